What follows belongs to an exercise in optimizing a design on an open flow for small area and a short achievable clock period; a production flow would make more cautious choices. Where RTL was checked, it was by simulation tests only, not by an equivalence proof against the original. Order is by start time. A run may have started before the one above it ended, and the first run may already hold edits. The series may have gaps, and a smaller design here may also do less where the tests do not look. Only the layout flow was run in runs 5 to 9, 11, 17 and 18; the RTL was not checked for function there.

[design/flow/run.sh]
#!/bin/bash
# synth_recipe.tcl (not shown) runs the flow's synth.tcl, then flattens the netlist and writes it again
# the make line also repeats each setting of config.mk as NAME=value (left out here)
make -C /OpenROAD-flow-scripts/flow DESIGN_CONFIG=/design/flow/config.mk WORK_HOME=/design/flow/orfs CLKGATE_MAP_FILE= SYNTH_SCRIPT=/design/flow/synth_recipe.tcl finish
[design/flow/constraint.sdc]
create_clock -name core_clock -period 16.0 [get_ports {clk}]
set_input_delay 3.2000 -clock core_clock [delete_from_list [all_inputs] [get_ports {clk}]]
set_output_delay 3.2000 -clock core_clock [all_outputs]
set_load 0.01 [all_outputs]
[design/flow/design.v]
function automatic [7:0] gf_mul(input [7:0] a, input [7:0] b);
  reg [7:0] acc;
  reg [7:0] sh;
  integer k;
  begin
    acc = 8'h00;
    sh  = a;
    for (k = 0; k < 8; k = k + 1) begin
      if (b[k]) acc = acc ^ sh;
      sh = {sh[6:0], 1'b0} ^ (sh[7] ? 8'h1D : 8'h00);
    end
    gf_mul = acc;
  end
endfunction
function automatic [7:0] gf_inv(input [7:0] a);
  begin
    case (a)
      8'h00: gf_inv = 8'h00;
      8'h01: gf_inv = 8'h01;
      8'h02: gf_inv = 8'h8E;
      8'h03: gf_inv = 8'hF4;
      8'h04: gf_inv = 8'h47;
      8'h05: gf_inv = 8'hA7;
      8'h06: gf_inv = 8'h7A;
      8'h07: gf_inv = 8'hBA;
      8'h08: gf_inv = 8'hAD;
      8'h09: gf_inv = 8'h9D;
      8'h0A: gf_inv = 8'hDD;
      8'h0B: gf_inv = 8'h98;
      8'h0C: gf_inv = 8'h3D;
      8'h0D: gf_inv = 8'hAA;
      8'h0E: gf_inv = 8'h5D;
      8'h0F: gf_inv = 8'h96;
      8'h10: gf_inv = 8'hD8;
      8'h11: gf_inv = 8'h72;
      8'h12: gf_inv = 8'hC0;
      8'h13: gf_inv = 8'h58;
      8'h14: gf_inv = 8'hE0;
      8'h15: gf_inv = 8'h3E;
      8'h16: gf_inv = 8'h4C;
      8'h17: gf_inv = 8'h66;
      8'h18: gf_inv = 8'h90;
      8'h19: gf_inv = 8'hDE;
      8'h1A: gf_inv = 8'h55;
      8'h1B: gf_inv = 8'h80;
      8'h1C: gf_inv = 8'hA0;
      8'h1D: gf_inv = 8'h83;
      8'h1E: gf_inv = 8'h4B;
      8'h1F: gf_inv = 8'h2A;
      8'h20: gf_inv = 8'h6C;
      8'h21: gf_inv = 8'hED;
      8'h22: gf_inv = 8'h39;
      8'h23: gf_inv = 8'h51;
      8'h24: gf_inv = 8'h60;
      8'h25: gf_inv = 8'h56;
      8'h26: gf_inv = 8'h2C;
      8'h27: gf_inv = 8'h8A;
      8'h28: gf_inv = 8'h70;
      8'h29: gf_inv = 8'hD0;
      8'h2A: gf_inv = 8'h1F;
      8'h2B: gf_inv = 8'h4A;
      8'h2C: gf_inv = 8'h26;
      8'h2D: gf_inv = 8'h8B;
      8'h2E: gf_inv = 8'h33;
      8'h2F: gf_inv = 8'h6E;
      8'h30: gf_inv = 8'h48;
      8'h31: gf_inv = 8'h89;
      8'h32: gf_inv = 8'h6F;
      8'h33: gf_inv = 8'h2E;
      8'h34: gf_inv = 8'hA4;
      8'h35: gf_inv = 8'hC3;
      8'h36: gf_inv = 8'h40;
      8'h37: gf_inv = 8'h5E;
      8'h38: gf_inv = 8'h50;
      8'h39: gf_inv = 8'h22;
      8'h3A: gf_inv = 8'hCF;
      8'h3B: gf_inv = 8'hA9;
      8'h3C: gf_inv = 8'hAB;
      8'h3D: gf_inv = 8'h0C;
      8'h3E: gf_inv = 8'h15;
      8'h3F: gf_inv = 8'hE1;
      8'h40: gf_inv = 8'h36;
      8'h41: gf_inv = 8'h5F;
      8'h42: gf_inv = 8'hF8;
      8'h43: gf_inv = 8'hD5;
      8'h44: gf_inv = 8'h92;
      8'h45: gf_inv = 8'h4E;
      8'h46: gf_inv = 8'hA6;
      8'h47: gf_inv = 8'h04;
      8'h48: gf_inv = 8'h30;
      8'h49: gf_inv = 8'h88;
      8'h4A: gf_inv = 8'h2B;
      8'h4B: gf_inv = 8'h1E;
      8'h4C: gf_inv = 8'h16;
      8'h4D: gf_inv = 8'h67;
      8'h4E: gf_inv = 8'h45;
      8'h4F: gf_inv = 8'h93;
      8'h50: gf_inv = 8'h38;
      8'h51: gf_inv = 8'h23;
      8'h52: gf_inv = 8'h68;
      8'h53: gf_inv = 8'h8C;
      8'h54: gf_inv = 8'h81;
      8'h55: gf_inv = 8'h1A;
      8'h56: gf_inv = 8'h25;
      8'h57: gf_inv = 8'h61;
      8'h58: gf_inv = 8'h13;
      8'h59: gf_inv = 8'hC1;
      8'h5A: gf_inv = 8'hCB;
      8'h5B: gf_inv = 8'h63;
      8'h5C: gf_inv = 8'h97;
      8'h5D: gf_inv = 8'h0E;
      8'h5E: gf_inv = 8'h37;
      8'h5F: gf_inv = 8'h41;
      8'h60: gf_inv = 8'h24;
      8'h61: gf_inv = 8'h57;
      8'h62: gf_inv = 8'hCA;
      8'h63: gf_inv = 8'h5B;
      8'h64: gf_inv = 8'hB9;
      8'h65: gf_inv = 8'hC4;
      8'h66: gf_inv = 8'h17;
      8'h67: gf_inv = 8'h4D;
      8'h68: gf_inv = 8'h52;
      8'h69: gf_inv = 8'h8D;
      8'h6A: gf_inv = 8'hEF;
      8'h6B: gf_inv = 8'hB3;
      8'h6C: gf_inv = 8'h20;
      8'h6D: gf_inv = 8'hEC;
      8'h6E: gf_inv = 8'h2F;
      8'h6F: gf_inv = 8'h32;
      8'h70: gf_inv = 8'h28;
      8'h71: gf_inv = 8'hD1;
      8'h72: gf_inv = 8'h11;
      8'h73: gf_inv = 8'hD9;
      8'h74: gf_inv = 8'hE9;
      8'h75: gf_inv = 8'hFB;
      8'h76: gf_inv = 8'hDA;
      8'h77: gf_inv = 8'h79;
      8'h78: gf_inv = 8'hDB;
      8'h79: gf_inv = 8'h77;
      8'h7A: gf_inv = 8'h06;
      8'h7B: gf_inv = 8'hBB;
      8'h7C: gf_inv = 8'h84;
      8'h7D: gf_inv = 8'hCD;
      8'h7E: gf_inv = 8'hFE;
      8'h7F: gf_inv = 8'hFC;
      8'h80: gf_inv = 8'h1B;
      8'h81: gf_inv = 8'h54;
      8'h82: gf_inv = 8'hA1;
      8'h83: gf_inv = 8'h1D;
      8'h84: gf_inv = 8'h7C;
      8'h85: gf_inv = 8'hCC;
      8'h86: gf_inv = 8'hE4;
      8'h87: gf_inv = 8'hB0;
      8'h88: gf_inv = 8'h49;
      8'h89: gf_inv = 8'h31;
      8'h8A: gf_inv = 8'h27;
      8'h8B: gf_inv = 8'h2D;
      8'h8C: gf_inv = 8'h53;
      8'h8D: gf_inv = 8'h69;
      8'h8E: gf_inv = 8'h02;
      8'h8F: gf_inv = 8'hF5;
      8'h90: gf_inv = 8'h18;
      8'h91: gf_inv = 8'hDF;
      8'h92: gf_inv = 8'h44;
      8'h93: gf_inv = 8'h4F;
      8'h94: gf_inv = 8'h9B;
      8'h95: gf_inv = 8'hBC;
      8'h96: gf_inv = 8'h0F;
      8'h97: gf_inv = 8'h5C;
      8'h98: gf_inv = 8'h0B;
      8'h99: gf_inv = 8'hDC;
      8'h9A: gf_inv = 8'hBD;
      8'h9B: gf_inv = 8'h94;
      8'h9C: gf_inv = 8'hAC;
      8'h9D: gf_inv = 8'h09;
      8'h9E: gf_inv = 8'hC7;
      8'h9F: gf_inv = 8'hA2;
      8'hA0: gf_inv = 8'h1C;
      8'hA1: gf_inv = 8'h82;
      8'hA2: gf_inv = 8'h9F;
      8'hA3: gf_inv = 8'hC6;
      8'hA4: gf_inv = 8'h34;
      8'hA5: gf_inv = 8'hC2;
      8'hA6: gf_inv = 8'h46;
      8'hA7: gf_inv = 8'h05;
      8'hA8: gf_inv = 8'hCE;
      8'hA9: gf_inv = 8'h3B;
      8'hAA: gf_inv = 8'h0D;
      8'hAB: gf_inv = 8'h3C;
      8'hAC: gf_inv = 8'h9C;
      8'hAD: gf_inv = 8'h08;
      8'hAE: gf_inv = 8'hBE;
      8'hAF: gf_inv = 8'hB7;
      8'hB0: gf_inv = 8'h87;
      8'hB1: gf_inv = 8'hE5;
      8'hB2: gf_inv = 8'hEE;
      8'hB3: gf_inv = 8'h6B;
      8'hB4: gf_inv = 8'hEB;
      8'hB5: gf_inv = 8'hF2;
      8'hB6: gf_inv = 8'hBF;
      8'hB7: gf_inv = 8'hAF;
      8'hB8: gf_inv = 8'hC5;
      8'hB9: gf_inv = 8'h64;
      8'hBA: gf_inv = 8'h07;
      8'hBB: gf_inv = 8'h7B;
      8'hBC: gf_inv = 8'h95;
      8'hBD: gf_inv = 8'h9A;
      8'hBE: gf_inv = 8'hAE;
      8'hBF: gf_inv = 8'hB6;
      8'hC0: gf_inv = 8'h12;
      8'hC1: gf_inv = 8'h59;
      8'hC2: gf_inv = 8'hA5;
      8'hC3: gf_inv = 8'h35;
      8'hC4: gf_inv = 8'h65;
      8'hC5: gf_inv = 8'hB8;
      8'hC6: gf_inv = 8'hA3;
      8'hC7: gf_inv = 8'h9E;
      8'hC8: gf_inv = 8'hD2;
      8'hC9: gf_inv = 8'hF7;
      8'hCA: gf_inv = 8'h62;
      8'hCB: gf_inv = 8'h5A;
      8'hCC: gf_inv = 8'h85;
      8'hCD: gf_inv = 8'h7D;
      8'hCE: gf_inv = 8'hA8;
      8'hCF: gf_inv = 8'h3A;
      8'hD0: gf_inv = 8'h29;
      8'hD1: gf_inv = 8'h71;
      8'hD2: gf_inv = 8'hC8;
      8'hD3: gf_inv = 8'hF6;
      8'hD4: gf_inv = 8'hF9;
      8'hD5: gf_inv = 8'h43;
      8'hD6: gf_inv = 8'hD7;
      8'hD7: gf_inv = 8'hD6;
      8'hD8: gf_inv = 8'h10;
      8'hD9: gf_inv = 8'h73;
      8'hDA: gf_inv = 8'h76;
      8'hDB: gf_inv = 8'h78;
      8'hDC: gf_inv = 8'h99;
      8'hDD: gf_inv = 8'h0A;
      8'hDE: gf_inv = 8'h19;
      8'hDF: gf_inv = 8'h91;
      8'hE0: gf_inv = 8'h14;
      8'hE1: gf_inv = 8'h3F;
      8'hE2: gf_inv = 8'hE6;
      8'hE3: gf_inv = 8'hF0;
      8'hE4: gf_inv = 8'h86;
      8'hE5: gf_inv = 8'hB1;
      8'hE6: gf_inv = 8'hE2;
      8'hE7: gf_inv = 8'hF1;
      8'hE8: gf_inv = 8'hFA;
      8'hE9: gf_inv = 8'h74;
      8'hEA: gf_inv = 8'hF3;
      8'hEB: gf_inv = 8'hB4;
      8'hEC: gf_inv = 8'h6D;
      8'hED: gf_inv = 8'h21;
      8'hEE: gf_inv = 8'hB2;
      8'hEF: gf_inv = 8'h6A;
      8'hF0: gf_inv = 8'hE3;
      8'hF1: gf_inv = 8'hE7;
      8'hF2: gf_inv = 8'hB5;
      8'hF3: gf_inv = 8'hEA;
      8'hF4: gf_inv = 8'h03;
      8'hF5: gf_inv = 8'h8F;
      8'hF6: gf_inv = 8'hD3;
      8'hF7: gf_inv = 8'hC9;
      8'hF8: gf_inv = 8'h42;
      8'hF9: gf_inv = 8'hD4;
      8'hFA: gf_inv = 8'hE8;
      8'hFB: gf_inv = 8'h75;
      8'hFC: gf_inv = 8'h7F;
      8'hFD: gf_inv = 8'hFF;
      8'hFE: gf_inv = 8'h7E;
      8'hFF: gf_inv = 8'hFD;
      default: gf_inv = 8'h00;
    endcase
  end
endfunction
function automatic [7:0] gf_alpha_pow(input [4:0] i);
  begin
    case (i)
      5'd0: gf_alpha_pow = 8'h01;
      5'd1: gf_alpha_pow = 8'h02;
      5'd2: gf_alpha_pow = 8'h04;
      5'd3: gf_alpha_pow = 8'h08;
      5'd4: gf_alpha_pow = 8'h10;
      5'd5: gf_alpha_pow = 8'h20;
      5'd6: gf_alpha_pow = 8'h40;
      5'd7: gf_alpha_pow = 8'h80;
      5'd8: gf_alpha_pow = 8'h1D;
      5'd9: gf_alpha_pow = 8'h3A;
      5'd10: gf_alpha_pow = 8'h74;
      5'd11: gf_alpha_pow = 8'hE8;
      5'd12: gf_alpha_pow = 8'hCD;
      5'd13: gf_alpha_pow = 8'h87;
      5'd14: gf_alpha_pow = 8'h13;
      5'd15: gf_alpha_pow = 8'h26;
      5'd16: gf_alpha_pow = 8'h4C;
      5'd17: gf_alpha_pow = 8'h98;
      5'd18: gf_alpha_pow = 8'h2D;
      5'd19: gf_alpha_pow = 8'h5A;
      default: gf_alpha_pow = 8'h00;
    endcase
  end
endfunction
function automatic [4:0] dev_pos(input [4:0] d);
  begin
    dev_pos = (d < 5'd16) ? d + 5'd4 : d - 5'd16;
  end
endfunction
module rs_enc (
    input  wire         clk,
    input  wire         rst,
    input  wire         in_valid,
    input  wire [127:0] in_data,
    output reg          out_valid,
    output reg  [31:0]  out_check
);
function automatic [7:0] gf_mul(input [7:0] a, input [7:0] b);
  reg [7:0] acc;
  reg [7:0] sh;
  integer k;
  begin
    acc = 8'h00;
    sh  = a;
    for (k = 0; k < 8; k = k + 1) begin
      if (b[k]) acc = acc ^ sh;
      sh = {sh[6:0], 1'b0} ^ (sh[7] ? 8'h1D : 8'h00);
    end
    gf_mul = acc;
  end
endfunction
function automatic [7:0] gf_inv(input [7:0] a);
  begin
    case (a)
      8'h00: gf_inv = 8'h00;
      8'h01: gf_inv = 8'h01;
      8'h02: gf_inv = 8'h8E;
      8'h03: gf_inv = 8'hF4;
      8'h04: gf_inv = 8'h47;
      8'h05: gf_inv = 8'hA7;
      8'h06: gf_inv = 8'h7A;
      8'h07: gf_inv = 8'hBA;
      8'h08: gf_inv = 8'hAD;
      8'h09: gf_inv = 8'h9D;
      8'h0A: gf_inv = 8'hDD;
      8'h0B: gf_inv = 8'h98;
      8'h0C: gf_inv = 8'h3D;
      8'h0D: gf_inv = 8'hAA;
      8'h0E: gf_inv = 8'h5D;
      8'h0F: gf_inv = 8'h96;
      8'h10: gf_inv = 8'hD8;
      8'h11: gf_inv = 8'h72;
      8'h12: gf_inv = 8'hC0;
      8'h13: gf_inv = 8'h58;
      8'h14: gf_inv = 8'hE0;
      8'h15: gf_inv = 8'h3E;
      8'h16: gf_inv = 8'h4C;
      8'h17: gf_inv = 8'h66;
      8'h18: gf_inv = 8'h90;
      8'h19: gf_inv = 8'hDE;
      8'h1A: gf_inv = 8'h55;
      8'h1B: gf_inv = 8'h80;
      8'h1C: gf_inv = 8'hA0;
      8'h1D: gf_inv = 8'h83;
      8'h1E: gf_inv = 8'h4B;
      8'h1F: gf_inv = 8'h2A;
      8'h20: gf_inv = 8'h6C;
      8'h21: gf_inv = 8'hED;
      8'h22: gf_inv = 8'h39;
      8'h23: gf_inv = 8'h51;
      8'h24: gf_inv = 8'h60;
      8'h25: gf_inv = 8'h56;
      8'h26: gf_inv = 8'h2C;
      8'h27: gf_inv = 8'h8A;
      8'h28: gf_inv = 8'h70;
      8'h29: gf_inv = 8'hD0;
      8'h2A: gf_inv = 8'h1F;
      8'h2B: gf_inv = 8'h4A;
      8'h2C: gf_inv = 8'h26;
      8'h2D: gf_inv = 8'h8B;
      8'h2E: gf_inv = 8'h33;
      8'h2F: gf_inv = 8'h6E;
      8'h30: gf_inv = 8'h48;
      8'h31: gf_inv = 8'h89;
      8'h32: gf_inv = 8'h6F;
      8'h33: gf_inv = 8'h2E;
      8'h34: gf_inv = 8'hA4;
      8'h35: gf_inv = 8'hC3;
      8'h36: gf_inv = 8'h40;
      8'h37: gf_inv = 8'h5E;
      8'h38: gf_inv = 8'h50;
      8'h39: gf_inv = 8'h22;
      8'h3A: gf_inv = 8'hCF;
      8'h3B: gf_inv = 8'hA9;
      8'h3C: gf_inv = 8'hAB;
      8'h3D: gf_inv = 8'h0C;
      8'h3E: gf_inv = 8'h15;
      8'h3F: gf_inv = 8'hE1;
      8'h40: gf_inv = 8'h36;
      8'h41: gf_inv = 8'h5F;
      8'h42: gf_inv = 8'hF8;
      8'h43: gf_inv = 8'hD5;
      8'h44: gf_inv = 8'h92;
      8'h45: gf_inv = 8'h4E;
      8'h46: gf_inv = 8'hA6;
      8'h47: gf_inv = 8'h04;
      8'h48: gf_inv = 8'h30;
      8'h49: gf_inv = 8'h88;
      8'h4A: gf_inv = 8'h2B;
      8'h4B: gf_inv = 8'h1E;
      8'h4C: gf_inv = 8'h16;
      8'h4D: gf_inv = 8'h67;
      8'h4E: gf_inv = 8'h45;
      8'h4F: gf_inv = 8'h93;
      8'h50: gf_inv = 8'h38;
      8'h51: gf_inv = 8'h23;
      8'h52: gf_inv = 8'h68;
      8'h53: gf_inv = 8'h8C;
      8'h54: gf_inv = 8'h81;
      8'h55: gf_inv = 8'h1A;
      8'h56: gf_inv = 8'h25;
      8'h57: gf_inv = 8'h61;
      8'h58: gf_inv = 8'h13;
      8'h59: gf_inv = 8'hC1;
      8'h5A: gf_inv = 8'hCB;
      8'h5B: gf_inv = 8'h63;
      8'h5C: gf_inv = 8'h97;
      8'h5D: gf_inv = 8'h0E;
      8'h5E: gf_inv = 8'h37;
      8'h5F: gf_inv = 8'h41;
      8'h60: gf_inv = 8'h24;
      8'h61: gf_inv = 8'h57;
      8'h62: gf_inv = 8'hCA;
      8'h63: gf_inv = 8'h5B;
      8'h64: gf_inv = 8'hB9;
      8'h65: gf_inv = 8'hC4;
      8'h66: gf_inv = 8'h17;
      8'h67: gf_inv = 8'h4D;
      8'h68: gf_inv = 8'h52;
      8'h69: gf_inv = 8'h8D;
      8'h6A: gf_inv = 8'hEF;
      8'h6B: gf_inv = 8'hB3;
      8'h6C: gf_inv = 8'h20;
      8'h6D: gf_inv = 8'hEC;
      8'h6E: gf_inv = 8'h2F;
      8'h6F: gf_inv = 8'h32;
      8'h70: gf_inv = 8'h28;
      8'h71: gf_inv = 8'hD1;
      8'h72: gf_inv = 8'h11;
      8'h73: gf_inv = 8'hD9;
      8'h74: gf_inv = 8'hE9;
      8'h75: gf_inv = 8'hFB;
      8'h76: gf_inv = 8'hDA;
      8'h77: gf_inv = 8'h79;
      8'h78: gf_inv = 8'hDB;
      8'h79: gf_inv = 8'h77;
      8'h7A: gf_inv = 8'h06;
      8'h7B: gf_inv = 8'hBB;
      8'h7C: gf_inv = 8'h84;
      8'h7D: gf_inv = 8'hCD;
      8'h7E: gf_inv = 8'hFE;
      8'h7F: gf_inv = 8'hFC;
      8'h80: gf_inv = 8'h1B;
      8'h81: gf_inv = 8'h54;
      8'h82: gf_inv = 8'hA1;
      8'h83: gf_inv = 8'h1D;
      8'h84: gf_inv = 8'h7C;
      8'h85: gf_inv = 8'hCC;
      8'h86: gf_inv = 8'hE4;
      8'h87: gf_inv = 8'hB0;
      8'h88: gf_inv = 8'h49;
      8'h89: gf_inv = 8'h31;
      8'h8A: gf_inv = 8'h27;
      8'h8B: gf_inv = 8'h2D;
      8'h8C: gf_inv = 8'h53;
      8'h8D: gf_inv = 8'h69;
      8'h8E: gf_inv = 8'h02;
      8'h8F: gf_inv = 8'hF5;
      8'h90: gf_inv = 8'h18;
      8'h91: gf_inv = 8'hDF;
      8'h92: gf_inv = 8'h44;
      8'h93: gf_inv = 8'h4F;
      8'h94: gf_inv = 8'h9B;
      8'h95: gf_inv = 8'hBC;
      8'h96: gf_inv = 8'h0F;
      8'h97: gf_inv = 8'h5C;
      8'h98: gf_inv = 8'h0B;
      8'h99: gf_inv = 8'hDC;
      8'h9A: gf_inv = 8'hBD;
      8'h9B: gf_inv = 8'h94;
      8'h9C: gf_inv = 8'hAC;
      8'h9D: gf_inv = 8'h09;
      8'h9E: gf_inv = 8'hC7;
      8'h9F: gf_inv = 8'hA2;
      8'hA0: gf_inv = 8'h1C;
      8'hA1: gf_inv = 8'h82;
      8'hA2: gf_inv = 8'h9F;
      8'hA3: gf_inv = 8'hC6;
      8'hA4: gf_inv = 8'h34;
      8'hA5: gf_inv = 8'hC2;
      8'hA6: gf_inv = 8'h46;
      8'hA7: gf_inv = 8'h05;
      8'hA8: gf_inv = 8'hCE;
      8'hA9: gf_inv = 8'h3B;
      8'hAA: gf_inv = 8'h0D;
      8'hAB: gf_inv = 8'h3C;
      8'hAC: gf_inv = 8'h9C;
      8'hAD: gf_inv = 8'h08;
      8'hAE: gf_inv = 8'hBE;
      8'hAF: gf_inv = 8'hB7;
      8'hB0: gf_inv = 8'h87;
      8'hB1: gf_inv = 8'hE5;
      8'hB2: gf_inv = 8'hEE;
      8'hB3: gf_inv = 8'h6B;
      8'hB4: gf_inv = 8'hEB;
      8'hB5: gf_inv = 8'hF2;
      8'hB6: gf_inv = 8'hBF;
      8'hB7: gf_inv = 8'hAF;
      8'hB8: gf_inv = 8'hC5;
      8'hB9: gf_inv = 8'h64;
      8'hBA: gf_inv = 8'h07;
      8'hBB: gf_inv = 8'h7B;
      8'hBC: gf_inv = 8'h95;
      8'hBD: gf_inv = 8'h9A;
      8'hBE: gf_inv = 8'hAE;
      8'hBF: gf_inv = 8'hB6;
      8'hC0: gf_inv = 8'h12;
      8'hC1: gf_inv = 8'h59;
      8'hC2: gf_inv = 8'hA5;
      8'hC3: gf_inv = 8'h35;
      8'hC4: gf_inv = 8'h65;
      8'hC5: gf_inv = 8'hB8;
      8'hC6: gf_inv = 8'hA3;
      8'hC7: gf_inv = 8'h9E;
      8'hC8: gf_inv = 8'hD2;
      8'hC9: gf_inv = 8'hF7;
      8'hCA: gf_inv = 8'h62;
      8'hCB: gf_inv = 8'h5A;
      8'hCC: gf_inv = 8'h85;
      8'hCD: gf_inv = 8'h7D;
      8'hCE: gf_inv = 8'hA8;
      8'hCF: gf_inv = 8'h3A;
      8'hD0: gf_inv = 8'h29;
      8'hD1: gf_inv = 8'h71;
      8'hD2: gf_inv = 8'hC8;
      8'hD3: gf_inv = 8'hF6;
      8'hD4: gf_inv = 8'hF9;
      8'hD5: gf_inv = 8'h43;
      8'hD6: gf_inv = 8'hD7;
      8'hD7: gf_inv = 8'hD6;
      8'hD8: gf_inv = 8'h10;
      8'hD9: gf_inv = 8'h73;
      8'hDA: gf_inv = 8'h76;
      8'hDB: gf_inv = 8'h78;
      8'hDC: gf_inv = 8'h99;
      8'hDD: gf_inv = 8'h0A;
      8'hDE: gf_inv = 8'h19;
      8'hDF: gf_inv = 8'h91;
      8'hE0: gf_inv = 8'h14;
      8'hE1: gf_inv = 8'h3F;
      8'hE2: gf_inv = 8'hE6;
      8'hE3: gf_inv = 8'hF0;
      8'hE4: gf_inv = 8'h86;
      8'hE5: gf_inv = 8'hB1;
      8'hE6: gf_inv = 8'hE2;
      8'hE7: gf_inv = 8'hF1;
      8'hE8: gf_inv = 8'hFA;
      8'hE9: gf_inv = 8'h74;
      8'hEA: gf_inv = 8'hF3;
      8'hEB: gf_inv = 8'hB4;
      8'hEC: gf_inv = 8'h6D;
      8'hED: gf_inv = 8'h21;
      8'hEE: gf_inv = 8'hB2;
      8'hEF: gf_inv = 8'h6A;
      8'hF0: gf_inv = 8'hE3;
      8'hF1: gf_inv = 8'hE7;
      8'hF2: gf_inv = 8'hB5;
      8'hF3: gf_inv = 8'hEA;
      8'hF4: gf_inv = 8'h03;
      8'hF5: gf_inv = 8'h8F;
      8'hF6: gf_inv = 8'hD3;
      8'hF7: gf_inv = 8'hC9;
      8'hF8: gf_inv = 8'h42;
      8'hF9: gf_inv = 8'hD4;
      8'hFA: gf_inv = 8'hE8;
      8'hFB: gf_inv = 8'h75;
      8'hFC: gf_inv = 8'h7F;
      8'hFD: gf_inv = 8'hFF;
      8'hFE: gf_inv = 8'h7E;
      8'hFF: gf_inv = 8'hFD;
      default: gf_inv = 8'h00;
    endcase
  end
endfunction
function automatic [7:0] gf_alpha_pow(input [4:0] i);
  begin
    case (i)
      5'd0: gf_alpha_pow = 8'h01;
      5'd1: gf_alpha_pow = 8'h02;
      5'd2: gf_alpha_pow = 8'h04;
      5'd3: gf_alpha_pow = 8'h08;
      5'd4: gf_alpha_pow = 8'h10;
      5'd5: gf_alpha_pow = 8'h20;
      5'd6: gf_alpha_pow = 8'h40;
      5'd7: gf_alpha_pow = 8'h80;
      5'd8: gf_alpha_pow = 8'h1D;
      5'd9: gf_alpha_pow = 8'h3A;
      5'd10: gf_alpha_pow = 8'h74;
      5'd11: gf_alpha_pow = 8'hE8;
      5'd12: gf_alpha_pow = 8'hCD;
      5'd13: gf_alpha_pow = 8'h87;
      5'd14: gf_alpha_pow = 8'h13;
      5'd15: gf_alpha_pow = 8'h26;
      5'd16: gf_alpha_pow = 8'h4C;
      5'd17: gf_alpha_pow = 8'h98;
      5'd18: gf_alpha_pow = 8'h2D;
      5'd19: gf_alpha_pow = 8'h5A;
      default: gf_alpha_pow = 8'h00;
    endcase
  end
endfunction
function automatic [4:0] dev_pos(input [4:0] d);
  begin
    dev_pos = (d < 5'd16) ? d + 5'd4 : d - 5'd16;
  end
endfunction
    localparam [7:0] G0 = 8'h40, G1 = 8'h78, G2 = 8'h36, G3 = 8'h0F;
    reg         v0;
    reg [127:0] d0;
    always @(posedge clk) begin
        if (rst) v0 <= 1'b0;
        else     v0 <= in_valid;
        d0 <= in_data;
    end
    reg [7:0] r0, r1, r2, r3, fb;
    integer j;
    always @(*) begin
        r0 = 8'h00; r1 = 8'h00; r2 = 8'h00; r3 = 8'h00;
        for (j = 15; j >= 0; j = j - 1) begin
            fb = d0[8*j +: 8] ^ r3;
            r3 = r2 ^ gf_mul(fb, G3);
            r2 = r1 ^ gf_mul(fb, G2);
            r1 = r0 ^ gf_mul(fb, G1);
            r0 = gf_mul(fb, G0);
        end
    end
    always @(posedge clk) begin
        if (rst) out_valid <= 1'b0;
        else     out_valid <= v0;
        out_check <= {r3, r2, r1, r0};
    end
endmodule
module rs_dec (
    input  wire         clk,
    input  wire         rst,
    input  wire         in_valid,
    input  wire [159:0] in_word,
    input  wire [19:0]  in_erase,
    output reg          out_valid,
    output reg  [127:0] out_data,
    output reg          out_corrected,
    output reg          out_uncorrectable,
    output reg  [4:0]   out_last_dev
);
function automatic [7:0] gf_mul(input [7:0] a, input [7:0] b);
  reg [7:0] acc;
  reg [7:0] sh;
  integer k;
  begin
    acc = 8'h00;
    sh  = a;
    for (k = 0; k < 8; k = k + 1) begin
      if (b[k]) acc = acc ^ sh;
      sh = {sh[6:0], 1'b0} ^ (sh[7] ? 8'h1D : 8'h00);
    end
    gf_mul = acc;
  end
endfunction
function automatic [7:0] gf_inv(input [7:0] a);
  begin
    case (a)
      8'h00: gf_inv = 8'h00;
      8'h01: gf_inv = 8'h01;
      8'h02: gf_inv = 8'h8E;
      8'h03: gf_inv = 8'hF4;
      8'h04: gf_inv = 8'h47;
      8'h05: gf_inv = 8'hA7;
      8'h06: gf_inv = 8'h7A;
      8'h07: gf_inv = 8'hBA;
      8'h08: gf_inv = 8'hAD;
      8'h09: gf_inv = 8'h9D;
      8'h0A: gf_inv = 8'hDD;
      8'h0B: gf_inv = 8'h98;
      8'h0C: gf_inv = 8'h3D;
      8'h0D: gf_inv = 8'hAA;
      8'h0E: gf_inv = 8'h5D;
      8'h0F: gf_inv = 8'h96;
      8'h10: gf_inv = 8'hD8;
      8'h11: gf_inv = 8'h72;
      8'h12: gf_inv = 8'hC0;
      8'h13: gf_inv = 8'h58;
      8'h14: gf_inv = 8'hE0;
      8'h15: gf_inv = 8'h3E;
      8'h16: gf_inv = 8'h4C;
      8'h17: gf_inv = 8'h66;
      8'h18: gf_inv = 8'h90;
      8'h19: gf_inv = 8'hDE;
      8'h1A: gf_inv = 8'h55;
      8'h1B: gf_inv = 8'h80;
      8'h1C: gf_inv = 8'hA0;
      8'h1D: gf_inv = 8'h83;
      8'h1E: gf_inv = 8'h4B;
      8'h1F: gf_inv = 8'h2A;
      8'h20: gf_inv = 8'h6C;
      8'h21: gf_inv = 8'hED;
      8'h22: gf_inv = 8'h39;
      8'h23: gf_inv = 8'h51;
      8'h24: gf_inv = 8'h60;
      8'h25: gf_inv = 8'h56;
      8'h26: gf_inv = 8'h2C;
      8'h27: gf_inv = 8'h8A;
      8'h28: gf_inv = 8'h70;
      8'h29: gf_inv = 8'hD0;
      8'h2A: gf_inv = 8'h1F;
      8'h2B: gf_inv = 8'h4A;
      8'h2C: gf_inv = 8'h26;
      8'h2D: gf_inv = 8'h8B;
      8'h2E: gf_inv = 8'h33;
      8'h2F: gf_inv = 8'h6E;
      8'h30: gf_inv = 8'h48;
      8'h31: gf_inv = 8'h89;
      8'h32: gf_inv = 8'h6F;
      8'h33: gf_inv = 8'h2E;
      8'h34: gf_inv = 8'hA4;
      8'h35: gf_inv = 8'hC3;
      8'h36: gf_inv = 8'h40;
      8'h37: gf_inv = 8'h5E;
      8'h38: gf_inv = 8'h50;
      8'h39: gf_inv = 8'h22;
      8'h3A: gf_inv = 8'hCF;
      8'h3B: gf_inv = 8'hA9;
      8'h3C: gf_inv = 8'hAB;
      8'h3D: gf_inv = 8'h0C;
      8'h3E: gf_inv = 8'h15;
      8'h3F: gf_inv = 8'hE1;
      8'h40: gf_inv = 8'h36;
      8'h41: gf_inv = 8'h5F;
      8'h42: gf_inv = 8'hF8;
      8'h43: gf_inv = 8'hD5;
      8'h44: gf_inv = 8'h92;
      8'h45: gf_inv = 8'h4E;
      8'h46: gf_inv = 8'hA6;
      8'h47: gf_inv = 8'h04;
      8'h48: gf_inv = 8'h30;
      8'h49: gf_inv = 8'h88;
      8'h4A: gf_inv = 8'h2B;
      8'h4B: gf_inv = 8'h1E;
      8'h4C: gf_inv = 8'h16;
      8'h4D: gf_inv = 8'h67;
      8'h4E: gf_inv = 8'h45;
      8'h4F: gf_inv = 8'h93;
      8'h50: gf_inv = 8'h38;
      8'h51: gf_inv = 8'h23;
      8'h52: gf_inv = 8'h68;
      8'h53: gf_inv = 8'h8C;
      8'h54: gf_inv = 8'h81;
      8'h55: gf_inv = 8'h1A;
      8'h56: gf_inv = 8'h25;
      8'h57: gf_inv = 8'h61;
      8'h58: gf_inv = 8'h13;
      8'h59: gf_inv = 8'hC1;
      8'h5A: gf_inv = 8'hCB;
      8'h5B: gf_inv = 8'h63;
      8'h5C: gf_inv = 8'h97;
      8'h5D: gf_inv = 8'h0E;
      8'h5E: gf_inv = 8'h37;
      8'h5F: gf_inv = 8'h41;
      8'h60: gf_inv = 8'h24;
      8'h61: gf_inv = 8'h57;
      8'h62: gf_inv = 8'hCA;
      8'h63: gf_inv = 8'h5B;
      8'h64: gf_inv = 8'hB9;
      8'h65: gf_inv = 8'hC4;
      8'h66: gf_inv = 8'h17;
      8'h67: gf_inv = 8'h4D;
      8'h68: gf_inv = 8'h52;
      8'h69: gf_inv = 8'h8D;
      8'h6A: gf_inv = 8'hEF;
      8'h6B: gf_inv = 8'hB3;
      8'h6C: gf_inv = 8'h20;
      8'h6D: gf_inv = 8'hEC;
      8'h6E: gf_inv = 8'h2F;
      8'h6F: gf_inv = 8'h32;
      8'h70: gf_inv = 8'h28;
      8'h71: gf_inv = 8'hD1;
      8'h72: gf_inv = 8'h11;
      8'h73: gf_inv = 8'hD9;
      8'h74: gf_inv = 8'hE9;
      8'h75: gf_inv = 8'hFB;
      8'h76: gf_inv = 8'hDA;
      8'h77: gf_inv = 8'h79;
      8'h78: gf_inv = 8'hDB;
      8'h79: gf_inv = 8'h77;
      8'h7A: gf_inv = 8'h06;
      8'h7B: gf_inv = 8'hBB;
      8'h7C: gf_inv = 8'h84;
      8'h7D: gf_inv = 8'hCD;
      8'h7E: gf_inv = 8'hFE;
      8'h7F: gf_inv = 8'hFC;
      8'h80: gf_inv = 8'h1B;
      8'h81: gf_inv = 8'h54;
      8'h82: gf_inv = 8'hA1;
      8'h83: gf_inv = 8'h1D;
      8'h84: gf_inv = 8'h7C;
      8'h85: gf_inv = 8'hCC;
      8'h86: gf_inv = 8'hE4;
      8'h87: gf_inv = 8'hB0;
      8'h88: gf_inv = 8'h49;
      8'h89: gf_inv = 8'h31;
      8'h8A: gf_inv = 8'h27;
      8'h8B: gf_inv = 8'h2D;
      8'h8C: gf_inv = 8'h53;
      8'h8D: gf_inv = 8'h69;
      8'h8E: gf_inv = 8'h02;
      8'h8F: gf_inv = 8'hF5;
      8'h90: gf_inv = 8'h18;
      8'h91: gf_inv = 8'hDF;
      8'h92: gf_inv = 8'h44;
      8'h93: gf_inv = 8'h4F;
      8'h94: gf_inv = 8'h9B;
      8'h95: gf_inv = 8'hBC;
      8'h96: gf_inv = 8'h0F;
      8'h97: gf_inv = 8'h5C;
      8'h98: gf_inv = 8'h0B;
      8'h99: gf_inv = 8'hDC;
      8'h9A: gf_inv = 8'hBD;
      8'h9B: gf_inv = 8'h94;
      8'h9C: gf_inv = 8'hAC;
      8'h9D: gf_inv = 8'h09;
      8'h9E: gf_inv = 8'hC7;
      8'h9F: gf_inv = 8'hA2;
      8'hA0: gf_inv = 8'h1C;
      8'hA1: gf_inv = 8'h82;
      8'hA2: gf_inv = 8'h9F;
      8'hA3: gf_inv = 8'hC6;
      8'hA4: gf_inv = 8'h34;
      8'hA5: gf_inv = 8'hC2;
      8'hA6: gf_inv = 8'h46;
      8'hA7: gf_inv = 8'h05;
      8'hA8: gf_inv = 8'hCE;
      8'hA9: gf_inv = 8'h3B;
      8'hAA: gf_inv = 8'h0D;
      8'hAB: gf_inv = 8'h3C;
      8'hAC: gf_inv = 8'h9C;
      8'hAD: gf_inv = 8'h08;
      8'hAE: gf_inv = 8'hBE;
      8'hAF: gf_inv = 8'hB7;
      8'hB0: gf_inv = 8'h87;
      8'hB1: gf_inv = 8'hE5;
      8'hB2: gf_inv = 8'hEE;
      8'hB3: gf_inv = 8'h6B;
      8'hB4: gf_inv = 8'hEB;
      8'hB5: gf_inv = 8'hF2;
      8'hB6: gf_inv = 8'hBF;
      8'hB7: gf_inv = 8'hAF;
      8'hB8: gf_inv = 8'hC5;
      8'hB9: gf_inv = 8'h64;
      8'hBA: gf_inv = 8'h07;
      8'hBB: gf_inv = 8'h7B;
      8'hBC: gf_inv = 8'h95;
      8'hBD: gf_inv = 8'h9A;
      8'hBE: gf_inv = 8'hAE;
      8'hBF: gf_inv = 8'hB6;
      8'hC0: gf_inv = 8'h12;
      8'hC1: gf_inv = 8'h59;
      8'hC2: gf_inv = 8'hA5;
      8'hC3: gf_inv = 8'h35;
      8'hC4: gf_inv = 8'h65;
      8'hC5: gf_inv = 8'hB8;
      8'hC6: gf_inv = 8'hA3;
      8'hC7: gf_inv = 8'h9E;
      8'hC8: gf_inv = 8'hD2;
      8'hC9: gf_inv = 8'hF7;
      8'hCA: gf_inv = 8'h62;
      8'hCB: gf_inv = 8'h5A;
      8'hCC: gf_inv = 8'h85;
      8'hCD: gf_inv = 8'h7D;
      8'hCE: gf_inv = 8'hA8;
      8'hCF: gf_inv = 8'h3A;
      8'hD0: gf_inv = 8'h29;
      8'hD1: gf_inv = 8'h71;
      8'hD2: gf_inv = 8'hC8;
      8'hD3: gf_inv = 8'hF6;
      8'hD4: gf_inv = 8'hF9;
      8'hD5: gf_inv = 8'h43;
      8'hD6: gf_inv = 8'hD7;
      8'hD7: gf_inv = 8'hD6;
      8'hD8: gf_inv = 8'h10;
      8'hD9: gf_inv = 8'h73;
      8'hDA: gf_inv = 8'h76;
      8'hDB: gf_inv = 8'h78;
      8'hDC: gf_inv = 8'h99;
      8'hDD: gf_inv = 8'h0A;
      8'hDE: gf_inv = 8'h19;
      8'hDF: gf_inv = 8'h91;
      8'hE0: gf_inv = 8'h14;
      8'hE1: gf_inv = 8'h3F;
      8'hE2: gf_inv = 8'hE6;
      8'hE3: gf_inv = 8'hF0;
      8'hE4: gf_inv = 8'h86;
      8'hE5: gf_inv = 8'hB1;
      8'hE6: gf_inv = 8'hE2;
      8'hE7: gf_inv = 8'hF1;
      8'hE8: gf_inv = 8'hFA;
      8'hE9: gf_inv = 8'h74;
      8'hEA: gf_inv = 8'hF3;
      8'hEB: gf_inv = 8'hB4;
      8'hEC: gf_inv = 8'h6D;
      8'hED: gf_inv = 8'h21;
      8'hEE: gf_inv = 8'hB2;
      8'hEF: gf_inv = 8'h6A;
      8'hF0: gf_inv = 8'hE3;
      8'hF1: gf_inv = 8'hE7;
      8'hF2: gf_inv = 8'hB5;
      8'hF3: gf_inv = 8'hEA;
      8'hF4: gf_inv = 8'h03;
      8'hF5: gf_inv = 8'h8F;
      8'hF6: gf_inv = 8'hD3;
      8'hF7: gf_inv = 8'hC9;
      8'hF8: gf_inv = 8'h42;
      8'hF9: gf_inv = 8'hD4;
      8'hFA: gf_inv = 8'hE8;
      8'hFB: gf_inv = 8'h75;
      8'hFC: gf_inv = 8'h7F;
      8'hFD: gf_inv = 8'hFF;
      8'hFE: gf_inv = 8'h7E;
      8'hFF: gf_inv = 8'hFD;
      default: gf_inv = 8'h00;
    endcase
  end
endfunction
function automatic [7:0] gf_alpha_pow(input [4:0] i);
  begin
    case (i)
      5'd0: gf_alpha_pow = 8'h01;
      5'd1: gf_alpha_pow = 8'h02;
      5'd2: gf_alpha_pow = 8'h04;
      5'd3: gf_alpha_pow = 8'h08;
      5'd4: gf_alpha_pow = 8'h10;
      5'd5: gf_alpha_pow = 8'h20;
      5'd6: gf_alpha_pow = 8'h40;
      5'd7: gf_alpha_pow = 8'h80;
      5'd8: gf_alpha_pow = 8'h1D;
      5'd9: gf_alpha_pow = 8'h3A;
      5'd10: gf_alpha_pow = 8'h74;
      5'd11: gf_alpha_pow = 8'hE8;
      5'd12: gf_alpha_pow = 8'hCD;
      5'd13: gf_alpha_pow = 8'h87;
      5'd14: gf_alpha_pow = 8'h13;
      5'd15: gf_alpha_pow = 8'h26;
      5'd16: gf_alpha_pow = 8'h4C;
      5'd17: gf_alpha_pow = 8'h98;
      5'd18: gf_alpha_pow = 8'h2D;
      5'd19: gf_alpha_pow = 8'h5A;
      default: gf_alpha_pow = 8'h00;
    endcase
  end
endfunction
function automatic [4:0] dev_pos(input [4:0] d);
  begin
    dev_pos = (d < 5'd16) ? d + 5'd4 : d - 5'd16;
  end
endfunction
    reg         v0;
    reg [159:0] w0;
    reg [19:0]  e0;
    always @(posedge clk) begin
        if (rst) v0 <= 1'b0;
        else     v0 <= in_valid;
        w0 <= in_word;
        e0 <= in_erase;
    end
    integer d1;
    reg [7:0] s0_c, s1_c, s2_c, s3_c;
    reg [7:0] sym, term, x;
    reg [1:0] ecnt_c;       
    reg [4:0] ea_c, eb_c;   
    always @(*) begin
        s0_c = 8'h00; s1_c = 8'h00; s2_c = 8'h00; s3_c = 8'h00;
        for (d1 = 0; d1 < 20; d1 = d1 + 1) begin
            sym  = w0[8*d1 +: 8];
            x    = gf_alpha_pow(dev_pos(d1[4:0]));
            term = sym;
            s0_c = s0_c ^ term;
            term = gf_mul(term, x);
            s1_c = s1_c ^ term;
            term = gf_mul(term, x);
            s2_c = s2_c ^ term;
            term = gf_mul(term, x);
            s3_c = s3_c ^ term;
        end
        ecnt_c = 2'd0;
        ea_c   = 5'd0;
        eb_c   = 5'd0;
        for (d1 = 0; d1 < 20; d1 = d1 + 1) begin
            if (e0[d1]) begin
                if (ecnt_c == 2'd0) ea_c = d1[4:0];
                if (ecnt_c == 2'd1) eb_c = d1[4:0];
                if (ecnt_c != 2'd3) ecnt_c = ecnt_c + 2'd1;
            end
        end
    end
    reg         v1;
    reg [127:0] data1;
    reg [19:0]  e1;
    reg [7:0]   s0_1, s1_1, s2_1, s3_1;
    reg [1:0]   ecnt1;
    reg [4:0]   ea1, eb1;
    always @(posedge clk) begin
        if (rst) v1 <= 1'b0;
        else     v1 <= v0;
        data1 <= w0[127:0];
        e1    <= e0;
        s0_1  <= s0_c;
        s1_1  <= s1_c;
        s2_1  <= s2_c;
        s3_1  <= s3_c;
        ecnt1 <= ecnt_c;
        ea1   <= ea_c;
        eb1   <= eb_c;
    end
    integer d2;
    reg [7:0] xc;
    reg [7:0] det, lam1, lam2, xsq, xsingle, xa, t0, t1, t2, xt;
    reg [1:0] nroot;
    reg [4:0] root_a, root_b;
    reg       single_hit, t_hit;
    reg [4:0] single_dev, t_dev;
    reg       szero, tzero;
    reg [1:0] n_c;          
    reg [4:0] la_c, lb_c;   
    reg       fail_c;
    always @(*) begin
        szero = (s0_1 == 8'h00) && (s1_1 == 8'h00) && (s2_1 == 8'h00) && (s3_1 == 8'h00);
        det   = gf_mul(s1_1, s1_1) ^ gf_mul(s0_1, s2_1);
        lam1  = gf_mul(gf_mul(s0_1, s3_1) ^ gf_mul(s1_1, s2_1), gf_inv(det));
        lam2  = gf_mul(gf_mul(s1_1, s3_1) ^ gf_mul(s2_1, s2_1), gf_inv(det));
        nroot  = 2'd0;
        root_a = 5'd0;
        root_b = 5'd0;
        for (d2 = 0; d2 < 20; d2 = d2 + 1) begin
            xc   = gf_alpha_pow(dev_pos(d2[4:0]));
            xsq = gf_mul(xc, xc) ^ gf_mul(lam1, xc) ^ lam2;
            if (xsq == 8'h00) begin
                if (nroot == 2'd0) root_a = d2[4:0];
                if (nroot == 2'd1) root_b = d2[4:0];
                if (nroot != 2'd3) nroot = nroot + 2'd1;
            end
        end
        xsingle    = gf_mul(s1_1, gf_inv(s0_1));
        single_hit = 1'b0;
        single_dev = 5'd0;
        for (d2 = 0; d2 < 20; d2 = d2 + 1) begin
            if (gf_alpha_pow(dev_pos(d2[4:0])) == xsingle) begin
                single_hit = 1'b1;
                single_dev = d2[4:0];
            end
        end
        xa    = gf_alpha_pow(dev_pos(ea1));
        t0    = s1_1 ^ gf_mul(xa, s0_1);
        t1    = s2_1 ^ gf_mul(xa, s1_1);
        t2    = s3_1 ^ gf_mul(xa, s2_1);
        tzero = (t0 == 8'h00) && (t1 == 8'h00) && (t2 == 8'h00);
        xt    = gf_mul(t1, gf_inv(t0));
        t_hit = 1'b0;
        t_dev = 5'd0;
        for (d2 = 0; d2 < 20; d2 = d2 + 1) begin
            if (gf_alpha_pow(dev_pos(d2[4:0])) == xt && d2[4:0] != ea1) begin
                t_hit = 1'b1;
                t_dev = d2[4:0];
            end
        end
        n_c    = 2'd0;
        la_c   = 5'd0;
        lb_c   = 5'd0;
        fail_c = 1'b0;
        case (ecnt1)
            2'd0: begin
                if (szero) begin
                    n_c = 2'd0;
                end else if (det != 8'h00) begin
                    n_c    = 2'd2;
                    la_c   = root_a;
                    lb_c   = root_b;
                    fail_c = (nroot != 2'd2);
                end else begin
                    n_c    = 2'd1;
                    la_c   = single_dev;
                    fail_c = (s0_1 == 8'h00) || !single_hit;
                end
            end
            2'd1: begin
                if (tzero) begin
                    n_c  = 2'd1;
                    la_c = ea1;
                end else begin
                    n_c    = 2'd2;
                    la_c   = ea1;
                    lb_c   = t_dev;
                    fail_c = (t0 == 8'h00) || !t_hit;
                end
            end
            2'd2: begin
                n_c  = 2'd2;
                la_c = ea1;
                lb_c = eb1;
            end
            default: begin
                fail_c = 1'b1;
            end
        endcase
    end
    reg         v2;
    reg [127:0] data2;
    reg [19:0]  e2;
    reg [7:0]   s0_2, s1_2, s2_2, s3_2;
    reg [1:0]   n2;
    reg [4:0]   la2, lb2;
    reg         fail2;
    always @(posedge clk) begin
        if (rst) v2 <= 1'b0;
        else     v2 <= v1;
        data2 <= data1;
        e2    <= e1;
        s0_2  <= s0_1;
        s1_2  <= s1_1;
        s2_2  <= s2_1;
        s3_2  <= s3_1;
        n2    <= n_c;
        la2   <= la_c;
        lb2   <= lb_c;
        fail2 <= fail_c;
    end
    integer d3;
    reg [7:0] xla, xlb, xla2, xla3, xlb2, xlb3, ya, yb;
    reg       ok, use_a, use_b, corr_c;
    reg [4:0] last_c;
    reg [127:0] data_c;
    always @(*) begin
        xla  = gf_alpha_pow(dev_pos(la2));
        xlb  = gf_alpha_pow(dev_pos(lb2));
        xla2 = gf_mul(xla, xla);
        xla3 = gf_mul(xla2, xla);
        xlb2 = gf_mul(xlb, xlb);
        xlb3 = gf_mul(xlb2, xlb);
        ya = 8'h00;
        yb = 8'h00;
        ok = 1'b0;
        case (n2)
            2'd0: begin
                ok = (s0_2 == 8'h00) && (s1_2 == 8'h00) && (s2_2 == 8'h00) && (s3_2 == 8'h00);
            end
            2'd1: begin
                ya = s0_2;
                ok = (s1_2 == gf_mul(ya, xla)) && (s2_2 == gf_mul(ya, xla2)) &&
                     (s3_2 == gf_mul(ya, xla3));
            end
            default: begin
                ya = gf_mul(s1_2 ^ gf_mul(xlb, s0_2), gf_inv(xla ^ xlb));
                yb = s0_2 ^ ya;
                ok = (s2_2 == (gf_mul(ya, xla2) ^ gf_mul(yb, xlb2))) &&
                     (s3_2 == (gf_mul(ya, xla3) ^ gf_mul(yb, xlb3)));
            end
        endcase
        ok = ok && !fail2;
        use_a  = ok && (n2 != 2'd0) && !e2[la2] && (ya != 8'h00);
        use_b  = ok && (n2 == 2'd2) && !e2[lb2] && (yb != 8'h00);
        corr_c = use_a || use_b;
        last_c = 5'd0;
        if (use_a) last_c = la2;
        if (use_b && lb2 > last_c) last_c = lb2;
        data_c = data2;
        if (ok) begin
            for (d3 = 0; d3 < 16; d3 = d3 + 1) begin
                if (n2 != 2'd0 && la2 == d3[4:0]) data_c[8*d3 +: 8] = data_c[8*d3 +: 8] ^ ya;
                if (n2 == 2'd2 && lb2 == d3[4:0]) data_c[8*d3 +: 8] = data_c[8*d3 +: 8] ^ yb;
            end
        end
    end
    always @(posedge clk) begin
        if (rst) out_valid <= 1'b0;
        else     out_valid <= v2;
        out_data          <= data_c;
        out_corrected     <= corr_c;
        out_uncorrectable <= !ok;
        out_last_dev      <= last_c;
    end
endmodule
module case_ecc_codec (
    input  wire         clk,
    input  wire         rst,
    input  wire         enc_valid,
    input  wire [127:0] enc_data,
    output wire         enc_out_valid,
    output wire [31:0]  enc_out_check,
    input  wire         dec_valid,
    input  wire [159:0] dec_word,
    input  wire [19:0]  dec_erase,
    output wire         dec_out_valid,
    output wire [127:0] dec_out_data,
    output wire         dec_out_corrected,
    output wire         dec_out_uncorrectable,
    output wire [4:0]   dec_out_last_dev
);
    rs_enc u_enc (
        .clk       (clk),
        .rst       (rst),
        .in_valid  (enc_valid),
        .in_data   (enc_data),
        .out_valid (enc_out_valid),
        .out_check (enc_out_check)
    );
    rs_dec u_dec (
        .clk               (clk),
        .rst               (rst),
        .in_valid          (dec_valid),
        .in_word           (dec_word),
        .in_erase          (dec_erase),
        .out_valid         (dec_out_valid),
        .out_data          (dec_out_data),
        .out_corrected     (dec_out_corrected),
        .out_uncorrectable (dec_out_uncorrectable),
        .out_last_dev      (dec_out_last_dev)
    );
endmodule
[design/flow/config.mk]
export PLATFORM = sky130hd
export DESIGN_NAME = case_ecc_codec
export DESIGN_NICKNAME = case_ecc_codec
export VERILOG_FILES = /design/flow/design.v
export SDC_FILE = /design/flow/constraint.sdc
export NUM_CORES = 4
export LEC_CHECK = 0
export CAP_MARGIN = 20
export CORE_MARGIN = 2
export CORE_UTILIZATION = 40
export SLEW_MARGIN = 20
==> results.rst, run 1 <==
.. list-table::
   :header-rows: 1

   * - Metric
     - Value
   * - Maximum fanout count along the critical path
     - 9
   * - Number of endpoints failing setup at the final stage
     - 0
   * - Number of cells on the worst reg-to-reg path
     - 42
   * - Worst Hold Endpoint
     - u_dec.data2[113]
   * - Capturing element type of the critical path
     - flip-flop
   * - Worst path max stage delay
     - 0.67 ns
   * - Number of buffers added to fix hold violations after cts
     - 0
   * - Via Count
     - 89.61k
   * - Global-route total usage across every layer
     - 0.3156
   * - Synth warnings
     - 2
   * - Area of the die
     - 0.2483 mm²
   * - Mux share of post-synthesis cell area
     - 0.01863
   * - Max-cap violations
     - 0
   * - Boundary pin count
     - 481
   * - Die span in x
     - 498.3 µm
   * - CTS Buf Count
     - 100
   * - Hold slack final
     - 0.2911 ns
   * - Distinct cells, synth
     - 92
   * - Crit path DAT
     - 16.03 ns
   * - Main combinational cell family by area after synthesis
     - XOR/XNOR gates
   * - Net count after synthesis
     - 12.58k
   * - Critical Path Most Common Cell
     - sky130_fd_sc_hd__xnor3_1
   * - Top cell type's share of synthesized area
     - 0.2961
   * - Detail-routed via count per cell
     - 5.685
   * - Simple-gate share of the synthesized area
     - 0.1505
   * - Flop-to-flop setup slack
     - 0.58 ns
   * - Detailed-router iteration count before antenna repair
     - 8
   * - Share of the clock period used by the worst path
     - 0.9637
   * - Worst min path class
     - reg2reg
   * - Fmax achieved
     - 0.06485 GHz
   * - Post-synth top cells
     - sky130_fd_sc_hd__xnor2_1 (3304), sky130_fd_sc_hd__nand2_1 (1621), sky130_fd_sc_hd__nor2_1 (1043)
   * - Register clock-pin slew on the reported worst setup and hold paths
     - 0.07 ns
   * - Clock net sink count
     - 874
   * - Shortest clock period the worst path allows after layout
     - 15.42 ns
   * - Root cell of the clock tree
     - sky130_fd_sc_hd__clkbuf_16
   * - DR DRC count
     - 0
   * - Gate count after technology mapping
     - 12.17k
   * - Adder and majority gate portion of the synthesized area
     - 0.01347
   * - Fill cell total of the finished layout
     - 23.97k
   * - Final estimated routing congestion in global placement
     - 1.067
   * - TritonCTS clock tree
     - done
   * - Startpoint of the worst hold path
     - u_dec.data1[113]
   * - Xor-xnor portion of the synthesized cell area
     - 0.4681
   * - Count of cells along the worst hold path
     - 0
   * - Register area
     - 0.01752 mm²
   * - Endpoints failing hold
     - 0
   * - Multi-input gate area in the final layout
     - 0.07723 mm²
   * - Cell Area, Placed
     - 0.1080 mm²
   * - CORE AREA
     - 0.2430 mm²
   * - Share of the core filled with cells
     - 0.4597
   * - Initial Util
     - 0.4021
   * - Initial antenna violation count
     - 61
   * - Detailed Place HPWL
     - 312500 µm
   * - Post-synthesis instance area
     - 0.09772 mm²
   * - Total of flip-flops plus latches after synthesis
     - 874
   * - Unrepaired setup endpoints after global routing
     - yes
   * - Data required time at the worst endpoint
     - 16.61 ns
   * - Slowest stage cell on the critical path
     - sky130_fd_sc_hd__dfxtp_1
   * - Number of nets in the finished design
     - 12.87k
   * - Launching point of the worst reg2reg path
     - u_enc.d0[118]
   * - Number of H-tree levels
     - 3
   * - Number of global-route vias before repair
     - 82.39k
   * - Share of the synthesized area in compound gates (AO/OA/AOI/OAI)
     - 0.1319
   * - Reg-to-reg endpoint
     - u_enc.out_check[13]
   * - Synthesized area divided by synthesized cell count
     - 8.032 µm²
   * - Post-synth EDFFs
     - 0
   * - Worst Max-Slew Pin Slew
     - 1.148 ns
   * - Final global-route overflow total
     - 0
   * - Worst Skew
     - 0.08401 ns
   * - Largest net degree at the start of global routing
     - 130
   * - Sequential area share after synthesis
     - 0.1790
   * - Most frequently used cell type in the post-synthesis netlist
     - sky130_fd_sc_hd__xnor2_1
   * - Top flip-flop cell by instance count after synthesis
     - sky130_fd_sc_hd__dfxtp_1
   * - Final-report max-slew violation count
     - 0
   * - Mean routed wirelength per cell
     - 25.99 µm
   * - Post-layout worst setup margin
     - 0.5809 ns
   * - Final wirelength
     - 409700 µm
   * - Area overhead of the layout relative to synthesis
     - 14.32%
   * - First-pass GRT wire length
     - 588400 µm
   * - Floorplan die height
     - 498.3 µm
   * - Library cell with the largest summed area after synthesis
     - sky130_fd_sc_hd__xnor2_1
   * - Clock latency on the worst-skew pair
     - 0.80 ns
   * - Share of final-layout standard cells stronger than drive strength 1
     - 0.08459
   * - Number of DRC markers after the initial detailed-route iteration
     - 12.62k
   * - Max Buffers Root-to-Sink
     - 3
   * - Result of the run
     - timing/DRC/antenna clean
   * - Type of origin of the critical path
     - flip-flop
   * - Final standard cell area without fillers
     - 0.1117 mm²
   * - Placement row count
     - 181
   * - Placement-stage worst setup slack
     - 0.5238 ns
   * - Async set-reset flop share out of synthesis
     - 0
   * - Count of buffers inserted at the top-level ports
     - 480
   * - Antenna Nets Post-Route
     - 0
   * - Top area cells in the synthesized netlist
     - sky130_fd_sc_hd__xnor2_1 (30%), sky130_fd_sc_hd__dfxtp_1 (18%), sky130_fd_sc_hd__xor2_1 (7.7%)
   * - Headroom to the max-slew limit
     - 0.2295
   * - Critical path start-end classification
     - reg2reg
worst max path at each step:
| stage | slack [ns] | end | startpoint | depth (start not counted) |
|---|---|---|---|---|
| 4_1_cts | 0.43 | u_enc.out_check[13] | u_enc.d0[121] | 43 |
| 3_5_place_dp | 0.52 | u_enc.out_check[13] | u_enc.d0[121] | 44 |
| 6_report | 0.58 | u_enc.out_check[13] | u_enc.d0[118] | 42 |
| 2_1_floorplan | 1.36 | u_enc.out_check[13] | u_enc.d0[125] | 41 |
| 5_1_grt | -0.002 | u_enc.out_check[13] | u_enc.d0[126] | 43 |
| 3_3_place_gp | 0.65 | u_enc.out_check[13] | u_enc.d0[121] | 44 |
final cells by class:
| cell class | instances | share of cell area |
|---|---|---|
| sequential | 874 | 0.1569 |
| timing repair buffer | 1012 | 0.07929 |
| inverter | 154 | 0.005174 |
| tap | 3202 | 0.03586 |
| clock buffer | 132 | 0.02501 |
| antenna | 29 | 0.0006496 |
| clock inverter | 50 | 0.005869 |
| multi-input combinational | 10310 | 0.6913 |
per-stage QoR:
step           instances   TNS [ns]
2_1_floorplan      12170          0
3_3_place_gp       15540          0
3_5_place_dp       15540          0
4_1_cts            15720          0
5_1_grt            15750  -0.001954
6_report           15760          0
timing repair:
item                                    CTS  global route
endpoints found under the setup margin    0            24
setup buffers                             0            11
gates resized for setup                   0            22
cells by family (layout without fill, tap and decap cells):
| group | after synthesis | after routing |
|---|---|---|
| mux | 145 | 145 |
| buf+inv | 983 | 1348 |
| flops | 874 | 874 |
| xor+xnor | 4586 | 4586 |
| other cells | 0 | 29 |
| fa+ha+maj | 106 | 106 |
| compound gates | 2007 | 2007 |
| simple gates | 3465 | 3465 |
layer usage:
metal	vias up	routed length, µm	GRT usage
met5	-	444	0
li1	41010	-	-
met4	70	27290	0.1734
met3	1065	41480	0.06234
met2	5234	175000	0.4784
met1	42220	165400	0.4191
flip-flops by register name, summed over array words and instances (netlist names), 5 cells and up, named ones only:
signal,flops
u_dec.data1,128
u_dec.data2,128
u_dec.e0,20
u_dec.e1,20
u_dec.e2,20
u_dec.ea1,5
u_dec.eb1,5
u_dec.la2,5
u_dec.lb2,5
u_dec.out_data,128
u_dec.out_last_dev,5
u_dec.s0_1,8
u_dec.s0_2,8
u_dec.s1_1,8
u_dec.s1_2,8
u_dec.s2_1,8
u_dec.s2_2,8
u_dec.s3_1,8
u_dec.s3_2,8
u_dec.w0,160
u_enc.d0,128
u_enc.out_check,32
critical path, delay by kind of cell, from the launching register on:
| family | cells | cell delay, ns |
|---|---|---|
| buffers and inverters | 2 | 0.36 |
| xor gates and xnor gates | 40 | 14.22 |
| DFF | 1 | 0.67 |
cell usage in the layout (no fill, tap or decap), types with 102 or more instances in the layout:
cell type,instances
sky130_fd_sc_hd__inv_1,128
sky130_fd_sc_hd__nor2_1,1037
sky130_fd_sc_hd__clkdlybuf4s50_1,480
sky130_fd_sc_hd__nand3_1,181
sky130_fd_sc_hd__nor3_1,162
sky130_fd_sc_hd__xnor2_1,3257
sky130_fd_sc_hd__o21ai_0,505
sky130_fd_sc_hd__nand2_1,1621
sky130_fd_sc_hd__dfxtp_1,852
sky130_fd_sc_hd__ha_1,102
sky130_fd_sc_hd__xnor3_1,242
sky130_fd_sc_hd__xor2_1,836
sky130_fd_sc_hd__a21oi_1,520
sky130_fd_sc_hd__buf_4,526
Power of run 1 is not shown: default switching activity piles up to over one toggle a cycle in this logic, so the estimate is an artifact.
==> run 2, diff against run 1 <==
--- a/design/flow/design.v
+++ b/design/flow/design.v
@@ -277,26 +277,26 @@
 endfunction
-function automatic [7:0] gf_alpha_pow(input [4:0] i);
+function automatic [7:0] dev_x(input integer d);
   begin
-    case (i)
-      5'd0: gf_alpha_pow = 8'h01;
-      5'd1: gf_alpha_pow = 8'h02;
-      5'd2: gf_alpha_pow = 8'h04;
-      5'd3: gf_alpha_pow = 8'h08;
-      5'd4: gf_alpha_pow = 8'h10;
-      5'd5: gf_alpha_pow = 8'h20;
-      5'd6: gf_alpha_pow = 8'h40;
-      5'd7: gf_alpha_pow = 8'h80;
-      5'd8: gf_alpha_pow = 8'h1D;
-      5'd9: gf_alpha_pow = 8'h3A;
-      5'd10: gf_alpha_pow = 8'h74;
-      5'd11: gf_alpha_pow = 8'hE8;
-      5'd12: gf_alpha_pow = 8'hCD;
-      5'd13: gf_alpha_pow = 8'h87;
-      5'd14: gf_alpha_pow = 8'h13;
-      5'd15: gf_alpha_pow = 8'h26;
-      5'd16: gf_alpha_pow = 8'h4C;
-      5'd17: gf_alpha_pow = 8'h98;
-      5'd18: gf_alpha_pow = 8'h2D;
-      5'd19: gf_alpha_pow = 8'h5A;
-      default: gf_alpha_pow = 8'h00;
+    case (d)
+      0: dev_x = 8'h10;
+      1: dev_x = 8'h20;
+      2: dev_x = 8'h40;
+      3: dev_x = 8'h80;
+      4: dev_x = 8'h1D;
+      5: dev_x = 8'h3A;
+      6: dev_x = 8'h74;
+      7: dev_x = 8'hE8;
+      8: dev_x = 8'hCD;
+      9: dev_x = 8'h87;
+      10: dev_x = 8'h13;
+      11: dev_x = 8'h26;
+      12: dev_x = 8'h4C;
+      13: dev_x = 8'h98;
+      14: dev_x = 8'h2D;
+      15: dev_x = 8'h5A;
+      16: dev_x = 8'h01;
+      17: dev_x = 8'h02;
+      18: dev_x = 8'h04;
+      19: dev_x = 8'h08;
+      default: dev_x = 8'h00;
     endcase
@@ -304,5 +304,71 @@
 endfunction
-function automatic [4:0] dev_pos(input [4:0] d);
+function automatic [7:0] enc_k(input integer m, input integer j);
   begin
-    dev_pos = (d < 5'd16) ? d + 5'd4 : d - 5'd16;
+    case (m*16+j)
+      0: enc_k = 8'h40;
+      1: enc_k = 8'hE7;
+      2: enc_k = 8'hE5;
+      3: enc_k = 8'h9E;
+      4: enc_k = 8'hA4;
+      5: enc_k = 8'hB2;
+      6: enc_k = 8'h84;
+      7: enc_k = 8'h8C;
+      8: enc_k = 8'h71;
+      9: enc_k = 8'h22;
+      10: enc_k = 8'h4B;
+      11: enc_k = 8'hB7;
+      12: enc_k = 8'h5F;
+      13: enc_k = 8'h67;
+      14: enc_k = 8'hA2;
+      15: enc_k = 8'hD1;
+      16: enc_k = 8'h78;
+      17: enc_k = 8'hD2;
+      18: enc_k = 8'hBF;
+      19: enc_k = 8'h47;
+      20: enc_k = 8'hDB;
+      21: enc_k = 8'hBC;
+      22: enc_k = 8'hCB;
+      23: enc_k = 8'hF2;
+      24: enc_k = 8'hB3;
+      25: enc_k = 8'h87;
+      26: enc_k = 8'hFA;
+      27: enc_k = 8'hBF;
+      28: enc_k = 8'hF8;
+      29: enc_k = 8'h3D;
+      30: enc_k = 8'h61;
+      31: enc_k = 8'h51;
+      32: enc_k = 8'h36;
+      33: enc_k = 8'h57;
+      34: enc_k = 8'h07;
+      35: enc_k = 8'h8C;
+      36: enc_k = 8'hD9;
+      37: enc_k = 8'hD5;
+      38: enc_k = 8'h39;
+      39: enc_k = 8'h81;
+      40: enc_k = 8'h21;
+      41: enc_k = 8'h52;
+      42: enc_k = 8'hF9;
+      43: enc_k = 8'h60;
+      44: enc_k = 8'hAB;
+      45: enc_k = 8'hBB;
+      46: enc_k = 8'hB0;
+      47: enc_k = 8'hC5;
+      48: enc_k = 8'h0F;
+      49: enc_k = 8'h63;
+      50: enc_k = 8'h5C;
+      51: enc_k = 8'h54;
+      52: enc_k = 8'hA7;
+      53: enc_k = 8'hDA;
+      54: enc_k = 8'h77;
+      55: enc_k = 8'hFE;
+      56: enc_k = 8'hE2;
+      57: enc_k = 8'hF6;
+      58: enc_k = 8'h49;
+      59: enc_k = 8'h69;
+      60: enc_k = 8'h0D;
+      61: enc_k = 8'hE0;
+      62: enc_k = 8'h72;
+      63: enc_k = 8'h44;
+      default: enc_k = 8'h00;
+    endcase
   end
@@ -594,26 +660,26 @@
 endfunction
-function automatic [7:0] gf_alpha_pow(input [4:0] i);
+function automatic [7:0] dev_x(input integer d);
   begin
-    case (i)
-      5'd0: gf_alpha_pow = 8'h01;
-      5'd1: gf_alpha_pow = 8'h02;
-      5'd2: gf_alpha_pow = 8'h04;
-      5'd3: gf_alpha_pow = 8'h08;
-      5'd4: gf_alpha_pow = 8'h10;
-      5'd5: gf_alpha_pow = 8'h20;
-      5'd6: gf_alpha_pow = 8'h40;
-      5'd7: gf_alpha_pow = 8'h80;
-      5'd8: gf_alpha_pow = 8'h1D;
-      5'd9: gf_alpha_pow = 8'h3A;
-      5'd10: gf_alpha_pow = 8'h74;
-      5'd11: gf_alpha_pow = 8'hE8;
-      5'd12: gf_alpha_pow = 8'hCD;
-      5'd13: gf_alpha_pow = 8'h87;
-      5'd14: gf_alpha_pow = 8'h13;
-      5'd15: gf_alpha_pow = 8'h26;
-      5'd16: gf_alpha_pow = 8'h4C;
-      5'd17: gf_alpha_pow = 8'h98;
-      5'd18: gf_alpha_pow = 8'h2D;
-      5'd19: gf_alpha_pow = 8'h5A;
-      default: gf_alpha_pow = 8'h00;
+    case (d)
+      0: dev_x = 8'h10;
+      1: dev_x = 8'h20;
+      2: dev_x = 8'h40;
+      3: dev_x = 8'h80;
+      4: dev_x = 8'h1D;
+      5: dev_x = 8'h3A;
+      6: dev_x = 8'h74;
+      7: dev_x = 8'hE8;
+      8: dev_x = 8'hCD;
+      9: dev_x = 8'h87;
+      10: dev_x = 8'h13;
+      11: dev_x = 8'h26;
+      12: dev_x = 8'h4C;
+      13: dev_x = 8'h98;
+      14: dev_x = 8'h2D;
+      15: dev_x = 8'h5A;
+      16: dev_x = 8'h01;
+      17: dev_x = 8'h02;
+      18: dev_x = 8'h04;
+      19: dev_x = 8'h08;
+      default: dev_x = 8'h00;
     endcase
@@ -621,26 +687,80 @@
 endfunction
-function automatic [4:0] dev_pos(input [4:0] d);
+function automatic [7:0] enc_k(input integer m, input integer j);
   begin
-    dev_pos = (d < 5'd16) ? d + 5'd4 : d - 5'd16;
+    case (m*16+j)
+      0: enc_k = 8'h40;
+      1: enc_k = 8'hE7;
+      2: enc_k = 8'hE5;
+      3: enc_k = 8'h9E;
+      4: enc_k = 8'hA4;
+      5: enc_k = 8'hB2;
+      6: enc_k = 8'h84;
+      7: enc_k = 8'h8C;
+      8: enc_k = 8'h71;
+      9: enc_k = 8'h22;
+      10: enc_k = 8'h4B;
+      11: enc_k = 8'hB7;
+      12: enc_k = 8'h5F;
+      13: enc_k = 8'h67;
+      14: enc_k = 8'hA2;
+      15: enc_k = 8'hD1;
+      16: enc_k = 8'h78;
+      17: enc_k = 8'hD2;
+      18: enc_k = 8'hBF;
+      19: enc_k = 8'h47;
+      20: enc_k = 8'hDB;
+      21: enc_k = 8'hBC;
+      22: enc_k = 8'hCB;
+      23: enc_k = 8'hF2;
+      24: enc_k = 8'hB3;
+      25: enc_k = 8'h87;
+      26: enc_k = 8'hFA;
+      27: enc_k = 8'hBF;
+      28: enc_k = 8'hF8;
+      29: enc_k = 8'h3D;
+      30: enc_k = 8'h61;
+      31: enc_k = 8'h51;
+      32: enc_k = 8'h36;
+      33: enc_k = 8'h57;
+      34: enc_k = 8'h07;
+      35: enc_k = 8'h8C;
+      36: enc_k = 8'hD9;
+      37: enc_k = 8'hD5;
+      38: enc_k = 8'h39;
+      39: enc_k = 8'h81;
+      40: enc_k = 8'h21;
+      41: enc_k = 8'h52;
+      42: enc_k = 8'hF9;
+      43: enc_k = 8'h60;
+      44: enc_k = 8'hAB;
+      45: enc_k = 8'hBB;
+      46: enc_k = 8'hB0;
+      47: enc_k = 8'hC5;
+      48: enc_k = 8'h0F;
+      49: enc_k = 8'h63;
+      50: enc_k = 8'h5C;
+      51: enc_k = 8'h54;
+      52: enc_k = 8'hA7;
+      53: enc_k = 8'hDA;
+      54: enc_k = 8'h77;
+      55: enc_k = 8'hFE;
+      56: enc_k = 8'hE2;
+      57: enc_k = 8'hF6;
+      58: enc_k = 8'h49;
+      59: enc_k = 8'h69;
+      60: enc_k = 8'h0D;
+      61: enc_k = 8'hE0;
+      62: enc_k = 8'h72;
+      63: enc_k = 8'h44;
+      default: enc_k = 8'h00;
+    endcase
   end
 endfunction
-    localparam [7:0] G0 = 8'h40, G1 = 8'h78, G2 = 8'h36, G3 = 8'h0F;
-    reg         v0;
-    reg [127:0] d0;
-    always @(posedge clk) begin
-        if (rst) v0 <= 1'b0;
-        else     v0 <= in_valid;
-        d0 <= in_data;
-    end
-    reg [7:0] r0, r1, r2, r3, fb;
-    integer j;
+    reg [31:0] chk;
+    integer m, j;
     always @(*) begin
-        r0 = 8'h00; r1 = 8'h00; r2 = 8'h00; r3 = 8'h00;
-        for (j = 15; j >= 0; j = j - 1) begin
-            fb = d0[8*j +: 8] ^ r3;
-            r3 = r2 ^ gf_mul(fb, G3);
-            r2 = r1 ^ gf_mul(fb, G2);
-            r1 = r0 ^ gf_mul(fb, G1);
-            r0 = gf_mul(fb, G0);
-        end
+        chk = 32'd0;
+        for (m = 0; m < 4; m = m + 1)
+            for (j = 0; j < 16; j = j + 1)
+                chk[8*m +: 8] = chk[8*m +: 8] ^ gf_mul(in_data[8*j +: 8], enc_k(m, j));
     end
@@ -648,4 +768,4 @@
         if (rst) out_valid <= 1'b0;
-        else     out_valid <= v0;
-        out_check <= {r3, r2, r1, r0};
+        else     out_valid <= in_valid;
+        out_check <= chk;
     end
@@ -941,26 +1061,26 @@
 endfunction
-function automatic [7:0] gf_alpha_pow(input [4:0] i);
+function automatic [7:0] dev_x(input integer d);
   begin
-    case (i)
-      5'd0: gf_alpha_pow = 8'h01;
-      5'd1: gf_alpha_pow = 8'h02;
-      5'd2: gf_alpha_pow = 8'h04;
-      5'd3: gf_alpha_pow = 8'h08;
-      5'd4: gf_alpha_pow = 8'h10;
-      5'd5: gf_alpha_pow = 8'h20;
-      5'd6: gf_alpha_pow = 8'h40;
-      5'd7: gf_alpha_pow = 8'h80;
-      5'd8: gf_alpha_pow = 8'h1D;
-      5'd9: gf_alpha_pow = 8'h3A;
-      5'd10: gf_alpha_pow = 8'h74;
-      5'd11: gf_alpha_pow = 8'hE8;
-      5'd12: gf_alpha_pow = 8'hCD;
-      5'd13: gf_alpha_pow = 8'h87;
-      5'd14: gf_alpha_pow = 8'h13;
-      5'd15: gf_alpha_pow = 8'h26;
-      5'd16: gf_alpha_pow = 8'h4C;
-      5'd17: gf_alpha_pow = 8'h98;
-      5'd18: gf_alpha_pow = 8'h2D;
-      5'd19: gf_alpha_pow = 8'h5A;
-      default: gf_alpha_pow = 8'h00;
+    case (d)
+      0: dev_x = 8'h10;
+      1: dev_x = 8'h20;
+      2: dev_x = 8'h40;
+      3: dev_x = 8'h80;
+      4: dev_x = 8'h1D;
+      5: dev_x = 8'h3A;
+      6: dev_x = 8'h74;
+      7: dev_x = 8'hE8;
+      8: dev_x = 8'hCD;
+      9: dev_x = 8'h87;
+      10: dev_x = 8'h13;
+      11: dev_x = 8'h26;
+      12: dev_x = 8'h4C;
+      13: dev_x = 8'h98;
+      14: dev_x = 8'h2D;
+      15: dev_x = 8'h5A;
+      16: dev_x = 8'h01;
+      17: dev_x = 8'h02;
+      18: dev_x = 8'h04;
+      19: dev_x = 8'h08;
+      default: dev_x = 8'h00;
     endcase
@@ -968,45 +1088,92 @@
 endfunction
-function automatic [4:0] dev_pos(input [4:0] d);
+function automatic [7:0] enc_k(input integer m, input integer j);
   begin
-    dev_pos = (d < 5'd16) ? d + 5'd4 : d - 5'd16;
+    case (m*16+j)
+      0: enc_k = 8'h40;
+      1: enc_k = 8'hE7;
+      2: enc_k = 8'hE5;
+      3: enc_k = 8'h9E;
+      4: enc_k = 8'hA4;
+      5: enc_k = 8'hB2;
+      6: enc_k = 8'h84;
+      7: enc_k = 8'h8C;
+      8: enc_k = 8'h71;
+      9: enc_k = 8'h22;
+      10: enc_k = 8'h4B;
+      11: enc_k = 8'hB7;
+      12: enc_k = 8'h5F;
+      13: enc_k = 8'h67;
+      14: enc_k = 8'hA2;
+      15: enc_k = 8'hD1;
+      16: enc_k = 8'h78;
+      17: enc_k = 8'hD2;
+      18: enc_k = 8'hBF;
+      19: enc_k = 8'h47;
+      20: enc_k = 8'hDB;
+      21: enc_k = 8'hBC;
+      22: enc_k = 8'hCB;
+      23: enc_k = 8'hF2;
+      24: enc_k = 8'hB3;
+      25: enc_k = 8'h87;
+      26: enc_k = 8'hFA;
+      27: enc_k = 8'hBF;
+      28: enc_k = 8'hF8;
+      29: enc_k = 8'h3D;
+      30: enc_k = 8'h61;
+      31: enc_k = 8'h51;
+      32: enc_k = 8'h36;
+      33: enc_k = 8'h57;
+      34: enc_k = 8'h07;
+      35: enc_k = 8'h8C;
+      36: enc_k = 8'hD9;
+      37: enc_k = 8'hD5;
+      38: enc_k = 8'h39;
+      39: enc_k = 8'h81;
+      40: enc_k = 8'h21;
+      41: enc_k = 8'h52;
+      42: enc_k = 8'hF9;
+      43: enc_k = 8'h60;
+      44: enc_k = 8'hAB;
+      45: enc_k = 8'hBB;
+      46: enc_k = 8'hB0;
+      47: enc_k = 8'hC5;
+      48: enc_k = 8'h0F;
+      49: enc_k = 8'h63;
+      50: enc_k = 8'h5C;
+      51: enc_k = 8'h54;
+      52: enc_k = 8'hA7;
+      53: enc_k = 8'hDA;
+      54: enc_k = 8'h77;
+      55: enc_k = 8'hFE;
+      56: enc_k = 8'hE2;
+      57: enc_k = 8'hF6;
+      58: enc_k = 8'h49;
+      59: enc_k = 8'h69;
+      60: enc_k = 8'h0D;
+      61: enc_k = 8'hE0;
+      62: enc_k = 8'h72;
+      63: enc_k = 8'h44;
+      default: enc_k = 8'h00;
+    endcase
   end
 endfunction
-    reg         v0;
-    reg [159:0] w0;
-    reg [19:0]  e0;
-    always @(posedge clk) begin
-        if (rst) v0 <= 1'b0;
-        else     v0 <= in_valid;
-        w0 <= in_word;
-        e0 <= in_erase;
-    end
-    integer d1;
-    reg [7:0] s0_c, s1_c, s2_c, s3_c;
-    reg [7:0] sym, term, x;
+    integer j;
+    reg [7:0] s0_c, s1_c, s2_c, s3_c, x;
     reg [1:0] ecnt_c;       
-    reg [4:0] ea_c, eb_c;   
+    reg [7:0] xa_c;         
     always @(*) begin
         s0_c = 8'h00; s1_c = 8'h00; s2_c = 8'h00; s3_c = 8'h00;
-        for (d1 = 0; d1 < 20; d1 = d1 + 1) begin
-            sym  = w0[8*d1 +: 8];
-            x    = gf_alpha_pow(dev_pos(d1[4:0]));
-            term = sym;
-            s0_c = s0_c ^ term;
-            term = gf_mul(term, x);
-            s1_c = s1_c ^ term;
-            term = gf_mul(term, x);
-            s2_c = s2_c ^ term;
-            term = gf_mul(term, x);
-            s3_c = s3_c ^ term;
+        for (j = 0; j < 20; j = j + 1) begin
+            x    = dev_x(j);
+            s0_c = s0_c ^ in_word[8*j +: 8];
+            s1_c = s1_c ^ gf_mul(in_word[8*j +: 8], x);
+            s2_c = s2_c ^ gf_mul(in_word[8*j +: 8], gf_mul(x, x));
+            s3_c = s3_c ^ gf_mul(in_word[8*j +: 8], gf_mul(gf_mul(x, x), x));
         end
         ecnt_c = 2'd0;
-        ea_c   = 5'd0;
-        eb_c   = 5'd0;
-        for (d1 = 0; d1 < 20; d1 = d1 + 1) begin
-            if (e0[d1]) begin
-                if (ecnt_c == 2'd0) ea_c = d1[4:0];
-                if (ecnt_c == 2'd1) eb_c = d1[4:0];
-                if (ecnt_c != 2'd3) ecnt_c = ecnt_c + 2'd1;
-            end
-        end
+        xa_c   = 8'h00;
+        for (j = 19; j >= 0; j = j - 1)
+            if (in_erase[j]) xa_c = dev_x(j);
+        for (j = 0; j < 20; j = j + 1)
+            if (in_erase[j] && ecnt_c != 2'd3) ecnt_c = ecnt_c + 2'd1;
     end
@@ -1015,10 +1182,9 @@
     reg [19:0]  e1;
-    reg [7:0]   s0_1, s1_1, s2_1, s3_1;
+    reg [7:0]   s0_1, s1_1, s2_1, s3_1, xa1;
     reg [1:0]   ecnt1;
-    reg [4:0]   ea1, eb1;
     always @(posedge clk) begin
         if (rst) v1 <= 1'b0;
-        else     v1 <= v0;
-        data1 <= w0[127:0];
-        e1    <= e0;
+        else     v1 <= in_valid;
+        data1 <= in_word[127:0];
+        e1    <= in_erase;
         s0_1  <= s0_c;
@@ -1027,96 +1193,26 @@
         s3_1  <= s3_c;
+        xa1   <= xa_c;
         ecnt1 <= ecnt_c;
-        ea1   <= ea_c;
-        eb1   <= eb_c;
     end
-    integer d2;
-    reg [7:0] xc;
-    reg [7:0] det, lam1, lam2, xsq, xsingle, xa, t0, t1, t2, xt;
-    reg [1:0] nroot;
-    reg [4:0] root_a, root_b;
-    reg       single_hit, t_hit;
-    reg [4:0] single_dev, t_dev;
-    reg       szero, tzero;
-    reg [1:0] n_c;          
-    reg [4:0] la_c, lb_c;   
-    reg       fail_c;
+    reg [7:0]  t0, t1, t2, vv, xa_sq, dd, pp, qq;
+    reg [19:0] hita_c, hitb_c;
+    reg        tzero_c, t0nz_c, chka_c, dnz_c;
     always @(*) begin
-        szero = (s0_1 == 8'h00) && (s1_1 == 8'h00) && (s2_1 == 8'h00) && (s3_1 == 8'h00);
-        det   = gf_mul(s1_1, s1_1) ^ gf_mul(s0_1, s2_1);
-        lam1  = gf_mul(gf_mul(s0_1, s3_1) ^ gf_mul(s1_1, s2_1), gf_inv(det));
-        lam2  = gf_mul(gf_mul(s1_1, s3_1) ^ gf_mul(s2_1, s2_1), gf_inv(det));
-        nroot  = 2'd0;
-        root_a = 5'd0;
-        root_b = 5'd0;
-        for (d2 = 0; d2 < 20; d2 = d2 + 1) begin
-            xc   = gf_alpha_pow(dev_pos(d2[4:0]));
-            xsq = gf_mul(xc, xc) ^ gf_mul(lam1, xc) ^ lam2;
-            if (xsq == 8'h00) begin
-                if (nroot == 2'd0) root_a = d2[4:0];
-                if (nroot == 2'd1) root_b = d2[4:0];
-                if (nroot != 2'd3) nroot = nroot + 2'd1;
-            end
-        end
-        xsingle    = gf_mul(s1_1, gf_inv(s0_1));
-        single_hit = 1'b0;
-        single_dev = 5'd0;
-        for (d2 = 0; d2 < 20; d2 = d2 + 1) begin
-            if (gf_alpha_pow(dev_pos(d2[4:0])) == xsingle) begin
-                single_hit = 1'b1;
-                single_dev = d2[4:0];
-            end
+        xa_sq = gf_mul(xa1, xa1);
+        t0 = s1_1 ^ gf_mul(xa1, s0_1);
+        t1 = s2_1 ^ gf_mul(xa1, s1_1);
+        t2 = s3_1 ^ gf_mul(xa1, s2_1);
+        vv = s2_1 ^ gf_mul(xa_sq, s0_1);
+        tzero_c = (t0 == 8'h00) && (t1 == 8'h00) && (t2 == 8'h00);
+        t0nz_c  = (t0 != 8'h00);
+        chka_c  = (gf_mul(t0, t2) == gf_mul(t1, t1));
+        dd = gf_mul(s1_1, s1_1) ^ gf_mul(s0_1, s2_1);
+        pp = gf_mul(s0_1 ^ s1_1, s2_1 ^ s3_1) ^ gf_mul(s0_1, s2_1) ^ gf_mul(s1_1, s3_1);
+        qq = gf_mul(s1_1, s3_1) ^ gf_mul(s2_1, s2_1);
+        dnz_c = (dd != 8'h00);
+        for (j = 0; j < 20; j = j + 1) begin
+            x = dev_x(j);
+            hita_c[j] = ((t1 ^ gf_mul(t0, x)) == 8'h00);
+            hitb_c[j] = ((gf_mul(dd, gf_mul(x, x)) ^ gf_mul(pp, x) ^ qq) == 8'h00);
         end
-        xa    = gf_alpha_pow(dev_pos(ea1));
-        t0    = s1_1 ^ gf_mul(xa, s0_1);
-        t1    = s2_1 ^ gf_mul(xa, s1_1);
-        t2    = s3_1 ^ gf_mul(xa, s2_1);
-        tzero = (t0 == 8'h00) && (t1 == 8'h00) && (t2 == 8'h00);
-        xt    = gf_mul(t1, gf_inv(t0));
-        t_hit = 1'b0;
-        t_dev = 5'd0;
-        for (d2 = 0; d2 < 20; d2 = d2 + 1) begin
-            if (gf_alpha_pow(dev_pos(d2[4:0])) == xt && d2[4:0] != ea1) begin
-                t_hit = 1'b1;
-                t_dev = d2[4:0];
-            end
-        end
-        n_c    = 2'd0;
-        la_c   = 5'd0;
-        lb_c   = 5'd0;
-        fail_c = 1'b0;
-        case (ecnt1)
-            2'd0: begin
-                if (szero) begin
-                    n_c = 2'd0;
-                end else if (det != 8'h00) begin
-                    n_c    = 2'd2;
-                    la_c   = root_a;
-                    lb_c   = root_b;
-                    fail_c = (nroot != 2'd2);
-                end else begin
-                    n_c    = 2'd1;
-                    la_c   = single_dev;
-                    fail_c = (s0_1 == 8'h00) || !single_hit;
-                end
-            end
-            2'd1: begin
-                if (tzero) begin
-                    n_c  = 2'd1;
-                    la_c = ea1;
-                end else begin
-                    n_c    = 2'd2;
-                    la_c   = ea1;
-                    lb_c   = t_dev;
-                    fail_c = (t0 == 8'h00) || !t_hit;
-                end
-            end
-            2'd2: begin
-                n_c  = 2'd2;
-                la_c = ea1;
-                lb_c = eb1;
-            end
-            default: begin
-                fail_c = 1'b1;
-            end
-        endcase
     end
@@ -1124,7 +1220,6 @@
     reg [127:0] data2;
-    reg [19:0]  e2;
-    reg [7:0]   s0_2, s1_2, s2_2, s3_2;
-    reg [1:0]   n2;
-    reg [4:0]   la2, lb2;
-    reg         fail2;
+    reg [19:0]  e2, hita2, hitb2;
+    reg [1:0]   ecnt2;
+    reg [7:0]   s0_2, t0_2, iv2, s0d2, s1d2, ip2;
+    reg         tzero2, t0nz2, chka2, dnz2;
     always @(posedge clk) begin
@@ -1132,59 +1227,79 @@
         else     v2 <= v1;
-        data2 <= data1;
-        e2    <= e1;
-        s0_2  <= s0_1;
-        s1_2  <= s1_1;
-        s2_2  <= s2_1;
-        s3_2  <= s3_1;
-        n2    <= n_c;
-        la2   <= la_c;
-        lb2   <= lb_c;
-        fail2 <= fail_c;
+        data2  <= data1;
+        e2     <= e1;
+        ecnt2  <= ecnt1;
+        hita2  <= hita_c;
+        hitb2  <= hitb_c;
+        s0_2   <= s0_1;
+        t0_2   <= t0;
+        iv2    <= gf_inv(vv);
+        s0d2   <= gf_mul(s0_1, dd);
+        s1d2   <= gf_mul(s1_1, dd);
+        ip2    <= gf_inv(pp);
+        tzero2 <= tzero_c;
+        t0nz2  <= t0nz_c;
+        chka2  <= chka_c;
+        dnz2   <= dnz_c;
     end
-    integer d3;
-    reg [7:0] xla, xlb, xla2, xla3, xlb2, xlb3, ya, yb;
-    reg       ok, use_a, use_b, corr_c;
-    reg [4:0] last_c;
+    reg [7:0]  ye, ya, y1, y2, x2;
+    reg [19:0] lowb, m1, m2, fixed, below;
+    reg [1:0]  nb;
+    reg        two_ok, e0, ok, corr, useb, szero;
+    reg [4:0]  last;
     reg [127:0] data_c;
     always @(*) begin
-        xla  = gf_alpha_pow(dev_pos(la2));
-        xlb  = gf_alpha_pow(dev_pos(lb2));
-        xla2 = gf_mul(xla, xla);
-        xla3 = gf_mul(xla2, xla);
-        xlb2 = gf_mul(xlb, xlb);
-        xlb3 = gf_mul(xlb2, xlb);
-        ya = 8'h00;
-        yb = 8'h00;
-        ok = 1'b0;
-        case (n2)
-            2'd0: begin
-                ok = (s0_2 == 8'h00) && (s1_2 == 8'h00) && (s2_2 == 8'h00) && (s3_2 == 8'h00);
-            end
-            2'd1: begin
-                ya = s0_2;
-                ok = (s1_2 == gf_mul(ya, xla)) && (s2_2 == gf_mul(ya, xla2)) &&
-                     (s3_2 == gf_mul(ya, xla3));
-            end
-            default: begin
-                ya = gf_mul(s1_2 ^ gf_mul(xlb, s0_2), gf_inv(xla ^ xlb));
-                yb = s0_2 ^ ya;
-                ok = (s2_2 == (gf_mul(ya, xla2) ^ gf_mul(yb, xlb2))) &&
-                     (s3_2 == (gf_mul(ya, xla3) ^ gf_mul(yb, xlb3)));
-            end
+        ye = gf_mul(gf_mul(t0_2, t0_2), iv2);
+        ya = s0_2 ^ ye;
+        below = 20'd0;
+        for (j = 1; j < 20; j = j + 1)
+            below[j] = below[j-1] | hitb2[j-1];
+        nb = 2'd0;
+        for (j = 0; j < 20; j = j + 1)
+            if (hitb2[j] && nb != 2'd3) nb = nb + 2'd1;
+        x2 = 8'h00;
+        for (j = 0; j < 20; j = j + 1)
+            if (hitb2[j] && below[j]) x2 = x2 | dev_x(j);
+        y1 = gf_mul(s1d2 ^ gf_mul(x2, s0d2), ip2);
+        y2 = s0_2 ^ y1;
+        e0     = (ecnt2 == 2'd0);
+        two_ok = (nb == 2'd2);
+        useb   = e0 && dnz2;
+        szero  = tzero2 && (s0_2 == 8'h00);
+        case (ecnt2)
+            2'd0: ok = dnz2 ? two_ok
+                            : (szero || (t0nz2 && chka2 && (hita2 != 20'd0)));
+            2'd1: ok = tzero2 || (t0nz2 && chka2 && ((hita2 & ~e2) != 20'd0));
+            2'd2: ok = tzero2 || (t0nz2 && chka2 && ((hita2 & e2 & below_e(e2)) != 20'd0));
+            default: ok = 1'b0;
         endcase
-        ok = ok && !fail2;
-        use_a  = ok && (n2 != 2'd0) && !e2[la2] && (ya != 8'h00);
-        use_b  = ok && (n2 == 2'd2) && !e2[lb2] && (yb != 8'h00);
-        corr_c = use_a || use_b;
-        last_c = 5'd0;
-        if (use_a) last_c = la2;
-        if (use_b && lb2 > last_c) last_c = lb2;
-        data_c = data2;
-        if (ok) begin
-            for (d3 = 0; d3 < 16; d3 = d3 + 1) begin
-                if (n2 != 2'd0 && la2 == d3[4:0]) data_c[8*d3 +: 8] = data_c[8*d3 +: 8] ^ ya;
-                if (n2 == 2'd2 && lb2 == d3[4:0]) data_c[8*d3 +: 8] = data_c[8*d3 +: 8] ^ yb;
-            end
+        corr = ok && (e0 ? !szero : (ecnt2 == 2'd1) && !tzero2);
+        if (useb) begin
+            m1 = hitb2 & ~below;
+            m2 = hitb2 & below;
+            fixed = hitb2;
+        end else begin
+            m1 = e2 & ~below_e(e2);
+            m2 = (ecnt2 == 2'd2) ? (e2 & below_e(e2)) : (hita2 & ~e2);
+            fixed = hita2 & ~e2;
+        end
+        if (!ok) begin
+            m1 = 20'd0; m2 = 20'd0;
         end
+        if (!corr) fixed = 20'd0;
+        last = 5'd0;
+        for (j = 0; j < 20; j = j + 1)
+            if (fixed[j]) last = j;
+        data_c = data2;
+        for (j = 0; j < 16; j = j + 1)
+            data_c[8*j +: 8] = data2[8*j +: 8] ^ (m1[j] ? (useb ? y1 : ya) : 8'h00)
+                                                ^ (m2[j] ? (useb ? y2 : ye) : 8'h00);
     end
+    function automatic [19:0] below_e(input [19:0] e);
+        integer k;
+        begin
+            below_e = 20'd0;
+            for (k = 1; k < 20; k = k + 1)
+                below_e[k] = below_e[k-1] | e[k-1];
+        end
+    endfunction
     always @(posedge clk) begin
@@ -1193,5 +1308,5 @@
         out_data          <= data_c;
-        out_corrected     <= corr_c;
+        out_corrected     <= corr;
         out_uncorrectable <= !ok;
-        out_last_dev      <= last_c;
+        out_last_dev      <= last;
     end
==> results.rst, run 2 <==
.. list-table::
   :header-rows: 1

   * - Metric
     - Value
   * - Gate count after technology mapping
     - 9056
   * - Flop-to-flop setup slack
     - 0.93 ns
   * - Top flip-flop cell by instance count after synthesis
     - sky130_fd_sc_hd__dfxtp_1
   * - Distinct cells, synth
     - 102
   * - Final global-route overflow total
     - 0
   * - Final-report max-slew violation count
     - 0
   * - Initial Util
     - 0.4034
   * - Post-layout worst setup margin
     - 0.7255 ns
   * - Capturing element type of the critical path
     - flip-flop
   * - Result of the run
     - timing/DRC/antenna clean
   * - CORE AREA
     - 0.1788 mm²
   * - Initial antenna violation count
     - 29
   * - Synthesized area divided by synthesized cell count
     - 7.965 µm²
   * - Post-synth EDFFs
     - 0
   * - Via Count
     - 69.55k
   * - Worst Skew
     - 0.05400 ns
   * - Synth warnings
     - 2
   * - Area overhead of the layout relative to synthesis
     - 16.48%
   * - Number of cells on the worst reg-to-reg path
     - 84
   * - Root cell of the clock tree
     - sky130_fd_sc_hd__clkbuf_16
   * - Shortest clock period the worst path allows after layout
     - 15.27 ns
   * - Launching point of the worst reg2reg path
     - u_dec.hitb2[0]
   * - First-pass GRT wire length
     - 515400 µm
   * - Detailed Place HPWL
     - 289700 µm
   * - Placement-stage worst setup slack
     - -0.05163 ns
   * - Total of flip-flops plus latches after synthesis
     - 603
   * - Async set-reset flop share out of synthesis
     - 0
   * - Reg-to-reg endpoint
     - u_dec.out_data[6]
   * - Max-cap violations
     - 0
   * - Post-Route Setup TNS
     - 0 ns
   * - Library cell with the largest summed area after synthesis
     - sky130_fd_sc_hd__xnor2_1
   * - Worst path max stage delay
     - 0.50 ns
   * - Startpoint of the worst hold path
     - u_dec.data1[26]
   * - Number of nets in the finished design
     - 9793
   * - Antenna Nets Post-Route
     - 0
   * - Area of the die
     - 0.1837 mm²
   * - Slowest stage cell on the critical path
     - sky130_fd_sc_hd__clkdlybuf4s50_1
   * - Worst Max-Slew Pin Slew
     - 1.285 ns
   * - Final estimated routing congestion in global placement
     - 1.062
   * - Number of endpoints failing setup at the final stage
     - 0
   * - Commonest cells after routing, fill and taps aside
     - sky130_fd_sc_hd__xnor2_1 (3172), sky130_fd_sc_hd__nand2_1 (905), sky130_fd_sc_hd__xor2_1 (841)
   * - Register clock-pin slew on the reported worst setup and hold paths
     - 0.06 ns
   * - Endpoints failing hold
     - 0
   * - Number of global-route vias before repair
     - 65.53k
   * - Final wirelength
     - 373600 µm
   * - Detailed-router iteration count before antenna repair
     - 7
   * - Clock latency on the worst-skew pair
     - 0.73 ns
   * - Placement row count
     - 155
   * - Boundary pin count
     - 481
   * - Largest net degree at the start of global routing
     - 78
   * - CTS Buf Count
     - 74
   * - Critical Path Most Common Cell
     - sky130_fd_sc_hd__ha_1
   * - Top area cells in the synthesized netlist
     - sky130_fd_sc_hd__xnor2_1 (39%), sky130_fd_sc_hd__dfxtp_1 (17%), sky130_fd_sc_hd__xor2_1 (10%)
   * - Share of the clock period used by the worst path
     - 0.9547
   * - Global-route total usage across every layer
     - 0.3888
   * - Largest registers
     - u_dec.data1 (128), u_dec.data2 (128), u_dec.out_data (128)
   * - Clock net sink count
     - 603
   * - Post-synthesis instance area
     - 0.07213 mm²
   * - Number of H-tree levels
     - 3
   * - Net count after synthesis
     - 9462
   * - Fmax achieved
     - 0.06547 GHz
   * - Data required time at the worst endpoint
     - 16.58 ns
   * - Count of buffers inserted at the top-level ports
     - 480
   * - Setup crit end
     - u_dec.ecnt1[1]
   * - Most frequently used cell type in the post-synthesis netlist
     - sky130_fd_sc_hd__xnor2_1
   * - Start point of the critical path
     - dec_erase[1]
   * - Die span in x
     - 428.6 µm
   * - Sequential area share after synthesis
     - 0.1674
   * - Detail-routed via count per cell
     - 5.888
   * - Worst min path class
     - reg2reg
   * - Headroom to the max-slew limit
     - 0.1372
   * - Mean routed wirelength per cell
     - 31.63 µm
   * - Crit path DAT
     - 15.85 ns
   * - Number of DRC markers after the initial detailed-route iteration
     - 10.09k
   * - Top cell type's share of synthesized area
     - 0.3915
   * - Share of final-layout standard cells stronger than drive strength 1
     - 0.08174
   * - Most common cell after layout, fill and taps aside
     - sky130_fd_sc_hd__xnor2_1
   * - Floorplan die height
     - 428.6 µm
   * - Post-synth top cells
     - sky130_fd_sc_hd__xnor2_1 (3224), sky130_fd_sc_hd__nand2_1 (908), sky130_fd_sc_hd__xor2_1 (858)
   * - Critical path start-end classification
     - in2reg
   * - DR DRC count
     - 0
   * - Max Buffers Root-to-Sink
     - 3
   * - Fill cell total of the finished layout
     - 17.63k
   * - Unrepaired setup endpoints after global routing
     - yes
   * - TritonCTS clock tree
     - done
   * - Type of origin of the critical path
     - primary input
   * - Maximum fanout count along the critical path
     - 3
==> run 2: cells by family after synthesis <==
group | synth area share
flip-flops | 0.1674
AO/OA/AOI/OAI | 0.1153
buffers and inverters | 0.04096
AND/OR/NAND/NOR | 0.1277
adder cells (fa/ha/maj) | 0.01672
multiplexers | 0.01337
XOR/XNOR | 0.5186
==> run 2: worst max-delay path, delay by kind of cell <==
kind,cells,cell delay [ns]
muxes,10,3.43
adders and majority gates,18,3.49
xor gates and xnor gates,3,0.89
AOI/OAI and AO/OA,7,1.19
and+or+nand+nor,20,2.74
buffers and inverters,5,0.90
==> run 2: cell type report <==
class                      instances  area, µm²  share of cell area
timing repair buffer             905       8015             0.09540
multi-input combinational       7686      57890              0.6891
clock inverter                    40      583.1            0.006940
clock buffer                      94       2017             0.02401
tap                             2355       2947             0.03507
inverter                         117      440.4            0.005242
sequential                       603      12090              0.1439
antenna                           12      30.03           0.0003574
==> run 2: worst min-delay path by stage <==
stage / end / depth (start not counted)
after floorplan: u_dec.data2[0] / 0
after global placement: u_dec.data2[37] / 0
after detailed placement: u_dec.data2[120] / 0
after CTS: u_dec.data2[72] / 0
after global routing: u_dec.data2[30] / 0
final: u_dec.data2[26] / 0
==> run 2: metal layers <==
layer	track usage	share of wire
met5	0	0.00021
met4	0.2694	0.083
met3	0.06889	0.098
met2	0.6028	0.43
met1	0.4888	0.39
==> run 2: timing repair <==
action,4_1_cts,5_1_grt
setup buffers,0,3
endpoints found under the setup margin,16,137
pin swaps,0,9
resized for setup,3,45
hold buffers,0,0
==> run 2: through the flow <==
| step | cell area [µm²] | hold WS, ns | std cells | util |
|---|---|---|---|---|
| 2_1_floorplan | 72130 | 0.3096 | 9056 | - |
| 3_3_place_gp | 81080 | 0.3100 | 11660 | 0.4535 |
| 3_5_place_dp | 81130 | 0.3121 | 11660 | 0.4537 |
| 4_1_cts | 83740 | 0.3228 | 11800 | 0.4683 |
| 5_1_grt | 83990 | 0.3285 | 11800 | 0.4697 |
| 6_report | 84020 | 0.3209 | 11810 | 0.4699 |
Power of run 2 is left out for the same reason.
--- run 3: outline of the changes from run 2 ---
design/flow/design.v: 1350 -> 3503 lines; modules unchanged: 1
  rs_enc: edited, 397 -> 867 lines, not shown
  rs_dec: edited, 541 -> 2289 lines, shown in part
  code outside the modules changed too, not shown
==> module rs_dec as of run 3, first 65 of 2289 lines <==
module rs_dec (
    input  wire         clk,
    input  wire         rst,
    input  wire         in_valid,
    input  wire [159:0] in_word,
    input  wire [19:0]  in_erase,
    output reg          out_valid,
    output reg  [127:0] out_data,
    output reg          out_corrected,
    output reg          out_uncorrectable,
    output reg  [4:0]   out_last_dev
);
function automatic [7:0] gf_mul(input [7:0] a, input [7:0] b);
  reg [7:0] acc;
  reg [7:0] sh;
  integer k;
  begin
    acc = 8'h00;
    sh  = a;
    for (k = 0; k < 8; k = k + 1) begin
      if (b[k]) acc = acc ^ sh;
      sh = {sh[6:0], 1'b0} ^ (sh[7] ? 8'h1D : 8'h00);
    end
    gf_mul = acc;
  end
endfunction
function automatic [7:0] gf_inv(input [7:0] a);
  begin
    case (a)
      8'h00: gf_inv = 8'h00;
      8'h01: gf_inv = 8'h01;
      8'h02: gf_inv = 8'h8E;
      8'h03: gf_inv = 8'hF4;
      8'h04: gf_inv = 8'h47;
      8'h05: gf_inv = 8'hA7;
      8'h06: gf_inv = 8'h7A;
      8'h07: gf_inv = 8'hBA;
      8'h08: gf_inv = 8'hAD;
      8'h09: gf_inv = 8'h9D;
      8'h0A: gf_inv = 8'hDD;
      8'h0B: gf_inv = 8'h98;
      8'h0C: gf_inv = 8'h3D;
      8'h0D: gf_inv = 8'hAA;
      8'h0E: gf_inv = 8'h5D;
      8'h0F: gf_inv = 8'h96;
      8'h10: gf_inv = 8'hD8;
      8'h11: gf_inv = 8'h72;
      8'h12: gf_inv = 8'hC0;
      8'h13: gf_inv = 8'h58;
      8'h14: gf_inv = 8'hE0;
      8'h15: gf_inv = 8'h3E;
      8'h16: gf_inv = 8'h4C;
      8'h17: gf_inv = 8'h66;
      8'h18: gf_inv = 8'h90;
      8'h19: gf_inv = 8'hDE;
      8'h1A: gf_inv = 8'h55;
      8'h1B: gf_inv = 8'h80;
      8'h1C: gf_inv = 8'hA0;
      8'h1D: gf_inv = 8'h83;
      8'h1E: gf_inv = 8'h4B;
      8'h1F: gf_inv = 8'h2A;
      8'h20: gf_inv = 8'h6C;
      8'h21: gf_inv = 8'hED;
      8'h22: gf_inv = 8'h39;
      8'h23: gf_inv = 8'h51;
removed: design/flow/run.sh
==> design/flow/flow/run.sh (new file) <==
#!/bin/bash
# Standard ORFS layout (standard.sh), with timing repair aiming below the
# clock period: repair_timing's setup margin set so that it keeps
# improving the worst paths well past the 16 ns constraint.
bash standard.sh SETUP_SLACK_MARGIN=10 TNS_END_PERCENT=100 finish > standard.log 2>&1
==> design/flow/standard.sh (new file) <==
#!/bin/bash
# synth_recipe.tcl (not shown) runs the flow's synth.tcl, then flattens the netlist and writes it again
# the make line also repeats each setting of config.mk as NAME=value (left out here)
make -C /OpenROAD-flow-scripts/flow DESIGN_CONFIG=/design/flow/config.mk WORK_HOME=/design/flow/orfs CLKGATE_MAP_FILE= SYNTH_SCRIPT=/design/flow/synth_recipe.tcl "${@:-finish}"
--- a/design/flow/config.mk
+++ b/design/flow/config.mk
@@ -9,3 +9,3 @@
 export CORE_MARGIN = 2
-export CORE_UTILIZATION = 40
+export CORE_UTILIZATION = 35
 export SLEW_MARGIN = 20
==> results.rst, run 3 <==
.. list-table::
   :header-rows: 1

   * - Metric
     - Value
   * - Critical Path Most Common Cell
     - sky130_fd_sc_hd__xnor2_1
   * - Post-synth top cells
     - sky130_fd_sc_hd__xnor2_1 (2241), sky130_fd_sc_hd__xor2_1 (668), sky130_fd_sc_hd__dfxtp_1 (599)
   * - Distinct cells, synth
     - 96
   * - Area overhead of the layout relative to synthesis
     - 20.82%
   * - Largest net degree at the start of global routing
     - 103
   * - Placement row count
     - 153
   * - Number of endpoints failing setup at the final stage
     - 0
   * - Count of buffers inserted at the top-level ports
     - 480
   * - Top flip-flop cell by instance count after synthesis
     - sky130_fd_sc_hd__dfxtp_1
   * - Critical path, cell by cell
     - clkdlybuf4s50_1, xor2_2, xnor2_1, xnor2_1, xnor2_1, xor2_1, xnor2_1, xnor2_1, xnor2_1
   * - Most common cell after layout, fill and taps aside
     - sky130_fd_sc_hd__xnor2_1
   * - First-pass GRT wire length
     - 439900 µm
   * - Number of buffers added to fix hold violations after cts
     - 0
   * - Shortest clock period the worst path allows after layout
     - 6.152 ns
   * - Capturing element type of the critical path
     - flip-flop
   * - Share of the clock period used by the worst path
     - 0.3845
   * - Maximum fanout count along the critical path
     - 3
   * - Library cell with the largest summed area after synthesis
     - sky130_fd_sc_hd__xnor2_1
   * - Async set-reset flop share out of synthesis
     - 0
   * - Initial antenna violation count
     - 50
   * - Number of H-tree levels
     - 3
   * - Initial Util
     - 0.3522
   * - Final wirelength
     - 323100 µm
   * - Number of nets in the finished design
     - 8316
   * - Floorplan die height
     - 422.5 µm
   * - Register clock-pin slew on the reported worst setup and hold paths
     - 0.07 ns
   * - Number of DRC markers after the initial detailed-route iteration
     - 8390
   * - DR DRC count
     - 0
   * - Mean routed wirelength per cell
     - 31.13 µm
   * - TritonCTS clock tree
     - done
   * - Post-synth EDFFs
     - 0
   * - Max Buffers Root-to-Sink
     - 3
   * - Commonest cells after routing, fill and taps aside
     - sky130_fd_sc_hd__xnor2_1 (2151), sky130_fd_sc_hd__xor2_1 (640), sky130_fd_sc_hd__dfxtp_1 (584)
   * - Fmax achieved
     - 0.1626 GHz
   * - Cell class contributing the biggest share of worst-path delay
     - XOR/XNOR gates
   * - Via Count
     - 60.52k
   * - Share of final-layout standard cells stronger than drive strength 1
     - 0.09415
   * - Synth warnings
     - 2
   * - Critical path start-end classification
     - in2reg
   * - Result of the run
     - timing/DRC/antenna clean
   * - Root cell of the clock tree
     - sky130_fd_sc_hd__clkbuf_16
   * - Final-report max-slew violation count
     - 0
   * - CORE AREA
     - 0.1740 mm²
   * - Worst Max-Slew Pin Slew
     - 1.222 ns
   * - Headroom to the max-slew limit
     - 0.1792
   * - Synthesized area divided by synthesized cell count
     - 7.986 µm²
   * - Endpoints failing hold
     - 0
   * - Slowest stage cell on the critical path
     - sky130_fd_sc_hd__clkdlybuf4s50_1
   * - Area of the die
     - 0.1785 mm²
   * - Worst Skew
     - 0.07687 ns
   * - Detailed-router iteration count before antenna repair
     - 8
   * - Final global-route overflow total
     - 0
   * - Worst min path class
     - reg2reg
   * - Unrepaired setup endpoints after global routing
     - yes
   * - Data required time at the worst endpoint
     - 16.50 ns
   * - Total of flip-flops plus latches after synthesis
     - 599
   * - Post-Route Setup TNS
     - 0 ns
   * - Gate count after technology mapping
     - 7674
   * - Net count after synthesis
     - 8017
   * - Boundary pin count
     - 481
   * - Sequential area share after synthesis
     - 0.1957
   * - Global-route total usage across every layer
     - 0.3419
   * - Most frequently used cell type in the post-synthesis netlist
     - sky130_fd_sc_hd__xnor2_1
   * - Type of origin of the critical path
     - primary input
   * - Final standard cell area without fillers
     - 0.07405 mm²
   * - Cell Area, Placed
     - 0.06886 mm²
   * - Worst path max stage delay
     - 0.73 ns
   * - Final estimated routing congestion in global placement
     - 1.048
   * - Max-cap violations
     - 0
   * - Detailed Place HPWL
     - 249400 µm
   * - Largest registers
     - u_dec.data1 (128), u_dec.data2 (128), u_dec.out_data (128)
   * - Top cell type's share of synthesized area
     - 0.3203
   * - Clock latency on the worst-skew pair
     - 0.71 ns
   * - Die span in x
     - 422.5 µm
   * - Buffer and inverter count on the worst path
     - 1
   * - Clock net sink count
     - 599
   * - Detail-routed via count per cell
     - 5.831
   * - Top area cells in the synthesized netlist
     - sky130_fd_sc_hd__xnor2_1 (32%), sky130_fd_sc_hd__dfxtp_1 (20%), sky130_fd_sc_hd__xor2_1 (9.5%)
   * - Antenna Nets Post-Route
     - 0
   * - Number of global-route vias before repair
     - 56.17k
   * - Crit path DAT
     - 6.66 ns
   * - Flop-to-flop setup slack
     - 10.03 ns
   * - Post-synthesis instance area
     - 0.06129 mm²
   * - CTS Buf Count
     - 72
## run 3: changes by cell type after synthesis, moves of 49 or more
cell | before | now
sky130_fd_sc_hd__nand4_1 | 34 | 234
sky130_fd_sc_hd__ha_1 | 94 | 31
sky130_fd_sc_hd__clkbuf_1 | 527 | 379
sky130_fd_sc_hd__xnor2_1 | 3224 | 2241
sky130_fd_sc_hd__nand2_1 | 908 | 517
sky130_fd_sc_hd__o21ai_0 | 299 | 223
sky130_fd_sc_hd__xor2_1 | 858 | 668
sky130_fd_sc_hd__nand3_1 | 129 | 299
sky130_fd_sc_hd__o221ai_1 | 61 | 12
sky130_fd_sc_hd__or3_1 | 35 | 99
## run 3: timing repair
item,in CTS,in global routing
pin swaps,14,29
setup buffers,30,35
endpoints found under the setup margin,194,160
resized for setup,173,130
gates cloned,6,12
## run 3: cell families (layout without fill, tap and decap cells)
group / Yosys count / count (layout) / synth area share
xor gates and xnor gates: 2978 / 2979 / 0.4403
and+or+nand+nor: 2215 / 2216 / 0.1759
adders and majority gates: 39 / 39 / 0.007635
other: 0 / 24 / 0
muxes: 121 / 121 / 0.02238
AOI/OAI and AO/OA: 1095 / 1095 / 0.1180
buffers and inverters: 627 / 981 / 0.04018
DFF: 599 / 599 / 0.1957
## run 3: per-stage QoR
| stage | hold slack (ns) | cells | setup WS [ns] | util |
|---|---|---|---|---|
| 4_1_cts | 0.2796 | 10310 | 9.985 | 0.4182 |
| 5_1_grt | 0.3067 | 10370 | 9.981 | 0.4253 |
| 6_report | 0.2892 | 10380 | 9.848 | 0.4255 |
| 3_5_place_dp | 0.3121 | 10140 | 6.940 | 0.3957 |
| 2_1_floorplan | 0.3096 | 7674 | 10.01 | - |
| 3_3_place_gp | 0.3109 | 10140 | 7.044 | 0.3957 |
## run 3: path summary, 6_finish.rpt
path / from / end / depth (start not counted)
min: u_dec.data1[68] / u_dec.data2[68] / 0
max reg2reg: u_dec.hitb2[1] / u_dec.out_data[62] / 17
max: enc_data[22] / u_enc.out_check[7] / 9
min reg2reg: u_dec.data1[68] / u_dec.data2[68] / 0
## run 3: cell type report
type                            count  area, µm²
Tap cell                         2325       2909
Fill cell                       17380      99970
Clock buffer                       89       1956
Sequential cell                   599      12020
Timing Repair Buffer              776       7645
Antenna cell                       24      60.06
Multi-Input combinational cell   6450      48510
Inverter                           74      309.0
Clock inverter                     42      646.9
## run 3: metal layers
layer | vias up | wire length, µm | GRT usage
met3 | 876 | 28200 | 0.06397
met2 | 3935 | 143200 | 0.5378
met5 | - | 120 | 0
met4 | 18 | 25990 | 0.2243
met1 | 28960 | 125600 | 0.4260
li1 | 26730 | - | -
Power of run 3 is left out for the same reason.
==> run 4, diff against run 3 <==
==> design/flow/flow/run.sh (replaced) <==
#!/bin/bash
# Standard ORFS layout (standard.sh) with two changes:
#  - the port buffers are buf_2 cells instead of the delay buffers that
#    buffer_ports picks by default (every port still gets its buffer);
#  - timing repair aims below the clock period (repair_timing's setup
#    margin), so it keeps improving the worst paths past the constraint.
bash standard.sh SETUP_SLACK_MARGIN=10.5 TNS_END_PERCENT=100 \
    "BUFFER_PORTS_ARGS=-buffer_cell sky130_fd_sc_hd__buf_2" finish > standard.log 2>&1
==> results.rst, run 4 <==
.. list-table::
   :header-rows: 1

   * - Metric
     - Value
   * - Top flip-flop cell by instance count after synthesis
     - sky130_fd_sc_hd__dfxtp_1
   * - Net count after synthesis
     - 8017
   * - Worst min path class
     - reg2reg
   * - Data required time at the worst endpoint
     - 16.56 ns
   * - Number of endpoints failing setup at the final stage
     - 0
   * - Number of cells on the worst reg-to-reg path
     - 17
   * - Number of H-tree levels
     - 3
   * - Die span in x
     - 422.5 µm
   * - Xor-xnor portion of the synthesized cell area
     - 0.4403
   * - Final wirelength
     - 331500 µm
   * - Total of flip-flops plus latches after synthesis
     - 599
   * - Start point of the critical path
     - u_dec.e2[0]
   * - Area of the die
     - 0.1785 mm²
   * - Clock net sink count
     - 599
   * - Placement row count
     - 153
   * - Most common cell after layout, fill and taps aside
     - sky130_fd_sc_hd__xnor2_1
   * - Share of the clock period used by the worst path
     - 0.3501
   * - Type of origin of the critical path
     - flip-flop
   * - Unrepaired setup endpoints after global routing
     - yes
   * - Worst Max-Slew Pin Slew
     - 1.314 ns
   * - Number of DRC markers after the initial detailed-route iteration
     - 8415
   * - CORE AREA
     - 0.1740 mm²
   * - Adder and majority gate portion of the synthesized area
     - 0.007635
   * - Distinct cells, synth
     - 96
   * - Reg-to-reg endpoint
     - u_dec.out_data[28]
   * - Post-synthesis instance area
     - 0.06129 mm²
   * - Critical path start-end classification
     - reg2reg
   * - Share of final-layout standard cells stronger than drive strength 1
     - 0.1908
   * - Post-layout worst setup margin
     - 10.40 ns
   * - Initial Util
     - 0.3522
   * - Via Count
     - 62.45k
   * - Area overhead of the layout relative to synthesis
     - 22.16%
   * - Commonest cells after routing, fill and taps aside
     - sky130_fd_sc_hd__xnor2_1 (2140), sky130_fd_sc_hd__xor2_1 (624), sky130_fd_sc_hd__dfxtp_1 (569)
   * - Post-synth top cells
     - sky130_fd_sc_hd__xnor2_1 (2241), sky130_fd_sc_hd__xor2_1 (668), sky130_fd_sc_hd__dfxtp_1 (599)
   * - Count of buffers inserted at the top-level ports
     - 480
   * - Detailed-router iteration count before antenna repair
     - 11
   * - Number of nets in the finished design
     - 8480
   * - CTS Buf Count
     - 73
   * - Final estimated routing congestion in global placement
     - 1.035
   * - Main combinational cell family by area after synthesis
     - XOR/XNOR gates
   * - Number of global-route vias before repair
     - 57.30k
   * - Library cell with the largest summed area after synthesis
     - sky130_fd_sc_hd__xnor2_1
   * - Most frequently used cell type in the post-synthesis netlist
     - sky130_fd_sc_hd__xnor2_1
   * - Capturing element type of the critical path
     - flip-flop
   * - Result of the run
     - timing/DRC/antenna clean
   * - Final standard cell area without fillers
     - 0.07487 mm²
   * - Fmax achieved
     - 0.1785 GHz
   * - Setup crit end
     - u_dec.out_data[28]
   * - Max-cap violations
     - 0
   * - Largest registers
     - u_dec.data1 (128), u_dec.data2 (128), u_dec.out_data (128)
   * - Top area cells in the synthesized netlist
     - sky130_fd_sc_hd__xnor2_1 (32%), sky130_fd_sc_hd__dfxtp_1 (20%), sky130_fd_sc_hd__xor2_1 (9.5%)
   * - Headroom to the max-slew limit
     - 0.1180
   * - Top cell type's share of synthesized area
     - 0.3203
   * - Initial antenna violation count
     - 52
   * - Boundary pin count
     - 481
   * - Antenna Nets Post-Route
     - 0
   * - Cell Area, Placed
     - 0.06637 mm²
   * - Number of buffers added to fix hold violations after cts
     - 0
   * - Launching point of the worst reg2reg path
     - u_dec.e2[0]
   * - Final-report max-slew violation count
     - 0
   * - Gate count after technology mapping
     - 7674
   * - Share of the synthesized area in compound gates (AO/OA/AOI/OAI)
     - 0.1180
   * - Simple-gate share of the synthesized area
     - 0.1759
   * - Max Buffers Root-to-Sink
     - 3
   * - DR DRC count
     - 0
   * - Flop-to-flop setup slack
     - 10.40 ns
   * - First-pass GRT wire length
     - 446400 µm
   * - Maximum fanout count along the critical path
     - 11
   * - TritonCTS clock tree
     - done
   * - Endpoints failing hold
     - 0
   * - Placement-stage worst setup slack
     - 7.760 ns
   * - Post-synth EDFFs
     - 0
   * - Final global-route overflow total
     - 0
   * - Global-route total usage across every layer
     - 0.3476
   * - Detail-routed via count per cell
     - 5.917
   * - Synthesized area divided by synthesized cell count
     - 7.986 µm²
   * - Register clock-pin slew on the reported worst setup and hold paths
     - 0.07 ns
   * - Sequential area share after synthesis
     - 0.1957
   * - Largest net degree at the start of global routing
     - 100
   * - Startpoint of the worst hold path
     - u_dec.data1[93]
   * - Post-Route Setup TNS
     - 0 ns
   * - Clock latency on the worst-skew pair
     - 0.72 ns
   * - Mux share of post-synthesis cell area
     - 0.02238
   * - Shortest clock period the worst path allows after layout
     - 5.602 ns
   * - Crit path DAT
     - 6.16 ns
   * - Root cell of the clock tree
     - sky130_fd_sc_hd__clkbuf_16
   * - Mean routed wirelength per cell
     - 31.41 µm
   * - Detailed Place HPWL
     - 245900 µm
   * - Floorplan die height
     - 422.5 µm
   * - Synth warnings
     - 2
   * - Async set-reset flop share out of synthesis
     - 0
   * - Worst Skew
     - 0.07326 ns
run 4: cell types whose count changed in the layout (fill, tap and decap cells not counted), moves of 13 or more:
| cell | before | now |
|---|---|---|
| sky130_fd_sc_hd__diode_2 | 24 | 38 |
| sky130_fd_sc_hd__or3_1 | 95 | 82 |
| sky130_fd_sc_hd__buf_2 | 1 | 482 |
| sky130_fd_sc_hd__buf_4 | 244 | 334 |
| sky130_fd_sc_hd__xor2_1 | 640 | 624 |
| sky130_fd_sc_hd__buf_6 | 11 | 35 |
| sky130_fd_sc_hd__buf_16 | 3 | 19 |
| sky130_fd_sc_hd__buf_12 | 16 | 33 |
| sky130_fd_sc_hd__dfxtp_1 | 584 | 569 |
| sky130_fd_sc_hd__clkdlybuf4s50_1 | 478 | 0 |
| sky130_fd_sc_hd__o21ai_0 | 217 | 202 |
run 4: worst max-delay path, stage by stage (launching register included):
cell and delay [ns]:
sky130_fd_sc_hd__dfxtp_4 0.38, sky130_fd_sc_hd__or4_4 0.58, sky130_fd_sc_hd__or4_4 0.45, sky130_fd_sc_hd__or4_4 0.47, sky130_fd_sc_hd__or4_4 0.45, sky130_fd_sc_hd__or3_4 0.38, sky130_fd_sc_hd__a211o_1 0.30, sky130_fd_sc_hd__o21ai_1 0.09
sky130_fd_sc_hd__a31oi_2 0.14, sky130_fd_sc_hd__a211oi_4 0.26, sky130_fd_sc_hd__buf_6 0.17, sky130_fd_sc_hd__buf_4 0.17, sky130_fd_sc_hd__or3_1 0.57, sky130_fd_sc_hd__nor2_1 0.21, sky130_fd_sc_hd__nand3_1 0.18, sky130_fd_sc_hd__a21oi_1 0.11
sky130_fd_sc_hd__nor4_2 0.39, sky130_fd_sc_hd__o311ai_1 0.17
run 4: repair_timing:
item	4_1_cts	5_1_grt
setup endpoints to repair	199	177
resized for setup	316	276
pin swaps	53	95
setup buffers	104	106
cloned	29	27
run 4: how the worst min path moves through the flow:
stage | endpoint | slack [ns] | cells after the start
floorplan | u_dec.data2[0] | 0.31 | 0
global placement | u_dec.data2[8] | 0.31 | 0
detailed placement | u_dec.data2[0] | 0.31 | 0
CTS | u_dec.data2[93] | 0.28 | 0
global route | u_dec.data2[93] | 0.31 | 0
finish | u_dec.data2[93] | 0.28 | 0
run 4: final cells by class:
class	instances	area (µm²)
Antenna cell	38	95.09
Multi-Input combinational cell	6454	49640
Fill cell	17240	99150
Tap cell	2325	2909
Inverter	74	349.1
Clock buffer	90	1981
Sequential cell	599	12060
Timing Repair Buffer	935	7328
Clock inverter	40	496.7
run 4: metrics by stage:
step,hold slack [ns],cells,utilization
after floorplan,0.3096,7674,-
after global placement,0.3101,10120,0.3813
after detailed placement,0.3121,10120,0.3814
after CTS,0.2849,10380,0.4139
after global routing,0.3088,10530,0.4299
final,0.2823,10560,0.4302
run 4: layer usage:
metal | vias to the layer above | track usage | wire length, µm
met5 | - | 0 | 219
met4 | 16 | 0.2465 | 30710
met2 | 4371 | 0.5414 | 143800
met3 | 1128 | 0.06789 | 31910
met1 | 29840 | 0.4289 | 124800
li1 | 27100 | - | -
run 4: cell families (layout without fill, tap and decap cells):
| kind of cell | count (synthesis) | in the layout |
|---|---|---|
| and+or+nand+nor | 2215 | 2219 |
| DFF | 599 | 599 |
| other | 0 | 38 |
| buffers and inverters | 627 | 1139 |
| xor gates and xnor gates | 2978 | 2978 |
| adders and majority gates | 39 | 39 |
| muxes | 121 | 123 |
| AOI/OAI and AO/OA | 1095 | 1095 |
Power of run 4 is left out for the same reason.
## Run 5: large edit since run 4, in outline
design/flow/design.v: 3503 -> 3522 lines; modules unchanged: 1
  rs_enc: edited, 867 -> 874 lines, not shown
  rs_dec: edited, 2289 -> 2301 lines, shown in part
==> module rs_dec, changes in run 5, first 46 of 868 lines <==
@@ -338,78 +338,87 @@
     endfunction
+    reg         v0;
+    reg [159:0] w0;
+    reg [19:0]  e0r;
+    always @(posedge clk) begin
+        if (rst) v0 <= 1'b0;
+        else     v0 <= in_valid;
+        w0  <= in_word;
+        e0r <= in_erase;
+    end
     wire [7:0] s0_c, s1_c, s2_c, s3_c;
-    wire sx0 = in_word[109] ^ in_word[125];
-    wire sx1 = in_word[22] ^ in_word[50];
-    wire sx2 = in_word[84] ^ in_word[118];
-    wire sx3 = in_word[119] ^ in_word[124];
-    wire sx4 = in_word[4] ^ in_word[52];
-    wire sx5 = in_word[11] ^ in_word[64];
-    wire sx6 = in_word[15] ^ in_word[57];
-    wire sx7 = in_word[27] ^ in_word[87];
-    wire sx8 = in_word[32] ^ in_word[150];
-    wire sx9 = in_word[46] ^ in_word[158];
-    wire sx10 = in_word[56] ^ in_word[116];
-    wire sx11 = in_word[79] ^ in_word[115];
-    wire sx12 = in_word[111] ^ in_word[123];
-    wire sx13 = in_word[10] ^ in_word[58];
-    wire sx14 = in_word[18] ^ in_word[143];
-    wire sx15 = in_word[20] ^ in_word[122];
-    wire sx16 = in_word[37] ^ in_word[43];
-    wire sx17 = in_word[38] ^ in_word[126];
-    wire sx18 = in_word[71] ^ in_word[76];
-    wire sx19 = in_word[77] ^ in_word[82];
-    wire sx20 = in_word[93] ^ in_word[114];
-    wire sx21 = in_word[99] ^ in_word[120];
-    wire sx22 = in_word[0] ^ in_word[78];
-    wire sx23 = in_word[3] ^ in_word[51];
-    wire sx24 = in_word[5] ^ in_word[12];
-    wire sx25 = in_word[6] ^ in_word[121];
-    wire sx26 = in_word[7] ^ in_word[110];
-    wire sx27 = in_word[13] ^ in_word[19];
-    wire sx28 = in_word[14] ^ in_word[62];
-    wire sx29 = in_word[21] ^ in_word[117];
-    wire sx30 = in_word[23] ^ in_word[29];
-    wire sx31 = in_word[25] ^ in_word[63];
-    wire sx32 = in_word[26] ^ in_word[92];
-    wire sx33 = in_word[30] ^ in_word[36];
--- a/design/flow/flow/run.sh
+++ b/design/flow/flow/run.sh
@@ -6,3 +6,3 @@
 #    margin), so it keeps improving the worst paths past the constraint.
-bash standard.sh SETUP_SLACK_MARGIN=10.5 TNS_END_PERCENT=100 \
+bash standard.sh SETUP_SLACK_MARGIN=11.3 TNS_END_PERCENT=100 \
     "BUFFER_PORTS_ARGS=-buffer_cell sky130_fd_sc_hd__buf_2" finish > standard.log 2>&1
==> results.rst, run 5 <==
.. list-table::
   :header-rows: 1

   * - Metric
     - Value
   * - Commonest cells after routing, fill and taps aside
     - sky130_fd_sc_hd__xnor2_1 (2155), sky130_fd_sc_hd__dfxtp_1 (842), sky130_fd_sc_hd__xor2_1 (572)
   * - Number of flip-flops in the largest register
     - 160
   * - Maximum fanout count along the critical path
     - 6
   * - Data required time at the worst endpoint
     - 16.69 ns
   * - Fill cell total of the finished layout
     - 17.11k
   * - Count of buffers inserted at the top-level ports
     - 480
   * - Distinct cells, synth
     - 92
   * - Global-route total usage across every layer
     - 0.3338
   * - Final global-route overflow total
     - 0
   * - Final standard cell area without fillers
     - 0.08179 mm²
   * - CORE AREA
     - 0.1809 mm²
   * - Placement row count
     - 156
   * - Top register by number of flip-flops
     - u_dec.w0
   * - CTS Buf Count
     - 93
   * - Top flip-flop cell by instance count after synthesis
     - sky130_fd_sc_hd__dfxtp_1
   * - Capturing element type of the critical path
     - flip-flop
   * - First-pass GRT wire length
     - 446100 µm
   * - DR DRC count
     - 0
   * - Clock latency on the worst-skew pair
     - 0.77 ns
   * - Critical path start-end classification
     - reg2reg
   * - Register clock-pin slew on the reported worst setup and hold paths
     - 0.07 ns
   * - Initial antenna violation count
     - 37
   * - Endpoints failing hold
     - 0
   * - Share of the clock period used by the worst path
     - 0.3417
   * - Worst Skew
     - 0.1014 ns
   * - Result of the run
     - timing/DRC/antenna clean
   * - Detail-routed via count per cell
     - 5.786
   * - Fmax achieved
     - 0.1829 GHz
   * - Number of buffers added to fix hold violations after cts
     - 0
   * - Max Buffers Root-to-Sink
     - 3
   * - Detailed Place HPWL
     - 235200 µm
   * - Shortest clock period the worst path allows after layout
     - 5.466 ns
   * - Clock net sink count
     - 894
   * - Number of nets in the finished design
     - 8398
   * - Synth warnings
     - 2
   * - Top cell type's share of synthesized area
     - 0.3174
   * - Root cell of the clock tree
     - sky130_fd_sc_hd__clkbuf_16
   * - Final estimated routing congestion in global placement
     - 1.006
   * - Via Count
     - 60.86k
   * - Final-report max-slew violation count
     - 0
   * - Post-Route Setup TNS
     - 0 ns
   * - Multi-input gate area in the final layout
     - 0.04892 mm²
   * - Detailed-router iteration count before antenna repair
     - 10
   * - Number of endpoints failing setup at the final stage
     - 0
   * - Post-synth EDFFs
     - 0
   * - Library cell with the largest summed area after synthesis
     - sky130_fd_sc_hd__xnor2_1
   * - Register area
     - 0.01799 mm²
   * - Final wirelength
     - 325500 µm
   * - Most frequently used cell type in the post-synthesis netlist
     - sky130_fd_sc_hd__xnor2_1
   * - Hold slack final
     - 0.2420 ns
   * - Area of the die
     - 0.1857 mm²
   * - Total of flip-flops plus latches after synthesis
     - 894
   * - Share of final-layout standard cells stronger than drive strength 1
     - 0.2301
   * - Antenna Nets Post-Route
     - 0
   * - Area overhead of the layout relative to synthesis
     - 28.24%
   * - Cell Area, Placed
     - 0.06989 mm²
   * - Floorplan die height
     - 430.9 µm
   * - Unrepaired setup endpoints after global routing
     - yes
   * - Most common cell after layout, fill and taps aside
     - sky130_fd_sc_hd__xnor2_1
   * - Post-synthesis instance area
     - 0.06378 mm²
   * - Top area cells in the synthesized netlist
     - sky130_fd_sc_hd__xnor2_1 (32%), sky130_fd_sc_hd__dfxtp_1 (28%), sky130_fd_sc_hd__xor2_1 (8.5%)
   * - Mean routed wirelength per cell
     - 30.95 µm
   * - Die span in x
     - 430.9 µm
   * - Worst min path class
     - reg2reg
   * - Gate count after technology mapping
     - 7423
   * - Initial Util
     - 0.3525
   * - Synthesized area divided by synthesized cell count
     - 8.592 µm²
   * - Async set-reset flop share out of synthesis
     - 0
   * - Boundary pin count
     - 481
   * - Post-synth top cells
     - sky130_fd_sc_hd__xnor2_1 (2311), sky130_fd_sc_hd__dfxtp_1 (894), sky130_fd_sc_hd__xor2_1 (618)
   * - Number of global-route vias before repair
     - 57.82k
   * - TritonCTS clock tree
     - done
   * - Largest net degree at the start of global routing
     - 85
   * - Crit path DAT
     - 6.16 ns
   * - Max-cap violations
     - 0
   * - Type of origin of the critical path
     - flip-flop
   * - Net count after synthesis
     - 7761
   * - Worst Max-Slew Pin Slew
     - 1.323 ns
   * - Headroom to the max-slew limit
     - 0.1149
   * - Sequential area share after synthesis
     - 0.2806
   * - Number of DRC markers after the initial detailed-route iteration
     - 7490
   * - Number of H-tree levels
     - 3
[run 5: cell types whose count changed in the layout (fill, tap and decap cells not counted), sizes merged, moves of 55 or more]
cell	delta
nand3	-116
dfxtp	+295
nor2	-78
nand4	-161
nor3	-55
nand2	-56
xnor2	+68
buf	+79
or3	-63
[run 5: kinds of logic (layout without fill, tap and decap cells)]
| kind of cell | count (synthesis) | count (layout) | synth area share |
|---|---|---|---|
| adder cells (fa/ha/maj) | 31 | 31 | 0.005885 |
| multiplexers | 77 | 77 | 0.01234 |
| flip-flops | 894 | 894 | 0.2806 |
| AND/OR/NAND/NOR | 1701 | 1702 | 0.1266 |
| AO/OA/AOI/OAI | 1188 | 1188 | 0.1249 |
| XOR/XNOR | 2967 | 2984 | 0.4157 |
| other | 0 | 10 | 0 |
| buffers and inverters | 565 | 1263 | 0.03398 |
[run 5: critical path, cell delays in order (launching register included)]
cell,delay [ns]
sky130_fd_sc_hd__dfxtp_4,0.36
sky130_fd_sc_hd__buf_12,0.15
sky130_fd_sc_hd__clkinv_16,0.06
sky130_fd_sc_hd__ha_4,0.27
sky130_fd_sc_hd__buf_4,0.16
sky130_fd_sc_hd__buf_4,0.13
sky130_fd_sc_hd__xor2_1,0.15
sky130_fd_sc_hd__a221oi_1,0.31
sky130_fd_sc_hd__a21oi_1,0.10
sky130_fd_sc_hd__o21ai_0,0.23
sky130_fd_sc_hd__nand3_1,0.17
sky130_fd_sc_hd__o31ai_4,0.40
sky130_fd_sc_hd__xor2_2,0.23
sky130_fd_sc_hd__buf_6,0.19
sky130_fd_sc_hd__xnor2_4,0.11
sky130_fd_sc_hd__and4_4,0.21
sky130_fd_sc_hd__a311oi_4,0.37
sky130_fd_sc_hd__xor2_4,0.23
sky130_fd_sc_hd__xnor2_4,0.16
sky130_fd_sc_hd__xnor2_4,0.13
sky130_fd_sc_hd__buf_6,0.14
sky130_fd_sc_hd__buf_12,0.13
sky130_fd_sc_hd__buf_16,0.15
sky130_fd_sc_hd__nor4_2,0.38
sky130_fd_sc_hd__o31ai_2,0.16
sky130_fd_sc_hd__xnor2_1,0.25
[run 5: worst paths after layout]
check        cells after the start           from  slack [ns]                   to
max                             25  u_dec.s0_2[4]       10.53  u_dec.out_data[124]
min                              0  u_dec.s0_1[4]        0.24        u_dec.s0_2[4]
max reg2reg                     25  u_dec.s0_2[4]       10.53  u_dec.out_data[124]
min reg2reg                      0  u_dec.s0_1[4]        0.24        u_dec.s0_2[4]
[run 5: area by class of cell]
class                   instances  share of cell area
flip-flops and latches        894              0.2199
repair inverters                1           0.0001071
clock inverters                59             0.01007
inverters                      87            0.005201
diodes                         10           0.0003060
multi-input cells            5982              0.5981
clock buffers                 115             0.03093
well taps                    2370             0.03626
repair buffers               1001             0.09913
[run 5: routing by layer]
layer | share of wire | vias to the layer above | GRT usage
met4 | 0.078 | 26 | 0.2152
met1 | 0.39 | 29290 | 0.4202
met3 | 0.11 | 1170 | 0.08950
li1 | - | 26370 | -
met2 | 0.43 | 4012 | 0.5016
met5 | 0.00045 | - | 0
[run 5: per-stage QoR]
step           cells  worst slack, ns    util
2_1_floorplan   7423            10.91       -
3_3_place_gp   10030            8.741  0.3863
3_5_place_dp   10030            8.802  0.3863
4_1_cts        10420            10.68  0.4380
5_1_grt        10510            10.41  0.4519
6_report       10520            10.53  0.4520
[run 5: what timing repair did]
item | 4_1_cts | 5_1_grt
gates cloned | 51 | 7
endpoints found under the setup margin | 183 | 165
gates resized for setup | 626 | 291
setup buffers | 165 | 87
pin swaps | 250 | 195
Power of run 5 is left out for the same reason.
==> run 6, diff against run 5 <==
--- a/design/flow/design.v
+++ b/design/flow/design.v
@@ -3182,3 +3182,3 @@
     reg        f0, ok, corr, szero;
-    reg [7:0]  ww, va, vb, x2s0;
+    reg [7:0]  s0z, va, vb, x2s0;
     reg [19:0] bel, bele, ma, mb, fixed, abv;
@@ -3187,60 +3187,60 @@
     wire [159:0] cs;    
-    wire csx0 = s0_2[6] ^ s0_2[7];
-    wire csx1 = s0_2[4] ^ s0_2[5];
-    wire csx2 = s0_2[2] ^ s0_2[3];
-    wire csx3 = s0_2[0] ^ s0_2[1];
-    wire csx4 = s0_2[1] ^ csx0;
-    wire csx5 = s0_2[6] ^ csx1;
-    wire csx6 = s0_2[1] ^ s0_2[7];
-    wire csx7 = s0_2[3] ^ csx1;
-    wire csx8 = s0_2[4] ^ csx2;
-    wire csx9 = s0_2[0] ^ s0_2[5];
-    wire csx10 = s0_2[3] ^ s0_2[6];
-    wire csx11 = s0_2[5] ^ csx3;
-    wire csx12 = s0_2[0] ^ s0_2[7];
-    wire csx13 = s0_2[5] ^ s0_2[7];
-    wire csx14 = s0_2[2] ^ csx0;
-    wire csx15 = s0_2[4] ^ csx4;
-    wire csx16 = s0_2[2] ^ csx3;
-    wire csx17 = s0_2[3] ^ csx0;
-    wire csx18 = s0_2[3] ^ s0_2[7];
-    wire csx19 = s0_2[2] ^ csx13;
-    wire csx20 = s0_2[4] ^ csx12;
+    wire csx0 = s0z[6] ^ s0z[7];
+    wire csx1 = s0z[4] ^ s0z[5];
+    wire csx2 = s0z[2] ^ s0z[3];
+    wire csx3 = s0z[0] ^ s0z[1];
+    wire csx4 = s0z[1] ^ csx0;
+    wire csx5 = s0z[6] ^ csx1;
+    wire csx6 = s0z[1] ^ s0z[7];
+    wire csx7 = s0z[3] ^ csx1;
+    wire csx8 = s0z[4] ^ csx2;
+    wire csx9 = s0z[0] ^ s0z[5];
+    wire csx10 = s0z[3] ^ s0z[6];
+    wire csx11 = s0z[5] ^ csx3;
+    wire csx12 = s0z[0] ^ s0z[7];
+    wire csx13 = s0z[5] ^ s0z[7];
+    wire csx14 = s0z[2] ^ csx0;
+    wire csx15 = s0z[4] ^ csx4;
+    wire csx16 = s0z[2] ^ csx3;
+    wire csx17 = s0z[3] ^ csx0;
+    wire csx18 = s0z[3] ^ s0z[7];
+    wire csx19 = s0z[2] ^ csx13;
+    wire csx20 = s0z[4] ^ csx12;
     wire csx21 = csx2 ^ csx6;
-    wire csx22 = s0_2[0] ^ csx5;
-    wire csx23 = s0_2[5] ^ csx4;
-    wire csx24 = s0_2[6] ^ csx16;
+    wire csx22 = s0z[0] ^ csx5;
+    wire csx23 = s0z[5] ^ csx4;
+    wire csx24 = s0z[6] ^ csx16;
     wire csx25 = csx9 ^ csx17;
-    wire csx26 = s0_2[2] ^ csx5;
-    wire csx27 = s0_2[2] ^ csx1;
-    wire csx28 = s0_2[1] ^ csx7;
-    wire csx29 = s0_2[6] ^ csx2;
-    wire csx30 = s0_2[0] ^ csx8;
-    wire csx31 = s0_2[3] ^ s0_2[4];
-    wire csx32 = s0_2[1] ^ csx2;
-    wire csx33 = s0_2[4] ^ s0_2[6];
-    wire csx34 = s0_2[7] ^ csx1;
-    wire csx35 = s0_2[3] ^ csx13;
-    wire csx36 = s0_2[4] ^ csx17;
-    wire csx37 = s0_2[4] ^ csx14;
-    wire csx38 = s0_2[5] ^ csx29;
-    wire csx39 = s0_2[1] ^ s0_2[5];
+    wire csx26 = s0z[2] ^ csx5;
+    wire csx27 = s0z[2] ^ csx1;
+    wire csx28 = s0z[1] ^ csx7;
+    wire csx29 = s0z[6] ^ csx2;
+    wire csx30 = s0z[0] ^ csx8;
+    wire csx31 = s0z[3] ^ s0z[4];
+    wire csx32 = s0z[1] ^ csx2;
+    wire csx33 = s0z[4] ^ s0z[6];
+    wire csx34 = s0z[7] ^ csx1;
+    wire csx35 = s0z[3] ^ csx13;
+    wire csx36 = s0z[4] ^ csx17;
+    wire csx37 = s0z[4] ^ csx14;
+    wire csx38 = s0z[5] ^ csx29;
+    wire csx39 = s0z[1] ^ s0z[5];
     wire csx40 = csx10 ^ csx39;
-    wire csx41 = s0_2[1] ^ csx27;
+    wire csx41 = s0z[1] ^ csx27;
     wire csx42 = csx12 ^ csx27;
     wire csx43 = csx3 ^ csx31;
-    wire csx44 = s0_2[3] ^ csx15;
+    wire csx44 = s0z[3] ^ csx15;
     wire csx45 = csx2 ^ csx12;
     wire csx46 = csx9 ^ csx29;
-    wire csx47 = s0_2[2] ^ csx4;
+    wire csx47 = s0z[2] ^ csx4;
     wire csx48 = csx6 ^ csx27;
     wire csx49 = csx0 ^ csx11;
-    wire csx50 = s0_2[4] ^ csx3;
+    wire csx50 = s0z[4] ^ csx3;
     wire csx51 = csx10 ^ csx50;
-    wire csx52 = s0_2[0] ^ csx0;
+    wire csx52 = s0z[0] ^ csx0;
     wire csx53 = csx1 ^ csx52;
-    wire csx54 = s0_2[7] ^ csx2;
+    wire csx54 = s0z[7] ^ csx2;
     wire csx55 = csx9 ^ csx54;
-    wire csx56 = s0_2[3] ^ csx5;
-    wire csx57 = s0_2[2] ^ csx15;
+    wire csx56 = s0z[3] ^ csx5;
+    wire csx57 = s0z[2] ^ csx15;
     wire csx58 = csx1 ^ csx2;
@@ -3248,3 +3248,3 @@
     wire csx60 = csx6 ^ csx8;
-    wire csx61 = s0_2[0] ^ csx27;
+    wire csx61 = s0z[0] ^ csx27;
     wire csx62 = csx0 ^ csx2;
@@ -3253,12 +3253,12 @@
     wire csx65 = csx11 ^ csx14;
-    wire csx66 = s0_2[0] ^ csx29;
+    wire csx66 = s0z[0] ^ csx29;
     wire csx67 = csx3 ^ csx5;
-    wire csx68 = s0_2[2] ^ s0_2[5];
+    wire csx68 = s0z[2] ^ s0z[5];
     wire csx69 = csx6 ^ csx68;
-    wire csx70 = s0_2[0] ^ csx7;
-    wire csx71 = s0_2[2] ^ s0_2[7];
-    wire csx72 = s0_2[0] ^ s0_2[6];
-    wire csx73 = s0_2[6] ^ csx9;
-    assign cs[0] = s0_2[4];
-    assign cs[1] = s0_2[5];
+    wire csx70 = s0z[0] ^ csx7;
+    wire csx71 = s0z[2] ^ s0z[7];
+    wire csx72 = s0z[0] ^ s0z[6];
+    wire csx73 = s0z[6] ^ csx9;
+    assign cs[0] = s0z[4];
+    assign cs[1] = s0z[5];
     assign cs[2] = csx33;
@@ -3270,3 +3270,3 @@
     assign cs[8] = csx18;
-    assign cs[9] = s0_2[4];
+    assign cs[9] = s0z[4];
     assign cs[10] = csx35;
@@ -3389,12 +3389,12 @@
     assign cs[127] = csx28;
-    assign cs[128] = s0_2[0];
-    assign cs[129] = s0_2[1];
-    assign cs[130] = s0_2[2];
-    assign cs[131] = s0_2[3];
-    assign cs[132] = s0_2[4];
-    assign cs[133] = s0_2[5];
-    assign cs[134] = s0_2[6];
-    assign cs[135] = s0_2[7];
-    assign cs[136] = s0_2[7];
-    assign cs[137] = s0_2[0];
+    assign cs[128] = s0z[0];
+    assign cs[129] = s0z[1];
+    assign cs[130] = s0z[2];
+    assign cs[131] = s0z[3];
+    assign cs[132] = s0z[4];
+    assign cs[133] = s0z[5];
+    assign cs[134] = s0z[6];
+    assign cs[135] = s0z[7];
+    assign cs[136] = s0z[7];
+    assign cs[137] = s0z[0];
     assign cs[138] = csx6;
@@ -3402,7 +3402,7 @@
     assign cs[140] = csx18;
-    assign cs[141] = s0_2[4];
-    assign cs[142] = s0_2[5];
-    assign cs[143] = s0_2[6];
-    assign cs[144] = s0_2[6];
-    assign cs[145] = s0_2[7];
+    assign cs[141] = s0z[4];
+    assign cs[142] = s0z[5];
+    assign cs[143] = s0z[6];
+    assign cs[144] = s0z[6];
+    assign cs[145] = s0z[7];
     assign cs[146] = csx72;
@@ -3411,6 +3411,6 @@
     assign cs[149] = csx18;
-    assign cs[150] = s0_2[4];
-    assign cs[151] = s0_2[5];
-    assign cs[152] = s0_2[5];
-    assign cs[153] = s0_2[6];
+    assign cs[150] = s0z[4];
+    assign cs[151] = s0z[5];
+    assign cs[152] = s0z[5];
+    assign cs[153] = s0z[6];
     assign cs[154] = csx13;
@@ -3420,3 +3420,3 @@
     assign cs[158] = csx18;
-    assign cs[159] = s0_2[4];
+    assign cs[159] = s0z[4];
     always @(*) begin
@@ -3429,2 +3429,3 @@
         end
+        s0z = gf_mul(s0_2, zz2);
         x2s0 = 8'h00;
@@ -3432,4 +3433,3 @@
             if (hit2[j] && bel[j]) x2s0 = x2s0 | cs[8*j +: 8];
-        ww = wp2 ^ (useb2 ? x2s0 : 8'h00);
-        va = gf_mul(ww, zz2);
+        va = gf_mul(wp2, zz2) ^ (useb2 ? x2s0 : 8'h00);
         vb = s0_2 ^ va;
==> results.rst, run 6 <==
.. list-table::
   :header-rows: 1

   * - Metric
     - Value
   * - Result of the run
     - timing/DRC/antenna clean
   * - Largest net degree at the start of global routing
     - 85
   * - Final global-route overflow total
     - 0
   * - Critical Path Most Common Cell
     - sky130_fd_sc_hd__buf_12
   * - CORE AREA
     - 0.1804 mm²
   * - Max-cap violations
     - 0
   * - Max Buffers Root-to-Sink
     - 3
   * - First-pass GRT wire length
     - 401300 µm
   * - Initial antenna violation count
     - 38
   * - DR DRC count
     - 0
   * - Async set-reset flop share out of synthesis
     - 0
   * - Number of H-tree levels
     - 3
   * - Library cell with the largest summed area after synthesis
     - sky130_fd_sc_hd__xnor2_1
   * - Commonest cells after routing, fill and taps aside
     - sky130_fd_sc_hd__xnor2_1 (2187), sky130_fd_sc_hd__dfxtp_1 (843), sky130_fd_sc_hd__xor2_1 (658)
   * - Clock net sink count
     - 894
   * - Amount of wire on met3 after detailed routing
     - 30870 µm
   * - Detail-routed via count per cell
     - 5.618
   * - Gate count after technology mapping
     - 7322
   * - Area overhead of the layout relative to synthesis
     - 25.35%
   * - Sequential area share after synthesis
     - 0.2824
   * - Routed met2 length
     - 127100 µm
   * - Root cell of the clock tree
     - sky130_fd_sc_hd__clkbuf_16
   * - Data required time at the worst endpoint
     - 16.67 ns
   * - Net count after synthesis
     - 7656
   * - Count of buffers inserted at the top-level ports
     - 480
   * - Endpoints failing hold
     - 0
   * - Synth warnings
     - 2
   * - Detailed Place HPWL
     - 217300 µm
   * - Number of endpoints failing setup at the final stage
     - 0
   * - Most frequently used cell type in the post-synthesis netlist
     - sky130_fd_sc_hd__xnor2_1
   * - Antenna Nets Post-Route
     - 0
   * - Floorplan die height
     - 429.5 µm
   * - Global-route total usage across every layer
     - 0.2972
   * - Worst Max-Slew Pin Slew
     - 1.239 ns
   * - Number of DRC markers after the initial detailed-route iteration
     - 7927
   * - Type of origin of the critical path
     - flip-flop
   * - Final-report max-slew violation count
     - 0
   * - Number of buffers added to fix hold violations after cts
     - 0
   * - Critical path, cell by cell
     - buf_12, buf_4, mux2_2, a221oi_4, xor2_1, xnor3_2, xnor2_4, buf_4, buf_12, xnor2_4, xor2_1, o22ai_2, a211oi_2, o211ai_1, o41ai_4, xor2_2, buf_12, o21ai_0, a21oi_2, xor2_2
   * - Synthesized area divided by synthesized cell count
     - 8.654 µm²
   * - Die span in x
     - 429.5 µm
   * - Shortest clock period the worst path allows after layout
     - 5.016 ns
   * - Crit path DAT
     - 5.69 ns
   * - Total of flip-flops plus latches after synthesis
     - 894
   * - Headroom to the max-slew limit
     - 0.1685
   * - Hold slack final
     - 0.2505 ns
   * - Mean routed wirelength per cell
     - 28.14 µm
   * - Most common cell after layout, fill and taps aside
     - sky130_fd_sc_hd__xnor2_1
   * - Post-synthesis instance area
     - 0.06337 mm²
   * - Number of global-route vias before repair
     - 54.55k
   * - Number of flip-flops in the largest register
     - 160
   * - Post-Route Setup TNS
     - 0 ns
   * - Placed Cells
     - 9938
   * - Metal1 wirelength
     - 112700 µm
   * - Fmax achieved
     - 0.1994 GHz
   * - TritonCTS clock tree
     - done
   * - Post-synth EDFFs
     - 0
   * - Via Count
     - 58.55k
   * - Initial Util
     - 0.3513
   * - Worst path max stage delay
     - 0.58 ns
   * - Top register by number of flip-flops
     - u_dec.w0
   * - Top cell type's share of synthesized area
     - 0.3236
   * - Number of nets in the finished design
     - 8297
   * - Post-synth top cells
     - sky130_fd_sc_hd__xnor2_1 (2341), sky130_fd_sc_hd__dfxtp_1 (894), sky130_fd_sc_hd__xor2_1 (708)
   * - Placement row count
     - 156
   * - Register clock-pin slew on the reported worst setup and hold paths
     - 0.07 ns
   * - CTS Buf Count
     - 90
   * - Worst Skew
     - 0.07665 ns
   * - Final wirelength
     - 293300 µm
   * - Maximum fanout count along the critical path
     - 12
   * - Clock latency on the worst-skew pair
     - 0.76 ns
   * - Top flip-flop cell by instance count after synthesis
     - sky130_fd_sc_hd__dfxtp_1
   * - Final estimated routing congestion in global placement
     - 1.065
   * - Buffer and inverter count on the worst path
     - 5
   * - Worst min path class
     - reg2reg
   * - Detailed-router iteration count before antenna repair
     - 9
   * - Critical path start-end classification
     - reg2reg
   * - Slowest stage cell on the critical path
     - sky130_fd_sc_hd__o41ai_4
   * - Capturing element type of the critical path
     - flip-flop
   * - Share of final-layout standard cells stronger than drive strength 1
     - 0.2161
   * - Max layer used
     - met5
   * - Non-Filler Instances
     - 10.42k
   * - Share of the clock period used by the worst path
     - 0.3135
   * - Unrepaired setup endpoints after global routing
     - yes
   * - Top area cells in the synthesized netlist
     - sky130_fd_sc_hd__xnor2_1 (32%), sky130_fd_sc_hd__dfxtp_1 (28%), sky130_fd_sc_hd__xor2_1 (9.8%)
   * - Area of the die
     - 0.1845 mm²
   * - Distinct cells, synth
     - 92
   * - Boundary pin count
     - 481
   * - Cell class contributing the biggest share of worst-path delay
     - compound AO/OA/AOI/OAI gates
==> run 6: logic make-up after synthesis <==
| group | after synthesis | share of synthesized area |
|---|---|---|
| xor+xnor | 3107 | 0.4416 |
| simple gates | 1607 | 0.1157 |
| compound gates | 1103 | 0.1132 |
| flops | 894 | 0.2824 |
| buf+inv | 523 | 0.03195 |
| mux | 60 | 0.009893 |
| fa+ha+maj | 28 | 0.005292 |
==> run 6: area by class of cell <==
class | instances | area (µm²)
Tap cell | 2370 | 2965
Fill cell | 17450 | 100900
Sequential cell | 894 | 17990
Clock inverter | 50 | 807.0
Antenna cell | 14 | 35.03
Inverter | 90 | 367.9
Timing Repair Buffer | 975 | 7642
Multi-Input combinational cell | 5911 | 47080
Clock buffer | 117 | 2534
Timing Repair inverter | 1 | 5.005
==> run 6: layer usage <==
layer	global-route usage	vias up
met1	0.3802	27930
met5	0	-
met3	0.06154	1106
li1	-	25540
met4	0.1814	22
met2	0.4576	3960
==> run 6: through the flow <==
stage	setup slack, ns	instance area (µm²)	utilization
6_report	10.98	79430	0.4404
5_1_grt	10.84	79400	0.4402
4_1_cts	11.10	75990	0.4213
3_5_place_dp	9.484	68990	0.3825
3_3_place_gp	9.371	68960	0.3824
2_1_floorplan	11.33	63380	-
==> run 6: path summary, 6_finish.rpt <==
| kind | from | to | cells past startpoint | slack [ns] |
|---|---|---|---|---|
| min reg2reg | u_dec.data1[37] | u_dec.data2[37] | 0 | 0.25 |
| min | u_dec.data1[37] | u_dec.data2[37] | 0 | 0.25 |
| max reg2reg | u_dec.s0_2[3] | u_dec.out_data[51] | 20 | 10.98 |
| max | u_dec.s0_2[3] | u_dec.out_data[51] | 20 | 10.98 |
==> run 6: repair_timing <==
item,in CTS,in global routing
endpoints found under the setup margin,178,170
gates cloned,19,22
pin swaps,115,220
setup buffers,139,122
resized for setup,400,424
Power of run 6 is left out for the same reason.
==> run 7, diff against run 6 <==
--- a/design/flow/design.v
+++ b/design/flow/design.v
@@ -310,2 +310,69 @@
 endfunction
+function automatic [3:0] m16(input [3:0] a, input [3:0] b);
+  reg [6:0] p;
+  integer i;
+  begin
+    p = 7'd0;
+    for (i = 0; i < 4; i = i + 1)
+      if (b[i]) p = p ^ ({3'd0, a} << i);
+    m16 = p[3:0] ^ {p[6:4], 1'b0} ^ {1'b0, p[6:4]};
+  end
+endfunction
+function automatic [3:0] inv16(input [3:0] a);
+  begin
+    case (a)
+      4'd0: inv16 = 4'd0;
+      4'd1: inv16 = 4'd1;
+      4'd2: inv16 = 4'd9;
+      4'd3: inv16 = 4'd14;
+      4'd4: inv16 = 4'd13;
+      4'd5: inv16 = 4'd11;
+      4'd6: inv16 = 4'd7;
+      4'd7: inv16 = 4'd6;
+      4'd8: inv16 = 4'd15;
+      4'd9: inv16 = 4'd2;
+      4'd10: inv16 = 4'd12;
+      4'd11: inv16 = 4'd5;
+      4'd12: inv16 = 4'd10;
+      4'd13: inv16 = 4'd4;
+      4'd14: inv16 = 4'd3;
+      4'd15: inv16 = 4'd8;
+      default: inv16 = 4'd0;
+    endcase
+  end
+endfunction
+function automatic [7:0] t_mul(input [7:0] a, input [7:0] b);
+  reg [3:0] hh, ll, mm;
+  begin
+    hh = m16(a[7:4], b[7:4]);
+    ll = m16(a[3:0], b[3:0]);
+    mm = m16(a[7:4] ^ a[3:0], b[7:4] ^ b[3:0]);
+    t_mul = {mm ^ ll, ll ^ m16(4'd8, hh)};
+  end
+endfunction
+function automatic [7:0] t_scale(input [3:0] s, input [7:0] a);
+  begin
+    t_scale = {m16(s, a[7:4]), m16(s, a[3:0])};
+  end
+endfunction
+function automatic [3:0] t_norm(input [7:0] a);
+  begin
+    t_norm = m16(4'd8, m16(a[7:4], a[7:4])) ^ m16(a[3:0], a[7:4]) ^ m16(a[3:0], a[3:0]);
+  end
+endfunction
+function automatic [7:0] t_conj(input [7:0] a);
+  begin
+    t_conj = {a[7:4], a[7:4] ^ a[3:0]};
+  end
+endfunction
+function automatic [7:0] to_tower(input [7:0] a);
+  begin
+    to_tower = {a[5], a[2] ^ a[5] ^ a[6], a[1] ^ a[3] ^ a[4], a[4] ^ a[7], a[3] ^ a[4] ^ a[5] ^ a[6], a[2] ^ a[4] ^ a[6], a[2] ^ a[3] ^ a[6] ^ a[7], a[0] ^ a[1] ^ a[2] ^ a[3] ^ a[4] ^ a[6] ^ a[7]};
+  end
+endfunction
+function automatic [7:0] to_poly(input [7:0] a);
+  begin
+    to_poly = {a[2] ^ a[4] ^ a[6] ^ a[7], a[1] ^ a[3] ^ a[4] ^ a[6], a[7], a[2] ^ a[6] ^ a[7], a[1] ^ a[2] ^ a[4], a[1] ^ a[3] ^ a[4] ^ a[7], a[1] ^ a[4] ^ a[5] ^ a[6] ^ a[7], a[0] ^ a[2] ^ a[4] ^ a[5]};
+  end
+endfunction
 module rs_enc (
@@ -1506,2 +1573,69 @@
 endfunction
+function automatic [3:0] m16(input [3:0] a, input [3:0] b);
+  reg [6:0] p;
+  integer i;
+  begin
+    p = 7'd0;
+    for (i = 0; i < 4; i = i + 1)
+      if (b[i]) p = p ^ ({3'd0, a} << i);
+    m16 = p[3:0] ^ {p[6:4], 1'b0} ^ {1'b0, p[6:4]};
+  end
+endfunction
+function automatic [3:0] inv16(input [3:0] a);
+  begin
+    case (a)
+      4'd0: inv16 = 4'd0;
+      4'd1: inv16 = 4'd1;
+      4'd2: inv16 = 4'd9;
+      4'd3: inv16 = 4'd14;
+      4'd4: inv16 = 4'd13;
+      4'd5: inv16 = 4'd11;
+      4'd6: inv16 = 4'd7;
+      4'd7: inv16 = 4'd6;
+      4'd8: inv16 = 4'd15;
+      4'd9: inv16 = 4'd2;
+      4'd10: inv16 = 4'd12;
+      4'd11: inv16 = 4'd5;
+      4'd12: inv16 = 4'd10;
+      4'd13: inv16 = 4'd4;
+      4'd14: inv16 = 4'd3;
+      4'd15: inv16 = 4'd8;
+      default: inv16 = 4'd0;
+    endcase
+  end
+endfunction
+function automatic [7:0] t_mul(input [7:0] a, input [7:0] b);
+  reg [3:0] hh, ll, mm;
+  begin
+    hh = m16(a[7:4], b[7:4]);
+    ll = m16(a[3:0], b[3:0]);
+    mm = m16(a[7:4] ^ a[3:0], b[7:4] ^ b[3:0]);
+    t_mul = {mm ^ ll, ll ^ m16(4'd8, hh)};
+  end
+endfunction
+function automatic [7:0] t_scale(input [3:0] s, input [7:0] a);
+  begin
+    t_scale = {m16(s, a[7:4]), m16(s, a[3:0])};
+  end
+endfunction
+function automatic [3:0] t_norm(input [7:0] a);
+  begin
+    t_norm = m16(4'd8, m16(a[7:4], a[7:4])) ^ m16(a[3:0], a[7:4]) ^ m16(a[3:0], a[3:0]);
+  end
+endfunction
+function automatic [7:0] t_conj(input [7:0] a);
+  begin
+    t_conj = {a[7:4], a[7:4] ^ a[3:0]};
+  end
+endfunction
+function automatic [7:0] to_tower(input [7:0] a);
+  begin
+    to_tower = {a[5], a[2] ^ a[5] ^ a[6], a[1] ^ a[3] ^ a[4], a[4] ^ a[7], a[3] ^ a[4] ^ a[5] ^ a[6], a[2] ^ a[4] ^ a[6], a[2] ^ a[3] ^ a[6] ^ a[7], a[0] ^ a[1] ^ a[2] ^ a[3] ^ a[4] ^ a[6] ^ a[7]};
+  end
+endfunction
+function automatic [7:0] to_poly(input [7:0] a);
+  begin
+    to_poly = {a[2] ^ a[4] ^ a[6] ^ a[7], a[1] ^ a[3] ^ a[4] ^ a[6], a[7], a[2] ^ a[6] ^ a[7], a[1] ^ a[2] ^ a[4], a[1] ^ a[3] ^ a[4] ^ a[7], a[1] ^ a[4] ^ a[5] ^ a[6] ^ a[7], a[0] ^ a[2] ^ a[4] ^ a[5]};
+  end
+endfunction
     integer j;
@@ -2396,3 +2530,4 @@
     end
-    reg [7:0]  t0, t1, t2, dd, pp, qq, ax, ix;
+    reg [7:0]  t0, t1, t2, dd, pp, qq, ax;
+    reg [3:0]  nx;
     reg [19:0] hita_c, hitb_c;
@@ -2411,4 +2546,4 @@
         dnz_c   = (dd != 8'h00);
-        ax = m4_1 ^ (e0_1 ? m3_1 : s2_1);
-        ix = gf_inv(ax);
+        ax = to_tower(m4_1 ^ (e0_1 ? m3_1 : s2_1));
+        nx = inv16(t_norm(ax));
     end
@@ -3176,3 +3311,3 @@
         wp2    <= e0_1 ? s1_1 : gf_sq(t0);
-        zz2    <= gf_mul(e0_1 ? dd : 8'h01, ix);    
+        zz2    <= to_poly(t_scale(nx, t_mul(to_tower(e0_1 ? dd : 8'h01), t_conj(ax))));    
         tzero2 <= tzero_c;
@@ -3183,3 +3318,3 @@
     reg [7:0]  s0z, va, vb, x2s0;
-    reg [19:0] bel, bele, ma, mb, fixed, abv;
+    reg [19:0] bel, bele, ma, mb, fixed;
     reg [4:0]  last;
@@ -3446,15 +3581,12 @@
             2'd0: begin
-                ma    = useb2 ? (hit2 & ~bel) : 20'd0;
-                mb    = useb2 ? (hit2 & bel) : hit2;
-                fixed = hit2;
+                ma = useb2 ? (hit2 & ~bel) : 20'd0;
+                mb = useb2 ? (hit2 & bel) : hit2;
             end
             2'd1: begin
-                ma    = hit2 & ~e2;
-                mb    = e2;
-                fixed = hit2 & ~e2;
+                ma = hit2 & ~e2;
+                mb = e2;
             end
             default: begin
-                ma    = e2 & bele;
-                mb    = e2 & ~bele;
-                fixed = 20'd0;
+                ma = e2 & bele;
+                mb = e2 & ~bele;
             end
@@ -3465,7 +3597,3 @@
         end
-        if (!corr) fixed = 20'd0;
-        abv = 20'd0;
-        for (j = 18; j >= 0; j = j - 1)
-            abv[j] = abv[j+1] | fixed[j+1];
-        fixed = fixed & ~abv;
+        fixed = useb2 ? (hit2 & bel) : (hit2 & ~e2);
         last = 5'd0;
@@ -3473,2 +3601,3 @@
             if (fixed[j]) last = last | j;
+        if (!corr) last = 5'd0;
         for (j = 0; j < 16; j = j + 1)
==> results.rst, run 7 <==
.. list-table::
   :header-rows: 1

   * - Metric
     - Value
   * - Share of final-layout standard cells stronger than drive strength 1
     - 0.2414
   * - Number of flip-flops in the largest register
     - 160
   * - Worst Skew
     - 0.1011 ns
   * - Area of the die
     - 0.1796 mm²
   * - CTS Buf Count
     - 90
   * - Fill cell total of the finished layout
     - 16.57k
   * - Top area cells in the synthesized netlist
     - sky130_fd_sc_hd__xnor2_1 (34%), sky130_fd_sc_hd__dfxtp_1 (29%), sky130_fd_sc_hd__xor2_1 (10%)
   * - Max-cap violations
     - 0
   * - Flop-to-flop setup slack
     - 11.05 ns
   * - Total of flip-flops plus latches after synthesis
     - 894
   * - Top register by number of flip-flops
     - u_dec.w0
   * - TritonCTS clock tree
     - done
   * - Synthesized area divided by synthesized cell count
     - 8.880 µm²
   * - Clock net sink count
     - 894
   * - Detailed-router iteration count before antenna repair
     - 8
   * - Final-report max-slew violation count
     - 0
   * - Largest net degree at the start of global routing
     - 36
   * - Final estimated routing congestion in global placement
     - 1.031
   * - Async set-reset flop share out of synthesis
     - 0
   * - Launching point of the worst reg2reg path
     - u_dec.s0_2[5]
   * - Shortest clock period the worst path allows after layout
     - 4.946 ns
   * - Max Buffers Root-to-Sink
     - 3
   * - Placement row count
     - 154
   * - Headroom to the max-slew limit
     - 0.1863
   * - Capturing element type of the critical path
     - flip-flop
   * - Number of endpoints failing setup at the final stage
     - 0
   * - Library cell with the largest summed area after synthesis
     - sky130_fd_sc_hd__xnor2_1
   * - Distinct cells, synth
     - 88
   * - CORE AREA
     - 0.1755 mm²
   * - Share of the clock period used by the worst path
     - 0.3091
   * - Number of H-tree levels
     - 3
   * - Post-synth EDFFs
     - 0
   * - Maximum fanout count along the critical path
     - 7
   * - Post-synthesis instance area
     - 0.06167 mm²
   * - Antenna Nets Post-Route
     - 0
   * - Synth warnings
     - 2
   * - Gate count after technology mapping
     - 6945
   * - Final global-route overflow total
     - 0
   * - Multi-input gate area in the final layout
     - 0.04652 mm²
   * - Net count after synthesis
     - 7274
   * - Boundary pin count
     - 481
   * - Initial antenna violation count
     - 25
   * - Type of origin of the critical path
     - flip-flop
   * - Area overhead of the layout relative to synthesis
     - 28.62%
   * - Mean routed wirelength per cell
     - 28.59 µm
   * - Number of nets in the finished design
     - 8060
   * - Critical path start-end classification
     - reg2reg
   * - Post-Route Setup TNS
     - 0 ns
   * - Data required time at the worst endpoint
     - 16.62 ns
   * - Post-synth top cells
     - sky130_fd_sc_hd__xnor2_1 (2410), sky130_fd_sc_hd__dfxtp_1 (894), sky130_fd_sc_hd__xor2_1 (708)
   * - Clock latency on the worst-skew pair
     - 0.78 ns
   * - Start point of the critical path
     - u_dec.s0_2[5]
   * - First-pass GRT wire length
     - 393500 µm
   * - Final wirelength
     - 290300 µm
   * - Commonest cells after routing, fill and taps aside
     - sky130_fd_sc_hd__xnor2_1 (2221), sky130_fd_sc_hd__dfxtp_1 (843), sky130_fd_sc_hd__xor2_1 (663)
   * - Top cell type's share of synthesized area
     - 0.3423
   * - Detail-routed via count per cell
     - 5.419
   * - Result of the run
     - timing/DRC/antenna clean
   * - Unrepaired setup endpoints after global routing
     - yes
   * - Root cell of the clock tree
     - sky130_fd_sc_hd__clkbuf_16
   * - Most common cell after layout, fill and taps aside
     - sky130_fd_sc_hd__xnor2_1
   * - Most frequently used cell type in the post-synthesis netlist
     - sky130_fd_sc_hd__xnor2_1
   * - Register clock-pin slew on the reported worst setup and hold paths
     - 0.06 ns
   * - Worst Max-Slew Pin Slew
     - 1.221 ns
   * - Initial Util
     - 0.3513
   * - DR DRC count
     - 0
   * - Fmax achieved
     - 0.2022 GHz
   * - Register area
     - 0.01799 mm²
   * - Die span in x
     - 423.8 µm
   * - Floorplan die height
     - 423.8 µm
   * - Startpoint of the worst hold path
     - u_dec.data1[7]
   * - Via Count
     - 55.03k
   * - Sequential area share after synthesis
     - 0.2902
   * - Detailed Place HPWL
     - 218000 µm
   * - Worst min path class
     - reg2reg
   * - Top flip-flop cell by instance count after synthesis
     - sky130_fd_sc_hd__dfxtp_1
   * - Global-route total usage across every layer
     - 0.3050
   * - Number of global-route vias before repair
     - 51.50k
   * - Endpoints failing hold
     - 0
   * - Crit path DAT
     - 5.57 ns
   * - Number of DRC markers after the initial detailed-route iteration
     - 6844
   * - Count of buffers inserted at the top-level ports
     - 480
-- run 7: changes by cell type in the layout (fill, tap and decap cells not counted), moves of 28 or more --
cell,previous run,this run
sky130_fd_sc_hd__nand3_1,183,107
sky130_fd_sc_hd__xnor2_1,2187,2221
sky130_fd_sc_hd__a21oi_1,193,164
sky130_fd_sc_hd__nand2_2,22,50
sky130_fd_sc_hd__buf_4,346,390
sky130_fd_sc_hd__nor3_1,144,93
sky130_fd_sc_hd__o211ai_1,88,30
sky130_fd_sc_hd__xnor2_2,130,170
sky130_fd_sc_hd__o21ai_0,233,163
sky130_fd_sc_hd__nor2_1,383,346
-- run 7: metal layers --
metal | share of wire | track usage | vias to the layer above
met5 | 0.00052 | 0.001075 | -
met4 | 0.079 | 0.1914 | 20
met3 | 0.095 | 0.05534 | 924
met2 | 0.43 | 0.4703 | 3375
met1 | 0.39 | 0.3927 | 26460
li1 | - | - | 24250
-- run 7: path summary, 6_finish.rpt --
kind,to,cells past startpoint
worst max-delay path,u_dec.out_data[54],23
worst min-delay path,u_dec.data2[7],0
worst max register to register,u_dec.out_data[54],23
worst min register to register,u_dec.data2[7],0
-- run 7: stage by stage --
step / instance area [µm²] / instances / util / hold WS (ns) / setup WS, ns
finish: 79320 / 10160 / 0.4519 / 0.2336 / 11.05
global route: 79300 / 10150 / 0.4517 / 0.2582 / 10.97
CTS: 76460 / 10030 / 0.4356 / 0.2443 / 11.15
detailed placement: 67470 / 9613 / 0.3844 / 0.3121 / 9.213
global placement: 67450 / 9612 / 0.3842 / 0.3097 / 9.344
floorplan: 61760 / 6945 / - / 0.3096 / 11.35
-- run 7: worst max-delay path, stage by stage, from the launching register on --
cell	delay (ns)
sky130_fd_sc_hd__dfxtp_4	0.37
sky130_fd_sc_hd__buf_12	0.15
sky130_fd_sc_hd__xnor2_4	0.13
sky130_fd_sc_hd__buf_4	0.16
sky130_fd_sc_hd__xnor2_4	0.24
sky130_fd_sc_hd__nand2_1	0.11
sky130_fd_sc_hd__xnor3_2	0.45
sky130_fd_sc_hd__xnor3_2	0.49
sky130_fd_sc_hd__xnor2_4	0.27
sky130_fd_sc_hd__buf_12	0.15
sky130_fd_sc_hd__xnor2_4	0.07
sky130_fd_sc_hd__a222oi_1	0.45
sky130_fd_sc_hd__o211ai_1	0.22
sky130_fd_sc_hd__o31ai_4	0.22
sky130_fd_sc_hd__buf_6	0.17
sky130_fd_sc_hd__xor2_4	0.08
sky130_fd_sc_hd__buf_12	0.18
sky130_fd_sc_hd__buf_16	0.16
sky130_fd_sc_hd__buf_4	0.15
sky130_fd_sc_hd__nor2_1	0.15
sky130_fd_sc_hd__xnor2_1	0.10
sky130_fd_sc_hd__o21ai_2	0.17
sky130_fd_sc_hd__nand2_2	0.08
sky130_fd_sc_hd__xnor2_1	0.11
-- run 7: repair_timing --
| action | CTS | global route |
|---|---|---|
| setup buffers | 222 | 95 |
| hold buffers | 0 | 0 |
| gates cloned | 34 | 12 |
| gates resized for setup | 622 | 405 |
| pin swaps | 214 | 278 |
| setup endpoints to repair | 186 | 175 |
-- run 7: logic make-up (layout without fill, tap and decap cells) --
| group | after synthesis | count (layout) | synth area share |
|---|---|---|---|
| AOI/OAI and AO/OA | 861 | 861 | 0.08756 |
| xor gates and xnor gates | 3207 | 3208 | 0.4727 |
| adders and majority gates | 23 | 23 | 0.004423 |
| buffers and inverters | 418 | 1275 | 0.02710 |
| DFF | 894 | 894 | 0.2902 |
| muxes | 59 | 60 | 0.01049 |
| other | 0 | 11 | 0 |
| and+or+nand+nor | 1483 | 1483 | 0.1075 |
-- run 7: cell type report --
class,instances,share of cell area
Clock inverter,46,0.007887
Inverter,77,0.004022
Timing Repair Buffer,1033,0.1067
Multi-Input combinational cell,5635,0.5864
Sequential cell,894,0.2268
Antenna cell,11,0.0003470
Clock buffer,119,0.03090
Tap cell,2340,0.03691
Power of run 7 is left out for the same reason.
## Run 8: large edit since run 7, in outline
design/flow/design.v: 3651 -> 3847 lines; modules unchanged: 2
  rs_dec: edited, 2363 -> 2559 lines, shown in part
==> module rs_dec, changes in run 8, first 52 of 2196 lines <==
@@ -1242,3 +1242,2 @@
     reg [7:0] xa, xa2;      
-    reg [7:0] m1, m2, m3, m4;
     always @(*) begin
@@ -1252,6 +1251,2 @@
             end
-        m1 = gf_mul(s0_c, e0 ? s2_c : xa);     
-        m2 = gf_mul(s1_c, e0 ? s3_c : xa);     
-        m3 = gf_mul(s2_c, e0 ? s1_c : xa);     
-        m4 = gf_mul(s0_c, e0 ? s3_c : xa2);    
     end
@@ -1260,3 +1255,3 @@
     reg [19:0]  e1;
-    reg [7:0]   s0_1, s1_1, s2_1, s3_1, m1_1, m2_1, m3_1, m4_1;
+    reg [7:0]   s0_1, s1_1, s2_1, s3_1, xa1, xa2_1;
     reg         e0_1;
@@ -1274,8 +1269,6 @@
         s3_1  <= s3_c;
-        m1_1  <= m1;
-        m2_1  <= m2;
-        m3_1  <= m3;
-        m4_1  <= m4;
+        xa1   <= xa;
+        xa2_1 <= xa2;
     end
-    reg [7:0]  t0, t1, t2, dd, pp, qq, ax;
+    reg [7:0]  m1, m2, m3, m4, t0, t1, t2, dd, pp, qq, ax;
     reg [3:0]  nx;
@@ -1285,8 +1278,12 @@
     always @(*) begin
-        dd = gf_sq(s1_1) ^ m1_1;
-        qq = gf_sq(s2_1) ^ m2_1;
-        pp = m3_1 ^ m4_1;
-        t0 = s1_1 ^ (e0_1 ? 8'h00 : m1_1);
-        t1 = s2_1 ^ (e0_1 ? 8'h00 : m2_1);
-        t2 = s3_1 ^ (e0_1 ? 8'h00 : m3_1);
+        m1 = gf_mul(s0_1, e0_1 ? s2_1 : xa1);     
+        m2 = gf_mul(s1_1, e0_1 ? s3_1 : xa1);     
+        m3 = gf_mul(s2_1, e0_1 ? s1_1 : xa1);     
+        m4 = gf_mul(s0_1, e0_1 ? s3_1 : xa2_1);   
+        dd = gf_sq(s1_1) ^ m1;
+        qq = gf_sq(s2_1) ^ m2;
+        pp = m3 ^ m4;
+        t0 = s1_1 ^ (e0_1 ? 8'h00 : m1);
+        t1 = s2_1 ^ (e0_1 ? 8'h00 : m2);
+        t2 = s3_1 ^ (e0_1 ? 8'h00 : m3);
         tzero_c = (t0 == 8'h00) && (t1 == 8'h00) && (t2 == 8'h00);
@@ -1295,3 +1292,3 @@
         dnz_c   = (dd != 8'h00);
-        ax = to_tower(m4_1 ^ (e0_1 ? m3_1 : s2_1));
+        ax = to_tower(m4 ^ (e0_1 ? m3 : s2_1));
         nx = inv16(t_norm(ax));
--- a/design/flow/config.mk
+++ b/design/flow/config.mk
@@ -9,3 +9,3 @@
 export CORE_MARGIN = 2
-export CORE_UTILIZATION = 35
+export CORE_UTILIZATION = 45
 export SLEW_MARGIN = 20
==> results.rst, run 8 <==
.. list-table::
   :header-rows: 1

   * - Metric
     - Value
   * - Result of the run
     - timing/DRC/antenna clean
   * - Register clock-pin slew on the reported worst setup and hold paths
     - 0.07 ns
   * - Sequential area share after synthesis
     - 0.3008
   * - Area overhead of the layout relative to synthesis
     - 26.56%
   * - Most frequently used cell type in the post-synthesis netlist
     - sky130_fd_sc_hd__xnor2_1
   * - Headroom to the max-slew limit
     - 0.1861
   * - Clock latency on the worst-skew pair
     - 0.74 ns
   * - Number of flip-flops in the largest register
     - 160
   * - Final standard cell area without fillers
     - 0.07404 mm²
   * - Clock net sink count
     - 879
   * - Largest net degree at the start of global routing
     - 50
   * - CORE AREA
     - 0.1293 mm²
   * - CTS Buf Count
     - 88
   * - Unrepaired setup endpoints after global routing
     - yes
   * - Detailed-router iteration count before antenna repair
     - 6
   * - Mean routed wirelength per cell
     - 27.60 µm
   * - Commonest cells after routing, fill and taps aside
     - sky130_fd_sc_hd__xnor2_1 (2224), sky130_fd_sc_hd__dfxtp_1 (851), sky130_fd_sc_hd__xor2_1 (586)
   * - Start point of the critical path
     - u_dec.e0_1
   * - Shortest clock period the worst path allows after layout
     - 5.073 ns
   * - Placement row count
     - 132
   * - Fmax achieved
     - 0.1971 GHz
   * - Detailed Place HPWL
     - 187600 µm
   * - Antenna Nets Post-Route
     - 0
   * - Top cell type's share of synthesized area
     - 0.3554
   * - Net count after synthesis
     - 6538
   * - Number of global-route vias before repair
     - 45.62k
   * - Via Count
     - 47.97k
   * - Async set-reset flop share out of synthesis
     - 0
   * - Max layer used
     - met5
   * - Endpoints failing hold
     - 0
   * - Metal1 wirelength
     - 99220 µm
   * - Data required time at the worst endpoint
     - 16.59 ns
   * - Critical path start-end classification
     - reg2reg
   * - Worst path max stage delay
     - 0.53 ns
   * - Buffer and inverter count on the worst path
     - 9
   * - Share of the core filled with cells
     - 0.5726
   * - Synthesized area divided by synthesized cell count
     - 9.423 µm²
   * - Share of final-layout standard cells stronger than drive strength 1
     - 0.2370
   * - First-pass GRT wire length
     - 335300 µm
   * - Top register by number of flip-flops
     - u_dec.w0
   * - Top flip-flop cell by instance count after synthesis
     - sky130_fd_sc_hd__dfxtp_1
   * - Synth warnings
     - 2
   * - Capturing element type of the critical path
     - flip-flop
   * - Crit path DAT
     - 5.66 ns
   * - Launching point of the worst reg2reg path
     - u_dec.e0_1
   * - Area of the die
     - 0.1329 mm²
   * - Final global-route overflow total
     - 0
   * - Worst Skew
     - 0.05031 ns
   * - Worst Max-Slew Pin Slew
     - 1.212 ns
   * - Post-synth EDFFs
     - 0
   * - Max-cap violations
     - 0
   * - Final estimated routing congestion in global placement
     - 1.029
   * - Startpoint of the worst hold path
     - u_dec.data1[105]
   * - Distinct cells, synth
     - 97
   * - Critical path, cell by cell
     - buf_12, buf_16, mux2i_4, buf_6, buf_6, nor2_1, xnor2_1, xnor3_2, a21oi_4, xor2_4, buf_12, xnor2_4, xor2_4, buf_4, buf_4, nand2_1, xnor3_1, xor2_2, inv_2, ha_4, inv_1, mux4_2
   * - Total of flip-flops plus latches after synthesis
     - 879
   * - DR DRC count
     - 0
   * - Fill cell total of the finished layout
     - 11.28k
   * - Detail-routed via count per cell
     - 5.420
   * - Number of DRC markers after the initial detailed-route iteration
     - 4890
   * - Final wirelength
     - 244300 µm
   * - Root cell of the clock tree
     - sky130_fd_sc_hd__clkbuf_16
   * - Routed met2 length
     - 110300 µm
   * - Amount of wire on met3 after detailed routing
     - 20920 µm
   * - Library cell with the largest summed area after synthesis
     - sky130_fd_sc_hd__xnor2_1
   * - Final-report max-slew violation count
     - 0
   * - Post-Route Setup TNS
     - 0 ns
   * - Global-route total usage across every layer
     - 0.3536
   * - Floorplan die height
     - 364.6 µm
   * - Number of endpoints failing setup at the final stage
     - 0
   * - Gate count after technology mapping
     - 6209
   * - Number of nets in the finished design
     - 7369
   * - Cell Area, Placed
     - 0.06342 mm²
   * - Maximum fanout count along the critical path
     - 8
   * - Worst min path class
     - reg2reg
   * - Max Buffers Root-to-Sink
     - 3
   * - Die span in x
     - 364.6 µm
   * - Boundary pin count
     - 481
   * - Post-synth top cells
     - sky130_fd_sc_hd__xnor2_1 (2374), sky130_fd_sc_hd__dfxtp_1 (879), sky130_fd_sc_hd__xor2_1 (662)
   * - Type of origin of the critical path
     - flip-flop
   * - TritonCTS clock tree
     - done
   * - Top area cells in the synthesized netlist
     - sky130_fd_sc_hd__xnor2_1 (36%), sky130_fd_sc_hd__dfxtp_1 (30%), sky130_fd_sc_hd__xor2_1 (9.9%)
   * - Post-synthesis instance area
     - 0.05851 mm²
   * - Initial Util
     - 0.4524
   * - Number of H-tree levels
     - 3
   * - Initial antenna violation count
     - 12
   * - Most common cell after layout, fill and taps aside
     - sky130_fd_sc_hd__xnor2_1
   * - Cell class contributing the biggest share of worst-path delay
     - XOR/XNOR gates
   * - Share of the clock period used by the worst path
     - 0.3171
   * - Count of buffers inserted at the top-level ports
     - 480
   * - Slowest stage cell on the critical path
     - sky130_fd_sc_hd__xnor3_2
run 8: layer usage:
| layer | up-vias | track usage |
|---|---|---|
| met4 | 6 | 0.1561 |
| met1 | 23130 | 0.4717 |
| met5 | - | 0 |
| met2 | 2580 | 0.5661 |
| met3 | 628 | 0.05287 |
| li1 | 21630 | - |
run 8: area by class of cell:
class	instances	area (µm²)	area share
Sequential cell	879	17660	0.2385
Multi-Input combinational cell	5015	43600	0.5889
Clock buffer	116	2459	0.03320
Inverter	63	269.0	0.003633
Antenna cell	1	2.502	0.00003380
Clock inverter	43	614.3	0.008297
Timing Repair Buffer	993	7256	0.09799
Tap cell	1742	2180	0.02944
run 8: through the flow:
| stage | setup WS [ns] | std cells | hold WS, ns |
|---|---|---|---|
| 2_1_floorplan | 11.14 | 6209 | 0.3096 |
| 3_3_place_gp | 9.338 | 8306 | 0.3098 |
| 3_5_place_dp | 9.201 | 8306 | 0.3121 |
| 4_1_cts | 10.95 | 8681 | 0.3056 |
| 5_1_grt | 10.76 | 8851 | 0.3172 |
| 6_report | 10.93 | 8852 | 0.3043 |
run 8: path summary, 6_finish.rpt:
| kind | end | slack [ns] | depth (start not counted) |
|---|---|---|---|
| max | u_dec.nx2[0] | 10.93 | 22 |
| min | u_dec.data2[105] | 0.30 | 0 |
| max reg2reg | u_dec.nx2[0] | 10.93 | 22 |
| min reg2reg | u_dec.data2[105] | 0.30 | 0 |
run 8: logic make-up after synthesis:
logic type,count (synthesis),share of synthesized area
AND/OR/NAND/NOR,1162,0.08811
adder cells (fa/ha/maj),26,0.005175
flip-flops,879,0.3008
multiplexers,91,0.01717
AO/OA/AOI/OAI,558,0.06268
XOR/XNOR,3174,0.5027
buffers and inverters,319,0.02342
run 8: repair_timing:
item,CTS,global route
setup buffers,210,166
pin swaps,94,92
gates cloned,6,4
hold buffers,0,0
endpoints found under the setup margin,169,161
gates resized for setup,415,216
Power of run 8 is left out for the same reason.
==> run 9, diff against run 8 <==
--- a/design/flow/design.v
+++ b/design/flow/design.v
@@ -385,86 +385,79 @@
 );
-    reg         v0;
-    reg [127:0] d0;
-    always @(posedge clk) begin
-        if (rst) v0 <= 1'b0;
-        else     v0 <= in_valid;
-        d0 <= in_data;
-    end
     wire [31:0] chk;
-    wire ex0 = d0[22] ^ d0[92];
-    wire ex1 = d0[5] ^ d0[127];
-    wire ex2 = d0[109] ^ d0[111];
-    wire ex3 = d0[14] ^ d0[88];
-    wire ex4 = d0[58] ^ d0[108];
-    wire ex5 = d0[61] ^ d0[115];
-    wire ex6 = d0[8] ^ d0[116];
-    wire ex7 = d0[63] ^ d0[117];
-    wire ex8 = d0[65] ^ d0[105];
-    wire ex9 = d0[80] ^ d0[96];
-    wire ex10 = d0[81] ^ d0[97];
-    wire ex11 = d0[3] ^ d0[125];
-    wire ex12 = d0[4] ^ d0[126];
-    wire ex13 = d0[9] ^ d0[33];
-    wire ex14 = d0[11] ^ d0[66];
-    wire ex15 = d0[15] ^ d0[118];
-    wire ex16 = d0[16] ^ d0[94];
-    wire ex17 = d0[21] ^ d0[42];
-    wire ex18 = d0[23] ^ d0[41];
-    wire ex19 = d0[32] ^ d0[48];
-    wire ex20 = d0[67] ^ d0[107];
-    wire ex21 = d0[86] ^ d0[101];
-    wire ex22 = d0[40] ^ ex0;
-    wire ex23 = d0[2] ^ d0[95];
-    wire ex24 = d0[13] ^ d0[20];
-    wire ex25 = d0[18] ^ d0[90];
-    wire ex26 = d0[43] ^ d0[103];
-    wire ex27 = d0[45] ^ d0[104];
-    wire ex28 = d0[60] ^ d0[114];
-    wire ex29 = d0[64] ^ d0[110];
-    wire ex30 = d0[87] ^ d0[102];
-    wire ex31 = d0[68] ^ ex4;
-    wire ex32 = d0[119] ^ ex1;
-    wire ex33 = d0[6] ^ d0[56];
-    wire ex34 = d0[10] ^ d0[44];
-    wire ex35 = d0[51] ^ d0[74];
-    wire ex36 = d0[85] ^ d0[106];
-    wire ex37 = d0[62] ^ ex6;
-    wire ex38 = d0[12] ^ d0[17];
-    wire ex39 = d0[19] ^ d0[76];
-    wire ex40 = d0[46] ^ d0[54];
-    wire ex41 = d0[47] ^ d0[55];
-    wire ex42 = d0[49] ^ d0[59];
-    wire ex43 = d0[57] ^ d0[93];
-    wire ex44 = d0[72] ^ d0[83];
-    wire ex45 = d0[82] ^ d0[98];
-    wire ex46 = d0[69] ^ ex2;
-    wire ex47 = d0[121] ^ ex11;
-    wire ex48 = d0[0] ^ d0[122];
-    wire ex49 = d0[1] ^ d0[123];
-    wire ex50 = d0[52] ^ d0[77];
-    wire ex51 = d0[53] ^ d0[78];
-    wire ex52 = d0[84] ^ d0[91];
-    wire ex53 = d0[120] ^ d0[124];
-    wire ex54 = d0[7] ^ ex8;
-    wire ex55 = d0[75] ^ ex7;
-    wire ex56 = d0[89] ^ ex5;
-    wire ex57 = d0[37] ^ d0[100];
-    wire ex58 = d0[39] ^ d0[73];
-    wire ex59 = d0[24] ^ ex15;
-    wire ex60 = d0[34] ^ ex10;
-    wire ex61 = d0[35] ^ ex14;
-    wire ex62 = d0[70] ^ ex13;
-    wire ex63 = d0[79] ^ ex36;
+    wire ex0 = in_data[22] ^ in_data[92];
+    wire ex1 = in_data[5] ^ in_data[127];
+    wire ex2 = in_data[109] ^ in_data[111];
+    wire ex3 = in_data[14] ^ in_data[88];
+    wire ex4 = in_data[58] ^ in_data[108];
+    wire ex5 = in_data[61] ^ in_data[115];
+    wire ex6 = in_data[8] ^ in_data[116];
+    wire ex7 = in_data[63] ^ in_data[117];
+    wire ex8 = in_data[65] ^ in_data[105];
+    wire ex9 = in_data[80] ^ in_data[96];
+    wire ex10 = in_data[81] ^ in_data[97];
+    wire ex11 = in_data[3] ^ in_data[125];
+    wire ex12 = in_data[4] ^ in_data[126];
+    wire ex13 = in_data[9] ^ in_data[33];
+    wire ex14 = in_data[11] ^ in_data[66];
+    wire ex15 = in_data[15] ^ in_data[118];
+    wire ex16 = in_data[16] ^ in_data[94];
+    wire ex17 = in_data[21] ^ in_data[42];
+    wire ex18 = in_data[23] ^ in_data[41];
+    wire ex19 = in_data[32] ^ in_data[48];
+    wire ex20 = in_data[67] ^ in_data[107];
+    wire ex21 = in_data[86] ^ in_data[101];
+    wire ex22 = in_data[40] ^ ex0;
+    wire ex23 = in_data[2] ^ in_data[95];
+    wire ex24 = in_data[13] ^ in_data[20];
+    wire ex25 = in_data[18] ^ in_data[90];
+    wire ex26 = in_data[43] ^ in_data[103];
+    wire ex27 = in_data[45] ^ in_data[104];
+    wire ex28 = in_data[60] ^ in_data[114];
+    wire ex29 = in_data[64] ^ in_data[110];
+    wire ex30 = in_data[87] ^ in_data[102];
+    wire ex31 = in_data[68] ^ ex4;
+    wire ex32 = in_data[119] ^ ex1;
+    wire ex33 = in_data[6] ^ in_data[56];
+    wire ex34 = in_data[10] ^ in_data[44];
+    wire ex35 = in_data[51] ^ in_data[74];
+    wire ex36 = in_data[85] ^ in_data[106];
+    wire ex37 = in_data[62] ^ ex6;
+    wire ex38 = in_data[12] ^ in_data[17];
+    wire ex39 = in_data[19] ^ in_data[76];
+    wire ex40 = in_data[46] ^ in_data[54];
+    wire ex41 = in_data[47] ^ in_data[55];
+    wire ex42 = in_data[49] ^ in_data[59];
+    wire ex43 = in_data[57] ^ in_data[93];
+    wire ex44 = in_data[72] ^ in_data[83];
+    wire ex45 = in_data[82] ^ in_data[98];
+    wire ex46 = in_data[69] ^ ex2;
+    wire ex47 = in_data[121] ^ ex11;
+    wire ex48 = in_data[0] ^ in_data[122];
+    wire ex49 = in_data[1] ^ in_data[123];
+    wire ex50 = in_data[52] ^ in_data[77];
+    wire ex51 = in_data[53] ^ in_data[78];
+    wire ex52 = in_data[84] ^ in_data[91];
+    wire ex53 = in_data[120] ^ in_data[124];
+    wire ex54 = in_data[7] ^ ex8;
+    wire ex55 = in_data[75] ^ ex7;
+    wire ex56 = in_data[89] ^ ex5;
+    wire ex57 = in_data[37] ^ in_data[100];
+    wire ex58 = in_data[39] ^ in_data[73];
+    wire ex59 = in_data[24] ^ ex15;
+    wire ex60 = in_data[34] ^ ex10;
+    wire ex61 = in_data[35] ^ ex14;
+    wire ex62 = in_data[70] ^ ex13;
+    wire ex63 = in_data[79] ^ ex36;
     wire ex64 = ex9 ^ ex20;
     wire ex65 = ex18 ^ ex21;
-    wire ex66 = d0[38] ^ ex22;
-    wire ex67 = d0[31] ^ d0[71];
-    wire ex68 = d0[99] ^ d0[113];
-    wire ex69 = d0[36] ^ ex29;
-    wire ex70 = d0[50] ^ ex3;
-    wire ex71 = d0[112] ^ ex44;
+    wire ex66 = in_data[38] ^ ex22;
+    wire ex67 = in_data[31] ^ in_data[71];
+    wire ex68 = in_data[99] ^ in_data[113];
+    wire ex69 = in_data[36] ^ ex29;
+    wire ex70 = in_data[50] ^ ex3;
+    wire ex71 = in_data[112] ^ ex44;
     wire ex72 = ex12 ^ ex16;
     wire ex73 = ex19 ^ ex25;
-    wire ex74 = d0[25] ^ ex24;
-    wire ex75 = d0[27] ^ ex35;
+    wire ex74 = in_data[25] ^ ex24;
+    wire ex75 = in_data[27] ^ ex35;
     wire ex76 = ex17 ^ ex26;
@@ -475,6 +468,6 @@
     wire ex81 = ex40 ^ ex63;
-    wire ex82 = d0[113] ^ ex53;
+    wire ex82 = in_data[113] ^ ex53;
     wire ex83 = ex34 ^ ex41;
     wire ex84 = ex48 ^ ex51;
-    wire ex85 = d0[29] ^ ex71;
+    wire ex85 = in_data[29] ^ ex71;
     wire ex86 = ex31 ^ ex42;
@@ -482,8 +475,8 @@
     wire ex88 = ex50 ^ ex55;
-    wire ex89 = d0[30] ^ d0[51];
-    wire ex90 = d0[16] ^ ex45;
-    wire ex91 = d0[26] ^ ex52;
-    wire ex92 = d0[28] ^ ex3;
+    wire ex89 = in_data[30] ^ in_data[51];
+    wire ex90 = in_data[16] ^ ex45;
+    wire ex91 = in_data[26] ^ ex52;
+    wire ex92 = in_data[28] ^ ex3;
     wire ex93 = ex39 ^ ex49;
-    wire ex94 = d0[86] ^ ex62;
+    wire ex94 = in_data[86] ^ ex62;
     wire ex95 = ex17 ^ ex70;
@@ -494,25 +487,25 @@
     wire ex100 = ex58 ^ ex72;
-    wire ex101 = d0[9] ^ d0[114];
-    wire ex102 = d0[12] ^ d0[40];
-    wire ex103 = d0[13] ^ d0[49];
-    wire ex104 = d0[24] ^ d0[102];
-    wire ex105 = d0[76] ^ d0[82];
-    wire ex106 = d0[94] ^ d0[119];
-    wire ex107 = d0[107] ^ d0[116];
-    wire ex108 = d0[22] ^ ex68;
-    wire ex109 = d0[50] ^ ex26;
-    wire ex110 = d0[85] ^ ex57;
-    wire ex111 = d0[105] ^ ex0;
-    wire ex112 = d0[106] ^ ex45;
-    wire ex113 = d0[108] ^ ex42;
-    wire ex114 = d0[118] ^ ex27;
-    wire ex115 = d0[2] ^ ex78;
-    wire ex116 = d0[21] ^ ex61;
-    wire ex117 = d0[34] ^ ex32;
-    wire ex118 = d0[43] ^ ex56;
-    wire ex119 = d0[56] ^ ex93;
-    wire ex120 = d0[100] ^ ex60;
-    wire ex121 = d0[103] ^ ex79;
-    wire ex122 = d0[115] ^ ex83;
-    wire ex123 = d0[124] ^ ex77;
+    wire ex101 = in_data[9] ^ in_data[114];
+    wire ex102 = in_data[12] ^ in_data[40];
+    wire ex103 = in_data[13] ^ in_data[49];
+    wire ex104 = in_data[24] ^ in_data[102];
+    wire ex105 = in_data[76] ^ in_data[82];
+    wire ex106 = in_data[94] ^ in_data[119];
+    wire ex107 = in_data[107] ^ in_data[116];
+    wire ex108 = in_data[22] ^ ex68;
+    wire ex109 = in_data[50] ^ ex26;
+    wire ex110 = in_data[85] ^ ex57;
+    wire ex111 = in_data[105] ^ ex0;
+    wire ex112 = in_data[106] ^ ex45;
+    wire ex113 = in_data[108] ^ ex42;
+    wire ex114 = in_data[118] ^ ex27;
+    wire ex115 = in_data[2] ^ ex78;
+    wire ex116 = in_data[21] ^ ex61;
+    wire ex117 = in_data[34] ^ ex32;
+    wire ex118 = in_data[43] ^ ex56;
+    wire ex119 = in_data[56] ^ ex93;
+    wire ex120 = in_data[100] ^ ex60;
+    wire ex121 = in_data[103] ^ ex79;
+    wire ex122 = in_data[115] ^ ex83;
+    wire ex123 = in_data[124] ^ ex77;
     wire ex124 = ex16 ^ ex22;
@@ -524,42 +517,42 @@
     wire ex130 = ex73 ^ ex80;
-    wire ex131 = d0[6] ^ d0[19];
-    wire ex132 = d0[7] ^ d0[8];
-    wire ex133 = d0[10] ^ d0[66];
-    wire ex134 = d0[11] ^ d0[47];
-    wire ex135 = d0[14] ^ d0[98];
-    wire ex136 = d0[17] ^ d0[73];
-    wire ex137 = d0[20] ^ d0[123];
-    wire ex138 = d0[25] ^ d0[91];
-    wire ex139 = d0[26] ^ d0[28];
-    wire ex140 = d0[29] ^ d0[110];
-    wire ex141 = d0[32] ^ d0[87];
-    wire ex142 = d0[33] ^ d0[90];
-    wire ex143 = d0[37] ^ d0[78];
-    wire ex144 = d0[39] ^ d0[97];
-    wire ex145 = d0[41] ^ d0[77];
-    wire ex146 = d0[42] ^ d0[57];
-    wire ex147 = d0[46] ^ d0[111];
-    wire ex148 = d0[53] ^ d0[96];
-    wire ex149 = d0[59] ^ d0[75];
-    wire ex150 = d0[60] ^ d0[101];
-    wire ex151 = d0[88] ^ d0[99];
-    wire ex152 = d0[89] ^ d0[122];
-    wire ex153 = d0[95] ^ d0[121];
-    wire ex154 = d0[110] ^ d0[112];
-    wire ex155 = d0[15] ^ ex104;
-    wire ex156 = d0[18] ^ ex103;
-    wire ex157 = d0[30] ^ ex5;
-    wire ex158 = d0[35] ^ ex13;
-    wire ex159 = d0[44] ^ ex89;
-    wire ex160 = d0[52] ^ ex49;
-    wire ex161 = d0[55] ^ ex34;
-    wire ex162 = d0[57] ^ ex20;
-    wire ex163 = d0[62] ^ ex107;
-    wire ex164 = d0[72] ^ ex35;
-    wire ex165 = d0[79] ^ ex7;
-    wire ex166 = d0[83] ^ ex2;
-    wire ex167 = d0[84] ^ ex43;
-    wire ex168 = d0[93] ^ ex29;
-    wire ex169 = d0[104] ^ ex1;
-    wire ex170 = d0[109] ^ ex24;
+    wire ex131 = in_data[6] ^ in_data[19];
+    wire ex132 = in_data[7] ^ in_data[8];
+    wire ex133 = in_data[10] ^ in_data[66];
+    wire ex134 = in_data[11] ^ in_data[47];
+    wire ex135 = in_data[14] ^ in_data[98];
+    wire ex136 = in_data[17] ^ in_data[73];
+    wire ex137 = in_data[20] ^ in_data[123];
+    wire ex138 = in_data[25] ^ in_data[91];
+    wire ex139 = in_data[26] ^ in_data[28];
+    wire ex140 = in_data[29] ^ in_data[110];
+    wire ex141 = in_data[32] ^ in_data[87];
+    wire ex142 = in_data[33] ^ in_data[90];
+    wire ex143 = in_data[37] ^ in_data[78];
+    wire ex144 = in_data[39] ^ in_data[97];
+    wire ex145 = in_data[41] ^ in_data[77];
+    wire ex146 = in_data[42] ^ in_data[57];
+    wire ex147 = in_data[46] ^ in_data[111];
+    wire ex148 = in_data[53] ^ in_data[96];
+    wire ex149 = in_data[59] ^ in_data[75];
+    wire ex150 = in_data[60] ^ in_data[101];
+    wire ex151 = in_data[88] ^ in_data[99];
+    wire ex152 = in_data[89] ^ in_data[122];
+    wire ex153 = in_data[95] ^ in_data[121];
+    wire ex154 = in_data[110] ^ in_data[112];
+    wire ex155 = in_data[15] ^ ex104;
+    wire ex156 = in_data[18] ^ ex103;
+    wire ex157 = in_data[30] ^ ex5;
+    wire ex158 = in_data[35] ^ ex13;
+    wire ex159 = in_data[44] ^ ex89;
+    wire ex160 = in_data[52] ^ ex49;
+    wire ex161 = in_data[55] ^ ex34;
+    wire ex162 = in_data[57] ^ ex20;
+    wire ex163 = in_data[62] ^ ex107;
+    wire ex164 = in_data[72] ^ ex35;
+    wire ex165 = in_data[79] ^ ex7;
+    wire ex166 = in_data[83] ^ ex2;
+    wire ex167 = in_data[84] ^ ex43;
+    wire ex168 = in_data[93] ^ ex29;
+    wire ex169 = in_data[104] ^ ex1;
+    wire ex170 = in_data[109] ^ ex24;
     wire ex171 = ex8 ^ ex9;
@@ -568,11 +561,11 @@
     wire ex174 = ex38 ^ ex137;
-    wire ex175 = d0[1] ^ ex31;
-    wire ex176 = d0[38] ^ ex112;
-    wire ex177 = d0[45] ^ ex75;
-    wire ex178 = d0[54] ^ ex47;
-    wire ex179 = d0[68] ^ ex84;
-    wire ex180 = d0[91] ^ ex76;
-    wire ex181 = d0[92] ^ ex90;
-    wire ex182 = d0[117] ^ ex76;
-    wire ex183 = d0[127] ^ ex92;
+    wire ex175 = in_data[1] ^ ex31;
+    wire ex176 = in_data[38] ^ ex112;
+    wire ex177 = in_data[45] ^ ex75;
+    wire ex178 = in_data[54] ^ ex47;
+    wire ex179 = in_data[68] ^ ex84;
+    wire ex180 = in_data[91] ^ ex76;
+    wire ex181 = in_data[92] ^ ex90;
+    wire ex182 = in_data[117] ^ ex76;
+    wire ex183 = in_data[127] ^ ex92;
     wire ex184 = ex18 ^ ex91;
@@ -582,5 +575,5 @@
     wire ex188 = ex102 ^ ex108;
-    wire ex189 = d0[58] ^ ex95;
-    wire ex190 = d0[71] ^ ex86;
-    wire ex191 = d0[126] ^ ex98;
+    wire ex189 = in_data[58] ^ ex95;
+    wire ex190 = in_data[71] ^ ex86;
+    wire ex191 = in_data[126] ^ ex98;
     wire ex192 = ex10 ^ ex123;
@@ -590,35 +583,35 @@
     wire ex196 = ex74 ^ ex117;
-    wire ex197 = d0[3] ^ d0[48];
-    wire ex198 = d0[4] ^ d0[70];
-    wire ex199 = d0[10] ^ d0[13];
-    wire ex200 = d0[14] ^ d0[113];
-    wire ex201 = d0[23] ^ d0[36];
-    wire ex202 = d0[31] ^ d0[41];
-    wire ex203 = d0[32] ^ d0[81];
-    wire ex204 = d0[63] ^ d0[121];
-    wire ex205 = d0[66] ^ d0[67];
-    wire ex206 = d0[5] ^ ex41;
-    wire ex207 = d0[6] ^ ex105;
-    wire ex208 = d0[12] ^ ex14;
-    wire ex209 = d0[17] ^ ex12;
-    wire ex210 = d0[20] ^ ex8;
-    wire ex211 = d0[22] ^ ex154;
-    wire ex212 = d0[24] ^ ex136;
-    wire ex213 = d0[34] ^ ex2;
-    wire ex214 = d0[43] ^ ex147;
-    wire ex215 = d0[52] ^ ex51;
-    wire ex216 = d0[69] ^ ex34;
-    wire ex217 = d0[74] ^ ex11;
-    wire ex218 = d0[74] ^ ex57;
-    wire ex219 = d0[77] ^ ex19;
-    wire ex220 = d0[79] ^ ex197;
-    wire ex221 = d0[80] ^ ex68;
-    wire ex222 = d0[82] ^ ex145;
-    wire ex223 = d0[90] ^ ex15;
-    wire ex224 = d0[101] ^ ex141;
-    wire ex225 = d0[105] ^ ex18;
-    wire ex226 = d0[111] ^ ex151;
-    wire ex227 = d0[116] ^ ex5;
-    wire ex228 = d0[123] ^ ex44;
-    wire ex229 = d0[125] ^ ex132;
+    wire ex197 = in_data[3] ^ in_data[48];
+    wire ex198 = in_data[4] ^ in_data[70];
+    wire ex199 = in_data[10] ^ in_data[13];
+    wire ex200 = in_data[14] ^ in_data[113];
+    wire ex201 = in_data[23] ^ in_data[36];
+    wire ex202 = in_data[31] ^ in_data[41];
+    wire ex203 = in_data[32] ^ in_data[81];
+    wire ex204 = in_data[63] ^ in_data[121];
+    wire ex205 = in_data[66] ^ in_data[67];
+    wire ex206 = in_data[5] ^ ex41;
+    wire ex207 = in_data[6] ^ ex105;
+    wire ex208 = in_data[12] ^ ex14;
+    wire ex209 = in_data[17] ^ ex12;
+    wire ex210 = in_data[20] ^ ex8;
+    wire ex211 = in_data[22] ^ ex154;
+    wire ex212 = in_data[24] ^ ex136;
+    wire ex213 = in_data[34] ^ ex2;
+    wire ex214 = in_data[43] ^ ex147;
+    wire ex215 = in_data[52] ^ ex51;
+    wire ex216 = in_data[69] ^ ex34;
+    wire ex217 = in_data[74] ^ ex11;
+    wire ex218 = in_data[74] ^ ex57;
+    wire ex219 = in_data[77] ^ ex19;
+    wire ex220 = in_data[79] ^ ex197;
+    wire ex221 = in_data[80] ^ ex68;
+    wire ex222 = in_data[82] ^ ex145;
+    wire ex223 = in_data[90] ^ ex15;
+    wire ex224 = in_data[101] ^ ex141;
+    wire ex225 = in_data[105] ^ ex18;
+    wire ex226 = in_data[111] ^ ex151;
+    wire ex227 = in_data[116] ^ ex5;
+    wire ex228 = in_data[123] ^ ex44;
+    wire ex229 = in_data[125] ^ ex132;
     wire ex230 = ex4 ^ ex202;
@@ -632,21 +625,21 @@
     wire ex238 = ex48 ^ ex148;
-    wire ex239 = d0[0] ^ ex46;
-    wire ex240 = d0[2] ^ ex111;
-    wire ex241 = d0[3] ^ ex161;
-    wire ex242 = d0[19] ^ ex70;
-    wire ex243 = d0[27] ^ ex59;
-    wire ex244 = d0[31] ^ ex32;
-    wire ex245 = d0[39] ^ ex73;
-    wire ex246 = d0[44] ^ ex73;
-    wire ex247 = d0[49] ^ ex171;
-    wire ex248 = d0[58] ^ ex75;
-    wire ex249 = d0[64] ^ ex55;
-    wire ex250 = d0[65] ^ ex169;
-    wire ex251 = d0[70] ^ ex64;
-    wire ex252 = d0[81] ^ ex160;
-    wire ex253 = d0[84] ^ ex46;
-    wire ex254 = d0[93] ^ ex31;
-    wire ex255 = d0[103] ^ ex63;
-    wire ex256 = d0[104] ^ ex113;
-    wire ex257 = d0[127] ^ ex84;
+    wire ex239 = in_data[0] ^ ex46;
+    wire ex240 = in_data[2] ^ ex111;
+    wire ex241 = in_data[3] ^ ex161;
+    wire ex242 = in_data[19] ^ ex70;
+    wire ex243 = in_data[27] ^ ex59;
+    wire ex244 = in_data[31] ^ ex32;
+    wire ex245 = in_data[39] ^ ex73;
+    wire ex246 = in_data[44] ^ ex73;
+    wire ex247 = in_data[49] ^ ex171;
+    wire ex248 = in_data[58] ^ ex75;
+    wire ex249 = in_data[64] ^ ex55;
+    wire ex250 = in_data[65] ^ ex169;
+    wire ex251 = in_data[70] ^ ex64;
+    wire ex252 = in_data[81] ^ ex160;
+    wire ex253 = in_data[84] ^ ex46;
+    wire ex254 = in_data[93] ^ ex31;
+    wire ex255 = in_data[103] ^ ex63;
+    wire ex256 = in_data[104] ^ ex113;
+    wire ex257 = in_data[127] ^ ex84;
     wire ex258 = ex2 ^ ex158;
@@ -679,10 +672,10 @@
     wire ex285 = ex201 ^ ex216;
-    wire ex286 = d0[7] ^ ex88;
-    wire ex287 = d0[15] ^ ex66;
-    wire ex288 = d0[42] ^ ex85;
-    wire ex289 = d0[53] ^ ex125;
-    wire ex290 = d0[89] ^ ex121;
-    wire ex291 = d0[108] ^ ex126;
-    wire ex292 = d0[120] ^ ex100;
-    wire ex293 = d0[126] ^ ex115;
+    wire ex286 = in_data[7] ^ ex88;
+    wire ex287 = in_data[15] ^ ex66;
+    wire ex288 = in_data[42] ^ ex85;
+    wire ex289 = in_data[53] ^ ex125;
+    wire ex290 = in_data[89] ^ ex121;
+    wire ex291 = in_data[108] ^ ex126;
+    wire ex292 = in_data[120] ^ ex100;
+    wire ex293 = in_data[126] ^ ex115;
     wire ex294 = ex1 ^ ex127;
@@ -711,3 +704,3 @@
     wire ex317 = ex200 ^ ex269;
-    wire ex318 = d0[33] ^ ex130;
+    wire ex318 = in_data[33] ^ ex130;
     wire ex319 = ex40 ^ ex191;
@@ -723,4 +716,4 @@
     wire ex329 = ex196 ^ ex198;
-    wire ex330 = d0[17] ^ d0[68];
-    wire ex331 = d0[119] ^ d0[121];
+    wire ex330 = in_data[17] ^ in_data[68];
+    wire ex331 = in_data[119] ^ in_data[121];
     wire ex332 = ex0 ^ ex131;
@@ -739,4 +732,4 @@
     wire ex345 = ex343 ^ ex344;
-    wire ex346 = d0[26] ^ d0[71];
-    wire ex347 = d0[99] ^ ex30;
+    wire ex346 = in_data[26] ^ in_data[71];
+    wire ex347 = in_data[99] ^ ex30;
     wire ex348 = ex152 ^ ex346;
@@ -754,3 +747,3 @@
     wire ex360 = ex358 ^ ex359;
-    wire ex361 = d0[75] ^ d0[85];
+    wire ex361 = in_data[75] ^ in_data[85];
     wire ex362 = ex10 ^ ex148;
@@ -769,3 +762,3 @@
     wire ex375 = ex373 ^ ex374;
-    wire ex376 = d0[97] ^ ex140;
+    wire ex376 = in_data[97] ^ ex140;
     wire ex377 = ex79 ^ ex215;
@@ -780,4 +773,4 @@
     wire ex386 = ex384 ^ ex385;
-    wire ex387 = d0[18] ^ d0[96];
-    wire ex388 = d0[114] ^ ex89;
+    wire ex387 = in_data[18] ^ in_data[96];
+    wire ex388 = in_data[114] ^ ex89;
     wire ex389 = ex107 ^ ex387;
@@ -794,3 +787,3 @@
     wire ex400 = ex398 ^ ex399;
-    wire ex401 = d0[11] ^ d0[67];
+    wire ex401 = in_data[11] ^ in_data[67];
     wire ex402 = ex12 ^ ex28;
@@ -810,3 +803,3 @@
     wire ex416 = ex414 ^ ex415;
-    wire ex417 = d0[38] ^ ex13;
+    wire ex417 = in_data[38] ^ ex13;
     wire ex418 = ex17 ^ ex135;
@@ -824,4 +817,4 @@
     wire ex430 = ex428 ^ ex429;
-    wire ex431 = d0[39] ^ d0[45];
-    wire ex432 = d0[74] ^ ex38;
+    wire ex431 = in_data[39] ^ in_data[45];
+    wire ex432 = in_data[74] ^ ex38;
     wire ex433 = ex52 ^ ex101;
@@ -841,3 +834,3 @@
     wire ex447 = ex445 ^ ex446;
-    wire ex448 = d0[122] ^ ex151;
+    wire ex448 = in_data[122] ^ ex151;
     wire ex449 = ex59 ^ ex71;
@@ -856,3 +849,3 @@
     wire ex462 = ex460 ^ ex461;
-    wire ex463 = d0[78] ^ ex33;
+    wire ex463 = in_data[78] ^ ex33;
     wire ex464 = ex34 ^ ex56;
@@ -870,3 +863,3 @@
     wire ex476 = ex474 ^ ex475;
-    wire ex477 = d0[46] ^ d0[115];
+    wire ex477 = in_data[46] ^ in_data[115];
     wire ex478 = ex23 ^ ex104;
@@ -883,4 +876,4 @@
     wire ex489 = ex487 ^ ex488;
-    wire ex490 = d0[11] ^ d0[71];
-    wire ex491 = d0[124] ^ ex19;
+    wire ex490 = in_data[11] ^ in_data[71];
+    wire ex491 = in_data[124] ^ ex19;
     wire ex492 = ex490 ^ ex74;
@@ -897,5 +890,5 @@
     wire ex503 = ex501 ^ ex502;
-    wire ex504 = d0[9] ^ d0[99];
-    wire ex505 = d0[100] ^ d0[108];
-    wire ex506 = d0[117] ^ d0[125];
+    wire ex504 = in_data[9] ^ in_data[99];
+    wire ex505 = in_data[100] ^ in_data[108];
+    wire ex506 = in_data[117] ^ in_data[125];
     wire ex507 = ex43 ^ ex89;
@@ -915,4 +908,4 @@
     wire ex521 = ex519 ^ ex520;
-    wire ex522 = d0[21] ^ d0[102];
-    wire ex523 = d0[112] ^ ex3;
+    wire ex522 = in_data[21] ^ in_data[102];
+    wire ex523 = in_data[112] ^ ex3;
     wire ex524 = ex7 ^ ex13;
@@ -933,3 +926,3 @@
     wire ex539 = ex537 ^ ex538;
-    wire ex540 = d0[37] ^ ex11;
+    wire ex540 = in_data[37] ^ ex11;
     wire ex541 = ex17 ^ ex41;
@@ -949,3 +942,3 @@
     wire ex555 = ex553 ^ ex554;
-    wire ex556 = d0[23] ^ d0[54];
+    wire ex556 = in_data[23] ^ in_data[54];
     wire ex557 = ex23 ^ ex29;
@@ -963,4 +956,4 @@
     wire ex569 = ex567 ^ ex568;
-    wire ex570 = d0[25] ^ d0[83];
-    wire ex571 = d0[120] ^ d0[122];
+    wire ex570 = in_data[25] ^ in_data[83];
+    wire ex571 = in_data[120] ^ in_data[122];
     wire ex572 = ex5 ^ ex7;
@@ -983,3 +976,3 @@
     wire ex589 = ex587 ^ ex588;
-    wire ex590 = d0[114] ^ ex103;
+    wire ex590 = in_data[114] ^ ex103;
     wire ex591 = ex134 ^ ex153;
@@ -998,4 +991,4 @@
     wire ex604 = ex602 ^ ex603;
-    wire ex605 = d0[47] ^ d0[59];
-    wire ex606 = d0[61] ^ ex4;
+    wire ex605 = in_data[47] ^ in_data[59];
+    wire ex606 = in_data[61] ^ ex4;
     wire ex607 = ex135 ^ ex138;
@@ -1016,4 +1009,4 @@
     wire ex622 = ex620 ^ ex621;
-    wire ex623 = d0[3] ^ d0[78];
-    wire ex624 = d0[113] ^ ex67;
+    wire ex623 = in_data[3] ^ in_data[78];
+    wire ex624 = in_data[113] ^ ex67;
     wire ex625 = ex139 ^ ex149;
@@ -1028,7 +1021,7 @@
     wire ex634 = ex632 ^ ex633;
-    wire ex635 = d0[8] ^ d0[19];
-    wire ex636 = d0[36] ^ d0[55];
-    wire ex637 = d0[80] ^ d0[98];
-    wire ex638 = d0[102] ^ d0[118];
-    wire ex639 = d0[119] ^ ex20;
+    wire ex635 = in_data[8] ^ in_data[19];
+    wire ex636 = in_data[36] ^ in_data[55];
+    wire ex637 = in_data[80] ^ in_data[98];
+    wire ex638 = in_data[102] ^ in_data[118];
+    wire ex639 = in_data[119] ^ ex20;
     wire ex640 = ex24 ^ ex42;
@@ -1051,5 +1044,5 @@
     wire ex657 = ex655 ^ ex656;
-    wire ex658 = d0[28] ^ d0[73];
-    wire ex659 = d0[75] ^ d0[107];
-    wire ex660 = d0[112] ^ ex29;
+    wire ex658 = in_data[28] ^ in_data[73];
+    wire ex659 = in_data[75] ^ in_data[107];
+    wire ex660 = in_data[112] ^ ex29;
     wire ex661 = ex52 ^ ex57;
@@ -1069,3 +1062,3 @@
     wire ex675 = ex673 ^ ex674;
-    wire ex676 = d0[4] ^ d0[80];
+    wire ex676 = in_data[4] ^ in_data[80];
     wire ex677 = ex105 ^ ex676;
@@ -1083,5 +1076,5 @@
     wire ex689 = ex687 ^ ex688;
-    wire ex690 = d0[40] ^ d0[50];
-    wire ex691 = d0[56] ^ d0[90];
-    wire ex692 = d0[93] ^ ex9;
+    wire ex690 = in_data[40] ^ in_data[50];
+    wire ex691 = in_data[56] ^ in_data[90];
+    wire ex692 = in_data[93] ^ ex9;
     wire ex693 = ex203 ^ ex690;
@@ -1099,4 +1092,4 @@
     wire ex705 = ex703 ^ ex704;
-    wire ex706 = d0[20] ^ d0[31];
-    wire ex707 = d0[91] ^ d0[94];
+    wire ex706 = in_data[20] ^ in_data[31];
+    wire ex707 = in_data[91] ^ in_data[94];
     wire ex708 = ex35 ^ ex58;
@@ -1112,5 +1105,5 @@
     wire ex718 = ex716 ^ ex717;
-    wire ex719 = d0[0] ^ d0[60];
-    wire ex720 = d0[79] ^ d0[95];
-    wire ex721 = d0[106] ^ ex6;
+    wire ex719 = in_data[0] ^ in_data[60];
+    wire ex720 = in_data[79] ^ in_data[95];
+    wire ex721 = in_data[106] ^ ex6;
     wire ex722 = ex20 ^ ex719;
@@ -1153,3 +1146,3 @@
     wire ex759 = ex757 ^ ex758;
-    wire ex760 = d0[35] ^ d0[87];
+    wire ex760 = in_data[35] ^ in_data[87];
     wire ex761 = ex760 ^ ex110;
@@ -1179,4 +1172,4 @@
     wire ex785 = ex783 ^ ex784;
-    wire ex786 = d0[5] ^ d0[48];
-    wire ex787 = d0[92] ^ ex67;
+    wire ex786 = in_data[5] ^ in_data[48];
+    wire ex787 = in_data[92] ^ ex67;
     wire ex788 = ex102 ^ ex786;
@@ -1197,4 +1190,4 @@
     wire ex803 = ex801 ^ ex802;
-    wire ex804 = d0[30] ^ d0[72];
-    wire ex805 = d0[100] ^ d0[104];
+    wire ex804 = in_data[30] ^ in_data[72];
+    wire ex805 = in_data[100] ^ in_data[104];
     wire ex806 = ex136 ^ ex145;
@@ -1247,3 +1240,3 @@
         if (rst) out_valid <= 1'b0;
-        else     out_valid <= v0;
+        else     out_valid <= in_valid;
         out_check <= chk;
@@ -1656,87 +1649,78 @@
     endfunction
-    reg         v0;
-    reg [159:0] w0;
-    reg [19:0]  e0r;
-    always @(posedge clk) begin
-        if (rst) v0 <= 1'b0;
-        else     v0 <= in_valid;
-        w0  <= in_word;
-        e0r <= in_erase;
-    end
     wire [7:0] s0_c, s1_c, s2_c, s3_c;
-    wire sx0 = w0[109] ^ w0[125];
-    wire sx1 = w0[22] ^ w0[50];
-    wire sx2 = w0[84] ^ w0[118];
-    wire sx3 = w0[119] ^ w0[124];
-    wire sx4 = w0[4] ^ w0[52];
-    wire sx5 = w0[11] ^ w0[64];
-    wire sx6 = w0[15] ^ w0[57];
-    wire sx7 = w0[27] ^ w0[87];
-    wire sx8 = w0[32] ^ w0[150];
-    wire sx9 = w0[46] ^ w0[158];
-    wire sx10 = w0[56] ^ w0[116];
-    wire sx11 = w0[79] ^ w0[115];
-    wire sx12 = w0[111] ^ w0[123];
-    wire sx13 = w0[10] ^ w0[58];
-    wire sx14 = w0[18] ^ w0[143];
-    wire sx15 = w0[20] ^ w0[122];
-    wire sx16 = w0[37] ^ w0[43];
-    wire sx17 = w0[38] ^ w0[126];
-    wire sx18 = w0[71] ^ w0[76];
-    wire sx19 = w0[77] ^ w0[82];
-    wire sx20 = w0[93] ^ w0[114];
-    wire sx21 = w0[99] ^ w0[120];
-    wire sx22 = w0[0] ^ w0[78];
-    wire sx23 = w0[3] ^ w0[51];
-    wire sx24 = w0[5] ^ w0[12];
-    wire sx25 = w0[6] ^ w0[121];
-    wire sx26 = w0[7] ^ w0[110];
-    wire sx27 = w0[13] ^ w0[19];
-    wire sx28 = w0[14] ^ w0[62];
-    wire sx29 = w0[21] ^ w0[117];
-    wire sx30 = w0[23] ^ w0[29];
-    wire sx31 = w0[25] ^ w0[63];
-    wire sx32 = w0[26] ^ w0[92];
-    wire sx33 = w0[30] ^ w0[36];
-    wire sx34 = w0[33] ^ w0[151];
-    wire sx35 = w0[34] ^ w0[94];
-    wire sx36 = w0[35] ^ w0[95];
-    wire sx37 = w0[41] ^ w0[101];
-    wire sx38 = w0[42] ^ w0[102];
-    wire sx39 = w0[45] ^ w0[80];
-    wire sx40 = w0[47] ^ w0[159];
-    wire sx41 = w0[48] ^ w0[108];
-    wire sx42 = w0[49] ^ w0[103];
-    wire sx43 = w0[70] ^ w0[75];
-    wire sx44 = w0[85] ^ w0[106];
-    wire sx45 = w0[86] ^ w0[107];
-    wire sx46 = w0[89] ^ w0[127];
-    wire sx47 = w0[91] ^ w0[112];
-    wire sx48 = w0[69] ^ sx0;
-    wire sx49 = w0[1] ^ w0[81];
-    wire sx50 = w0[16] ^ w0[96];
-    wire sx51 = w0[17] ^ w0[65];
-    wire sx52 = w0[24] ^ w0[72];
-    wire sx53 = w0[28] ^ w0[90];
-    wire sx54 = w0[39] ^ w0[44];
-    wire sx55 = w0[40] ^ w0[97];
-    wire sx56 = w0[55] ^ w0[104];
-    wire sx57 = w0[98] ^ w0[105];
-    wire sx58 = w0[149] ^ w0[155];
-    wire sx59 = w0[54] ^ sx5;
-    wire sx60 = w0[68] ^ sx6;
-    wire sx61 = w0[100] ^ sx11;
+    wire sx0 = in_word[109] ^ in_word[125];
+    wire sx1 = in_word[22] ^ in_word[50];
+    wire sx2 = in_word[84] ^ in_word[118];
+    wire sx3 = in_word[119] ^ in_word[124];
+    wire sx4 = in_word[4] ^ in_word[52];
+    wire sx5 = in_word[11] ^ in_word[64];
+    wire sx6 = in_word[15] ^ in_word[57];
+    wire sx7 = in_word[27] ^ in_word[87];
+    wire sx8 = in_word[32] ^ in_word[150];
+    wire sx9 = in_word[46] ^ in_word[158];
+    wire sx10 = in_word[56] ^ in_word[116];
+    wire sx11 = in_word[79] ^ in_word[115];
+    wire sx12 = in_word[111] ^ in_word[123];
+    wire sx13 = in_word[10] ^ in_word[58];
+    wire sx14 = in_word[18] ^ in_word[143];
+    wire sx15 = in_word[20] ^ in_word[122];
+    wire sx16 = in_word[37] ^ in_word[43];
+    wire sx17 = in_word[38] ^ in_word[126];
+    wire sx18 = in_word[71] ^ in_word[76];
+    wire sx19 = in_word[77] ^ in_word[82];
+    wire sx20 = in_word[93] ^ in_word[114];
+    wire sx21 = in_word[99] ^ in_word[120];
+    wire sx22 = in_word[0] ^ in_word[78];
+    wire sx23 = in_word[3] ^ in_word[51];
+    wire sx24 = in_word[5] ^ in_word[12];
+    wire sx25 = in_word[6] ^ in_word[121];
+    wire sx26 = in_word[7] ^ in_word[110];
+    wire sx27 = in_word[13] ^ in_word[19];
+    wire sx28 = in_word[14] ^ in_word[62];
+    wire sx29 = in_word[21] ^ in_word[117];
+    wire sx30 = in_word[23] ^ in_word[29];
+    wire sx31 = in_word[25] ^ in_word[63];
+    wire sx32 = in_word[26] ^ in_word[92];
+    wire sx33 = in_word[30] ^ in_word[36];
+    wire sx34 = in_word[33] ^ in_word[151];
+    wire sx35 = in_word[34] ^ in_word[94];
+    wire sx36 = in_word[35] ^ in_word[95];
+    wire sx37 = in_word[41] ^ in_word[101];
+    wire sx38 = in_word[42] ^ in_word[102];
+    wire sx39 = in_word[45] ^ in_word[80];
+    wire sx40 = in_word[47] ^ in_word[159];
+    wire sx41 = in_word[48] ^ in_word[108];
+    wire sx42 = in_word[49] ^ in_word[103];
+    wire sx43 = in_word[70] ^ in_word[75];
+    wire sx44 = in_word[85] ^ in_word[106];
+    wire sx45 = in_word[86] ^ in_word[107];
+    wire sx46 = in_word[89] ^ in_word[127];
+    wire sx47 = in_word[91] ^ in_word[112];
+    wire sx48 = in_word[69] ^ sx0;
+    wire sx49 = in_word[1] ^ in_word[81];
+    wire sx50 = in_word[16] ^ in_word[96];
+    wire sx51 = in_word[17] ^ in_word[65];
+    wire sx52 = in_word[24] ^ in_word[72];
+    wire sx53 = in_word[28] ^ in_word[90];
+    wire sx54 = in_word[39] ^ in_word[44];
+    wire sx55 = in_word[40] ^ in_word[97];
+    wire sx56 = in_word[55] ^ in_word[104];
+    wire sx57 = in_word[98] ^ in_word[105];
+    wire sx58 = in_word[149] ^ in_word[155];
+    wire sx59 = in_word[54] ^ sx5;
+    wire sx60 = in_word[68] ^ sx6;
+    wire sx61 = in_word[100] ^ sx11;
     wire sx62 = sx1 ^ sx8;
     wire sx63 = sx10 ^ sx36;
-    wire sx64 = w0[2] ^ w0[156];
-    wire sx65 = w0[53] ^ w0[74];
-    wire sx66 = w0[142] ^ w0[148];
-    wire sx67 = w0[8] ^ sx3;
-    wire sx68 = w0[31] ^ sx2;
-    wire sx69 = w0[66] ^ sx39;
-    wire sx70 = w0[67] ^ sx9;
-    wire sx71 = w0[73] ^ sx4;
-    wire sx72 = w0[113] ^ sx32;
-    wire sx73 = w0[154] ^ sx13;
-    wire sx74 = w0[157] ^ sx18;
+    wire sx64 = in_word[2] ^ in_word[156];
+    wire sx65 = in_word[53] ^ in_word[74];
+    wire sx66 = in_word[142] ^ in_word[148];
+    wire sx67 = in_word[8] ^ sx3;
+    wire sx68 = in_word[31] ^ sx2;
+    wire sx69 = in_word[66] ^ sx39;
+    wire sx70 = in_word[67] ^ sx9;
+    wire sx71 = in_word[73] ^ sx4;
+    wire sx72 = in_word[113] ^ sx32;
+    wire sx73 = in_word[154] ^ sx13;
+    wire sx74 = in_word[157] ^ sx18;
     wire sx75 = sx7 ^ sx15;
@@ -1748,9 +1732,9 @@
     wire sx81 = sx35 ^ sx61;
-    wire sx82 = w0[59] ^ sx14;
-    wire sx83 = w0[61] ^ sx43;
-    wire sx84 = w0[83] ^ sx29;
-    wire sx85 = w0[88] ^ sx54;
-    wire sx86 = w0[110] ^ sx17;
-    wire sx87 = w0[125] ^ sx30;
-    wire sx88 = w0[141] ^ sx46;
+    wire sx82 = in_word[59] ^ sx14;
+    wire sx83 = in_word[61] ^ sx43;
+    wire sx84 = in_word[83] ^ sx29;
+    wire sx85 = in_word[88] ^ sx54;
+    wire sx86 = in_word[110] ^ sx17;
+    wire sx87 = in_word[125] ^ sx30;
+    wire sx88 = in_word[141] ^ sx46;
     wire sx89 = sx28 ^ sx52;
@@ -1761,5 +1745,5 @@
     wire sx94 = sx60 ^ sx78;
-    wire sx95 = w0[9] ^ w0[153];
-    wire sx96 = w0[60] ^ w0[116];
-    wire sx97 = w0[147] ^ w0[152];
+    wire sx95 = in_word[9] ^ in_word[153];
+    wire sx96 = in_word[60] ^ in_word[116];
+    wire sx97 = in_word[147] ^ in_word[152];
     wire sx98 = sx22 ^ sx25;
@@ -1768,4 +1752,4 @@
     wire sx101 = sx49 ^ sx64;
-    wire sx102 = w0[146] ^ sx74;
-    wire sx103 = w0[159] ^ sx79;
+    wire sx102 = in_word[146] ^ sx74;
+    wire sx103 = in_word[159] ^ sx79;
     wire sx104 = sx2 ^ sx62;
@@ -1776,34 +1760,34 @@
     wire sx109 = sx66 ^ sx68;
-    wire sx110 = w0[96] ^ sx94;
+    wire sx110 = in_word[96] ^ sx94;
     wire sx111 = sx81 ^ sx91;
-    wire sx112 = w0[6] ^ w0[92];
-    wire sx113 = w0[7] ^ w0[14];
-    wire sx114 = w0[19] ^ w0[43];
-    wire sx115 = w0[22] ^ w0[86];
-    wire sx116 = w0[25] ^ w0[97];
-    wire sx117 = w0[31] ^ w0[119];
-    wire sx118 = w0[36] ^ w0[124];
-    wire sx119 = w0[41] ^ w0[105];
-    wire sx120 = w0[44] ^ w0[76];
-    wire sx121 = w0[45] ^ w0[53];
-    wire sx122 = w0[50] ^ w0[98];
-    wire sx123 = w0[51] ^ w0[58];
-    wire sx124 = w0[52] ^ w0[129];
-    wire sx125 = w0[65] ^ w0[72];
-    wire sx126 = w0[71] ^ w0[78];
-    wire sx127 = w0[75] ^ w0[115];
-    wire sx128 = w0[77] ^ w0[157];
-    wire sx129 = w0[89] ^ w0[145];
-    wire sx130 = w0[90] ^ w0[138];
-    wire sx131 = w0[100] ^ w0[156];
-    wire sx132 = w0[1] ^ sx58;
-    wire sx133 = w0[9] ^ sx1;
-    wire sx134 = w0[16] ^ sx12;
-    wire sx135 = w0[56] ^ sx23;
-    wire sx136 = w0[61] ^ sx50;
-    wire sx137 = w0[79] ^ sx20;
-    wire sx138 = w0[128] ^ sx3;
-    wire sx139 = w0[136] ^ sx0;
-    wire sx140 = w0[150] ^ sx58;
-    wire sx141 = w0[151] ^ sx19;
+    wire sx112 = in_word[6] ^ in_word[92];
+    wire sx113 = in_word[7] ^ in_word[14];
+    wire sx114 = in_word[19] ^ in_word[43];
+    wire sx115 = in_word[22] ^ in_word[86];
+    wire sx116 = in_word[25] ^ in_word[97];
+    wire sx117 = in_word[31] ^ in_word[119];
+    wire sx118 = in_word[36] ^ in_word[124];
+    wire sx119 = in_word[41] ^ in_word[105];
+    wire sx120 = in_word[44] ^ in_word[76];
+    wire sx121 = in_word[45] ^ in_word[53];
+    wire sx122 = in_word[50] ^ in_word[98];
+    wire sx123 = in_word[51] ^ in_word[58];
+    wire sx124 = in_word[52] ^ in_word[129];
+    wire sx125 = in_word[65] ^ in_word[72];
+    wire sx126 = in_word[71] ^ in_word[78];
+    wire sx127 = in_word[75] ^ in_word[115];
+    wire sx128 = in_word[77] ^ in_word[157];
+    wire sx129 = in_word[89] ^ in_word[145];
+    wire sx130 = in_word[90] ^ in_word[138];
+    wire sx131 = in_word[100] ^ in_word[156];
+    wire sx132 = in_word[1] ^ sx58;
+    wire sx133 = in_word[9] ^ sx1;
+    wire sx134 = in_word[16] ^ sx12;
+    wire sx135 = in_word[56] ^ sx23;
+    wire sx136 = in_word[61] ^ sx50;
+    wire sx137 = in_word[79] ^ sx20;
+    wire sx138 = in_word[128] ^ sx3;
+    wire sx139 = in_word[136] ^ sx0;
+    wire sx140 = in_word[150] ^ sx58;
+    wire sx141 = in_word[151] ^ sx19;
     wire sx142 = sx4 ^ sx50;
@@ -1811,11 +1795,11 @@
     wire sx144 = sx123 ^ sx125;
-    wire sx145 = w0[13] ^ sx75;
-    wire sx146 = w0[18] ^ sx73;
-    wire sx147 = w0[29] ^ sx48;
-    wire sx148 = w0[40] ^ sx70;
-    wire sx149 = w0[60] ^ sx87;
-    wire sx150 = w0[70] ^ sx86;
-    wire sx151 = w0[81] ^ sx85;
-    wire sx152 = w0[121] ^ sx48;
-    wire sx153 = w0[135] ^ sx84;
+    wire sx145 = in_word[13] ^ sx75;
+    wire sx146 = in_word[18] ^ sx73;
+    wire sx147 = in_word[29] ^ sx48;
+    wire sx148 = in_word[40] ^ sx70;
+    wire sx149 = in_word[60] ^ sx87;
+    wire sx150 = in_word[70] ^ sx86;
+    wire sx151 = in_word[81] ^ sx85;
+    wire sx152 = in_word[121] ^ sx48;
+    wire sx153 = in_word[135] ^ sx84;
     wire sx154 = sx7 ^ sx76;
@@ -1828,87 +1812,87 @@
     wire sx161 = sx88 ^ sx89;
-    wire sx162 = w0[83] ^ sx102;
+    wire sx162 = in_word[83] ^ sx102;
     wire sx163 = sx59 ^ sx104;
     wire sx164 = sx82 ^ sx105;
-    wire sx165 = w0[0] ^ w0[146];
-    wire sx166 = w0[2] ^ w0[82];
-    wire sx167 = w0[4] ^ w0[152];
-    wire sx168 = w0[5] ^ w0[17];
-    wire sx169 = w0[8] ^ w0[49];
-    wire sx170 = w0[11] ^ w0[35];
-    wire sx171 = w0[12] ^ w0[24];
-    wire sx172 = w0[12] ^ w0[84];
-    wire sx173 = w0[14] ^ w0[134];
-    wire sx174 = w0[15] ^ w0[63];
-    wire sx175 = w0[15] ^ w0[120];
-    wire sx176 = w0[19] ^ w0[23];
-    wire sx177 = w0[20] ^ w0[68];
-    wire sx178 = w0[21] ^ w0[26];
-    wire sx179 = w0[21] ^ w0[131];
-    wire sx180 = w0[26] ^ w0[74];
-    wire sx181 = w0[27] ^ w0[59];
-    wire sx182 = w0[28] ^ w0[88];
-    wire sx183 = w0[28] ^ w0[148];
-    wire sx184 = w0[30] ^ w0[102];
-    wire sx185 = w0[31] ^ w0[139];
-    wire sx186 = w0[32] ^ w0[64];
-    wire sx187 = w0[34] ^ w0[84];
-    wire sx188 = w0[37] ^ w0[95];
-    wire sx189 = w0[39] ^ w0[127];
-    wire sx190 = w0[42] ^ w0[118];
-    wire sx191 = w0[44] ^ w0[122];
-    wire sx192 = w0[46] ^ w0[67];
-    wire sx193 = w0[48] ^ w0[143];
-    wire sx194 = w0[55] ^ w0[111];
-    wire sx195 = w0[58] ^ w0[91];
-    wire sx196 = w0[62] ^ w0[132];
-    wire sx197 = w0[66] ^ w0[130];
-    wire sx198 = w0[67] ^ w0[107];
-    wire sx199 = w0[73] ^ w0[113];
-    wire sx200 = w0[80] ^ w0[144];
-    wire sx201 = w0[81] ^ w0[153];
-    wire sx202 = w0[87] ^ w0[103];
-    wire sx203 = w0[94] ^ w0[142];
-    wire sx204 = w0[101] ^ w0[115];
-    wire sx205 = w0[106] ^ w0[114];
-    wire sx206 = w0[108] ^ w0[140];
-    wire sx207 = w0[109] ^ w0[123];
-    wire sx208 = w0[112] ^ w0[120];
-    wire sx209 = w0[133] ^ w0[149];
-    wire sx210 = w0[137] ^ w0[157];
-    wire sx211 = w0[20] ^ sx32;
-    wire sx212 = w0[25] ^ sx8;
-    wire sx213 = w0[33] ^ sx119;
-    wire sx214 = w0[49] ^ sx95;
-    wire sx215 = w0[50] ^ sx13;
-    wire sx216 = w0[51] ^ sx53;
-    wire sx217 = w0[57] ^ sx16;
-    wire sx218 = w0[57] ^ sx49;
-    wire sx219 = w0[59] ^ sx24;
-    wire sx220 = w0[60] ^ sx113;
-    wire sx221 = w0[64] ^ sx26;
-    wire sx222 = w0[73] ^ sx124;
-    wire sx223 = w0[74] ^ sx30;
-    wire sx224 = w0[78] ^ sx28;
-    wire sx225 = w0[85] ^ sx34;
-    wire sx226 = w0[99] ^ sx23;
-    wire sx227 = w0[104] ^ sx52;
-    wire sx228 = w0[113] ^ sx112;
-    wire sx229 = w0[117] ^ sx15;
-    wire sx230 = w0[118] ^ sx184;
-    wire sx231 = w0[122] ^ sx27;
-    wire sx232 = w0[123] ^ sx198;
-    wire sx233 = w0[124] ^ sx6;
-    wire sx234 = w0[127] ^ sx96;
-    wire sx235 = w0[130] ^ sx40;
-    wire sx236 = w0[131] ^ sx114;
-    wire sx237 = w0[133] ^ sx182;
-    wire sx238 = w0[140] ^ sx169;
-    wire sx239 = w0[141] ^ sx29;
-    wire sx240 = w0[142] ^ sx51;
-    wire sx241 = w0[147] ^ sx34;
-    wire sx242 = w0[148] ^ sx18;
-    wire sx243 = w0[154] ^ sx25;
-    wire sx244 = w0[154] ^ sx171;
-    wire sx245 = w0[155] ^ sx127;
-    wire sx246 = w0[158] ^ sx167;
+    wire sx165 = in_word[0] ^ in_word[146];
+    wire sx166 = in_word[2] ^ in_word[82];
+    wire sx167 = in_word[4] ^ in_word[152];
+    wire sx168 = in_word[5] ^ in_word[17];
+    wire sx169 = in_word[8] ^ in_word[49];
+    wire sx170 = in_word[11] ^ in_word[35];
+    wire sx171 = in_word[12] ^ in_word[24];
+    wire sx172 = in_word[12] ^ in_word[84];
+    wire sx173 = in_word[14] ^ in_word[134];
+    wire sx174 = in_word[15] ^ in_word[63];
+    wire sx175 = in_word[15] ^ in_word[120];
+    wire sx176 = in_word[19] ^ in_word[23];
+    wire sx177 = in_word[20] ^ in_word[68];
+    wire sx178 = in_word[21] ^ in_word[26];
+    wire sx179 = in_word[21] ^ in_word[131];
+    wire sx180 = in_word[26] ^ in_word[74];
+    wire sx181 = in_word[27] ^ in_word[59];
+    wire sx182 = in_word[28] ^ in_word[88];
+    wire sx183 = in_word[28] ^ in_word[148];
+    wire sx184 = in_word[30] ^ in_word[102];
+    wire sx185 = in_word[31] ^ in_word[139];
+    wire sx186 = in_word[32] ^ in_word[64];
+    wire sx187 = in_word[34] ^ in_word[84];
+    wire sx188 = in_word[37] ^ in_word[95];
+    wire sx189 = in_word[39] ^ in_word[127];
+    wire sx190 = in_word[42] ^ in_word[118];
+    wire sx191 = in_word[44] ^ in_word[122];
+    wire sx192 = in_word[46] ^ in_word[67];
+    wire sx193 = in_word[48] ^ in_word[143];
+    wire sx194 = in_word[55] ^ in_word[111];
+    wire sx195 = in_word[58] ^ in_word[91];
+    wire sx196 = in_word[62] ^ in_word[132];
+    wire sx197 = in_word[66] ^ in_word[130];
+    wire sx198 = in_word[67] ^ in_word[107];
+    wire sx199 = in_word[73] ^ in_word[113];
+    wire sx200 = in_word[80] ^ in_word[144];
+    wire sx201 = in_word[81] ^ in_word[153];
+    wire sx202 = in_word[87] ^ in_word[103];
+    wire sx203 = in_word[94] ^ in_word[142];
+    wire sx204 = in_word[101] ^ in_word[115];
+    wire sx205 = in_word[106] ^ in_word[114];
+    wire sx206 = in_word[108] ^ in_word[140];
+    wire sx207 = in_word[109] ^ in_word[123];
+    wire sx208 = in_word[112] ^ in_word[120];
+    wire sx209 = in_word[133] ^ in_word[149];
+    wire sx210 = in_word[137] ^ in_word[157];
+    wire sx211 = in_word[20] ^ sx32;
+    wire sx212 = in_word[25] ^ sx8;
+    wire sx213 = in_word[33] ^ sx119;
+    wire sx214 = in_word[49] ^ sx95;
+    wire sx215 = in_word[50] ^ sx13;
+    wire sx216 = in_word[51] ^ sx53;
+    wire sx217 = in_word[57] ^ sx16;
+    wire sx218 = in_word[57] ^ sx49;
+    wire sx219 = in_word[59] ^ sx24;
+    wire sx220 = in_word[60] ^ sx113;
+    wire sx221 = in_word[64] ^ sx26;
+    wire sx222 = in_word[73] ^ sx124;
+    wire sx223 = in_word[74] ^ sx30;
+    wire sx224 = in_word[78] ^ sx28;
+    wire sx225 = in_word[85] ^ sx34;
+    wire sx226 = in_word[99] ^ sx23;
+    wire sx227 = in_word[104] ^ sx52;
+    wire sx228 = in_word[113] ^ sx112;
+    wire sx229 = in_word[117] ^ sx15;
+    wire sx230 = in_word[118] ^ sx184;
+    wire sx231 = in_word[122] ^ sx27;
+    wire sx232 = in_word[123] ^ sx198;
+    wire sx233 = in_word[124] ^ sx6;
+    wire sx234 = in_word[127] ^ sx96;
+    wire sx235 = in_word[130] ^ sx40;
+    wire sx236 = in_word[131] ^ sx114;
+    wire sx237 = in_word[133] ^ sx182;
+    wire sx238 = in_word[140] ^ sx169;
+    wire sx239 = in_word[141] ^ sx29;
+    wire sx240 = in_word[142] ^ sx51;
+    wire sx241 = in_word[147] ^ sx34;
+    wire sx242 = in_word[148] ^ sx18;
+    wire sx243 = in_word[154] ^ sx25;
+    wire sx244 = in_word[154] ^ sx171;
+    wire sx245 = in_word[155] ^ sx127;
+    wire sx246 = in_word[158] ^ sx167;
     wire sx247 = sx5 ^ sx9;
@@ -1927,5 +1911,5 @@
     wire sx260 = sx120 ^ sx131;
-    wire sx261 = w0[47] ^ sx74;
-    wire sx262 = w0[111] ^ sx144;
-    wire sx263 = w0[155] ^ sx137;
+    wire sx261 = in_word[47] ^ sx74;
+    wire sx262 = in_word[111] ^ sx144;
+    wire sx263 = in_word[155] ^ sx137;
     wire sx264 = sx3 ^ sx100;
@@ -1952,5 +1936,5 @@
     wire sx285 = sx142 ^ sx247;
-    wire sx286 = w0[90] ^ sx103;
-    wire sx287 = w0[117] ^ sx109;
-    wire sx288 = w0[144] ^ sx151;
+    wire sx286 = in_word[90] ^ sx103;
+    wire sx287 = in_word[117] ^ sx109;
+    wire sx288 = in_word[144] ^ sx151;
     wire sx289 = sx26 ^ sx159;
@@ -1976,7 +1960,7 @@
     wire sx309 = sx275 ^ sx298;
-    wire sx310 = w0[0] ^ w0[8];
-    wire sx311 = w0[40] ^ w0[48];
-    wire sx312 = w0[56] ^ w0[88];
-    wire sx313 = w0[128] ^ w0[136];
-    wire sx314 = w0[152] ^ sx50;
+    wire sx310 = in_word[0] ^ in_word[8];
+    wire sx311 = in_word[40] ^ in_word[48];
+    wire sx312 = in_word[56] ^ in_word[88];
+    wire sx313 = in_word[128] ^ in_word[136];
+    wire sx314 = in_word[152] ^ sx50;
     wire sx315 = sx186 ^ sx200;
@@ -1989,4 +1973,4 @@
     wire sx322 = sx320 ^ sx321;
-    wire sx323 = w0[121] ^ w0[129];
-    wire sx324 = w0[137] ^ sx51;
+    wire sx323 = in_word[121] ^ in_word[129];
+    wire sx324 = in_word[137] ^ sx51;
     wire sx325 = sx199 ^ sx323;
@@ -1997,4 +1981,4 @@
     wire sx330 = sx328 ^ sx329;
-    wire sx331 = w0[34] ^ w0[42];
-    wire sx332 = w0[122] ^ w0[146];
+    wire sx331 = in_word[34] ^ in_word[42];
+    wire sx332 = in_word[122] ^ in_word[146];
     wire sx333 = sx122 ^ sx130;
@@ -2007,4 +1991,4 @@
     wire sx340 = sx338 ^ sx339;
-    wire sx341 = w0[83] ^ w0[91];
-    wire sx342 = w0[139] ^ w0[147];
+    wire sx341 = in_word[83] ^ in_word[91];
+    wire sx342 = in_word[139] ^ in_word[147];
     wire sx343 = sx170 ^ sx181;
@@ -2016,3 +2000,3 @@
     wire sx349 = sx347 ^ sx348;
-    wire sx350 = w0[92] ^ w0[132];
+    wire sx350 = in_word[92] ^ in_word[132];
     wire sx351 = sx4 ^ sx96;
@@ -2024,6 +2008,6 @@
     wire sx357 = sx355 ^ sx356;
-    wire sx358 = w0[5] ^ w0[13];
-    wire sx359 = w0[37] ^ w0[61];
-    wire sx360 = w0[85] ^ w0[93];
-    wire sx361 = w0[101] ^ sx121;
+    wire sx358 = in_word[5] ^ in_word[13];
+    wire sx359 = in_word[37] ^ in_word[61];
+    wire sx360 = in_word[85] ^ in_word[93];
+    wire sx361 = in_word[101] ^ sx121;
     wire sx362 = sx128 ^ sx209;
@@ -2035,4 +2019,4 @@
     wire sx368 = sx366 ^ sx367;
-    wire sx369 = w0[6] ^ w0[54];
-    wire sx370 = w0[134] ^ w0[150];
+    wire sx369 = in_word[6] ^ in_word[54];
+    wire sx370 = in_word[134] ^ in_word[150];
     wire sx371 = sx203 ^ sx369;
@@ -2043,6 +2027,6 @@
     wire sx376 = sx374 ^ sx375;
-    wire sx377 = w0[7] ^ w0[23];
-    wire sx378 = w0[71] ^ w0[79];
-    wire sx379 = w0[95] ^ w0[135];
-    wire sx380 = w0[143] ^ w0[151];
+    wire sx377 = in_word[7] ^ in_word[23];
+    wire sx378 = in_word[71] ^ in_word[79];
+    wire sx379 = in_word[95] ^ in_word[135];
+    wire sx380 = in_word[143] ^ in_word[151];
     wire sx381 = sx40 ^ sx117;
@@ -2056,4 +2040,4 @@
     wire sx389 = sx387 ^ sx388;
-    wire sx390 = w0[94] ^ w0[108];
-    wire sx391 = w0[117] ^ sx5;
+    wire sx390 = in_word[94] ^ in_word[108];
+    wire sx391 = in_word[117] ^ sx5;
     wire sx392 = sx6 ^ sx31;
@@ -2084,3 +2068,3 @@
     wire sx417 = sx415 ^ sx416;
-    wire sx418 = w0[4] ^ sx25;
+    wire sx418 = in_word[4] ^ sx25;
     wire sx419 = sx46 ^ sx210;
@@ -2097,3 +2081,3 @@
     wire sx430 = sx428 ^ sx429;
-    wire sx431 = w0[138] ^ sx118;
+    wire sx431 = in_word[138] ^ sx118;
     wire sx432 = sx129 ^ sx76;
@@ -2113,5 +2097,5 @@
     wire sx446 = sx444 ^ sx445;
-    wire sx447 = w0[11] ^ w0[38];
-    wire sx448 = w0[69] ^ w0[153];
-    wire sx449 = w0[158] ^ sx21;
+    wire sx447 = in_word[11] ^ in_word[38];
+    wire sx448 = in_word[69] ^ in_word[153];
+    wire sx449 = in_word[158] ^ sx21;
     wire sx450 = sx447 ^ sx448;
@@ -2128,5 +2112,5 @@
     wire sx461 = sx459 ^ sx460;
-    wire sx462 = w0[39] ^ w0[63];
-    wire sx463 = w0[70] ^ w0[77];
-    wire sx464 = w0[84] ^ sx38;
+    wire sx462 = in_word[39] ^ in_word[63];
+    wire sx463 = in_word[70] ^ in_word[77];
+    wire sx464 = in_word[84] ^ sx38;
     wire sx465 = sx49 ^ sx178;
@@ -2146,4 +2130,4 @@
     wire sx479 = sx477 ^ sx478;
-    wire sx480 = w0[29] ^ w0[43];
-    wire sx481 = w0[54] ^ w0[89];
+    wire sx480 = in_word[29] ^ in_word[43];
+    wire sx481 = in_word[54] ^ in_word[89];
     wire sx482 = sx37 ^ sx40;
@@ -2165,4 +2149,4 @@
     wire sx498 = sx496 ^ sx497;
-    wire sx499 = w0[97] ^ w0[118];
-    wire sx500 = w0[149] ^ sx1;
+    wire sx499 = in_word[97] ^ in_word[118];
+    wire sx500 = in_word[149] ^ sx1;
     wire sx501 = sx12 ^ sx13;
@@ -2179,3 +2163,3 @@
     wire sx512 = sx510 ^ sx511;
-    wire sx513 = w0[22] ^ w0[24];
+    wire sx513 = in_word[22] ^ in_word[24];
     wire sx514 = sx0 ^ sx121;
@@ -2192,5 +2176,5 @@
     wire sx525 = sx523 ^ sx524;
-    wire sx526 = w0[46] ^ w0[53];
-    wire sx527 = w0[66] ^ w0[79];
-    wire sx528 = w0[85] ^ w0[119];
+    wire sx526 = in_word[46] ^ in_word[53];
+    wire sx527 = in_word[66] ^ in_word[79];
+    wire sx528 = in_word[85] ^ in_word[119];
     wire sx529 = sx17 ^ sx116;
@@ -2210,4 +2194,4 @@
     wire sx543 = sx541 ^ sx542;
-    wire sx544 = w0[72] ^ w0[87];
-    wire sx545 = w0[121] ^ w0[126];
+    wire sx544 = in_word[72] ^ in_word[87];
+    wire sx545 = in_word[121] ^ in_word[126];
     wire sx546 = sx64 ^ sx115;
@@ -2228,3 +2212,3 @@
     wire sx561 = sx559 ^ sx560;
-    wire sx562 = w0[93] ^ w0[143];
+    wire sx562 = in_word[93] ^ in_word[143];
     wire sx563 = sx28 ^ sx39;
@@ -2245,4 +2229,4 @@
     wire sx578 = sx576 ^ sx577;
-    wire sx579 = w0[35] ^ w0[68];
-    wire sx580 = w0[96] ^ sx14;
+    wire sx579 = in_word[35] ^ in_word[68];
+    wire sx580 = in_word[96] ^ sx14;
     wire sx581 = sx29 ^ sx127;
@@ -2264,5 +2248,5 @@
     wire sx597 = sx595 ^ sx596;
-    wire sx598 = w0[3] ^ w0[82];
-    wire sx599 = w0[145] ^ w0[151];
-    wire sx600 = w0[157] ^ sx17;
+    wire sx598 = in_word[3] ^ in_word[82];
+    wire sx599 = in_word[145] ^ in_word[151];
+    wire sx600 = in_word[157] ^ sx17;
     wire sx601 = sx31 ^ sx120;
@@ -2282,4 +2266,4 @@
     wire sx615 = sx613 ^ sx614;
-    wire sx616 = w0[9] ^ w0[10];
-    wire sx617 = w0[45] ^ w0[104];
+    wire sx616 = in_word[9] ^ in_word[10];
+    wire sx617 = in_word[45] ^ in_word[104];
     wire sx618 = sx8 ^ sx23;
@@ -2300,3 +2284,3 @@
     wire sx633 = sx631 ^ sx632;
-    wire sx634 = w0[45] ^ w0[105];
+    wire sx634 = in_word[45] ^ in_word[105];
     wire sx635 = sx2 ^ sx54;
@@ -2313,4 +2297,4 @@
     wire sx646 = sx644 ^ sx645;
-    wire sx647 = w0[88] ^ w0[98];
-    wire sx648 = w0[109] ^ w0[126];
+    wire sx647 = in_word[88] ^ in_word[98];
+    wire sx648 = in_word[109] ^ in_word[126];
     wire sx649 = sx39 ^ sx176;
@@ -2328,4 +2312,4 @@
     wire sx661 = sx659 ^ sx660;
-    wire sx662 = w0[27] ^ w0[32];
-    wire sx663 = w0[91] ^ sx172;
+    wire sx662 = in_word[27] ^ in_word[32];
+    wire sx663 = in_word[91] ^ sx172;
     wire sx664 = sx662 ^ sx135;
@@ -2342,3 +2326,3 @@
     wire sx675 = sx673 ^ sx674;
-    wire sx676 = w0[30] ^ w0[86];
+    wire sx676 = in_word[30] ^ in_word[86];
     wire sx677 = sx7 ^ sx36;
@@ -2361,3 +2345,3 @@
     wire sx694 = sx692 ^ sx693;
-    wire sx695 = w0[9] ^ w0[16];
+    wire sx695 = in_word[9] ^ in_word[16];
     wire sx696 = sx25 ^ sx37;
@@ -2382,5 +2366,5 @@
     wire sx715 = sx713 ^ sx714;
-    wire sx716 = w0[2] ^ w0[17];
-    wire sx717 = w0[36] ^ w0[114];
-    wire sx718 = w0[132] ^ w0[137];
+    wire sx716 = in_word[2] ^ in_word[17];
+    wire sx717 = in_word[36] ^ in_word[114];
+    wire sx718 = in_word[132] ^ in_word[137];
     wire sx719 = sx119 ^ sx188;
@@ -2400,3 +2384,3 @@
     wire sx733 = sx731 ^ sx732;
-    wire sx734 = w0[80] ^ w0[103];
+    wire sx734 = in_word[80] ^ in_word[103];
     wire sx735 = sx16 ^ sx18;
@@ -2418,5 +2402,5 @@
     wire sx751 = sx749 ^ sx750;
-    wire sx752 = w0[38] ^ w0[102];
-    wire sx753 = w0[114] ^ w0[134];
-    wire sx754 = w0[139] ^ sx15;
+    wire sx752 = in_word[38] ^ in_word[102];
+    wire sx753 = in_word[114] ^ in_word[134];
+    wire sx754 = in_word[139] ^ sx15;
     wire sx755 = sx47 ^ sx113;
@@ -2439,6 +2423,6 @@
     wire sx772 = sx770 ^ sx771;
-    wire sx773 = w0[5] ^ w0[69];
-    wire sx774 = w0[110] ^ w0[123];
-    wire sx775 = w0[125] ^ w0[126];
-    wire sx776 = w0[156] ^ sx11;
+    wire sx773 = in_word[5] ^ in_word[69];
+    wire sx774 = in_word[110] ^ in_word[123];
+    wire sx775 = in_word[125] ^ in_word[126];
+    wire sx776 = in_word[156] ^ sx11;
     wire sx777 = sx22 ^ sx42;
@@ -2494,3 +2478,3 @@
     always @(*) begin
-        e0  = (e0r == 20'd0);
+        e0  = (in_erase == 20'd0);
         xa  = 8'h00;
@@ -2498,3 +2482,3 @@
         for (j = 19; j >= 0; j = j - 1)
-            if (e0r[j]) begin
+            if (in_erase[j]) begin
                 xa  = dev_x(j);
@@ -2511,6 +2495,6 @@
         if (rst) v1 <= 1'b0;
-        else     v1 <= v0;
-        data1 <= w0[127:0];
-        e1    <= e0r;
-        ecnt1 <= cnt3(e0r);
+        else     v1 <= in_valid;
+        data1 <= in_word[127:0];
+        e1    <= in_erase;
+        ecnt1 <= cnt3(in_erase);
         e0_1  <= e0;
==> results.rst, run 9 <==
.. list-table::
   :header-rows: 1

   * - Metric
     - Value
   * - Number of endpoints failing setup at the final stage
     - 0
   * - Post-synthesis instance area
     - 0.05205 mm²
   * - Startpoint of the worst hold path
     - u_dec.data1[14]
   * - Global-route total usage across every layer
     - 0.4041
   * - Die span in x
     - 344.1 µm
   * - Clock latency on the worst-skew pair
     - 0.74 ns
   * - Post-layout worst setup margin
     - 10.83 ns
   * - Clock net sink count
     - 569
   * - Final global-route overflow total
     - 0
   * - Worst min path class
     - reg2reg
   * - Number of nets in the finished design
     - 7166
   * - Most frequently used cell type in the post-synthesis netlist
     - sky130_fd_sc_hd__xnor2_1
   * - Headroom to the max-slew limit
     - 0.2086
   * - CORE AREA
     - 0.1145 mm²
   * - Register clock-pin slew on the reported worst setup and hold paths
     - 0.07 ns
   * - Root cell of the clock tree
     - sky130_fd_sc_hd__clkbuf_16
   * - Start point of the critical path
     - u_dec.e0_1
   * - Top cell type's share of synthesized area
     - 0.3828
   * - Commonest cells after routing, fill and taps aside
     - sky130_fd_sc_hd__xnor2_1 (1879), sky130_fd_sc_hd__xor2_1 (645), sky130_fd_sc_hd__dfxtp_1 (541)
   * - Flop-to-flop setup slack
     - 10.83 ns
   * - Number of cells on the worst reg-to-reg path
     - 22
   * - Area overhead of the layout relative to synthesis
     - 41.31%
   * - DR DRC count
     - 0
   * - Distinct cells, synth
     - 84
   * - Initial Util
     - 0.4546
   * - Final-report max-slew violation count
     - 0
   * - First-pass GRT wire length
     - 339900 µm
   * - Area of the die
     - 0.1184 mm²
   * - Share of final-layout standard cells stronger than drive strength 1
     - 0.3354
   * - Data required time at the worst endpoint
     - 16.53 ns
   * - Worst Hold Endpoint
     - u_dec.data2[14]
   * - TritonCTS clock tree
     - done
   * - Unrepaired setup endpoints after global routing
     - yes
   * - Library cell with the largest summed area after synthesis
     - sky130_fd_sc_hd__xnor2_1
   * - Fill cell total of the finished layout
     - 9146
   * - Type of origin of the critical path
     - flip-flop
   * - Final standard cell area without fillers
     - 0.07355 mm²
   * - Capturing element type of the critical path
     - flip-flop
   * - Synthesized area divided by synthesized cell count
     - 8.960 µm²
   * - Post-synth EDFFs
     - 0
   * - Placement-stage worst setup slack
     - 9.239 ns
   * - Synth warnings
     - 2
   * - Number of DRC markers after the initial detailed-route iteration
     - 6197
   * - Max Buffers Root-to-Sink
     - 3
   * - Slowest stage cell on the critical path
     - sky130_fd_sc_hd__xor3_2
   * - Count of cells along the worst hold path
     - 0
   * - Worst path max stage delay
     - 0.47 ns
   * - Final wirelength
     - 254100 µm
   * - Detailed Place HPWL
     - 190300 µm
   * - Max-cap violations
     - 0
   * - Launching point of the worst reg2reg path
     - u_dec.e0_1
   * - Fmax achieved
     - 0.1935 GHz
   * - Antenna Nets Post-Route
     - 0
   * - Via Count
     - 48.14k
   * - Shortest clock period the worst path allows after layout
     - 5.168 ns
   * - Worst Skew
     - 0.06909 ns
   * - Top area cells in the synthesized netlist
     - sky130_fd_sc_hd__xnor2_1 (38%), sky130_fd_sc_hd__dfxtp_1 (22%), sky130_fd_sc_hd__xor2_1 (13%)
   * - Count of buffers inserted at the top-level ports
     - 480
   * - Detail-routed via count per cell
     - 5.726
   * - Critical Path Most Common Cell
     - sky130_fd_sc_hd__xnor2_2
   * - Result of the run
     - timing/DRC/antenna clean
   * - Top flip-flop cell by instance count after synthesis
     - sky130_fd_sc_hd__dfxtp_1
   * - Sequential area share after synthesis
     - 0.2188
   * - Async set-reset flop share out of synthesis
     - 0
   * - Crit path DAT
     - 5.70 ns
   * - CTS Buf Count
     - 60
   * - Endpoints failing hold
     - 0
   * - Cell Area, Placed
     - 0.05842 mm²
   * - Critical path, cell by cell
     - buf_12, buf_16, buf_6, mux2i_4, nor2_2, xnor2_2, xnor2_2, xnor2_4, a21o_1, xor3_2, xor2_4, buf_12, buf_6, nand2_1, o221ai_1, a222oi_1, xnor2_1, xnor2_2, inv_2, ha_4, inv_2, mux4_2
   * - Mean routed wirelength per cell
     - 30.23 µm
   * - Final estimated routing congestion in global placement
     - 1.050
   * - Most common cell after layout, fill and taps aside
     - sky130_fd_sc_hd__xnor2_1
   * - Largest registers
     - u_dec.data1 (128), u_dec.data2 (128), u_dec.out_data (128)
   * - Initial antenna violation count
     - 13
   * - Post-Route Setup TNS
     - 0 ns
   * - Number of H-tree levels
     - 2
   * - Hold slack final
     - 0.3217 ns
   * - Floorplan die height
     - 344.1 µm
   * - Total of flip-flops plus latches after synthesis
     - 569
   * - Largest net degree at the start of global routing
     - 33
   * - Detailed-router iteration count before antenna repair
     - 8
   * - Reg-to-reg endpoint
     - u_dec.nx2[0]
   * - Critical path start-end classification
     - reg2reg
   * - Maximum fanout count along the critical path
     - 7
   * - Net count after synthesis
     - 6137
   * - Share of the clock period used by the worst path
     - 0.3230
   * - Gate count after technology mapping
     - 5809
   * - Post-synth top cells
     - sky130_fd_sc_hd__xnor2_1 (2275), sky130_fd_sc_hd__xor2_1 (798), sky130_fd_sc_hd__dfxtp_1 (569)
   * - Worst Max-Slew Pin Slew
     - 1.187 ns
   * - Placement row count
     - 124
   * - Boundary pin count
     - 481
   * - Number of global-route vias before repair
     - 44.91k
==> run 9: changes by cell type in the layout (fill, tap and decap cells not counted), sizes merged, moves of 18 or more <==
| cell | change |
|---|---|
| a211oi | +95 |
| buf | +198 |
| clkbuf | -23 |
| dfxtp | -310 |
| nand2 | -117 |
| nor2 | -18 |
| xnor2 | -134 |
| xnor3 | +19 |
| xor2 | +139 |
==> run 9: timing repair <==
item	in CTS	in global routing
setup endpoints to repair	220	208
pin swaps	192	291
hold buffers	0	0
setup buffers	295	285
resized for setup	665	532
cloned	16	10
==> run 9: worst max-delay path: cells and delay by family, from the launching register on <==
family,cells,cell delay [ns]
xor gates and xnor gates,7,1.67
DFF,1,0.41
buffers and inverters,7,0.82
muxes,2,0.82
AOI/OAI and AO/OA,3,0.81
adders and majority gates,1,0.28
and+or+nand+nor,2,0.19
==> run 9: cell families (layout without fill, tap and decap cells) <==
family                   after synthesis  in the layout  share of synthesized area
other                                  0              5                          0
flip-flops                           569            569                     0.2188
adder cells (fa/ha/maj)               20             20                   0.004615
AND/OR/NAND/NOR                     1037           1037                    0.08998
multiplexers                          96             96                    0.01957
AO/OA/AOI/OAI                        591            596                    0.07399
XOR/XNOR                            3204           3204                     0.5708
buffers and inverters                292           1368                    0.02216
==> run 9: worst max path at each step <==
stage                     endpoint  slack (ns)  cells after the start
floorplan           u_dec.ecnt1[0]       10.64                     11
global placement      u_dec.pz2[7]        9.27                     16
detailed placement    u_dec.pz2[7]        9.24                     17
CTS                   u_dec.nx2[0]       10.99                     20
global route          u_dec.nx2[0]       10.73                     19
finish                u_dec.nx2[0]       10.83                     22
==> run 9: through the flow <==
stage | utilization | cells
2_1_floorplan | - | 5809
3_3_place_gp | 0.5099 | 7681
3_5_place_dp | 0.5102 | 7682
4_1_cts | 0.5912 | 8107
5_1_grt | 0.6423 | 8404
6_report | 0.6424 | 8407
==> run 9: layer usage <==
| metal | vias to the layer above | track usage | share of wire | wire, µm |
|---|---|---|---|---|
| met5 | - | 0 | 0.00050 | 126 |
| met4 | 18 | 0.2362 | 0.074 | 18790 |
| met3 | 863 | 0.09353 | 0.10 | 26050 |
| met2 | 3151 | 0.6191 | 0.44 | 111500 |
| met1 | 23230 | 0.5198 | 0.38 | 97690 |
| li1 | 20880 | - | - | - |
==> run 9: area by class of cell <==
class | count | area (µm²) | share of cell area
clock inverters | 33 | 415.4 | 0.005648
clock buffers | 81 | 1680 | 0.02285
repair buffers | 1204 | 9683 | 0.1316
flip-flops and latches | 569 | 11450 | 0.1556
multi-input cells | 4953 | 48220 | 0.6556
well taps | 1512 | 1892 | 0.02572
diodes | 5 | 12.51 | 0.0001701
inverters | 50 | 200.2 | 0.002722
Power of run 9 is left out for the same reason.
--- run 10: outline of the changes from run 9 ---
design/flow/design.v: 3831 -> 3847 lines; modules unchanged: 1
  rs_enc: edited, 867 -> 874 lines, not shown
  rs_dec: edited, 2550 -> 2559 lines, shown in part
==> module rs_dec, changes in run 10, first 46 of 795 lines <==
@@ -405,78 +405,87 @@
     endfunction
+    reg         v0;
+    reg [159:0] w0;
+    reg [19:0]  e0r;
+    always @(posedge clk) begin
+        if (rst) v0 <= 1'b0;
+        else     v0 <= in_valid;
+        w0  <= in_word;
+        e0r <= in_erase;
+    end
     wire [7:0] s0_c, s1_c, s2_c, s3_c;
-    wire sx0 = in_word[109] ^ in_word[125];
-    wire sx1 = in_word[22] ^ in_word[50];
-    wire sx2 = in_word[84] ^ in_word[118];
-    wire sx3 = in_word[119] ^ in_word[124];
-    wire sx4 = in_word[4] ^ in_word[52];
-    wire sx5 = in_word[11] ^ in_word[64];
-    wire sx6 = in_word[15] ^ in_word[57];
-    wire sx7 = in_word[27] ^ in_word[87];
-    wire sx8 = in_word[32] ^ in_word[150];
-    wire sx9 = in_word[46] ^ in_word[158];
-    wire sx10 = in_word[56] ^ in_word[116];
-    wire sx11 = in_word[79] ^ in_word[115];
-    wire sx12 = in_word[111] ^ in_word[123];
-    wire sx13 = in_word[10] ^ in_word[58];
-    wire sx14 = in_word[18] ^ in_word[143];
-    wire sx15 = in_word[20] ^ in_word[122];
-    wire sx16 = in_word[37] ^ in_word[43];
-    wire sx17 = in_word[38] ^ in_word[126];
-    wire sx18 = in_word[71] ^ in_word[76];
-    wire sx19 = in_word[77] ^ in_word[82];
-    wire sx20 = in_word[93] ^ in_word[114];
-    wire sx21 = in_word[99] ^ in_word[120];
-    wire sx22 = in_word[0] ^ in_word[78];
-    wire sx23 = in_word[3] ^ in_word[51];
-    wire sx24 = in_word[5] ^ in_word[12];
-    wire sx25 = in_word[6] ^ in_word[121];
-    wire sx26 = in_word[7] ^ in_word[110];
-    wire sx27 = in_word[13] ^ in_word[19];
-    wire sx28 = in_word[14] ^ in_word[62];
-    wire sx29 = in_word[21] ^ in_word[117];
-    wire sx30 = in_word[23] ^ in_word[29];
-    wire sx31 = in_word[25] ^ in_word[63];
-    wire sx32 = in_word[26] ^ in_word[92];
-    wire sx33 = in_word[30] ^ in_word[36];
--- a/design/flow/config.mk
+++ b/design/flow/config.mk
@@ -9,3 +9,3 @@
 export CORE_MARGIN = 2
-export CORE_UTILIZATION = 45
+export CORE_UTILIZATION = 50
 export SLEW_MARGIN = 20
==> results.rst, run 10 <==
.. list-table::
   :header-rows: 1

   * - Metric
     - Value
   * - Number of global-route vias before repair
     - 44.86k
   * - Maximum fanout count along the critical path
     - 7
   * - Synthesized area divided by synthesized cell count
     - 9.385 µm²
   * - Final standard cell area without fillers
     - 0.07023 mm²
   * - Worst path max stage delay
     - 0.42 ns
   * - Gate count after technology mapping
     - 6251
   * - Clock latency on the worst-skew pair
     - 0.73 ns
   * - Worst min path class
     - reg2reg
   * - Register clock-pin slew on the reported worst setup and hold paths
     - 0.06 ns
   * - Max Buffers Root-to-Sink
     - 3
   * - Number of DRC markers after the initial detailed-route iteration
     - 5350
   * - Post-Route Setup TNS
     - 0 ns
   * - Post-synth top cells
     - sky130_fd_sc_hd__xnor2_1 (2350), sky130_fd_sc_hd__dfxtp_1 (894), sky130_fd_sc_hd__xor2_1 (690)
   * - Largest net degree at the start of global routing
     - 39
   * - Top flip-flop cell by instance count after synthesis
     - sky130_fd_sc_hd__dfxtp_1
   * - CORE AREA
     - 0.1162 mm²
   * - Placement-stage worst setup slack
     - 9.399 ns
   * - Shortest clock period the worst path allows after layout
     - 4.994 ns
   * - Number of buffers added to fix hold violations after cts
     - 0
   * - Boundary pin count
     - 481
   * - Async set-reset flop share out of synthesis
     - 0
   * - Cell Area, Placed
     - 0.06352 mm²
   * - Post-layout worst setup margin
     - 11.01 ns
   * - TritonCTS clock tree
     - done
   * - Via Count
     - 46.98k
   * - Top area cells in the synthesized netlist
     - sky130_fd_sc_hd__xnor2_1 (35%), sky130_fd_sc_hd__dfxtp_1 (31%), sky130_fd_sc_hd__xor2_1 (10%)
   * - Startpoint of the worst hold path
     - u_dec.data1[22]
   * - Launching point of the worst reg2reg path
     - u_dec.e0_1
   * - Count of buffers inserted at the top-level ports
     - 480
   * - Endpoints failing hold
     - 0
   * - Final estimated routing congestion in global placement
     - 1.068
   * - Final global-route overflow total
     - 0
   * - Area overhead of the layout relative to synthesis
     - 19.71%
   * - Slowest stage cell on the critical path
     - sky130_fd_sc_hd__xnor3_2
   * - Library cell with the largest summed area after synthesis
     - sky130_fd_sc_hd__xnor2_1
   * - Data required time at the worst endpoint
     - 16.59 ns
   * - CTS Buf Count
     - 90
   * - Number of flip-flops in the largest register
     - 160
   * - Detail-routed via count per cell
     - 5.569
   * - Worst Skew
     - 0.05942 ns
   * - Floorplan die height
     - 346.5 µm
   * - Final-report max-slew violation count
     - 0
   * - Type of origin of the critical path
     - flip-flop
   * - Detailed Place HPWL
     - 177300 µm
   * - Critical Path Most Common Cell
     - sky130_fd_sc_hd__xnor2_2
   * - First-pass GRT wire length
     - 320400 µm
   * - DR DRC count
     - 0
   * - Detailed-router iteration count before antenna repair
     - 6
   * - Critical path start-end classification
     - reg2reg
   * - Most frequently used cell type in the post-synthesis netlist
     - sky130_fd_sc_hd__xnor2_1
   * - Net count after synthesis
     - 6579
   * - Placement row count
     - 125
   * - Die span in x
     - 346.5 µm
   * - Initial antenna violation count
     - 19
   * - Start point of the critical path
     - u_dec.e0_1
   * - Post-synth EDFFs
     - 0
   * - Commonest cells after routing, fill and taps aside
     - sky130_fd_sc_hd__xnor2_1 (2212), sky130_fd_sc_hd__dfxtp_1 (862), sky130_fd_sc_hd__xor2_1 (653)
   * - Share of the clock period used by the worst path
     - 0.3121
   * - Share of final-layout standard cells stronger than drive strength 1
     - 0.1913
   * - Sequential area share after synthesis
     - 0.3051
   * - Most common cell after layout, fill and taps aside
     - sky130_fd_sc_hd__xnor2_1
   * - Mean routed wirelength per cell
     - 26.94 µm
   * - Root cell of the clock tree
     - sky130_fd_sc_hd__clkbuf_16
   * - Clock net sink count
     - 894
   * - Number of endpoints failing setup at the final stage
     - 0
   * - Headroom to the max-slew limit
     - 0.1406
   * - Fill cell total of the finished layout
     - 10.15k
   * - Total of flip-flops plus latches after synthesis
     - 894
   * - Critical path, cell by cell
     - buf_12, mux2i_4, xor2_4, buf_6, xnor2_4, xnor2_2, ha_2, xnor2_2, xnor2_2, or3_4, o211ai_1, nand3_2, and2_4, mux2i_4, buf_4, xnor2_1, nor2b_1, xnor3_2, xnor2_2, xnor3_1
   * - Unrepaired setup endpoints after global routing
     - yes
   * - Capturing element type of the critical path
     - flip-flop
   * - Final wirelength
     - 227300 µm
   * - Number of nets in the finished design
     - 7161
   * - Crit path DAT
     - 5.59 ns
   * - Result of the run
     - timing/DRC/antenna clean
   * - Post-synthesis instance area
     - 0.05866 mm²
   * - Area of the die
     - 0.1201 mm²
   * - Max-cap violations
     - 0
   * - Initial Util
     - 0.5048
   * - Distinct cells, synth
     - 92
   * - Global-route total usage across every layer
     - 0.3663
   * - Fmax achieved
     - 0.2002 GHz
   * - Non-Filler Instances
     - 8436
   * - Number of H-tree levels
     - 3
   * - Antenna Nets Post-Route
     - 0
   * - Synth warnings
     - 2
   * - Placed Cells
     - 8135
   * - Worst Max-Slew Pin Slew
     - 1.272 ns
   * - Top register by number of flip-flops
     - u_dec.w0
   * - Top cell type's share of synthesized area
     - 0.3509
==> run 10: final timing paths <==
path	cells past startpoint	endpoint	slack [ns]
setup / recovery	20	u_dec.zz2[1]	11.01
hold / removal	0	u_dec.data2[22]	0.31
setup reg to reg	20	u_dec.zz2[1]	11.01
hold reg to reg	0	u_dec.data2[22]	0.31
==> run 10: kinds of logic (layout without fill, tap and decap cells) <==
group / Yosys count / count (layout) / synth area share
buffers and inverters: 348 / 1007 / 0.02299
adders and majority gates: 24 / 24 / 0.004778
DFF: 894 / 894 / 0.3051
muxes: 49 / 49 / 0.009043
other: 0 / 2 / 0
xor gates and xnor gates: 3162 / 3162 / 0.4994
AOI/OAI and AO/OA: 574 / 574 / 0.06334
and+or+nand+nor: 1200 / 1200 / 0.09534
==> run 10: what timing repair did <==
action / in CTS / in global routing
gates cloned: 7 / 0
setup endpoints to repair: 181 / 177
pin swaps: 50 / 17
resized for setup: 264 / 118
setup buffers: 97 / 26
==> run 10: through the flow <==
step	utilization	hold WS, ns
after detailed placement	0.5466	0.3121
after CTS	0.5968	0.2990
final	0.6044	0.3133
after global routing	0.6043	0.3114
after global placement	0.5464	0.3097
after floorplan	-	0.3096
==> run 10: routing by layer <==
layer | track usage | share of wire | vias to the layer above
li1 | - | - | 21350
met1 | 0.4937 | 0.41 | 22560
met2 | 0.5719 | 0.44 | 2524
met3 | 0.06338 | 0.088 | 541
met4 | 0.1667 | 0.055 | 6
met5 | 0 | 0.00015 | -
==> run 10: worst max-delay path: cells and delay by family (launching register included) <==
family	cells	cell delay [ns]
xor gates and xnor gates	9	1.87
and+or+nand+nor	4	0.96
muxes	2	0.68
buffers and inverters	3	0.48
DFF	1	0.37
AOI/OAI and AO/OA	1	0.26
adders and majority gates	1	0.25
==> run 10: final cells by class <==
class,instances,area (µm²),area share
multi-input combinational,5009,41920,0.5970
sequential,894,17940,0.2555
timing repair buffer,767,4857,0.06916
clock buffer,121,2569,0.03658
tap,1524,1907,0.02715
clock inverter,48,739.5,0.01053
inverter,70,275.3,0.003920
timing repair inverter,1,7.507,0.0001069
antenna,2,5.005,0.00007126
Power of run 10 is left out for the same reason.
==> run 11, diff against run 10 <==
--- a/design/flow/design.v
+++ b/design/flow/design.v
@@ -385,86 +385,79 @@
 );
-    reg         v0;
-    reg [127:0] d0;
-    always @(posedge clk) begin
-        if (rst) v0 <= 1'b0;
-        else     v0 <= in_valid;
-        d0 <= in_data;
-    end
     wire [31:0] chk;
-    wire ex0 = d0[22] ^ d0[92];
-    wire ex1 = d0[5] ^ d0[127];
-    wire ex2 = d0[109] ^ d0[111];
-    wire ex3 = d0[14] ^ d0[88];
-    wire ex4 = d0[58] ^ d0[108];
-    wire ex5 = d0[61] ^ d0[115];
-    wire ex6 = d0[8] ^ d0[116];
-    wire ex7 = d0[63] ^ d0[117];
-    wire ex8 = d0[65] ^ d0[105];
-    wire ex9 = d0[80] ^ d0[96];
-    wire ex10 = d0[81] ^ d0[97];
-    wire ex11 = d0[3] ^ d0[125];
-    wire ex12 = d0[4] ^ d0[126];
-    wire ex13 = d0[9] ^ d0[33];
-    wire ex14 = d0[11] ^ d0[66];
-    wire ex15 = d0[15] ^ d0[118];
-    wire ex16 = d0[16] ^ d0[94];
-    wire ex17 = d0[21] ^ d0[42];
-    wire ex18 = d0[23] ^ d0[41];
-    wire ex19 = d0[32] ^ d0[48];
-    wire ex20 = d0[67] ^ d0[107];
-    wire ex21 = d0[86] ^ d0[101];
-    wire ex22 = d0[40] ^ ex0;
-    wire ex23 = d0[2] ^ d0[95];
-    wire ex24 = d0[13] ^ d0[20];
-    wire ex25 = d0[18] ^ d0[90];
-    wire ex26 = d0[43] ^ d0[103];
-    wire ex27 = d0[45] ^ d0[104];
-    wire ex28 = d0[60] ^ d0[114];
-    wire ex29 = d0[64] ^ d0[110];
-    wire ex30 = d0[87] ^ d0[102];
-    wire ex31 = d0[68] ^ ex4;
-    wire ex32 = d0[119] ^ ex1;
-    wire ex33 = d0[6] ^ d0[56];
-    wire ex34 = d0[10] ^ d0[44];
-    wire ex35 = d0[51] ^ d0[74];
-    wire ex36 = d0[85] ^ d0[106];
-    wire ex37 = d0[62] ^ ex6;
-    wire ex38 = d0[12] ^ d0[17];
-    wire ex39 = d0[19] ^ d0[76];
-    wire ex40 = d0[46] ^ d0[54];
-    wire ex41 = d0[47] ^ d0[55];
-    wire ex42 = d0[49] ^ d0[59];
-    wire ex43 = d0[57] ^ d0[93];
-    wire ex44 = d0[72] ^ d0[83];
-    wire ex45 = d0[82] ^ d0[98];
-    wire ex46 = d0[69] ^ ex2;
-    wire ex47 = d0[121] ^ ex11;
-    wire ex48 = d0[0] ^ d0[122];
-    wire ex49 = d0[1] ^ d0[123];
-    wire ex50 = d0[52] ^ d0[77];
-    wire ex51 = d0[53] ^ d0[78];
-    wire ex52 = d0[84] ^ d0[91];
-    wire ex53 = d0[120] ^ d0[124];
-    wire ex54 = d0[7] ^ ex8;
-    wire ex55 = d0[75] ^ ex7;
-    wire ex56 = d0[89] ^ ex5;
-    wire ex57 = d0[37] ^ d0[100];
-    wire ex58 = d0[39] ^ d0[73];
-    wire ex59 = d0[24] ^ ex15;
-    wire ex60 = d0[34] ^ ex10;
-    wire ex61 = d0[35] ^ ex14;
-    wire ex62 = d0[70] ^ ex13;
-    wire ex63 = d0[79] ^ ex36;
+    wire ex0 = in_data[22] ^ in_data[92];
+    wire ex1 = in_data[5] ^ in_data[127];
+    wire ex2 = in_data[109] ^ in_data[111];
+    wire ex3 = in_data[14] ^ in_data[88];
+    wire ex4 = in_data[58] ^ in_data[108];
+    wire ex5 = in_data[61] ^ in_data[115];
+    wire ex6 = in_data[8] ^ in_data[116];
+    wire ex7 = in_data[63] ^ in_data[117];
+    wire ex8 = in_data[65] ^ in_data[105];
+    wire ex9 = in_data[80] ^ in_data[96];
+    wire ex10 = in_data[81] ^ in_data[97];
+    wire ex11 = in_data[3] ^ in_data[125];
+    wire ex12 = in_data[4] ^ in_data[126];
+    wire ex13 = in_data[9] ^ in_data[33];
+    wire ex14 = in_data[11] ^ in_data[66];
+    wire ex15 = in_data[15] ^ in_data[118];
+    wire ex16 = in_data[16] ^ in_data[94];
+    wire ex17 = in_data[21] ^ in_data[42];
+    wire ex18 = in_data[23] ^ in_data[41];
+    wire ex19 = in_data[32] ^ in_data[48];
+    wire ex20 = in_data[67] ^ in_data[107];
+    wire ex21 = in_data[86] ^ in_data[101];
+    wire ex22 = in_data[40] ^ ex0;
+    wire ex23 = in_data[2] ^ in_data[95];
+    wire ex24 = in_data[13] ^ in_data[20];
+    wire ex25 = in_data[18] ^ in_data[90];
+    wire ex26 = in_data[43] ^ in_data[103];
+    wire ex27 = in_data[45] ^ in_data[104];
+    wire ex28 = in_data[60] ^ in_data[114];
+    wire ex29 = in_data[64] ^ in_data[110];
+    wire ex30 = in_data[87] ^ in_data[102];
+    wire ex31 = in_data[68] ^ ex4;
+    wire ex32 = in_data[119] ^ ex1;
+    wire ex33 = in_data[6] ^ in_data[56];
+    wire ex34 = in_data[10] ^ in_data[44];
+    wire ex35 = in_data[51] ^ in_data[74];
+    wire ex36 = in_data[85] ^ in_data[106];
+    wire ex37 = in_data[62] ^ ex6;
+    wire ex38 = in_data[12] ^ in_data[17];
+    wire ex39 = in_data[19] ^ in_data[76];
+    wire ex40 = in_data[46] ^ in_data[54];
+    wire ex41 = in_data[47] ^ in_data[55];
+    wire ex42 = in_data[49] ^ in_data[59];
+    wire ex43 = in_data[57] ^ in_data[93];
+    wire ex44 = in_data[72] ^ in_data[83];
+    wire ex45 = in_data[82] ^ in_data[98];
+    wire ex46 = in_data[69] ^ ex2;
+    wire ex47 = in_data[121] ^ ex11;
+    wire ex48 = in_data[0] ^ in_data[122];
+    wire ex49 = in_data[1] ^ in_data[123];
+    wire ex50 = in_data[52] ^ in_data[77];
+    wire ex51 = in_data[53] ^ in_data[78];
+    wire ex52 = in_data[84] ^ in_data[91];
+    wire ex53 = in_data[120] ^ in_data[124];
+    wire ex54 = in_data[7] ^ ex8;
+    wire ex55 = in_data[75] ^ ex7;
+    wire ex56 = in_data[89] ^ ex5;
+    wire ex57 = in_data[37] ^ in_data[100];
+    wire ex58 = in_data[39] ^ in_data[73];
+    wire ex59 = in_data[24] ^ ex15;
+    wire ex60 = in_data[34] ^ ex10;
+    wire ex61 = in_data[35] ^ ex14;
+    wire ex62 = in_data[70] ^ ex13;
+    wire ex63 = in_data[79] ^ ex36;
     wire ex64 = ex9 ^ ex20;
     wire ex65 = ex18 ^ ex21;
-    wire ex66 = d0[38] ^ ex22;
-    wire ex67 = d0[31] ^ d0[71];
-    wire ex68 = d0[99] ^ d0[113];
-    wire ex69 = d0[36] ^ ex29;
-    wire ex70 = d0[50] ^ ex3;
-    wire ex71 = d0[112] ^ ex44;
+    wire ex66 = in_data[38] ^ ex22;
+    wire ex67 = in_data[31] ^ in_data[71];
+    wire ex68 = in_data[99] ^ in_data[113];
+    wire ex69 = in_data[36] ^ ex29;
+    wire ex70 = in_data[50] ^ ex3;
+    wire ex71 = in_data[112] ^ ex44;
     wire ex72 = ex12 ^ ex16;
     wire ex73 = ex19 ^ ex25;
-    wire ex74 = d0[25] ^ ex24;
-    wire ex75 = d0[27] ^ ex35;
+    wire ex74 = in_data[25] ^ ex24;
+    wire ex75 = in_data[27] ^ ex35;
     wire ex76 = ex17 ^ ex26;
@@ -475,6 +468,6 @@
     wire ex81 = ex40 ^ ex63;
-    wire ex82 = d0[113] ^ ex53;
+    wire ex82 = in_data[113] ^ ex53;
     wire ex83 = ex34 ^ ex41;
     wire ex84 = ex48 ^ ex51;
-    wire ex85 = d0[29] ^ ex71;
+    wire ex85 = in_data[29] ^ ex71;
     wire ex86 = ex31 ^ ex42;
@@ -482,8 +475,8 @@
     wire ex88 = ex50 ^ ex55;
-    wire ex89 = d0[30] ^ d0[51];
-    wire ex90 = d0[16] ^ ex45;
-    wire ex91 = d0[26] ^ ex52;
-    wire ex92 = d0[28] ^ ex3;
+    wire ex89 = in_data[30] ^ in_data[51];
+    wire ex90 = in_data[16] ^ ex45;
+    wire ex91 = in_data[26] ^ ex52;
+    wire ex92 = in_data[28] ^ ex3;
     wire ex93 = ex39 ^ ex49;
-    wire ex94 = d0[86] ^ ex62;
+    wire ex94 = in_data[86] ^ ex62;
     wire ex95 = ex17 ^ ex70;
@@ -494,25 +487,25 @@
     wire ex100 = ex58 ^ ex72;
-    wire ex101 = d0[9] ^ d0[114];
-    wire ex102 = d0[12] ^ d0[40];
-    wire ex103 = d0[13] ^ d0[49];
-    wire ex104 = d0[24] ^ d0[102];
-    wire ex105 = d0[76] ^ d0[82];
-    wire ex106 = d0[94] ^ d0[119];
-    wire ex107 = d0[107] ^ d0[116];
-    wire ex108 = d0[22] ^ ex68;
-    wire ex109 = d0[50] ^ ex26;
-    wire ex110 = d0[85] ^ ex57;
-    wire ex111 = d0[105] ^ ex0;
-    wire ex112 = d0[106] ^ ex45;
-    wire ex113 = d0[108] ^ ex42;
-    wire ex114 = d0[118] ^ ex27;
-    wire ex115 = d0[2] ^ ex78;
-    wire ex116 = d0[21] ^ ex61;
-    wire ex117 = d0[34] ^ ex32;
-    wire ex118 = d0[43] ^ ex56;
-    wire ex119 = d0[56] ^ ex93;
-    wire ex120 = d0[100] ^ ex60;
-    wire ex121 = d0[103] ^ ex79;
-    wire ex122 = d0[115] ^ ex83;
-    wire ex123 = d0[124] ^ ex77;
+    wire ex101 = in_data[9] ^ in_data[114];
+    wire ex102 = in_data[12] ^ in_data[40];
+    wire ex103 = in_data[13] ^ in_data[49];
+    wire ex104 = in_data[24] ^ in_data[102];
+    wire ex105 = in_data[76] ^ in_data[82];
+    wire ex106 = in_data[94] ^ in_data[119];
+    wire ex107 = in_data[107] ^ in_data[116];
+    wire ex108 = in_data[22] ^ ex68;
+    wire ex109 = in_data[50] ^ ex26;
+    wire ex110 = in_data[85] ^ ex57;
+    wire ex111 = in_data[105] ^ ex0;
+    wire ex112 = in_data[106] ^ ex45;
+    wire ex113 = in_data[108] ^ ex42;
+    wire ex114 = in_data[118] ^ ex27;
+    wire ex115 = in_data[2] ^ ex78;
+    wire ex116 = in_data[21] ^ ex61;
+    wire ex117 = in_data[34] ^ ex32;
+    wire ex118 = in_data[43] ^ ex56;
+    wire ex119 = in_data[56] ^ ex93;
+    wire ex120 = in_data[100] ^ ex60;
+    wire ex121 = in_data[103] ^ ex79;
+    wire ex122 = in_data[115] ^ ex83;
+    wire ex123 = in_data[124] ^ ex77;
     wire ex124 = ex16 ^ ex22;
@@ -524,42 +517,42 @@
     wire ex130 = ex73 ^ ex80;
-    wire ex131 = d0[6] ^ d0[19];
-    wire ex132 = d0[7] ^ d0[8];
-    wire ex133 = d0[10] ^ d0[66];
-    wire ex134 = d0[11] ^ d0[47];
-    wire ex135 = d0[14] ^ d0[98];
-    wire ex136 = d0[17] ^ d0[73];
-    wire ex137 = d0[20] ^ d0[123];
-    wire ex138 = d0[25] ^ d0[91];
-    wire ex139 = d0[26] ^ d0[28];
-    wire ex140 = d0[29] ^ d0[110];
-    wire ex141 = d0[32] ^ d0[87];
-    wire ex142 = d0[33] ^ d0[90];
-    wire ex143 = d0[37] ^ d0[78];
-    wire ex144 = d0[39] ^ d0[97];
-    wire ex145 = d0[41] ^ d0[77];
-    wire ex146 = d0[42] ^ d0[57];
-    wire ex147 = d0[46] ^ d0[111];
-    wire ex148 = d0[53] ^ d0[96];
-    wire ex149 = d0[59] ^ d0[75];
-    wire ex150 = d0[60] ^ d0[101];
-    wire ex151 = d0[88] ^ d0[99];
-    wire ex152 = d0[89] ^ d0[122];
-    wire ex153 = d0[95] ^ d0[121];
-    wire ex154 = d0[110] ^ d0[112];
-    wire ex155 = d0[15] ^ ex104;
-    wire ex156 = d0[18] ^ ex103;
-    wire ex157 = d0[30] ^ ex5;
-    wire ex158 = d0[35] ^ ex13;
-    wire ex159 = d0[44] ^ ex89;
-    wire ex160 = d0[52] ^ ex49;
-    wire ex161 = d0[55] ^ ex34;
-    wire ex162 = d0[57] ^ ex20;
-    wire ex163 = d0[62] ^ ex107;
-    wire ex164 = d0[72] ^ ex35;
-    wire ex165 = d0[79] ^ ex7;
-    wire ex166 = d0[83] ^ ex2;
-    wire ex167 = d0[84] ^ ex43;
-    wire ex168 = d0[93] ^ ex29;
-    wire ex169 = d0[104] ^ ex1;
-    wire ex170 = d0[109] ^ ex24;
+    wire ex131 = in_data[6] ^ in_data[19];
+    wire ex132 = in_data[7] ^ in_data[8];
+    wire ex133 = in_data[10] ^ in_data[66];
+    wire ex134 = in_data[11] ^ in_data[47];
+    wire ex135 = in_data[14] ^ in_data[98];
+    wire ex136 = in_data[17] ^ in_data[73];
+    wire ex137 = in_data[20] ^ in_data[123];
+    wire ex138 = in_data[25] ^ in_data[91];
+    wire ex139 = in_data[26] ^ in_data[28];
+    wire ex140 = in_data[29] ^ in_data[110];
+    wire ex141 = in_data[32] ^ in_data[87];
+    wire ex142 = in_data[33] ^ in_data[90];
+    wire ex143 = in_data[37] ^ in_data[78];
+    wire ex144 = in_data[39] ^ in_data[97];
+    wire ex145 = in_data[41] ^ in_data[77];
+    wire ex146 = in_data[42] ^ in_data[57];
+    wire ex147 = in_data[46] ^ in_data[111];
+    wire ex148 = in_data[53] ^ in_data[96];
+    wire ex149 = in_data[59] ^ in_data[75];
+    wire ex150 = in_data[60] ^ in_data[101];
+    wire ex151 = in_data[88] ^ in_data[99];
+    wire ex152 = in_data[89] ^ in_data[122];
+    wire ex153 = in_data[95] ^ in_data[121];
+    wire ex154 = in_data[110] ^ in_data[112];
+    wire ex155 = in_data[15] ^ ex104;
+    wire ex156 = in_data[18] ^ ex103;
+    wire ex157 = in_data[30] ^ ex5;
+    wire ex158 = in_data[35] ^ ex13;
+    wire ex159 = in_data[44] ^ ex89;
+    wire ex160 = in_data[52] ^ ex49;
+    wire ex161 = in_data[55] ^ ex34;
+    wire ex162 = in_data[57] ^ ex20;
+    wire ex163 = in_data[62] ^ ex107;
+    wire ex164 = in_data[72] ^ ex35;
+    wire ex165 = in_data[79] ^ ex7;
+    wire ex166 = in_data[83] ^ ex2;
+    wire ex167 = in_data[84] ^ ex43;
+    wire ex168 = in_data[93] ^ ex29;
+    wire ex169 = in_data[104] ^ ex1;
+    wire ex170 = in_data[109] ^ ex24;
     wire ex171 = ex8 ^ ex9;
@@ -568,11 +561,11 @@
     wire ex174 = ex38 ^ ex137;
-    wire ex175 = d0[1] ^ ex31;
-    wire ex176 = d0[38] ^ ex112;
-    wire ex177 = d0[45] ^ ex75;
-    wire ex178 = d0[54] ^ ex47;
-    wire ex179 = d0[68] ^ ex84;
-    wire ex180 = d0[91] ^ ex76;
-    wire ex181 = d0[92] ^ ex90;
-    wire ex182 = d0[117] ^ ex76;
-    wire ex183 = d0[127] ^ ex92;
+    wire ex175 = in_data[1] ^ ex31;
+    wire ex176 = in_data[38] ^ ex112;
+    wire ex177 = in_data[45] ^ ex75;
+    wire ex178 = in_data[54] ^ ex47;
+    wire ex179 = in_data[68] ^ ex84;
+    wire ex180 = in_data[91] ^ ex76;
+    wire ex181 = in_data[92] ^ ex90;
+    wire ex182 = in_data[117] ^ ex76;
+    wire ex183 = in_data[127] ^ ex92;
     wire ex184 = ex18 ^ ex91;
@@ -582,5 +575,5 @@
     wire ex188 = ex102 ^ ex108;
-    wire ex189 = d0[58] ^ ex95;
-    wire ex190 = d0[71] ^ ex86;
-    wire ex191 = d0[126] ^ ex98;
+    wire ex189 = in_data[58] ^ ex95;
+    wire ex190 = in_data[71] ^ ex86;
+    wire ex191 = in_data[126] ^ ex98;
     wire ex192 = ex10 ^ ex123;
@@ -590,35 +583,35 @@
     wire ex196 = ex74 ^ ex117;
-    wire ex197 = d0[3] ^ d0[48];
-    wire ex198 = d0[4] ^ d0[70];
-    wire ex199 = d0[10] ^ d0[13];
-    wire ex200 = d0[14] ^ d0[113];
-    wire ex201 = d0[23] ^ d0[36];
-    wire ex202 = d0[31] ^ d0[41];
-    wire ex203 = d0[32] ^ d0[81];
-    wire ex204 = d0[63] ^ d0[121];
-    wire ex205 = d0[66] ^ d0[67];
-    wire ex206 = d0[5] ^ ex41;
-    wire ex207 = d0[6] ^ ex105;
-    wire ex208 = d0[12] ^ ex14;
-    wire ex209 = d0[17] ^ ex12;
-    wire ex210 = d0[20] ^ ex8;
-    wire ex211 = d0[22] ^ ex154;
-    wire ex212 = d0[24] ^ ex136;
-    wire ex213 = d0[34] ^ ex2;
-    wire ex214 = d0[43] ^ ex147;
-    wire ex215 = d0[52] ^ ex51;
-    wire ex216 = d0[69] ^ ex34;
-    wire ex217 = d0[74] ^ ex11;
-    wire ex218 = d0[74] ^ ex57;
-    wire ex219 = d0[77] ^ ex19;
-    wire ex220 = d0[79] ^ ex197;
-    wire ex221 = d0[80] ^ ex68;
-    wire ex222 = d0[82] ^ ex145;
-    wire ex223 = d0[90] ^ ex15;
-    wire ex224 = d0[101] ^ ex141;
-    wire ex225 = d0[105] ^ ex18;
-    wire ex226 = d0[111] ^ ex151;
-    wire ex227 = d0[116] ^ ex5;
-    wire ex228 = d0[123] ^ ex44;
-    wire ex229 = d0[125] ^ ex132;
+    wire ex197 = in_data[3] ^ in_data[48];
+    wire ex198 = in_data[4] ^ in_data[70];
+    wire ex199 = in_data[10] ^ in_data[13];
+    wire ex200 = in_data[14] ^ in_data[113];
+    wire ex201 = in_data[23] ^ in_data[36];
+    wire ex202 = in_data[31] ^ in_data[41];
+    wire ex203 = in_data[32] ^ in_data[81];
+    wire ex204 = in_data[63] ^ in_data[121];
+    wire ex205 = in_data[66] ^ in_data[67];
+    wire ex206 = in_data[5] ^ ex41;
+    wire ex207 = in_data[6] ^ ex105;
+    wire ex208 = in_data[12] ^ ex14;
+    wire ex209 = in_data[17] ^ ex12;
+    wire ex210 = in_data[20] ^ ex8;
+    wire ex211 = in_data[22] ^ ex154;
+    wire ex212 = in_data[24] ^ ex136;
+    wire ex213 = in_data[34] ^ ex2;
+    wire ex214 = in_data[43] ^ ex147;
+    wire ex215 = in_data[52] ^ ex51;
+    wire ex216 = in_data[69] ^ ex34;
+    wire ex217 = in_data[74] ^ ex11;
+    wire ex218 = in_data[74] ^ ex57;
+    wire ex219 = in_data[77] ^ ex19;
+    wire ex220 = in_data[79] ^ ex197;
+    wire ex221 = in_data[80] ^ ex68;
+    wire ex222 = in_data[82] ^ ex145;
+    wire ex223 = in_data[90] ^ ex15;
+    wire ex224 = in_data[101] ^ ex141;
+    wire ex225 = in_data[105] ^ ex18;
+    wire ex226 = in_data[111] ^ ex151;
+    wire ex227 = in_data[116] ^ ex5;
+    wire ex228 = in_data[123] ^ ex44;
+    wire ex229 = in_data[125] ^ ex132;
     wire ex230 = ex4 ^ ex202;
@@ -632,21 +625,21 @@
     wire ex238 = ex48 ^ ex148;
-    wire ex239 = d0[0] ^ ex46;
-    wire ex240 = d0[2] ^ ex111;
-    wire ex241 = d0[3] ^ ex161;
-    wire ex242 = d0[19] ^ ex70;
-    wire ex243 = d0[27] ^ ex59;
-    wire ex244 = d0[31] ^ ex32;
-    wire ex245 = d0[39] ^ ex73;
-    wire ex246 = d0[44] ^ ex73;
-    wire ex247 = d0[49] ^ ex171;
-    wire ex248 = d0[58] ^ ex75;
-    wire ex249 = d0[64] ^ ex55;
-    wire ex250 = d0[65] ^ ex169;
-    wire ex251 = d0[70] ^ ex64;
-    wire ex252 = d0[81] ^ ex160;
-    wire ex253 = d0[84] ^ ex46;
-    wire ex254 = d0[93] ^ ex31;
-    wire ex255 = d0[103] ^ ex63;
-    wire ex256 = d0[104] ^ ex113;
-    wire ex257 = d0[127] ^ ex84;
+    wire ex239 = in_data[0] ^ ex46;
+    wire ex240 = in_data[2] ^ ex111;
+    wire ex241 = in_data[3] ^ ex161;
+    wire ex242 = in_data[19] ^ ex70;
+    wire ex243 = in_data[27] ^ ex59;
+    wire ex244 = in_data[31] ^ ex32;
+    wire ex245 = in_data[39] ^ ex73;
+    wire ex246 = in_data[44] ^ ex73;
+    wire ex247 = in_data[49] ^ ex171;
+    wire ex248 = in_data[58] ^ ex75;
+    wire ex249 = in_data[64] ^ ex55;
+    wire ex250 = in_data[65] ^ ex169;
+    wire ex251 = in_data[70] ^ ex64;
+    wire ex252 = in_data[81] ^ ex160;
+    wire ex253 = in_data[84] ^ ex46;
+    wire ex254 = in_data[93] ^ ex31;
+    wire ex255 = in_data[103] ^ ex63;
+    wire ex256 = in_data[104] ^ ex113;
+    wire ex257 = in_data[127] ^ ex84;
     wire ex258 = ex2 ^ ex158;
@@ -679,10 +672,10 @@
     wire ex285 = ex201 ^ ex216;
-    wire ex286 = d0[7] ^ ex88;
-    wire ex287 = d0[15] ^ ex66;
-    wire ex288 = d0[42] ^ ex85;
-    wire ex289 = d0[53] ^ ex125;
-    wire ex290 = d0[89] ^ ex121;
-    wire ex291 = d0[108] ^ ex126;
-    wire ex292 = d0[120] ^ ex100;
-    wire ex293 = d0[126] ^ ex115;
+    wire ex286 = in_data[7] ^ ex88;
+    wire ex287 = in_data[15] ^ ex66;
+    wire ex288 = in_data[42] ^ ex85;
+    wire ex289 = in_data[53] ^ ex125;
+    wire ex290 = in_data[89] ^ ex121;
+    wire ex291 = in_data[108] ^ ex126;
+    wire ex292 = in_data[120] ^ ex100;
+    wire ex293 = in_data[126] ^ ex115;
     wire ex294 = ex1 ^ ex127;
@@ -711,3 +704,3 @@
     wire ex317 = ex200 ^ ex269;
-    wire ex318 = d0[33] ^ ex130;
+    wire ex318 = in_data[33] ^ ex130;
     wire ex319 = ex40 ^ ex191;
@@ -723,4 +716,4 @@
     wire ex329 = ex196 ^ ex198;
-    wire ex330 = d0[17] ^ d0[68];
-    wire ex331 = d0[119] ^ d0[121];
+    wire ex330 = in_data[17] ^ in_data[68];
+    wire ex331 = in_data[119] ^ in_data[121];
     wire ex332 = ex0 ^ ex131;
@@ -739,4 +732,4 @@
     wire ex345 = ex343 ^ ex344;
-    wire ex346 = d0[26] ^ d0[71];
-    wire ex347 = d0[99] ^ ex30;
+    wire ex346 = in_data[26] ^ in_data[71];
+    wire ex347 = in_data[99] ^ ex30;
     wire ex348 = ex152 ^ ex346;
@@ -754,3 +747,3 @@
     wire ex360 = ex358 ^ ex359;
-    wire ex361 = d0[75] ^ d0[85];
+    wire ex361 = in_data[75] ^ in_data[85];
     wire ex362 = ex10 ^ ex148;
@@ -769,3 +762,3 @@
     wire ex375 = ex373 ^ ex374;
-    wire ex376 = d0[97] ^ ex140;
+    wire ex376 = in_data[97] ^ ex140;
     wire ex377 = ex79 ^ ex215;
@@ -780,4 +773,4 @@
     wire ex386 = ex384 ^ ex385;
-    wire ex387 = d0[18] ^ d0[96];
-    wire ex388 = d0[114] ^ ex89;
+    wire ex387 = in_data[18] ^ in_data[96];
+    wire ex388 = in_data[114] ^ ex89;
     wire ex389 = ex107 ^ ex387;
@@ -794,3 +787,3 @@
     wire ex400 = ex398 ^ ex399;
-    wire ex401 = d0[11] ^ d0[67];
+    wire ex401 = in_data[11] ^ in_data[67];
     wire ex402 = ex12 ^ ex28;
@@ -810,3 +803,3 @@
     wire ex416 = ex414 ^ ex415;
-    wire ex417 = d0[38] ^ ex13;
+    wire ex417 = in_data[38] ^ ex13;
     wire ex418 = ex17 ^ ex135;
@@ -824,4 +817,4 @@
     wire ex430 = ex428 ^ ex429;
-    wire ex431 = d0[39] ^ d0[45];
-    wire ex432 = d0[74] ^ ex38;
+    wire ex431 = in_data[39] ^ in_data[45];
+    wire ex432 = in_data[74] ^ ex38;
     wire ex433 = ex52 ^ ex101;
@@ -841,3 +834,3 @@
     wire ex447 = ex445 ^ ex446;
-    wire ex448 = d0[122] ^ ex151;
+    wire ex448 = in_data[122] ^ ex151;
     wire ex449 = ex59 ^ ex71;
@@ -856,3 +849,3 @@
     wire ex462 = ex460 ^ ex461;
-    wire ex463 = d0[78] ^ ex33;
+    wire ex463 = in_data[78] ^ ex33;
     wire ex464 = ex34 ^ ex56;
@@ -870,3 +863,3 @@
     wire ex476 = ex474 ^ ex475;
-    wire ex477 = d0[46] ^ d0[115];
+    wire ex477 = in_data[46] ^ in_data[115];
     wire ex478 = ex23 ^ ex104;
@@ -883,4 +876,4 @@
     wire ex489 = ex487 ^ ex488;
-    wire ex490 = d0[11] ^ d0[71];
-    wire ex491 = d0[124] ^ ex19;
+    wire ex490 = in_data[11] ^ in_data[71];
+    wire ex491 = in_data[124] ^ ex19;
     wire ex492 = ex490 ^ ex74;
@@ -897,5 +890,5 @@
     wire ex503 = ex501 ^ ex502;
-    wire ex504 = d0[9] ^ d0[99];
-    wire ex505 = d0[100] ^ d0[108];
-    wire ex506 = d0[117] ^ d0[125];
+    wire ex504 = in_data[9] ^ in_data[99];
+    wire ex505 = in_data[100] ^ in_data[108];
+    wire ex506 = in_data[117] ^ in_data[125];
     wire ex507 = ex43 ^ ex89;
@@ -915,4 +908,4 @@
     wire ex521 = ex519 ^ ex520;
-    wire ex522 = d0[21] ^ d0[102];
-    wire ex523 = d0[112] ^ ex3;
+    wire ex522 = in_data[21] ^ in_data[102];
+    wire ex523 = in_data[112] ^ ex3;
     wire ex524 = ex7 ^ ex13;
@@ -933,3 +926,3 @@
     wire ex539 = ex537 ^ ex538;
-    wire ex540 = d0[37] ^ ex11;
+    wire ex540 = in_data[37] ^ ex11;
     wire ex541 = ex17 ^ ex41;
@@ -949,3 +942,3 @@
     wire ex555 = ex553 ^ ex554;
-    wire ex556 = d0[23] ^ d0[54];
+    wire ex556 = in_data[23] ^ in_data[54];
     wire ex557 = ex23 ^ ex29;
@@ -963,4 +956,4 @@
     wire ex569 = ex567 ^ ex568;
-    wire ex570 = d0[25] ^ d0[83];
-    wire ex571 = d0[120] ^ d0[122];
+    wire ex570 = in_data[25] ^ in_data[83];
+    wire ex571 = in_data[120] ^ in_data[122];
     wire ex572 = ex5 ^ ex7;
@@ -983,3 +976,3 @@
     wire ex589 = ex587 ^ ex588;
-    wire ex590 = d0[114] ^ ex103;
+    wire ex590 = in_data[114] ^ ex103;
     wire ex591 = ex134 ^ ex153;
@@ -998,4 +991,4 @@
     wire ex604 = ex602 ^ ex603;
-    wire ex605 = d0[47] ^ d0[59];
-    wire ex606 = d0[61] ^ ex4;
+    wire ex605 = in_data[47] ^ in_data[59];
+    wire ex606 = in_data[61] ^ ex4;
     wire ex607 = ex135 ^ ex138;
@@ -1016,4 +1009,4 @@
     wire ex622 = ex620 ^ ex621;
-    wire ex623 = d0[3] ^ d0[78];
-    wire ex624 = d0[113] ^ ex67;
+    wire ex623 = in_data[3] ^ in_data[78];
+    wire ex624 = in_data[113] ^ ex67;
     wire ex625 = ex139 ^ ex149;
@@ -1028,7 +1021,7 @@
     wire ex634 = ex632 ^ ex633;
-    wire ex635 = d0[8] ^ d0[19];
-    wire ex636 = d0[36] ^ d0[55];
-    wire ex637 = d0[80] ^ d0[98];
-    wire ex638 = d0[102] ^ d0[118];
-    wire ex639 = d0[119] ^ ex20;
+    wire ex635 = in_data[8] ^ in_data[19];
+    wire ex636 = in_data[36] ^ in_data[55];
+    wire ex637 = in_data[80] ^ in_data[98];
+    wire ex638 = in_data[102] ^ in_data[118];
+    wire ex639 = in_data[119] ^ ex20;
     wire ex640 = ex24 ^ ex42;
@@ -1051,5 +1044,5 @@
     wire ex657 = ex655 ^ ex656;
-    wire ex658 = d0[28] ^ d0[73];
-    wire ex659 = d0[75] ^ d0[107];
-    wire ex660 = d0[112] ^ ex29;
+    wire ex658 = in_data[28] ^ in_data[73];
+    wire ex659 = in_data[75] ^ in_data[107];
+    wire ex660 = in_data[112] ^ ex29;
     wire ex661 = ex52 ^ ex57;
@@ -1069,3 +1062,3 @@
     wire ex675 = ex673 ^ ex674;
-    wire ex676 = d0[4] ^ d0[80];
+    wire ex676 = in_data[4] ^ in_data[80];
     wire ex677 = ex105 ^ ex676;
@@ -1083,5 +1076,5 @@
     wire ex689 = ex687 ^ ex688;
-    wire ex690 = d0[40] ^ d0[50];
-    wire ex691 = d0[56] ^ d0[90];
-    wire ex692 = d0[93] ^ ex9;
+    wire ex690 = in_data[40] ^ in_data[50];
+    wire ex691 = in_data[56] ^ in_data[90];
+    wire ex692 = in_data[93] ^ ex9;
     wire ex693 = ex203 ^ ex690;
@@ -1099,4 +1092,4 @@
     wire ex705 = ex703 ^ ex704;
-    wire ex706 = d0[20] ^ d0[31];
-    wire ex707 = d0[91] ^ d0[94];
+    wire ex706 = in_data[20] ^ in_data[31];
+    wire ex707 = in_data[91] ^ in_data[94];
     wire ex708 = ex35 ^ ex58;
@@ -1112,5 +1105,5 @@
     wire ex718 = ex716 ^ ex717;
-    wire ex719 = d0[0] ^ d0[60];
-    wire ex720 = d0[79] ^ d0[95];
-    wire ex721 = d0[106] ^ ex6;
+    wire ex719 = in_data[0] ^ in_data[60];
+    wire ex720 = in_data[79] ^ in_data[95];
+    wire ex721 = in_data[106] ^ ex6;
     wire ex722 = ex20 ^ ex719;
@@ -1153,3 +1146,3 @@
     wire ex759 = ex757 ^ ex758;
-    wire ex760 = d0[35] ^ d0[87];
+    wire ex760 = in_data[35] ^ in_data[87];
     wire ex761 = ex760 ^ ex110;
@@ -1179,4 +1172,4 @@
     wire ex785 = ex783 ^ ex784;
-    wire ex786 = d0[5] ^ d0[48];
-    wire ex787 = d0[92] ^ ex67;
+    wire ex786 = in_data[5] ^ in_data[48];
+    wire ex787 = in_data[92] ^ ex67;
     wire ex788 = ex102 ^ ex786;
@@ -1197,4 +1190,4 @@
     wire ex803 = ex801 ^ ex802;
-    wire ex804 = d0[30] ^ d0[72];
-    wire ex805 = d0[100] ^ d0[104];
+    wire ex804 = in_data[30] ^ in_data[72];
+    wire ex805 = in_data[100] ^ in_data[104];
     wire ex806 = ex136 ^ ex145;
@@ -1247,3 +1240,3 @@
         if (rst) out_valid <= 1'b0;
-        else     out_valid <= v0;
+        else     out_valid <= in_valid;
         out_check <= chk;
@@ -2493,3 +2486,3 @@
     reg [7:0] xa, xa2;      
-    reg [7:0] m1, m2, m3, m4;
+    reg [7:0] m1, m2, m3, m4, m5;
     always @(*) begin
@@ -2505,4 +2498,5 @@
         m2 = gf_mul(s1_c, e0 ? s3_c : xa);     
-        m3 = gf_mul(s2_c, e0 ? s1_c : xa);     
+        m3 = gf_mul(s2_c, e0 ? s1_c : 8'h01);  
         m4 = gf_mul(s0_c, e0 ? s3_c : xa2);    
+        m5 = gf_mul(s2_c, xa);                 
     end
@@ -2511,3 +2505,3 @@
     reg [19:0]  e1;
-    reg [7:0]   s0_1, s1_1, s2_1, s3_1, m1_1, m2_1, m3_1, m4_1;
+    reg [7:0]   s0_1, s1_1, s2_1, s3_1, m1_1, m2_1, m3_1, m4_1, m5_1;
     reg         e0_1;
@@ -2529,2 +2523,3 @@
         m4_1  <= m4;
+        m5_1  <= m5;
     end
@@ -2541,3 +2536,3 @@
         t1 = s2_1 ^ (e0_1 ? 8'h00 : m2_1);
-        t2 = s3_1 ^ (e0_1 ? 8'h00 : m3_1);
+        t2 = s3_1 ^ m5_1;
         tzero_c = (t0 == 8'h00) && (t1 == 8'h00) && (t2 == 8'h00);
@@ -2546,3 +2541,3 @@
         dnz_c   = (dd != 8'h00);
-        ax = to_tower(m4_1 ^ (e0_1 ? m3_1 : s2_1));
+        ax = to_tower(m4_1 ^ m3_1);
         nx = inv16(t_norm(ax));
==> results.rst, run 11 <==
.. list-table::
   :header-rows: 1

   * - Metric
     - Value
   * - Boundary pin count
     - 481
   * - Headroom to the max-slew limit
     - 0.2177
   * - Floorplan die height
     - 341.7 µm
   * - Gate count after technology mapping
     - 6324
   * - Maximum fanout count along the critical path
     - 6
   * - Register clock-pin slew on the reported worst setup and hold paths
     - 0.07 ns
   * - Area overhead of the layout relative to synthesis
     - 22.82%
   * - Startpoint of the worst hold path
     - u_dec.s0_1[3]
   * - Initial Util
     - 0.5054
   * - Synth warnings
     - 2
   * - Post-synth EDFFs
     - 0
   * - Post-synth top cells
     - sky130_fd_sc_hd__xnor2_1 (2330), sky130_fd_sc_hd__dfxtp_1 (773), sky130_fd_sc_hd__xor2_1 (765)
   * - Async set-reset flop share out of synthesis
     - 0
   * - Mean routed wirelength per cell
     - 27.73 µm
   * - Critical path start-end classification
     - reg2reg
   * - Number of endpoints failing setup at the final stage
     - 0
   * - Amount of wire on met3 after detailed routing
     - 24250 µm
   * - Global-route total usage across every layer
     - 0.3890
   * - Clock latency on the worst-skew pair
     - 0.71 ns
   * - Top register by number of flip-flops
     - u_dec.w0
   * - Shortest clock period the worst path allows after layout
     - 4.850 ns
   * - Max Buffers Root-to-Sink
     - 3
   * - Number of nets in the finished design
     - 7261
   * - Unrepaired setup endpoints after global routing
     - yes
   * - Post-Route Setup TNS
     - 0 ns
   * - Routed met2 length
     - 104500 µm
   * - Worst Max-Slew Pin Slew
     - 1.163 ns
   * - Initial antenna violation count
     - 9
   * - Count of cells along the worst hold path
     - 0
   * - Top cell type's share of synthesized area
     - 0.3580
   * - Clock net sink count
     - 773
   * - Worst Skew
     - 0.08020 ns
   * - Share of the clock period used by the worst path
     - 0.3031
   * - Buffer and inverter count on the worst path
     - 4
   * - Die span in x
     - 341.7 µm
   * - Top area cells in the synthesized netlist
     - sky130_fd_sc_hd__xnor2_1 (36%), sky130_fd_sc_hd__dfxtp_1 (27%), sky130_fd_sc_hd__xor2_1 (12%)
   * - Commonest cells after routing, fill and taps aside
     - sky130_fd_sc_hd__xnor2_1 (2074), sky130_fd_sc_hd__dfxtp_1 (714), sky130_fd_sc_hd__xor2_1 (693)
   * - Max layer used
     - met5
   * - Net count after synthesis
     - 6652
   * - Number of H-tree levels
     - 3
   * - Library cell with the largest summed area after synthesis
     - sky130_fd_sc_hd__xnor2_1
   * - Detailed-router iteration count before antenna repair
     - 5
   * - Endpoints failing hold
     - 0
   * - Area of the die
     - 0.1167 mm²
   * - CORE AREA
     - 0.1128 mm²
   * - Metal1 wirelength
     - 93570 µm
   * - Antenna Nets Post-Route
     - 0
   * - Most common cell after layout, fill and taps aside
     - sky130_fd_sc_hd__xnor2_1
   * - Top flip-flop cell by instance count after synthesis
     - sky130_fd_sc_hd__dfxtp_1
   * - Final wirelength
     - 235700 µm
   * - Sequential area share after synthesis
     - 0.2714
   * - Detail-routed via count per cell
     - 5.673
   * - Distinct cells, synth
     - 91
   * - Number of DRC markers after the initial detailed-route iteration
     - 5695
   * - Final-report max-slew violation count
     - 0
   * - Critical path, cell by cell
     - xnor2_4, buf_12, xnor3_2, clkinv_4, ha_4, xor2_2, xnor2_2, xnor2_2, xnor3_2, ha_4, or2_4, a21oi_2, a31o_4, buf_6, mux2i_2, a21oi_2, xnor2_1, buf_4, xnor3_2, xnor3_1
   * - First-pass GRT wire length
     - 327800 µm
   * - Count of buffers inserted at the top-level ports
     - 480
   * - CTS Buf Count
     - 79
   * - Placement row count
     - 123
   * - Crit path DAT
     - 5.36 ns
   * - Share of final-layout standard cells stronger than drive strength 1
     - 0.2173
   * - DR DRC count
     - 0
   * - Launching point of the worst reg2reg path
     - u_dec.m4_1[3]
   * - Worst path max stage delay
     - 0.51 ns
   * - Number of global-route vias before repair
     - 45.03k
   * - Most frequently used cell type in the post-synthesis netlist
     - sky130_fd_sc_hd__xnor2_1
   * - Synthesized area divided by synthesized cell count
     - 9.015 µm²
   * - Final estimated routing congestion in global placement
     - 1.076
   * - Cell class contributing the biggest share of worst-path delay
     - XOR/XNOR gates
   * - Slowest stage cell on the critical path
     - sky130_fd_sc_hd__xnor3_2
   * - TritonCTS clock tree
     - done
   * - Fmax achieved
     - 0.2062 GHz
   * - Final global-route overflow total
     - 0
   * - Via Count
     - 48.22k
   * - Number of stages on the worst setup path
     - 20
   * - Total of flip-flops plus latches after synthesis
     - 773
   * - Max-cap violations
     - 0
   * - Capturing element type of the critical path
     - flip-flop
   * - Number of cells on the worst reg-to-reg path
     - 20
   * - Result of the run
     - timing/DRC/antenna clean
   * - Data required time at the worst endpoint
     - 16.51 ns
   * - Start point of the critical path
     - u_dec.m4_1[3]
   * - Root cell of the clock tree
     - sky130_fd_sc_hd__clkbuf_16
   * - Number of flip-flops in the largest register
     - 160
   * - Type of origin of the critical path
     - flip-flop
   * - Detailed Place HPWL
     - 185400 µm
   * - Number of buffers added to fix hold violations after cts
     - 0
   * - Largest net degree at the start of global routing
     - 38
   * - Worst min path class
     - reg2reg
   * - Post-synthesis instance area
     - 0.05701 mm²
   * - Critical Path Most Common Cell
     - sky130_fd_sc_hd__xnor3_2
==> run 11: final cells by class <==
class / count / area, µm²
diodes: 3 / 7.507
clock buffers: 102 / 2233
clock inverters: 44 / 710.7
fillers: 9711 / 42790
inverters: 72 / 314.1
multi-input cells: 5182 / 44040
flip-flops and latches: 773 / 15570
well taps: 1500 / 1877
repair buffers: 822 / 5244
repair inverters: 3 / 22.52
==> run 11: metal layers <==
| layer | vias to the layer above | GRT usage |
|---|---|---|
| li1 | 21660 | - |
| met1 | 23090 | 0.5224 |
| met2 | 2883 | 0.6057 |
| met3 | 580 | 0.06794 |
| met4 | 2 | 0.1845 |
| met5 | - | 0 |
==> run 11: final timing paths <==
| path | to | slack (ns) |
|---|---|---|
| setup / recovery | u_dec.zz2[1] | 11.15 |
| hold / removal | u_dec.s0_2[3] | 0.29 |
| setup reg to reg | u_dec.zz2[1] | 11.15 |
| hold reg to reg | u_dec.s0_2[3] | 0.29 |
==> run 11: logic make-up after synthesis <==
kind of cell / share of synthesized area
xor gates and xnor gates: 0.5176
buffers and inverters: 0.02539
DFF: 0.2714
and+or+nand+nor: 0.09977
adders and majority gates: 0.005267
muxes: 0.01025
AOI/OAI and AO/OA: 0.07023
==> run 11: per-stage QoR <==
stage | cell area [µm²] | setup WS, ns | hold WS [ns] | utilization | cells
5_1_grt | 70010 | 10.99 | 0.2901 | 0.6206 | 8498
2_1_floorplan | 58130 | 11.04 | 0.3096 | - | 6324
3_3_place_gp | 62750 | 10.02 | 0.3095 | 0.5562 | 8178
6_report | 70020 | 11.15 | 0.2892 | 0.6207 | 8501
3_5_place_dp | 62760 | 10.09 | 0.3121 | 0.5563 | 8179
4_1_cts | 68010 | 11.20 | 0.2823 | 0.6028 | 8401
==> run 11: timing repair <==
item                                    CTS  global route
gates resized for setup                 276           200
gates cloned                              6             1
endpoints found under the setup margin  185           160
setup buffers                            70            96
pin swaps                                43            76
Power of run 11 is left out for the same reason.
==> run 12, diff against run 11 <==
--- a/design/flow/design.v
+++ b/design/flow/design.v
@@ -2486,3 +2486,3 @@
     reg [7:0] xa, xa2;      
-    reg [7:0] m1, m2, m3, m4, m5;
+    reg [7:0] m1, m2, m3, m4;
     always @(*) begin
@@ -2498,5 +2498,4 @@
         m2 = gf_mul(s1_c, e0 ? s3_c : xa);     
-        m3 = gf_mul(s2_c, e0 ? s1_c : 8'h01);  
+        m3 = gf_mul(s2_c, e0 ? s1_c : xa);     
         m4 = gf_mul(s0_c, e0 ? s3_c : xa2);    
-        m5 = gf_mul(s2_c, xa);                 
     end
@@ -2505,3 +2504,3 @@
     reg [19:0]  e1;
-    reg [7:0]   s0_1, s1_1, s2_1, s3_1, m1_1, m2_1, m3_1, m4_1, m5_1;
+    reg [7:0]   s0_1, s1_1, s2_1, s3_1, m1_1, m2_1, m3_1, m4_1;
     reg         e0_1;
@@ -2523,3 +2522,2 @@
         m4_1  <= m4;
-        m5_1  <= m5;
     end
@@ -2536,3 +2534,3 @@
         t1 = s2_1 ^ (e0_1 ? 8'h00 : m2_1);
-        t2 = s3_1 ^ m5_1;
+        t2 = s3_1 ^ (e0_1 ? 8'h00 : m3_1);
         tzero_c = (t0 == 8'h00) && (t1 == 8'h00) && (t2 == 8'h00);
@@ -2541,3 +2539,3 @@
         dnz_c   = (dd != 8'h00);
-        ax = to_tower(m4_1 ^ m3_1);
+        ax = to_tower(m4_1 ^ (e0_1 ? m3_1 : s2_1));
         nx = inv16(t_norm(ax));
==> results.rst, run 12 <==
.. list-table::
   :header-rows: 1

   * - Metric
     - Value
   * - Worst Skew
     - 0.05920 ns
   * - Critical path start-end classification
     - reg2reg
   * - CORE AREA
     - 0.1104 mm²
   * - Final wirelength
     - 233800 µm
   * - Die span in x
     - 337.2 µm
   * - Post-Route Setup TNS
     - 0 ns
   * - Antenna Nets Post-Route
     - 0
   * - Top cell type's share of synthesized area
     - 0.3938
   * - Reg-to-reg endpoint
     - u_dec.zz2[6]
   * - Headroom to the max-slew limit
     - 0.1708
   * - Register clock-pin slew on the reported worst setup and hold paths
     - 0.07 ns
   * - Area overhead of the layout relative to synthesis
     - 23.90%
   * - Post-synthesis instance area
     - 0.05552 mm²
   * - Async set-reset flop share out of synthesis
     - 0
   * - Sequential area share after synthesis
     - 0.2758
   * - Via Count
     - 46.56k
   * - Placement row count
     - 122
   * - Final-report max-slew violation count
     - 0
   * - Final estimated routing congestion in global placement
     - 1.076
   * - Crit path DAT
     - 5.56 ns
   * - Post-synth EDFFs
     - 0
   * - Capturing element type of the critical path
     - flip-flop
   * - Detailed Place HPWL
     - 181700 µm
   * - Final standard cell area without fillers
     - 0.06879 mm²
   * - Root cell of the clock tree
     - sky130_fd_sc_hd__clkbuf_16
   * - Library cell with the largest summed area after synthesis
     - sky130_fd_sc_hd__xnor2_1
   * - Boundary pin count
     - 481
   * - Detailed-router iteration count before antenna repair
     - 8
   * - Number of flip-flops in the largest register
     - 160
   * - Result of the run
     - timing/DRC/antenna clean
   * - CTS Buf Count
     - 80
   * - Cell Area, Placed
     - 0.06150 mm²
   * - Synth warnings
     - 2
   * - Net count after synthesis
     - 6478
   * - Most frequently used cell type in the post-synthesis netlist
     - sky130_fd_sc_hd__xnor2_1
   * - Global-route total usage across every layer
     - 0.3940
   * - Start point of the critical path
     - u_dec.e0_1
   * - Max-cap violations
     - 0
   * - Fill cell total of the finished layout
     - 9415
   * - Worst Max-Slew Pin Slew
     - 1.241 ns
   * - Mean routed wirelength per cell
     - 28.14 µm
   * - Launching point of the worst reg2reg path
     - u_dec.e0_1
   * - Top register by number of flip-flops
     - u_dec.w0
   * - Share of final-layout standard cells stronger than drive strength 1
     - 0.2185
   * - Share of the clock period used by the worst path
     - 0.3086
   * - Number of DRC markers after the initial detailed-route iteration
     - 4983
   * - Gate count after technology mapping
     - 6150
   * - Area of the die
     - 0.1137 mm²
   * - Initial Util
     - 0.5031
   * - Max Buffers Root-to-Sink
     - 3
   * - Total of flip-flops plus latches after synthesis
     - 765
   * - Flop-to-flop setup slack
     - 11.06 ns
   * - Setup crit end
     - u_dec.zz2[6]
   * - Hold slack final
     - 0.2967 ns
   * - Post-synth top cells
     - sky130_fd_sc_hd__xnor2_1 (2496), sky130_fd_sc_hd__dfxtp_1 (765), sky130_fd_sc_hd__xor2_1 (662)
   * - Number of H-tree levels
     - 3
   * - First-pass GRT wire length
     - 319800 µm
   * - Commonest cells after routing, fill and taps aside
     - sky130_fd_sc_hd__xnor2_1 (2228), sky130_fd_sc_hd__dfxtp_1 (726), sky130_fd_sc_hd__xor2_1 (581)
   * - Detail-routed via count per cell
     - 5.603
   * - Final global-route overflow total
     - 0
   * - Type of origin of the critical path
     - flip-flop
   * - Initial antenna violation count
     - 8
   * - TritonCTS clock tree
     - done
   * - Endpoints failing hold
     - 0
   * - Floorplan die height
     - 337.2 µm
   * - Distinct cells, synth
     - 87
   * - Top area cells in the synthesized netlist
     - sky130_fd_sc_hd__xnor2_1 (39%), sky130_fd_sc_hd__dfxtp_1 (28%), sky130_fd_sc_hd__xor2_1 (10%)
   * - Shortest clock period the worst path allows after layout
     - 4.938 ns
   * - Largest net degree at the start of global routing
     - 51
   * - Maximum fanout count along the critical path
     - 5
   * - Number of global-route vias before repair
     - 43.63k
   * - Fmax achieved
     - 0.2025 GHz
   * - DR DRC count
     - 0
   * - Number of endpoints failing setup at the final stage
     - 0
   * - Synthesized area divided by synthesized cell count
     - 9.028 µm²
   * - Most common cell after layout, fill and taps aside
     - sky130_fd_sc_hd__xnor2_1
   * - Number of cells on the worst reg-to-reg path
     - 21
   * - Unrepaired setup endpoints after global routing
     - yes
   * - Top flip-flop cell by instance count after synthesis
     - sky130_fd_sc_hd__dfxtp_1
   * - Clock net sink count
     - 765
   * - Count of buffers inserted at the top-level ports
     - 480
   * - Number of nets in the finished design
     - 7084
   * - Clock latency on the worst-skew pair
     - 0.69 ns
   * - Worst min path class
     - reg2reg
   * - Data required time at the worst endpoint
     - 16.62 ns
run 12: cell types whose count changed after synthesis, sizes merged, moves of 13 or more:
cell | before | now
xnor2 | 2354 | 2517
xor2 | 774 | 673
nor3 | 179 | 79
nand3 | 111 | 199
nor2 | 356 | 300
xnor3 | 74 | 30
a21oi | 206 | 164
nand2 | 377 | 351
clkbuf | 243 | 219
mux2i | 38 | 57
a22oi | 27 | 12
buf | 55 | 40
nor2b | 41 | 55
o211ai | 13 | 26
run 12: layout make-up:
| type | count | area [µm²] | share of cell area |
|---|---|---|---|
| Tap cell | 1488 | 1862 | 0.02707 |
| Clock buffer | 101 | 2221 | 0.03229 |
| Multi-Input combinational cell | 5057 | 43270 | 0.6291 |
| Sequential cell | 765 | 15370 | 0.2235 |
| Clock inverter | 44 | 618.1 | 0.008986 |
| Inverter | 69 | 275.3 | 0.004002 |
| Antenna cell | 2 | 5.005 | 0.00007276 |
| Timing Repair Buffer | 783 | 5162 | 0.07505 |
run 12: metrics by stage:
step	worst slack (ns)	util	cells
2_1_floorplan	11.14	-	6150
3_3_place_gp	9.087	0.5572	8020
3_5_place_dp	9.061	0.5572	8020
4_1_cts	10.97	0.6007	8217
5_1_grt	10.83	0.6232	8308
6_report	11.06	0.6233	8309
run 12: worst min-delay path by stage:
stage	startpoint	endpoint	slack, ns	depth (start not counted)
after floorplan	u_dec.data1[0]	u_dec.data2[0]	0.31	0
after global placement	u_dec.data1[36]	u_dec.data2[36]	0.31	0
after detailed placement	u_dec.data1[13]	u_dec.data2[13]	0.31	0
after CTS	u_dec.data1[84]	u_dec.data2[84]	0.29	0
after global routing	u_dec.data1[108]	u_dec.data2[108]	0.32	0
final	u_dec.data1[84]	u_dec.data2[84]	0.30	0
run 12: critical path, stage by stage, from the launching register on:
cell	delay, ns
sky130_fd_sc_hd__dfxtp_4	0.38
sky130_fd_sc_hd__buf_12	0.14
sky130_fd_sc_hd__mux2i_4	0.30
sky130_fd_sc_hd__xor2_4	0.19
sky130_fd_sc_hd__xnor3_2	0.47
sky130_fd_sc_hd__xnor3_2	0.43
sky130_fd_sc_hd__ha_4	0.20
sky130_fd_sc_hd__xnor2_4	0.13
sky130_fd_sc_hd__xnor2_2	0.18
sky130_fd_sc_hd__xnor2_2	0.15
sky130_fd_sc_hd__buf_4	0.17
sky130_fd_sc_hd__ha_4	0.28
sky130_fd_sc_hd__inv_4	0.04
sky130_fd_sc_hd__mux2_4	0.27
sky130_fd_sc_hd__mux2_4	0.29
sky130_fd_sc_hd__nand2_2	0.08
sky130_fd_sc_hd__xnor2_2	0.12
sky130_fd_sc_hd__xnor2_2	0.14
sky130_fd_sc_hd__xnor3_2	0.35
sky130_fd_sc_hd__xnor2_4	0.19
sky130_fd_sc_hd__xor2_2	0.22
sky130_fd_sc_hd__xor2_1	0.16
run 12: routing by layer:
| layer | GRT usage | up-vias | routed length (µm) |
|---|---|---|---|
| met5 | 0 | - | 27 |
| met4 | 0.2017 | 4 | 15150 |
| met3 | 0.07078 | 658 | 22180 |
| met2 | 0.6186 | 2613 | 103500 |
| met1 | 0.5175 | 22290 | 92900 |
| li1 | - | 21000 | - |
run 12: logic make-up after synthesis:
group / Yosys count / synth area share
compound gates: 562 / 0.06256
fa+ha+maj: 23 / 0.004868
flops: 765 / 0.2758
buf+inv: 328 / 0.02276
mux: 70 / 0.01395
simple gates: 1179 / 0.09810
xor+xnor: 3223 / 0.5219
run 12: what timing repair did:
| item | CTS | global route |
|---|---|---|
| pin swaps | 30 | 78 |
| setup endpoints to repair | 209 | 192 |
| hold buffers | 0 | 0 |
| endpoints found under the hold margin | 0 | 0 |
| cloned | 5 | 8 |
| setup buffers | 47 | 82 |
| resized for setup | 206 | 251 |
Power of run 12 is left out for the same reason.
==> run 13, diff against run 12 <==
==> design/flow/flow/run.sh (replaced) <==
#!/bin/bash
# Standard ORFS layout (standard.sh) with two changes:
#  - the port buffers are buf_1 cells instead of the delay buffers that
#    buffer_ports picks by default (every port still gets its buffer);
#  - timing repair aims below the clock period (repair_timing's setup
#    margin), so it keeps improving the worst paths past the constraint.
bash standard.sh SETUP_SLACK_MARGIN=11.6 TNS_END_PERCENT=100 \
    "BUFFER_PORTS_ARGS=-buffer_cell sky130_fd_sc_hd__buf_1" finish > standard.log 2>&1
--- a/design/flow/config.mk
+++ b/design/flow/config.mk
@@ -10,2 +10,3 @@
 export CORE_UTILIZATION = 50
+export CTS_BUF_LIST = sky130_fd_sc_hd__clkbuf_4 sky130_fd_sc_hd__clkbuf_8
 export SLEW_MARGIN = 20
==> results.rst, run 13 <==
.. list-table::
   :header-rows: 1

   * - Metric
     - Value
   * - Count of buffers inserted at the top-level ports
     - 480
   * - Number of flip-flops in the largest register
     - 160
   * - Cell class contributing the biggest share of worst-path delay
     - XOR/XNOR gates
   * - Top area cells in the synthesized netlist
     - sky130_fd_sc_hd__xnor2_1 (39%), sky130_fd_sc_hd__dfxtp_1 (28%), sky130_fd_sc_hd__xor2_1 (10%)
   * - Top register by number of flip-flops
     - u_dec.w0
   * - Post-synth EDFFs
     - 0
   * - Crit path DAT
     - 5.81 ns
   * - Final-report max-slew violation count
     - 0
   * - Buffer and inverter count on the worst path
     - 4
   * - Clock net sink count
     - 765
   * - Type of origin of the critical path
     - flip-flop
   * - Final wirelength
     - 259600 µm
   * - Root cell of the clock tree
     - sky130_fd_sc_hd__clkbuf_8
   * - Mean routed wirelength per cell
     - 30.35 µm
   * - CORE AREA
     - 0.1104 mm²
   * - CTS Buf Count
     - 131
   * - Max-cap violations
     - 0
   * - Synthesized area divided by synthesized cell count
     - 9.028 µm²
   * - Critical Path Most Common Cell
     - sky130_fd_sc_hd__xnor2_4
   * - Top flip-flop cell by instance count after synthesis
     - sky130_fd_sc_hd__dfxtp_1
   * - Number of DRC markers after the initial detailed-route iteration
     - 5813
   * - Detail-routed via count per cell
     - 5.765
   * - Floorplan die height
     - 337.2 µm
   * - Share of final-layout standard cells stronger than drive strength 1
     - 0.2929
   * - Number of global-route vias before repair
     - 46.64k
   * - Number of endpoints failing setup at the final stage
     - 0
   * - Number of cells on the worst reg-to-reg path
     - 20
   * - First-pass GRT wire length
     - 349500 µm
   * - Number of H-tree levels
     - 4
   * - Worst Skew
     - 0.09023 ns
   * - Critical path, cell by cell
     - buf_12, mux2i_4, buf_4, xnor2_4, buf_4, or4_1, nand3_2, xnor2_2, xnor3_2, ha_4, inv_4, mux2_4, mux2_4, nand2_4, xnor2_4, xnor2_2, xnor3_2, xnor2_4, xor2_2, xor2_1
   * - Share of the clock period used by the worst path
     - 0.3156
   * - Register clock-pin slew on the reported worst setup and hold paths
     - 0.06 ns
   * - Sequential area share after synthesis
     - 0.2758
   * - Placement-stage worst setup slack
     - 9.566 ns
   * - Hold slack final
     - 0.2811 ns
   * - Worst path max stage delay
     - 0.56 ns
   * - Library cell with the largest summed area after synthesis
     - sky130_fd_sc_hd__xnor2_1
   * - Endpoints failing hold
     - 0
   * - Worst min path class
     - reg2reg
   * - Most frequently used cell type in the post-synthesis netlist
     - sky130_fd_sc_hd__xnor2_1
   * - Gate count after technology mapping
     - 6150
   * - Initial antenna violation count
     - 19
   * - Number of stages on the worst setup path
     - 20
   * - Post-layout worst setup margin
     - 10.95 ns
   * - Non-Filler Instances
     - 8554
   * - Headroom to the max-slew limit
     - 0.1336
   * - DR DRC count
     - 0
   * - Async set-reset flop share out of synthesis
     - 0
   * - Post-synthesis instance area
     - 0.05552 mm²
   * - Data required time at the worst endpoint
     - 16.76 ns
   * - Capturing element type of the critical path
     - flip-flop
   * - Placement row count
     - 122
   * - Synth warnings
     - 2
   * - Net count after synthesis
     - 6478
   * - Initial Util
     - 0.5031
   * - Die span in x
     - 337.2 µm
   * - Number of nets in the finished design
     - 7289
   * - Final estimated routing congestion in global placement
     - 1.096
   * - Final global-route overflow total
     - 0
   * - Count of cells along the worst hold path
     - 0
   * - Top cell type's share of synthesized area
     - 0.3938
   * - Global-route total usage across every layer
     - 0.4347
   * - Detailed Place HPWL
     - 190300 µm
   * - Distinct cells, synth
     - 87
   * - Most common cell after layout, fill and taps aside
     - sky130_fd_sc_hd__xnor2_1
   * - Area overhead of the layout relative to synthesis
     - 37.46%
   * - Boundary pin count
     - 481
   * - Maximum fanout count along the critical path
     - 5
   * - Fill cell total of the finished layout
     - 8297
   * - TritonCTS clock tree
     - done
   * - Commonest cells after routing, fill and taps aside
     - sky130_fd_sc_hd__xnor2_1 (2024), sky130_fd_sc_hd__dfxtp_1 (552), sky130_fd_sc_hd__xor2_1 (545)
   * - Clock latency on the worst-skew pair
     - 0.88 ns
   * - Largest net degree at the start of global routing
     - 38
   * - Post-synth top cells
     - sky130_fd_sc_hd__xnor2_1 (2496), sky130_fd_sc_hd__dfxtp_1 (765), sky130_fd_sc_hd__xor2_1 (662)
   * - Total of flip-flops plus latches after synthesis
     - 765
   * - Result of the run
     - timing/DRC/antenna clean
   * - Fmax achieved
     - 0.1980 GHz
   * - Post-Route Setup TNS
     - 0 ns
   * - Critical path start-end classification
     - reg2reg
   * - Max Buffers Root-to-Sink
     - 3
   * - Via Count
     - 49.31k
   * - Area of the die
     - 0.1137 mm²
   * - Detailed-router iteration count before antenna repair
     - 8
   * - Number of buffers added to fix hold violations after cts
     - 0
   * - Shortest clock period the worst path allows after layout
     - 5.049 ns
   * - Placed Cells
     - 8007
   * - Antenna Nets Post-Route
     - 0
   * - Slowest stage cell on the critical path
     - sky130_fd_sc_hd__xnor3_2
   * - Worst Max-Slew Pin Slew
     - 1.296 ns
   * - Unrepaired setup endpoints after global routing
     - yes
-- run 13: layout make-up --
cell class / instances / area, µm² / share of cell area
Antenna cell: 8 / 20.02 / 0.0002623
Clock buffer: 190 / 2396 / 0.03140
Clock inverter: 40 / 586.8 / 0.007689
Inverter: 69 / 284.0 / 0.003722
Multi-Input combinational cell: 5061 / 47570 / 0.6233
Sequential cell: 765 / 15710 / 0.2058
Tap cell: 1488 / 1862 / 0.02440
Timing Repair Buffer: 933 / 7889 / 0.1034
-- run 13: metal layers --
| metal | vias up | GRT usage | wire length [µm] |
|---|---|---|---|
| met2 | 3149 | 0.6683 | 113700 |
| met1 | 23740 | 0.5433 | 97120 |
| li1 | 21450 | - | - |
| met4 | 14 | 0.3055 | 23580 |
| met3 | 966 | 0.09177 | 25130 |
| met5 | - | 0 | 92 |
-- run 13: path summary, 6_finish.rpt --
check,slack [ns],to,startpoint
setup / recovery,10.95,u_dec.zz2[6],u_dec.e0_1
setup reg to reg,10.95,u_dec.zz2[6],u_dec.e0_1
hold reg to reg,0.28,u_dec.data2[19],u_dec.data1[19]
hold / removal,0.28,u_dec.data2[19],u_dec.data1[19]
-- run 13: kinds of logic (layout without fill, tap and decap cells) --
kind of cell               after synthesis  in the layout  share of synthesized area
other                                    0              8                          0
adders and majority gates               23             23                   0.004868
AOI/OAI and AO/OA                      562            564                    0.06256
DFF                                    765            765                     0.2758
buffers and inverters                  328           1232                    0.02276
xor gates and xnor gates              3223           3225                     0.5219
and+or+nand+nor                       1179           1179                    0.09810
muxes                                   70             70                    0.01395
-- run 13: metrics by stage --
stage / instance area (µm²) / util
floorplan: 57270 / -
global placement: 61090 / 0.5535
detailed placement: 61100 / 0.5536
CTS: 71910 / 0.6515
global route: 76300 / 0.6914
finish: 76320 / 0.6915
-- run 13: worst register-to-register path: cells and delay by family, from the launching register on --
family,cells,cell delay [ns]
mux,3,0.89
buf+inv,4,0.56
flops,1,0.39
fa+ha+maj,1,0.32
simple gates,3,0.74
xor+xnor,9,2.04
-- run 13: timing repair --
item                       4_1_cts  5_1_grt
gates cloned                    27        2
resized for setup             1235      535
setup buffers                  149      131
setup endpoints to repair      392      379
pin swaps                      179      236
Power of run 13 is left out for the same reason.
==> run 14, diff against run 13 <==
--- a/design/flow/flow/run.sh
+++ b/design/flow/flow/run.sh
@@ -6,3 +6,3 @@
 #    margin), so it keeps improving the worst paths past the constraint.
-bash standard.sh SETUP_SLACK_MARGIN=11.6 TNS_END_PERCENT=100 \
+bash standard.sh SETUP_SLACK_MARGIN=11.0 TNS_END_PERCENT=100 \
     "BUFFER_PORTS_ARGS=-buffer_cell sky130_fd_sc_hd__buf_1" finish > standard.log 2>&1
==> results.rst, run 14 <==
.. list-table::
   :header-rows: 1

   * - Metric
     - Value
   * - Most common cell after layout, fill and taps aside
     - sky130_fd_sc_hd__xnor2_1
   * - Type of origin of the critical path
     - flip-flop
   * - Final estimated routing congestion in global placement
     - 1.081
   * - Data required time at the worst endpoint
     - 16.68 ns
   * - Library cell with the largest summed area after synthesis
     - sky130_fd_sc_hd__xnor2_1
   * - Shortest clock period the worst path allows after layout
     - 5.119 ns
   * - Area overhead of the layout relative to synthesis
     - 17.53%
   * - Placement row count
     - 122
   * - Top flip-flop cell by instance count after synthesis
     - sky130_fd_sc_hd__dfxtp_1
   * - Number of flip-flops in the largest register
     - 160
   * - Final-report max-slew violation count
     - 0
   * - Worst min path class
     - reg2reg
   * - Synth warnings
     - 2
   * - Capturing element type of the critical path
     - flip-flop
   * - Number of nets in the finished design
     - 7088
   * - Worst Max-Slew Pin Slew
     - 1.128 ns
   * - Async set-reset flop share out of synthesis
     - 0
   * - Number of DRC markers after the initial detailed-route iteration
     - 4607
   * - Top area cells in the synthesized netlist
     - sky130_fd_sc_hd__xnor2_1 (39%), sky130_fd_sc_hd__dfxtp_1 (28%), sky130_fd_sc_hd__xor2_1 (10%)
   * - TritonCTS clock tree
     - done
   * - Endpoints failing hold
     - 0
   * - Register area
     - 0.01533 mm²
   * - Final global-route overflow total
     - 0
   * - Most frequently used cell type in the post-synthesis netlist
     - sky130_fd_sc_hd__xnor2_1
   * - Clock latency on the worst-skew pair
     - 0.82 ns
   * - Post-synthesis instance area
     - 0.05552 mm²
   * - Register clock-pin slew on the reported worst setup and hold paths
     - 0.07 ns
   * - DR DRC count
     - 0
   * - Post-synth top cells
     - sky130_fd_sc_hd__xnor2_1 (2496), sky130_fd_sc_hd__dfxtp_1 (765), sky130_fd_sc_hd__xor2_1 (662)
   * - Sequential area share after synthesis
     - 0.2758
   * - Via Count
     - 46.13k
   * - Mean routed wirelength per cell
     - 27.12 µm
   * - CTS Buf Count
     - 115
   * - Unrepaired setup endpoints after global routing
     - yes
   * - Number of H-tree levels
     - 3
   * - Share of final-layout standard cells stronger than drive strength 1
     - 0.1190
   * - Initial Util
     - 0.5031
   * - Area of the die
     - 0.1137 mm²
   * - Critical path start-end classification
     - reg2reg
   * - Clock net sink count
     - 765
   * - Die span in x
     - 337.2 µm
   * - Distinct cells, synth
     - 87
   * - Post-synth EDFFs
     - 0
   * - Worst path max stage delay
     - 0.48 ns
   * - Synthesized area divided by synthesized cell count
     - 9.028 µm²
   * - First-pass GRT wire length
     - 317300 µm
   * - CORE AREA
     - 0.1104 mm²
   * - Share of the clock period used by the worst path
     - 0.3199
   * - Result of the run
     - timing/DRC/antenna clean
   * - Top cell type's share of synthesized area
     - 0.3938
   * - Final standard cell area without fillers
     - 0.06525 mm²
   * - Detailed Place HPWL
     - 178400 µm
   * - Root cell of the clock tree
     - sky130_fd_sc_hd__clkbuf_8
   * - Critical Path Most Common Cell
     - sky130_fd_sc_hd__xnor2_2
   * - Crit path DAT
     - 5.80 ns
   * - Slowest stage cell on the critical path
     - sky130_fd_sc_hd__xnor3_2
   * - Global-route total usage across every layer
     - 0.3876
   * - Net count after synthesis
     - 6478
   * - Gate count after technology mapping
     - 6150
   * - Count of buffers inserted at the top-level ports
     - 480
   * - Initial antenna violation count
     - 9
   * - Top register by number of flip-flops
     - u_dec.w0
   * - Total of flip-flops plus latches after synthesis
     - 765
   * - Post-Route Setup TNS
     - 0 ns
   * - Worst Skew
     - 0.06808 ns
   * - Detail-routed via count per cell
     - 5.522
   * - Maximum fanout count along the critical path
     - 6
   * - Number of endpoints failing setup at the final stage
     - 0
   * - Cell Area, Placed
     - 0.06013 mm²
   * - Fill cell total of the finished layout
     - 10.00k
   * - Floorplan die height
     - 337.2 µm
   * - Max Buffers Root-to-Sink
     - 3
   * - Headroom to the max-slew limit
     - 0.2424
   * - Critical path, cell by cell
     - buf_12, mux2i_4, xor2_4, xnor3_2, xnor3_2, ha_4, xnor2_4, xnor2_2, xnor2_2, ha_1, inv_2, mux2_4, mux2_4, nand2_4, xnor2_4, xnor2_2, xnor3_2, xnor2_2, xor2_2, xor2_1
   * - Fmax achieved
     - 0.1954 GHz
   * - Boundary pin count
     - 481
   * - Largest net degree at the start of global routing
     - 38
   * - Detailed-router iteration count before antenna repair
     - 6
   * - Multi-input gate area in the final layout
     - 0.04091 mm²
   * - Number of buffers added to fix hold violations after cts
     - 0
   * - Final wirelength
     - 226500 µm
   * - Antenna Nets Post-Route
     - 0
   * - Number of global-route vias before repair
     - 43.71k
   * - Max-cap violations
     - 0
   * - Commonest cells after routing, fill and taps aside
     - sky130_fd_sc_hd__xnor2_1 (2374), sky130_fd_sc_hd__dfxtp_1 (750), sky130_fd_sc_hd__xor2_1 (612)
==> run 14: cell counts after synthesis <==
No cell type changed its count.
==> run 14: cell type report <==
type                            instances  area share
Sequential cell                       765      0.2350
Inverter                               69    0.004103
Clock inverter                         41    0.009147
Timing Repair Buffer                  750     0.06186
Antenna cell                           10   0.0003835
Clock buffer                          171     0.03396
Tap cell                             1488     0.02853
Multi-Input combinational cell       5059      0.6270
==> run 14: stage by stage <==
step	worst slack (ns)	util	hold slack (ns)	cells
2_1_floorplan	10.95	-	0.3096	6150
3_3_place_gp	9.144	0.5448	0.3097	8046
3_5_place_dp	9.028	0.5448	0.3121	8046
4_1_cts	10.98	0.5825	0.2918	8309
5_1_grt	10.71	0.5910	0.2987	8344
6_report	10.88	0.5912	0.2950	8353
==> run 14: metal layers <==
layer,routed length (µm),vias to the layer above,track usage,part of all wire
li1,-,21000,-,-
met1,91990,22010,0.5076,0.41
met2,99930,2500,0.6006,0.44
met3,18800,611,0.06281,0.083
met4,15770,4,0.2307,0.070
met5,23,-,0,0.00010
==> run 14: worst paths after layout <==
kind / cells past startpoint / slack [ns] / start / end
setup / recovery: 20 / 10.88 / u_dec.e0_1 / u_dec.zz2[6]
hold / removal: 0 / 0.29 / u_dec.data1[61] / u_dec.data2[61]
setup reg to reg: 20 / 10.88 / u_dec.e0_1 / u_dec.zz2[6]
hold reg to reg: 0 / 0.29 / u_dec.data1[61] / u_dec.data2[61]
==> run 14: logic make-up after synthesis <==
group,share of synthesized area
compound gates,0.06256
xor+xnor,0.5219
fa+ha+maj,0.004868
buf+inv,0.02276
flops,0.2758
mux,0.01395
simple gates,0.09810
==> run 14: worst max-delay path: cells and delay by family, from the launching register on <==
| kind | cells | cell delay, ns |
|---|---|---|
| multiplexers | 3 | 0.88 |
| adder cells (fa/ha/maj) | 2 | 0.54 |
| XOR/XNOR | 12 | 2.95 |
| AND/OR/NAND/NOR | 1 | 0.10 |
| flip-flops | 1 | 0.35 |
| buffers and inverters | 2 | 0.20 |
==> run 14: repair_timing <==
action,4_1_cts,5_1_grt
resized for setup,141,106
cloned,5,1
setup buffers,46,33
endpoints found under the setup margin,146,156
pin swaps,18,28
Power of run 14 is left out for the same reason.
==> run 15, diff against run 14 <==
--- a/design/flow/flow/run.sh
+++ b/design/flow/flow/run.sh
@@ -6,3 +6,3 @@
 #    margin), so it keeps improving the worst paths past the constraint.
-bash standard.sh SETUP_SLACK_MARGIN=11.0 TNS_END_PERCENT=100 \
+bash standard.sh SETUP_SLACK_MARGIN=11.3 TNS_END_PERCENT=100 \
     "BUFFER_PORTS_ARGS=-buffer_cell sky130_fd_sc_hd__buf_1" finish > standard.log 2>&1
--- a/design/flow/config.mk
+++ b/design/flow/config.mk
@@ -9,4 +9,5 @@
 export CORE_MARGIN = 2
-export CORE_UTILIZATION = 50
+export CORE_UTILIZATION = 55
 export CTS_BUF_LIST = sky130_fd_sc_hd__clkbuf_4 sky130_fd_sc_hd__clkbuf_8
+export PLACE_DENSITY = 0.7
 export SLEW_MARGIN = 20
==> results.rst, run 15 <==
.. list-table::
   :header-rows: 1

   * - Metric
     - Value
   * - Share of the core filled with cells
     - 0.6943
   * - Largest net degree at the start of global routing
     - 38
   * - Floorplan die height
     - 321.7 µm
   * - Via Count
     - 48.72k
   * - Most common cell after layout, fill and taps aside
     - sky130_fd_sc_hd__xnor2_1
   * - Clock latency on the worst-skew pair
     - 0.86 ns
   * - TritonCTS clock tree
     - done
   * - Share of the synthesized area in compound gates (AO/OA/AOI/OAI)
     - 0.06256
   * - Number of endpoints failing setup at the final stage
     - 0
   * - Detail-routed via count per cell
     - 5.942
   * - Die span in x
     - 321.7 µm
   * - Post-Route Setup TNS
     - 0 ns
   * - Startpoint of the worst hold path
     - u_dec.data1[6]
   * - CTS Buf Count
     - 117
   * - Clock net sink count
     - 765
   * - Library cell with the largest summed area after synthesis
     - sky130_fd_sc_hd__xnor2_1
   * - Root cell of the clock tree
     - sky130_fd_sc_hd__clkbuf_8
   * - Number of flip-flops in the largest register
     - 160
   * - Register area
     - 0.01538 mm²
   * - Count of buffers inserted at the top-level ports
     - 480
   * - Number of nets in the finished design
     - 7128
   * - Area of the die
     - 0.1035 mm²
   * - Result of the run
     - complete, but fails checks
   * - DR DRC count
     - 0
   * - Headroom to the max-slew limit
     - -0.1230
   * - Fill cell total of the finished layout
     - 7669
   * - Endpoints failing hold
     - 0
   * - Mux share of post-synthesis cell area
     - 0.01395
   * - Multi-input gate area in the final layout
     - 0.04468 mm²
   * - Area overhead of the layout relative to synthesis
     - 25.24%
   * - Count of cells along the worst hold path
     - 0
   * - Number of global-route vias before repair
     - 45.09k
   * - Number of DRC markers after the initial detailed-route iteration
     - 6217
   * - Data required time at the worst endpoint
     - 16.74 ns
   * - Post-synthesis instance area
     - 0.05552 mm²
   * - Worst Max-Slew Pin Slew
     - 1.680 ns
   * - Mean routed wirelength per cell
     - 30.02 µm
   * - Type of origin of the critical path
     - flip-flop
   * - First-pass GRT wire length
     - 327200 µm
   * - Top cell type's share of synthesized area
     - 0.3938
   * - Max-cap violations
     - 3
   * - Reg-to-reg endpoint
     - u_dec.zz2[3]
   * - Final-report max-slew violation count
     - 27
   * - Placement-stage worst setup slack
     - 9.077 ns
   * - Max Buffers Root-to-Sink
     - 3
   * - Final global-route overflow total
     - 0
   * - Commonest cells after routing, fill and taps aside
     - sky130_fd_sc_hd__xnor2_1 (2172), sky130_fd_sc_hd__dfxtp_1 (722), sky130_fd_sc_hd__xor2_1 (576)
   * - Capturing element type of the critical path
     - flip-flop
   * - Share of final-layout standard cells stronger than drive strength 1
     - 0.1881
   * - Top register by number of flip-flops
     - u_dec.w0
   * - Flop-to-flop setup slack
     - 11.08 ns
   * - Crit path DAT
     - 5.66 ns
   * - Gate count after technology mapping
     - 6150
   * - Final wirelength
     - 246100 µm
   * - Main combinational cell family by area after synthesis
     - XOR/XNOR gates
   * - Top flip-flop cell by instance count after synthesis
     - sky130_fd_sc_hd__dfxtp_1
   * - Simple-gate share of the synthesized area
     - 0.09810
   * - Most frequently used cell type in the post-synthesis netlist
     - sky130_fd_sc_hd__xnor2_1
   * - Synth warnings
     - 2
   * - Post-synth top cells
     - sky130_fd_sc_hd__xnor2_1 (2496), sky130_fd_sc_hd__dfxtp_1 (765), sky130_fd_sc_hd__xor2_1 (662)
   * - Final estimated routing congestion in global placement
     - 1.115
   * - Global-route total usage across every layer
     - 0.4418
   * - Post-synth EDFFs
     - 0
   * - Initial antenna violation count
     - 15
   * - Worst Skew
     - 0.08562 ns
   * - Xor-xnor portion of the synthesized cell area
     - 0.5219
   * - Synthesized area divided by synthesized cell count
     - 9.028 µm²
   * - Adder and majority gate portion of the synthesized area
     - 0.004868
   * - Register clock-pin slew on the reported worst setup and hold paths
     - 0.07 ns
   * - Number of buffers added to fix hold violations after cts
     - 0
   * - Unrepaired setup endpoints after global routing
     - yes
   * - Antenna Nets Post-Route
     - 0
   * - Worst Hold Endpoint
     - u_dec.data2[6]
   * - Layout Check Failures
     - max-capacitance violations, max-slew violations
   * - Launching point of the worst reg2reg path
     - u_dec.e0_1
   * - Fmax achieved
     - 0.2034 GHz
   * - Number of cells on the worst reg-to-reg path
     - 22
   * - Critical path start-end classification
     - reg2reg
   * - Placement row count
     - 116
   * - CORE AREA
     - 0.1001 mm²
   * - Net count after synthesis
     - 6478
   * - Post-layout worst setup margin
     - 11.08 ns
   * - Sequential area share after synthesis
     - 0.2758
   * - Shortest clock period the worst path allows after layout
     - 4.916 ns
   * - Async set-reset flop share out of synthesis
     - 0
   * - Detailed-router iteration count before antenna repair
     - 6
   * - Top area cells in the synthesized netlist
     - sky130_fd_sc_hd__xnor2_1 (39%), sky130_fd_sc_hd__dfxtp_1 (28%), sky130_fd_sc_hd__xor2_1 (10%)
   * - Distinct cells, synth
     - 87
   * - Initial Util
     - 0.5544
   * - Worst min path class
     - reg2reg
   * - Maximum fanout count along the critical path
     - 7
   * - Boundary pin count
     - 481
   * - Number of H-tree levels
     - 3
   * - Share of the clock period used by the worst path
     - 0.3073
   * - Detailed Place HPWL
     - 182400 µm
   * - Total of flip-flops plus latches after synthesis
     - 765
-- run 15: cell types whose count changed in the layout (fill, tap and decap cells not counted), sizes merged, moves of 3 or more --
cell      delta
buf         +15
clkinv       -6
bufbuf       -3
clkinvlp     +5
clkbuf      +24
-- run 15: layer usage --
layer / wire length (µm) / vias up / GRT usage
met5: 52 / - / 0
met4: 21160 / 8 / 0.2938
met3: 26710 / 923 / 0.09476
met2: 107100 / 3395 / 0.6783
met1: 91030 / 23290 / 0.5583
li1: - / 21100 / -
-- run 15: kinds of logic (layout without fill, tap and decap cells) --
group                    count (synthesis)  in the layout
AO/OA/AOI/OAI                          562            563
XOR/XNOR                              3223           3224
adder cells (fa/ha/maj)                 23             23
buffers and inverters                  328           1067
flip-flops                             765            765
multiplexers                            70             70
other                                    0              9
AND/OR/NAND/NOR                       1179           1179
-- run 15: layout make-up --
class	count	area share
antenna	9	0.0003239
clock buffer	170	0.03095
clock inverter	40	0.007900
inverter	69	0.004049
multi-input combinational	5059	0.6425
sequential	765	0.2211
tap	1298	0.02336
timing repair buffer	787	0.06966
timing repair inverter	1	0.00007198
-- run 15: critical path, stage by stage, from the launching register on --
cell	delay (ns)
sky130_fd_sc_hd__dfxtp_4	0.40
sky130_fd_sc_hd__buf_12	0.15
sky130_fd_sc_hd__mux2i_4	0.27
sky130_fd_sc_hd__xor2_1	0.20
sky130_fd_sc_hd__buf_6	0.17
sky130_fd_sc_hd__xnor3_2	0.35
sky130_fd_sc_hd__xnor3_2	0.29
sky130_fd_sc_hd__ha_4	0.20
sky130_fd_sc_hd__xnor2_4	0.13
sky130_fd_sc_hd__xnor2_2	0.19
sky130_fd_sc_hd__xnor2_2	0.30
sky130_fd_sc_hd__inv_2	0.14
sky130_fd_sc_hd__ha_4	0.19
sky130_fd_sc_hd__mux2_4	0.26
sky130_fd_sc_hd__mux2_4	0.30
sky130_fd_sc_hd__nand2_2	0.09
sky130_fd_sc_hd__xnor2_2	0.13
sky130_fd_sc_hd__xnor2_2	0.14
sky130_fd_sc_hd__xnor3_2	0.35
sky130_fd_sc_hd__xnor2_4	0.17
sky130_fd_sc_hd__buf_4	0.15
sky130_fd_sc_hd__buf_6	0.10
sky130_fd_sc_hd__xor2_1	0.13
-- run 15: worst max-delay path by stage --
stage	end	cells after the start	from	slack, ns
6_report	u_dec.zz2[3]	22	u_dec.e0_1	11.08
5_1_grt	u_dec.zz2[1]	22	u_dec.e0_1	10.91
4_1_cts	u_dec.zz2[1]	20	u_dec.e0_1	11.07
3_5_place_dp	u_dec.zz2[1]	19	u_dec.e0_1	9.08
3_3_place_gp	u_dec.zz2[1]	19	u_dec.e0_1	9.20
2_1_floorplan	u_enc.out_check[28]	9	enc_data[105]	11.14
-- run 15: per-stage QoR --
step                      hold slack [ns]  cells  cell area [µm²]
after CTS                          0.3059   8107            65430
after detailed placement           0.3121   7821            60600
final                              0.3120   8198            69530
after floorplan                    0.3096   6150            56800
after global placement             0.3095   7821            60580
after global routing               0.3043   8196            69530
-- run 15: repair_timing --
item                       4_1_cts  5_1_grt
gates cloned                     7       23
setup buffers                   69       59
setup endpoints to repair      209      206
pin swaps                       27      155
resized for setup              238      515
Power of run 15 is left out for the same reason.
==> run 16, diff against run 15 <==
--- a/design/flow/config.mk
+++ b/design/flow/config.mk
@@ -9,5 +9,4 @@
 export CORE_MARGIN = 2
-export CORE_UTILIZATION = 55
+export CORE_UTILIZATION = 50
 export CTS_BUF_LIST = sky130_fd_sc_hd__clkbuf_4 sky130_fd_sc_hd__clkbuf_8
-export PLACE_DENSITY = 0.7
 export SLEW_MARGIN = 20
==> results.rst, run 16 <==
.. list-table::
   :header-rows: 1

   * - Metric
     - Value
   * - Number of flip-flops in the largest register
     - 160
   * - Number of endpoints failing setup at the final stage
     - 0
   * - Share of final-layout standard cells stronger than drive strength 1
     - 0.1560
   * - Area overhead of the layout relative to synthesis
     - 21.47%
   * - Final wirelength
     - 228300 µm
   * - DR DRC count
     - 0
   * - Number of global-route vias before repair
     - 43.91k
   * - Number of DRC markers after the initial detailed-route iteration
     - 5068
   * - Headroom to the max-slew limit
     - 0.1886
   * - Count of cells along the worst hold path
     - 0
   * - Final standard cell area without fillers
     - 0.06744 mm²
   * - Result of the run
     - timing/DRC/antenna clean
   * - Clock net sink count
     - 765
   * - Async set-reset flop share out of synthesis
     - 0
   * - Detailed Place HPWL
     - 178000 µm
   * - Synthesized area divided by synthesized cell count
     - 9.028 µm²
   * - Post-synthesis instance area
     - 0.05552 mm²
   * - CTS Buf Count
     - 116
   * - Post-synth EDFFs
     - 0
   * - Share of the clock period used by the worst path
     - 0.3085
   * - Top flip-flop cell by instance count after synthesis
     - sky130_fd_sc_hd__dfxtp_1
   * - Number of nets in the finished design
     - 7109
   * - Final global-route overflow total
     - 0
   * - Area of the die
     - 0.1137 mm²
   * - Final-report max-slew violation count
     - 0
   * - Critical path start-end classification
     - reg2reg
   * - Die span in x
     - 337.2 µm
   * - Initial antenna violation count
     - 11
   * - Unrepaired setup endpoints after global routing
     - yes
   * - Clock latency on the worst-skew pair
     - 0.84 ns
   * - Type of origin of the critical path
     - flip-flop
   * - Boundary pin count
     - 481
   * - Net count after synthesis
     - 6478
   * - Endpoints failing hold
     - 0
   * - Distinct cells, synth
     - 87
   * - Antenna Nets Post-Route
     - 0
   * - Capturing element type of the critical path
     - flip-flop
   * - Mean routed wirelength per cell
     - 27.29 µm
   * - Worst Skew
     - 0.09617 ns
   * - Detail-routed via count per cell
     - 5.539
   * - Detailed-router iteration count before antenna repair
     - 6
   * - Crit path DAT
     - 5.67 ns
   * - Number of H-tree levels
     - 3
   * - Via Count
     - 46.34k
   * - Number of buffers added to fix hold violations after cts
     - 0
   * - Post-Route Setup TNS
     - 0 ns
   * - Floorplan die height
     - 337.2 µm
   * - Gate count after technology mapping
     - 6150
   * - Post-synth top cells
     - sky130_fd_sc_hd__xnor2_1 (2496), sky130_fd_sc_hd__dfxtp_1 (765), sky130_fd_sc_hd__xor2_1 (662)
   * - First-pass GRT wire length
     - 317400 µm
   * - Number of cells on the worst reg-to-reg path
     - 21
   * - Placement row count
     - 122
   * - Synth warnings
     - 2
   * - TritonCTS clock tree
     - done
   * - Worst Max-Slew Pin Slew
     - 1.216 ns
   * - Commonest cells after routing, fill and taps aside
     - sky130_fd_sc_hd__xnor2_1 (2256), sky130_fd_sc_hd__dfxtp_1 (720), sky130_fd_sc_hd__xor2_1 (582)
   * - Most frequently used cell type in the post-synthesis netlist
     - sky130_fd_sc_hd__xnor2_1
   * - Library cell with the largest summed area after synthesis
     - sky130_fd_sc_hd__xnor2_1
   * - Total of flip-flops plus latches after synthesis
     - 765
   * - Sequential area share after synthesis
     - 0.2758
   * - Root cell of the clock tree
     - sky130_fd_sc_hd__clkbuf_8
   * - Final estimated routing congestion in global placement
     - 1.093
   * - Top cell type's share of synthesized area
     - 0.3938
   * - Cell Area, Placed
     - 0.06090 mm²
   * - Initial Util
     - 0.5031
   * - Top area cells in the synthesized netlist
     - sky130_fd_sc_hd__xnor2_1 (39%), sky130_fd_sc_hd__dfxtp_1 (28%), sky130_fd_sc_hd__xor2_1 (10%)
   * - Global-route total usage across every layer
     - 0.3900
   * - Max Buffers Root-to-Sink
     - 3
   * - Count of buffers inserted at the top-level ports
     - 480
   * - Data required time at the worst endpoint
     - 16.73 ns
   * - Top register by number of flip-flops
     - u_dec.w0
   * - CORE AREA
     - 0.1104 mm²
   * - Max-cap violations
     - 0
   * - Most common cell after layout, fill and taps aside
     - sky130_fd_sc_hd__xnor2_1
   * - Maximum fanout count along the critical path
     - 6
   * - Largest net degree at the start of global routing
     - 48
   * - Shortest clock period the worst path allows after layout
     - 4.936 ns
   * - Register clock-pin slew on the reported worst setup and hold paths
     - 0.06 ns
   * - Fmax achieved
     - 0.2026 GHz
   * - Worst min path class
     - reg2reg
## run 16: cell types whose count changed in the layout (fill, tap and decap cells not counted), moves of 8 or more
cell,before,now
sky130_fd_sc_hd__nand3_1,71,168
sky130_fd_sc_hd__xnor2_1,2172,2256
sky130_fd_sc_hd__xor2_2,70,52
sky130_fd_sc_hd__clkbuf_4,30,38
sky130_fd_sc_hd__xnor2_2,292,212
sky130_fd_sc_hd__clkbuf_16,15,2
sky130_fd_sc_hd__nand3_4,98,7
sky130_fd_sc_hd__xor2_4,27,39
## run 16: path summary, 6_finish.rpt
path | start | to | slack, ns
setup / recovery | u_dec.e0_1 | u_dec.zz2[3] | 11.06
hold / removal | u_dec.data1[126] | u_dec.data2[126] | 0.27
setup reg to reg | u_dec.e0_1 | u_dec.zz2[3] | 11.06
hold reg to reg | u_dec.data1[126] | u_dec.data2[126] | 0.27
## run 16: critical path, cell delays in order (launching register included)
cell and delay, ns:
sky130_fd_sc_hd__dfxtp_4 0.42, sky130_fd_sc_hd__buf_12 0.14, sky130_fd_sc_hd__mux2i_4 0.29, sky130_fd_sc_hd__xor2_4 0.28, sky130_fd_sc_hd__xnor2_4 0.12, sky130_fd_sc_hd__buf_4 0.16, sky130_fd_sc_hd__or4_1 0.47, sky130_fd_sc_hd__nand3_1 0.14
sky130_fd_sc_hd__xnor2_2 0.18, sky130_fd_sc_hd__xnor3_2 0.37, sky130_fd_sc_hd__ha_4 0.31, sky130_fd_sc_hd__inv_4 0.04, sky130_fd_sc_hd__mux2_4 0.27, sky130_fd_sc_hd__mux2_4 0.28, sky130_fd_sc_hd__nand2_2 0.09, sky130_fd_sc_hd__xnor2_2 0.13
sky130_fd_sc_hd__xnor2_2 0.15, sky130_fd_sc_hd__xnor3_2 0.45, sky130_fd_sc_hd__xnor2_4 0.17, sky130_fd_sc_hd__buf_4 0.15, sky130_fd_sc_hd__buf_6 0.10, sky130_fd_sc_hd__xor2_1 0.12
## run 16: area by class of cell
cell class | instances | area, µm²
fill | 9760 | 42930
multi-input combinational | 5059 | 42860
sequential | 765 | 15380
timing repair buffer | 770 | 4433
clock buffer | 175 | 2171
tap | 1488 | 1862
clock inverter | 32 | 444.2
inverter | 69 | 270.3
antenna | 8 | 20.02
## run 16: cell families (layout without fill, tap and decap cells)
family                   after synthesis  after routing  share of synthesized area
flip-flops                           765            765                     0.2758
XOR/XNOR                            3223           3224                     0.5219
other                                  0              8                          0
buffers and inverters                328           1046                    0.02276
AO/OA/AOI/OAI                        562            563                    0.06256
adder cells (fa/ha/maj)               23             23                   0.004868
multiplexers                          70             70                    0.01395
AND/OR/NAND/NOR                     1179           1179                    0.09810
## run 16: repair_timing
item / 4_1_cts / 5_1_grt
setup endpoints to repair: 214 / 202
setup buffers: 79 / 39
cloned: 9 / 4
gates resized for setup: 257 / 188
pin swaps: 70 / 56
## run 16: metal layers
| metal | global-route usage | part of all wire | up-vias |
|---|---|---|---|
| met5 | 0 | 0.00041 | - |
| met4 | 0.1960 | 0.059 | 8 |
| met3 | 0.06441 | 0.088 | 564 |
| met2 | 0.6135 | 0.45 | 2548 |
| met1 | 0.5163 | 0.40 | 22150 |
| li1 | - | - | 21070 |
## run 16: stage by stage
step	setup WS [ns]	utilization	std cells	hold slack [ns]
global route	10.87	0.6109	8361	0.2972
global placement	9.371	0.5517	8020	0.3098
detailed placement	9.359	0.5518	8020	0.3121
finish	11.06	0.6110	8366	0.2718
CTS	11.09	0.5972	8315	0.2752
floorplan	11.14	-	6150	0.3096
Power of run 16 is left out for the same reason.
--- run 17: outline of the changes from run 16 ---
design/flow/design.v: 3840 -> 3853 lines; modules unchanged: 1
  rs_enc: edited, 867 -> 877 lines, shown in part
  rs_dec: edited, 2559 -> 2562 lines, not shown
==> module rs_enc as of run 17, first 45 of 877 lines <==
module rs_enc (
    input  wire         clk,
    input  wire         rst,
    input  wire         in_valid,
    input  wire [127:0] in_data,
    output reg          out_valid,
    output reg  [31:0]  out_check
);
    wire [31:0] chk;
    wire ex0 = in_data[22] ^ in_data[92];
    wire ex1 = in_data[5] ^ in_data[127];
    wire ex2 = in_data[109] ^ in_data[111];
    wire ex3 = in_data[14] ^ in_data[88];
    wire ex4 = in_data[58] ^ in_data[108];
    wire ex5 = in_data[61] ^ in_data[115];
    wire ex6 = in_data[8] ^ in_data[116];
    wire ex7 = in_data[63] ^ in_data[117];
    wire ex8 = in_data[65] ^ in_data[105];
    wire ex9 = in_data[80] ^ in_data[96];
    wire ex10 = in_data[81] ^ in_data[97];
    wire ex11 = in_data[3] ^ in_data[125];
    wire ex12 = in_data[4] ^ in_data[126];
    wire ex13 = in_data[9] ^ in_data[33];
    wire ex14 = in_data[11] ^ in_data[66];
    wire ex15 = in_data[15] ^ in_data[118];
    wire ex16 = in_data[16] ^ in_data[94];
    wire ex17 = in_data[21] ^ in_data[42];
    wire ex18 = in_data[23] ^ in_data[41];
    wire ex19 = in_data[32] ^ in_data[48];
    wire ex20 = in_data[67] ^ in_data[107];
    wire ex21 = in_data[86] ^ in_data[101];
    wire ex22 = in_data[40] ^ ex0;
    wire ex23 = in_data[2] ^ in_data[95];
    wire ex24 = in_data[13] ^ in_data[20];
    wire ex25 = in_data[18] ^ in_data[90];
    wire ex26 = in_data[43] ^ in_data[103];
    wire ex27 = in_data[45] ^ in_data[104];
    wire ex28 = in_data[60] ^ in_data[114];
    wire ex29 = in_data[64] ^ in_data[110];
    wire ex30 = in_data[87] ^ in_data[102];
    wire ex31 = in_data[68] ^ ex4;
    wire ex32 = in_data[119] ^ ex1;
    wire ex33 = in_data[6] ^ in_data[56];
    wire ex34 = in_data[10] ^ in_data[44];
    wire ex35 = in_data[51] ^ in_data[74];
==> results.rst, run 17 <==
.. list-table::
   :header-rows: 1

   * - Metric
     - Value
   * - Area overhead of the layout relative to synthesis
     - 20.92%
   * - Fill cell total of the finished layout
     - 9917
   * - Endpoints failing hold
     - 0
   * - Number of flip-flops in the largest register
     - 160
   * - Sequential area share after synthesis
     - 0.2711
   * - CORE AREA
     - 0.1123 mm²
   * - Buffer and inverter count on the worst path
     - 4
   * - Detailed-router iteration count before antenna repair
     - 8
   * - Floorplan die height
     - 340.2 µm
   * - Final estimated routing congestion in global placement
     - 1.047
   * - Detail-routed via count per cell
     - 5.638
   * - Max Buffers Root-to-Sink
     - 3
   * - Data required time at the worst endpoint
     - 16.69 ns
   * - Cell class contributing the biggest share of worst-path delay
     - XOR/XNOR gates
   * - Critical path start-end classification
     - reg2reg
   * - Worst min path class
     - reg2reg
   * - Post-synthesis instance area
     - 0.05650 mm²
   * - Most frequently used cell type in the post-synthesis netlist
     - sky130_fd_sc_hd__xnor2_1
   * - Critical path, cell by cell
     - mux2i_2, xor2_4, xnor3_2, xnor3_2, inv_2, ha_4, inv_4, xnor3_2, xnor2_2, nor2_2, xor2_1, xnor2_1, xnor2_1, xnor2_2, buf_4, buf_6, xor2_1, a21boi_1, a211oi_2, xnor2_1, xnor3_1
   * - Multi-input gate area in the final layout
     - 0.04373 mm²
   * - Boundary pin count
     - 481
   * - Area of the die
     - 0.1157 mm²
   * - First-pass GRT wire length
     - 326000 µm
   * - Number of buffers added to fix hold violations after cts
     - 0
   * - Net count after synthesis
     - 6540
   * - Maximum fanout count along the critical path
     - 4
   * - Fmax achieved
     - 0.1974 GHz
   * - Unrepaired setup endpoints after global routing
     - yes
   * - Post-synth top cells
     - sky130_fd_sc_hd__xnor2_1 (2273), sky130_fd_sc_hd__xor2_1 (767), sky130_fd_sc_hd__dfxtp_1 (765)
   * - Share of the clock period used by the worst path
     - 0.3167
   * - DR DRC count
     - 0
   * - Antenna Nets Post-Route
     - 0
   * - Top cell type's share of synthesized area
     - 0.3524
   * - Clock net sink count
     - 765
   * - Top area cells in the synthesized netlist
     - sky130_fd_sc_hd__xnor2_1 (35%), sky130_fd_sc_hd__dfxtp_1 (27%), sky130_fd_sc_hd__xor2_1 (12%)
   * - Count of buffers inserted at the top-level ports
     - 480
   * - Type of origin of the critical path
     - flip-flop
   * - Register clock-pin slew on the reported worst setup and hold paths
     - 0.06 ns
   * - Final global-route overflow total
     - 0
   * - Worst Max-Slew Pin Slew
     - 1.152 ns
   * - Async set-reset flop share out of synthesis
     - 0
   * - Synth warnings
     - 2
   * - Result of the run
     - timing/DRC/antenna clean
   * - Number of nets in the finished design
     - 7139
   * - Number of global-route vias before repair
     - 44.92k
   * - Final-report max-slew violation count
     - 0
   * - Initial antenna violation count
     - 15
   * - Top flip-flop cell by instance count after synthesis
     - sky130_fd_sc_hd__dfxtp_1
   * - Crit path DAT
     - 5.75 ns
   * - Register area
     - 0.01539 mm²
   * - Slowest stage cell on the critical path
     - sky130_fd_sc_hd__xnor3_2
   * - Gate count after technology mapping
     - 6212
   * - Number of DRC markers after the initial detailed-route iteration
     - 5104
   * - Root cell of the clock tree
     - sky130_fd_sc_hd__clkbuf_8
   * - Post-synth EDFFs
     - 0
   * - Max-cap violations
     - 0
   * - Die span in x
     - 340.2 µm
   * - Shortest clock period the worst path allows after layout
     - 5.067 ns
   * - Number of endpoints failing setup at the final stage
     - 0
   * - Synthesized area divided by synthesized cell count
     - 9.095 µm²
   * - Placement row count
     - 123
   * - TritonCTS clock tree
     - done
   * - CTS Buf Count
     - 118
   * - Global-route total usage across every layer
     - 0.3884
   * - Headroom to the max-slew limit
     - 0.2266
   * - Number of H-tree levels
     - 3
   * - Worst Skew
     - 0.08523 ns
   * - Initial Util
     - 0.5029
   * - Share of final-layout standard cells stronger than drive strength 1
     - 0.1523
   * - Capturing element type of the critical path
     - flip-flop
   * - Post-Route Setup TNS
     - 0 ns
   * - Distinct cells, synth
     - 93
   * - Worst path max stage delay
     - 0.48 ns
   * - Library cell with the largest summed area after synthesis
     - sky130_fd_sc_hd__xnor2_1
   * - Detailed Place HPWL
     - 182600 µm
   * - Largest net degree at the start of global routing
     - 79
   * - Clock latency on the worst-skew pair
     - 0.81 ns
   * - Most common cell after layout, fill and taps aside
     - sky130_fd_sc_hd__xnor2_1
   * - Commonest cells after routing, fill and taps aside
     - sky130_fd_sc_hd__xnor2_1 (2030), sky130_fd_sc_hd__dfxtp_1 (714), sky130_fd_sc_hd__xor2_1 (688)
   * - Top register by number of flip-flops
     - u_dec.w0
   * - Via Count
     - 47.39k
   * - Mean routed wirelength per cell
     - 27.68 µm
   * - Final wirelength
     - 232700 µm
   * - Total of flip-flops plus latches after synthesis
     - 765
-- run 17: path summary, 6_finish.rpt --
path / from / endpoint / slack (ns) / depth (start not counted)
min reg2reg: u_dec.data1[100] / u_dec.data2[100] / 0.30 / 0
max reg2reg: u_dec.e0_1 / u_dec.zz2[1] / 10.93 / 21
min: u_dec.data1[100] / u_dec.data2[100] / 0.30 / 0
max: u_dec.e0_1 / u_dec.zz2[1] / 10.93 / 21
-- run 17: logic make-up after synthesis --
family | share of synthesized area
AND/OR/NAND/NOR | 0.1008
buffers and inverters | 0.02536
adder cells (fa/ha/maj) | 0.005669
XOR/XNOR | 0.5151
AO/OA/AOI/OAI | 0.07098
multiplexers | 0.01103
flip-flops | 0.2711
-- run 17: routing by layer --
layer  vias up  track usage  wire length (µm)
met3       592      0.05876             21620
li1      21450            -                 -
met1     22680       0.5137             92260
met2      2665       0.6198            105400
met4        10       0.1899             13310
met5         -            0                57
-- run 17: area by class of cell --
cell class                 instances  area share
antenna                            4   0.0001465
clock buffer                     173     0.03229
clock inverter                    38    0.007472
inverter                          78    0.004414
multi-input combinational       5079      0.6400
sequential                       765      0.2253
tap                             1500     0.02747
timing repair buffer             768     0.06278
timing repair inverter             1   0.0001099
-- run 17: timing repair --
| item | in CTS | in global routing |
|---|---|---|
| endpoints found under the setup margin | 202 | 204 |
| pin swaps | 55 | 50 |
| setup buffers | 78 | 50 |
| cloned | 8 | 2 |
| endpoints found under the hold margin | 0 | 0 |
| gates resized for setup | 278 | 179 |
-- run 17: through the flow --
stage | utilization | std cells | hold slack, ns | area (µm²) | setup WS [ns]
after floorplan | - | 6212 | 0.3096 | 57710 | 11.14
after global placement | 0.5483 | 8051 | 0.3097 | 61600 | 9.734
after CTS | 0.5949 | 8349 | 0.2786 | 66830 | 11.07
final | 0.6081 | 8406 | 0.2975 | 68320 | 10.93
after detailed placement | 0.5485 | 8052 | 0.3121 | 61620 | 9.695
after global routing | 0.6081 | 8403 | 0.2914 | 68310 | 10.69
Power of run 17 is left out for the same reason.
==> run 18, diff against run 17 <==
--- a/design/flow/design.v
+++ b/design/flow/design.v
@@ -2999,14 +2999,14 @@
     wire cbx68 = dd[0] ^ cbx7;
-    wire cbx69 = cbx4 ^ cbx30;
-    wire cbx70 = dd[1] ^ qq[5];
-    wire cbx71 = dd[2] ^ dd[6];
-    wire cbx72 = dd[4] ^ dd[6];
-    wire cbx73 = dd[5] ^ dd[6];
-    wire cbx74 = dd[5] ^ qq[1];
-    wire cbx75 = dd[6] ^ pp[7];
-    wire cbx76 = dd[7] ^ pp[6];
-    wire cbx77 = pp[0] ^ qq[6];
-    wire cbx78 = pp[0] ^ qq[7];
-    wire cbx79 = pp[2] ^ qq[1];
-    wire cbx80 = pp[4] ^ qq[6];
+    wire cbx69 = dd[1] ^ qq[5];
+    wire cbx70 = dd[2] ^ dd[6];
+    wire cbx71 = dd[4] ^ dd[6];
+    wire cbx72 = dd[5] ^ dd[6];
+    wire cbx73 = dd[5] ^ qq[1];
+    wire cbx74 = dd[6] ^ pp[7];
+    wire cbx75 = dd[7] ^ pp[6];
+    wire cbx76 = pp[0] ^ qq[6];
+    wire cbx77 = pp[0] ^ qq[7];
+    wire cbx78 = pp[2] ^ qq[1];
+    wire cbx79 = pp[4] ^ qq[6];
+    wire cbx80 = dd[0] ^ cbx4;
     wire cbx81 = dd[1] ^ cbx4;
@@ -3051,257 +3051,257 @@
     wire cbx120 = cbx41 ^ cbx65;
-    wire cbx121 = cbx6 ^ cbx30;
-    wire cbx122 = dd[0] ^ cbx73;
-    wire cbx123 = cbx87 ^ cbx122;
-    wire cbx124 = cbx3 ^ cbx49;
-    wire cbx125 = cbx74 ^ cbx124;
-    wire cbx126 = dd[0] ^ cbx32;
-    wire cbx127 = cbx33 ^ cbx15;
-    wire cbx128 = cbx126 ^ cbx127;
-    wire cbx129 = cbx11 ^ cbx27;
-    wire cbx130 = cbx92 ^ cbx129;
-    wire cbx131 = dd[6] ^ cbx12;
-    wire cbx132 = cbx16 ^ cbx94;
-    wire cbx133 = cbx131 ^ cbx132;
-    wire cbx134 = cbx70 ^ cbx23;
-    wire cbx135 = cbx82 ^ cbx134;
-    wire cbx136 = qq[6] ^ cbx36;
-    wire cbx137 = cbx59 ^ cbx136;
-    wire cbx138 = cbx51 ^ cbx100;
-    wire cbx139 = pp[3] ^ qq[0];
-    wire cbx140 = cbx9 ^ cbx24;
-    wire cbx141 = cbx139 ^ cbx140;
-    wire cbx142 = cbx74 ^ cbx27;
-    wire cbx143 = cbx11 ^ cbx19;
-    wire cbx144 = cbx32 ^ cbx7;
-    wire cbx145 = cbx143 ^ cbx144;
-    wire cbx146 = cbx2 ^ cbx12;
-    wire cbx147 = cbx52 ^ cbx26;
-    wire cbx148 = cbx146 ^ cbx147;
-    wire cbx149 = dd[0] ^ pp[3];
-    wire cbx150 = qq[4] ^ cbx149;
-    wire cbx151 = cbx17 ^ cbx150;
-    wire cbx152 = qq[5] ^ cbx10;
-    wire cbx153 = cbx25 ^ cbx16;
-    wire cbx154 = cbx152 ^ cbx153;
-    wire cbx155 = cbx6 ^ cbx44;
-    wire cbx156 = cbx155 ^ cbx112;
-    wire cbx157 = qq[7] ^ cbx8;
-    wire cbx158 = cbx42 ^ cbx59;
-    wire cbx159 = cbx157 ^ cbx158;
-    wire cbx160 = cbx71 ^ cbx14;
-    wire cbx161 = cbx46 ^ cbx160;
-    wire cbx162 = cbx18 ^ cbx24;
-    wire cbx163 = cbx89 ^ cbx162;
-    wire cbx164 = cbx1 ^ cbx13;
-    wire cbx165 = cbx14 ^ cbx63;
-    wire cbx166 = cbx164 ^ cbx165;
-    wire cbx167 = dd[0] ^ cbx4;
-    wire cbx168 = cbx47 ^ cbx167;
-    wire cbx169 = cbx108 ^ cbx168;
-    wire cbx170 = pp[3] ^ cbx21;
-    wire cbx171 = cbx85 ^ cbx170;
-    wire cbx172 = cbx57 ^ cbx106;
-    wire cbx173 = qq[6] ^ cbx16;
-    wire cbx174 = cbx17 ^ cbx173;
-    wire cbx175 = dd[5] ^ cbx45;
-    wire cbx176 = cbx175 ^ cbx112;
-    wire cbx177 = pp[1] ^ qq[0];
-    wire cbx178 = cbx177 ^ cbx14;
-    wire cbx179 = cbx22 ^ cbx178;
-    wire cbx180 = qq[1] ^ cbx14;
-    wire cbx181 = cbx81 ^ cbx180;
-    wire cbx182 = cbx26 ^ cbx28;
-    wire cbx183 = cbx108 ^ cbx182;
-    wire cbx184 = cbx27 ^ cbx61;
-    wire cbx185 = cbx91 ^ cbx184;
-    wire cbx186 = pp[1] ^ cbx11;
-    wire cbx187 = cbx21 ^ cbx186;
-    wire cbx188 = cbx30 ^ cbx187;
-    wire cbx189 = cbx8 ^ cbx15;
-    wire cbx190 = cbx95 ^ cbx189;
-    wire cbx191 = pp[3] ^ qq[6];
-    wire cbx192 = cbx3 ^ cbx191;
-    wire cbx193 = cbx84 ^ cbx192;
-    wire cbx194 = pp[4] ^ qq[7];
-    wire cbx195 = cbx20 ^ cbx194;
-    wire cbx196 = cbx37 ^ cbx195;
-    wire cbx197 = cbx20 ^ cbx39;
-    wire cbx198 = cbx84 ^ cbx197;
-    wire cbx199 = qq[1] ^ cbx119;
-    wire cbx200 = cbx1 ^ cbx5;
-    wire cbx201 = cbx61 ^ cbx90;
-    wire cbx202 = cbx200 ^ cbx201;
-    wire cbx203 = dd[1] ^ pp[4];
-    wire cbx204 = cbx203 ^ cbx29;
-    wire cbx205 = cbx204 ^ cbx121;
-    wire cbx206 = cbx20 ^ cbx116;
-    wire cbx207 = dd[4] ^ cbx0;
-    wire cbx208 = cbx38 ^ cbx40;
-    wire cbx209 = cbx207 ^ cbx208;
-    wire cbx210 = dd[0] ^ cbx80;
-    wire cbx211 = cbx210 ^ cbx69;
-    wire cbx212 = qq[7] ^ cbx17;
-    wire cbx213 = cbx26 ^ cbx212;
-    wire cbx214 = cbx25 ^ cbx39;
-    wire cbx215 = cbx68 ^ cbx214;
-    wire cbx216 = qq[1] ^ cbx20;
-    wire cbx217 = cbx49 ^ cbx17;
-    wire cbx218 = cbx216 ^ cbx217;
-    wire cbx219 = cbx105 ^ cbx110;
-    wire cbx220 = cbx29 ^ cbx38;
-    wire cbx221 = cbx103 ^ cbx220;
-    wire cbx222 = dd[3] ^ pp[0];
-    wire cbx223 = cbx6 ^ cbx222;
-    wire cbx224 = cbx94 ^ cbx223;
-    wire cbx225 = cbx16 ^ cbx36;
-    wire cbx226 = cbx40 ^ cbx225;
-    wire cbx227 = cbx9 ^ cbx38;
-    wire cbx228 = cbx101 ^ cbx227;
-    wire cbx229 = dd[2] ^ cbx0;
-    wire cbx230 = cbx1 ^ cbx96;
-    wire cbx231 = cbx229 ^ cbx230;
-    wire cbx232 = qq[0] ^ cbx4;
-    wire cbx233 = cbx18 ^ cbx27;
-    wire cbx234 = cbx232 ^ cbx233;
-    wire cbx235 = cbx1 ^ cbx120;
-    wire cbx236 = cbx16 ^ cbx22;
-    wire cbx237 = cbx109 ^ cbx236;
-    wire cbx238 = cbx52 ^ cbx23;
-    wire cbx239 = cbx36 ^ cbx238;
-    wire cbx240 = dd[1] ^ pp[7];
-    wire cbx241 = cbx5 ^ cbx56;
-    wire cbx242 = cbx240 ^ cbx241;
-    wire cbx243 = cbx40 ^ cbx98;
-    wire cbx244 = dd[3] ^ qq[6];
-    wire cbx245 = cbx20 ^ cbx244;
-    wire cbx246 = cbx67 ^ cbx245;
-    wire cbx247 = cbx6 ^ cbx11;
-    wire cbx248 = cbx55 ^ cbx36;
-    wire cbx249 = cbx247 ^ cbx248;
-    wire cbx250 = pp[7] ^ cbx6;
-    wire cbx251 = cbx43 ^ cbx46;
-    wire cbx252 = cbx250 ^ cbx251;
-    wire cbx253 = pp[3] ^ cbx41;
-    wire cbx254 = cbx48 ^ cbx27;
-    wire cbx255 = cbx253 ^ cbx254;
-    wire cbx256 = pp[5] ^ cbx1;
-    wire cbx257 = cbx28 ^ cbx38;
-    wire cbx258 = cbx256 ^ cbx257;
-    wire cbx259 = cbx10 ^ cbx73;
-    wire cbx260 = cbx259 ^ cbx118;
-    wire cbx261 = cbx76 ^ cbx93;
-    wire cbx262 = cbx5 ^ cbx35;
-    wire cbx263 = cbx57 ^ cbx262;
-    wire cbx264 = cbx54 ^ cbx98;
-    wire cbx265 = qq[7] ^ cbx16;
-    wire cbx266 = cbx67 ^ cbx265;
-    wire cbx267 = cbx46 ^ cbx104;
-    wire cbx268 = pp[3] ^ qq[1];
-    wire cbx269 = cbx11 ^ cbx268;
-    wire cbx270 = cbx67 ^ cbx269;
-    wire cbx271 = pp[4] ^ cbx43;
-    wire cbx272 = cbx16 ^ cbx28;
-    wire cbx273 = cbx271 ^ cbx272;
-    wire cbx274 = pp[5] ^ cbx2;
-    wire cbx275 = cbx27 ^ cbx29;
-    wire cbx276 = cbx274 ^ cbx275;
-    wire cbx277 = dd[4] ^ pp[7];
-    wire cbx278 = cbx277 ^ cbx107;
-    wire cbx279 = cbx33 ^ cbx95;
-    wire cbx280 = pp[0] ^ pp[4];
-    wire cbx281 = cbx35 ^ cbx44;
-    wire cbx282 = cbx280 ^ cbx281;
-    wire cbx283 = cbx3 ^ cbx5;
-    wire cbx284 = cbx45 ^ cbx283;
-    wire cbx285 = pp[0] ^ cbx34;
-    wire cbx286 = cbx39 ^ cbx285;
-    wire cbx287 = dd[7] ^ cbx79;
-    wire cbx288 = cbx287 ^ cbx104;
-    wire cbx289 = cbx5 ^ cbx86;
-    wire cbx290 = cbx109 ^ cbx289;
-    wire cbx291 = cbx10 ^ cbx47;
-    wire cbx292 = cbx62 ^ cbx291;
-    wire cbx293 = cbx13 ^ cbx56;
-    wire cbx294 = cbx23 ^ cbx293;
-    wire cbx295 = qq[5] ^ cbx36;
-    wire cbx296 = cbx86 ^ cbx295;
-    wire cbx297 = pp[3] ^ cbx33;
-    wire cbx298 = cbx50 ^ cbx297;
-    wire cbx299 = cbx25 ^ cbx75;
-    wire cbx300 = cbx78 ^ cbx299;
-    wire cbx301 = pp[0] ^ cbx51;
-    wire cbx302 = cbx87 ^ cbx301;
-    wire cbx303 = cbx19 ^ cbx34;
-    wire cbx304 = cbx53 ^ cbx303;
-    wire cbx305 = cbx15 ^ cbx64;
-    wire cbx306 = cbx97 ^ cbx305;
-    wire cbx307 = cbx48 ^ cbx17;
-    wire cbx308 = cbx47 ^ cbx307;
-    wire cbx309 = qq[4] ^ cbx66;
-    wire cbx310 = cbx115 ^ cbx309;
-    wire cbx311 = cbx70 ^ cbx117;
-    wire cbx312 = pp[2] ^ qq[6];
-    wire cbx313 = cbx24 ^ cbx312;
-    wire cbx314 = cbx37 ^ cbx313;
-    wire cbx315 = cbx76 ^ cbx100;
-    wire cbx316 = dd[2] ^ cbx58;
-    wire cbx317 = cbx7 ^ cbx316;
-    wire cbx318 = dd[3] ^ pp[7];
-    wire cbx319 = cbx53 ^ cbx318;
-    wire cbx320 = cbx15 ^ cbx319;
-    wire cbx321 = dd[4] ^ cbx102;
-    wire cbx322 = cbx110 ^ cbx321;
-    wire cbx323 = pp[3] ^ cbx15;
-    wire cbx324 = cbx38 ^ cbx91;
-    wire cbx325 = cbx323 ^ cbx324;
-    wire cbx326 = cbx62 ^ cbx107;
-    wire cbx327 = qq[5] ^ cbx66;
-    wire cbx328 = cbx106 ^ cbx327;
-    wire cbx329 = qq[6] ^ cbx31;
-    wire cbx330 = cbx14 ^ cbx15;
-    wire cbx331 = cbx329 ^ cbx330;
-    wire cbx332 = cbx10 ^ cbx24;
-    wire cbx333 = cbx96 ^ cbx332;
-    wire cbx334 = cbx11 ^ cbx22;
-    wire cbx335 = cbx46 ^ cbx334;
-    wire cbx336 = cbx18 ^ cbx33;
-    wire cbx337 = cbx41 ^ cbx336;
-    wire cbx338 = cbx5 ^ cbx13;
-    wire cbx339 = cbx32 ^ cbx338;
-    wire cbx340 = cbx111 ^ cbx339;
-    wire cbx341 = cbx4 ^ cbx43;
-    wire cbx342 = cbx341 ^ cbx118;
-    wire cbx343 = pp[1] ^ cbx3;
-    wire cbx344 = cbx56 ^ cbx343;
-    wire cbx345 = cbx68 ^ cbx344;
-    wire cbx346 = pp[6] ^ qq[5];
-    wire cbx347 = cbx346 ^ cbx111;
-    wire cbx348 = pp[3] ^ cbx19;
-    wire cbx349 = cbx77 ^ cbx59;
-    wire cbx350 = cbx348 ^ cbx349;
-    wire cbx351 = cbx13 ^ cbx45;
-    wire cbx352 = cbx351 ^ cbx105;
-    wire cbx353 = qq[0] ^ cbx117;
-    wire cbx354 = cbx11 ^ cbx79;
-    wire cbx355 = cbx37 ^ cbx354;
-    wire cbx356 = cbx28 ^ cbx83;
-    wire cbx357 = cbx114 ^ cbx356;
-    wire cbx358 = cbx8 ^ cbx29;
-    wire cbx359 = cbx119 ^ cbx358;
-    wire cbx360 = pp[0] ^ cbx21;
-    wire cbx361 = cbx114 ^ cbx360;
-    wire cbx362 = pp[4] ^ cbx40;
-    wire cbx363 = cbx65 ^ cbx362;
-    wire cbx364 = pp[6] ^ cbx3;
-    wire cbx365 = cbx13 ^ cbx48;
-    wire cbx366 = cbx80 ^ cbx364;
-    wire cbx367 = cbx365 ^ cbx366;
-    wire cbx368 = cbx2 ^ cbx78;
-    wire cbx369 = cbx368 ^ cbx115;
-    wire cbx370 = cbx7 ^ cbx39;
-    wire cbx371 = cbx66 ^ cbx370;
-    wire cbx372 = cbx2 ^ cbx15;
-    wire cbx373 = cbx88 ^ cbx372;
-    wire cbx374 = cbx32 ^ cbx16;
-    wire cbx375 = cbx374 ^ cbx69;
+    wire cbx121 = dd[0] ^ cbx72;
+    wire cbx122 = cbx87 ^ cbx121;
+    wire cbx123 = cbx3 ^ cbx49;
+    wire cbx124 = cbx73 ^ cbx123;
+    wire cbx125 = dd[0] ^ cbx32;
+    wire cbx126 = cbx33 ^ cbx15;
+    wire cbx127 = cbx125 ^ cbx126;
+    wire cbx128 = cbx11 ^ cbx27;
+    wire cbx129 = cbx92 ^ cbx128;
+    wire cbx130 = dd[6] ^ cbx12;
+    wire cbx131 = cbx16 ^ cbx94;
+    wire cbx132 = cbx130 ^ cbx131;
+    wire cbx133 = cbx69 ^ cbx23;
+    wire cbx134 = cbx82 ^ cbx133;
+    wire cbx135 = qq[6] ^ cbx36;
+    wire cbx136 = cbx59 ^ cbx135;
+    wire cbx137 = cbx51 ^ cbx100;
+    wire cbx138 = pp[3] ^ qq[0];
+    wire cbx139 = cbx9 ^ cbx24;
+    wire cbx140 = cbx138 ^ cbx139;
+    wire cbx141 = cbx73 ^ cbx27;
+    wire cbx142 = cbx11 ^ cbx19;
+    wire cbx143 = cbx32 ^ cbx7;
+    wire cbx144 = cbx142 ^ cbx143;
+    wire cbx145 = cbx2 ^ cbx12;
+    wire cbx146 = cbx52 ^ cbx26;
+    wire cbx147 = cbx145 ^ cbx146;
+    wire cbx148 = dd[0] ^ pp[3];
+    wire cbx149 = qq[4] ^ cbx148;
+    wire cbx150 = cbx17 ^ cbx149;
+    wire cbx151 = qq[5] ^ cbx10;
+    wire cbx152 = cbx25 ^ cbx16;
+    wire cbx153 = cbx151 ^ cbx152;
+    wire cbx154 = cbx6 ^ cbx44;
+    wire cbx155 = cbx154 ^ cbx112;
+    wire cbx156 = qq[7] ^ cbx8;
+    wire cbx157 = cbx42 ^ cbx59;
+    wire cbx158 = cbx156 ^ cbx157;
+    wire cbx159 = cbx70 ^ cbx14;
+    wire cbx160 = cbx46 ^ cbx159;
+    wire cbx161 = cbx18 ^ cbx24;
+    wire cbx162 = cbx89 ^ cbx161;
+    wire cbx163 = cbx1 ^ cbx13;
+    wire cbx164 = cbx14 ^ cbx63;
+    wire cbx165 = cbx163 ^ cbx164;
+    wire cbx166 = cbx47 ^ cbx80;
+    wire cbx167 = cbx108 ^ cbx166;
+    wire cbx168 = pp[3] ^ cbx21;
+    wire cbx169 = cbx85 ^ cbx168;
+    wire cbx170 = cbx57 ^ cbx106;
+    wire cbx171 = qq[6] ^ cbx16;
+    wire cbx172 = cbx17 ^ cbx171;
+    wire cbx173 = dd[5] ^ cbx45;
+    wire cbx174 = cbx173 ^ cbx112;
+    wire cbx175 = pp[1] ^ qq[0];
+    wire cbx176 = cbx175 ^ cbx14;
+    wire cbx177 = cbx22 ^ cbx176;
+    wire cbx178 = qq[1] ^ cbx14;
+    wire cbx179 = cbx81 ^ cbx178;
+    wire cbx180 = cbx26 ^ cbx28;
+    wire cbx181 = cbx108 ^ cbx180;
+    wire cbx182 = cbx27 ^ cbx61;
+    wire cbx183 = cbx91 ^ cbx182;
+    wire cbx184 = pp[1] ^ cbx11;
+    wire cbx185 = cbx21 ^ cbx184;
+    wire cbx186 = cbx30 ^ cbx185;
+    wire cbx187 = cbx8 ^ cbx15;
+    wire cbx188 = cbx95 ^ cbx187;
+    wire cbx189 = pp[3] ^ qq[6];
+    wire cbx190 = cbx3 ^ cbx189;
+    wire cbx191 = cbx84 ^ cbx190;
+    wire cbx192 = pp[4] ^ qq[7];
+    wire cbx193 = cbx20 ^ cbx192;
+    wire cbx194 = cbx37 ^ cbx193;
+    wire cbx195 = cbx20 ^ cbx39;
+    wire cbx196 = cbx84 ^ cbx195;
+    wire cbx197 = qq[1] ^ cbx119;
+    wire cbx198 = cbx1 ^ cbx5;
+    wire cbx199 = cbx61 ^ cbx90;
+    wire cbx200 = cbx198 ^ cbx199;
+    wire cbx201 = dd[1] ^ pp[4];
+    wire cbx202 = cbx6 ^ cbx201;
+    wire cbx203 = cbx29 ^ cbx202;
+    wire cbx204 = cbx30 ^ cbx203;
+    wire cbx205 = cbx20 ^ cbx116;
+    wire cbx206 = dd[4] ^ cbx0;
+    wire cbx207 = cbx38 ^ cbx40;
+    wire cbx208 = cbx206 ^ cbx207;
+    wire cbx209 = cbx79 ^ cbx80;
+    wire cbx210 = cbx30 ^ cbx209;
+    wire cbx211 = qq[7] ^ cbx17;
+    wire cbx212 = cbx26 ^ cbx211;
+    wire cbx213 = cbx25 ^ cbx39;
+    wire cbx214 = cbx68 ^ cbx213;
+    wire cbx215 = qq[1] ^ cbx20;
+    wire cbx216 = cbx49 ^ cbx17;
+    wire cbx217 = cbx215 ^ cbx216;
+    wire cbx218 = cbx105 ^ cbx110;
+    wire cbx219 = cbx29 ^ cbx38;
+    wire cbx220 = cbx103 ^ cbx219;
+    wire cbx221 = dd[3] ^ pp[0];
+    wire cbx222 = cbx6 ^ cbx221;
+    wire cbx223 = cbx94 ^ cbx222;
+    wire cbx224 = cbx16 ^ cbx36;
+    wire cbx225 = cbx40 ^ cbx224;
+    wire cbx226 = cbx9 ^ cbx38;
+    wire cbx227 = cbx101 ^ cbx226;
+    wire cbx228 = dd[2] ^ cbx0;
+    wire cbx229 = cbx1 ^ cbx96;
+    wire cbx230 = cbx228 ^ cbx229;
+    wire cbx231 = qq[0] ^ cbx4;
+    wire cbx232 = cbx18 ^ cbx27;
+    wire cbx233 = cbx231 ^ cbx232;
+    wire cbx234 = cbx1 ^ cbx120;
+    wire cbx235 = cbx16 ^ cbx22;
+    wire cbx236 = cbx109 ^ cbx235;
+    wire cbx237 = cbx52 ^ cbx23;
+    wire cbx238 = cbx36 ^ cbx237;
+    wire cbx239 = dd[1] ^ pp[7];
+    wire cbx240 = cbx5 ^ cbx56;
+    wire cbx241 = cbx239 ^ cbx240;
+    wire cbx242 = cbx40 ^ cbx98;
+    wire cbx243 = dd[3] ^ qq[6];
+    wire cbx244 = cbx20 ^ cbx243;
+    wire cbx245 = cbx67 ^ cbx244;
+    wire cbx246 = cbx6 ^ cbx11;
+    wire cbx247 = cbx55 ^ cbx36;
+    wire cbx248 = cbx246 ^ cbx247;
+    wire cbx249 = pp[7] ^ cbx6;
+    wire cbx250 = cbx43 ^ cbx46;
+    wire cbx251 = cbx249 ^ cbx250;
+    wire cbx252 = pp[3] ^ cbx41;
+    wire cbx253 = cbx48 ^ cbx27;
+    wire cbx254 = cbx252 ^ cbx253;
+    wire cbx255 = pp[5] ^ cbx1;
+    wire cbx256 = cbx28 ^ cbx38;
+    wire cbx257 = cbx255 ^ cbx256;
+    wire cbx258 = cbx10 ^ cbx72;
+    wire cbx259 = cbx258 ^ cbx118;
+    wire cbx260 = cbx75 ^ cbx93;
+    wire cbx261 = cbx5 ^ cbx35;
+    wire cbx262 = cbx57 ^ cbx261;
+    wire cbx263 = cbx54 ^ cbx98;
+    wire cbx264 = qq[7] ^ cbx16;
+    wire cbx265 = cbx67 ^ cbx264;
+    wire cbx266 = cbx46 ^ cbx104;
+    wire cbx267 = pp[3] ^ qq[1];
+    wire cbx268 = cbx11 ^ cbx267;
+    wire cbx269 = cbx67 ^ cbx268;
+    wire cbx270 = pp[4] ^ cbx43;
+    wire cbx271 = cbx16 ^ cbx28;
+    wire cbx272 = cbx270 ^ cbx271;
+    wire cbx273 = pp[5] ^ cbx2;
+    wire cbx274 = cbx27 ^ cbx29;
+    wire cbx275 = cbx273 ^ cbx274;
+    wire cbx276 = dd[4] ^ pp[7];
+    wire cbx277 = cbx276 ^ cbx107;
+    wire cbx278 = cbx33 ^ cbx95;
+    wire cbx279 = pp[0] ^ pp[4];
+    wire cbx280 = cbx35 ^ cbx44;
+    wire cbx281 = cbx279 ^ cbx280;
+    wire cbx282 = cbx3 ^ cbx5;
+    wire cbx283 = cbx45 ^ cbx282;
+    wire cbx284 = pp[0] ^ cbx34;
+    wire cbx285 = cbx39 ^ cbx284;
+    wire cbx286 = dd[7] ^ cbx78;
+    wire cbx287 = cbx286 ^ cbx104;
+    wire cbx288 = cbx5 ^ cbx86;
+    wire cbx289 = cbx109 ^ cbx288;
+    wire cbx290 = cbx10 ^ cbx47;
+    wire cbx291 = cbx62 ^ cbx290;
+    wire cbx292 = cbx13 ^ cbx56;
+    wire cbx293 = cbx23 ^ cbx292;
+    wire cbx294 = qq[5] ^ cbx36;
+    wire cbx295 = cbx86 ^ cbx294;
+    wire cbx296 = pp[3] ^ cbx33;
+    wire cbx297 = cbx50 ^ cbx296;
+    wire cbx298 = cbx25 ^ cbx74;
+    wire cbx299 = cbx77 ^ cbx298;
+    wire cbx300 = pp[0] ^ cbx51;
+    wire cbx301 = cbx87 ^ cbx300;
+    wire cbx302 = cbx19 ^ cbx34;
+    wire cbx303 = cbx53 ^ cbx302;
+    wire cbx304 = cbx15 ^ cbx64;
+    wire cbx305 = cbx97 ^ cbx304;
+    wire cbx306 = cbx48 ^ cbx17;
+    wire cbx307 = cbx47 ^ cbx306;
+    wire cbx308 = qq[4] ^ cbx66;
+    wire cbx309 = cbx115 ^ cbx308;
+    wire cbx310 = cbx69 ^ cbx117;
+    wire cbx311 = pp[2] ^ qq[6];
+    wire cbx312 = cbx24 ^ cbx311;
+    wire cbx313 = cbx37 ^ cbx312;
+    wire cbx314 = cbx75 ^ cbx100;
+    wire cbx315 = dd[2] ^ cbx58;
+    wire cbx316 = cbx7 ^ cbx315;
+    wire cbx317 = dd[3] ^ pp[7];
+    wire cbx318 = cbx53 ^ cbx317;
+    wire cbx319 = cbx15 ^ cbx318;
+    wire cbx320 = dd[4] ^ cbx102;
+    wire cbx321 = cbx110 ^ cbx320;
+    wire cbx322 = pp[3] ^ cbx15;
+    wire cbx323 = cbx38 ^ cbx91;
+    wire cbx324 = cbx322 ^ cbx323;
+    wire cbx325 = cbx62 ^ cbx107;
+    wire cbx326 = qq[5] ^ cbx66;
+    wire cbx327 = cbx106 ^ cbx326;
+    wire cbx328 = qq[6] ^ cbx31;
+    wire cbx329 = cbx14 ^ cbx15;
+    wire cbx330 = cbx328 ^ cbx329;
+    wire cbx331 = cbx10 ^ cbx24;
+    wire cbx332 = cbx96 ^ cbx331;
+    wire cbx333 = cbx11 ^ cbx22;
+    wire cbx334 = cbx46 ^ cbx333;
+    wire cbx335 = cbx18 ^ cbx33;
+    wire cbx336 = cbx41 ^ cbx335;
+    wire cbx337 = cbx5 ^ cbx13;
+    wire cbx338 = cbx32 ^ cbx337;
+    wire cbx339 = cbx111 ^ cbx338;
+    wire cbx340 = cbx4 ^ cbx43;
+    wire cbx341 = cbx340 ^ cbx118;
+    wire cbx342 = pp[1] ^ cbx3;
+    wire cbx343 = cbx56 ^ cbx342;
+    wire cbx344 = cbx68 ^ cbx343;
+    wire cbx345 = pp[6] ^ qq[5];
+    wire cbx346 = cbx345 ^ cbx111;
+    wire cbx347 = pp[3] ^ cbx19;
+    wire cbx348 = cbx76 ^ cbx59;
+    wire cbx349 = cbx347 ^ cbx348;
+    wire cbx350 = cbx13 ^ cbx45;
+    wire cbx351 = cbx350 ^ cbx105;
+    wire cbx352 = qq[0] ^ cbx117;
+    wire cbx353 = cbx11 ^ cbx78;
+    wire cbx354 = cbx37 ^ cbx353;
+    wire cbx355 = cbx28 ^ cbx83;
+    wire cbx356 = cbx114 ^ cbx355;
+    wire cbx357 = cbx8 ^ cbx29;
+    wire cbx358 = cbx119 ^ cbx357;
+    wire cbx359 = pp[0] ^ cbx21;
+    wire cbx360 = cbx114 ^ cbx359;
+    wire cbx361 = pp[4] ^ cbx40;
+    wire cbx362 = cbx65 ^ cbx361;
+    wire cbx363 = pp[6] ^ cbx3;
+    wire cbx364 = cbx13 ^ cbx48;
+    wire cbx365 = cbx79 ^ cbx363;
+    wire cbx366 = cbx364 ^ cbx365;
+    wire cbx367 = cbx2 ^ cbx77;
+    wire cbx368 = cbx367 ^ cbx115;
+    wire cbx369 = cbx7 ^ cbx39;
+    wire cbx370 = cbx66 ^ cbx369;
+    wire cbx371 = cbx2 ^ cbx15;
+    wire cbx372 = cbx88 ^ cbx371;
+    wire cbx373 = cbx4 ^ cbx32;
+    wire cbx374 = cbx16 ^ cbx373;
+    wire cbx375 = cbx30 ^ cbx374;
     wire cbx376 = pp[1] ^ cbx1;
@@ -3309,237 +3309,239 @@
     wire cbx378 = cbx376 ^ cbx377;
-    wire cbx379 = cbx21 ^ cbx121;
-    wire cbx380 = pp[2] ^ qq[5];
-    wire cbx381 = cbx5 ^ cbx380;
-    wire cbx382 = cbx7 ^ cbx15;
-    wire cbx383 = cbx381 ^ cbx382;
-    wire cbx384 = dd[5] ^ cbx17;
-    wire cbx385 = cbx101 ^ cbx384;
-    wire cbx386 = dd[6] ^ qq[7];
-    wire cbx387 = cbx386 ^ cbx61;
-    wire cbx388 = cbx62 ^ cbx387;
-    wire cbx389 = cbx58 ^ cbx17;
-    wire cbx390 = cbx81 ^ cbx389;
-    wire cbx391 = pp[0] ^ cbx2;
-    wire cbx392 = cbx391 ^ cbx120;
-    wire cbx393 = cbx4 ^ cbx9;
-    wire cbx394 = cbx10 ^ cbx393;
-    wire cbx395 = cbx113 ^ cbx394;
-    wire cbx396 = pp[0] ^ pp[5];
-    wire cbx397 = cbx12 ^ cbx396;
-    wire cbx398 = cbx47 ^ cbx397;
-    wire cbx399 = cbx5 ^ cbx116;
-    wire cbx400 = cbx4 ^ cbx40;
-    wire cbx401 = cbx103 ^ cbx400;
-    wire cbx402 = cbx12 ^ cbx77;
-    wire cbx403 = cbx402 ^ cbx69;
-    wire cbx404 = cbx45 ^ cbx17;
-    wire cbx405 = cbx68 ^ cbx404;
-    wire cbx406 = qq[0] ^ cbx5;
-    wire cbx407 = pp[2] ^ cbx32;
-    wire cbx408 = qq[3] ^ cbx43;
-    wire cbx409 = qq[4] ^ cbx1;
-    wire cbx410 = qq[5] ^ cbx19;
-    wire cbx411 = pp[6] ^ cbx44;
-    wire cbx412 = qq[7] ^ cbx35;
-    wire cbx413 = qq[0] ^ cbx75;
-    wire cbx414 = dd[7] ^ cbx53;
-    wire cbx415 = dd[6] ^ qq[3];
-    wire cbx416 = cbx8 ^ cbx35;
-    wire cbx417 = cbx415 ^ cbx416;
-    wire cbx418 = dd[7] ^ cbx24;
-    wire cbx419 = cbx93 ^ cbx418;
-    wire cbx420 = cbx42 ^ cbx57;
-    wire cbx421 = pp[5] ^ cbx50;
-    wire cbx422 = qq[7] ^ cbx33;
-    wire cbx423 = dd[4] ^ cbx58;
-    wire cbx424 = qq[1] ^ cbx51;
-    wire cbx425 = qq[2] ^ cbx20;
-    wire cbx426 = cbx72 ^ cbx425;
-    wire cbx427 = dd[4] ^ dd[5];
-    wire cbx428 = cbx52 ^ cbx427;
-    wire cbx429 = cbx60 ^ cbx428;
-    wire cbx430 = cbx72 ^ cbx14;
-    wire cbx431 = cbx21 ^ cbx430;
-    wire cbx432 = dd[5] ^ qq[5];
-    wire cbx433 = cbx35 ^ cbx432;
-    wire cbx434 = cbx26 ^ cbx433;
-    wire cbx435 = cbx44 ^ cbx85;
-    wire cbx436 = qq[7] ^ cbx82;
-    wire cbx437 = cbx71 ^ cbx39;
-    wire cbx438 = pp[6] ^ cbx89;
-    wire cbx439 = dd[6] ^ cbx22;
-    wire cbx440 = cbx90 ^ cbx439;
-    wire cbx441 = dd[2] ^ qq[3];
-    wire cbx442 = cbx13 ^ cbx441;
-    wire cbx443 = cbx102 ^ cbx442;
-    wire cbx444 = pp[5] ^ qq[4];
-    wire cbx445 = cbx9 ^ cbx444;
-    wire cbx446 = cbx23 ^ cbx445;
-    wire cbx447 = qq[5] ^ cbx9;
-    wire cbx448 = cbx97 ^ cbx447;
-    wire cbx449 = cbx0 ^ cbx50;
-    wire cbx450 = cbx83 ^ cbx449;
-    wire cbx451 = dd[7] ^ qq[7];
-    wire cbx452 = cbx25 ^ cbx49;
-    wire cbx453 = cbx451 ^ cbx452;
-    assign cb[0] = cbx123;
-    assign cb[1] = cbx125;
-    assign cb[2] = cbx128;
-    assign cb[3] = cbx130;
-    assign cb[4] = cbx133;
-    assign cb[5] = cbx135;
-    assign cb[6] = cbx137;
-    assign cb[7] = cbx138;
-    assign cb[8] = cbx141;
-    assign cb[9] = cbx142;
-    assign cb[10] = cbx145;
-    assign cb[11] = cbx148;
-    assign cb[12] = cbx151;
-    assign cb[13] = cbx154;
-    assign cb[14] = cbx156;
-    assign cb[15] = cbx159;
-    assign cb[16] = cbx161;
-    assign cb[17] = cbx163;
-    assign cb[18] = cbx166;
-    assign cb[19] = cbx169;
-    assign cb[20] = cbx171;
-    assign cb[21] = cbx172;
-    assign cb[22] = cbx174;
-    assign cb[23] = cbx176;
-    assign cb[24] = cbx179;
-    assign cb[25] = cbx181;
-    assign cb[26] = cbx183;
-    assign cb[27] = cbx185;
-    assign cb[28] = cbx188;
-    assign cb[29] = cbx190;
-    assign cb[30] = cbx193;
-    assign cb[31] = cbx196;
-    assign cb[32] = cbx198;
-    assign cb[33] = cbx199;
-    assign cb[34] = cbx202;
-    assign cb[35] = cbx205;
-    assign cb[36] = cbx206;
-    assign cb[37] = cbx209;
-    assign cb[38] = cbx211;
-    assign cb[39] = cbx213;
-    assign cb[40] = cbx215;
-    assign cb[41] = cbx218;
-    assign cb[42] = cbx219;
-    assign cb[43] = cbx221;
-    assign cb[44] = cbx224;
-    assign cb[45] = cbx226;
-    assign cb[46] = cbx228;
-    assign cb[47] = cbx231;
-    assign cb[48] = cbx234;
-    assign cb[49] = cbx235;
-    assign cb[50] = cbx237;
-    assign cb[51] = cbx239;
-    assign cb[52] = cbx242;
-    assign cb[53] = cbx243;
-    assign cb[54] = cbx246;
-    assign cb[55] = cbx249;
-    assign cb[56] = cbx252;
-    assign cb[57] = cbx255;
-    assign cb[58] = cbx258;
-    assign cb[59] = cbx260;
-    assign cb[60] = cbx261;
-    assign cb[61] = cbx263;
-    assign cb[62] = cbx264;
-    assign cb[63] = cbx266;
-    assign cb[64] = cbx267;
-    assign cb[65] = cbx270;
-    assign cb[66] = cbx273;
-    assign cb[67] = cbx276;
-    assign cb[68] = cbx278;
-    assign cb[69] = cbx279;
-    assign cb[70] = cbx282;
-    assign cb[71] = cbx284;
-    assign cb[72] = cbx286;
-    assign cb[73] = cbx288;
-    assign cb[74] = cbx290;
-    assign cb[75] = cbx292;
-    assign cb[76] = cbx294;
-    assign cb[77] = cbx296;
-    assign cb[78] = cbx298;
-    assign cb[79] = cbx300;
-    assign cb[80] = cbx302;
-    assign cb[81] = cbx304;
-    assign cb[82] = cbx306;
-    assign cb[83] = cbx308;
-    assign cb[84] = cbx310;
-    assign cb[85] = cbx311;
-    assign cb[86] = cbx314;
-    assign cb[87] = cbx315;
-    assign cb[88] = cbx317;
-    assign cb[89] = cbx320;
-    assign cb[90] = cbx322;
-    assign cb[91] = cbx325;
-    assign cb[92] = cbx326;
-    assign cb[93] = cbx328;
-    assign cb[94] = cbx331;
-    assign cb[95] = cbx333;
-    assign cb[96] = cbx335;
-    assign cb[97] = cbx337;
-    assign cb[98] = cbx340;
-    assign cb[99] = cbx342;
-    assign cb[100] = cbx345;
-    assign cb[101] = cbx347;
-    assign cb[102] = cbx350;
-    assign cb[103] = cbx352;
-    assign cb[104] = cbx353;
-    assign cb[105] = cbx355;
-    assign cb[106] = cbx357;
-    assign cb[107] = cbx359;
-    assign cb[108] = cbx361;
-    assign cb[109] = cbx363;
-    assign cb[110] = cbx367;
-    assign cb[111] = cbx369;
-    assign cb[112] = cbx371;
-    assign cb[113] = cbx373;
+    wire cbx379 = cbx6 ^ cbx21;
+    wire cbx380 = cbx30 ^ cbx379;
+    wire cbx381 = pp[2] ^ qq[5];
+    wire cbx382 = cbx5 ^ cbx381;
+    wire cbx383 = cbx7 ^ cbx15;
+    wire cbx384 = cbx382 ^ cbx383;
+    wire cbx385 = dd[5] ^ cbx17;
+    wire cbx386 = cbx101 ^ cbx385;
+    wire cbx387 = dd[6] ^ qq[7];
+    wire cbx388 = cbx387 ^ cbx61;
+    wire cbx389 = cbx62 ^ cbx388;
+    wire cbx390 = cbx58 ^ cbx17;
+    wire cbx391 = cbx81 ^ cbx390;
+    wire cbx392 = pp[0] ^ cbx2;
+    wire cbx393 = cbx392 ^ cbx120;
+    wire cbx394 = cbx4 ^ cbx9;
+    wire cbx395 = cbx10 ^ cbx394;
+    wire cbx396 = cbx113 ^ cbx395;
+    wire cbx397 = pp[0] ^ pp[5];
+    wire cbx398 = cbx12 ^ cbx397;
+    wire cbx399 = cbx47 ^ cbx398;
+    wire cbx400 = cbx5 ^ cbx116;
+    wire cbx401 = cbx4 ^ cbx40;
+    wire cbx402 = cbx103 ^ cbx401;
+    wire cbx403 = cbx4 ^ cbx12;
+    wire cbx404 = cbx76 ^ cbx403;
+    wire cbx405 = cbx30 ^ cbx404;
+    wire cbx406 = cbx45 ^ cbx17;
+    wire cbx407 = cbx68 ^ cbx406;
+    wire cbx408 = qq[0] ^ cbx5;
+    wire cbx409 = pp[2] ^ cbx32;
+    wire cbx410 = qq[3] ^ cbx43;
+    wire cbx411 = qq[4] ^ cbx1;
+    wire cbx412 = qq[5] ^ cbx19;
+    wire cbx413 = pp[6] ^ cbx44;
+    wire cbx414 = qq[7] ^ cbx35;
+    wire cbx415 = qq[0] ^ cbx74;
+    wire cbx416 = dd[7] ^ cbx53;
+    wire cbx417 = dd[6] ^ qq[3];
+    wire cbx418 = cbx8 ^ cbx35;
+    wire cbx419 = cbx417 ^ cbx418;
+    wire cbx420 = dd[7] ^ cbx24;
+    wire cbx421 = cbx93 ^ cbx420;
+    wire cbx422 = cbx42 ^ cbx57;
+    wire cbx423 = pp[5] ^ cbx50;
+    wire cbx424 = qq[7] ^ cbx33;
+    wire cbx425 = dd[4] ^ cbx58;
+    wire cbx426 = qq[1] ^ cbx51;
+    wire cbx427 = qq[2] ^ cbx20;
+    wire cbx428 = cbx71 ^ cbx427;
+    wire cbx429 = dd[4] ^ dd[5];
+    wire cbx430 = cbx52 ^ cbx429;
+    wire cbx431 = cbx60 ^ cbx430;
+    wire cbx432 = cbx71 ^ cbx14;
+    wire cbx433 = cbx21 ^ cbx432;
+    wire cbx434 = dd[5] ^ qq[5];
+    wire cbx435 = cbx35 ^ cbx434;
+    wire cbx436 = cbx26 ^ cbx435;
+    wire cbx437 = cbx44 ^ cbx85;
+    wire cbx438 = qq[7] ^ cbx82;
+    wire cbx439 = cbx70 ^ cbx39;
+    wire cbx440 = pp[6] ^ cbx89;
+    wire cbx441 = dd[6] ^ cbx22;
+    wire cbx442 = cbx90 ^ cbx441;
+    wire cbx443 = dd[2] ^ qq[3];
+    wire cbx444 = cbx13 ^ cbx443;
+    wire cbx445 = cbx102 ^ cbx444;
+    wire cbx446 = pp[5] ^ qq[4];
+    wire cbx447 = cbx9 ^ cbx446;
+    wire cbx448 = cbx23 ^ cbx447;
+    wire cbx449 = qq[5] ^ cbx9;
+    wire cbx450 = cbx97 ^ cbx449;
+    wire cbx451 = cbx0 ^ cbx50;
+    wire cbx452 = cbx83 ^ cbx451;
+    wire cbx453 = dd[7] ^ qq[7];
+    wire cbx454 = cbx25 ^ cbx49;
+    wire cbx455 = cbx453 ^ cbx454;
+    assign cb[0] = cbx122;
+    assign cb[1] = cbx124;
+    assign cb[2] = cbx127;
+    assign cb[3] = cbx129;
+    assign cb[4] = cbx132;
+    assign cb[5] = cbx134;
+    assign cb[6] = cbx136;
+    assign cb[7] = cbx137;
+    assign cb[8] = cbx140;
+    assign cb[9] = cbx141;
+    assign cb[10] = cbx144;
+    assign cb[11] = cbx147;
+    assign cb[12] = cbx150;
+    assign cb[13] = cbx153;
+    assign cb[14] = cbx155;
+    assign cb[15] = cbx158;
+    assign cb[16] = cbx160;
+    assign cb[17] = cbx162;
+    assign cb[18] = cbx165;
+    assign cb[19] = cbx167;
+    assign cb[20] = cbx169;
+    assign cb[21] = cbx170;
+    assign cb[22] = cbx172;
+    assign cb[23] = cbx174;
+    assign cb[24] = cbx177;
+    assign cb[25] = cbx179;
+    assign cb[26] = cbx181;
+    assign cb[27] = cbx183;
+    assign cb[28] = cbx186;
+    assign cb[29] = cbx188;
+    assign cb[30] = cbx191;
+    assign cb[31] = cbx194;
+    assign cb[32] = cbx196;
+    assign cb[33] = cbx197;
+    assign cb[34] = cbx200;
+    assign cb[35] = cbx204;
+    assign cb[36] = cbx205;
+    assign cb[37] = cbx208;
+    assign cb[38] = cbx210;
+    assign cb[39] = cbx212;
+    assign cb[40] = cbx214;
+    assign cb[41] = cbx217;
+    assign cb[42] = cbx218;
+    assign cb[43] = cbx220;
+    assign cb[44] = cbx223;
+    assign cb[45] = cbx225;
+    assign cb[46] = cbx227;
+    assign cb[47] = cbx230;
+    assign cb[48] = cbx233;
+    assign cb[49] = cbx234;
+    assign cb[50] = cbx236;
+    assign cb[51] = cbx238;
+    assign cb[52] = cbx241;
+    assign cb[53] = cbx242;
+    assign cb[54] = cbx245;
+    assign cb[55] = cbx248;
+    assign cb[56] = cbx251;
+    assign cb[57] = cbx254;
+    assign cb[58] = cbx257;
+    assign cb[59] = cbx259;
+    assign cb[60] = cbx260;
+    assign cb[61] = cbx262;
+    assign cb[62] = cbx263;
+    assign cb[63] = cbx265;
+    assign cb[64] = cbx266;
+    assign cb[65] = cbx269;
+    assign cb[66] = cbx272;
+    assign cb[67] = cbx275;
+    assign cb[68] = cbx277;
+    assign cb[69] = cbx278;
+    assign cb[70] = cbx281;
+    assign cb[71] = cbx283;
+    assign cb[72] = cbx285;
+    assign cb[73] = cbx287;
+    assign cb[74] = cbx289;
+    assign cb[75] = cbx291;
+    assign cb[76] = cbx293;
+    assign cb[77] = cbx295;
+    assign cb[78] = cbx297;
+    assign cb[79] = cbx299;
+    assign cb[80] = cbx301;
+    assign cb[81] = cbx303;
+    assign cb[82] = cbx305;
+    assign cb[83] = cbx307;
+    assign cb[84] = cbx309;
+    assign cb[85] = cbx310;
+    assign cb[86] = cbx313;
+    assign cb[87] = cbx314;
+    assign cb[88] = cbx316;
+    assign cb[89] = cbx319;
+    assign cb[90] = cbx321;
+    assign cb[91] = cbx324;
+    assign cb[92] = cbx325;
+    assign cb[93] = cbx327;
+    assign cb[94] = cbx330;
+    assign cb[95] = cbx332;
+    assign cb[96] = cbx334;
+    assign cb[97] = cbx336;
+    assign cb[98] = cbx339;
+    assign cb[99] = cbx341;
+    assign cb[100] = cbx344;
+    assign cb[101] = cbx346;
+    assign cb[102] = cbx349;
+    assign cb[103] = cbx351;
+    assign cb[104] = cbx352;
+    assign cb[105] = cbx354;
+    assign cb[106] = cbx356;
+    assign cb[107] = cbx358;
+    assign cb[108] = cbx360;
+    assign cb[109] = cbx362;
+    assign cb[110] = cbx366;
+    assign cb[111] = cbx368;
+    assign cb[112] = cbx370;
+    assign cb[113] = cbx372;
     assign cb[114] = cbx375;
     assign cb[115] = cbx378;
-    assign cb[116] = cbx379;
-    assign cb[117] = cbx383;
-    assign cb[118] = cbx385;
-    assign cb[119] = cbx388;
-    assign cb[120] = cbx390;
-    assign cb[121] = cbx392;
-    assign cb[122] = cbx395;
-    assign cb[123] = cbx398;
-    assign cb[124] = cbx399;
-    assign cb[125] = cbx401;
-    assign cb[126] = cbx403;
-    assign cb[127] = cbx405;
-    assign cb[128] = cbx406;
+    assign cb[116] = cbx380;
+    assign cb[117] = cbx384;
+    assign cb[118] = cbx386;
+    assign cb[119] = cbx389;
+    assign cb[120] = cbx391;
+    assign cb[121] = cbx393;
+    assign cb[122] = cbx396;
+    assign cb[123] = cbx399;
+    assign cb[124] = cbx400;
+    assign cb[125] = cbx402;
+    assign cb[126] = cbx405;
+    assign cb[127] = cbx407;
+    assign cb[128] = cbx408;
     assign cb[129] = cbx88;
-    assign cb[130] = cbx407;
-    assign cb[131] = cbx408;
-    assign cb[132] = cbx409;
-    assign cb[133] = cbx410;
-    assign cb[134] = cbx411;
-    assign cb[135] = cbx412;
-    assign cb[136] = cbx413;
-    assign cb[137] = cbx414;
+    assign cb[130] = cbx409;
+    assign cb[131] = cbx410;
+    assign cb[132] = cbx411;
+    assign cb[133] = cbx412;
+    assign cb[134] = cbx413;
+    assign cb[135] = cbx414;
+    assign cb[136] = cbx415;
+    assign cb[137] = cbx416;
     assign cb[138] = cbx113;
-    assign cb[139] = cbx417;
-    assign cb[140] = cbx419;
-    assign cb[141] = cbx420;
-    assign cb[142] = cbx421;
-    assign cb[143] = cbx422;
-    assign cb[144] = cbx423;
-    assign cb[145] = cbx424;
-    assign cb[146] = cbx426;
-    assign cb[147] = cbx429;
-    assign cb[148] = cbx431;
-    assign cb[149] = cbx434;
-    assign cb[150] = cbx435;
-    assign cb[151] = cbx436;
-    assign cb[152] = cbx437;
-    assign cb[153] = cbx438;
-    assign cb[154] = cbx440;
-    assign cb[155] = cbx443;
-    assign cb[156] = cbx446;
-    assign cb[157] = cbx448;
-    assign cb[158] = cbx450;
-    assign cb[159] = cbx453;
+    assign cb[139] = cbx419;
+    assign cb[140] = cbx421;
+    assign cb[141] = cbx422;
+    assign cb[142] = cbx423;
+    assign cb[143] = cbx424;
+    assign cb[144] = cbx425;
+    assign cb[145] = cbx426;
+    assign cb[146] = cbx428;
+    assign cb[147] = cbx431;
+    assign cb[148] = cbx433;
+    assign cb[149] = cbx436;
+    assign cb[150] = cbx437;
+    assign cb[151] = cbx438;
+    assign cb[152] = cbx439;
+    assign cb[153] = cbx440;
+    assign cb[154] = cbx442;
+    assign cb[155] = cbx445;
+    assign cb[156] = cbx448;
+    assign cb[157] = cbx450;
+    assign cb[158] = cbx452;
+    assign cb[159] = cbx455;
     always @(*) begin
@@ -3600,3 +3602,3 @@
     wire csx22 = csx10 ^ csx14;
-    wire csx23 = gg[2] ^ csx1;
+    wire csx23 = gg[2] ^ hh[2];
     wire csx24 = gg[2] ^ csx5;
@@ -3604,172 +3606,286 @@
     wire csx26 = gg[3] ^ gg[4];
-    wire csx27 = gg[2] ^ csx0;
-    wire csx28 = gg[1] ^ csx6;
-    wire csx29 = gg[3] ^ gg[7];
-    wire csx30 = gg[5] ^ csx2;
-    wire csx31 = gg[0] ^ csx8;
-    wire csx32 = gg[0] ^ gg[6];
-    wire csx33 = gg[1] ^ csx2;
-    wire csx34 = csx1 ^ csx3;
-    wire csx35 = gg[4] ^ gg[6];
-    wire csx36 = gg[7] ^ csx0;
-    wire csx37 = gg[7] ^ csx10;
-    wire csx38 = csx1 ^ csx26;
-    wire csx39 = gg[4] ^ csx23;
-    wire csx40 = gg[6] ^ csx30;
-    wire csx41 = gg[1] ^ gg[6];
-    wire csx42 = csx10 ^ csx41;
-    wire csx43 = gg[1] ^ csx27;
-    wire csx44 = csx9 ^ csx27;
-    wire csx45 = csx3 ^ csx26;
-    wire csx46 = gg[3] ^ csx13;
-    wire csx47 = csx2 ^ csx9;
-    wire csx48 = csx32 ^ csx30;
-    wire csx49 = gg[2] ^ csx4;
-    wire csx50 = csx7 ^ csx27;
-    wire csx51 = csx1 ^ csx15;
-    wire csx52 = csx26 ^ csx12;
-    wire csx53 = csx0 ^ csx14;
-    wire csx54 = csx9 ^ csx30;
-    wire csx55 = gg[3] ^ csx5;
-    wire csx56 = gg[2] ^ csx13;
-    wire csx57 = csx0 ^ csx2;
-    wire csx58 = csx10 ^ csx12;
-    wire csx59 = csx7 ^ csx8;
-    wire csx60 = gg[0] ^ csx27;
-    wire csx61 = csx2 ^ csx34;
-    wire csx62 = csx7 ^ csx26;
-    wire csx63 = csx11 ^ csx34;
-    wire csx64 = csx2 ^ csx32;
-    wire csx65 = csx3 ^ csx5;
-    wire csx66 = csx7 ^ csx11;
-    wire csx67 = gg[0] ^ csx6;
-    wire csx68 = gg[2] ^ csx3;
-    assign cs[0] = gg[4];
-    assign cs[1] = gg[5];
-    assign cs[2] = csx35;
-    assign cs[3] = csx36;
-    assign cs[4] = csx20;
-    assign cs[5] = csx25;
-    assign cs[6] = csx23;
-    assign cs[7] = csx29;
-    assign cs[8] = csx29;
-    assign cs[9] = gg[4];
-    assign cs[10] = csx37;
-    assign cs[11] = csx38;
-    assign cs[12] = csx6;
-    assign cs[13] = csx20;
-    assign cs[14] = csx25;
-    assign cs[15] = csx23;
-    assign cs[16] = csx23;
-    assign cs[17] = csx29;
-    assign cs[18] = csx39;
-    assign cs[19] = csx40;
-    assign cs[20] = csx8;
-    assign cs[21] = csx6;
-    assign cs[22] = csx20;
-    assign cs[23] = csx25;
-    assign cs[24] = csx25;
-    assign cs[25] = csx23;
-    assign cs[26] = csx42;
-    assign cs[27] = csx43;
-    assign cs[28] = csx19;
-    assign cs[29] = csx8;
-    assign cs[30] = csx6;
-    assign cs[31] = csx20;
-    assign cs[32] = csx20;
-    assign cs[33] = csx25;
-    assign cs[34] = csx44;
-    assign cs[35] = csx45;
-    assign cs[36] = csx21;
-    assign cs[37] = csx19;
-    assign cs[38] = csx8;
-    assign cs[39] = csx6;
-    assign cs[40] = csx6;
-    assign cs[41] = csx20;
-    assign cs[42] = csx46;
-    assign cs[43] = csx47;
-    assign cs[44] = csx15;
-    assign cs[45] = csx21;
-    assign cs[46] = csx19;
-    assign cs[47] = csx8;
-    assign cs[48] = csx8;
-    assign cs[49] = csx6;
-    assign cs[50] = csx48;
-    assign cs[51] = csx49;
-    assign cs[52] = csx17;
-    assign cs[53] = csx15;
-    assign cs[54] = csx21;
-    assign cs[55] = csx19;
-    assign cs[56] = csx19;
-    assign cs[57] = csx8;
-    assign cs[58] = csx50;
-    assign cs[59] = csx51;
-    assign cs[60] = csx16;
-    assign cs[61] = csx17;
-    assign cs[62] = csx15;
-    assign cs[63] = csx21;
-    assign cs[64] = csx21;
-    assign cs[65] = csx19;
-    assign cs[66] = csx52;
-    assign cs[67] = csx53;
-    assign cs[68] = csx18;
-    assign cs[69] = csx16;
-    assign cs[70] = csx17;
-    assign cs[71] = csx15;
-    assign cs[72] = csx15;
-    assign cs[73] = csx21;
-    assign cs[74] = csx54;
-    assign cs[75] = csx55;
-    assign cs[76] = csx13;
-    assign cs[77] = csx18;
-    assign cs[78] = csx16;
-    assign cs[79] = csx17;
-    assign cs[80] = csx17;
-    assign cs[81] = csx15;
-    assign cs[82] = csx56;
-    assign cs[83] = csx57;
-    assign cs[84] = csx22;
-    assign cs[85] = csx13;
-    assign cs[86] = csx18;
-    assign cs[87] = csx16;
-    assign cs[88] = csx16;
-    assign cs[89] = csx17;
-    assign cs[90] = csx58;
-    assign cs[91] = csx59;
-    assign cs[92] = csx24;
-    assign cs[93] = csx22;
-    assign cs[94] = csx13;
-    assign cs[95] = csx18;
-    assign cs[96] = csx18;
-    assign cs[97] = csx16;
-    assign cs[98] = csx60;
-    assign cs[99] = csx61;
-    assign cs[100] = csx28;
-    assign cs[101] = csx24;
-    assign cs[102] = csx22;
-    assign cs[103] = csx13;
-    assign cs[104] = csx13;
-    assign cs[105] = csx18;
-    assign cs[106] = csx62;
-    assign cs[107] = csx63;
-    assign cs[108] = csx31;
-    assign cs[109] = csx28;
-    assign cs[110] = csx24;
-    assign cs[111] = csx22;
-    assign cs[112] = csx22;
-    assign cs[113] = csx13;
-    assign cs[114] = csx64;
-    assign cs[115] = csx65;
-    assign cs[116] = csx33;
-    assign cs[117] = csx31;
-    assign cs[118] = csx28;
-    assign cs[119] = csx24;
-    assign cs[120] = csx24;
-    assign cs[121] = csx22;
-    assign cs[122] = csx66;
-    assign cs[123] = csx67;
-    assign cs[124] = csx68;
-    assign cs[125] = csx33;
-    assign cs[126] = csx31;
-    assign cs[127] = csx28;
+    wire csx27 = gg[6] ^ hh[2];
+    wire csx28 = gg[2] ^ csx1;
+    wire csx29 = hh[3] ^ csx0;
+    wire csx30 = hh[3] ^ csx1;
+    wire csx31 = gg[1] ^ csx6;
+    wire csx32 = gg[3] ^ gg[7];
+    wire csx33 = gg[5] ^ csx2;
+    wire csx34 = csx0 ^ csx23;
+    wire csx35 = gg[0] ^ csx8;
+    wire csx36 = gg[0] ^ csx27;
+    wire csx37 = gg[1] ^ csx2;
+    wire csx38 = hh[2] ^ csx7;
+    wire csx39 = hh[2] ^ csx10;
+    wire csx40 = hh[3] ^ csx3;
+    wire csx41 = csx3 ^ csx30;
+    wire csx42 = gg[4] ^ hh[0];
+    wire csx43 = gg[5] ^ hh[1];
+    wire csx44 = gg[4] ^ csx27;
+    wire csx45 = gg[7] ^ csx29;
+    wire csx46 = hh[4] ^ csx20;
+    wire csx47 = hh[5] ^ csx25;
+    wire csx48 = hh[6] ^ csx28;
+    wire csx49 = hh[7] ^ csx32;
+    wire csx50 = hh[0] ^ csx32;
+    wire csx51 = gg[4] ^ hh[1];
+    wire csx52 = gg[7] ^ csx39;
+    wire csx53 = csx26 ^ csx30;
+    wire csx54 = hh[4] ^ csx6;
+    wire csx55 = hh[5] ^ csx20;
+    wire csx56 = hh[6] ^ csx25;
+    wire csx57 = hh[7] ^ csx28;
+    wire csx58 = hh[0] ^ csx28;
+    wire csx59 = hh[1] ^ csx32;
+    wire csx60 = gg[4] ^ csx1;
+    wire csx61 = csx23 ^ csx60;
+    wire csx62 = gg[6] ^ hh[3];
+    wire csx63 = csx62 ^ csx33;
+    wire csx64 = hh[4] ^ csx8;
+    wire csx65 = hh[5] ^ csx6;
+    wire csx66 = hh[6] ^ csx20;
+    wire csx67 = hh[7] ^ csx25;
+    wire csx68 = hh[0] ^ csx25;
+    wire csx69 = hh[1] ^ csx28;
+    wire csx70 = gg[1] ^ csx10;
+    wire csx71 = csx27 ^ csx70;
+    wire csx72 = gg[1] ^ gg[2];
+    wire csx73 = csx72 ^ csx29;
+    wire csx74 = hh[4] ^ csx19;
+    wire csx75 = hh[5] ^ csx8;
+    wire csx76 = hh[6] ^ csx6;
+    wire csx77 = hh[7] ^ csx20;
+    wire csx78 = hh[0] ^ csx20;
+    wire csx79 = hh[1] ^ csx25;
+    wire csx80 = csx9 ^ csx34;
+    wire csx81 = csx26 ^ csx40;
+    wire csx82 = hh[4] ^ csx21;
+    wire csx83 = hh[5] ^ csx19;
+    wire csx84 = hh[6] ^ csx8;
+    wire csx85 = hh[7] ^ csx6;
+    wire csx86 = hh[0] ^ csx6;
+    wire csx87 = hh[1] ^ csx20;
+    wire csx88 = gg[3] ^ hh[2];
+    wire csx89 = csx88 ^ csx13;
+    wire csx90 = hh[3] ^ csx2;
+    wire csx91 = csx9 ^ csx90;
+    wire csx92 = hh[4] ^ csx15;
+    wire csx93 = hh[5] ^ csx21;
+    wire csx94 = hh[6] ^ csx19;
+    wire csx95 = hh[7] ^ csx8;
+    wire csx96 = hh[0] ^ csx8;
+    wire csx97 = hh[1] ^ csx6;
+    wire csx98 = csx33 ^ csx36;
+    wire csx99 = gg[2] ^ hh[3];
+    wire csx100 = csx99 ^ csx4;
+    wire csx101 = hh[4] ^ csx17;
+    wire csx102 = hh[5] ^ csx15;
+    wire csx103 = hh[6] ^ csx21;
+    wire csx104 = hh[7] ^ csx19;
+    wire csx105 = hh[0] ^ csx19;
+    wire csx106 = hh[1] ^ csx8;
+    wire csx107 = csx7 ^ csx34;
+    wire csx108 = csx15 ^ csx30;
+    wire csx109 = hh[4] ^ csx16;
+    wire csx110 = hh[5] ^ csx17;
+    wire csx111 = hh[6] ^ csx15;
+    wire csx112 = hh[7] ^ csx21;
+    wire csx113 = hh[0] ^ csx21;
+    wire csx114 = hh[1] ^ csx19;
+    wire csx115 = hh[2] ^ csx26;
+    wire csx116 = csx12 ^ csx115;
+    wire csx117 = csx14 ^ csx29;
+    wire csx118 = hh[4] ^ csx18;
+    wire csx119 = hh[5] ^ csx16;
+    wire csx120 = hh[6] ^ csx17;
+    wire csx121 = hh[7] ^ csx15;
+    wire csx122 = hh[0] ^ csx15;
+    wire csx123 = hh[1] ^ csx21;
+    wire csx124 = hh[2] ^ csx9;
+    wire csx125 = csx33 ^ csx124;
+    wire csx126 = gg[3] ^ hh[3];
+    wire csx127 = csx126 ^ csx5;
+    wire csx128 = hh[4] ^ csx13;
+    wire csx129 = hh[5] ^ csx18;
+    wire csx130 = hh[6] ^ csx16;
+    wire csx131 = hh[7] ^ csx17;
+    wire csx132 = hh[0] ^ csx17;
+    wire csx133 = hh[1] ^ csx15;
+    wire csx134 = csx23 ^ csx13;
+    wire csx135 = csx2 ^ csx29;
+    wire csx136 = hh[4] ^ csx22;
+    wire csx137 = hh[5] ^ csx13;
+    wire csx138 = hh[6] ^ csx18;
+    wire csx139 = hh[7] ^ csx16;
+    wire csx140 = hh[0] ^ csx16;
+    wire csx141 = hh[1] ^ csx17;
+    wire csx142 = csx12 ^ csx39;
+    wire csx143 = hh[3] ^ csx7;
+    wire csx144 = csx8 ^ csx143;
+    wire csx145 = hh[4] ^ csx24;
+    wire csx146 = hh[5] ^ csx22;
+    wire csx147 = hh[6] ^ csx13;
+    wire csx148 = hh[7] ^ csx18;
+    wire csx149 = hh[0] ^ csx18;
+    wire csx150 = hh[1] ^ csx16;
+    wire csx151 = gg[0] ^ csx34;
+    wire csx152 = csx2 ^ csx41;
+    wire csx153 = hh[4] ^ csx31;
+    wire csx154 = hh[5] ^ csx24;
+    wire csx155 = hh[6] ^ csx22;
+    wire csx156 = hh[7] ^ csx13;
+    wire csx157 = hh[0] ^ csx13;
+    wire csx158 = hh[1] ^ csx18;
+    wire csx159 = csx26 ^ csx38;
+    wire csx160 = csx11 ^ csx41;
+    wire csx161 = hh[4] ^ csx35;
+    wire csx162 = hh[5] ^ csx31;
+    wire csx163 = hh[6] ^ csx24;
+    wire csx164 = hh[7] ^ csx22;
+    wire csx165 = hh[0] ^ csx22;
+    wire csx166 = hh[1] ^ csx13;
+    wire csx167 = csx2 ^ csx36;
+    wire csx168 = csx5 ^ csx40;
+    wire csx169 = hh[4] ^ csx37;
+    wire csx170 = hh[5] ^ csx35;
+    wire csx171 = hh[6] ^ csx31;
+    wire csx172 = hh[7] ^ csx24;
+    wire csx173 = hh[0] ^ csx24;
+    wire csx174 = hh[1] ^ csx22;
+    wire csx175 = csx11 ^ csx38;
+    wire csx176 = gg[0] ^ hh[3];
+    wire csx177 = csx176 ^ csx6;
+    wire csx178 = gg[2] ^ hh[4];
+    wire csx179 = csx3 ^ csx178;
+    wire csx180 = hh[5] ^ csx37;
+    wire csx181 = hh[6] ^ csx35;
+    wire csx182 = hh[7] ^ csx31;
+    assign cs[0] = csx42;
+    assign cs[1] = csx43;
+    assign cs[2] = csx44;
+    assign cs[3] = csx45;
+    assign cs[4] = csx46;
+    assign cs[5] = csx47;
+    assign cs[6] = csx48;
+    assign cs[7] = csx49;
+    assign cs[8] = csx50;
+    assign cs[9] = csx51;
+    assign cs[10] = csx52;
+    assign cs[11] = csx53;
+    assign cs[12] = csx54;
+    assign cs[13] = csx55;
+    assign cs[14] = csx56;
+    assign cs[15] = csx57;
+    assign cs[16] = csx58;
+    assign cs[17] = csx59;
+    assign cs[18] = csx61;
+    assign cs[19] = csx63;
+    assign cs[20] = csx64;
+    assign cs[21] = csx65;
+    assign cs[22] = csx66;
+    assign cs[23] = csx67;
+    assign cs[24] = csx68;
+    assign cs[25] = csx69;
+    assign cs[26] = csx71;
+    assign cs[27] = csx73;
+    assign cs[28] = csx74;
+    assign cs[29] = csx75;
+    assign cs[30] = csx76;
+    assign cs[31] = csx77;
+    assign cs[32] = csx78;
+    assign cs[33] = csx79;
+    assign cs[34] = csx80;
+    assign cs[35] = csx81;
+    assign cs[36] = csx82;
+    assign cs[37] = csx83;
+    assign cs[38] = csx84;
+    assign cs[39] = csx85;
+    assign cs[40] = csx86;
+    assign cs[41] = csx87;
+    assign cs[42] = csx89;
+    assign cs[43] = csx91;
+    assign cs[44] = csx92;
+    assign cs[45] = csx93;
+    assign cs[46] = csx94;
+    assign cs[47] = csx95;
+    assign cs[48] = csx96;
+    assign cs[49] = csx97;
+    assign cs[50] = csx98;
+    assign cs[51] = csx100;
+    assign cs[52] = csx101;
+    assign cs[53] = csx102;
+    assign cs[54] = csx103;
+    assign cs[55] = csx104;
+    assign cs[56] = csx105;
+    assign cs[57] = csx106;
+    assign cs[58] = csx107;
+    assign cs[59] = csx108;
+    assign cs[60] = csx109;
+    assign cs[61] = csx110;
+    assign cs[62] = csx111;
+    assign cs[63] = csx112;
+    assign cs[64] = csx113;
+    assign cs[65] = csx114;
+    assign cs[66] = csx116;
+    assign cs[67] = csx117;
+    assign cs[68] = csx118;
+    assign cs[69] = csx119;
+    assign cs[70] = csx120;
+    assign cs[71] = csx121;
+    assign cs[72] = csx122;
+    assign cs[73] = csx123;
+    assign cs[74] = csx125;
+    assign cs[75] = csx127;
+    assign cs[76] = csx128;
+    assign cs[77] = csx129;
+    assign cs[78] = csx130;
+    assign cs[79] = csx131;
+    assign cs[80] = csx132;
+    assign cs[81] = csx133;
+    assign cs[82] = csx134;
+    assign cs[83] = csx135;
+    assign cs[84] = csx136;
+    assign cs[85] = csx137;
+    assign cs[86] = csx138;
+    assign cs[87] = csx139;
+    assign cs[88] = csx140;
+    assign cs[89] = csx141;
+    assign cs[90] = csx142;
+    assign cs[91] = csx144;
+    assign cs[92] = csx145;
+    assign cs[93] = csx146;
+    assign cs[94] = csx147;
+    assign cs[95] = csx148;
+    assign cs[96] = csx149;
+    assign cs[97] = csx150;
+    assign cs[98] = csx151;
+    assign cs[99] = csx152;
+    assign cs[100] = csx153;
+    assign cs[101] = csx154;
+    assign cs[102] = csx155;
+    assign cs[103] = csx156;
+    assign cs[104] = csx157;
+    assign cs[105] = csx158;
+    assign cs[106] = csx159;
+    assign cs[107] = csx160;
+    assign cs[108] = csx161;
+    assign cs[109] = csx162;
+    assign cs[110] = csx163;
+    assign cs[111] = csx164;
+    assign cs[112] = csx165;
+    assign cs[113] = csx166;
+    assign cs[114] = csx167;
+    assign cs[115] = csx168;
+    assign cs[116] = csx169;
+    assign cs[117] = csx170;
+    assign cs[118] = csx171;
+    assign cs[119] = csx172;
+    assign cs[120] = csx173;
+    assign cs[121] = csx174;
+    assign cs[122] = csx175;
+    assign cs[123] = csx177;
+    assign cs[124] = csx179;
+    assign cs[125] = csx180;
+    assign cs[126] = csx181;
+    assign cs[127] = csx182;
     always @(*) begin
@@ -3805,3 +3921,3 @@
         for (j = 0; j < 16; j = j + 1)
-            data_c[8*j +: 8] = data2[8*j +: 8] ^ (mm[j] ? (cs[8*j +: 8] ^ hh) : 8'h00);
+            data_c[8*j +: 8] = data2[8*j +: 8] ^ (mm[j] ? cs[8*j +: 8] : 8'h00);
     end
==> results.rst, run 18 <==
.. list-table::
   :header-rows: 1

   * - Metric
     - Value
   * - Result of the run
     - timing/DRC/antenna clean
   * - Most common cell after layout, fill and taps aside
     - sky130_fd_sc_hd__xnor2_1
   * - Area overhead of the layout relative to synthesis
     - 20.16%
   * - Critical path start-end classification
     - reg2reg
   * - Synthesized area divided by synthesized cell count
     - 9.120 µm²
   * - Synth warnings
     - 2
   * - Headroom to the max-slew limit
     - 0.1909
   * - Distinct cells, synth
     - 98
   * - Maximum fanout count along the critical path
     - 5
   * - Floorplan die height
     - 338.0 µm
   * - Post-synth top cells
     - sky130_fd_sc_hd__xnor2_1 (2422), sky130_fd_sc_hd__dfxtp_1 (765), sky130_fd_sc_hd__xor2_1 (701)
   * - Crit path DAT
     - 5.66 ns
   * - Boundary pin count
     - 481
   * - DR DRC count
     - 0
   * - Cell class contributing the biggest share of worst-path delay
     - XOR/XNOR gates
   * - Final global-route overflow total
     - 0
   * - Count of buffers inserted at the top-level ports
     - 480
   * - Placement row count
     - 122
   * - Worst Max-Slew Pin Slew
     - 1.206 ns
   * - Final-report max-slew violation count
     - 0
   * - Initial antenna violation count
     - 19
   * - Worst path max stage delay
     - 0.41 ns
   * - Area of the die
     - 0.1143 mm²
   * - Commonest cells after routing, fill and taps aside
     - sky130_fd_sc_hd__xnor2_1 (2226), sky130_fd_sc_hd__dfxtp_1 (740), sky130_fd_sc_hd__xor2_1 (622)
   * - Total of flip-flops plus latches after synthesis
     - 765
   * - TritonCTS clock tree
     - done
   * - Number of DRC markers after the initial detailed-route iteration
     - 5029
   * - Post-Route Setup TNS
     - 0 ns
   * - Detailed Place HPWL
     - 184200 µm
   * - Number of H-tree levels
     - 3
   * - Top cell type's share of synthesized area
     - 0.3803
   * - Fill cell total of the finished layout
     - 9821
   * - Critical path, cell by cell
     - bufbuf_16, mux2i_1, xnor2_1, buf_6, xnor2_4, xor2_2, xnor2_2, ha_4, inv_6, xnor2_4, nor2_1, xnor2_1, xnor2_1, xnor2_1, xnor3_2, xnor3_1, buf_4, nand2_4, a31oi_4, xnor2_2, xnor2_2, buf_4, xor3_1
   * - Launching point of the worst reg2reg path
     - u_dec.e0_1
   * - Number of endpoints failing setup at the final stage
     - 0
   * - Slowest stage cell on the critical path
     - sky130_fd_sc_hd__xnor3_1
   * - Detailed-router iteration count before antenna repair
     - 6
   * - Post-synth EDFFs
     - 0
   * - CORE AREA
     - 0.1107 mm²
   * - Via Count
     - 46.24k
   * - Capturing element type of the critical path
     - flip-flop
   * - Startpoint of the worst hold path
     - u_dec.data1[7]
   * - Placed Cells
     - 7981
   * - Shortest clock period the worst path allows after layout
     - 4.977 ns
   * - Top register by number of flip-flops
     - u_dec.w0
   * - First-pass GRT wire length
     - 321100 µm
   * - Register clock-pin slew on the reported worst setup and hold paths
     - 0.07 ns
   * - Share of final-layout standard cells stronger than drive strength 1
     - 0.1426
   * - Critical Path Most Common Cell
     - sky130_fd_sc_hd__xnor2_1
   * - Most frequently used cell type in the post-synthesis netlist
     - sky130_fd_sc_hd__xnor2_1
   * - Final wirelength
     - 232600 µm
   * - Library cell with the largest summed area after synthesis
     - sky130_fd_sc_hd__xnor2_1
   * - Largest net degree at the start of global routing
     - 44
   * - Global-route total usage across every layer
     - 0.3951
   * - Start point of the critical path
     - u_dec.e0_1
   * - Number of nets in the finished design
     - 7048
   * - Clock net sink count
     - 765
   * - Fmax achieved
     - 0.2009 GHz
   * - Max-cap violations
     - 0
   * - Register area
     - 0.01535 mm²
   * - Post-synthesis instance area
     - 0.05579 mm²
   * - Post-layout worst setup margin
     - 11.02 ns
   * - Share of the clock period used by the worst path
     - 0.3111
   * - Gate count after technology mapping
     - 6117
   * - Detail-routed via count per cell
     - 5.562
   * - Sequential area share after synthesis
     - 0.2745
   * - Initial Util
     - 0.5041
   * - Top area cells in the synthesized netlist
     - sky130_fd_sc_hd__xnor2_1 (38%), sky130_fd_sc_hd__dfxtp_1 (27%), sky130_fd_sc_hd__xor2_1 (11%)
   * - Flop-to-flop setup slack
     - 11.02 ns
   * - Type of origin of the critical path
     - flip-flop
   * - Number of flip-flops in the largest register
     - 160
   * - CTS Buf Count
     - 121
   * - Data required time at the worst endpoint
     - 16.68 ns
   * - Buffer and inverter count on the worst path
     - 5
   * - Worst Skew
     - 0.09511 ns
   * - Mean routed wirelength per cell
     - 27.98 µm
   * - Top flip-flop cell by instance count after synthesis
     - sky130_fd_sc_hd__dfxtp_1
   * - Hold slack final
     - 0.3078 ns
   * - Async set-reset flop share out of synthesis
     - 0
   * - Endpoints failing hold
     - 0
   * - Die span in x
     - 338.0 µm
   * - Antenna Nets Post-Route
     - 0
   * - Net count after synthesis
     - 6445
   * - Clock latency on the worst-skew pair
     - 0.85 ns
   * - Placement-stage worst setup slack
     - 9.784 ns
   * - Unrepaired setup endpoints after global routing
     - yes
   * - Final estimated routing congestion in global placement
     - 1.090
   * - Root cell of the clock tree
     - sky130_fd_sc_hd__clkbuf_8
   * - Non-Filler Instances
     - 8314
   * - Number of global-route vias before repair
     - 43.67k
   * - Multi-input gate area in the final layout
     - 0.04248 mm²
   * - Worst min path class
     - reg2reg
   * - Max Buffers Root-to-Sink
     - 3
## run 18: path summary, 6_finish.rpt
kind	to	cells after the start
hold / removal	u_dec.data2[7]	0
setup reg to reg	u_dec.zz2[7]	23
hold reg to reg	u_dec.data2[7]	0
setup / recovery	u_dec.zz2[7]	23
## run 18: what timing repair did
item,in CTS,in global routing
pin swaps,48,30
resized for setup,222,130
setup buffers,60,33
cloned,9,1
setup endpoints to repair,217,203
hold buffers,0,0
## run 18: worst reg2reg max path: cells and delay by family (launching register included)
kind	cells	cell delay [ns]
xor+xnor	13	2.84
buf+inv	5	0.81
flops	1	0.38
fa+ha+maj	1	0.35
mux	1	0.22
simple gates	2	0.15
compound gates	1	0.09
## run 18: layout make-up
class                           count  area share
Multi-Input combinational cell   5021      0.6338
Sequential cell                   765      0.2290
Timing Repair Buffer              738     0.06003
Clock buffer                      177     0.03354
Tap cell                         1488     0.02777
Clock inverter                     43     0.01127
Inverter                           72    0.004218
Antenna cell                        9   0.0003360
Timing Repair inverter              1  0.00007466
## run 18: cells by family (layout without fill, tap and decap cells)
logic type,Yosys count,in the layout,share of synthesized area
xor gates and xnor gates,3198,3199,0.5188
other,0,9,0
muxes,59,59,0.01148
AOI/OAI and AO/OA,611,615,0.07096
adders and majority gates,26,26,0.005383
and+or+nand+nor,1122,1122,0.09514
buffers and inverters,336,1031,0.02371
DFF,765,765,0.2745
## run 18: per-layer routing
layer	vias to the layer above	track usage	wire, µm
li1	20960	-	-
met1	22120	0.5216	94100
met2	2569	0.6173	103200
met3	602	0.06201	20520
met4	2	0.2180	14740
met5	-	0	12
## run 18: metrics by stage
step                      utilization  cell area, µm²
after detailed placement       0.5510           60970
after floorplan                     -           57070
final                          0.6057           67030
after CTS                      0.5957           65920
after global routing           0.6056           67030
after global placement         0.5510           60970
Power of run 18 is left out for the same reason.
==> run 19, diff against run 18 <==
--- a/design/flow/design.v
+++ b/design/flow/design.v
@@ -2499,3 +2499,3 @@
     reg [7:0] xa, xa2;      
-    reg [7:0] m1, m2, m3, m4;
+    reg [7:0] m1, m2, m3, m4, m5;
     always @(*) begin
@@ -2511,4 +2511,5 @@
         m2 = gf_mul(s1_c, e0 ? s3_c : xa);     
-        m3 = gf_mul(s2_c, e0 ? s1_c : xa);     
+        m3 = gf_mul(s2_c, e0 ? s1_c : 8'h01);  
         m4 = gf_mul(s0_c, e0 ? s3_c : xa2);    
+        m5 = gf_mul(s2_c, xa);                 
     end
@@ -2517,3 +2518,3 @@
     reg [19:0]  e1;
-    reg [7:0]   s0_1, s1_1, s2_1, s3_1, m1_1, m2_1, m3_1, m4_1;
+    reg [7:0]   s0_1, s1_1, s2_1, s3_1, m1_1, m2_1, m3_1, m4_1, m5_1;
     reg         e0_1;
@@ -2535,2 +2536,3 @@
         m4_1  <= m4;
+        m5_1  <= m5;
     end
@@ -2547,3 +2549,3 @@
         t1 = s2_1 ^ (e0_1 ? 8'h00 : m2_1);
-        t2 = s3_1 ^ (e0_1 ? 8'h00 : m3_1);
+        t2 = s3_1 ^ m5_1;
         tzero_c = (t0 == 8'h00) && (t1 == 8'h00) && (t2 == 8'h00);
@@ -2552,3 +2554,3 @@
         dnz_c   = (dd != 8'h00);
-        ax = to_tower(m4_1 ^ (e0_1 ? m3_1 : s2_1));
+        ax = to_tower(m4_1 ^ m3_1);    
         nx = inv16(t_norm(ax));
==> results.rst, run 19 <==
.. list-table::
   :header-rows: 1

   * - Metric
     - Value
   * - Result of the run
     - timing/DRC/antenna clean
   * - Final estimated routing congestion in global placement
     - 1.070
   * - Crit path DAT
     - 5.50 ns
   * - Final wirelength
     - 224600 µm
   * - Launching point of the worst reg2reg path
     - u_dec.w0[125]
   * - Register clock-pin slew on the reported worst setup and hold paths
     - 0.06 ns
   * - Share of the core filled with cells
     - 0.6043
   * - Final global-route overflow total
     - 0
   * - Number of nets in the finished design
     - 7100
   * - Fill cell total of the finished layout
     - 10.07k
   * - Post-Route Setup TNS
     - 0 ns
   * - Floorplan die height
     - 339.4 µm
   * - Total of flip-flops plus latches after synthesis
     - 773
   * - Detailed-router iteration count before antenna repair
     - 8
   * - Area overhead of the layout relative to synthesis
     - 20.36%
   * - Detail-routed via count per cell
     - 5.490
   * - Global-route total usage across every layer
     - 0.3767
   * - Cell Area, Placed
     - 0.06147 mm²
   * - Flop-to-flop setup slack
     - 11.26 ns
   * - Clock latency on the worst-skew pair
     - 0.80 ns
   * - Share of final-layout standard cells stronger than drive strength 1
     - 0.1469
   * - Boundary pin count
     - 481
   * - Root cell of the clock tree
     - sky130_fd_sc_hd__clkbuf_8
   * - Max-cap violations
     - 0
   * - Antenna Nets Post-Route
     - 0
   * - Max Buffers Root-to-Sink
     - 3
   * - CORE AREA
     - 0.1120 mm²
   * - Distinct cells, synth
     - 79
   * - Final standard cell area without fillers
     - 0.06770 mm²
   * - Worst Max-Slew Pin Slew
     - 1.200 ns
   * - Synthesized area divided by synthesized cell count
     - 9.128 µm²
   * - Reg-to-reg endpoint
     - u_dec.m2_1[4]
   * - Clock net sink count
     - 773
   * - Number of cells on the worst reg-to-reg path
     - 13
   * - Worst Skew
     - 0.04659 ns
   * - Sequential area share after synthesis
     - 0.2751
   * - First-pass GRT wire length
     - 316200 µm
   * - Count of buffers inserted at the top-level ports
     - 480
   * - Hold slack final
     - 0.3079 ns
   * - Net count after synthesis
     - 6490
   * - Die span in x
     - 339.4 µm
   * - Most frequently used cell type in the post-synthesis netlist
     - sky130_fd_sc_hd__xnor2_1
   * - Post-synth EDFFs
     - 0
   * - Data required time at the worst endpoint
     - 16.73 ns
   * - Placement row count
     - 123
   * - Setup crit end
     - u_enc.out_check[8]
   * - Largest net degree at the start of global routing
     - 32
   * - Final-report max-slew violation count
     - 0
   * - Shortest clock period the worst path allows after layout
     - 4.763 ns
   * - Synth warnings
     - 2
   * - Top flip-flop cell by instance count after synthesis
     - sky130_fd_sc_hd__dfxtp_1
   * - Number of flip-flops in the largest register
     - 160
   * - CTS Buf Count
     - 121
   * - DR DRC count
     - 0
   * - Post-synthesis instance area
     - 0.05625 mm²
   * - Number of H-tree levels
     - 3
   * - Detailed Place HPWL
     - 178500 µm
   * - Post-synth top cells
     - sky130_fd_sc_hd__xnor2_1 (2385), sky130_fd_sc_hd__dfxtp_1 (773), sky130_fd_sc_hd__xor2_1 (766)
   * - Via Count
     - 46.00k
   * - TritonCTS clock tree
     - done
   * - Number of endpoints failing setup at the final stage
     - 0
   * - Initial Util
     - 0.5021
   * - Top area cells in the synthesized netlist
     - sky130_fd_sc_hd__xnor2_1 (37%), sky130_fd_sc_hd__dfxtp_1 (28%), sky130_fd_sc_hd__xor2_1 (12%)
   * - Gate count after technology mapping
     - 6162
   * - Unrepaired setup endpoints after global routing
     - yes
   * - Worst min path class
     - reg2reg
   * - Async set-reset flop share out of synthesis
     - 0
   * - Critical path start-end classification
     - in2reg
   * - Fmax achieved
     - 0.2100 GHz
   * - Commonest cells after routing, fill and taps aside
     - sky130_fd_sc_hd__xnor2_1 (2148), sky130_fd_sc_hd__dfxtp_1 (725), sky130_fd_sc_hd__xor2_1 (679)
   * - Top register by number of flip-flops
     - u_dec.w0
   * - Mean routed wirelength per cell
     - 26.80 µm
   * - Number of buffers added to fix hold violations after cts
     - 0
   * - Headroom to the max-slew limit
     - 0.1897
   * - Endpoints failing hold
     - 0
   * - Start point of the critical path
     - enc_data[39]
   * - Most common cell after layout, fill and taps aside
     - sky130_fd_sc_hd__xnor2_1
   * - Share of the clock period used by the worst path
     - 0.2977
   * - Capturing element type of the critical path
     - flip-flop
   * - Number of DRC markers after the initial detailed-route iteration
     - 4744
   * - Library cell with the largest summed area after synthesis
     - sky130_fd_sc_hd__xnor2_1
   * - Area of the die
     - 0.1152 mm²
   * - Number of global-route vias before repair
     - 43.77k
   * - Type of origin of the critical path
     - primary input
   * - Initial antenna violation count
     - 13
   * - Top cell type's share of synthesized area
     - 0.3714
   * - Maximum fanout count along the critical path
     - 4
## run 19: cell types whose count changed after synthesis, sizes merged, moves of 10 or more
cell    previous run  this run
o21ai            150       133
nor2b             58        42
nor2             259       382
o211ai            29        15
xnor3             39        80
clkbuf           212       202
xnor2           2441      2408
xor2             712       768
nor3              91        76
nand3b            51         7
a211oi            94        17
nand2            388       428
## run 19: cell families after synthesis
logic type      count (synthesis)  share of synthesized area
compound gates                517                    0.05743
xor+xnor                     3262                     0.5339
fa+ha+maj                      25                   0.005161
buf+inv                       332                    0.02278
flops                         773                     0.2751
mux                            65                    0.01208
simple gates                 1188                    0.09349
## run 19: how the worst min path moves through the flow
stage,cells past startpoint,from,end
floorplan,0,u_dec.data1[0],u_dec.data2[0]
global placement,0,u_dec.s0_1[5],u_dec.s0_2[5]
detailed placement,0,u_dec.data1[101],u_dec.data2[101]
CTS,0,u_dec.data1[25],u_dec.data2[25]
global route,0,u_dec.data1[25],u_dec.data2[25]
finish,0,u_dec.data1[4],u_dec.data2[4]
## run 19: through the flow
step / setup WS (ns) / std cells
6_report: 11.24 / 8378
5_1_grt: 11.15 / 8376
4_1_cts: 11.25 / 8324
3_5_place_dp: 10.07 / 8049
3_3_place_gp: 9.989 / 8049
2_1_floorplan: 10.83 / 6162
## run 19: per-layer routing
metal / up-vias / global-route usage / routed length [µm]
met5: - / 0 / 13
met4: 2 / 0.1711 / 12310
met3: 543 / 0.05796 / 20130
met2: 2439 / 0.6003 / 101700
met1: 22110 / 0.5027 / 90400
li1: 20910 / - / -
## run 19: worst max-delay path, cell delays in order
cell                      delay, ns
sky130_fd_sc_hd__buf_1         0.50
sky130_fd_sc_hd__xnor2_4       0.26
sky130_fd_sc_hd__xnor2_1       0.27
sky130_fd_sc_hd__xnor2_1       0.13
sky130_fd_sc_hd__xnor2_1       0.58
sky130_fd_sc_hd__xnor2_1       0.18
sky130_fd_sc_hd__xnor2_1       0.22
sky130_fd_sc_hd__xnor2_1       0.14
## run 19: area by class of cell
type | count | area (µm²) | area share
multi-input cells | 5058 | 43210 | 0.6382
flip-flops and latches | 773 | 15540 | 0.2295
repair buffers | 736 | 3877 | 0.05728
clock buffers | 188 | 2369 | 0.03499
well taps | 1500 | 1877 | 0.02772
clock inverters | 37 | 491.7 | 0.007263
inverters | 82 | 331.6 | 0.004898
diodes | 4 | 10.01 | 0.0001479
## run 19: repair_timing
action	4_1_cts	5_1_grt
setup buffers	49	49
setup endpoints to repair	211	153
gates resized for setup	244	188
endpoints found under the hold margin	0	0
gates cloned	1	0
pin swaps	46	42
Power of run 19 is left out for the same reason.
==> run 20, diff against run 19 <==
--- a/design/flow/config.mk
+++ b/design/flow/config.mk
@@ -11,2 +11,3 @@
 export CTS_BUF_LIST = sky130_fd_sc_hd__clkbuf_4 sky130_fd_sc_hd__clkbuf_8
+export GPL_ROUTABILITY_DRIVEN = 0
 export SLEW_MARGIN = 20
==> results.rst, run 20 <==
.. list-table::
   :header-rows: 1

   * - Metric
     - Value
   * - Result of the run
     - timing/DRC/antenna clean
   * - Clock latency on the worst-skew pair
     - 0.84 ns
   * - Final wirelength
     - 214500 µm
   * - Post-synth top cells
     - sky130_fd_sc_hd__xnor2_1 (2385), sky130_fd_sc_hd__dfxtp_1 (773), sky130_fd_sc_hd__xor2_1 (766)
   * - Async set-reset flop share out of synthesis
     - 0
   * - Global-route total usage across every layer
     - 0.3553
   * - Initial antenna violation count
     - 10
   * - Max-cap violations
     - 0
   * - Die span in x
     - 339.4 µm
   * - Number of nets in the finished design
     - 7115
   * - Synth warnings
     - 2
   * - Gate count after technology mapping
     - 6162
   * - Crit path DAT
     - 5.54 ns
   * - Unrepaired setup endpoints after global routing
     - yes
   * - Capturing element type of the critical path
     - flip-flop
   * - Sequential area share after synthesis
     - 0.2751
   * - First-pass GRT wire length
     - 301800 µm
   * - Fmax achieved
     - 0.2071 GHz
   * - Top area cells in the synthesized netlist
     - sky130_fd_sc_hd__xnor2_1 (37%), sky130_fd_sc_hd__dfxtp_1 (28%), sky130_fd_sc_hd__xor2_1 (12%)
   * - Detailed-router iteration count before antenna repair
     - 6
   * - Shortest clock period the worst path allows after layout
     - 4.830 ns
   * - Clock net sink count
     - 773
   * - Fill cell total of the finished layout
     - 9913
   * - Mean routed wirelength per cell
     - 25.56 µm
   * - Worst Max-Slew Pin Slew
     - 1.120 ns
   * - Number of H-tree levels
     - 3
   * - Antenna Nets Post-Route
     - 0
   * - Count of buffers inserted at the top-level ports
     - 480
   * - Post-synth EDFFs
     - 0
   * - Boundary pin count
     - 481
   * - Placement row count
     - 123
   * - Top cell type's share of synthesized area
     - 0.3714
   * - Area of the die
     - 0.1152 mm²
   * - Number of DRC markers after the initial detailed-route iteration
     - 5102
   * - Distinct cells, synth
     - 79
   * - Number of buffers added to fix hold violations after cts
     - 0
   * - Endpoints failing hold
     - 0
   * - Initial Util
     - 0.5021
   * - Total of flip-flops plus latches after synthesis
     - 773
   * - Commonest cells after routing, fill and taps aside
     - sky130_fd_sc_hd__xnor2_1 (2176), sky130_fd_sc_hd__dfxtp_1 (724), sky130_fd_sc_hd__xor2_1 (680)
   * - CTS Buf Count
     - 121
   * - Worst path max stage delay
     - 0.47 ns
   * - Most frequently used cell type in the post-synthesis netlist
     - sky130_fd_sc_hd__xnor2_1
   * - Number of flip-flops in the largest register
     - 160
   * - Final-report max-slew violation count
     - 0
   * - CORE AREA
     - 0.1120 mm²
   * - Max Buffers Root-to-Sink
     - 3
   * - Library cell with the largest summed area after synthesis
     - sky130_fd_sc_hd__xnor2_1
   * - TritonCTS clock tree
     - done
   * - Top register by number of flip-flops
     - u_dec.w0
   * - Type of origin of the critical path
     - primary input
   * - Headroom to the max-slew limit
     - 0.2464
   * - Net count after synthesis
     - 6490
   * - Detail-routed via count per cell
     - 5.532
   * - Maximum fanout count along the critical path
     - 4
   * - Floorplan die height
     - 339.4 µm
   * - Share of the clock period used by the worst path
     - 0.3019
   * - Number of global-route vias before repair
     - 43.63k
   * - Via Count
     - 46.42k
   * - Post-synthesis instance area
     - 0.05625 mm²
   * - Synthesized area divided by synthesized cell count
     - 9.128 µm²
   * - Critical path, cell by cell
     - buf_1, xnor2_1, xnor2_1, xnor2_1, xnor2_1, xnor2_1, xnor3_1, xnor2_1, xor2_1
   * - Worst Skew
     - 0.09378 ns
   * - Slowest stage cell on the critical path
     - sky130_fd_sc_hd__xnor2_1
   * - DR DRC count
     - 0
   * - Critical Path Most Common Cell
     - sky130_fd_sc_hd__xnor2_1
   * - Critical path start-end classification
     - in2reg
   * - Register clock-pin slew on the reported worst setup and hold paths
     - 0.07 ns
   * - Top flip-flop cell by instance count after synthesis
     - sky130_fd_sc_hd__dfxtp_1
   * - Number of endpoints failing setup at the final stage
     - 0
   * - Area overhead of the layout relative to synthesis
     - 20.58%
   * - Most common cell after layout, fill and taps aside
     - sky130_fd_sc_hd__xnor2_1
   * - Root cell of the clock tree
     - sky130_fd_sc_hd__clkbuf_8
   * - Post-Route Setup TNS
     - 0 ns
   * - Final global-route overflow total
     - 0
   * - Detailed Place HPWL
     - 167700 µm
   * - Share of final-layout standard cells stronger than drive strength 1
     - 0.1461
   * - Data required time at the worst endpoint
     - 16.71 ns
   * - Worst min path class
     - reg2reg
   * - Largest net degree at the start of global routing
     - 32
[run 20: cell counts after synthesis]
Identical to the previous run, type by type.
[run 20: critical path, delay by kind of cell]
kind      cells  cell delay, ns
xor+xnor      8            1.88
buf+inv       1            0.46
[run 20: final cells by class]
| class | instances | area [µm²] | share of cell area |
|---|---|---|---|
| flip-flops and latches | 773 | 15560 | 0.2294 |
| diodes | 4 | 10.01 | 0.0001476 |
| repair buffers | 749 | 4025 | 0.05935 |
| well taps | 1500 | 1877 | 0.02767 |
| inverters | 82 | 334.1 | 0.004925 |
| clock inverters | 42 | 569.3 | 0.008394 |
| multi-input cells | 5060 | 43150 | 0.6362 |
| clock buffers | 181 | 2303 | 0.03396 |
[run 20: cell families (layout without fill, tap and decap cells)]
logic type,after synthesis,count (layout),share of synthesized area
AO/OA/AOI/OAI,517,517,0.05743
XOR/XNOR,3262,3264,0.5339
adder cells (fa/ha/maj),25,25,0.005161
buffers and inverters,332,1054,0.02278
flip-flops,773,773,0.2751
multiplexers,65,65,0.01208
other,0,4,0
AND/OR/NAND/NOR,1188,1189,0.09349
[run 20: repair_timing]
item                       CTS  global route
cloned                       3             2
hold endpoints to repair     0             0
pin swaps                   26            60
resized for setup          181           256
setup endpoints to repair  138           185
setup buffers               27            77
[run 20: worst paths after layout]
check / startpoint / end / slack [ns] / cells past startpoint
min reg2reg: u_dec.data1[46] / u_dec.data2[46] / 0.32 / 0
max: enc_data[57] / u_enc.out_check[15] / 11.17 / 9
max reg2reg: u_dec.m3_1[1] / u_dec.zz2[1] / 11.35 / 19
min: u_dec.data1[46] / u_dec.data2[46] / 0.32 / 0
[run 20: layer usage]
layer	global-route usage	share of wire	vias up
met5	0	0.000079	-
met1	0.4741	0.40	22030
met3	0.06888	0.10	645
met4	0.1656	0.058	2
li1	-	-	20920
met2	0.5537	0.44	2820
[run 20: per-stage QoR]
step / utilization / setup WS, ns / instance area, µm² / instances / hold WS, ns
finish: 0.6054 / 11.17 / 67830 / 8391 / 0.3195
CTS: 0.5861 / 11.22 / 65670 / 8307 / 0.3190
detailed placement: 0.5489 / 9.896 / 61500 / 8054 / 0.3121
floorplan: - / 10.83 / 57400 / 6162 / 0.3096
global placement: 0.5488 / 10.02 / 61490 / 8054 / 0.3099
global route: 0.6053 / 11.15 / 67820 / 8389 / 0.3234
Power of run 20 is left out for the same reason.

[re-timing with driven ports]
Ports are ideal in the flow. The routed layouts listed here were re-timed in OpenROAD. Step 1: set_driving_cell puts a clkbuf_16 on clk and a buf_2 on each other input, an assumption about the parent block. Step 2 adds t to the input delays and takes it off the output delays; t is the mean of the earliest and latest rising clock arrival at the registers after step 1. Input paths then give back, and output paths get back, about the clock's delay inside the block. Slacks: no drivers / after step 1 / after step 2; pairs: no drivers / after step 1.
run	shift t [ns]	setup slack, ns	latest minus earliest clock arrival (ns)	worst register clock-pin slew, ns	worst data-port slew with drivers (ns)
run 1	0.847	0.581 / 0.581 / 0.581	0.084 / 0.084	0.08 / 0.08	0.21
run 2	0.811	0.725 / 0.790 / -0.022	0.076 / 0.077	0.08 / 0.08	0.22
run 3	0.752	9.848 / 9.895 / 9.143	0.077 / 0.076	0.07 / 0.07	0.30
run 4	0.766	10.398 / 10.398 / 9.755	0.076 / 0.076	0.07 / 0.07	0.28
run 5	0.818	10.534 / 10.534 / 10.534	0.104 / 0.104	0.08 / 0.08	0.10
run 6	0.805	10.984 / 10.984 / 10.984	0.077 / 0.077	0.07 / 0.07	0.11
run 7	0.814	11.054 / 11.054 / 11.054	0.101 / 0.101	0.09 / 0.09	0.19
run 8	0.790	10.927 / 10.927 / 10.927	0.053 / 0.053	0.08 / 0.08	0.12
run 9	0.784	10.832 / 10.832 / 10.496	0.073 / 0.074	0.08 / 0.08	0.14
run 10	0.787	11.006 / 11.006 / 11.006	0.059 / 0.060	0.07 / 0.07	0.09
run 11	0.741	11.150 / 11.150 / 10.543	0.080 / 0.080	0.08 / 0.08	0.06
run 12	0.746	11.062 / 11.062 / 10.502	0.062 / 0.061	0.08 / 0.08	0.11
run 13	0.919	10.951 / 10.951 / 10.580	0.099 / 0.099	0.08 / 0.08	0.13
run 14	0.861	10.881 / 10.881 / 10.142	0.069 / 0.069	0.08 / 0.08	0.07
run 15	0.895	11.084 / 11.084 / 10.365	0.087 / 0.087	0.08 / 0.08	0.14
run 16	0.871	11.064 / 11.064 / 10.366	0.103 / 0.103	0.08 / 0.08	0.08
run 17	0.845	10.933 / 10.933 / 10.476	0.087 / 0.087	0.08 / 0.08	0.08
run 18	0.879	11.023 / 11.023 / 10.430	0.096 / 0.095	0.08 / 0.08	0.13
run 19	0.861	11.237 / 11.265 / 10.430	0.066 / 0.065	0.08 / 0.08	0.11
run 20	0.872	11.170 / 11.223 / 10.351	0.094 / 0.094	0.07 / 0.07	0.07
With both steps, setup timing fails in run 2, where it was met with ideal ports. The setup slack of run 20, which loses most, moves by +0.053 ns with the drivers and by -0.819 ns with both steps.
